This is an optimization exercise on Yosys and OpenROAD, whose aim is small area, a short achievable clock period and few clock cycles per item, not a production implementation. Where RTL was checked, it was by simulation tests only, not by an equivalence proof against the original. The runs stand in the order in which they began. Some may have run side by side, so a run need not build on the results above it, and the first need not be the original design. The series may have gaps, and a smaller design here may also do less where the tests do not look. For runs 2 to 5, 7 to 10, 12 and 13, only the layout was checked, not whether the RTL still works.

File: config.mk
export PLATFORM = sky130hd
export DESIGN_NAME = warp_offset
export DESIGN_NICKNAME = warp_offset
export VERILOG_FILES = /design/flow/design.v
export SDC_FILE = /design/flow/constraint.sdc
export NUM_CORES = 4
export LEC_CHECK = 0
export CAP_MARGIN = 20
export CORE_MARGIN = 2
export CORE_UTILIZATION = 40
export PLACE_DENSITY = 0.6
export SLEW_MARGIN = 20
File: constraint.sdc
create_clock -name core_clock -period 14.0 [get_ports {clk}]
set_input_delay 2.8000 -clock core_clock [delete_from_list [all_inputs] [get_ports {clk}]]
set_output_delay 2.8000 -clock core_clock [all_outputs]
set_load 0.01 [all_outputs]
File: design.v
module warp_offset (
    input  wire         clk,
    input  wire         rst,
    input  wire         in_valid,
    output wire         in_ready,
    input  wire [14:0]  in_x,
    input  wire [23:0]  in_row,
    input  wire [23:0]  in_rows,
    input  wire [7:0]   in_pitch,
    input  wire [7:0]   in_beam_slow,
    input  wire [7:0]   in_facet_slow,
    input  wire [7:0]   in_slip,
    input  wire [7:0]   in_scr_w_m1,
    input  wire [7:0]   in_scr_h_m1,
    input  wire [7:0]   in_scr_x0,
    input  wire [7:0]   in_scr_y0,
    output reg  [7:0]   node_addr_a,
    output reg  [7:0]   node_addr_b,
    input  wire [15:0]  node_data_a,
    input  wire [15:0]  node_data_b,
    output reg  [24:0]  src_row_a,
    output reg  [24:0]  src_row_b,
    output reg  [14:0]  src_col,
    input  wire [7:0]   src_data_a,
    input  wire [7:0]   src_data_b,
    output reg  [15:0]  scr_cell,
    input  wire [119:0] scr_data,
    output wire         out_valid,
    input  wire         out_ready,
    output reg  [15:0]  out_offset,
    output reg          out_clamp,
    output reg  [24:0]  out_ra,
    output reg  [4:0]   out_w,
    output reg  [24:0]  out_rn,
    output reg  [7:0]   out_c,
    output reg  [3:0]   out_level
);
    localparam [3:0] S_IDLE  = 4'd0,
                     S_CHK   = 4'd1,
                     S_DIV1  = 4'd2,    
                     S_NRD   = 4'd3,    
                     S_MUL   = 4'd4,
                     S_DIV2  = 4'd5,    
                     S_FIX   = 4'd6,
                     S_SUM   = 4'd7,
                     S_SRD   = 4'd8,    
                     S_INTP  = 4'd9,
                     S_DIV3  = 4'd10,   
                     S_DIV4  = 4'd11,   
                     S_CELL  = 4'd12,
                     S_CRD   = 4'd13,   
                     S_LEVEL = 4'd14,
                     S_OUT   = 4'd15;
    localparam integer DW    = 25;      
    localparam [4:0]   DLAST = 5'(DW - 1);
    reg [3:0] state;
    reg [14:0] x_q;
    reg [23:0] row_q;
    reg [23:0] rows_q;
    reg [7:0]  p_q;                     
    reg [7:0]  bt_q, ft_q, sig_q;
    reg [7:0]  wm1_q, hm1_q, x0_q, y0_q;
    reg        sat_q;                   
    reg [7:0]  fr_q;                    
    reg        neg_q;                   
    reg signed [15:0] wc_q;
    reg [7:0]  cx_q;
    reg [7:0]  cy_q;
    reg [DW-1:0] div_quo;
    reg [8:0]    div_rem;
    reg [8:0]    div_d;
    reg [4:0]    div_cnt;
    wire [9:0] div_shift = {div_rem, div_quo[DW-1]};
    wire       div_ge    = div_shift >= {1'b0, div_d};
    wire [9:0] div_next  = div_ge ? div_shift - {1'b0, div_d} : div_shift;
    wire [7:0] div_k     = {div_quo[6:0], div_ge};     
    wire       div_last  = div_cnt == DLAST;
    wire [7:0] pitch_lim = (in_pitch < 8'd16)  ? 8'd16 :
                           (in_pitch > 8'd128) ? 8'd128 : in_pitch;
    wire [15:0] x_limit = {p_q, 8'd0} - {8'd0, p_q};
    wire        x_sat   = {1'b0, x_q} >= x_limit;
    wire signed [15:0] na = node_data_a;
    wire signed [15:0] nb = node_data_b;
    wire signed [8:0]  wa = $signed({1'b0, p_q - fr_q});
    wire signed [8:0]  wb = $signed({1'b0, fr_q});
    wire signed [24:0] num = na * wa + nb * wb + $signed({18'd0, p_q[7:1]});
    wire [24:0]        num_mag = num[24] ? -num : num;
    wire [15:0] q_mag  = div_quo[15:0];
    wire        rem_nz = div_rem != 9'd0;
    wire signed [15:0] wc_floor = neg_q ? -$signed(q_mag + {15'd0, rem_nz})
                                        :  $signed(q_mag);
    wire signed [17:0] sum = {{2{wc_q[15]}}, wc_q} + {{10{bt_q[7]}}, bt_q}
                           + {{10{ft_q[7]}}, ft_q} + {{10{sig_q[7]}}, sig_q};
    wire               clamp_hi = sum > 18'sd2047;
    wire               clamp_lo = sum < -18'sd2048;
    wire signed [15:0] o = clamp_hi ? 16'sd2047 :
                           clamp_lo ? -16'sd2048 : sum[15:0];
    wire signed [29:0] pos    = $signed({1'b0, row_q, 5'd0}) + {{14{o[15]}}, o};
    wire signed [29:0] pos_rn = pos + 30'sd16;
    wire        [24:0] ra     = pos[29:5];
    wire signed [25:0] rows_s  = $signed({2'b0, rows_q});
    wire signed [25:0] row_a_s = $signed({src_row_a[24], src_row_a});
    wire signed [25:0] row_b_s = $signed({src_row_b[24], src_row_b});
    wire        in_a  = (row_a_s >= 26'sd0) && (row_a_s < rows_s);
    wire        in_b  = (row_b_s >= 26'sd0) && (row_b_s < rows_s);
    wire [7:0]  sa    = in_a ? src_data_a : 8'd0;
    wire [7:0]  sb    = in_b ? src_data_b : 8'd0;
    wire [13:0] wgt_b = {9'd0, out_w};
    wire [13:0] wgt_a = 14'd32 - wgt_b;
    wire [13:0] c_sum = {6'd0, sa} * wgt_a + {6'd0, sb} * wgt_b + 14'd16;
    wire [8:0]  scr_w    = {1'b0, wm1_q} + 9'd1;
    wire [8:0]  scr_h    = {1'b0, hm1_q} + 9'd1;
    wire [16:0] cell_sum = {9'd0, cy_q} * {8'd0, scr_w} + {9'd0, cx_q};
    integer i;
    reg [3:0] level;
    always @(*) begin
        level = 4'd0;
        for (i = 0; i < 15; i = i + 1)
            if (out_c > scr_data[8*i +: 8])
                level = level + 4'd1;
    end
    assign in_ready  = state == S_IDLE;
    assign out_valid = state == S_OUT;
    always @(posedge clk) begin
        if (rst) begin
            state       <= S_IDLE;
            node_addr_a <= 8'd0;
            node_addr_b <= 8'd0;
            src_row_a   <= 25'd0;
            src_row_b   <= 25'd0;
            src_col     <= 15'd0;
            scr_cell    <= 16'd0;
        end else begin
            case (state)
                S_IDLE: begin
                    if (in_valid) begin
                        x_q    <= in_x;
                        row_q  <= in_row;
                        rows_q <= in_rows;
                        p_q    <= pitch_lim;
                        bt_q   <= in_beam_slow;
                        ft_q   <= in_facet_slow;
                        sig_q  <= in_slip;
                        wm1_q  <= in_scr_w_m1;
                        hm1_q  <= in_scr_h_m1;
                        x0_q   <= in_scr_x0;
                        y0_q   <= in_scr_y0;
                        state  <= S_CHK;
                    end
                end
                S_CHK: begin
                    sat_q <= x_sat;
                    if (x_sat) begin
                        node_addr_a <= 8'd255;
                        node_addr_b <= 8'd255;
                        state       <= S_NRD;
                    end else begin
                        div_quo <= {{(DW-15){1'b0}}, x_q};
                        div_rem <= 9'd0;
                        div_d   <= {1'b0, p_q};
                        div_cnt <= 5'd0;
                        state   <= S_DIV1;
                    end
                end
                S_DIV1: begin
                    div_rem <= div_next[8:0];
                    div_quo <= {div_quo[DW-2:0], div_ge};
                    div_cnt <= div_cnt + 5'd1;
                    if (div_last) begin
                        node_addr_a <= div_k;
                        node_addr_b <= div_k + 8'd1;
                        fr_q        <= div_next[7:0];
                        state       <= S_NRD;
                    end
                end
                S_NRD: begin
                    state <= S_MUL;
                end
                S_MUL: begin
                    if (sat_q) begin
                        wc_q  <= na;
                        state <= S_SUM;
                    end else begin
                        neg_q   <= num[24];
                        div_quo <= num_mag;
                        div_rem <= 9'd0;
                        div_d   <= {1'b0, p_q};
                        div_cnt <= 5'd0;
                        state   <= S_DIV2;
                    end
                end
                S_DIV2: begin
                    div_rem <= div_next[8:0];
                    div_quo <= {div_quo[DW-2:0], div_ge};
                    div_cnt <= div_cnt + 5'd1;
                    if (div_last)
                        state <= S_FIX;
                end
                S_FIX: begin
                    wc_q  <= wc_floor;
                    state <= S_SUM;
                end
                S_SUM: begin
                    out_offset <= o;
                    out_clamp  <= clamp_hi | clamp_lo;
                    out_ra     <= ra;
                    out_w      <= pos[4:0];
                    out_rn     <= pos_rn[29:5];
                    src_row_a  <= ra;
                    src_row_b  <= ra + 25'd1;
                    src_col    <= x_q;
                    state      <= S_SRD;
                end
                S_SRD: begin
                    state <= S_INTP;
                end
                S_INTP: begin
                    out_c   <= c_sum[12:5];
                    div_quo <= {{(DW-16){1'b0}}, {1'b0, x_q} + {8'd0, x0_q}};
                    div_rem <= 9'd0;
                    div_d   <= scr_w;
                    div_cnt <= 5'd0;
                    state   <= S_DIV3;
                end
                S_DIV3: begin
                    div_rem <= div_next[8:0];
                    div_quo <= {div_quo[DW-2:0], div_ge};
                    div_cnt <= div_cnt + 5'd1;
                    if (div_last) begin
                        cx_q    <= div_next[7:0];
                        div_quo <= {1'b0, row_q} + {17'd0, y0_q};
                        div_rem <= 9'd0;
                        div_d   <= scr_h;
                        div_cnt <= 5'd0;
                        state   <= S_DIV4;
                    end
                end
                S_DIV4: begin
                    div_rem <= div_next[8:0];
                    div_quo <= {div_quo[DW-2:0], div_ge};
                    div_cnt <= div_cnt + 5'd1;
                    if (div_last) begin
                        cy_q  <= div_next[7:0];
                        state <= S_CELL;
                    end
                end
                S_CELL: begin
                    scr_cell <= cell_sum[15:0];
                    state    <= S_CRD;
                end
                S_CRD: begin
                    state <= S_LEVEL;
                end
                S_LEVEL: begin
                    out_level <= level;
                    state     <= S_OUT;
                end
                S_OUT: begin
                    if (out_ready)
                        state <= S_IDLE;
                end
                default: state <= S_IDLE;
            endcase
        end
    end
endmodule
File: run.sh
#!/bin/bash
# synth_recipe.tcl (not shown) runs the flow's synth.tcl, then flattens the netlist and writes it again
# the make line also repeats each setting of config.mk as NAME=value (left out here)
make -C /OpenROAD-flow-scripts/flow DESIGN_CONFIG=/design/flow/config.mk WORK_HOME=/design/flow/orfs CLKGATE_MAP_FILE= SYNTH_SCRIPT=/design/flow/synth_recipe.tcl finish
==> flow_summary_export.csv, run 1 <==
group,metric,value,unit
clock_network,postCtsResizedCells,0,
placed_design,numPortBuffers,481,
route,wl_per_cell,19.9,um
clock_network,cts_root_buf,"clkbuf_16",
layout,nFillCells,9896,
clock_network,clk_latency,0.66,ns
sta,clock_skew,0.0593,ns
setup_path,critPathKind,"in2reg",
clock_network,clock-sinks,397,
min_path,min-delay-start,"scr_cell[13]",
layout,final_cell_mix,"inv_1, clkdlybuf4s50_1, ha_1",
clock_network,cts_tree,"built",
route,drcViolationCount,0,
global_route,antenna_found_initial,8,
sta,hold_violations,0,
sta,layout_setup_ws,1.05,ns
global_route,grt_max_degree,84,
placed_design,routabilityCongestion,0.879,
sta,slew_viol_final,0,
clock_network,path_clk_slew,0.06,ns
logic_synthesis,synthAdderAreaFrac,33.0,%
logic_synthesis,async_reset_ff_share,0,%
logic_synthesis,netlist-cell-type-count,90,
layout,layout-drive-gt1-share,3.55,%
floorplan,io_pins,482,
logic_synthesis,ys_ff_latch,397,
placed_design,dp_hpwl,101,mm
global_route,use_met2,39.4,%
logic_synthesis,synthXorXnorAreaFrac,5.88,%
setup_path,cp.buffers_inverters,5,
layout,areaGrowthSynthToFinish,19.5,%
setup_path,r2r_end,"out_level[1]",
status,status,"timing/DRC/antenna clean",
setup_path,reg2reg_slack,3.17,ns
setup_path,worst-path-max-fanout,7,
setup_path,crit_family,"adder cells",
logic_synthesis,syn_inst,4403,
setup_path,slowest_stage,"clkdlybuf4s50_1",
sta,slew-limit-headroom,24.2,%
sta,setup_tns,0,ns
floorplan,dieArea,0.106,mm2
logic_synthesis,synth_compound_area_share,10.8,%
setup_path,arrival,13.30,ns
clock_network,post_cts_buffers,0,
global_route,grt-ovfl-total,0,
sta,worstMarginPinSlew,1.13,ns
sta,post-route-period-util,92.5,%
floorplan,design.core.area,0.103,mm2
sta,fmax,0.0772,GHz
logic_synthesis,synthesis.nets,5563,
floorplan,num_rows,118,
logic_synthesis,synth_comb_area_leader,"adder cells",
global_route,grt_usage,23.6,%
setup_path,worstSetupStartpointType,"input port",
clock_network,cts_made_buffers,50,
logic_synthesis,synthMuxAreaShare,0.576,%
logic_synthesis,yosys.area_share.simple,15.0,%
layout,final_common_cell,"inv_1",
layout,multiInputGateArea,0.0271,mm2
route,dr.pass1.iters,6,
setup_path,startpoint,"scr_data[1]",
logic_synthesis,synthesis.area,0.0415,mm2
global_route,use_met3,2.81,%
route,dr_total_vias,32500,
floorplan,start_util,40.2,%
global_route,grt_pass1_vias,32500,
logic_synthesis,ys_warn_count,1,
setup_path,reg2reg_from,"out_c[0]",
setup_path,cp-endpoint,"out_level[1]",
floorplan,fp.dieW,326,um
route,final_antenna_net_count,0,
route,drtIter0Drc,2591,
setup_path,crit_cells,50,
setup_path,cp.required,14.35,ns
sta,fin_crit,12.95,ns
min_path,hold_path.class,"reg2reg",
global_route,grt_pass1_wl,194,mm
placed_design,place_ws,0.492,ns
setup_path,end_kind,"register",
layout,nNetsFinal,5997,
logic_synthesis,syn_avg_cell_area,9.42,um2
flow_run,maxCapViolCount,0,
logic_synthesis,yosysSeqAreaShare,26.3,%
clock_network,postCtsHoldBufs,0,
clock_network,h-tree-depth,2,
sta,setup_viol,0,
logic_synthesis,synth-edff-count,296,
route,viasPerCell,5.19,
floorplan,die_h,326,um
global_route,gr-max-usage-layer,"met2",
layout,seqCellArea,0.0109,mm2
clock_network,cts_max_path_buffers,3,
sta,rsz0062_at_grt,"no",
setup_path,cpMostUsedCell,"ha_1",
setup_path,rr_worst_depth,50,
logic_synthesis,synth_flop_cell,"edfxtp_1",
global_route,use_met1,32.1,%
setup_path,slowest_delay,0.45,ns
route,wirelength,125,mm
## cells by family (layout without fill, tap and decap cells)
group                    count (synthesis)  count (layout)
XOR/XNOR                               261             261
multiplexers                            23              23
flip-flops                             397             397
other                                    0               5
AO/OA/AOI/OAI                          690             690
adder cells (fa/ha/maj)                861             861
buffers and inverters                  926            1401
AND/OR/NAND/NOR                       1245            1245
## cell usage after synthesis (6+ instances only)
cell | n | area [um2]
nand4_1 | 47 | 294
and3_1 | 60 | 375
o21a_1 | 32 | 240
edfxtp_1 | 296 | 8890
xor2_1 | 56 | 490
and2_1 | 197 | 1230
nor3_1 | 45 | 225
dfxtp_1 | 101 | 2020
fa_1 | 386 | 7730
and4_1 | 9 | 78.8
xnor2_1 | 195 | 1710
a21oi_1 | 210 | 1050
o21ai_0 | 107 | 536
nand4b_1 | 6 | 52.6
a21o_1 | 88 | 661
nand2b_1 | 38 | 238
or4_1 | 6 | 45.0
or2_2 | 8 | 50.1
or3_1 | 18 | 113
a311oi_1 | 10 | 87.6
ha_1 | 475 | 5940
a221oi_1 | 28 | 245
o22ai_1 | 15 | 93.8
mux2i_1 | 16 | 160
o21bai_1 | 32 | 240
nor3b_1 | 6 | 45.0
o31ai_1 | 10 | 75.1
nand3b_1 | 7 | 52.6
clkbuf_1 | 129 | 484
a22oi_1 | 11 | 82.6
nor2b_1 | 51 | 319
nor4_1 | 13 | 81.3
nand3_1 | 123 | 616
inv_1 | 777 | 2920
a31oi_1 | 16 | 100
o221ai_1 | 13 | 114
mux2_2 | 7 | 78.8
o211ai_1 | 17 | 128
a211oi_1 | 33 | 248
nor2_1 | 225 | 845
nand2_1 | 367 | 1380
o21ai_1 | 12 | 60.1
## state kept, by name, summed over array words and instances, names as in the netlist, 16 cells and up
register,cells
out_ra,25
src_row_b,25
out_rn,25
wc_q,16
div_quo,25
out_offset,16
scr_cell,16
row_q,24
src_row_a,25
rows_q,24
## cell type report
type                       instances  share of cell area (%)
multi-input combinational       3080                    54.8
antenna                            5                  0.0253
clock inverter                    33                   0.730
clock buffer                      60                    2.64
tap                             1380                    3.49
timing repair buffer             524                    10.4
sequential                       397                    22.0
inverter                         784                    5.94
## through the flow
step	hold WS [ns]	cells	util (%)	area, um2
floorplan	0.476	4403	-	41500
global placement	0.440	6164	46.3	47800
detailed placement	0.448	6164	46.3	47800
CTS	0.455	6257	48.0	49500
global route	0.478	6262	48.0	49500
finish	0.450	6263	48.0	49500
## layer usage
metal / up-vias / part of all wire (%)
li1: 15500 / -
met1: 15900 / 44
met2: 899 / 48
met3: 153 / 5.6
met4: 4 / 2.8
met5: - / 0.021
## worst reg2reg max path: cells and delay by family (launching register included)
kind            cells  cell delay, ns
compound gates     15            2.33
mux                 5            1.37
fa+ha+maj          14            4.26
buf+inv             5            0.56
simple gates       11            1.69
flops               1            0.38
## worst min path at each step
stage / endpoint / slack (ns) / cells after the start
final: scr_cell[13] / 0.45 / 2
after global routing: scr_cell[8] / 0.48 / 2
after CTS: scr_cell[13] / 0.45 / 2
after detailed placement: scr_cell[13] / 0.45 / 2
after global placement: scr_cell[8] / 0.44 / 2
after floorplan: scr_cell[11] / 0.48 / 2
Testbench counts, summed over its fixed seeds: cycles 178,690, items 1,600.
Power of run 1 is not shown: the default activity estimate is doubtful for this run.
==> inputs of run 2 (changes only) <==
==> design.v (replaced) <==
module warp_offset (
    input  wire         clk,
    input  wire         rst,
    input  wire         in_valid,
    output wire         in_ready,
    input  wire [14:0]  in_x,
    input  wire [23:0]  in_row,
    input  wire [23:0]  in_rows,
    input  wire [7:0]   in_pitch,
    input  wire [7:0]   in_beam_slow,
    input  wire [7:0]   in_facet_slow,
    input  wire [7:0]   in_slip,
    input  wire [7:0]   in_scr_w_m1,
    input  wire [7:0]   in_scr_h_m1,
    input  wire [7:0]   in_scr_x0,
    input  wire [7:0]   in_scr_y0,
    output wire [7:0]   node_addr_a,
    output wire [7:0]   node_addr_b,
    input  wire [15:0]  node_data_a,
    input  wire [15:0]  node_data_b,
    output wire [24:0]  src_row_a,
    output wire [24:0]  src_row_b,
    output wire [14:0]  src_col,
    input  wire [7:0]   src_data_a,
    input  wire [7:0]   src_data_b,
    output wire [15:0]  scr_cell,
    input  wire [119:0] scr_data,
    output wire         out_valid,
    input  wire         out_ready,
    output wire [15:0]  out_offset,
    output wire         out_clamp,
    output wire [24:0]  out_ra,
    output wire [4:0]   out_w,
    output wire [24:0]  out_rn,
    output wire [7:0]   out_c,
    output wire [3:0]   out_level
);
    reg v1;
    reg v2;
    reg v3;
    reg v4;
    reg v5;
    reg v6;
    reg v7;
    reg v8;
    reg v9;
    reg v10;
    reg v11;
    reg v12;
    wire adv = ~v12 | out_ready;
    reg  hv;         
    assign in_ready  = adv;
    assign out_valid = v12;
    always @(posedge clk) begin
        if (rst) begin
            v1 <= 1'b0; v2 <= 1'b0; v3 <= 1'b0; v4 <= 1'b0; v5 <= 1'b0; v6 <= 1'b0; v7 <= 1'b0; v8 <= 1'b0; v9 <= 1'b0; v10 <= 1'b0; v11 <= 1'b0; v12 <= 1'b0;
            hv <= 1'b0;
        end else begin
            hv <= ~adv;
            if (adv) begin
                v1 <= in_valid;
            v2 <= v1;
            v3 <= v2;
            v4 <= v3;
            v5 <= v4;
            v6 <= v5;
            v7 <= v6;
            v8 <= v7;
            v9 <= v8;
            v10 <= v9;
            v11 <= v10;
            v12 <= v11;
            end
        end
    end
    wire [14:0] x_w;
    reg  [14:0] x_q1;
    reg  [14:0] x_q2;
    reg  [14:0] x_q3;
    reg  [14:0] x_q4;
    reg  [14:0] x_q5;
    reg  [14:0] x_q6;
    reg  [14:0] x_q7;
    reg  [14:0] x_q8;
    reg  [14:0] x_q9;
    wire [23:0] r_w;
    reg  [23:0] r_q1;
    reg  [23:0] r_q2;
    reg  [23:0] r_q3;
    reg  [23:0] r_q4;
    reg  [23:0] r_q5;
    reg  [23:0] r_q6;
    reg  [23:0] r_q7;
    reg  [23:0] r_q8;
    reg  [23:0] r_q9;
    reg  [23:0] r_q10;
    reg  [23:0] r_q11;
    reg  [23:0] r_q12;
    wire [7:0] p_w;
    reg  [7:0] p_q1;
    reg  [7:0] p_q2;
    reg  [7:0] p_q3;
    reg  [7:0] p_q4;
    reg  [7:0] p_q5;
    reg  [7:0] p_q6;
    reg  [7:0] p_q7;
    reg  [7:0] p_q8;
    wire [9:0] s3_w;
    reg  [9:0] s3_q1;
    reg  [9:0] s3_q2;
    reg  [9:0] s3_q3;
    wire [7:0] wm1_w;
    reg  [7:0] wm1_q1;
    reg  [7:0] wm1_q2;
    reg  [7:0] wm1_q3;
    reg  [7:0] wm1_q4;
    reg  [7:0] wm1_q5;
    reg  [7:0] wm1_q6;
    wire [7:0] hm1_w;
    reg  [7:0] hm1_q1;
    reg  [7:0] hm1_q2;
    reg  [7:0] hm1_q3;
    reg  [7:0] hm1_q4;
    reg  [7:0] hm1_q5;
    reg  [7:0] hm1_q6;
    wire [8:0] s9x_w;
    reg  [8:0] s9x_q1;
    reg  [8:0] s9x_q2;
    reg  [8:0] s9x_q3;
    reg  [8:0] s9x_q4;
    wire [8:0] s9y_w;
    reg  [8:0] s9y_q1;
    reg  [8:0] s9y_q2;
    reg  [8:0] s9y_q3;
    reg  [8:0] s9y_q4;
    reg  [8:0] s9y_q5;
    reg  [8:0] s9y_q6;
    wire [24:0] dr25_w;
    wire [7:0] dr_w;
    reg  [7:0] dr_q1;
    reg  [7:0] dr_q2;
    reg  [7:0] dr_q3;
    reg  [7:0] dr_q4;
    reg  [7:0] dr_q5;
    reg  [7:0] dr_q6;
    reg  [7:0] dr_q7;
    reg  [7:0] dr_q8;
    reg  [7:0] dr_q9;
    wire [0:0] sathi_w;
    reg  [0:0] sathi_q2;
    wire [6:0] kr0_w;
    wire [8:0] kd_t0_w;
    wire [0:0] kd_q0_w;
    reg  [0:0] kd_q0_q2;
    wire [6:0] kd_r0_w;
    wire [8:0] kd_t1_w;
    wire [0:0] kd_q1_w;
    reg  [0:0] kd_q1_q2;
    wire [6:0] kd_r1_w;
    wire [8:0] kd_t2_w;
    wire [0:0] kd_q2_w;
    reg  [0:0] kd_q2_q2;
    wire [6:0] kd_r2_w;
    wire [8:0] kd_t3_w;
    wire [0:0] kd_q3_w;
    reg  [0:0] kd_q3_q2;
    wire [6:0] kd_r3_w;
    reg  [6:0] kd_r3_q2;
    wire [8:0] kd_t4_w;
    wire [0:0] kd_q4_w;
    wire [6:0] kd_r4_w;
    wire [8:0] kd_t5_w;
    wire [0:0] kd_q5_w;
    wire [6:0] kd_r5_w;
    wire [8:0] kd_t6_w;
    wire [0:0] kd_q6_w;
    wire [6:0] kd_r6_w;
    wire [8:0] kd_t7_w;
    wire [0:0] kd_q7_w;
    wire [6:0] kd_r7_w;
    wire [7:0] k_w;
    wire [0:0] sat_w;
    wire [6:0] fr_w;
    reg  [6:0] fr_q3;
    reg  [6:0] fr_q4;
    wire [7:0] a1_w;
    reg  [7:0] a1_q3;
    wire [15:0] na_d_w;
    wire [15:0] na_w;
    wire [15:0] nb_d_w;
    wire [15:0] nb_w;
    wire [16:0] d_w;
    wire [0:0] s_w;
    reg  [0:0] s_q4;
    reg  [0:0] s_q5;
    reg  [0:0] s_q6;
    reg  [0:0] s_q7;
    reg  [0:0] s_q8;
    wire [15:0] du_w;
    reg  [15:0] du_q4;
    wire [16:0] nap_w;
    reg  [16:0] nap_q4;
    reg  [16:0] nap_q5;
    reg  [16:0] nap_q6;
    reg  [16:0] nap_q7;
    reg  [16:0] nap_q8;
    wire [7:0] add_w;
    reg  [7:0] add_q4;
    wire [22:0] v_w;
    wire [6:0] vr0_w;
    wire [0:0] vb15_w;
    wire [0:0] vb14_w;
    wire [0:0] vb13_w;
    reg  [0:0] vb13_q5;
    wire [0:0] vb12_w;
    reg  [0:0] vb12_q5;
    wire [0:0] vb11_w;
    reg  [0:0] vb11_q5;
    wire [0:0] vb10_w;
    reg  [0:0] vb10_q5;
    wire [0:0] vb9_w;
    reg  [0:0] vb9_q5;
    reg  [0:0] vb9_q6;
    wire [0:0] vb8_w;
    reg  [0:0] vb8_q5;
    reg  [0:0] vb8_q6;
    wire [0:0] vb7_w;
    reg  [0:0] vb7_q5;
    reg  [0:0] vb7_q6;
    wire [0:0] vb6_w;
    reg  [0:0] vb6_q5;
    reg  [0:0] vb6_q6;
    wire [0:0] vb5_w;
    reg  [0:0] vb5_q5;
    reg  [0:0] vb5_q6;
    reg  [0:0] vb5_q7;
    wire [0:0] vb4_w;
    reg  [0:0] vb4_q5;
    reg  [0:0] vb4_q6;
    reg  [0:0] vb4_q7;
    wire [0:0] vb3_w;
    reg  [0:0] vb3_q5;
    reg  [0:0] vb3_q6;
    reg  [0:0] vb3_q7;
    wire [0:0] vb2_w;
    reg  [0:0] vb2_q5;
    reg  [0:0] vb2_q6;
    reg  [0:0] vb2_q7;
    wire [0:0] vb1_w;
    reg  [0:0] vb1_q5;
    reg  [0:0] vb1_q6;
    reg  [0:0] vb1_q7;
    reg  [0:0] vb1_q8;
    wire [0:0] vb0_w;
    reg  [0:0] vb0_q5;
    reg  [0:0] vb0_q6;
    reg  [0:0] vb0_q7;
    reg  [0:0] vb0_q8;
    wire [8:0] qd_t0_w;
    wire [0:0] qd_q0_w;
    reg  [0:0] qd_q0_q5;
    reg  [0:0] qd_q0_q6;
    reg  [0:0] qd_q0_q7;
    reg  [0:0] qd_q0_q8;
    wire [6:0] qd_r0_w;
    wire [8:0] qd_t1_w;
    wire [0:0] qd_q1_w;
    reg  [0:0] qd_q1_q5;
    reg  [0:0] qd_q1_q6;
    reg  [0:0] qd_q1_q7;
    reg  [0:0] qd_q1_q8;
    wire [6:0] qd_r1_w;
    reg  [6:0] qd_r1_q5;
    wire [8:0] qd_t2_w;
    wire [0:0] qd_q2_w;
    reg  [0:0] qd_q2_q6;
    reg  [0:0] qd_q2_q7;
    reg  [0:0] qd_q2_q8;
    wire [6:0] qd_r2_w;
    wire [8:0] qd_t3_w;
    wire [0:0] qd_q3_w;
    reg  [0:0] qd_q3_q6;
    reg  [0:0] qd_q3_q7;
    reg  [0:0] qd_q3_q8;
    wire [6:0] qd_r3_w;
    wire [8:0] qd_t4_w;
    wire [0:0] qd_q4_w;
    reg  [0:0] qd_q4_q6;
    reg  [0:0] qd_q4_q7;
    reg  [0:0] qd_q4_q8;
    wire [6:0] qd_r4_w;
    wire [8:0] qd_t5_w;
    wire [0:0] qd_q5_w;
    reg  [0:0] qd_q5_q6;
    reg  [0:0] qd_q5_q7;
    reg  [0:0] qd_q5_q8;
    wire [6:0] qd_r5_w;
    reg  [6:0] qd_r5_q6;
    wire [8:0] qd_t6_w;
    wire [0:0] qd_q6_w;
    reg  [0:0] qd_q6_q7;
    reg  [0:0] qd_q6_q8;
    wire [6:0] qd_r6_w;
    wire [8:0] qd_t7_w;
    wire [0:0] qd_q7_w;
    reg  [0:0] qd_q7_q7;
    reg  [0:0] qd_q7_q8;
    wire [6:0] qd_r7_w;
    wire [8:0] qd_t8_w;
    wire [0:0] qd_q8_w;
    reg  [0:0] qd_q8_q7;
    reg  [0:0] qd_q8_q8;
    wire [6:0] qd_r8_w;
    wire [8:0] qd_t9_w;
    wire [0:0] qd_q9_w;
    reg  [0:0] qd_q9_q7;
    reg  [0:0] qd_q9_q8;
    wire [6:0] qd_r9_w;
    reg  [6:0] qd_r9_q7;
    wire [8:0] qd_t10_w;
    wire [0:0] qd_q10_w;
    reg  [0:0] qd_q10_q8;
    wire [6:0] qd_r10_w;
    wire [8:0] qd_t11_w;
    wire [0:0] qd_q11_w;
    reg  [0:0] qd_q11_q8;
    wire [6:0] qd_r11_w;
    wire [8:0] qd_t12_w;
    wire [0:0] qd_q12_w;
    reg  [0:0] qd_q12_q8;
    wire [6:0] qd_r12_w;
    wire [8:0] qd_t13_w;
    wire [0:0] qd_q13_w;
    reg  [0:0] qd_q13_q8;
    wire [6:0] qd_r13_w;
    reg  [6:0] qd_r13_q8;
    wire [8:0] qd_t14_w;
    wire [0:0] qd_q14_w;
    wire [6:0] qd_r14_w;
    wire [8:0] qd_t15_w;
    wire [0:0] qd_q15_w;
    wire [6:0] qd_r15_w;
    wire [15:0] qm_w;
    wire [16:0] sum_w;
    wire [0:0] chi_w;
    wire [0:0] clo_w;
    wire [11:0] o_w;
    reg  [11:0] o_q9;
    reg  [11:0] o_q10;
    reg  [11:0] o_q11;
    reg  [11:0] o_q12;
    wire [0:0] clamp_w;
    reg  [0:0] clamp_q9;
    reg  [0:0] clamp_q10;
    reg  [0:0] clamp_q11;
    reg  [0:0] clamp_q12;
    wire [25:0] ra26_w;
    wire [25:0] ra1_w;
    wire [0:0] ina_w;
    reg  [0:0] ina_q10;
    wire [0:0] inb_w;
    reg  [0:0] inb_q10;
    wire [7:0] sa_w;
    wire [7:0] sb_w;
    wire [12:0] csum_w;
    wire [7:0] c_d_w;
    wire [7:0] c_w;
    reg  [7:0] c_q11;
    reg  [7:0] c_q12;
    wire [9:0] xd_t0_w;
    wire [0:0] xd_q0_w;
    wire [0:0] xd_r0_w;
    wire [9:0] xd_t1_w;
    wire [0:0] xd_q1_w;
    wire [1:0] xd_r1_w;
    reg  [1:0] xd_r1_q1;
    wire [9:0] xd_t2_w;
    wire [0:0] xd_q2_w;
    wire [2:0] xd_r2_w;
    wire [9:0] xd_t3_w;
    wire [0:0] xd_q3_w;
    wire [3:0] xd_r3_w;
    wire [9:0] xd_t4_w;
    wire [0:0] xd_q4_w;
    wire [4:0] xd_r4_w;
    wire [9:0] xd_t5_w;
    wire [0:0] xd_q5_w;
    wire [5:0] xd_r5_w;
    reg  [5:0] xd_r5_q2;
    wire [9:0] xd_t6_w;
    wire [0:0] xd_q6_w;
    wire [6:0] xd_r6_w;
    wire [7:0] xf_w;
    wire [9:0] xe_t0_w;
    wire [0:0] xe_q0_w;
    wire [7:0] xe_r0_w;
    wire [9:0] xe_t1_w;
    wire [0:0] xe_q1_w;
    wire [7:0] xe_r1_w;
    wire [9:0] xe_t2_w;
    wire [0:0] xe_q2_w;
    wire [7:0] xe_r2_w;
    reg  [7:0] xe_r2_q3;
    wire [9:0] xe_t3_w;
    wire [0:0] xe_q3_w;
    wire [7:0] xe_r3_w;
    wire [9:0] xe_t4_w;
    wire [0:0] xe_q4_w;
    wire [7:0] xe_r4_w;
    wire [9:0] xe_t5_w;
    wire [0:0] xe_q5_w;
    wire [7:0] xe_r5_w;
    wire [9:0] xe_t6_w;
    wire [0:0] xe_q6_w;
    wire [7:0] xe_r6_w;
    reg  [7:0] xe_r6_q4;
    wire [9:0] xe_t7_w;
    wire [0:0] xe_q7_w;
    wire [7:0] xe_r7_w;
    reg  [7:0] xe_r7_q5;
    reg  [7:0] xe_r7_q6;
    wire [9:0] yd_t0_w;
    wire [0:0] yd_q0_w;
    wire [0:0] yd_r0_w;
    wire [9:0] yd_t1_w;
    wire [0:0] yd_q1_w;
    wire [1:0] yd_r1_w;
    wire [9:0] yd_t2_w;
    wire [0:0] yd_q2_w;
    wire [2:0] yd_r2_w;
    reg  [2:0] yd_r2_q1;
    wire [9:0] yd_t3_w;
    wire [0:0] yd_q3_w;
    wire [3:0] yd_r3_w;
    wire [9:0] yd_t4_w;
    wire [0:0] yd_q4_w;
    wire [4:0] yd_r4_w;
    wire [9:0] yd_t5_w;
    wire [0:0] yd_q5_w;
    wire [5:0] yd_r5_w;
    wire [9:0] yd_t6_w;
    wire [0:0] yd_q6_w;
    wire [6:0] yd_r6_w;
    reg  [6:0] yd_r6_q2;
    wire [9:0] yd_t7_w;
    wire [0:0] yd_q7_w;
    wire [7:0] yd_r7_w;
    wire [9:0] yd_t8_w;
    wire [0:0] yd_q8_w;
    wire [7:0] yd_r8_w;
    wire [9:0] yd_t9_w;
    wire [0:0] yd_q9_w;
    wire [7:0] yd_r9_w;
    wire [9:0] yd_t10_w;
    wire [0:0] yd_q10_w;
    wire [7:0] yd_r10_w;
    reg  [7:0] yd_r10_q3;
    wire [9:0] yd_t11_w;
    wire [0:0] yd_q11_w;
    wire [7:0] yd_r11_w;
    wire [9:0] yd_t12_w;
    wire [0:0] yd_q12_w;
    wire [7:0] yd_r12_w;
    wire [9:0] yd_t13_w;
    wire [0:0] yd_q13_w;
    wire [7:0] yd_r13_w;
    wire [9:0] yd_t14_w;
    wire [0:0] yd_q14_w;
    wire [7:0] yd_r14_w;
    reg  [7:0] yd_r14_q4;
    wire [9:0] yd_t15_w;
    wire [0:0] yd_q15_w;
    wire [7:0] yd_r15_w;
    wire [7:0] yf_w;
    wire [9:0] ye_t0_w;
    wire [0:0] ye_q0_w;
    wire [7:0] ye_r0_w;
    wire [9:0] ye_t1_w;
    wire [0:0] ye_q1_w;
    wire [7:0] ye_r1_w;
    reg  [7:0] ye_r1_q5;
    wire [9:0] ye_t2_w;
    wire [0:0] ye_q2_w;
    wire [7:0] ye_r2_w;
    wire [9:0] ye_t3_w;
    wire [0:0] ye_q3_w;
    wire [7:0] ye_r3_w;
    wire [9:0] ye_t4_w;
    wire [0:0] ye_q4_w;
    wire [7:0] ye_r4_w;
    wire [9:0] ye_t5_w;
    wire [0:0] ye_q5_w;
    wire [7:0] ye_r5_w;
    reg  [7:0] ye_r5_q6;
    wire [9:0] ye_t6_w;
    wire [0:0] ye_q6_w;
    wire [7:0] ye_r6_w;
    wire [9:0] ye_t7_w;
    wire [0:0] ye_q7_w;
    wire [7:0] ye_r7_w;
    wire [15:0] cell_w;
    reg  [15:0] cell_q7;
    reg  [15:0] cell_q8;
    reg  [15:0] cell_q9;
    reg  [15:0] cell_q10;
    wire [3:0] lvl_d_w;
    wire [3:0] lvl_w;
    reg  [3:0] lvl_q12;
    reg  [15:0] na_h;
    reg  [15:0] nb_h;
    reg  [7:0] c_h;
    reg  [3:0] lvl_h;
    assign x_w = in_x;
    assign r_w = in_row;
    assign p_w = (in_pitch < 8'd16) ? 8'd16 : (in_pitch > 8'd128) ? 8'd128 : in_pitch;
    assign s3_w = {{2{in_beam_slow[7]}}, in_beam_slow} + {{2{in_facet_slow[7]}}, in_facet_slow} + {{2{in_slip[7]}}, in_slip};
    assign wm1_w = in_scr_w_m1;
    assign hm1_w = in_scr_h_m1;
    assign s9x_w = {1'b0, in_x[7:0]} + {1'b0, in_scr_x0};
    assign s9y_w = {1'b0, in_row[7:0]} + {1'b0, in_scr_y0};
    assign dr25_w = {1'b0, in_rows} - {1'b0, in_row};
    assign dr_w = ($signed(dr25_w) > 25'sd65) ? 8'd65 : ($signed(dr25_w) < -25'sd65) ? 8'hBF : dr25_w[7:0];
    assign sathi_w = {1'b0, x_q1[14:8]} >= p_q1;
    assign kr0_w = x_q1[14:8];
    assign kd_t0_w = {1'b0, 8'({kr0_w, x_q1[7]})} - {1'b0, p_q1};
    assign kd_q0_w = ~kd_t0_w[8];
    assign kd_r0_w = kd_q0_w ? kd_t0_w[6:0] : 7'({kr0_w, x_q1[7]});
    assign kd_t1_w = {1'b0, 8'({kd_r0_w, x_q1[6]})} - {1'b0, p_q1};
    assign kd_q1_w = ~kd_t1_w[8];
    assign kd_r1_w = kd_q1_w ? kd_t1_w[6:0] : 7'({kd_r0_w, x_q1[6]});
    assign kd_t2_w = {1'b0, 8'({kd_r1_w, x_q1[5]})} - {1'b0, p_q1};
    assign kd_q2_w = ~kd_t2_w[8];
    assign kd_r2_w = kd_q2_w ? kd_t2_w[6:0] : 7'({kd_r1_w, x_q1[5]});
    assign kd_t3_w = {1'b0, 8'({kd_r2_w, x_q1[4]})} - {1'b0, p_q1};
    assign kd_q3_w = ~kd_t3_w[8];
    assign kd_r3_w = kd_q3_w ? kd_t3_w[6:0] : 7'({kd_r2_w, x_q1[4]});
    assign kd_t4_w = {1'b0, 8'({kd_r3_q2, x_q2[3]})} - {1'b0, p_q2};
    assign kd_q4_w = ~kd_t4_w[8];
    assign kd_r4_w = kd_q4_w ? kd_t4_w[6:0] : 7'({kd_r3_q2, x_q2[3]});
    assign kd_t5_w = {1'b0, 8'({kd_r4_w, x_q2[2]})} - {1'b0, p_q2};
    assign kd_q5_w = ~kd_t5_w[8];
    assign kd_r5_w = kd_q5_w ? kd_t5_w[6:0] : 7'({kd_r4_w, x_q2[2]});
    assign kd_t6_w = {1'b0, 8'({kd_r5_w, x_q2[1]})} - {1'b0, p_q2};
    assign kd_q6_w = ~kd_t6_w[8];
    assign kd_r6_w = kd_q6_w ? kd_t6_w[6:0] : 7'({kd_r5_w, x_q2[1]});
    assign kd_t7_w = {1'b0, 8'({kd_r6_w, x_q2[0]})} - {1'b0, p_q2};
    assign kd_q7_w = ~kd_t7_w[8];
    assign kd_r7_w = kd_q7_w ? kd_t7_w[6:0] : 7'({kd_r6_w, x_q2[0]});
    assign k_w = {kd_q0_q2, kd_q1_q2, kd_q2_q2, kd_q3_q2, kd_q4_w, kd_q5_w, kd_q6_w, kd_q7_w};
    assign sat_w = sathi_q2 | (k_w == 8'hFF);
    assign fr_w = sat_w ? 7'd0 : kd_r7_w;
    assign a1_w = {1'b0, fr_w} + {2'b0, p_q2[7:1] - 7'd1 + {6'd0, p_q2[0]}};
    assign na_d_w = node_data_a;
    assign na_w = hv ? na_h : na_d_w;
    assign nb_d_w = node_data_b;
    assign nb_w = hv ? nb_h : nb_d_w;
    assign d_w = {nb_w[15], nb_w} - {na_w[15], na_w};
    assign s_w = d_w[16];
    assign du_w = d_w[15:0] ^ {16{s_w}};
    assign nap_w = {na_w[15], na_w} + {{7{s3_q3[9]}}, s3_q3};
    assign add_w = s_w ? a1_q3 : {1'b0, p_q3[7:1]};
    assign v_w = {7'd0, du_q4} * {16'd0, fr_q4} + {15'd0, add_q4};
    assign vr0_w = v_w[22:16];
    assign vb15_w = v_w[15];
    assign vb14_w = v_w[14];
    assign vb13_w = v_w[13];
    assign vb12_w = v_w[12];
    assign vb11_w = v_w[11];
    assign vb10_w = v_w[10];
    assign vb9_w = v_w[9];
    assign vb8_w = v_w[8];
    assign vb7_w = v_w[7];
    assign vb6_w = v_w[6];
    assign vb5_w = v_w[5];
    assign vb4_w = v_w[4];
    assign vb3_w = v_w[3];
    assign vb2_w = v_w[2];
    assign vb1_w = v_w[1];
    assign vb0_w = v_w[0];
    assign qd_t0_w = {1'b0, 8'({vr0_w, vb15_w})} - {1'b0, p_q4};
    assign qd_q0_w = ~qd_t0_w[8];
    assign qd_r0_w = qd_q0_w ? qd_t0_w[6:0] : 7'({vr0_w, vb15_w});
    assign qd_t1_w = {1'b0, 8'({qd_r0_w, vb14_w})} - {1'b0, p_q4};
    assign qd_q1_w = ~qd_t1_w[8];
    assign qd_r1_w = qd_q1_w ? qd_t1_w[6:0] : 7'({qd_r0_w, vb14_w});
    assign qd_t2_w = {1'b0, 8'({qd_r1_q5, vb13_q5})} - {1'b0, p_q5};
    assign qd_q2_w = ~qd_t2_w[8];
    assign qd_r2_w = qd_q2_w ? qd_t2_w[6:0] : 7'({qd_r1_q5, vb13_q5});
    assign qd_t3_w = {1'b0, 8'({qd_r2_w, vb12_q5})} - {1'b0, p_q5};
    assign qd_q3_w = ~qd_t3_w[8];
    assign qd_r3_w = qd_q3_w ? qd_t3_w[6:0] : 7'({qd_r2_w, vb12_q5});
    assign qd_t4_w = {1'b0, 8'({qd_r3_w, vb11_q5})} - {1'b0, p_q5};
    assign qd_q4_w = ~qd_t4_w[8];
    assign qd_r4_w = qd_q4_w ? qd_t4_w[6:0] : 7'({qd_r3_w, vb11_q5});
    assign qd_t5_w = {1'b0, 8'({qd_r4_w, vb10_q5})} - {1'b0, p_q5};
    assign qd_q5_w = ~qd_t5_w[8];
    assign qd_r5_w = qd_q5_w ? qd_t5_w[6:0] : 7'({qd_r4_w, vb10_q5});
    assign qd_t6_w = {1'b0, 8'({qd_r5_q6, vb9_q6})} - {1'b0, p_q6};
    assign qd_q6_w = ~qd_t6_w[8];
    assign qd_r6_w = qd_q6_w ? qd_t6_w[6:0] : 7'({qd_r5_q6, vb9_q6});
    assign qd_t7_w = {1'b0, 8'({qd_r6_w, vb8_q6})} - {1'b0, p_q6};
    assign qd_q7_w = ~qd_t7_w[8];
    assign qd_r7_w = qd_q7_w ? qd_t7_w[6:0] : 7'({qd_r6_w, vb8_q6});
    assign qd_t8_w = {1'b0, 8'({qd_r7_w, vb7_q6})} - {1'b0, p_q6};
    assign qd_q8_w = ~qd_t8_w[8];
    assign qd_r8_w = qd_q8_w ? qd_t8_w[6:0] : 7'({qd_r7_w, vb7_q6});
    assign qd_t9_w = {1'b0, 8'({qd_r8_w, vb6_q6})} - {1'b0, p_q6};
    assign qd_q9_w = ~qd_t9_w[8];
    assign qd_r9_w = qd_q9_w ? qd_t9_w[6:0] : 7'({qd_r8_w, vb6_q6});
    assign qd_t10_w = {1'b0, 8'({qd_r9_q7, vb5_q7})} - {1'b0, p_q7};
    assign qd_q10_w = ~qd_t10_w[8];
    assign qd_r10_w = qd_q10_w ? qd_t10_w[6:0] : 7'({qd_r9_q7, vb5_q7});
    assign qd_t11_w = {1'b0, 8'({qd_r10_w, vb4_q7})} - {1'b0, p_q7};
    assign qd_q11_w = ~qd_t11_w[8];
    assign qd_r11_w = qd_q11_w ? qd_t11_w[6:0] : 7'({qd_r10_w, vb4_q7});
    assign qd_t12_w = {1'b0, 8'({qd_r11_w, vb3_q7})} - {1'b0, p_q7};
    assign qd_q12_w = ~qd_t12_w[8];
    assign qd_r12_w = qd_q12_w ? qd_t12_w[6:0] : 7'({qd_r11_w, vb3_q7});
    assign qd_t13_w = {1'b0, 8'({qd_r12_w, vb2_q7})} - {1'b0, p_q7};
    assign qd_q13_w = ~qd_t13_w[8];
    assign qd_r13_w = qd_q13_w ? qd_t13_w[6:0] : 7'({qd_r12_w, vb2_q7});
    assign qd_t14_w = {1'b0, 8'({qd_r13_q8, vb1_q8})} - {1'b0, p_q8};
    assign qd_q14_w = ~qd_t14_w[8];
    assign qd_r14_w = qd_q14_w ? qd_t14_w[6:0] : 7'({qd_r13_q8, vb1_q8});
    assign qd_t15_w = {1'b0, 8'({qd_r14_w, vb0_q8})} - {1'b0, p_q8};
    assign qd_q15_w = ~qd_t15_w[8];
    assign qd_r15_w = qd_q15_w ? qd_t15_w[6:0] : 7'({qd_r14_w, vb0_q8});
    assign qm_w = {qd_q0_q8, qd_q1_q8, qd_q2_q8, qd_q3_q8, qd_q4_q8, qd_q5_q8, qd_q6_q8, qd_q7_q8, qd_q8_q8, qd_q9_q8, qd_q10_q8, qd_q11_q8, qd_q12_q8, qd_q13_q8, qd_q14_w, qd_q15_w};
    assign sum_w = nap_q8 + {s_q8, qm_w ^ {16{s_q8}}} + {16'd0, s_q8};
    assign chi_w = ~sum_w[16] & (sum_w[15:11] != 5'd0);
    assign clo_w = sum_w[16] & (sum_w[15:11] != 5'h1F);
    assign o_w = chi_w ? 12'h7FF : clo_w ? 12'h800 : sum_w[11:0];
    assign clamp_w = chi_w | clo_w;
    assign ra26_w = {2'b0, r_q9} + {{19{o_q9[11]}}, o_q9[11:5]};
    assign ra1_w = {2'b0, r_q9} + {{19{o_q9[11]}}, o_q9[11:5]} + 26'd1;
    assign ina_w = ~ra26_w[25] & ($signed(dr_q9) > $signed(o_q9[11:5]));
    assign inb_w = ~ra1_w[25] & ($signed({dr_q9[7], dr_q9}) > $signed({{2{o_q9[11]}}, o_q9[11:5]}) + 9'sd1);
    assign sa_w = ina_q10 ? src_data_a : 8'd0;
    assign sb_w = inb_q10 ? src_data_b : 8'd0;
    assign csum_w = {5'd0, sa_w} * (13'd32 - {8'd0, o_q10[4:0]}) + {5'd0, sb_w} * {8'd0, o_q10[4:0]} + 13'd16;
    assign c_d_w = csum_w[12:5];
    assign c_w = hv ? c_h : c_d_w;
    assign xd_t0_w = {1'b0, 9'(x_w[14])} + {2'b11, ~wm1_w};
    assign xd_q0_w = ~xd_t0_w[9];
    assign xd_r0_w = xd_q0_w ? xd_t0_w[0:0] : 1'(x_w[14]);
    assign xd_t1_w = {1'b0, 9'({xd_r0_w, x_w[13]})} + {2'b11, ~wm1_w};
    assign xd_q1_w = ~xd_t1_w[9];
    assign xd_r1_w = xd_q1_w ? xd_t1_w[1:0] : 2'({xd_r0_w, x_w[13]});
    assign xd_t2_w = {1'b0, 9'({xd_r1_q1, x_q1[12]})} + {2'b11, ~wm1_q1};
    assign xd_q2_w = ~xd_t2_w[9];
    assign xd_r2_w = xd_q2_w ? xd_t2_w[2:0] : 3'({xd_r1_q1, x_q1[12]});
    assign xd_t3_w = {1'b0, 9'({xd_r2_w, x_q1[11]})} + {2'b11, ~wm1_q1};
    assign xd_q3_w = ~xd_t3_w[9];
    assign xd_r3_w = xd_q3_w ? xd_t3_w[3:0] : 4'({xd_r2_w, x_q1[11]});
    assign xd_t4_w = {1'b0, 9'({xd_r3_w, x_q1[10]})} + {2'b11, ~wm1_q1};
    assign xd_q4_w = ~xd_t4_w[9];
    assign xd_r4_w = xd_q4_w ? xd_t4_w[4:0] : 5'({xd_r3_w, x_q1[10]});
    assign xd_t5_w = {1'b0, 9'({xd_r4_w, x_q1[9]})} + {2'b11, ~wm1_q1};
    assign xd_q5_w = ~xd_t5_w[9];
    assign xd_r5_w = xd_q5_w ? xd_t5_w[5:0] : 6'({xd_r4_w, x_q1[9]});
    assign xd_t6_w = {1'b0, 9'({xd_r5_q2, x_q2[8]})} + {2'b11, ~wm1_q2};
    assign xd_q6_w = ~xd_t6_w[9];
    assign xd_r6_w = xd_q6_w ? xd_t6_w[6:0] : 7'({xd_r5_q2, x_q2[8]});
    assign xf_w = s9x_q2[8] ? ((xd_r6_w == wm1_q2) ? 8'd0 : xd_r6_w + 8'd1) : xd_r6_w;
    assign xe_t0_w = {1'b0, 9'({xf_w, s9x_q2[7]})} + {2'b11, ~wm1_q2};
    assign xe_q0_w = ~xe_t0_w[9];
    assign xe_r0_w = xe_q0_w ? xe_t0_w[7:0] : 8'({xf_w, s9x_q2[7]});
    assign xe_t1_w = {1'b0, 9'({xe_r0_w, s9x_q2[6]})} + {2'b11, ~wm1_q2};
    assign xe_q1_w = ~xe_t1_w[9];
    assign xe_r1_w = xe_q1_w ? xe_t1_w[7:0] : 8'({xe_r0_w, s9x_q2[6]});
    assign xe_t2_w = {1'b0, 9'({xe_r1_w, s9x_q2[5]})} + {2'b11, ~wm1_q2};
    assign xe_q2_w = ~xe_t2_w[9];
    assign xe_r2_w = xe_q2_w ? xe_t2_w[7:0] : 8'({xe_r1_w, s9x_q2[5]});
    assign xe_t3_w = {1'b0, 9'({xe_r2_q3, s9x_q3[4]})} + {2'b11, ~wm1_q3};
    assign xe_q3_w = ~xe_t3_w[9];
    assign xe_r3_w = xe_q3_w ? xe_t3_w[7:0] : 8'({xe_r2_q3, s9x_q3[4]});
    assign xe_t4_w = {1'b0, 9'({xe_r3_w, s9x_q3[3]})} + {2'b11, ~wm1_q3};
    assign xe_q4_w = ~xe_t4_w[9];
    assign xe_r4_w = xe_q4_w ? xe_t4_w[7:0] : 8'({xe_r3_w, s9x_q3[3]});
    assign xe_t5_w = {1'b0, 9'({xe_r4_w, s9x_q3[2]})} + {2'b11, ~wm1_q3};
    assign xe_q5_w = ~xe_t5_w[9];
    assign xe_r5_w = xe_q5_w ? xe_t5_w[7:0] : 8'({xe_r4_w, s9x_q3[2]});
    assign xe_t6_w = {1'b0, 9'({xe_r5_w, s9x_q3[1]})} + {2'b11, ~wm1_q3};
    assign xe_q6_w = ~xe_t6_w[9];
    assign xe_r6_w = xe_q6_w ? xe_t6_w[7:0] : 8'({xe_r5_w, s9x_q3[1]});
    assign xe_t7_w = {1'b0, 9'({xe_r6_q4, s9x_q4[0]})} + {2'b11, ~wm1_q4};
    assign xe_q7_w = ~xe_t7_w[9];
    assign xe_r7_w = xe_q7_w ? xe_t7_w[7:0] : 8'({xe_r6_q4, s9x_q4[0]});
    assign yd_t0_w = {1'b0, 9'(r_w[23])} + {2'b11, ~hm1_w};
    assign yd_q0_w = ~yd_t0_w[9];
    assign yd_r0_w = yd_q0_w ? yd_t0_w[0:0] : 1'(r_w[23]);
    assign yd_t1_w = {1'b0, 9'({yd_r0_w, r_w[22]})} + {2'b11, ~hm1_w};
    assign yd_q1_w = ~yd_t1_w[9];
    assign yd_r1_w = yd_q1_w ? yd_t1_w[1:0] : 2'({yd_r0_w, r_w[22]});
    assign yd_t2_w = {1'b0, 9'({yd_r1_w, r_w[21]})} + {2'b11, ~hm1_w};
    assign yd_q2_w = ~yd_t2_w[9];
    assign yd_r2_w = yd_q2_w ? yd_t2_w[2:0] : 3'({yd_r1_w, r_w[21]});
    assign yd_t3_w = {1'b0, 9'({yd_r2_q1, r_q1[20]})} + {2'b11, ~hm1_q1};
    assign yd_q3_w = ~yd_t3_w[9];
    assign yd_r3_w = yd_q3_w ? yd_t3_w[3:0] : 4'({yd_r2_q1, r_q1[20]});
    assign yd_t4_w = {1'b0, 9'({yd_r3_w, r_q1[19]})} + {2'b11, ~hm1_q1};
    assign yd_q4_w = ~yd_t4_w[9];
    assign yd_r4_w = yd_q4_w ? yd_t4_w[4:0] : 5'({yd_r3_w, r_q1[19]});
    assign yd_t5_w = {1'b0, 9'({yd_r4_w, r_q1[18]})} + {2'b11, ~hm1_q1};
    assign yd_q5_w = ~yd_t5_w[9];
    assign yd_r5_w = yd_q5_w ? yd_t5_w[5:0] : 6'({yd_r4_w, r_q1[18]});
    assign yd_t6_w = {1'b0, 9'({yd_r5_w, r_q1[17]})} + {2'b11, ~hm1_q1};
    assign yd_q6_w = ~yd_t6_w[9];
    assign yd_r6_w = yd_q6_w ? yd_t6_w[6:0] : 7'({yd_r5_w, r_q1[17]});
    assign yd_t7_w = {1'b0, 9'({yd_r6_q2, r_q2[16]})} + {2'b11, ~hm1_q2};
    assign yd_q7_w = ~yd_t7_w[9];
    assign yd_r7_w = yd_q7_w ? yd_t7_w[7:0] : 8'({yd_r6_q2, r_q2[16]});
    assign yd_t8_w = {1'b0, 9'({yd_r7_w, r_q2[15]})} + {2'b11, ~hm1_q2};
    assign yd_q8_w = ~yd_t8_w[9];
    assign yd_r8_w = yd_q8_w ? yd_t8_w[7:0] : 8'({yd_r7_w, r_q2[15]});
    assign yd_t9_w = {1'b0, 9'({yd_r8_w, r_q2[14]})} + {2'b11, ~hm1_q2};
    assign yd_q9_w = ~yd_t9_w[9];
    assign yd_r9_w = yd_q9_w ? yd_t9_w[7:0] : 8'({yd_r8_w, r_q2[14]});
    assign yd_t10_w = {1'b0, 9'({yd_r9_w, r_q2[13]})} + {2'b11, ~hm1_q2};
    assign yd_q10_w = ~yd_t10_w[9];
    assign yd_r10_w = yd_q10_w ? yd_t10_w[7:0] : 8'({yd_r9_w, r_q2[13]});
    assign yd_t11_w = {1'b0, 9'({yd_r10_q3, r_q3[12]})} + {2'b11, ~hm1_q3};
    assign yd_q11_w = ~yd_t11_w[9];
    assign yd_r11_w = yd_q11_w ? yd_t11_w[7:0] : 8'({yd_r10_q3, r_q3[12]});
    assign yd_t12_w = {1'b0, 9'({yd_r11_w, r_q3[11]})} + {2'b11, ~hm1_q3};
    assign yd_q12_w = ~yd_t12_w[9];
    assign yd_r12_w = yd_q12_w ? yd_t12_w[7:0] : 8'({yd_r11_w, r_q3[11]});
    assign yd_t13_w = {1'b0, 9'({yd_r12_w, r_q3[10]})} + {2'b11, ~hm1_q3};
    assign yd_q13_w = ~yd_t13_w[9];
    assign yd_r13_w = yd_q13_w ? yd_t13_w[7:0] : 8'({yd_r12_w, r_q3[10]});
    assign yd_t14_w = {1'b0, 9'({yd_r13_w, r_q3[9]})} + {2'b11, ~hm1_q3};
    assign yd_q14_w = ~yd_t14_w[9];
    assign yd_r14_w = yd_q14_w ? yd_t14_w[7:0] : 8'({yd_r13_w, r_q3[9]});
    assign yd_t15_w = {1'b0, 9'({yd_r14_q4, r_q4[8]})} + {2'b11, ~hm1_q4};
    assign yd_q15_w = ~yd_t15_w[9];
    assign yd_r15_w = yd_q15_w ? yd_t15_w[7:0] : 8'({yd_r14_q4, r_q4[8]});
    assign yf_w = s9y_q4[8] ? ((yd_r15_w == hm1_q4) ? 8'd0 : yd_r15_w + 8'd1) : yd_r15_w;
    assign ye_t0_w = {1'b0, 9'({yf_w, s9y_q4[7]})} + {2'b11, ~hm1_q4};
    assign ye_q0_w = ~ye_t0_w[9];
    assign ye_r0_w = ye_q0_w ? ye_t0_w[7:0] : 8'({yf_w, s9y_q4[7]});
    assign ye_t1_w = {1'b0, 9'({ye_r0_w, s9y_q4[6]})} + {2'b11, ~hm1_q4};
    assign ye_q1_w = ~ye_t1_w[9];
    assign ye_r1_w = ye_q1_w ? ye_t1_w[7:0] : 8'({ye_r0_w, s9y_q4[6]});
    assign ye_t2_w = {1'b0, 9'({ye_r1_q5, s9y_q5[5]})} + {2'b11, ~hm1_q5};
    assign ye_q2_w = ~ye_t2_w[9];
    assign ye_r2_w = ye_q2_w ? ye_t2_w[7:0] : 8'({ye_r1_q5, s9y_q5[5]});
    assign ye_t3_w = {1'b0, 9'({ye_r2_w, s9y_q5[4]})} + {2'b11, ~hm1_q5};
    assign ye_q3_w = ~ye_t3_w[9];
    assign ye_r3_w = ye_q3_w ? ye_t3_w[7:0] : 8'({ye_r2_w, s9y_q5[4]});
    assign ye_t4_w = {1'b0, 9'({ye_r3_w, s9y_q5[3]})} + {2'b11, ~hm1_q5};
    assign ye_q4_w = ~ye_t4_w[9];
    assign ye_r4_w = ye_q4_w ? ye_t4_w[7:0] : 8'({ye_r3_w, s9y_q5[3]});
    assign ye_t5_w = {1'b0, 9'({ye_r4_w, s9y_q5[2]})} + {2'b11, ~hm1_q5};
    assign ye_q5_w = ~ye_t5_w[9];
    assign ye_r5_w = ye_q5_w ? ye_t5_w[7:0] : 8'({ye_r4_w, s9y_q5[2]});
    assign ye_t6_w = {1'b0, 9'({ye_r5_q6, s9y_q6[1]})} + {2'b11, ~hm1_q6};
    assign ye_q6_w = ~ye_t6_w[9];
    assign ye_r6_w = ye_q6_w ? ye_t6_w[7:0] : 8'({ye_r5_q6, s9y_q6[1]});
    assign ye_t7_w = {1'b0, 9'({ye_r6_w, s9y_q6[0]})} + {2'b11, ~hm1_q6};
    assign ye_q7_w = ~ye_t7_w[9];
    assign ye_r7_w = ye_q7_w ? ye_t7_w[7:0] : 8'({ye_r6_w, s9y_q6[0]});
    assign cell_w = {8'd0, ye_r7_w} * {8'd0, wm1_q6} + {8'd0, ye_r7_w} + {8'd0, xe_r7_q6};
    assign lvl_d_w = {3'd0, (c_q11 > scr_data[7:0])} + {3'd0, (c_q11 > scr_data[15:8])} + {3'd0, (c_q11 > scr_data[23:16])} + {3'd0, (c_q11 > scr_data[31:24])} + {3'd0, (c_q11 > scr_data[39:32])} + {3'd0, (c_q11 > scr_data[47:40])} + {3'd0, (c_q11 > scr_data[55:48])} + {3'd0, (c_q11 > scr_data[63:56])} + {3'd0, (c_q11 > scr_data[71:64])} + {3'd0, (c_q11 > scr_data[79:72])} + {3'd0, (c_q11 > scr_data[87:80])} + {3'd0, (c_q11 > scr_data[95:88])} + {3'd0, (c_q11 > scr_data[103:96])} + {3'd0, (c_q11 > scr_data[111:104])} + {3'd0, (c_q11 > scr_data[119:112])};
    assign lvl_w = hv ? lvl_h : lvl_d_w;
    always @(posedge clk) begin
        if (adv) begin
            x_q1 <= x_w;
            x_q2 <= x_q1;
            x_q3 <= x_q2;
            x_q4 <= x_q3;
            x_q5 <= x_q4;
            x_q6 <= x_q5;
            x_q7 <= x_q6;
            x_q8 <= x_q7;
            x_q9 <= x_q8;
            r_q1 <= r_w;
            r_q2 <= r_q1;
            r_q3 <= r_q2;
            r_q4 <= r_q3;
            r_q5 <= r_q4;
            r_q6 <= r_q5;
            r_q7 <= r_q6;
            r_q8 <= r_q7;
            r_q9 <= r_q8;
            r_q10 <= r_q9;
            r_q11 <= r_q10;
            r_q12 <= r_q11;
            p_q1 <= p_w;
            p_q2 <= p_q1;
            p_q3 <= p_q2;
            p_q4 <= p_q3;
            p_q5 <= p_q4;
            p_q6 <= p_q5;
            p_q7 <= p_q6;
            p_q8 <= p_q7;
            s3_q1 <= s3_w;
            s3_q2 <= s3_q1;
            s3_q3 <= s3_q2;
            wm1_q1 <= wm1_w;
            wm1_q2 <= wm1_q1;
            wm1_q3 <= wm1_q2;
            wm1_q4 <= wm1_q3;
            wm1_q5 <= wm1_q4;
            wm1_q6 <= wm1_q5;
            hm1_q1 <= hm1_w;
            hm1_q2 <= hm1_q1;
            hm1_q3 <= hm1_q2;
            hm1_q4 <= hm1_q3;
            hm1_q5 <= hm1_q4;
            hm1_q6 <= hm1_q5;
            s9x_q1 <= s9x_w;
            s9x_q2 <= s9x_q1;
            s9x_q3 <= s9x_q2;
            s9x_q4 <= s9x_q3;
            s9y_q1 <= s9y_w;
            s9y_q2 <= s9y_q1;
            s9y_q3 <= s9y_q2;
            s9y_q4 <= s9y_q3;
            s9y_q5 <= s9y_q4;
            s9y_q6 <= s9y_q5;
            dr_q1 <= dr_w;
            dr_q2 <= dr_q1;
            dr_q3 <= dr_q2;
            dr_q4 <= dr_q3;
            dr_q5 <= dr_q4;
            dr_q6 <= dr_q5;
            dr_q7 <= dr_q6;
            dr_q8 <= dr_q7;
            dr_q9 <= dr_q8;
            sathi_q2 <= sathi_w;
            kd_q0_q2 <= kd_q0_w;
            kd_q1_q2 <= kd_q1_w;
            kd_q2_q2 <= kd_q2_w;
            kd_q3_q2 <= kd_q3_w;
            kd_r3_q2 <= kd_r3_w;
            fr_q3 <= fr_w;
            fr_q4 <= fr_q3;
            a1_q3 <= a1_w;
            s_q4 <= s_w;
            s_q5 <= s_q4;
            s_q6 <= s_q5;
            s_q7 <= s_q6;
            s_q8 <= s_q7;
            du_q4 <= du_w;
            nap_q4 <= nap_w;
            nap_q5 <= nap_q4;
            nap_q6 <= nap_q5;
            nap_q7 <= nap_q6;
            nap_q8 <= nap_q7;
            add_q4 <= add_w;
            vb13_q5 <= vb13_w;
            vb12_q5 <= vb12_w;
            vb11_q5 <= vb11_w;
            vb10_q5 <= vb10_w;
            vb9_q5 <= vb9_w;
            vb9_q6 <= vb9_q5;
            vb8_q5 <= vb8_w;
            vb8_q6 <= vb8_q5;
            vb7_q5 <= vb7_w;
            vb7_q6 <= vb7_q5;
            vb6_q5 <= vb6_w;
            vb6_q6 <= vb6_q5;
            vb5_q5 <= vb5_w;
            vb5_q6 <= vb5_q5;
            vb5_q7 <= vb5_q6;
            vb4_q5 <= vb4_w;
            vb4_q6 <= vb4_q5;
            vb4_q7 <= vb4_q6;
            vb3_q5 <= vb3_w;
            vb3_q6 <= vb3_q5;
            vb3_q7 <= vb3_q6;
            vb2_q5 <= vb2_w;
            vb2_q6 <= vb2_q5;
            vb2_q7 <= vb2_q6;
            vb1_q5 <= vb1_w;
            vb1_q6 <= vb1_q5;
            vb1_q7 <= vb1_q6;
            vb1_q8 <= vb1_q7;
            vb0_q5 <= vb0_w;
            vb0_q6 <= vb0_q5;
            vb0_q7 <= vb0_q6;
            vb0_q8 <= vb0_q7;
            qd_q0_q5 <= qd_q0_w;
            qd_q0_q6 <= qd_q0_q5;
            qd_q0_q7 <= qd_q0_q6;
            qd_q0_q8 <= qd_q0_q7;
            qd_q1_q5 <= qd_q1_w;
            qd_q1_q6 <= qd_q1_q5;
            qd_q1_q7 <= qd_q1_q6;
            qd_q1_q8 <= qd_q1_q7;
            qd_r1_q5 <= qd_r1_w;
            qd_q2_q6 <= qd_q2_w;
            qd_q2_q7 <= qd_q2_q6;
            qd_q2_q8 <= qd_q2_q7;
            qd_q3_q6 <= qd_q3_w;
            qd_q3_q7 <= qd_q3_q6;
            qd_q3_q8 <= qd_q3_q7;
            qd_q4_q6 <= qd_q4_w;
            qd_q4_q7 <= qd_q4_q6;
            qd_q4_q8 <= qd_q4_q7;
            qd_q5_q6 <= qd_q5_w;
            qd_q5_q7 <= qd_q5_q6;
            qd_q5_q8 <= qd_q5_q7;
            qd_r5_q6 <= qd_r5_w;
            qd_q6_q7 <= qd_q6_w;
            qd_q6_q8 <= qd_q6_q7;
            qd_q7_q7 <= qd_q7_w;
            qd_q7_q8 <= qd_q7_q7;
            qd_q8_q7 <= qd_q8_w;
            qd_q8_q8 <= qd_q8_q7;
            qd_q9_q7 <= qd_q9_w;
            qd_q9_q8 <= qd_q9_q7;
            qd_r9_q7 <= qd_r9_w;
            qd_q10_q8 <= qd_q10_w;
            qd_q11_q8 <= qd_q11_w;
            qd_q12_q8 <= qd_q12_w;
            qd_q13_q8 <= qd_q13_w;
            qd_r13_q8 <= qd_r13_w;
            o_q9 <= o_w;
            o_q10 <= o_q9;
            o_q11 <= o_q10;
            o_q12 <= o_q11;
            clamp_q9 <= clamp_w;
            clamp_q10 <= clamp_q9;
            clamp_q11 <= clamp_q10;
            clamp_q12 <= clamp_q11;
            ina_q10 <= ina_w;
            inb_q10 <= inb_w;
            c_q11 <= c_w;
            c_q12 <= c_q11;
            xd_r1_q1 <= xd_r1_w;
            xd_r5_q2 <= xd_r5_w;
            xe_r2_q3 <= xe_r2_w;
            xe_r6_q4 <= xe_r6_w;
            xe_r7_q5 <= xe_r7_w;
            xe_r7_q6 <= xe_r7_q5;
            yd_r2_q1 <= yd_r2_w;
            yd_r6_q2 <= yd_r6_w;
            yd_r10_q3 <= yd_r10_w;
            yd_r14_q4 <= yd_r14_w;
            ye_r1_q5 <= ye_r1_w;
            ye_r5_q6 <= ye_r5_w;
            cell_q7 <= cell_w;
            cell_q8 <= cell_q7;
            cell_q9 <= cell_q8;
            cell_q10 <= cell_q9;
            lvl_q12 <= lvl_w;
        end
        if (!adv && !hv) begin
            na_h <= na_d_w;
            nb_h <= nb_d_w;
            c_h <= c_d_w;
            lvl_h <= lvl_d_w;
        end
    end
    assign node_addr_a = sat_w ? 8'hFF : k_w;
    assign node_addr_b = k_w + 8'd1;
    assign src_row_a = ra26_w[24:0];
    assign src_row_b = ra1_w[24:0];
    assign src_col = x_q9;
    assign scr_cell = cell_q10;
    assign out_offset = {{4{o_q12[11]}}, o_q12};
    assign out_clamp = clamp_q12;
    assign out_w = o_q12[4:0];
    assign out_ra = r_q12 + {{18{o_q12[11]}}, o_q12[11:5]};
    assign out_rn = r_q12 + {{18{o_q12[11]}}, o_q12[11:5]} + {24'd0, o_q12[4]};
    assign out_c = c_q12;
    assign out_level = lvl_q12;
endmodule
==> run 2 against run 1 <==
Maximum frequency decreased by 0.88%. Sequential share of layout area grew 18 points. Die area grew 94%. Critical path type is now reg2out. Largest cell class unchanged. Clock-buffer cell count rose by 110.
==> flow_summary_export.csv, run 2 <==
group,metric,value,unit
setup_path,arrival,10.26,ns
setup_path,cpMostUsedCell,"a21o_1",
layout,final_common_cell,"edfxtp_1",
setup_path,rr_worst_depth,41,
logic_synthesis,ys_ff_latch,1270,
setup_path,slowest_stage,"edfxtp_1",
global_route,grt_pass1_wl,283,mm
layout,areaGrowthSynthToFinish,16.0,%
setup_path,reg2reg_from,"wm1_q2[1]",
placed_design,routabilityCongestion,0.883,
logic_synthesis,yosysSeqAreaShare,46.9,%
logic_synthesis,ys_warn_count,1,
setup_path,end_kind,"output pin",
logic_synthesis,synth_flop_cell,"edfxtp_1",
sta,hold_violations,0,
route,wirelength,179,mm
layout,nNetsFinal,8809,
clock_network,clock-sinks,1270,
sta,fmax,0.0766,GHz
floorplan,design.core.area,0.202,mm2
sta,worstMarginPinSlew,1.05,ns
route,viasPerCell,5.06,
min_path,hold_path_depth,0,
logic_synthesis,async_reset_ff_share,0,%
route,final_antenna_net_count,0,
setup_path,r2r_end,"xe_r2_q3[7]",
logic_synthesis,synthTopCellsByCount,"edfxtp_1, ha_1, inv_1, a21oi_1, xnor2_1",
global_route,grt_usage,17.3,%
sta,setup_viol,0,
status,status,"timing/DRC/antenna clean",
logic_synthesis,netlist-cell-type-count,99,
clock_network,cts_root_buf,"clkbuf_16",
logic_synthesis,synth_top_area_share,46.5,%
sta,clock_skew,0.0300,ns
logic_synthesis,synth-edff-count,1257,
floorplan,die_h,454,um
global_route,grt-ovfl-total,0,
layout,nFillCells,18200,
layout,layout-drive-gt1-share,7.82,%
min_path,hold_path.class,"reg2reg",
clock_network,h-tree-depth,4,
floorplan,num_rows,165,
sta,slew-limit-headroom,29.8,%
clock_network,cts_tree,"built",
route,drtIter0Drc,2661,
logic_synthesis,synthTopCellsByArea,"edfxtp_1, ha_1, fa_1",
placed_design,numPortBuffers,481,
setup_path,worst-path-max-fanout,11,
global_route,antenna_found_initial,18,
setup_path,worstSetupStartpointType,"register",
min_path,min-delay-start,"x_q8[3]",
floorplan,fp.dieW,454,um
logic_synthesis,synthesis.nets,8228,
flow_run,maxCapViolCount,0,
clock_network,cts_made_buffers,141,
layout,multiInputGateArea,0.0397,mm2
route,dr_total_vias,51200,
floorplan,io_pins,482,
global_route,grt_pass1_vias,51800,
sta,slew_viol_final,0,
sta,rsz0062_at_grt,"no",
route,wl_per_cell,17.6,um
route,drcViolationCount,0,
clock_network,path_clk_slew,0.06,ns
logic_synthesis,syn_inst,6760,
setup_path,cp.required,11.20,ns
floorplan,start_util,40.2,%
logic_synthesis,syn_avg_cell_area,12.0,um2
floorplan,dieArea,0.206,mm2
global_route,grt_max_degree,203,
clock_network,clk_latency,0.80,ns
route,dr.pass1.iters,7,
setup_path,slowest_delay,0.51,ns
sta,setup_tns,0,ns
min_path,hold_end,"x_q9[3]",
setup_path,reg2reg_slack,2.83,ns
layout,final_cell_mix,"edfxtp_1, ha_1, inv_1",
layout,seqCellArea,0.0380,mm2
logic_synthesis,yosysMostFrequentCell,"edfxtp_1",
sta,post-route-period-util,93.3,%
logic_synthesis,synth_top_area_cell,"edfxtp_1",
logic_synthesis,synthesis.area,0.0811,mm2
setup_path,critPathKind,"reg2out",
sta,fin_crit,13.06,ns
clock_network,cts_max_path_buffers,3,
placed_design,dp_hpwl,139,mm
==> run 2: changes by cell type in the layout (fill, tap and decap cells not counted), sizes merged, moves of 115 or more <==
cell and change:
edfxtp +961, ha +423, a21oi +243, a21o +143
mux2 +265, fa -115, xnor2 +173
==> run 2: what timing repair did <==
item                                    CTS  global route
gates resized for setup                   0             5
endpoints found under the hold margin     0             0
setup buffers                             0             0
hold buffers                              0             0
endpoints found under the setup margin    0             5
==> run 2: layout make-up <==
cell class                 instances  area share, %
sequential                      1270           40.4
tap                             2672           3.55
inverter                         839           3.36
timing repair buffer             513           5.42
antenna                            5         0.0133
clock buffer                     170           3.89
multi-input combinational       4576           42.2
clock inverter                    91           1.19
==> run 2: worst max-delay path, delay by kind of cell, from the launching register on <==
family	cells	cell delay (ns)
fa+ha+maj	6	1.93
mux	3	1.15
flops	1	0.51
buf+inv	5	1.19
compound gates	21	3.84
simple gates	7	0.86
==> run 2: kinds of logic (layout without fill, tap and decap cells) <==
group	after synthesis	in the layout	share of synthesized area, %
other cells	0	5	0
compound gates	1301	1301	10.3
flops	1270	1270	46.9
buf+inv	914	1613	4.29
mux	351	351	4.76
fa+ha+maj	1169	1169	20.5
xor+xnor	519	519	5.61
simple gates	1236	1236	7.61
==> run 2: worst max-delay path by stage <==
stage          startpoint  cells after the start             end
6_report          p_q2[0]                     42  node_addr_a[0]
5_1_grt           p_q2[0]                     42  node_addr_a[0]
4_1_cts           p_q2[0]                     42  node_addr_a[0]
3_5_place_dp      p_q2[0]                     42  node_addr_a[0]
3_3_place_gp      p_q2[0]                     42  node_addr_a[0]
2_1_floorplan   out_ready                      4          c_h[0]
==> run 2: layer usage <==
metal	GRT usage (%)	wire length (um)	share of wire, %
met1	21.6	77400	43
met2	30.7	90000	50
met3	2.48	5950	3.3
met4	5.35	5360	3.0
met5	0	6	0.0034
==> run 2: per-stage QoR <==
step	cells	cell area [um2]	utilization, %	hold WS (ns)	setup slack, ns
2_1_floorplan	6760	81100	-	0.400	1.76
3_3_place_gp	9869	89200	44.2	0.400	0.970
3_5_place_dp	9869	89200	44.2	0.405	0.941
4_1_cts	10100	94000	46.6	0.400	0.0342
5_1_grt	10100	94100	46.6	0.415	0.0411
6_report	10100	94100	46.6	0.400	0.939
Power of run 2 is left out: the tool's default activity adds up to more than one toggle a clock period on the data nets, which glitch-free logic cannot reach.
==> inputs of run 3 (changes only) <==
--- a/config.mk
+++ b/config.mk
@@ -9,4 +9,5 @@
 export CORE_MARGIN = 2
 export CORE_UTILIZATION = 40
 export PLACE_DENSITY = 0.6
+export SETUP_SLACK_MARGIN = 5
 export SLEW_MARGIN = 20
==> run 3 against run 2 <==
Cell area rose by 3.8%. Global-route usage rose by 0.54 points. Routed wire length rose by 4.4%. Sequential share of layout area fell by 1.5 points. Critical path depth rose by 3. Clock skew rose by 0.0039 ns. Hold slack got worse by 0.0085 ns. First-iteration DRC count fell by 1.5%.
==> flow_summary_export.csv, run 3 <==
group,metric,value,unit
layout,final_cell_mix,"edfxtp_1, ha_1, inv_1",
logic_synthesis,netlist-cell-type-count,99,
logic_synthesis,ys_warn_count,1,
status,status,"timing/DRC/antenna clean",
placed_design,numPortBuffers,481,
global_route,grt_pass1_vias,53400,
logic_synthesis,synthesis.area,0.0811,mm2
sta,worstMarginPinSlew,1.09,ns
logic_synthesis,syn_avg_cell_area,12.0,um2
sta,clock_skew,0.0339,ns
route,top_layer,"met4",
route,viasPerCell,5.05,
sta,rsz0062_at_grt,"yes",
logic_synthesis,synth_top_area_cell,"edfxtp_1",
floorplan,design.core.area,0.202,mm2
placed_design,routabilityCongestion,0.866,
logic_synthesis,yosysSeqAreaShare,46.9,%
setup_path,slowest_delay,0.42,ns
setup_path,end_kind,"output pin",
global_route,grt-ovfl-total,0,
logic_synthesis,synth_flop_cell,"edfxtp_1",
placed_design,dpl_cell_area,0.0892,mm2
setup_path,cp.required,11.20,ns
sta,layout_setup_ws,2.79,ns
layout,multiInputGateArea,0.0410,mm2
route,drt-met1-wl,80.0,mm
logic_synthesis,synthTopCellsByCount,"edfxtp_1, ha_1, inv_1, a21oi_1, xnor2_1",
route,drtIter0Drc,2620,
route,dr_wl_met3,6.41,mm
placed_design,dp.cells,9871,
setup_path,r2r_end,"a1_q3[7]",
setup_path,slowest_stage,"edfxtp_1",
sta,fmax,0.0892,GHz
setup_path,rr_worst_depth,75,
layout,instances_no_fill,10400,
floorplan,io_pins,482,
layout,layout-drive-gt1-share,14.1,%
clock_network,clk_latency,0.79,ns
layout,post-route-cell-area,0.0977,mm2
layout,nNetsFinal,9103,
setup_path,cp-endpoint,"node_addr_b[5]",
clock_network,postCtsHoldBufs,0,
sta,setup_tns,0,ns
logic_synthesis,synthTopCellsByArea,"edfxtp_1, ha_1, fa_1",
route,dr.pass1.iters,6,
floorplan,die_h,454,um
global_route,grt_max_degree,189,
logic_synthesis,async_reset_ff_share,0,%
sta,fin_crit,11.21,ns
clock_network,cts_root_buf,"clkbuf_16",
sta,hold_violations,0,
setup_path,worstSetupStartpointType,"register",
logic_synthesis,ys_ff_latch,1270,
setup_path,cpMostUsedCell,"a21o_1",
logic_synthesis,synth-edff-count,1257,
clock_network,cts_made_buffers,143,
route,drcViolationCount,0,
setup_path,reg2reg_slack,3.07,ns
logic_synthesis,synthesis.nets,8228,
placed_design,place_ws,1.15,ns
floorplan,start_util,40.2,%
sta,slew_viol_final,0,
route,wl_per_cell,17.9,um
clock_network,h-tree-depth,4,
route,dr_total_vias,52700,
global_route,antenna_found_initial,20,
logic_synthesis,yosysMostFrequentCell,"edfxtp_1",
floorplan,dieArea,0.206,mm2
setup_path,startpoint,"x_q2[3]",
logic_synthesis,syn_inst,6760,
min_path,min-delay-start,"qd_q1_q6",
global_route,grt_usage,17.8,%
min_path,hold_path.class,"reg2reg",
layout,nFillCells,17800,
clock_network,cts_max_path_buffers,3,
floorplan,fp.dieW,454,um
setup_path,arrival,8.41,ns
flow_run,maxCapViolCount,0,
floorplan,num_rows,165,
placed_design,dp_hpwl,140,mm
setup_path,critPathKind,"reg2out",
setup_path,worst-path-max-fanout,8,
layout,areaGrowthSynthToFinish,20.4,%
route,wirelength,187,mm
clock_network,clock-sinks,1270,
global_route,grt_pass1_wl,291,mm
clock_network,cts_tree,"built",
logic_synthesis,synth_top_area_share,46.5,%
layout,seqCellArea,0.0380,mm2
sta,post-route-period-util,80.1,%
clock_network,path_clk_slew,0.06,ns
route,final_antenna_net_count,0,
sta,setup_viol,0,
layout,final_common_cell,"edfxtp_1",
sta,slew-limit-headroom,25.0,%
setup_path,reg2reg_from,"x_q2[3]",
route,dr_wl_met2,94.3,mm
## run 3: cell type report
type                            instances  share of cell area [%]
Multi-Input combinational cell       4577                    42.0
Clock buffer                          163                    3.76
Antenna cell                            7                  0.0179
Inverter                              839                    3.28
Clock inverter                         91                   0.968
Timing Repair Buffer                  804                    7.68
Sequential cell                      1270                    38.9
Tap cell                             2672                    3.42
## run 3: kinds of logic after synthesis
family	after synthesis	synth area share, %
buf+inv	914	4.29
flops	1270	46.9
mux	351	4.76
fa+ha+maj	1169	20.5
simple gates	1236	7.61
xor+xnor	519	5.61
compound gates	1301	10.3
## run 3: metrics by stage
stage / util (%) / hold slack [ns]
after floorplan: - / 0.400
after global routing: 48.4 / 0.398
after detailed placement: 44.2 / 0.405
after global placement: 44.2 / 0.400
after CTS: 47.3 / 0.388
final: 48.4 / 0.392
## run 3: repair_timing
| item | in CTS | in global routing |
|---|---|---|
| setup buffers | 134 | 155 |
| cloned | 0 | 1 |
| gates resized for setup | 210 | 192 |
| pin swaps | 54 | 118 |
| endpoints found under the setup margin | 115 | 118 |
## run 3: worst min-delay path by stage
stage | to | slack (ns) | cells after the start
after floorplan | cell_q10[0] | 0.40 | 0
final | qd_q1_q7 | 0.39 | 0
after global placement | s9x_q3[1] | 0.40 | 0
after global routing | qd_q1_q7 | 0.40 | 0
after CTS | qd_q1_q7 | 0.39 | 0
after detailed placement | cell_q10[1] | 0.40 | 0
## run 3: layer usage
metal	track usage (%)	vias to the layer above
met5	0	-
met4	5.89	0
met3	2.56	293
met2	31.6	856
met1	22.1	25500
li1	-	26000
## run 3: critical path, delay by kind of cell, from the launching register on
family          cells  cell delay, ns
flops               1            0.42
buf+inv             8            1.13
fa+ha+maj           5            1.25
xor+xnor            1            0.18
mux                 3            0.88
compound gates     21            3.18
simple gates        7            0.57
Power of run 3 is left out for the same reason.
--- run 4: outline of the changes from run 3 ---
design.v: 969 -> 1242 lines; modules unchanged: 0
  warp_offset: edited, 969 -> 1242 lines, shown in part
==> module warp_offset, changes in run 4, first 60 of 1455 lines <==
@@ -47,17 +47,32 @@
     reg v10;
     reg v11;
     reg v12;
-    wire adv = ~v12 | out_ready;
+    reg v13;
+    reg v14;
+    reg v15;
+    reg v16;
+    reg v17;
+    reg  sv;         
     reg  hv;         
+    wire adv    = ~sv;
+    wire o_free = ~v17 | out_ready;
+    wire o_load = sv ? out_ready : o_free;
+    wire s_load = ~sv & ~o_free;
     assign in_ready  = adv;
-    assign out_valid = v12;
+    assign out_valid = v17;
     always @(posedge clk) begin
         if (rst) begin
-            v1 <= 1'b0; v2 <= 1'b0; v3 <= 1'b0; v4 <= 1'b0; v5 <= 1'b0; v6 <= 1'b0; v7 <= 1'b0; v8 <= 1'b0; v9 <= 1'b0; v10 <= 1'b0; v11 <= 1'b0; v12 <= 1'b0;
+            v1 <= 1'b0; v2 <= 1'b0; v3 <= 1'b0; v4 <= 1'b0; v5 <= 1'b0; v6 <= 1'b0; v7 <= 1'b0; v8 <= 1'b0; v9 <= 1'b0; v10 <= 1'b0; v11 <= 1'b0; v12 <= 1'b0; v13 <= 1'b0; v14 <= 1'b0; v15 <= 1'b0; v16 <= 1'b0; v17 <= 1'b0;
+            sv <= 1'b0;
             hv <= 1'b0;
         end else begin
-            hv <= ~adv;
-            if (adv) begin
+            hv <= sv;
+            if (sv) begin
+                if (out_ready) begin
+                    v17 <= 1'b1;
+                    sv <= 1'b0;
+                end
+            end else begin
                 v1 <= in_valid;
             v2 <= v1;
             v3 <= v2;
@@ -70,9 +85,20 @@
             v10 <= v9;
             v11 <= v10;
             v12 <= v11;
+            v13 <= v12;
+            v14 <= v13;
+            v15 <= v14;
+            v16 <= v15;
+                if (o_free) v17 <= v16;
+                else sv <= v16;
             end
         end
     end
+    reg  [3:0] lvl_s;
+    reg  [7:0] c_s;
+    reg  [0:0] clamp_s;
+    reg  [11:0] o_s;
+    reg  [23:0] r_s;
     wire [14:0] x_w;
     reg  [14:0] x_q1;
     reg  [14:0] x_q2;
@@ -83,6 +109,11 @@
--- a/config.mk
+++ b/config.mk
@@ -9,5 +9,4 @@
 export CORE_MARGIN = 2
 export CORE_UTILIZATION = 40
 export PLACE_DENSITY = 0.6
-export SETUP_SLACK_MARGIN = 5
 export SLEW_MARGIN = 20
==> run 4 against run 3 <==
Still clean on timing, DRC and antenna. Final cell count up 14%. Register-to-register slack improved by 3.4 ns. Area after synthesis up 28%. Worst setup slack better by 2.6 ns. Clock skew is 0.011 ns higher. Non-clock buffer count shrank 269. Routed wire length increased by 9.2%. Die area up 28%. Critical path type unchanged. Critical endpoint is now out_rn[23]. Highest routed layer is now met5.
==> flow_summary_export.csv, run 4 <==
group,metric,value,unit
clock_network,path_clk_slew,0.06,ns
setup_path,end_kind,"output pin",
placed_design,routabilityCongestion,0.853,
logic_synthesis,synthesis.nets,9119,
clock_network,clk_latency,0.86,ns
sta,worstMarginPinSlew,1.04,ns
logic_synthesis,synthTopCellsByCount,"edfxtp_1, inv_1, ha_1, a21oi_1, xnor2_1",
layout,seqCellArea,0.0599,mm2
sta,hold_violations,0,
logic_synthesis,synthesis.area,0.104,mm2
global_route,antenna_found_initial,24,
global_route,grt_max_degree,193,
clock_network,clock-sinks,2001,
logic_synthesis,synth-edff-count,1982,
clock_network,postCtsHoldBufs,0,
sta,setup_viol,0,
floorplan,start_util,40.1,%
floorplan,fp.dieW,514,um
layout,final_common_cell,"edfxtp_1",
sta,post-route-period-util,61.7,%
floorplan,design.core.area,0.259,mm2
route,dr.pass1.iters,5,
layout,nFillCells,22800,
min_path,hold_path_depth,0,
sta,slew-limit-headroom,30.5,%
global_route,grt_pass1_vias,60100,
floorplan,num_rows,187,
route,drtIter0Drc,3129,
floorplan,die_h,514,um
layout,multiInputGateArea,0.0400,mm2
clock_network,cts_made_buffers,214,
global_route,grt-ovfl-total,0,
clock_network,h-tree-depth,4,
sta,fmax,0.116,GHz
setup_path,critPathKind,"reg2out",
route,wl_per_cell,17.1,um
setup_path,arrival,5.84,ns
sta,holdWs,0.373,ns
logic_synthesis,yosysSeqAreaShare,57.7,%
layout,final_cell_mix,"edfxtp_1, inv_1, ha_1",
floorplan,io_pins,482,
logic_synthesis,synth_flop_cell,"edfxtp_1",
layout,post-route-util,46.4,%
logic_synthesis,syn_inst,7651,
clock_network,cts_root_buf,"clkbuf_16",
logic_synthesis,synth_top_area_cell,"edfxtp_1",
setup_path,cp.required,11.20,ns
clock_network,cts_max_path_buffers,3,
layout,post-route-cell-area,0.120,mm2
logic_synthesis,ys_ff_latch,2001,
setup_path,worst-path-max-fanout,24,
status,status,"timing/DRC/antenna clean",
global_route,grt_pass1_wl,327,mm
sta,clock_skew,0.0451,ns
flow_run,maxCapViolCount,0,
layout,layout-drive-gt1-share,8.47,%
sta,slew_viol_final,0,
setup_path,worstSetupStartpointType,"register",
route,final_antenna_net_count,0,
logic_synthesis,ys_warn_count,1,
clock_network,post_cts_buffers,0,
min_path,hold_path.class,"reg2reg",
placed_design,dp_hpwl,153,mm
logic_synthesis,syn_avg_cell_area,13.6,um2
route,drcViolationCount,0,
sta,fin_crit,8.64,ns
route,wirelength,204,mm
logic_synthesis,yosysMostFrequentCell,"edfxtp_1",
placed_design,dpl_cell_area,0.113,mm2
layout,areaGrowthSynthToFinish,15.6,%
setup_path,rr_worst_depth,30,
floorplan,dieArea,0.264,mm2
sta,rsz0062_at_grt,"no",
logic_synthesis,async_reset_ff_share,0,%
setup_path,reg2reg_slack,6.50,ns
route,viasPerCell,4.92,
sta,setup_tns,0,ns
logic_synthesis,synth_top_area_share,57.3,%
logic_synthesis,netlist-cell-type-count,95,
clock_network,postCtsResizedCells,0,
logic_synthesis,synthTopCellsByArea,"edfxtp_1, ha_1, fa_1",
clock_network,cts_tree,"built",
route,dr_total_vias,58600,
global_route,grt_usage,15.5,%
layout,nNetsFinal,9773,
placed_design,numPortBuffers,481,
run 4: final timing paths:
check        startpoint            to
max           o_q17[11]    out_rn[23]
min            dr_q2[6]      dr_q3[6]
max reg2reg   hm1_q9[1]  cell_q10[15]
min reg2reg    dr_q2[6]      dr_q3[6]
run 4: metrics by stage:
stage	setup WS, ns	cells
2_1_floorplan	4.03	7651
3_3_place_gp	5.30	11500
3_5_place_dp	5.26	11500
4_1_cts	5.27	11900
5_1_grt	4.95	11900
6_report	5.36	11900
run 4: cell families (layout without fill, tap and decap cells):
family	after synthesis	in the layout	share of synthesized area [%]
AOI/OAI and AO/OA	1273	1273	7.73
other	0	12	0
xor gates and xnor gates	534	534	4.50
buffers and inverters	1065	1902	3.89
and+or+nand+nor	1209	1209	5.94
DFF	2001	2001	57.7
muxes	400	400	4.25
adders and majority gates	1169	1169	16.0
run 4: layer usage:
layer,routed length (um),track usage (%),up-vias
li1,-,-,28900
met1,90400,19.9,28400
met2,99900,26.7,897
met4,6220,5.08,4
met3,7010,2.40,338
met5,24,0,-
run 4: worst max-delay path, stage by stage, from the launching register on:
cell,delay [ns]
edfxtp_1,0.97
ha_1,0.43
a21oi_1,0.34
o211a_1,0.24
nor2_1,0.07
o41a_1,0.40
xnor2_1,0.27
nor3_1,0.35
nand3_1,0.20
nand4bb_1,0.58
nor4_1,0.41
xor2_1,0.17
clkdlybuf4s50_1,0.58
run 4: final cells by class:
cell class,instances,share of cell area [%]
clock inverters,140,1.19
repair buffers,535,4.39
diodes,12,0.0250
well taps,3402,3.54
flip-flops and latches,2001,49.9
clock buffers,259,4.62
inverters,968,3.05
multi-input cells,4585,33.3
Power of run 4 is left out for the same reason.
==> inputs of run 5 (changes only) <==
==> design.v (replaced) <==
module warp_offset (
    input  wire         clk,
    input  wire         rst,
    input  wire         in_valid,
    output wire         in_ready,
    input  wire [14:0]  in_x,
    input  wire [23:0]  in_row,
    input  wire [23:0]  in_rows,
    input  wire [7:0]   in_pitch,
    input  wire [7:0]   in_beam_slow,
    input  wire [7:0]   in_facet_slow,
    input  wire [7:0]   in_slip,
    input  wire [7:0]   in_scr_w_m1,
    input  wire [7:0]   in_scr_h_m1,
    input  wire [7:0]   in_scr_x0,
    input  wire [7:0]   in_scr_y0,
    output wire [7:0]   node_addr_a,
    output wire [7:0]   node_addr_b,
    input  wire [15:0]  node_data_a,
    input  wire [15:0]  node_data_b,
    output wire [24:0]  src_row_a,
    output wire [24:0]  src_row_b,
    output wire [14:0]  src_col,
    input  wire [7:0]   src_data_a,
    input  wire [7:0]   src_data_b,
    output wire [15:0]  scr_cell,
    input  wire [119:0] scr_data,
    output wire         out_valid,
    input  wire         out_ready,
    output wire [15:0]  out_offset,
    output wire         out_clamp,
    output wire [24:0]  out_ra,
    output wire [4:0]   out_w,
    output wire [24:0]  out_rn,
    output wire [7:0]   out_c,
    output wire [3:0]   out_level
);
    reg v1;
    reg v2;
    reg v3;
    reg v4;
    reg v5;
    reg v6;
    reg v7;
    reg v8;
    reg v9;
    reg v10;
    reg v11;
    reg v12;
    reg v13;
    reg v14;
    reg v15;
    reg  sv;         
    reg  hv;         
    wire adv    = ~sv;
    wire o_free = ~v15 | out_ready;
    wire o_load = sv ? out_ready : o_free;
    wire s_load = ~sv & ~o_free;
    assign in_ready  = adv;
    assign out_valid = v15;
    always @(posedge clk) begin
        if (rst) begin
            v1 <= 1'b0; v2 <= 1'b0; v3 <= 1'b0; v4 <= 1'b0; v5 <= 1'b0; v6 <= 1'b0; v7 <= 1'b0; v8 <= 1'b0; v9 <= 1'b0; v10 <= 1'b0; v11 <= 1'b0; v12 <= 1'b0; v13 <= 1'b0; v14 <= 1'b0; v15 <= 1'b0;
            sv <= 1'b0;
            hv <= 1'b0;
        end else begin
            hv <= sv;
            if (sv) begin
                if (out_ready) begin
                    v15 <= 1'b1;
                    sv <= 1'b0;
                end
            end else begin
                v1 <= in_valid;
            v2 <= v1;
            v3 <= v2;
            v4 <= v3;
            v5 <= v4;
            v6 <= v5;
            v7 <= v6;
            v8 <= v7;
            v9 <= v8;
            v10 <= v9;
            v11 <= v10;
            v12 <= v11;
            v13 <= v12;
            v14 <= v13;
                if (o_free) v15 <= v14;
                else sv <= v14;
            end
        end
    end
    reg  [3:0] lvl_s;
    reg  [7:0] c_s;
    reg  [24:0] ra_s;
    reg  [0:0] clamp_s;
    reg  [11:0] o_s;
    wire [14:0] x_w;
    reg  [14:0] x_q1;
    reg  [14:0] x_q2;
    reg  [14:0] x_q3;
    reg  [14:0] x_q4;
    reg  [14:0] x_q5;
    reg  [14:0] x_q6;
    reg  [14:0] x_q7;
    reg  [14:0] x_q8;
    reg  [14:0] x_q9;
    reg  [14:0] x_q10;
    reg  [14:0] x_q11;
    reg  [14:0] x_q12;
    wire [23:0] r_w;
    reg  [23:0] r_q1;
    reg  [23:0] r_q2;
    reg  [23:0] r_q3;
    reg  [23:0] r_q4;
    reg  [23:0] r_q5;
    reg  [23:0] r_q6;
    reg  [23:0] r_q7;
    reg  [23:0] r_q8;
    reg  [23:0] r_q9;
    reg  [23:0] r_q10;
    reg  [23:0] r_q11;
    wire [7:0] p_w;
    reg  [7:0] p_q1;
    reg  [7:0] p_q2;
    reg  [7:0] p_q3;
    reg  [7:0] p_q4;
    reg  [7:0] p_q5;
    reg  [7:0] p_q6;
    reg  [7:0] p_q7;
    reg  [7:0] p_q8;
    reg  [7:0] p_q9;
    reg  [7:0] p_q10;
    wire [9:0] s3_w;
    reg  [9:0] s3_q1;
    reg  [9:0] s3_q2;
    reg  [9:0] s3_q3;
    reg  [9:0] s3_q4;
    wire [7:0] wm1_w;
    reg  [7:0] wm1_q1;
    reg  [7:0] wm1_q2;
    reg  [7:0] wm1_q3;
    reg  [7:0] wm1_q4;
    reg  [7:0] wm1_q5;
    reg  [7:0] wm1_q6;
    reg  [7:0] wm1_q7;
    reg  [7:0] wm1_q8;
    wire [7:0] hm1_w;
    reg  [7:0] hm1_q1;
    reg  [7:0] hm1_q2;
    reg  [7:0] hm1_q3;
    reg  [7:0] hm1_q4;
    reg  [7:0] hm1_q5;
    reg  [7:0] hm1_q6;
    reg  [7:0] hm1_q7;
    wire [8:0] s9x_w;
    reg  [8:0] s9x_q1;
    reg  [8:0] s9x_q2;
    reg  [8:0] s9x_q3;
    reg  [8:0] s9x_q4;
    wire [8:0] s9y_w;
    reg  [8:0] s9y_q1;
    reg  [8:0] s9y_q2;
    reg  [8:0] s9y_q3;
    reg  [8:0] s9y_q4;
    reg  [8:0] s9y_q5;
    reg  [8:0] s9y_q6;
    reg  [8:0] s9y_q7;
    wire [24:0] dr25_w;
    wire [7:0] dr_w;
    reg  [7:0] dr_q1;
    reg  [7:0] dr_q2;
    reg  [7:0] dr_q3;
    reg  [7:0] dr_q4;
    reg  [7:0] dr_q5;
    reg  [7:0] dr_q6;
    reg  [7:0] dr_q7;
    reg  [7:0] dr_q8;
    reg  [7:0] dr_q9;
    reg  [7:0] dr_q10;
    reg  [7:0] dr_q11;
    wire [0:0] sathi_w;
    reg  [0:0] sathi_q1;
    reg  [0:0] sathi_q2;
    reg  [0:0] sathi_q3;
    wire [6:0] kr0_w;
    wire [8:0] kd_t0_w;
    wire [0:0] kd_q0_w;
    reg  [0:0] kd_q0_q1;
    reg  [0:0] kd_q0_q2;
    wire [6:0] kd_r0_w;
    reg  [6:0] kd_r0_q1;
    wire [8:0] kd_t1_w;
    reg  [8:0] kd_t1_q1;
    wire [0:0] kd_q1_w;
    reg  [0:0] kd_q1_q1;
    reg  [0:0] kd_q1_q2;
    wire [6:0] kd_r1_w;
    wire [8:0] kd_t2_w;
    wire [0:0] kd_q2_w;
    reg  [0:0] kd_q2_q2;
    wire [6:0] kd_r2_w;
    wire [8:0] kd_t3_w;
    wire [0:0] kd_q3_w;
    reg  [0:0] kd_q3_q2;
    wire [6:0] kd_r3_w;
    reg  [6:0] kd_r3_q2;
    wire [8:0] kd_t4_w;
    reg  [8:0] kd_t4_q2;
    wire [0:0] kd_q4_w;
    reg  [0:0] kd_q4_q2;
    wire [6:0] kd_r4_w;
    wire [8:0] kd_t5_w;
    wire [0:0] kd_q5_w;
    wire [6:0] kd_r5_w;
    wire [8:0] kd_t6_w;
    wire [0:0] kd_q6_w;
    wire [6:0] kd_r6_w;
    reg  [6:0] kd_r6_q3;
    wire [8:0] kd_t7_w;
    reg  [8:0] kd_t7_q3;
    wire [0:0] kd_q7_w;
    reg  [0:0] kd_q7_q3;
    wire [6:0] kd_r7_w;
    wire [7:0] k_w;
    reg  [7:0] k_q3;
    wire [0:0] sat_w;
    wire [6:0] fr_w;
    reg  [6:0] fr_q4;
    reg  [6:0] fr_q5;
    wire [7:0] a1_w;
    reg  [7:0] a1_q4;
    wire [15:0] na_d_w;
    wire [15:0] na_w;
    wire [15:0] nb_d_w;
    wire [15:0] nb_w;
    wire [16:0] d_w;
    wire [0:0] s_w;
    reg  [0:0] s_q5;
    reg  [0:0] s_q6;
    reg  [0:0] s_q7;
    reg  [0:0] s_q8;
    reg  [0:0] s_q9;
    reg  [0:0] s_q10;
    reg  [0:0] s_q11;
    wire [15:0] du_w;
    reg  [15:0] du_q5;
    wire [16:0] nap_w;
    reg  [16:0] nap_q5;
    reg  [16:0] nap_q6;
    reg  [16:0] nap_q7;
    reg  [16:0] nap_q8;
    reg  [16:0] nap_q9;
    reg  [16:0] nap_q10;
    reg  [16:0] nap_q11;
    wire [7:0] add_w;
    reg  [7:0] add_q5;
    wire [22:0] v_w;
    wire [6:0] vr0_w;
    wire [0:0] vb15_w;
    wire [0:0] vb14_w;
    reg  [0:0] vb14_q6;
    wire [0:0] vb13_w;
    reg  [0:0] vb13_q6;
    wire [0:0] vb12_w;
    reg  [0:0] vb12_q6;
    wire [0:0] vb11_w;
    reg  [0:0] vb11_q6;
    reg  [0:0] vb11_q7;
    wire [0:0] vb10_w;
    reg  [0:0] vb10_q6;
    reg  [0:0] vb10_q7;
    wire [0:0] vb9_w;
    reg  [0:0] vb9_q6;
    reg  [0:0] vb9_q7;
    wire [0:0] vb8_w;
    reg  [0:0] vb8_q6;
    reg  [0:0] vb8_q7;
    reg  [0:0] vb8_q8;
    wire [0:0] vb7_w;
    reg  [0:0] vb7_q6;
    reg  [0:0] vb7_q7;
    reg  [0:0] vb7_q8;
    wire [0:0] vb6_w;
    reg  [0:0] vb6_q6;
    reg  [0:0] vb6_q7;
    reg  [0:0] vb6_q8;
    wire [0:0] vb5_w;
    reg  [0:0] vb5_q6;
    reg  [0:0] vb5_q7;
    reg  [0:0] vb5_q8;
    reg  [0:0] vb5_q9;
    wire [0:0] vb4_w;
    reg  [0:0] vb4_q6;
    reg  [0:0] vb4_q7;
    reg  [0:0] vb4_q8;
    reg  [0:0] vb4_q9;
    wire [0:0] vb3_w;
    reg  [0:0] vb3_q6;
    reg  [0:0] vb3_q7;
    reg  [0:0] vb3_q8;
    reg  [0:0] vb3_q9;
    wire [0:0] vb2_w;
    reg  [0:0] vb2_q6;
    reg  [0:0] vb2_q7;
    reg  [0:0] vb2_q8;
    reg  [0:0] vb2_q9;
    reg  [0:0] vb2_q10;
    wire [0:0] vb1_w;
    reg  [0:0] vb1_q6;
    reg  [0:0] vb1_q7;
    reg  [0:0] vb1_q8;
    reg  [0:0] vb1_q9;
    reg  [0:0] vb1_q10;
    wire [0:0] vb0_w;
    reg  [0:0] vb0_q6;
    reg  [0:0] vb0_q7;
    reg  [0:0] vb0_q8;
    reg  [0:0] vb0_q9;
    reg  [0:0] vb0_q10;
    wire [8:0] qd_t0_w;
    wire [0:0] qd_q0_w;
    reg  [0:0] qd_q0_q6;
    reg  [0:0] qd_q0_q7;
    reg  [0:0] qd_q0_q8;
    reg  [0:0] qd_q0_q9;
    reg  [0:0] qd_q0_q10;
    wire [6:0] qd_r0_w;
    reg  [6:0] qd_r0_q6;
    wire [8:0] qd_t1_w;
    wire [0:0] qd_q1_w;
    reg  [0:0] qd_q1_q7;
    reg  [0:0] qd_q1_q8;
    reg  [0:0] qd_q1_q9;
    reg  [0:0] qd_q1_q10;
    wire [6:0] qd_r1_w;
    wire [8:0] qd_t2_w;
    wire [0:0] qd_q2_w;
    reg  [0:0] qd_q2_q7;
    reg  [0:0] qd_q2_q8;
    reg  [0:0] qd_q2_q9;
    reg  [0:0] qd_q2_q10;
    wire [6:0] qd_r2_w;
    wire [8:0] qd_t3_w;
    wire [0:0] qd_q3_w;
    reg  [0:0] qd_q3_q7;
    reg  [0:0] qd_q3_q8;
    reg  [0:0] qd_q3_q9;
    reg  [0:0] qd_q3_q10;
    wire [6:0] qd_r3_w;
    reg  [6:0] qd_r3_q7;
    wire [8:0] qd_t4_w;
    wire [0:0] qd_q4_w;
    reg  [0:0] qd_q4_q8;
    reg  [0:0] qd_q4_q9;
    reg  [0:0] qd_q4_q10;
    wire [6:0] qd_r4_w;
    wire [8:0] qd_t5_w;
    wire [0:0] qd_q5_w;
    reg  [0:0] qd_q5_q8;
    reg  [0:0] qd_q5_q9;
    reg  [0:0] qd_q5_q10;
    wire [6:0] qd_r5_w;
    wire [8:0] qd_t6_w;
    wire [0:0] qd_q6_w;
    reg  [0:0] qd_q6_q8;
    reg  [0:0] qd_q6_q9;
    reg  [0:0] qd_q6_q10;
    wire [6:0] qd_r6_w;
    reg  [6:0] qd_r6_q8;
    wire [8:0] qd_t7_w;
    wire [0:0] qd_q7_w;
    reg  [0:0] qd_q7_q9;
    reg  [0:0] qd_q7_q10;
    wire [6:0] qd_r7_w;
    wire [8:0] qd_t8_w;
    wire [0:0] qd_q8_w;
    reg  [0:0] qd_q8_q9;
    reg  [0:0] qd_q8_q10;
    wire [6:0] qd_r8_w;
    wire [8:0] qd_t9_w;
    wire [0:0] qd_q9_w;
    reg  [0:0] qd_q9_q9;
    reg  [0:0] qd_q9_q10;
    wire [6:0] qd_r9_w;
    reg  [6:0] qd_r9_q9;
    wire [8:0] qd_t10_w;
    wire [0:0] qd_q10_w;
    reg  [0:0] qd_q10_q10;
    wire [6:0] qd_r10_w;
    wire [8:0] qd_t11_w;
    wire [0:0] qd_q11_w;
    reg  [0:0] qd_q11_q10;
    wire [6:0] qd_r11_w;
    wire [8:0] qd_t12_w;
    wire [0:0] qd_q12_w;
    reg  [0:0] qd_q12_q10;
    wire [6:0] qd_r12_w;
    reg  [6:0] qd_r12_q10;
    wire [8:0] qd_t13_w;
    wire [0:0] qd_q13_w;
    wire [6:0] qd_r13_w;
    wire [8:0] qd_t14_w;
    wire [0:0] qd_q14_w;
    wire [6:0] qd_r14_w;
    wire [8:0] qd_t15_w;
    wire [0:0] qd_q15_w;
    wire [6:0] qd_r15_w;
    wire [15:0] qm_w;
    reg  [15:0] qm_q11;
    wire [16:0] sum_w;
    wire [0:0] chi_w;
    wire [0:0] clo_w;
    wire [11:0] o_w;
    reg  [11:0] o_q12;
    reg  [11:0] o_q13;
    reg  [11:0] o_q14;
    reg  [11:0] o_q15;
    wire [0:0] clamp_w;
    reg  [0:0] clamp_q12;
    reg  [0:0] clamp_q13;
    reg  [0:0] clamp_q14;
    reg  [0:0] clamp_q15;
    wire [25:0] ra26_w;
    wire [24:0] ra_w;
    reg  [24:0] ra_q12;
    reg  [24:0] ra_q13;
    reg  [24:0] ra_q14;
    reg  [24:0] ra_q15;
    wire [0:0] ina_w;
    reg  [0:0] ina_q12;
    reg  [0:0] ina_q13;
    wire [0:0] inb_w;
    reg  [0:0] inb_q12;
    reg  [0:0] inb_q13;
    wire [7:0] sda_w;
    wire [7:0] sdb_w;
    wire [7:0] sa_w;
    wire [7:0] sb_w;
    wire [12:0] csum_w;
    wire [7:0] c_d_w;
    wire [7:0] c_w;
    reg  [7:0] c_q14;
    reg  [7:0] c_q15;
    wire [9:0] xd_t0_w;
    wire [0:0] xd_q0_w;
    wire [0:0] xd_r0_w;
    wire [9:0] xd_t1_w;
    wire [0:0] xd_q1_w;
    wire [1:0] xd_r1_w;
    wire [9:0] xd_t2_w;
    wire [0:0] xd_q2_w;
    wire [2:0] xd_r2_w;
    wire [9:0] xd_t3_w;
    wire [0:0] xd_q3_w;
    wire [3:0] xd_r3_w;
    reg  [3:0] xd_r3_q1;
    wire [9:0] xd_t4_w;
    wire [0:0] xd_q4_w;
    wire [4:0] xd_r4_w;
    wire [9:0] xd_t5_w;
    wire [0:0] xd_q5_w;
    wire [5:0] xd_r5_w;
    reg  [5:0] xd_r5_q2;
    wire [9:0] xd_t6_w;
    reg  [9:0] xd_t6_q2;
    wire [0:0] xd_q6_w;
    reg  [0:0] xd_q6_q2;
    wire [6:0] xd_r6_w;
    wire [7:0] xf_w;
    wire [9:0] xe_t0_w;
    wire [0:0] xe_q0_w;
    wire [7:0] xe_r0_w;
    wire [9:0] xe_t1_w;
    wire [0:0] xe_q1_w;
    wire [7:0] xe_r1_w;
    reg  [7:0] xe_r1_q3;
    wire [9:0] xe_t2_w;
    wire [0:0] xe_q2_w;
    wire [7:0] xe_r2_w;
    wire [9:0] xe_t3_w;
    wire [0:0] xe_q3_w;
    wire [7:0] xe_r3_w;
    wire [9:0] xe_t4_w;
    wire [0:0] xe_q4_w;
    wire [7:0] xe_r4_w;
    reg  [7:0] xe_r4_q4;
    wire [9:0] xe_t5_w;
    wire [0:0] xe_q5_w;
    wire [7:0] xe_r5_w;
    wire [9:0] xe_t6_w;
    wire [0:0] xe_q6_w;
    wire [7:0] xe_r6_w;
    wire [9:0] xe_t7_w;
    wire [0:0] xe_q7_w;
    wire [7:0] xe_r7_w;
    reg  [7:0] xe_r7_q5;
    reg  [7:0] xe_r7_q6;
    reg  [7:0] xe_r7_q7;
    reg  [7:0] xe_r7_q8;
    wire [9:0] yd_t0_w;
    wire [0:0] yd_q0_w;
    wire [0:0] yd_r0_w;
    wire [9:0] yd_t1_w;
    wire [0:0] yd_q1_w;
    wire [1:0] yd_r1_w;
    wire [9:0] yd_t2_w;
    wire [0:0] yd_q2_w;
    wire [2:0] yd_r2_w;
    wire [9:0] yd_t3_w;
    wire [0:0] yd_q3_w;
    wire [3:0] yd_r3_w;
    reg  [3:0] yd_r3_q1;
    wire [9:0] yd_t4_w;
    wire [0:0] yd_q4_w;
    wire [4:0] yd_r4_w;
    wire [9:0] yd_t5_w;
    wire [0:0] yd_q5_w;
    wire [5:0] yd_r5_w;
    reg  [5:0] yd_r5_q2;
    wire [9:0] yd_t6_w;
    reg  [9:0] yd_t6_q2;
    wire [0:0] yd_q6_w;
    reg  [0:0] yd_q6_q2;
    wire [6:0] yd_r6_w;
    wire [9:0] yd_t7_w;
    wire [0:0] yd_q7_w;
    wire [7:0] yd_r7_w;
    wire [9:0] yd_t8_w;
    wire [0:0] yd_q8_w;
    wire [7:0] yd_r8_w;
    reg  [7:0] yd_r8_q3;
    wire [9:0] yd_t9_w;
    reg  [9:0] yd_t9_q3;
    wire [0:0] yd_q9_w;
    reg  [0:0] yd_q9_q3;
    wire [7:0] yd_r9_w;
    wire [9:0] yd_t10_w;
    wire [0:0] yd_q10_w;
    wire [7:0] yd_r10_w;
    wire [9:0] yd_t11_w;
    wire [0:0] yd_q11_w;
    wire [7:0] yd_r11_w;
    reg  [7:0] yd_r11_q4;
    wire [9:0] yd_t12_w;
    reg  [9:0] yd_t12_q4;
    wire [0:0] yd_q12_w;
    reg  [0:0] yd_q12_q4;
    wire [7:0] yd_r12_w;
    wire [9:0] yd_t13_w;
    wire [0:0] yd_q13_w;
    wire [7:0] yd_r13_w;
    wire [9:0] yd_t14_w;
    wire [0:0] yd_q14_w;
    wire [7:0] yd_r14_w;
    reg  [7:0] yd_r14_q5;
    wire [9:0] yd_t15_w;
    reg  [9:0] yd_t15_q5;
    wire [0:0] yd_q15_w;
    reg  [0:0] yd_q15_q5;
    wire [7:0] yd_r15_w;
    wire [7:0] yf_w;
    wire [9:0] ye_t0_w;
    wire [0:0] ye_q0_w;
    wire [7:0] ye_r0_w;
    wire [9:0] ye_t1_w;
    wire [0:0] ye_q1_w;
    wire [7:0] ye_r1_w;
    reg  [7:0] ye_r1_q6;
    wire [9:0] ye_t2_w;
    wire [0:0] ye_q2_w;
    wire [7:0] ye_r2_w;
    wire [9:0] ye_t3_w;
    wire [0:0] ye_q3_w;
    wire [7:0] ye_r3_w;
    wire [9:0] ye_t4_w;
    wire [0:0] ye_q4_w;
    wire [7:0] ye_r4_w;
    reg  [7:0] ye_r4_q7;
    wire [9:0] ye_t5_w;
    wire [0:0] ye_q5_w;
    wire [7:0] ye_r5_w;
    wire [9:0] ye_t6_w;
    wire [0:0] ye_q6_w;
    wire [7:0] ye_r6_w;
    wire [9:0] ye_t7_w;
    wire [0:0] ye_q7_w;
    wire [7:0] ye_r7_w;
    reg  [7:0] ye_r7_q8;
    wire [15:0] cell_w;
    reg  [15:0] cell_q9;
    reg  [15:0] cell_q10;
    reg  [15:0] cell_q11;
    reg  [15:0] cell_q12;
    reg  [15:0] cell_q13;
    wire [3:0] lvl_d_w;
    wire [3:0] lvl_w;
    reg  [3:0] lvl_q15;
    reg  [15:0] na_h;
    reg  [15:0] nb_h;
    reg  [7:0] c_h;
    reg  [3:0] lvl_h;
    assign x_w = in_x;
    assign r_w = in_row;
    assign p_w = (in_pitch < 8'd16) ? 8'd16 : (in_pitch > 8'd128) ? 8'd128 : in_pitch;
    assign s3_w = {{2{in_beam_slow[7]}}, in_beam_slow} + {{2{in_facet_slow[7]}}, in_facet_slow} + {{2{in_slip[7]}}, in_slip};
    assign wm1_w = in_scr_w_m1;
    assign hm1_w = in_scr_h_m1;
    assign s9x_w = {1'b0, in_x[7:0]} + {1'b0, in_scr_x0};
    assign s9y_w = {1'b0, in_row[7:0]} + {1'b0, in_scr_y0};
    assign dr25_w = {1'b0, in_rows} - {1'b0, in_row};
    assign dr_w = ($signed(dr25_w) > 25'sd65) ? 8'd65 : ($signed(dr25_w) < -25'sd65) ? 8'hBF : dr25_w[7:0];
    assign sathi_w = {1'b0, x_w[14:8]} >= p_w;
    assign kr0_w = x_w[14:8];
    assign kd_t0_w = {1'b0, 8'({kr0_w, x_w[7]})} - {1'b0, p_w};
    assign kd_q0_w = ~kd_t0_w[8];
    assign kd_r0_w = kd_q0_w ? kd_t0_w[6:0] : 7'({kr0_w, x_w[7]});
    assign kd_t1_w = {1'b0, 8'({kd_r0_w, x_w[6]})} - {1'b0, p_w};
    assign kd_q1_w = ~kd_t1_w[8];
    assign kd_r1_w = kd_q1_q1 ? kd_t1_q1[6:0] : 7'({kd_r0_q1, x_q1[6]});
    assign kd_t2_w = {1'b0, 8'({kd_r1_w, x_q1[5]})} - {1'b0, p_q1};
    assign kd_q2_w = ~kd_t2_w[8];
    assign kd_r2_w = kd_q2_w ? kd_t2_w[6:0] : 7'({kd_r1_w, x_q1[5]});
    assign kd_t3_w = {1'b0, 8'({kd_r2_w, x_q1[4]})} - {1'b0, p_q1};
    assign kd_q3_w = ~kd_t3_w[8];
    assign kd_r3_w = kd_q3_w ? kd_t3_w[6:0] : 7'({kd_r2_w, x_q1[4]});
    assign kd_t4_w = {1'b0, 8'({kd_r3_w, x_q1[3]})} - {1'b0, p_q1};
    assign kd_q4_w = ~kd_t4_w[8];
    assign kd_r4_w = kd_q4_q2 ? kd_t4_q2[6:0] : 7'({kd_r3_q2, x_q2[3]});
    assign kd_t5_w = {1'b0, 8'({kd_r4_w, x_q2[2]})} - {1'b0, p_q2};
    assign kd_q5_w = ~kd_t5_w[8];
    assign kd_r5_w = kd_q5_w ? kd_t5_w[6:0] : 7'({kd_r4_w, x_q2[2]});
    assign kd_t6_w = {1'b0, 8'({kd_r5_w, x_q2[1]})} - {1'b0, p_q2};
    assign kd_q6_w = ~kd_t6_w[8];
    assign kd_r6_w = kd_q6_w ? kd_t6_w[6:0] : 7'({kd_r5_w, x_q2[1]});
    assign kd_t7_w = {1'b0, 8'({kd_r6_w, x_q2[0]})} - {1'b0, p_q2};
    assign kd_q7_w = ~kd_t7_w[8];
    assign kd_r7_w = kd_q7_q3 ? kd_t7_q3[6:0] : 7'({kd_r6_q3, x_q3[0]});
    assign k_w = {kd_q0_q2, kd_q1_q2, kd_q2_q2, kd_q3_q2, kd_q4_q2, kd_q5_w, kd_q6_w, kd_q7_w};
    assign sat_w = sathi_q3 | (k_q3 == 8'hFF);
    assign fr_w = sat_w ? 7'd0 : kd_r7_w;
    assign a1_w = {1'b0, fr_w} + {2'b0, p_q3[7:1] - 7'd1 + {6'd0, p_q3[0]}};
    assign na_d_w = node_data_a;
    assign na_w = hv ? na_h : na_d_w;
    assign nb_d_w = node_data_b;
    assign nb_w = hv ? nb_h : nb_d_w;
    assign d_w = {nb_w[15], nb_w} - {na_w[15], na_w};
    assign s_w = d_w[16];
    assign du_w = d_w[15:0] ^ {16{s_w}};
    assign nap_w = {na_w[15], na_w} + {{7{s3_q4[9]}}, s3_q4};
    assign add_w = s_w ? a1_q4 : {1'b0, p_q4[7:1]};
    assign v_w = {7'd0, du_q5} * {16'd0, fr_q5} + {15'd0, add_q5};
    assign vr0_w = v_w[22:16];
    assign vb15_w = v_w[15];
    assign vb14_w = v_w[14];
    assign vb13_w = v_w[13];
    assign vb12_w = v_w[12];
    assign vb11_w = v_w[11];
    assign vb10_w = v_w[10];
    assign vb9_w = v_w[9];
    assign vb8_w = v_w[8];
    assign vb7_w = v_w[7];
    assign vb6_w = v_w[6];
    assign vb5_w = v_w[5];
    assign vb4_w = v_w[4];
    assign vb3_w = v_w[3];
    assign vb2_w = v_w[2];
    assign vb1_w = v_w[1];
    assign vb0_w = v_w[0];
    assign qd_t0_w = {1'b0, 8'({vr0_w, vb15_w})} - {1'b0, p_q5};
    assign qd_q0_w = ~qd_t0_w[8];
    assign qd_r0_w = qd_q0_w ? qd_t0_w[6:0] : 7'({vr0_w, vb15_w});
    assign qd_t1_w = {1'b0, 8'({qd_r0_q6, vb14_q6})} - {1'b0, p_q6};
    assign qd_q1_w = ~qd_t1_w[8];
    assign qd_r1_w = qd_q1_w ? qd_t1_w[6:0] : 7'({qd_r0_q6, vb14_q6});
    assign qd_t2_w = {1'b0, 8'({qd_r1_w, vb13_q6})} - {1'b0, p_q6};
    assign qd_q2_w = ~qd_t2_w[8];
    assign qd_r2_w = qd_q2_w ? qd_t2_w[6:0] : 7'({qd_r1_w, vb13_q6});
    assign qd_t3_w = {1'b0, 8'({qd_r2_w, vb12_q6})} - {1'b0, p_q6};
    assign qd_q3_w = ~qd_t3_w[8];
    assign qd_r3_w = qd_q3_w ? qd_t3_w[6:0] : 7'({qd_r2_w, vb12_q6});
    assign qd_t4_w = {1'b0, 8'({qd_r3_q7, vb11_q7})} - {1'b0, p_q7};
    assign qd_q4_w = ~qd_t4_w[8];
    assign qd_r4_w = qd_q4_w ? qd_t4_w[6:0] : 7'({qd_r3_q7, vb11_q7});
    assign qd_t5_w = {1'b0, 8'({qd_r4_w, vb10_q7})} - {1'b0, p_q7};
    assign qd_q5_w = ~qd_t5_w[8];
    assign qd_r5_w = qd_q5_w ? qd_t5_w[6:0] : 7'({qd_r4_w, vb10_q7});
    assign qd_t6_w = {1'b0, 8'({qd_r5_w, vb9_q7})} - {1'b0, p_q7};
    assign qd_q6_w = ~qd_t6_w[8];
    assign qd_r6_w = qd_q6_w ? qd_t6_w[6:0] : 7'({qd_r5_w, vb9_q7});
    assign qd_t7_w = {1'b0, 8'({qd_r6_q8, vb8_q8})} - {1'b0, p_q8};
    assign qd_q7_w = ~qd_t7_w[8];
    assign qd_r7_w = qd_q7_w ? qd_t7_w[6:0] : 7'({qd_r6_q8, vb8_q8});
    assign qd_t8_w = {1'b0, 8'({qd_r7_w, vb7_q8})} - {1'b0, p_q8};
    assign qd_q8_w = ~qd_t8_w[8];
    assign qd_r8_w = qd_q8_w ? qd_t8_w[6:0] : 7'({qd_r7_w, vb7_q8});
    assign qd_t9_w = {1'b0, 8'({qd_r8_w, vb6_q8})} - {1'b0, p_q8};
    assign qd_q9_w = ~qd_t9_w[8];
    assign qd_r9_w = qd_q9_w ? qd_t9_w[6:0] : 7'({qd_r8_w, vb6_q8});
    assign qd_t10_w = {1'b0, 8'({qd_r9_q9, vb5_q9})} - {1'b0, p_q9};
    assign qd_q10_w = ~qd_t10_w[8];
    assign qd_r10_w = qd_q10_w ? qd_t10_w[6:0] : 7'({qd_r9_q9, vb5_q9});
    assign qd_t11_w = {1'b0, 8'({qd_r10_w, vb4_q9})} - {1'b0, p_q9};
    assign qd_q11_w = ~qd_t11_w[8];
    assign qd_r11_w = qd_q11_w ? qd_t11_w[6:0] : 7'({qd_r10_w, vb4_q9});
    assign qd_t12_w = {1'b0, 8'({qd_r11_w, vb3_q9})} - {1'b0, p_q9};
    assign qd_q12_w = ~qd_t12_w[8];
    assign qd_r12_w = qd_q12_w ? qd_t12_w[6:0] : 7'({qd_r11_w, vb3_q9});
    assign qd_t13_w = {1'b0, 8'({qd_r12_q10, vb2_q10})} - {1'b0, p_q10};
    assign qd_q13_w = ~qd_t13_w[8];
    assign qd_r13_w = qd_q13_w ? qd_t13_w[6:0] : 7'({qd_r12_q10, vb2_q10});
    assign qd_t14_w = {1'b0, 8'({qd_r13_w, vb1_q10})} - {1'b0, p_q10};
    assign qd_q14_w = ~qd_t14_w[8];
    assign qd_r14_w = qd_q14_w ? qd_t14_w[6:0] : 7'({qd_r13_w, vb1_q10});
    assign qd_t15_w = {1'b0, 8'({qd_r14_w, vb0_q10})} - {1'b0, p_q10};
    assign qd_q15_w = ~qd_t15_w[8];
    assign qd_r15_w = qd_q15_w ? qd_t15_w[6:0] : 7'({qd_r14_w, vb0_q10});
    assign qm_w = {qd_q0_q10, qd_q1_q10, qd_q2_q10, qd_q3_q10, qd_q4_q10, qd_q5_q10, qd_q6_q10, qd_q7_q10, qd_q8_q10, qd_q9_q10, qd_q10_q10, qd_q11_q10, qd_q12_q10, qd_q13_w, qd_q14_w, qd_q15_w};
    assign sum_w = nap_q11 + {s_q11, qm_q11 ^ {16{s_q11}}} + {16'd0, s_q11};
    assign chi_w = ~sum_w[16] & (sum_w[15:11] != 5'd0);
    assign clo_w = sum_w[16] & (sum_w[15:11] != 5'h1F);
    assign o_w = chi_w ? 12'h7FF : clo_w ? 12'h800 : sum_w[11:0];
    assign clamp_w = chi_w | clo_w;
    assign ra26_w = {2'b0, r_q11} + {{19{o_w[11]}}, o_w[11:5]};
    assign ra_w = ra26_w[24:0];
    assign ina_w = ~ra26_w[25] & ($signed(dr_q11) > $signed(o_w[11:5]));
    assign inb_w = (~ra26_w[25] | (&ra26_w)) & ($signed({dr_q11[7], dr_q11}) > $signed({{2{o_w[11]}}, o_w[11:5]}) + 9'sd1);
    assign sda_w = src_data_a;
    assign sdb_w = src_data_b;
    assign sa_w = ina_q13 ? sda_w : 8'd0;
    assign sb_w = inb_q13 ? sdb_w : 8'd0;
    assign csum_w = {5'd0, sa_w} * (13'd32 - {8'd0, o_q13[4:0]}) + {5'd0, sb_w} * {8'd0, o_q13[4:0]} + 13'd16;
    assign c_d_w = csum_w[12:5];
    assign c_w = hv ? c_h : c_d_w;
    assign xd_t0_w = {1'b0, 9'(x_w[14])} + {2'b11, ~wm1_w};
    assign xd_q0_w = ~xd_t0_w[9];
    assign xd_r0_w = xd_q0_w ? xd_t0_w[0:0] : 1'(x_w[14]);
    assign xd_t1_w = {1'b0, 9'({xd_r0_w, x_w[13]})} + {2'b11, ~wm1_w};
    assign xd_q1_w = ~xd_t1_w[9];
    assign xd_r1_w = xd_q1_w ? xd_t1_w[1:0] : 2'({xd_r0_w, x_w[13]});
    assign xd_t2_w = {1'b0, 9'({xd_r1_w, x_w[12]})} + {2'b11, ~wm1_w};
    assign xd_q2_w = ~xd_t2_w[9];
    assign xd_r2_w = xd_q2_w ? xd_t2_w[2:0] : 3'({xd_r1_w, x_w[12]});
    assign xd_t3_w = {1'b0, 9'({xd_r2_w, x_w[11]})} + {2'b11, ~wm1_w};
    assign xd_q3_w = ~xd_t3_w[9];
    assign xd_r3_w = xd_q3_w ? xd_t3_w[3:0] : 4'({xd_r2_w, x_w[11]});
    assign xd_t4_w = {1'b0, 9'({xd_r3_q1, x_q1[10]})} + {2'b11, ~wm1_q1};
    assign xd_q4_w = ~xd_t4_w[9];
    assign xd_r4_w = xd_q4_w ? xd_t4_w[4:0] : 5'({xd_r3_q1, x_q1[10]});
    assign xd_t5_w = {1'b0, 9'({xd_r4_w, x_q1[9]})} + {2'b11, ~wm1_q1};
    assign xd_q5_w = ~xd_t5_w[9];
    assign xd_r5_w = xd_q5_w ? xd_t5_w[5:0] : 6'({xd_r4_w, x_q1[9]});
    assign xd_t6_w = {1'b0, 9'({xd_r5_w, x_q1[8]})} + {2'b11, ~wm1_q1};
    assign xd_q6_w = ~xd_t6_w[9];
    assign xd_r6_w = xd_q6_q2 ? xd_t6_q2[6:0] : 7'({xd_r5_q2, x_q2[8]});
    assign xf_w = s9x_q2[8] ? ((xd_r6_w == wm1_q2) ? 8'd0 : xd_r6_w + 8'd1) : xd_r6_w;
    assign xe_t0_w = {1'b0, 9'({xf_w, s9x_q2[7]})} + {2'b11, ~wm1_q2};
    assign xe_q0_w = ~xe_t0_w[9];
    assign xe_r0_w = xe_q0_w ? xe_t0_w[7:0] : 8'({xf_w, s9x_q2[7]});
    assign xe_t1_w = {1'b0, 9'({xe_r0_w, s9x_q2[6]})} + {2'b11, ~wm1_q2};
    assign xe_q1_w = ~xe_t1_w[9];
    assign xe_r1_w = xe_q1_w ? xe_t1_w[7:0] : 8'({xe_r0_w, s9x_q2[6]});
    assign xe_t2_w = {1'b0, 9'({xe_r1_q3, s9x_q3[5]})} + {2'b11, ~wm1_q3};
    assign xe_q2_w = ~xe_t2_w[9];
    assign xe_r2_w = xe_q2_w ? xe_t2_w[7:0] : 8'({xe_r1_q3, s9x_q3[5]});
    assign xe_t3_w = {1'b0, 9'({xe_r2_w, s9x_q3[4]})} + {2'b11, ~wm1_q3};
    assign xe_q3_w = ~xe_t3_w[9];
    assign xe_r3_w = xe_q3_w ? xe_t3_w[7:0] : 8'({xe_r2_w, s9x_q3[4]});
    assign xe_t4_w = {1'b0, 9'({xe_r3_w, s9x_q3[3]})} + {2'b11, ~wm1_q3};
    assign xe_q4_w = ~xe_t4_w[9];
    assign xe_r4_w = xe_q4_w ? xe_t4_w[7:0] : 8'({xe_r3_w, s9x_q3[3]});
    assign xe_t5_w = {1'b0, 9'({xe_r4_q4, s9x_q4[2]})} + {2'b11, ~wm1_q4};
    assign xe_q5_w = ~xe_t5_w[9];
    assign xe_r5_w = xe_q5_w ? xe_t5_w[7:0] : 8'({xe_r4_q4, s9x_q4[2]});
    assign xe_t6_w = {1'b0, 9'({xe_r5_w, s9x_q4[1]})} + {2'b11, ~wm1_q4};
    assign xe_q6_w = ~xe_t6_w[9];
    assign xe_r6_w = xe_q6_w ? xe_t6_w[7:0] : 8'({xe_r5_w, s9x_q4[1]});
    assign xe_t7_w = {1'b0, 9'({xe_r6_w, s9x_q4[0]})} + {2'b11, ~wm1_q4};
    assign xe_q7_w = ~xe_t7_w[9];
    assign xe_r7_w = xe_q7_w ? xe_t7_w[7:0] : 8'({xe_r6_w, s9x_q4[0]});
    assign yd_t0_w = {1'b0, 9'(r_w[23])} + {2'b11, ~hm1_w};
    assign yd_q0_w = ~yd_t0_w[9];
    assign yd_r0_w = yd_q0_w ? yd_t0_w[0:0] : 1'(r_w[23]);
    assign yd_t1_w = {1'b0, 9'({yd_r0_w, r_w[22]})} + {2'b11, ~hm1_w};
    assign yd_q1_w = ~yd_t1_w[9];
    assign yd_r1_w = yd_q1_w ? yd_t1_w[1:0] : 2'({yd_r0_w, r_w[22]});
    assign yd_t2_w = {1'b0, 9'({yd_r1_w, r_w[21]})} + {2'b11, ~hm1_w};
    assign yd_q2_w = ~yd_t2_w[9];
    assign yd_r2_w = yd_q2_w ? yd_t2_w[2:0] : 3'({yd_r1_w, r_w[21]});
    assign yd_t3_w = {1'b0, 9'({yd_r2_w, r_w[20]})} + {2'b11, ~hm1_w};
    assign yd_q3_w = ~yd_t3_w[9];
    assign yd_r3_w = yd_q3_w ? yd_t3_w[3:0] : 4'({yd_r2_w, r_w[20]});
    assign yd_t4_w = {1'b0, 9'({yd_r3_q1, r_q1[19]})} + {2'b11, ~hm1_q1};
    assign yd_q4_w = ~yd_t4_w[9];
    assign yd_r4_w = yd_q4_w ? yd_t4_w[4:0] : 5'({yd_r3_q1, r_q1[19]});
    assign yd_t5_w = {1'b0, 9'({yd_r4_w, r_q1[18]})} + {2'b11, ~hm1_q1};
    assign yd_q5_w = ~yd_t5_w[9];
    assign yd_r5_w = yd_q5_w ? yd_t5_w[5:0] : 6'({yd_r4_w, r_q1[18]});
    assign yd_t6_w = {1'b0, 9'({yd_r5_w, r_q1[17]})} + {2'b11, ~hm1_q1};
    assign yd_q6_w = ~yd_t6_w[9];
    assign yd_r6_w = yd_q6_q2 ? yd_t6_q2[6:0] : 7'({yd_r5_q2, r_q2[17]});
    assign yd_t7_w = {1'b0, 9'({yd_r6_w, r_q2[16]})} + {2'b11, ~hm1_q2};
    assign yd_q7_w = ~yd_t7_w[9];
    assign yd_r7_w = yd_q7_w ? yd_t7_w[7:0] : 8'({yd_r6_w, r_q2[16]});
    assign yd_t8_w = {1'b0, 9'({yd_r7_w, r_q2[15]})} + {2'b11, ~hm1_q2};
    assign yd_q8_w = ~yd_t8_w[9];
    assign yd_r8_w = yd_q8_w ? yd_t8_w[7:0] : 8'({yd_r7_w, r_q2[15]});
    assign yd_t9_w = {1'b0, 9'({yd_r8_w, r_q2[14]})} + {2'b11, ~hm1_q2};
    assign yd_q9_w = ~yd_t9_w[9];
    assign yd_r9_w = yd_q9_q3 ? yd_t9_q3[7:0] : 8'({yd_r8_q3, r_q3[14]});
    assign yd_t10_w = {1'b0, 9'({yd_r9_w, r_q3[13]})} + {2'b11, ~hm1_q3};
    assign yd_q10_w = ~yd_t10_w[9];
    assign yd_r10_w = yd_q10_w ? yd_t10_w[7:0] : 8'({yd_r9_w, r_q3[13]});
    assign yd_t11_w = {1'b0, 9'({yd_r10_w, r_q3[12]})} + {2'b11, ~hm1_q3};
    assign yd_q11_w = ~yd_t11_w[9];
    assign yd_r11_w = yd_q11_w ? yd_t11_w[7:0] : 8'({yd_r10_w, r_q3[12]});
    assign yd_t12_w = {1'b0, 9'({yd_r11_w, r_q3[11]})} + {2'b11, ~hm1_q3};
    assign yd_q12_w = ~yd_t12_w[9];
    assign yd_r12_w = yd_q12_q4 ? yd_t12_q4[7:0] : 8'({yd_r11_q4, r_q4[11]});
    assign yd_t13_w = {1'b0, 9'({yd_r12_w, r_q4[10]})} + {2'b11, ~hm1_q4};
    assign yd_q13_w = ~yd_t13_w[9];
    assign yd_r13_w = yd_q13_w ? yd_t13_w[7:0] : 8'({yd_r12_w, r_q4[10]});
    assign yd_t14_w = {1'b0, 9'({yd_r13_w, r_q4[9]})} + {2'b11, ~hm1_q4};
    assign yd_q14_w = ~yd_t14_w[9];
    assign yd_r14_w = yd_q14_w ? yd_t14_w[7:0] : 8'({yd_r13_w, r_q4[9]});
    assign yd_t15_w = {1'b0, 9'({yd_r14_w, r_q4[8]})} + {2'b11, ~hm1_q4};
    assign yd_q15_w = ~yd_t15_w[9];
    assign yd_r15_w = yd_q15_q5 ? yd_t15_q5[7:0] : 8'({yd_r14_q5, r_q5[8]});
    assign yf_w = s9y_q5[8] ? ((yd_r15_w == hm1_q5) ? 8'd0 : yd_r15_w + 8'd1) : yd_r15_w;
    assign ye_t0_w = {1'b0, 9'({yf_w, s9y_q5[7]})} + {2'b11, ~hm1_q5};
    assign ye_q0_w = ~ye_t0_w[9];
    assign ye_r0_w = ye_q0_w ? ye_t0_w[7:0] : 8'({yf_w, s9y_q5[7]});
    assign ye_t1_w = {1'b0, 9'({ye_r0_w, s9y_q5[6]})} + {2'b11, ~hm1_q5};
    assign ye_q1_w = ~ye_t1_w[9];
    assign ye_r1_w = ye_q1_w ? ye_t1_w[7:0] : 8'({ye_r0_w, s9y_q5[6]});
    assign ye_t2_w = {1'b0, 9'({ye_r1_q6, s9y_q6[5]})} + {2'b11, ~hm1_q6};
    assign ye_q2_w = ~ye_t2_w[9];
    assign ye_r2_w = ye_q2_w ? ye_t2_w[7:0] : 8'({ye_r1_q6, s9y_q6[5]});
    assign ye_t3_w = {1'b0, 9'({ye_r2_w, s9y_q6[4]})} + {2'b11, ~hm1_q6};
    assign ye_q3_w = ~ye_t3_w[9];
    assign ye_r3_w = ye_q3_w ? ye_t3_w[7:0] : 8'({ye_r2_w, s9y_q6[4]});
    assign ye_t4_w = {1'b0, 9'({ye_r3_w, s9y_q6[3]})} + {2'b11, ~hm1_q6};
    assign ye_q4_w = ~ye_t4_w[9];
    assign ye_r4_w = ye_q4_w ? ye_t4_w[7:0] : 8'({ye_r3_w, s9y_q6[3]});
    assign ye_t5_w = {1'b0, 9'({ye_r4_q7, s9y_q7[2]})} + {2'b11, ~hm1_q7};
    assign ye_q5_w = ~ye_t5_w[9];
    assign ye_r5_w = ye_q5_w ? ye_t5_w[7:0] : 8'({ye_r4_q7, s9y_q7[2]});
    assign ye_t6_w = {1'b0, 9'({ye_r5_w, s9y_q7[1]})} + {2'b11, ~hm1_q7};
    assign ye_q6_w = ~ye_t6_w[9];
    assign ye_r6_w = ye_q6_w ? ye_t6_w[7:0] : 8'({ye_r5_w, s9y_q7[1]});
    assign ye_t7_w = {1'b0, 9'({ye_r6_w, s9y_q7[0]})} + {2'b11, ~hm1_q7};
    assign ye_q7_w = ~ye_t7_w[9];
    assign ye_r7_w = ye_q7_w ? ye_t7_w[7:0] : 8'({ye_r6_w, s9y_q7[0]});
    assign cell_w = {8'd0, ye_r7_q8} * {8'd0, wm1_q8} + {8'd0, ye_r7_q8} + {8'd0, xe_r7_q8};
    assign lvl_d_w = {3'd0, (c_q14 > scr_data[7:0])} + {3'd0, (c_q14 > scr_data[15:8])} + {3'd0, (c_q14 > scr_data[23:16])} + {3'd0, (c_q14 > scr_data[31:24])} + {3'd0, (c_q14 > scr_data[39:32])} + {3'd0, (c_q14 > scr_data[47:40])} + {3'd0, (c_q14 > scr_data[55:48])} + {3'd0, (c_q14 > scr_data[63:56])} + {3'd0, (c_q14 > scr_data[71:64])} + {3'd0, (c_q14 > scr_data[79:72])} + {3'd0, (c_q14 > scr_data[87:80])} + {3'd0, (c_q14 > scr_data[95:88])} + {3'd0, (c_q14 > scr_data[103:96])} + {3'd0, (c_q14 > scr_data[111:104])} + {3'd0, (c_q14 > scr_data[119:112])};
    assign lvl_w = hv ? lvl_h : lvl_d_w;
    always @(posedge clk) begin
        if (adv) begin
            x_q1 <= x_w;
            x_q2 <= x_q1;
            x_q3 <= x_q2;
            x_q4 <= x_q3;
            x_q5 <= x_q4;
            x_q6 <= x_q5;
            x_q7 <= x_q6;
            x_q8 <= x_q7;
            x_q9 <= x_q8;
            x_q10 <= x_q9;
            x_q11 <= x_q10;
            x_q12 <= x_q11;
            r_q1 <= r_w;
            r_q2 <= r_q1;
            r_q3 <= r_q2;
            r_q4 <= r_q3;
            r_q5 <= r_q4;
            r_q6 <= r_q5;
            r_q7 <= r_q6;
            r_q8 <= r_q7;
            r_q9 <= r_q8;
            r_q10 <= r_q9;
            r_q11 <= r_q10;
            p_q1 <= p_w;
            p_q2 <= p_q1;
            p_q3 <= p_q2;
            p_q4 <= p_q3;
            p_q5 <= p_q4;
            p_q6 <= p_q5;
            p_q7 <= p_q6;
            p_q8 <= p_q7;
            p_q9 <= p_q8;
            p_q10 <= p_q9;
            s3_q1 <= s3_w;
            s3_q2 <= s3_q1;
            s3_q3 <= s3_q2;
            s3_q4 <= s3_q3;
            wm1_q1 <= wm1_w;
            wm1_q2 <= wm1_q1;
            wm1_q3 <= wm1_q2;
            wm1_q4 <= wm1_q3;
            wm1_q5 <= wm1_q4;
            wm1_q6 <= wm1_q5;
            wm1_q7 <= wm1_q6;
            wm1_q8 <= wm1_q7;
            hm1_q1 <= hm1_w;
            hm1_q2 <= hm1_q1;
            hm1_q3 <= hm1_q2;
            hm1_q4 <= hm1_q3;
            hm1_q5 <= hm1_q4;
            hm1_q6 <= hm1_q5;
            hm1_q7 <= hm1_q6;
            s9x_q1 <= s9x_w;
            s9x_q2 <= s9x_q1;
            s9x_q3 <= s9x_q2;
            s9x_q4 <= s9x_q3;
            s9y_q1 <= s9y_w;
            s9y_q2 <= s9y_q1;
            s9y_q3 <= s9y_q2;
            s9y_q4 <= s9y_q3;
            s9y_q5 <= s9y_q4;
            s9y_q6 <= s9y_q5;
            s9y_q7 <= s9y_q6;
            dr_q1 <= dr_w;
            dr_q2 <= dr_q1;
            dr_q3 <= dr_q2;
            dr_q4 <= dr_q3;
            dr_q5 <= dr_q4;
            dr_q6 <= dr_q5;
            dr_q7 <= dr_q6;
            dr_q8 <= dr_q7;
            dr_q9 <= dr_q8;
            dr_q10 <= dr_q9;
            dr_q11 <= dr_q10;
            sathi_q1 <= sathi_w;
            sathi_q2 <= sathi_q1;
            sathi_q3 <= sathi_q2;
            kd_q0_q1 <= kd_q0_w;
            kd_q0_q2 <= kd_q0_q1;
            kd_r0_q1 <= kd_r0_w;
            kd_t1_q1 <= kd_t1_w;
            kd_q1_q1 <= kd_q1_w;
            kd_q1_q2 <= kd_q1_q1;
            kd_q2_q2 <= kd_q2_w;
            kd_q3_q2 <= kd_q3_w;
            kd_r3_q2 <= kd_r3_w;
            kd_t4_q2 <= kd_t4_w;
            kd_q4_q2 <= kd_q4_w;
            kd_r6_q3 <= kd_r6_w;
            kd_t7_q3 <= kd_t7_w;
            kd_q7_q3 <= kd_q7_w;
            k_q3 <= k_w;
            fr_q4 <= fr_w;
            fr_q5 <= fr_q4;
            a1_q4 <= a1_w;
            s_q5 <= s_w;
            s_q6 <= s_q5;
            s_q7 <= s_q6;
            s_q8 <= s_q7;
            s_q9 <= s_q8;
            s_q10 <= s_q9;
            s_q11 <= s_q10;
            du_q5 <= du_w;
            nap_q5 <= nap_w;
            nap_q6 <= nap_q5;
            nap_q7 <= nap_q6;
            nap_q8 <= nap_q7;
            nap_q9 <= nap_q8;
            nap_q10 <= nap_q9;
            nap_q11 <= nap_q10;
            add_q5 <= add_w;
            vb14_q6 <= vb14_w;
            vb13_q6 <= vb13_w;
            vb12_q6 <= vb12_w;
            vb11_q6 <= vb11_w;
            vb11_q7 <= vb11_q6;
            vb10_q6 <= vb10_w;
            vb10_q7 <= vb10_q6;
            vb9_q6 <= vb9_w;
            vb9_q7 <= vb9_q6;
            vb8_q6 <= vb8_w;
            vb8_q7 <= vb8_q6;
            vb8_q8 <= vb8_q7;
            vb7_q6 <= vb7_w;
            vb7_q7 <= vb7_q6;
            vb7_q8 <= vb7_q7;
            vb6_q6 <= vb6_w;
            vb6_q7 <= vb6_q6;
            vb6_q8 <= vb6_q7;
            vb5_q6 <= vb5_w;
            vb5_q7 <= vb5_q6;
            vb5_q8 <= vb5_q7;
            vb5_q9 <= vb5_q8;
            vb4_q6 <= vb4_w;
            vb4_q7 <= vb4_q6;
            vb4_q8 <= vb4_q7;
            vb4_q9 <= vb4_q8;
            vb3_q6 <= vb3_w;
            vb3_q7 <= vb3_q6;
            vb3_q8 <= vb3_q7;
            vb3_q9 <= vb3_q8;
            vb2_q6 <= vb2_w;
            vb2_q7 <= vb2_q6;
            vb2_q8 <= vb2_q7;
            vb2_q9 <= vb2_q8;
            vb2_q10 <= vb2_q9;
            vb1_q6 <= vb1_w;
            vb1_q7 <= vb1_q6;
            vb1_q8 <= vb1_q7;
            vb1_q9 <= vb1_q8;
            vb1_q10 <= vb1_q9;
            vb0_q6 <= vb0_w;
            vb0_q7 <= vb0_q6;
            vb0_q8 <= vb0_q7;
            vb0_q9 <= vb0_q8;
            vb0_q10 <= vb0_q9;
            qd_q0_q6 <= qd_q0_w;
            qd_q0_q7 <= qd_q0_q6;
            qd_q0_q8 <= qd_q0_q7;
            qd_q0_q9 <= qd_q0_q8;
            qd_q0_q10 <= qd_q0_q9;
            qd_r0_q6 <= qd_r0_w;
            qd_q1_q7 <= qd_q1_w;
            qd_q1_q8 <= qd_q1_q7;
            qd_q1_q9 <= qd_q1_q8;
            qd_q1_q10 <= qd_q1_q9;
            qd_q2_q7 <= qd_q2_w;
            qd_q2_q8 <= qd_q2_q7;
            qd_q2_q9 <= qd_q2_q8;
            qd_q2_q10 <= qd_q2_q9;
            qd_q3_q7 <= qd_q3_w;
            qd_q3_q8 <= qd_q3_q7;
            qd_q3_q9 <= qd_q3_q8;
            qd_q3_q10 <= qd_q3_q9;
            qd_r3_q7 <= qd_r3_w;
            qd_q4_q8 <= qd_q4_w;
            qd_q4_q9 <= qd_q4_q8;
            qd_q4_q10 <= qd_q4_q9;
            qd_q5_q8 <= qd_q5_w;
            qd_q5_q9 <= qd_q5_q8;
            qd_q5_q10 <= qd_q5_q9;
            qd_q6_q8 <= qd_q6_w;
            qd_q6_q9 <= qd_q6_q8;
            qd_q6_q10 <= qd_q6_q9;
            qd_r6_q8 <= qd_r6_w;
            qd_q7_q9 <= qd_q7_w;
            qd_q7_q10 <= qd_q7_q9;
            qd_q8_q9 <= qd_q8_w;
            qd_q8_q10 <= qd_q8_q9;
            qd_q9_q9 <= qd_q9_w;
            qd_q9_q10 <= qd_q9_q9;
            qd_r9_q9 <= qd_r9_w;
            qd_q10_q10 <= qd_q10_w;
            qd_q11_q10 <= qd_q11_w;
            qd_q12_q10 <= qd_q12_w;
            qd_r12_q10 <= qd_r12_w;
            qm_q11 <= qm_w;
            o_q12 <= o_w;
            o_q13 <= o_q12;
            o_q14 <= o_q13;
            clamp_q12 <= clamp_w;
            clamp_q13 <= clamp_q12;
            clamp_q14 <= clamp_q13;
            ra_q12 <= ra_w;
            ra_q13 <= ra_q12;
            ra_q14 <= ra_q13;
            ina_q12 <= ina_w;
            ina_q13 <= ina_q12;
            inb_q12 <= inb_w;
            inb_q13 <= inb_q12;
            c_q14 <= c_w;
            xd_r3_q1 <= xd_r3_w;
            xd_r5_q2 <= xd_r5_w;
            xd_t6_q2 <= xd_t6_w;
            xd_q6_q2 <= xd_q6_w;
            xe_r1_q3 <= xe_r1_w;
            xe_r4_q4 <= xe_r4_w;
            xe_r7_q5 <= xe_r7_w;
            xe_r7_q6 <= xe_r7_q5;
            xe_r7_q7 <= xe_r7_q6;
            xe_r7_q8 <= xe_r7_q7;
            yd_r3_q1 <= yd_r3_w;
            yd_r5_q2 <= yd_r5_w;
            yd_t6_q2 <= yd_t6_w;
            yd_q6_q2 <= yd_q6_w;
            yd_r8_q3 <= yd_r8_w;
            yd_t9_q3 <= yd_t9_w;
            yd_q9_q3 <= yd_q9_w;
            yd_r11_q4 <= yd_r11_w;
            yd_t12_q4 <= yd_t12_w;
            yd_q12_q4 <= yd_q12_w;
            yd_r14_q5 <= yd_r14_w;
            yd_t15_q5 <= yd_t15_w;
            yd_q15_q5 <= yd_q15_w;
            ye_r1_q6 <= ye_r1_w;
            ye_r4_q7 <= ye_r4_w;
            ye_r7_q8 <= ye_r7_w;
            cell_q9 <= cell_w;
            cell_q10 <= cell_q9;
            cell_q11 <= cell_q10;
            cell_q12 <= cell_q11;
            cell_q13 <= cell_q12;
        end
        if (s_load) begin
            o_s <= o_q14;
            clamp_s <= clamp_q14;
            ra_s <= ra_q14;
            c_s <= c_q14;
            lvl_s <= lvl_w;
        end
        if (o_load) begin
            o_q15 <= sv ? o_s : o_q14;
            clamp_q15 <= sv ? clamp_s : clamp_q14;
            ra_q15 <= sv ? ra_s : ra_q14;
            c_q15 <= sv ? c_s : c_q14;
            lvl_q15 <= sv ? lvl_s : lvl_w;
        end
        if (!adv && !hv) begin
            na_h <= na_d_w;
            nb_h <= nb_d_w;
            c_h <= c_d_w;
            lvl_h <= lvl_d_w;
        end
    end
    assign node_addr_a = sat_w ? 8'hFF : k_q3;
    assign node_addr_b = k_q3 + 8'd1;
    assign src_row_a = ra_q12;
    assign src_row_b = ra_q12 + 25'd1;
    assign src_col = x_q12;
    assign scr_cell = cell_q13;
    assign out_offset = {{4{o_q15[11]}}, o_q15};
    assign out_clamp = clamp_q15;
    assign out_w = o_q15[4:0];
    assign out_ra = ra_q15;
    assign out_rn = ra_q15 + {24'd0, o_q15[4]};
    assign out_c = c_q15;
    assign out_level = lvl_q15;
endmodule
==> run 5 against run 4 <==
Sequential cell count fell by 265. Clock skew fell by 0.00065 ns. Area after synthesis fell by 8.9%. Clock-buffer cell count fell by 41. First-iteration DRC count fell by 5.4%. Global-route usage rose by 0.43 points. Still clean on timing, DRC and antenna. Critical endpoint is now c_q14[7]. Register-to-register slack got worse by 0.43 ns.
==> flow_summary_export.csv, run 5 <==
group,metric,value,unit
status,status,"timing/DRC/antenna clean",
placed_design,routabilityCongestion,0.872,
clock_network,h-tree-depth,4,
route,drtIter0Drc,2959,
layout,areaGrowthSynthToFinish,16.0,%
setup_path,critPathKind,"in2reg",
logic_synthesis,netlist-cell-type-count,90,
logic_synthesis,synth_top_area_cell,"edfxtp_1",
sta,slew-limit-headroom,29.4,%
logic_synthesis,yosysMostFrequentCell,"edfxtp_1",
logic_synthesis,synth_flop_cell,"edfxtp_1",
logic_synthesis,synthAdderAreaFrac,17.3,%
sta,setup_viol,0,
clock_network,path_clk_slew,0.06,ns
min_path,hold_path.class,"reg2reg",
setup_path,cp.required,14.58,ns
setup_path,crit_chain,"clkdlybuf4s50_1 -> nand3_1 -> fa_1 -> inv_1 -> fa_1 -> fa_1 -> inv_1 -> fa_1 -> inv_1 -> fa_1 -> ha_1 -> a21oi_1 -> o21bai_1 -> a21oi_1 -> o21bai_1 -> a2111oi_0 -> o41ai_1 -> xor2_1 -> mux2_2",
floorplan,start_util,40.2,%
setup_path,slowest_delay,0.64,ns
flow_run,maxCapViolCount,0,
setup_path,slowest_stage,"clkdlybuf4s50_1",
layout,nFillCells,21000,
global_route,use_met1,21.1,%
sta,holdWs,0.402,ns
logic_synthesis,synthMuxAreaShare,4.89,%
logic_synthesis,synth_top_area_share,54.6,%
layout,final_common_cell,"edfxtp_1",
logic_synthesis,synthTopCellsByArea,"edfxtp_1, ha_1, fa_1",
logic_synthesis,synth_compound_area_share,7.91,%
floorplan,num_rows,178,
logic_synthesis,yosysSeqAreaShare,54.9,%
floorplan,design.core.area,0.235,mm2
logic_synthesis,yosys.area_share.simple,6.22,%
route,dr_total_vias,54600,
logic_synthesis,syn_avg_cell_area,13.3,um2
clock_network,cts_root_buf,"clkbuf_16",
logic_synthesis,synth_comb_area_leader,"adder cells",
floorplan,io_pins,482,
sta,layout_setup_ws,5.84,ns
layout,layout-drive-gt1-share,8.83,%
route,final_antenna_net_count,0,
clock_network,cts_tree,"built",
setup_path,cpMostUsedCell,"fa_1",
global_route,grt_usage,15.9,%
sta,post-route-period-util,58.3,%
sta,fin_crit,8.16,ns
route,dr.pass1.iters,6,
sta,clock_skew,0.0444,ns
logic_synthesis,ys_warn_count,1,
sta,hold_violations,0,
global_route,grt-ovfl-total,0,
logic_synthesis,async_reset_ff_share,0,%
clock_network,clk_latency,0.84,ns
clock_network,cts_max_path_buffers,3,
sta,setup_tns,0,ns
setup_path,arrival,8.74,ns
global_route,grt_max_degree,187,
global_route,antenna_found_initial,11,
setup_path,worstSetupStartpointType,"input port",
setup_path,reg2reg_slack,6.07,ns
clock_network,postCtsResizedCells,0,
setup_path,worst-path-max-fanout,6,
logic_synthesis,synthXorXnorAreaFrac,4.88,%
floorplan,fp.dieW,490,um
logic_synthesis,ys_ff_latch,1736,
global_route,grt_pass1_vias,56100,
route,drcViolationCount,0,
logic_synthesis,synthTopCellsByCount,"edfxtp_1, ha_1, inv_1, a21oi_1, xnor2_1",
clock_network,postCtsHoldBufs,0,
clock_network,clock-sinks,1736,
layout,final_cell_mix,"edfxtp_1, ha_1, inv_1",
placed_design,dpl_cell_area,0.103,mm2
logic_synthesis,synthesis.nets,8551,
sta,fmax,0.122,GHz
global_route,grt_pass1_wl,307,mm
sta,worstMarginPinSlew,1.06,ns
clock_network,post_cts_buffers,0,
placed_design,place_ws,4.91,ns
layout,post-route-cell-area,0.110,mm2
placed_design,numPortBuffers,481,
global_route,gr-max-usage-layer,"met2",
setup_path,end_kind,"register",
sta,rsz0062_at_grt,"no",
route,viasPerCell,4.94,
global_route,use_met3,2.59,%
placed_design,dp_hpwl,144,mm
route,wirelength,192,mm
route,wl_per_cell,17.4,um
sta,slew_viol_final,0,
logic_synthesis,synth-edff-count,1719,
floorplan,dieArea,0.240,mm2
logic_synthesis,syn_inst,7103,
logic_synthesis,synthesis.area,0.0946,mm2
floorplan,die_h,490,um
clock_network,cts_made_buffers,187,
global_route,use_met2,26.9,%
layout,nNetsFinal,9166,
## run 5: changes by cell type after synthesis, moves of 18 or more
cell      delta
edfxtp_1   -263
inv_1      -118
o21ai_0     -42
nor2_1      -24
ha_1        -19
o21bai_1    -19
a211oi_1    -18
## run 5: path summary, 6_finish.rpt
check / start / end / depth (start not counted)
hold / removal: nap_q9[13] / nap_q10[13] / 0
setup / recovery: src_data_a[1] / c_q14[7] / 19
hold reg to reg: nap_q9[13] / nap_q10[13] / 0
setup reg to reg: wm1_q3[1] / xe_r4_q4[2] / 29
## run 5: kinds of logic after synthesis
family	Yosys count
flip-flops	1736
AO/OA/AOI/OAI	1176
AND/OR/NAND/NOR	1152
adder cells (fa/ha/maj)	1149
buffers and inverters	947
XOR/XNOR	527
multiplexers	416
## run 5: cell type report
class	instances	area (um2)	share of cell area, %
antenna	5	12.5	0.0114
clock buffer	218	4870	4.43
clock inverter	133	1540	1.40
inverter	848	3210	2.92
multi-input combinational	4420	39100	35.6
sequential	1736	52000	47.3
tap	3150	3940	3.59
timing repair buffer	525	5190	4.72
## run 5: per-stage QoR
stage,instances,util [%]
after floorplan,7103,-
after global placement,10700,43.9
after detailed placement,10700,43.9
after CTS,11000,46.7
after global routing,11000,46.7
final,11000,46.7
## run 5: layer usage
layer	share of wire, %	vias to the layer above
met4	2.3	0
li1	-	26800
met3	3.9	254
met2	48	969
met1	45	26500
met5	0	-
## run 5: critical path: cells and delay by family
kind,cells,cell delay [ns]
xor gates and xnor gates,1,0.18
and+or+nand+nor,1,0.16
adders and majority gates,6,2.84
AOI/OAI and AO/OA,6,1.70
muxes,1,0.28
buffers and inverters,4,0.80
Power of run 5 is left out for the same reason.
==> run 6: too many edits to list; what changed since run 5 <==
design.v: 1136 -> 1342 lines; modules unchanged: 0
  warp_offset: edited, 1136 -> 1342 lines, shown in part
==> module warp_offset, changes in run 6, first 55 of 1609 lines <==
@@ -50,24 +50,29 @@
     reg v13;
     reg v14;
     reg v15;
+    reg v16;
+    reg v17;
+    reg v18;
+    reg v19;
+    reg v20;
     reg  sv;         
     reg  hv;         
     wire adv    = ~sv;
-    wire o_free = ~v15 | out_ready;
+    wire o_free = ~v20 | out_ready;
     wire o_load = sv ? out_ready : o_free;
     wire s_load = ~sv & ~o_free;
     assign in_ready  = adv;
-    assign out_valid = v15;
+    assign out_valid = v20;
     always @(posedge clk) begin
         if (rst) begin
-            v1 <= 1'b0; v2 <= 1'b0; v3 <= 1'b0; v4 <= 1'b0; v5 <= 1'b0; v6 <= 1'b0; v7 <= 1'b0; v8 <= 1'b0; v9 <= 1'b0; v10 <= 1'b0; v11 <= 1'b0; v12 <= 1'b0; v13 <= 1'b0; v14 <= 1'b0; v15 <= 1'b0;
+            v1 <= 1'b0; v2 <= 1'b0; v3 <= 1'b0; v4 <= 1'b0; v5 <= 1'b0; v6 <= 1'b0; v7 <= 1'b0; v8 <= 1'b0; v9 <= 1'b0; v10 <= 1'b0; v11 <= 1'b0; v12 <= 1'b0; v13 <= 1'b0; v14 <= 1'b0; v15 <= 1'b0; v16 <= 1'b0; v17 <= 1'b0; v18 <= 1'b0; v19 <= 1'b0; v20 <= 1'b0;
             sv <= 1'b0;
             hv <= 1'b0;
         end else begin
             hv <= sv;
             if (sv) begin
                 if (out_ready) begin
-                    v15 <= 1'b1;
+                    v20 <= 1'b1;
                     sv <= 1'b0;
                 end
             end else begin
@@ -85,8 +90,13 @@
             v12 <= v11;
             v13 <= v12;
             v14 <= v13;
-                if (o_free) v15 <= v14;
-                else sv <= v14;
+            v15 <= v14;
+            v16 <= v15;
+            v17 <= v16;
+            v18 <= v17;
+            v19 <= v18;
+                if (o_free) v20 <= v19;
+                else sv <= v19;
             end
         end
     end
@@ -108,6 +118,11 @@
     reg  [14:0] x_q10;
     reg  [14:0] x_q11;
     reg  [14:0] x_q12;
+    reg  [14:0] x_q13;
==> run 6 against run 5 <==
Worst setup slack better by 0.39 ns. Area after synthesis is 17% higher. Via count increased by 10%. Routed wire length up 8.0%. Critical path depth unchanged. Maximum frequency up 5.0%. Final cell count grew 13%.
==> flow_summary_export.csv, run 6 <==
group,metric,value,unit
global_route,grt_max_degree,199,
setup_path,worstSetupStartpointType,"input port",
sta,setup_tns,0,ns
flow_run,maxCapViolCount,0,
setup_path,slowest_stage,"clkdlybuf4s50_1",
global_route,antenna_found_initial,7,
clock_network,cts_root_buf,"clkbuf_16",
route,drtIter0Drc,3041,
setup_path,critPathKind,"in2reg",
sta,clock_skew,0.0552,ns
layout,nNetsFinal,9953,
setup_path,worst-path-max-fanout,6,
route,wirelength,207,mm
setup_path,cpMostUsedCell,"fa_1",
route,final_antenna_net_count,0,
min_path,hold_path.class,"reg2reg",
setup_path,crit_chain,"clkdlybuf4s50_1 -> and3_1 -> fa_1 -> inv_1 -> fa_1 -> fa_1 -> inv_1 -> fa_1 -> fa_1 -> ha_1 -> a21oi_1 -> o21bai_1 -> nand2_1 -> a21oi_1 -> o21a_1 -> o41ai_1 -> o21bai_1 -> xnor2_1 -> mux2_2",
sta,post-route-period-util,55.6,%
sta,slew_viol_final,0,
clock_network,path_clk_slew,0.06,ns
placed_design,routabilityCongestion,0.851,
layout,final_common_cell,"edfxtp_1",
route,dr.pass1.iters,5,
clock_network,postCtsResizedCells,0,
sta,fmax,0.129,GHz
logic_synthesis,synth_top_area_share,61.2,%
clock_network,clk_latency,0.88,ns
logic_synthesis,syn_avg_cell_area,14.1,um2
layout,areaGrowthSynthToFinish,15.6,%
setup_path,cp.buffers_inverters,3,
logic_synthesis,yosysSeqAreaShare,61.6,%
setup_path,crit_family,"adder cells",
logic_synthesis,synth_top_area_cell,"edfxtp_1",
global_route,grt_pass1_vias,62000,
logic_synthesis,syn_inst,7876,
layout,post-route-util,46.4,%
logic_synthesis,synth-edff-count,2257,
floorplan,io_pins,482,
clock_network,clock-sinks,2279,
layout,final_cell_mix,"edfxtp_1, inv_1, ha_1",
logic_synthesis,synthTopCellsByCount,"edfxtp_1, inv_1, ha_1, a21oi_1, xnor2_1",
route,wl_per_cell,16.7,um
sta,worstMarginPinSlew,1.07,ns
floorplan,die_h,530,um
sta,rsz0062_at_grt,"no",
setup_path,end_kind,"register",
clock_network,postCtsHoldBufs,0,
placed_design,dp_hpwl,151,mm
logic_synthesis,synthesis.nets,9302,
sta,setup_viol,0,
floorplan,design.core.area,0.276,mm2
placed_design,numPortBuffers,481,
setup_path,cp.required,14.63,ns
route,dr_total_vias,60100,
logic_synthesis,synthTopCellsByArea,"edfxtp_1, ha_1, fa_1",
clock_network,cts_made_buffers,239,
sta,slew-limit-headroom,28.6,%
logic_synthesis,ys_warn_count,1,
logic_synthesis,synth_flop_cell,"edfxtp_1",
setup_path,arrival,8.41,ns
global_route,grt_pass1_wl,331,mm
clock_network,post_cts_buffers,0,
logic_synthesis,ys_ff_latch,2279,
floorplan,start_util,40.1,%
global_route,grt_usage,14.7,%
logic_synthesis,synthesis.area,0.111,mm2
floorplan,dieArea,0.281,mm2
floorplan,num_rows,193,
logic_synthesis,netlist-cell-type-count,91,
sta,fin_crit,7.78,ns
layout,layout-drive-gt1-share,8.20,%
global_route,grt-ovfl-total,0,
floorplan,fp.dieW,530,um
logic_synthesis,yosysMostFrequentCell,"edfxtp_1",
clock_network,h-tree-depth,4,
sta,hold_violations,0,
route,viasPerCell,4.83,
clock_network,cts_max_path_buffers,3,
clock_network,cts_tree,"built",
setup_path,slowest_delay,0.54,ns
route,drcViolationCount,0,
status,status,"timing/DRC/antenna clean",
logic_synthesis,async_reset_ff_share,0,%
[run 6: changes by cell type after synthesis, moves of 22 or more]
cell	delta
edfxtp_1	+538
ha_1	-22
nor2_1	+122
clkbuf_1	+26
a21oi_1	+50
inv_1	+131
mux2_2	-42
nand2_1	+46
a21o_1	-22
xnor2_1	+24
xor2_1	-22
[run 6: final cells by class]
type,count,area [um2]
Timing Repair Buffer,534,5280
Clock buffer,269,6110
Fill cell,24000,148000
Sequential cell,2279,68200
Tap cell,3705,4640
Clock inverter,172,1750
Inverter,978,3700
Multi-Input combinational cell,4495,38400
Antenna cell,3,7.51
[run 6: per-stage QoR]
stage                     hold WS, ns  area [um2]  setup slack [ns]  cells
after floorplan                 0.400      111000              3.22   7876
after global placement          0.400      120000              5.34  12000
after detailed placement        0.405      120000              5.29  12000
after CTS                       0.367      128000              6.26  12400
after global routing            0.384      128000              5.88  12400
final                           0.372      128000              6.22  12400
[run 6: kinds of logic after synthesis]
family | Yosys count | share of synthesized area, %
simple gates | 1302 | 5.78
xor+xnor | 529 | 4.18
flops | 2279 | 61.6
compound gates | 1182 | 6.62
buf+inv | 1102 | 3.80
fa+ha+maj | 1127 | 14.6
mux | 355 | 3.49
[run 6: worst paths after layout]
path / start / to / slack (ns) / cells after the start
hold / removal: cell_q12[13] / cell_q13[13] / 0.37 / 0
hold reg to reg: cell_q12[13] / cell_q13[13] / 0.37 / 0
setup reg to reg: o_q18[0] / c_q19[7] / 7.00 / 21
setup / recovery: src_data_a[1] / c_q19[7] / 6.22 / 19
[run 6: metal layers]
| metal | routed length (um) | track usage [%] |
|---|---|---|
| met1 | 90400 | 18.6 |
| met2 | 101000 | 25.2 |
| met3 | 10100 | 2.82 |
| met4 | 5870 | 4.97 |
| met5 | 8 | 0 |
Testbench counts for the RTL of run 6, summed over its fixed seeds: cycles 1,760, items 1,600.
Power of run 6 is not shown: the default activity estimate is doubtful for this run.
## Run 7: large edit since run 6, in outline
design.v: 1342 -> 1292 lines; modules unchanged: 0
  warp_offset: edited, 1342 -> 1292 lines, shown in part
==> module warp_offset, changes in run 7, first 52 of 1263 lines <==
@@ -53,26 +53,24 @@
     reg v16;
     reg v17;
     reg v18;
-    reg v19;
-    reg v20;
     reg  sv;         
     reg  hv;         
     wire adv    = ~sv;
-    wire o_free = ~v20 | out_ready;
+    wire o_free = ~v18 | out_ready;
     wire o_load = sv ? out_ready : o_free;
     wire s_load = ~sv & ~o_free;
     assign in_ready  = adv;
-    assign out_valid = v20;
+    assign out_valid = v18;
     always @(posedge clk) begin
         if (rst) begin
-            v1 <= 1'b0; v2 <= 1'b0; v3 <= 1'b0; v4 <= 1'b0; v5 <= 1'b0; v6 <= 1'b0; v7 <= 1'b0; v8 <= 1'b0; v9 <= 1'b0; v10 <= 1'b0; v11 <= 1'b0; v12 <= 1'b0; v13 <= 1'b0; v14 <= 1'b0; v15 <= 1'b0; v16 <= 1'b0; v17 <= 1'b0; v18 <= 1'b0; v19 <= 1'b0; v20 <= 1'b0;
+            v1 <= 1'b0; v2 <= 1'b0; v3 <= 1'b0; v4 <= 1'b0; v5 <= 1'b0; v6 <= 1'b0; v7 <= 1'b0; v8 <= 1'b0; v9 <= 1'b0; v10 <= 1'b0; v11 <= 1'b0; v12 <= 1'b0; v13 <= 1'b0; v14 <= 1'b0; v15 <= 1'b0; v16 <= 1'b0; v17 <= 1'b0; v18 <= 1'b0;
             sv <= 1'b0;
             hv <= 1'b0;
         end else begin
             hv <= sv;
             if (sv) begin
                 if (out_ready) begin
-                    v20 <= 1'b1;
+                    v18 <= 1'b1;
                     sv <= 1'b0;
                 end
             end else begin
@@ -93,10 +91,8 @@
             v15 <= v14;
             v16 <= v15;
             v17 <= v16;
-            v18 <= v17;
-            v19 <= v18;
-                if (o_free) v20 <= v19;
-                else sv <= v19;
+                if (o_free) v18 <= v17;
+                else sv <= v17;
             end
         end
     end
@@ -121,8 +117,6 @@
     reg  [14:0] x_q13;
     reg  [14:0] x_q14;
     reg  [14:0] x_q15;
-    reg  [14:0] x_q16;
-    reg  [14:0] x_q17;
     wire [23:0] r_w;
     reg  [23:0] r_q1;
==> run 7 against run 6 <==
Still clean on timing, DRC and antenna. Worst setup slack got worse by 0.95 ns. Non-clock buffer count shrank 7. Maximum frequency is 11% lower. Critical path type is now reg2reg. Highest routed layer unchanged.
==> flow_summary_export.csv, run 7 <==
group,metric,value,unit
setup_path,worstSetupStartpointType,"register",
clock_network,postCtsHoldBufs,0,
logic_synthesis,async_reset_ff_share,0,%
clock_network,cts_root_buf,"clkbuf_16",
logic_synthesis,syn_inst,7733,
clock_network,cts_max_path_buffers,3,
clock_network,postCtsResizedCells,0,
logic_synthesis,synthTopCellsByCount,"edfxtp_1, ha_1, inv_1, a21oi_1, xnor2_1",
sta,hold_violations,0,
layout,final_cell_mix,"edfxtp_1, ha_1, inv_1",
logic_synthesis,yosysSeqAreaShare,59.7,%
logic_synthesis,synth_top_area_share,59.3,%
global_route,grt_max_degree,198,
sta,post-route-period-util,62.3,%
logic_synthesis,synthXorXnorAreaFrac,4.30,%
flow_run,maxCapViolCount,0,
setup_path,arrival,9.30,ns
setup_path,reg2reg_slack,5.27,ns
setup_path,cp.required,14.57,ns
logic_synthesis,yosysMostFrequentCell,"edfxtp_1",
logic_synthesis,netlist-cell-type-count,92,
setup_path,slowest_stage,"o41ai_1",
layout,post-route-cell-area,0.124,mm2
clock_network,clock-sinks,2129,
sta,worstMarginPinSlew,1.09,ns
route,dr_total_vias,59000,
floorplan,dieArea,0.271,mm2
clock_network,cts_made_buffers,225,
sta,rsz0062_at_grt,"no",
global_route,grt_pass1_vias,60800,
logic_synthesis,syn_avg_cell_area,13.8,um2
placed_design,dpl_cell_area,0.116,mm2
floorplan,num_rows,189,
setup_path,cp.buffers_inverters,2,
placed_design,numPortBuffers,481,
logic_synthesis,synthesis.area,0.107,mm2
floorplan,design.core.area,0.265,mm2
layout,areaGrowthSynthToFinish,15.9,%
setup_path,crit_family,"adder cells",
sta,slew-limit-headroom,26.5,%
route,wirelength,201,mm
route,viasPerCell,4.87,
placed_design,routabilityCongestion,0.849,
logic_synthesis,synthTopCellsByArea,"edfxtp_1, ha_1, fa_1",
logic_synthesis,yosys.area_share.simple,5.96,%
logic_synthesis,synthesis.nets,9185,
route,wl_per_cell,16.6,um
sta,slew_viol_final,0,
floorplan,die_h,521,um
setup_path,worst-path-max-fanout,17,
global_route,antenna_found_initial,4,
logic_synthesis,synthAdderAreaFrac,15.3,%
floorplan,io_pins,482,
sta,setup_tns,0,ns
clock_network,h-tree-depth,4,
route,drcViolationCount,0,
setup_path,cpMostUsedCell,"fa_1",
sta,setup_viol,0,
clock_network,path_clk_slew,0.06,ns
logic_synthesis,ys_warn_count,1,
logic_synthesis,synthMuxAreaShare,3.73,%
placed_design,dp_hpwl,148,mm
floorplan,fp.dieW,521,um
global_route,grt_usage,14.8,%
setup_path,critPathKind,"reg2reg",
logic_synthesis,synth_top_area_cell,"edfxtp_1",
route,drtIter0Drc,2974,
sta,fmax,0.115,GHz
setup_path,slowest_delay,0.63,ns
sta,fin_crit,8.73,ns
logic_synthesis,synth_flop_cell,"edfxtp_1",
global_route,grt-ovfl-total,0,
floorplan,start_util,40.2,%
clock_network,cts_tree,"built",
layout,nNetsFinal,9846,
route,dr.pass1.iters,5,
layout,layout-drive-gt1-share,8.45,%
clock_network,clk_latency,0.89,ns
min_path,hold_path.class,"reg2reg",
sta,clock_skew,0.0700,ns
logic_synthesis,synth-edff-count,2109,
status,status,"timing/DRC/antenna clean",
setup_path,end_kind,"register",
global_route,grt_pass1_wl,324,mm
logic_synthesis,synth_compound_area_share,7.52,%
logic_synthesis,ys_ff_latch,2129,
layout,final_common_cell,"edfxtp_1",
route,final_antenna_net_count,0,
clock_network,post_cts_buffers,0,
logic_synthesis,synth_comb_area_leader,"adder cells",
[run 7: worst paths after layout]
| kind | cells past startpoint | from | to |
|---|---|---|---|
| worst max-delay path | 25 | pa_q17[2] | lvl_q18[2] |
| worst min-delay path | 0 | cell_q13[4] | cell_q14[4] |
| worst max register to register | 25 | pa_q17[2] | lvl_q18[2] |
| worst min register to register | 0 | cell_q13[4] | cell_q14[4] |
[run 7: cell type report]
class	instances	area, um2
Antenna cell	2	5.00
Fill cell	23300	142000
Tap cell	3533	4420
Clock buffer	266	5900
Multi-Input combinational cell	4616	39300
Inverter	895	3370
Timing Repair Buffer	527	5200
Sequential cell	2129	63700
Clock inverter	161	1750
[run 7: worst reg2reg max path, delay by kind of cell (launching register included)]
family / cells / cell delay, ns
buffers and inverters: 2 / 0.30
DFF: 1 / 0.37
adders and majority gates: 9 / 4.01
and+or+nand+nor: 2 / 0.18
xor gates and xnor gates: 2 / 0.39
AOI/OAI and AO/OA: 8 / 2.66
muxes: 2 / 0.54
[run 7: logic make-up after synthesis]
family,Yosys count
compound gates,1293
simple gates,1283
mux,363
xor+xnor,524
fa+ha+maj,1153
flops,2129
buf+inv,988
[run 7: per-layer routing]
| metal | GRT usage, % | vias to the layer above | part of all wire (%) |
|---|---|---|---|
| met1 | 19.8 | 28500 | 46 |
| met4 | 4.24 | 6 | 2.5 |
| met5 | 0 | - | 0.016 |
| met2 | 24.8 | 952 | 47 |
| met3 | 2.49 | 277 | 4.0 |
| li1 | - | 29300 | - |
[run 7: stage by stage]
stage	utilization, %	hold WS, ns	instances	setup slack [ns]
global placement	43.7	0.400	11700	5.23
CTS	46.6	0.362	12100	5.18
floorplan	-	0.400	7733	2.52
detailed placement	43.7	0.405	11700	5.28
global route	46.6	0.367	12100	4.89
finish	46.6	0.368	12100	5.27
Power of run 7 is not shown: the default activity estimate is doubtful for this run.
==> inputs of run 8 (changes only) <==
--- a/design.v
+++ b/design.v
@@ -132,20 +132,20 @@
     reg  [23:0] r_q12;
     reg  [23:0] r_q13;
     reg  [23:0] r_q14;
-    wire [7:0] p_w;
-    reg  [7:0] p_q1;
-    reg  [7:0] p_q2;
-    reg  [7:0] p_q3;
-    reg  [7:0] p_q4;
-    reg  [7:0] p_q5;
-    reg  [7:0] p_q6;
-    reg  [7:0] p_q7;
-    reg  [7:0] p_q8;
-    reg  [7:0] p_q9;
-    reg  [7:0] p_q10;
-    reg  [7:0] p_q11;
-    reg  [7:0] p_q12;
-    reg  [7:0] p_q13;
+    wire [6:0] pm_w;
+    reg  [6:0] pm_q1;
+    reg  [6:0] pm_q2;
+    reg  [6:0] pm_q3;
+    reg  [6:0] pm_q4;
+    reg  [6:0] pm_q5;
+    reg  [6:0] pm_q6;
+    reg  [6:0] pm_q7;
+    reg  [6:0] pm_q8;
+    reg  [6:0] pm_q9;
+    reg  [6:0] pm_q10;
+    reg  [6:0] pm_q11;
+    reg  [6:0] pm_q12;
+    reg  [6:0] pm_q13;
     wire [9:0] s3_w;
     reg  [9:0] s3_q1;
     reg  [9:0] s3_q2;
@@ -288,6 +288,12 @@
     reg  [16:0] nap_q11;
     reg  [16:0] nap_q12;
     reg  [16:0] nap_q13;
+    wire [6:0] hh_w;
+    reg  [6:0] hh_q1;
+    reg  [6:0] hh_q2;
+    reg  [6:0] hh_q3;
+    reg  [6:0] hh_q4;
+    reg  [6:0] hh_q5;
     wire [7:0] add_w;
     reg  [7:0] add_q6;
     wire [22:0] v_w;
@@ -509,14 +515,14 @@
     wire [0:0] inb_w;
     reg  [0:0] inb_q15;
     reg  [0:0] inb_q16;
+    wire [7:0] sda_d_w;
     wire [7:0] sda_w;
+    wire [7:0] sdb_d_w;
     wire [7:0] sdb_w;
     wire [7:0] sa_w;
     wire [7:0] sb_w;
-    wire [12:0] pa_d_w;
     wire [12:0] pa_w;
     reg  [12:0] pa_q17;
-    wire [12:0] pb_d_w;
     wire [12:0] pb_w;
     reg  [12:0] pb_q17;
     wire [9:0] xd_t0_w;
@@ -678,12 +684,12 @@
     reg  [3:0] lvl_q18;
     reg  [15:0] na_h;
     reg  [15:0] nb_h;
-    reg  [12:0] pa_h;
-    reg  [12:0] pb_h;
+    reg  [7:0] sda_h;
+    reg  [7:0] sdb_h;
     reg  [3:0] lvl_h;
     assign x_w = in_x;
     assign r_w = in_row;
-    assign p_w = (in_pitch < 8'd16) ? 8'd16 : (in_pitch > 8'd128) ? 8'd128 : in_pitch;
+    assign pm_w = (in_pitch < 8'd16) ? 7'd15 : (in_pitch > 8'd128) ? 7'd127 : 7'(in_pitch - 8'd1);
     assign s3_w = {{2{in_beam_slow[7]}}, in_beam_slow} + {{2{in_facet_slow[7]}}, in_facet_slow} + {{2{in_slip[7]}}, in_slip};
     assign wm1_w = in_scr_w_m1;
     assign hm1_w = in_scr_h_m1;
@@ -691,36 +697,36 @@
     assign s9y_w = {1'b0, in_row[7:0]} + {1'b0, in_scr_y0};
     assign dr25_w = {1'b0, in_rows} - {1'b0, in_row};
     assign dr_w = ($signed(dr25_w) > 25'sd65) ? 8'd65 : ($signed(dr25_w) < -25'sd65) ? 8'hBF : dr25_w[7:0];
-    assign sathi_w = {1'b0, x_w[14:8]} >= p_w;
+    assign sathi_w = x_w[14:8] > pm_w;
     assign kr0_w = x_w[14:8];
-    assign kd_t0_w = {1'b0, 8'({kr0_w, x_w[7]})} - {1'b0, p_w};
+    assign kd_t0_w = {1'b0, 8'({kr0_w, x_w[7]})} + {2'b11, ~pm_w};
     assign kd_q0_w = ~kd_t0_w[8];
     assign kd_r0_w = kd_q0_w ? kd_t0_w[6:0] : 7'({kr0_w, x_w[7]});
-    assign kd_t1_w = {1'b0, 8'({kd_r0_q1, x_q1[6]})} - {1'b0, p_q1};
+    assign kd_t1_w = {1'b0, 8'({kd_r0_q1, x_q1[6]})} + {2'b11, ~pm_q1};
     assign kd_q1_w = ~kd_t1_w[8];
     assign kd_r1_w = kd_q1_w ? kd_t1_w[6:0] : 7'({kd_r0_q1, x_q1[6]});
-    assign kd_t2_w = {1'b0, 8'({kd_r1_w, x_q1[5]})} - {1'b0, p_q1};
+    assign kd_t2_w = {1'b0, 8'({kd_r1_w, x_q1[5]})} + {2'b11, ~pm_q1};
     assign kd_q2_w = ~kd_t2_w[8];
     assign kd_r2_w = kd_q2_w ? kd_t2_w[6:0] : 7'({kd_r1_w, x_q1[5]});
-    assign kd_t3_w = {1'b0, 8'({kd_r2_w, x_q1[4]})} - {1'b0, p_q1};
+    assign kd_t3_w = {1'b0, 8'({kd_r2_w, x_q1[4]})} + {2'b11, ~pm_q1};
     assign kd_q3_w = ~kd_t3_w[8];
     assign kd_r3_w = kd_q3_q2 ? kd_t3_q2[6:0] : 7'({kd_r2_q2, x_q2[4]});
-    assign kd_t4_w = {1'b0, 8'({kd_r3_w, x_q2[3]})} - {1'b0, p_q2};
+    assign kd_t4_w = {1'b0, 8'({kd_r3_w, x_q2[3]})} + {2'b11, ~pm_q2};
     assign kd_q4_w = ~kd_t4_w[8];
     assign kd_r4_w = kd_q4_w ? kd_t4_w[6:0] : 7'({kd_r3_w, x_q2[3]});
-    assign kd_t5_w = {1'b0, 8'({kd_r4_w, x_q2[2]})} - {1'b0, p_q2};
+    assign kd_t5_w = {1'b0, 8'({kd_r4_w, x_q2[2]})} + {2'b11, ~pm_q2};
     assign kd_q5_w = ~kd_t5_w[8];
     assign kd_r5_w = kd_q5_w ? kd_t5_w[6:0] : 7'({kd_r4_w, x_q2[2]});
-    assign kd_t6_w = {1'b0, 8'({kd_r5_q3, x_q3[1]})} - {1'b0, p_q3};
+    assign kd_t6_w = {1'b0, 8'({kd_r5_q3, x_q3[1]})} + {2'b11, ~pm_q3};
     assign kd_q6_w = ~kd_t6_w[8];
     assign kd_r6_w = kd_q6_w ? kd_t6_w[6:0] : 7'({kd_r5_q3, x_q3[1]});
-    assign kd_t7_w = {1'b0, 8'({kd_r6_w, x_q3[0]})} - {1'b0, p_q3};
+    assign kd_t7_w = {1'b0, 8'({kd_r6_w, x_q3[0]})} + {2'b11, ~pm_q3};
     assign kd_q7_w = ~kd_t7_w[8];
     assign kd_r7_w = kd_q7_w ? kd_t7_w[6:0] : 7'({kd_r6_w, x_q3[0]});
     assign k_w = {kd_q0_q3, kd_q1_q3, kd_q2_q3, kd_q3_q3, kd_q4_q3, kd_q5_q3, kd_q6_w, kd_q7_w};
     assign sat_w = sathi_q3 | (k_w == 8'hFF);
     assign fr_w = sat_w ? 7'd0 : kd_r7_w;
-    assign a1_w = {1'b0, fr_q4} + {2'b0, p_q4[7:1] - 7'd1 + {6'd0, p_q4[0]}};
+    assign a1_w = {1'b0, fr_q4} + {2'b0, pm_q4[6:1]};
     assign na_d_w = node_data_a;
     assign na_w = hv ? na_h : na_d_w;
     assign nb_d_w = node_data_b;
@@ -729,7 +735,8 @@
     assign s_w = d_w[16];
     assign du_w = d_w[15:0] ^ {16{s_w}};
     assign nap_w = {na_w[15], na_w} + {{7{s3_q5[9]}}, s3_q5};
-    assign add_w = s_w ? a1_q5 : {1'b0, p_q5[7:1]};
+    assign hh_w = {1'b0, pm_w[6:1]} + {6'd0, pm_w[0]};
+    assign add_w = s_w ? a1_q5 : {1'b0, hh_q5};
     assign v_w = {7'd0, du_q6} * {16'd0, fr_q6} + {15'd0, add_q6};
     assign vr0_w = v_w[22:16];
     assign vb15_w = v_w[15];
@@ -748,52 +755,52 @@
     assign vb2_w = v_w[2];
     assign vb1_w = v_w[1];
     assign vb0_w = v_w[0];
-    assign qd_t0_w = {1'b0, 8'({vr0_q7, vb15_q7})} - {1'b0, p_q7};
+    assign qd_t0_w = {1'b0, 8'({vr0_q7, vb15_q7})} + {2'b11, ~pm_q7};
     assign qd_q0_w = ~qd_t0_w[8];
     assign qd_r0_w = qd_q0_w ? qd_t0_w[6:0] : 7'({vr0_q7, vb15_q7});
-    assign qd_t1_w = {1'b0, 8'({qd_r0_w, vb14_q7})} - {1'b0, p_q7};
+    assign qd_t1_w = {1'b0, 8'({qd_r0_w, vb14_q7})} + {2'b11, ~pm_q7};
     assign qd_q1_w = ~qd_t1_w[8];
     assign qd_r1_w = qd_q1_w ? qd_t1_w[6:0] : 7'({qd_r0_w, vb14_q7});
-    assign qd_t2_w = {1'b0, 8'({qd_r1_w, vb13_q7})} - {1'b0, p_q7};
+    assign qd_t2_w = {1'b0, 8'({qd_r1_w, vb13_q7})} + {2'b11, ~pm_q7};
     assign qd_q2_w = ~qd_t2_w[8];
     assign qd_r2_w = qd_q2_q8 ? qd_t2_q8[6:0] : 7'({qd_r1_q8, vb13_q8});
-    assign qd_t3_w = {1'b0, 8'({qd_r2_w, vb12_q8})} - {1'b0, p_q8};
+    assign qd_t3_w = {1'b0, 8'({qd_r2_w, vb12_q8})} + {2'b11, ~pm_q8};
     assign qd_q3_w = ~qd_t3_w[8];
     assign qd_r3_w = qd_q3_w ? qd_t3_w[6:0] : 7'({qd_r2_w, vb12_q8});
-    assign qd_t4_w = {1'b0, 8'({qd_r3_w, vb11_q8})} - {1'b0, p_q8};
+    assign qd_t4_w = {1'b0, 8'({qd_r3_w, vb11_q8})} + {2'b11, ~pm_q8};
     assign qd_q4_w = ~qd_t4_w[8];
     assign qd_r4_w = qd_q4_w ? qd_t4_w[6:0] : 7'({qd_r3_w, vb11_q8});
-    assign qd_t5_w = {1'b0, 8'({qd_r4_q9, vb10_q9})} - {1'b0, p_q9};
+    assign qd_t5_w = {1'b0, 8'({qd_r4_q9, vb10_q9})} + {2'b11, ~pm_q9};
     assign qd_q5_w = ~qd_t5_w[8];
     assign qd_r5_w = qd_q5_w ? qd_t5_w[6:0] : 7'({qd_r4_q9, vb10_q9});
-    assign qd_t6_w = {1'b0, 8'({qd_r5_w, vb9_q9})} - {1'b0, p_q9};
+    assign qd_t6_w = {1'b0, 8'({qd_r5_w, vb9_q9})} + {2'b11, ~pm_q9};
     assign qd_q6_w = ~qd_t6_w[8];
     assign qd_r6_w = qd_q6_w ? qd_t6_w[6:0] : 7'({qd_r5_w, vb9_q9});
-    assign qd_t7_w = {1'b0, 8'({qd_r6_w, vb8_q9})} - {1'b0, p_q9};
+    assign qd_t7_w = {1'b0, 8'({qd_r6_w, vb8_q9})} + {2'b11, ~pm_q9};
     assign qd_q7_w = ~qd_t7_w[8];
     assign qd_r7_w = qd_q7_q10 ? qd_t7_q10[6:0] : 7'({qd_r6_q10, vb8_q10});
-    assign qd_t8_w = {1'b0, 8'({qd_r7_w, vb7_q10})} - {1'b0, p_q10};
+    assign qd_t8_w = {1'b0, 8'({qd_r7_w, vb7_q10})} + {2'b11, ~pm_q10};
     assign qd_q8_w = ~qd_t8_w[8];
     assign qd_r8_w = qd_q8_w ? qd_t8_w[6:0] : 7'({qd_r7_w, vb7_q10});
-    assign qd_t9_w = {1'b0, 8'({qd_r8_w, vb6_q10})} - {1'b0, p_q10};
+    assign qd_t9_w = {1'b0, 8'({qd_r8_w, vb6_q10})} + {2'b11, ~pm_q10};
     assign qd_q9_w = ~qd_t9_w[8];
     assign qd_r9_w = qd_q9_w ? qd_t9_w[6:0] : 7'({qd_r8_w, vb6_q10});
-    assign qd_t10_w = {1'b0, 8'({qd_r9_q11, vb5_q11})} - {1'b0, p_q11};
+    assign qd_t10_w = {1'b0, 8'({qd_r9_q11, vb5_q11})} + {2'b11, ~pm_q11};
     assign qd_q10_w = ~qd_t10_w[8];
     assign qd_r10_w = qd_q10_w ? qd_t10_w[6:0] : 7'({qd_r9_q11, vb5_q11});
-    assign qd_t11_w = {1'b0, 8'({qd_r10_w, vb4_q11})} - {1'b0, p_q11};
+    assign qd_t11_w = {1'b0, 8'({qd_r10_w, vb4_q11})} + {2'b11, ~pm_q11};
     assign qd_q11_w = ~qd_t11_w[8];
     assign qd_r11_w = qd_q11_w ? qd_t11_w[6:0] : 7'({qd_r10_w, vb4_q11});
-    assign qd_t12_w = {1'b0, 8'({qd_r11_w, vb3_q11})} - {1'b0, p_q11};
+    assign qd_t12_w = {1'b0, 8'({qd_r11_w, vb3_q11})} + {2'b11, ~pm_q11};
     assign qd_q12_w = ~qd_t12_w[8];
     assign qd_r12_w = qd_q12_q12 ? qd_t12_q12[6:0] : 7'({qd_r11_q12, vb3_q12});
-    assign qd_t13_w = {1'b0, 8'({qd_r12_w, vb2_q12})} - {1'b0, p_q12};
+    assign qd_t13_w = {1'b0, 8'({qd_r12_w, vb2_q12})} + {2'b11, ~pm_q12};
     assign qd_q13_w = ~qd_t13_w[8];
     assign qd_r13_w = qd_q13_w ? qd_t13_w[6:0] : 7'({qd_r12_w, vb2_q12});
-    assign qd_t14_w = {1'b0, 8'({qd_r13_w, vb1_q12})} - {1'b0, p_q12};
+    assign qd_t14_w = {1'b0, 8'({qd_r13_w, vb1_q12})} + {2'b11, ~pm_q12};
     assign qd_q14_w = ~qd_t14_w[8];
     assign qd_r14_w = qd_q14_w ? qd_t14_w[6:0] : 7'({qd_r13_w, vb1_q12});
-    assign qd_t15_w = {1'b0, 8'({qd_r14_q13, vb0_q13})} - {1'b0, p_q13};
+    assign qd_t15_w = {1'b0, 8'({qd_r14_q13, vb0_q13})} + {2'b11, ~pm_q13};
     assign qd_q15_w = ~qd_t15_w[8];
     assign qd_r15_w = qd_q15_w ? qd_t15_w[6:0] : 7'({qd_r14_q13, vb0_q13});
     assign qm_w = {qd_q0_q13, qd_q1_q13, qd_q2_q13, qd_q3_q13, qd_q4_q13, qd_q5_q13, qd_q6_q13, qd_q7_q13, qd_q8_q13, qd_q9_q13, qd_q10_q13, qd_q11_q13, qd_q12_q13, qd_q13_q13, qd_q14_q13, qd_q15_w};
@@ -806,14 +813,14 @@
     assign ra_w = ra26_w[24:0];
     assign ina_w = ~ra26_w[25] & ($signed(dr_q14) > $signed(o_q14[11:5]));
     assign inb_w = (~ra26_w[25] | (&ra26_w)) & ($signed({dr_q14[7], dr_q14}) > $signed({{2{o_q14[11]}}, o_q14[11:5]}) + 9'sd1);
-    assign sda_w = src_data_a;
-    assign sdb_w = src_data_b;
+    assign sda_d_w = src_data_a;
+    assign sda_w = hv ? sda_h : sda_d_w;
+    assign sdb_d_w = src_data_b;
+    assign sdb_w = hv ? sdb_h : sdb_d_w;
     assign sa_w = ina_q16 ? sda_w : 8'd0;
     assign sb_w = inb_q16 ? sdb_w : 8'd0;
-    assign pa_d_w = {5'd0, sa_w} * (13'd32 - {8'd0, o_q16[4:0]});
-    assign pa_w = hv ? pa_h : pa_d_w;
-    assign pb_d_w = {5'd0, sb_w} * {8'd0, o_q16[4:0]};
-    assign pb_w = hv ? pb_h : pb_d_w;
+    assign pa_w = {5'd0, sa_w} * (13'd32 - {8'd0, o_q16[4:0]});
+    assign pb_w = {5'd0, sb_w} * {8'd0, o_q16[4:0]};
     assign xd_t0_w = {1'b0, 9'(x_w[14])} + {2'b11, ~wm1_w};
     assign xd_q0_w = ~xd_t0_w[9];
     assign xd_r0_w = xd_q0_w ? xd_t0_w[0:0] : 1'(x_w[14]);
@@ -969,19 +976,19 @@
             r_q12 <= r_q11;
             r_q13 <= r_q12;
             r_q14 <= r_q13;
-            p_q1 <= p_w;
-            p_q2 <= p_q1;
-            p_q3 <= p_q2;
-            p_q4 <= p_q3;
-            p_q5 <= p_q4;
-            p_q6 <= p_q5;
-            p_q7 <= p_q6;
-            p_q8 <= p_q7;
-            p_q9 <= p_q8;
-            p_q10 <= p_q9;
-            p_q11 <= p_q10;
-            p_q12 <= p_q11;
-            p_q13 <= p_q12;
+            pm_q1 <= pm_w;
+            pm_q2 <= pm_q1;
+            pm_q3 <= pm_q2;
+            pm_q4 <= pm_q3;
+            pm_q5 <= pm_q4;
+            pm_q6 <= pm_q5;
+            pm_q7 <= pm_q6;
+            pm_q8 <= pm_q7;
+            pm_q9 <= pm_q8;
+            pm_q10 <= pm_q9;
+            pm_q11 <= pm_q10;
+            pm_q12 <= pm_q11;
+            pm_q13 <= pm_q12;
             s3_q1 <= s3_w;
             s3_q2 <= s3_q1;
             s3_q3 <= s3_q2;
@@ -1079,6 +1086,11 @@
             nap_q11 <= nap_q10;
             nap_q12 <= nap_q11;
             nap_q13 <= nap_q12;
+            hh_q1 <= hh_w;
+            hh_q2 <= hh_q1;
+            hh_q3 <= hh_q2;
+            hh_q4 <= hh_q3;
+            hh_q5 <= hh_q4;
             add_q6 <= add_w;
             vr0_q7 <= vr0_w;
             vb15_q7 <= vb15_w;
@@ -1271,8 +1283,8 @@
         if (!adv && !hv) begin
             na_h <= na_d_w;
             nb_h <= nb_d_w;
-            pa_h <= pa_d_w;
-            pb_h <= pb_d_w;
+            sda_h <= sda_d_w;
+            sdb_h <= sdb_d_w;
             lvl_h <= lvl_d_w;
         end
     end
--- a/config.mk
+++ b/config.mk
@@ -7,6 +7,7 @@
 export LEC_CHECK = 0
 export CAP_MARGIN = 20
 export CORE_MARGIN = 2
-export CORE_UTILIZATION = 40
-export PLACE_DENSITY = 0.6
+export CORE_UTILIZATION = 60
+export CTS_BUF_LIST = sky130_fd_sc_hd__clkbuf_4 sky130_fd_sc_hd__clkbuf_8
+export PLACE_DENSITY = 0.72
 export SLEW_MARGIN = 20
==> run 8 against run 7 <==
Area after synthesis down 0.14%. Sequential share of layout area grew 1.3 points. Routed wire length decreased by 3.6%. Hold slack got worse by 0.011 ns. Final cell count down 8.4%. Global-route usage rose by 6.8 points. First-iteration DRC count grew 19%. Register-to-register slack better by 0.72 ns.
==> flow_summary_export.csv, run 8 <==
group,metric,value,unit
status,status,"timing/DRC/antenna clean",
floorplan,die_h,426,um
global_route,grt_pass1_wl,312,mm
global_route,grt_usage,21.6,%
layout,nNetsFinal,9945,
logic_synthesis,syn_inst,7712,
floorplan,fp.dieW,426,um
clock_network,postCtsResizedCells,0,
route,wl_per_cell,17.5,um
sta,post-route-period-util,57.2,%
setup_path,worst-path-max-fanout,17,
logic_synthesis,synthTopCellsByCount,"edfxtp_1, inv_1, ha_1, a21oi_1, xnor2_1",
layout,instances_no_fill,11100,
logic_synthesis,synth-edff-count,2121,
setup_path,slowest_stage,"fa_1",
clock_network,path_clk_slew,0.06,ns
route,final_antenna_net_count,0,
layout,final_common_cell,"edfxtp_1",
sta,setup_tns,0,ns
global_route,use_met1,28.0,%
global_route,grt-ovfl-total,0,
min_path,hold_path.class,"reg2reg",
clock_network,clk_latency,1.09,ns
setup_path,cpMostUsedCell,"fa_1",
global_route,antenna_found_initial,8,
logic_synthesis,syn_avg_cell_area,13.8,um2
global_route,grt_max_degree,209,
logic_synthesis,ys_warn_count,1,
global_route,grt_pass1_vias,61100,
logic_synthesis,yosysSeqAreaShare,60.1,%
sta,layout_setup_ws,5.99,ns
floorplan,dieArea,0.181,mm2
logic_synthesis,async_reset_ff_share,0,%
logic_synthesis,synthTopCellsByArea,"edfxtp_1, ha_1, fa_1",
sta,clock_skew,0.0792,ns
logic_synthesis,synth_top_area_share,59.7,%
route,dr_total_vias,59600,
sta,rsz0062_at_grt,"no",
logic_synthesis,synthAdderAreaFrac,15.0,%
clock_network,post_cts_buffers,0,
layout,post-route-util,68.8,%
sta,slew-limit-headroom,30.0,%
clock_network,h-tree-depth,5,
route,viasPerCell,5.37,
sta,hold_violations,0,
layout,areaGrowthSynthToFinish,13.7,%
layout,layout-drive-gt1-share,9.93,%
clock_network,cts_root_buf,"clkbuf_8",
logic_synthesis,netlist-cell-type-count,80,
route,drcViolationCount,0,
setup_path,slowest_delay,0.55,ns
global_route,use_met2,36.5,%
setup_path,worstSetupStartpointType,"register",
clock_network,postCtsHoldBufs,0,
floorplan,design.core.area,0.176,mm2
route,wirelength,194,mm
placed_design,numPortBuffers,481,
setup_path,arrival,8.79,ns
sta,fin_crit,8.01,ns
logic_synthesis,synth_comb_area_leader,"adder cells",
global_route,use_met3,3.84,%
route,drtIter0Drc,3538,
sta,slew_viol_final,0,
layout,nFillCells,12300,
floorplan,num_rows,154,
sta,setup_viol,0,
logic_synthesis,yosysMostFrequentCell,"edfxtp_1",
clock_network,cts_made_buffers,357,
logic_synthesis,ys_ff_latch,2141,
logic_synthesis,yosys.area_share.simple,5.94,%
logic_synthesis,synth_top_area_cell,"edfxtp_1",
logic_synthesis,synth_flop_cell,"edfxtp_1",
layout,final_cell_mix,"edfxtp_1, inv_1, ha_1",
setup_path,cp.buffers_inverters,4,
clock_network,cts_max_path_buffers,4,
setup_path,cp.required,14.78,ns
logic_synthesis,synthesis.area,0.107,mm2
setup_path,critPathKind,"reg2reg",
logic_synthesis,synth_compound_area_share,7.29,%
placed_design,place_ws,5.29,ns
clock_network,clock-sinks,2141,
setup_path,crit_family,"adder cells",
logic_synthesis,synthesis.nets,9140,
global_route,gr-max-usage-layer,"met2",
placed_design,routabilityCongestion,0.872,
setup_path,end_kind,"register",
floorplan,start_util,60.5,%
sta,worstMarginPinSlew,1.05,ns
flow_run,maxCapViolCount,0,
placed_design,dp.cells,10500,
sta,fmax,0.125,GHz
placed_design,dp_hpwl,141,mm
route,dr.pass1.iters,5,
logic_synthesis,synthXorXnorAreaFrac,4.33,%
logic_synthesis,synthMuxAreaShare,3.75,%
floorplan,io_pins,482,
clock_network,cts_tree,"built",
run 8: cell types whose count changed after synthesis, moves of 21 or more:
cell	change
ha_1	-24
mux2_2	-21
and2_1	+25
inv_1	+41
and3_1	-25
nor2_1	+34
nand2b_1	-35
a21o_1	-40
mux2i_1	+23
run 8: logic make-up (layout without fill, tap and decap cells):
logic type,count (synthesis),in the layout
DFF,2141,2141
and+or+nand+nor,1295,1295
AOI/OAI and AO/OA,1247,1247
adders and majority gates,1129,1129
buffers and inverters,1006,2056
xor gates and xnor gates,527,527
muxes,367,367
other,0,3
run 8: routing by layer:
metal | wire length, um | up-vias
met3 | 8660 | 367
met1 | 83800 | 28600
met4 | 5840 | 2
met2 | 95500 | 1214
li1 | - | 29400
met5 | 13 | -
run 8: layout make-up:
| cell class | count | area [um2] | area share [%] |
|---|---|---|---|
| flip-flops and latches | 2141 | 64100 | 52.8 |
| inverters | 932 | 3510 | 2.89 |
| repair buffers | 520 | 5200 | 4.29 |
| diodes | 3 | 7.51 | 0.00619 |
| clock inverters | 128 | 877 | 0.723 |
| well taps | 2340 | 2930 | 2.41 |
| clock buffers | 476 | 5840 | 4.82 |
| multi-input cells | 4565 | 38800 | 32.0 |
run 8: stage by stage:
stage	cell area [um2]	hold WS [ns]
final	121000	0.357
after global routing	121000	0.359
after CTS	121000	0.353
after detailed placement	115000	0.405
after global placement	115000	0.400
after floorplan	107000	0.400
run 8: final timing paths:
| kind | slack [ns] | endpoint | cells after the start | startpoint |
|---|---|---|---|---|
| hold reg to reg | 0.36 | r_q14[16] | 0 | r_q13[16] |
| hold / removal | 0.36 | r_q14[16] | 0 | r_q13[16] |
| setup / recovery | 5.99 | lvl_q18[2] | 31 | pa_q17[2] |
| setup reg to reg | 5.99 | lvl_q18[2] | 31 | pa_q17[2] |
Power of run 8 is not shown: the default activity estimate is doubtful for this run.
==> inputs of run 9 (changes only) <==
--- a/design.v
+++ b/design.v
@@ -521,10 +521,22 @@
     wire [7:0] sdb_w;
     wire [7:0] sa_w;
     wire [7:0] sb_w;
-    wire [12:0] pa_w;
-    reg  [12:0] pa_q17;
-    wire [12:0] pb_w;
-    reg  [12:0] pb_q17;
+    wire [12:0] cr0_w;
+    wire [12:0] cr1_w;
+    wire [12:0] cr2_w;
+    wire [12:0] cr3_w;
+    wire [12:0] cr4_w;
+    wire [12:0] cr5_w;
+    wire [12:0] f1s_w;
+    wire [12:0] f1c_w;
+    wire [12:0] f2s_w;
+    wire [12:0] f2c_w;
+    wire [12:0] f3s_w;
+    wire [12:0] f3c_w;
+    wire [12:0] f4s_w;
+    reg  [12:0] f4s_q17;
+    wire [12:0] f4c_w;
+    reg  [12:0] f4c_q17;
     wire [9:0] xd_t0_w;
     wire [0:0] xd_q0_w;
     wire [0:0] xd_r0_w;
@@ -819,8 +831,20 @@
     assign sdb_w = hv ? sdb_h : sdb_d_w;
     assign sa_w = ina_q16 ? sda_w : 8'd0;
     assign sb_w = inb_q16 ? sdb_w : 8'd0;
-    assign pa_w = {5'd0, sa_w} * (13'd32 - {8'd0, o_q16[4:0]});
-    assign pb_w = {5'd0, sb_w} * {8'd0, o_q16[4:0]};
+    assign cr0_w = {5'd0, sa_w};
+    assign cr1_w = {5'd0, (o_q16[0] ? sb_w : sa_w)};
+    assign cr2_w = {4'd0, (o_q16[1] ? sb_w : sa_w), 1'd0};
+    assign cr3_w = {3'd0, (o_q16[2] ? sb_w : sa_w), 2'd0};
+    assign cr4_w = {2'd0, (o_q16[3] ? sb_w : sa_w), 3'd0};
+    assign cr5_w = {1'd0, (o_q16[4] ? sb_w : sa_w), 4'd0};
+    assign f1s_w = cr0_w ^ cr1_w ^ cr2_w;
+    assign f1c_w = {((cr0_w & cr1_w) | (cr0_w & cr2_w) | (cr1_w & cr2_w)), 1'b0};
+    assign f2s_w = cr3_w ^ cr4_w ^ cr5_w;
+    assign f2c_w = {((cr3_w & cr4_w) | (cr3_w & cr5_w) | (cr4_w & cr5_w)), 1'b0};
+    assign f3s_w = f1s_w ^ f1c_w ^ f2s_w;
+    assign f3c_w = {((f1s_w & f1c_w) | (f1s_w & f2s_w) | (f1c_w & f2s_w)), 1'b0};
+    assign f4s_w = f3s_w ^ f3c_w ^ f2c_w;
+    assign f4c_w = {((f3s_w & f3c_w) | (f3s_w & f2c_w) | (f3c_w & f2c_w)), 1'b0};
     assign xd_t0_w = {1'b0, 9'(x_w[14])} + {2'b11, ~wm1_w};
     assign xd_q0_w = ~xd_t0_w[9];
     assign xd_r0_w = xd_q0_w ? xd_t0_w[0:0] : 1'(x_w[14]);
@@ -941,7 +965,7 @@
     assign ye_q7_w = ~ye_t7_w[9];
     assign ye_r7_w = ye_q7_w ? ye_t7_w[7:0] : 8'({ye_r6_w, s9y_q10[0]});
     assign cell_w = {8'd0, ye_r7_q11} * {8'd0, wm1_q11} + {8'd0, ye_r7_q11} + {8'd0, xe_r7_q11};
-    assign csum2_w = pa_q17 + pb_q17 + 13'd16;
+    assign csum2_w = f4s_q17 + f4c_q17 + 13'd16;
     assign c_w = csum2_w[12:5];
     assign lvl_d_w = {3'd0, (c_w > scr_data[7:0])} + {3'd0, (c_w > scr_data[15:8])} + {3'd0, (c_w > scr_data[23:16])} + {3'd0, (c_w > scr_data[31:24])} + {3'd0, (c_w > scr_data[39:32])} + {3'd0, (c_w > scr_data[47:40])} + {3'd0, (c_w > scr_data[55:48])} + {3'd0, (c_w > scr_data[63:56])} + {3'd0, (c_w > scr_data[71:64])} + {3'd0, (c_w > scr_data[79:72])} + {3'd0, (c_w > scr_data[87:80])} + {3'd0, (c_w > scr_data[95:88])} + {3'd0, (c_w > scr_data[103:96])} + {3'd0, (c_w > scr_data[111:104])} + {3'd0, (c_w > scr_data[119:112])};
     assign lvl_w = hv ? lvl_h : lvl_d_w;
@@ -1232,8 +1256,8 @@
             ina_q16 <= ina_q15;
             inb_q15 <= inb_w;
             inb_q16 <= inb_q15;
-            pa_q17 <= pa_w;
-            pb_q17 <= pb_w;
+            f4s_q17 <= f4s_w;
+            f4c_q17 <= f4c_w;
             xd_r2_q1 <= xd_r2_w;
             xd_r4_q2 <= xd_r4_w;
             xd_t5_q2 <= xd_t5_w;
==> flow/run.sh (new file) <==
#!/bin/bash
# The standard layout, with ORFS's timing repair aimed at a tighter
# setup target than the clock period (the SDC itself is unchanged).
# Gate cloning is off so that no register is duplicated.
set -euo pipefail
bash standard.sh SETUP_SLACK_MARGIN=8 SKIP_GATE_CLONING=1 finish > standard_make.log 2>&1
==> standard.sh (new file) <==
#!/bin/bash
# synth_recipe.tcl (not shown) runs the flow's synth.tcl, then flattens the netlist and writes it again
# the make line also repeats each setting of config.mk as NAME=value (left out here)
make -C /OpenROAD-flow-scripts/flow DESIGN_CONFIG=/design/flow/config.mk WORK_HOME=/design/flow/orfs CLKGATE_MAP_FILE= SYNTH_SCRIPT=/design/flow/synth_recipe.tcl "${@:-finish}"
--- a/config.mk
+++ b/config.mk
@@ -7,7 +7,6 @@
 export LEC_CHECK = 0
 export CAP_MARGIN = 20
 export CORE_MARGIN = 2
-export CORE_UTILIZATION = 60
-export CTS_BUF_LIST = sky130_fd_sc_hd__clkbuf_4 sky130_fd_sc_hd__clkbuf_8
-export PLACE_DENSITY = 0.72
+export CORE_UTILIZATION = 40
+export PLACE_DENSITY = 0.6
 export SLEW_MARGIN = 20
removed: run.sh
==> run 9 against run 8 <==
Via count fell by 1.3%. Sequential cell count fell by 7. First-iteration DRC count fell by 2.1%. Still clean on timing, DRC and antenna. Critical endpoint unchanged. Critical path type is now in2reg.
==> flow_summary_export.csv, run 9 <==
group,metric,value,unit
clock_network,clk_latency,0.86,ns
floorplan,design.core.area,0.262,mm2
logic_synthesis,syn_avg_cell_area,14.0,um2
status,status,"timing/DRC/antenna clean",
setup_path,slowest_stage,"fa_2",
setup_path,critPathKind,"in2reg",
logic_synthesis,synth-edff-count,2114,
placed_design,dp_hpwl,151,mm
setup_path,worst-path-max-fanout,2,
logic_synthesis,syn_inst,7520,
sta,clock_skew,0.0693,ns
route,viasPerCell,4.91,
logic_synthesis,ys_warn_count,1,
logic_synthesis,synth_top_area_share,60.2,%
min_path,hold_path_depth,0,
floorplan,die_h,517,um
route,wirelength,210,mm
floorplan,dieArea,0.268,mm2
sta,post-route-period-util,51.5,%
setup_path,slowest_delay,0.51,ns
clock_network,cts_made_buffers,229,
setup_path,worstSetupStartpointType,"input port",
placed_design,numPortBuffers,481,
route,top_layer,"met5",
logic_synthesis,synthTopCellsByCount,"edfxtp_1, inv_1, ha_1, a21oi_1, xnor2_1",
setup_path,crit_family,"adder cells",
setup_path,cp.required,14.60,ns
global_route,grt_usage,15.5,%
clock_network,path_clk_slew,0.06,ns
global_route,grt_pass1_wl,327,mm
placed_design,routabilityCongestion,0.858,
setup_path,crit_chain,"dlygate4sd2_1 -> inv_2 -> ha_4 -> nor2b_2 -> o21a_1 -> o21ai_1 -> nand2b_1 -> a21oi_2 -> o21ai_2 -> o21ai_2 -> fa_2 -> fa_2 -> fa_1 -> inv_1 -> fa_1 -> inv_2 -> fa_2 -> fa_2 -> xnor2_2 -> mux2_4 -> mux2_4",
floorplan,start_util,40.2,%
setup_path,r2r_end,"lvl_q18[2]",
flow_run,maxCapViolCount,0,
logic_synthesis,synthTopCellsByArea,"edfxtp_1, ha_1, fa_1",
route,drcViolationCount,0,
floorplan,fp.dieW,517,um
route,wl_per_cell,17.5,um
layout,final_common_cell,"edfxtp_1",
sta,hold_violations,0,
min_path,hold_path.class,"reg2reg",
clock_network,clock-sinks,2134,
route,drtIter0Drc,3463,
floorplan,num_rows,188,
global_route,antenna_found_initial,27,
setup_path,startpoint,"scr_data[113]",
logic_synthesis,ys_ff_latch,2134,
logic_synthesis,synth_top_area_cell,"edfxtp_1",
sta,slew-limit-headroom,31.0,%
logic_synthesis,async_reset_ff_share,0,%
sta,slew_viol_final,0,
logic_synthesis,synth_flop_cell,"edfxtp_1",
sta,fin_crit,7.20,ns
layout,areaGrowthSynthToFinish,18.0,%
floorplan,io_pins,482,
setup_path,arrival,7.80,ns
layout,nFillCells,22600,
layout,layout-drive-gt1-share,12.2,%
route,dr_wl_met2,100,mm
route,dr_wl_met3,10.4,mm
setup_path,reg2reg_from,"f4s_q17[5]",
layout,final_cell_mix,"edfxtp_1, inv_1, ha_1",
global_route,grt-ovfl-total,0,
clock_network,h-tree-depth,4,
sta,rsz0062_at_grt,"yes",
sta,worstMarginPinSlew,1.04,ns
min_path,min-delay-start,"dr_q5[6]",
global_route,grt_max_degree,173,
logic_synthesis,synthesis.nets,8880,
clock_network,cts_tree,"built",
logic_synthesis,synthesis.area,0.105,mm2
sta,setup_viol,0,
global_route,grt_pass1_vias,59700,
route,dr.pass1.iters,6,
route,final_antenna_net_count,0,
setup_path,reg2reg_slack,6.97,ns
sta,setup_tns,0,ns
logic_synthesis,yosysMostFrequentCell,"edfxtp_1",
route,dr_total_vias,58800,
clock_network,cts_max_path_buffers,3,
setup_path,rr_worst_depth,29,
min_path,hold_end,"dr_q6[6]",
setup_path,cp.buffers_inverters,4,
clock_network,cts_root_buf,"clkbuf_16",
setup_path,end_kind,"register",
logic_synthesis,netlist-cell-type-count,97,
sta,fmax,0.139,GHz
layout,nNetsFinal,9636,
logic_synthesis,yosysSeqAreaShare,60.6,%
setup_path,cpMostUsedCell,"fa_2",
route,drt-met1-wl,91.3,mm
==> run 9: cell type report <==
class	count	area [um2]	share of cell area (%)
diodes	7	17.5	0.0141
clock buffers	272	6030	4.85
clock inverters	155	1840	1.48
inverters	907	3440	2.77
multi-input cells	4386	38800	31.2
flip-flops and latches	2134	63900	51.4
well taps	3515	4400	3.54
repair buffers	618	6020	4.84
==> run 9: metal layers <==
metal / up-vias / track usage [%]
met1: 28500 / 19.6
met5: - / 0
met2: 1046 / 26.1
met3: 380 / 3.13
li1: 28800 / -
met4: 22 / 5.78
==> run 9: cell families (layout without fill, tap and decap cells) <==
family | after synthesis | in the layout | share of synthesized area [%]
AO/OA/AOI/OAI | 1208 | 1208 | 7.19
XOR/XNOR | 485 | 485 | 4.04
adder cells (fa/ha/maj) | 1061 | 1061 | 14.3
buffers and inverters | 1000 | 1952 | 3.62
flip-flops | 2134 | 2134 | 60.6
multiplexers | 446 | 446 | 4.59
other | 0 | 7 | 0
AND/OR/NAND/NOR | 1186 | 1186 | 5.68
==> run 9: repair_timing <==
item                                   in CTS  in global routing
setup endpoints to repair                  82                328
pin swaps                                  59                 74
setup buffers                              49                 46
resized for setup                         157                164
hold buffers                                0                  0
endpoints found under the hold margin       0                  0
==> run 9: worst max-delay path by stage <==
stage                      end  slack [ns]  cells after the start
CTS                 lvl_q18[2]        6.74                     23
detailed placement  lvl_q18[2]        5.51                     22
floorplan             lvl_h[0]        4.06                      4
global route        lvl_q18[2]        6.75                     21
finish              lvl_q18[2]        6.80                     21
global placement    lvl_q18[2]        5.52                     22
==> run 9: stage by stage <==
stage                     hold WS, ns  std cells  utilization [%]  setup slack [ns]  instance area, um2
after floorplan                 0.400       7520                -              4.06              106000
after global placement          0.400      11500             43.7              5.52              115000
after detailed placement        0.405      11500             43.7              5.51              115000
after CTS                       0.365      11900             47.0              6.74              123000
after global routing            0.382      12000             47.4              6.75              124000
final                           0.369      12000             47.4              6.80              124000
Power of run 9 is not shown: the default activity estimate is doubtful for this run.
==> run 10: too many edits to list; what changed since run 9 <==
design.v: 1328 -> 1248 lines; modules unchanged: 0
  warp_offset: edited, 1328 -> 1248 lines, shown in part
==> module warp_offset, changes in run 10, first 54 of 1286 lines <==
@@ -52,25 +52,24 @@
     reg v15;
     reg v16;
     reg v17;
-    reg v18;
     reg  sv;         
     reg  hv;         
     wire adv    = ~sv;
-    wire o_free = ~v18 | out_ready;
+    wire o_free = ~v17 | out_ready;
     wire o_load = sv ? out_ready : o_free;
     wire s_load = ~sv & ~o_free;
     assign in_ready  = adv;
-    assign out_valid = v18;
+    assign out_valid = v17;
     always @(posedge clk) begin
         if (rst) begin
-            v1 <= 1'b0; v2 <= 1'b0; v3 <= 1'b0; v4 <= 1'b0; v5 <= 1'b0; v6 <= 1'b0; v7 <= 1'b0; v8 <= 1'b0; v9 <= 1'b0; v10 <= 1'b0; v11 <= 1'b0; v12 <= 1'b0; v13 <= 1'b0; v14 <= 1'b0; v15 <= 1'b0; v16 <= 1'b0; v17 <= 1'b0; v18 <= 1'b0;
+            v1 <= 1'b0; v2 <= 1'b0; v3 <= 1'b0; v4 <= 1'b0; v5 <= 1'b0; v6 <= 1'b0; v7 <= 1'b0; v8 <= 1'b0; v9 <= 1'b0; v10 <= 1'b0; v11 <= 1'b0; v12 <= 1'b0; v13 <= 1'b0; v14 <= 1'b0; v15 <= 1'b0; v16 <= 1'b0; v17 <= 1'b0;
             sv <= 1'b0;
             hv <= 1'b0;
         end else begin
             hv <= sv;
             if (sv) begin
                 if (out_ready) begin
-                    v18 <= 1'b1;
+                    v17 <= 1'b1;
                     sv <= 1'b0;
                 end
             end else begin
@@ -90,12 +89,12 @@
             v14 <= v13;
             v15 <= v14;
             v16 <= v15;
-            v17 <= v16;
-                if (o_free) v18 <= v17;
-                else sv <= v17;
+                if (o_free) v17 <= v16;
+                else sv <= v16;
             end
         end
     end
+    reg  [24:0] rn_s;
     reg  [3:0] lvl_s;
     reg  [7:0] c_s;
     reg  [24:0] ra_s;
@@ -115,8 +114,6 @@
     reg  [14:0] x_q11;
     reg  [14:0] x_q12;
     reg  [14:0] x_q13;
-    reg  [14:0] x_q14;
-    reg  [14:0] x_q15;
     wire [23:0] r_w;
     reg  [23:0] r_q1;
--- a/config.mk
+++ b/config.mk
@@ -7,6 +7,6 @@
 export LEC_CHECK = 0
 export CAP_MARGIN = 20
 export CORE_MARGIN = 2
-export CORE_UTILIZATION = 40
-export PLACE_DENSITY = 0.6
+export CORE_UTILIZATION = 55
+export PLACE_DENSITY = 0.7
 export SLEW_MARGIN = 20
==> run 10 against run 9 <==
Maximum frequency is 12% higher. Sequential share of layout area down 2.7 points. Synthesized cell count is 2.3% lower. Critical path type unchanged. Non-clock buffer count rose by 351. Worst setup slack better by 0.76 ns. Still clean on timing, DRC and antenna.
==> flow_summary_export.csv, run 10 <==
group,metric,value,unit
status,status,"timing/DRC/antenna clean",
logic_synthesis,yosysSeqAreaShare,58.8,%
setup_path,end_kind,"register",
placed_design,dp_hpwl,143,mm
global_route,grt_max_degree,209,
sta,slew-limit-headroom,20.8,%
global_route,antenna_found_initial,40,
route,dr_total_vias,59800,
layout,final_cell_mix,"edfxtp_1, inv_1, ha_1",
floorplan,io_pins,482,
route,final_antenna_net_count,0,
global_route,grt_usage,21.7,%
clock_network,clk_latency,0.84,ns
clock_network,path_clk_slew,0.06,ns
logic_synthesis,synth-edff-count,1972,
clock_network,cts_tree,"built",
logic_synthesis,synth_top_area_cell,"edfxtp_1",
route,top_layer,"met5",
floorplan,die_h,433,um
route,drtIter0Drc,3624,
logic_synthesis,synthesis.nets,8709,
sta,rsz0062_at_grt,"yes",
logic_synthesis,netlist-cell-type-count,86,
layout,final_common_cell,"edfxtp_1",
floorplan,num_rows,157,
logic_synthesis,synth_top_area_share,58.4,%
logic_synthesis,syn_avg_cell_area,13.8,um2
clock_network,postCtsHoldBufs,0,
min_path,hold_end,"qd_q1_q9",
floorplan,dieArea,0.188,mm2
route,dr_wl_met3,7.89,mm
floorplan,start_util,55.4,%
global_route,grt_pass1_wl,322,mm
setup_path,worstSetupStartpointType,"input port",
setup_path,cp.required,14.58,ns
sta,slew_viol_final,0,
sta,post-route-period-util,46.1,%
setup_path,r2r_end,"yd_r13_q5[0]",
logic_synthesis,synthTopCellsByArea,"edfxtp_1, ha_1, fa_1",
setup_path,reg2reg_slack,7.56,ns
layout,areaGrowthSynthToFinish,20.8,%
route,drt-met1-wl,84.4,mm
route,viasPerCell,5.41,
clock_network,clock-sinks,1991,
setup_path,reg2reg_from,"hm1_q4[1]",
route,dr_wl_met2,105,mm
placed_design,numPortBuffers,481,
clock_network,cts_root_buf,"clkbuf_16",
floorplan,fp.dieW,433,um
sta,hold_violations,0,
sta,fmax,0.155,GHz
floorplan,design.core.area,0.183,mm2
route,dr.pass1.iters,6,
clock_network,cts_made_buffers,201,
logic_synthesis,synthesis.area,0.101,mm2
clock_network,cts_max_path_buffers,3,
setup_path,arrival,7.03,ns
sta,setup_tns,0,ns
logic_synthesis,async_reset_ff_share,0,%
logic_synthesis,syn_inst,7348,
sta,fin_crit,6.45,ns
global_route,grt-ovfl-total,0,
global_route,grt_pass1_vias,61000,
logic_synthesis,synth_flop_cell,"edfxtp_1",
setup_path,critPathKind,"in2reg",
min_path,min-delay-start,"qd_q1_q8",
sta,clock_skew,0.0463,ns
layout,nNetsFinal,9777,
setup_path,worst-path-max-fanout,4,
logic_synthesis,ys_warn_count,1,
logic_synthesis,ys_ff_latch,1991,
layout,layout-drive-gt1-share,19.5,%
route,wl_per_cell,18.7,um
sta,setup_viol,0,
logic_synthesis,yosysMostFrequentCell,"edfxtp_1",
setup_path,rr_worst_depth,30,
route,drcViolationCount,0,
clock_network,h-tree-depth,4,
placed_design,routabilityCongestion,0.886,
sta,worstMarginPinSlew,1.19,ns
min_path,hold_path_depth,0,
flow_run,maxCapViolCount,0,
route,wirelength,207,mm
min_path,hold_path.class,"reg2reg",
logic_synthesis,synthTopCellsByCount,"edfxtp_1, ha_1, inv_1, a21oi_1, xnor2_1",
-- run 10: cell count changes in the layout (fill, tap and decap cells not counted), moves of 39 or more --
cell / before / now
mux2_4: 7 / 52
edfxtp_1: 2114 / 1972
o21ai_0: 194 / 155
nor2_1: 245 / 299
inv_1: 883 / 769
mux2i_1: 143 / 103
a21oi_1: 410 / 355
buf_4: 104 / 430
a21oi_2: 21 / 97
nand2_1: 314 / 234
-- run 10: worst max path at each step --
stage	from	endpoint	cells past startpoint
final	in_scr_w_m1[4]	xd_r3_q1[0]	22
after floorplan	sv	cmpv_h[0]	4
after CTS	in_scr_w_m1[4]	xd_r3_q1[0]	22
after global placement	in_scr_w_m1[5]	xd_r3_q1[2]	22
after global routing	hm1_q4[1]	yd_r13_q5[4]	31
after detailed placement	in_scr_h_m1[5]	yd_r3_q1[2]	22
-- run 10: what timing repair did --
item                       4_1_cts  5_1_grt
pin swaps                      185      222
hold endpoints to repair         0        0
setup buffers                  273      179
resized for setup              591      326
setup endpoints to repair      177      187
-- run 10: logic make-up after synthesis --
group	after synthesis	synth area share, %
flip-flops	1991	58.8
buffers and inverters	913	3.42
AO/OA/AOI/OAI	1230	7.69
adder cells (fa/ha/maj)	1062	14.9
XOR/XNOR	513	4.43
multiplexers	470	5.07
AND/OR/NAND/NOR	1169	5.70
-- run 10: layout make-up --
type	instances	area, um2
flip-flops and latches	1991	59600
diodes	18	45.0
well taps	2464	3080
clock buffers	233	5200
clock inverters	136	1320
inverters	809	3080
fillers	12800	60600
multi-input cells	4444	41500
repair buffers	969	8670
-- run 10: critical path, stage by stage --
cell and delay (ns):
buf_6 0.09, or4_4 0.56, nor3_4 0.16, nand3_2 0.09, mux2_4 0.33, ha_4 0.27
a21oi_2 0.06, nor4_2 0.19, mux2_4 0.35, ha_4 0.25, a21o_1 0.11, a21oi_2 0.06
nor3_4 0.18, mux2i_2 0.25, inv_1 0.06, ha_1 0.29, a21o_1 0.16, a21oi_2 0.14
inv_1 0.07, a21oi_2 0.18, nor2_4 0.08, mux2_4 0.30
-- run 10: metrics by stage --
step | cell area [um2] | worst slack, ns | hold slack, ns | utilization [%] | instances
2_1_floorplan | 101000 | 4.20 | 0.400 | - | 7348
6_report | 122000 | 7.55 | 0.393 | 66.9 | 11100
4_1_cts | 120000 | 7.37 | 0.390 | 65.5 | 10900
3_3_place_gp | 109000 | 5.34 | 0.400 | 59.7 | 10200
5_1_grt | 122000 | 7.31 | 0.404 | 66.9 | 11100
3_5_place_dp | 109000 | 5.50 | 0.405 | 59.7 | 10200
-- run 10: layer usage --
layer	track usage, %	vias to the layer above
met2	38.2	1265
met4	9.62	10
met1	26.6	29300
li1	-	28900
met3	3.14	439
met5	0	-
Power of run 10 is not shown: the default activity estimate is doubtful for this run.
## Run 11: large edit since run 10, in outline
design.v: 1248 -> 1412 lines; modules unchanged: 0
  warp_offset: edited, 1248 -> 1412 lines, shown in part
==> module warp_offset, changes in run 11, first 52 of 1670 lines <==
@@ -52,24 +52,29 @@
     reg v15;
     reg v16;
     reg v17;
+    reg v18;
+    reg v19;
+    reg v20;
+    reg v21;
+    reg v22;
     reg  sv;         
     reg  hv;         
     wire adv    = ~sv;
-    wire o_free = ~v17 | out_ready;
+    wire o_free = ~v22 | out_ready;
     wire o_load = sv ? out_ready : o_free;
     wire s_load = ~sv & ~o_free;
     assign in_ready  = adv;
-    assign out_valid = v17;
+    assign out_valid = v22;
     always @(posedge clk) begin
         if (rst) begin
-            v1 <= 1'b0; v2 <= 1'b0; v3 <= 1'b0; v4 <= 1'b0; v5 <= 1'b0; v6 <= 1'b0; v7 <= 1'b0; v8 <= 1'b0; v9 <= 1'b0; v10 <= 1'b0; v11 <= 1'b0; v12 <= 1'b0; v13 <= 1'b0; v14 <= 1'b0; v15 <= 1'b0; v16 <= 1'b0; v17 <= 1'b0;
+            v1 <= 1'b0; v2 <= 1'b0; v3 <= 1'b0; v4 <= 1'b0; v5 <= 1'b0; v6 <= 1'b0; v7 <= 1'b0; v8 <= 1'b0; v9 <= 1'b0; v10 <= 1'b0; v11 <= 1'b0; v12 <= 1'b0; v13 <= 1'b0; v14 <= 1'b0; v15 <= 1'b0; v16 <= 1'b0; v17 <= 1'b0; v18 <= 1'b0; v19 <= 1'b0; v20 <= 1'b0; v21 <= 1'b0; v22 <= 1'b0;
             sv <= 1'b0;
             hv <= 1'b0;
         end else begin
             hv <= sv;
             if (sv) begin
                 if (out_ready) begin
-                    v17 <= 1'b1;
+                    v22 <= 1'b1;
                     sv <= 1'b0;
                 end
             end else begin
@@ -89,8 +94,13 @@
             v14 <= v13;
             v15 <= v14;
             v16 <= v15;
-                if (o_free) v17 <= v16;
-                else sv <= v16;
+            v17 <= v16;
+            v18 <= v17;
+            v19 <= v18;
+            v20 <= v19;
+            v21 <= v20;
+                if (o_free) v22 <= v21;
+                else sv <= v21;
             end
         end
     end
@@ -114,6 +124,11 @@
     reg  [14:0] x_q11;
==> flow/run.sh (replaced) <==
#!/bin/bash
# The standard layout, with ORFS's timing repair aimed at a tighter
# setup target than the clock period (the SDC itself is unchanged).
# Gate cloning is off so that no register is duplicated.
set -euo pipefail
bash standard.sh SETUP_SLACK_MARGIN=9 SKIP_GATE_CLONING=1 finish > standard_make.log 2>&1
==> run 11 against run 10 <==
Clock skew grew 0.013 ns. Global-route usage shrank 2.3 points. Utilization shrank 2.1 points. Final cell count grew 8.7%. Routed wire length grew 5.2%. Via count grew 7.2%. Area after synthesis grew 18%. Sequential share of layout area grew 6.9 points. Clock-buffer cell count grew 113. Hold slack lost 0.017 ns. Highest routed layer is now met4.
==> flow_summary_export.csv, run 11 <==
group,metric,value,unit
layout,post-route-cell-area,0.140,mm2
clock_network,clk_latency,0.93,ns
floorplan,io_pins,482,
flow_run,maxCapViolCount,0,
logic_synthesis,synthTopCellsByArea,"edfxtp_1, ha_1, fa_1",
sta,slew-limit-headroom,28.2,%
setup_path,critPathKind,"reg2reg",
logic_synthesis,synth_top_area_share,64.8,%
setup_path,r2r_end,"cell_q14[14]",
sta,clock_skew,0.0591,ns
logic_synthesis,syn_inst,8042,
floorplan,fp.dieW,470,um
layout,final_common_cell,"edfxtp_1",
clock_network,cts_max_path_buffers,4,
logic_synthesis,netlist-cell-type-count,89,
clock_network,cts_tree,"built",
sta,fmax,0.185,GHz
setup_path,arrival,6.03,ns
sta,rsz0062_at_grt,"yes",
global_route,grt_pass1_wl,346,mm
clock_network,cts_made_buffers,286,
floorplan,num_rows,171,
setup_path,cp-endpoint,"cell_q14[14]",
sta,setup_tns,0,ns
global_route,antenna_found_initial,19,
route,viasPerCell,5.33,
status,status,"timing/DRC/antenna clean",
placed_design,routabilityCongestion,0.867,
setup_path,end_kind,"register",
route,drtIter0Drc,3631,
min_path,hold_path.class,"reg2reg",
floorplan,start_util,55.2,%
logic_synthesis,yosysSeqAreaShare,65.2,%
layout,nFillCells,15300,
logic_synthesis,synthTopCellsByCount,"edfxtp_1, inv_1, ha_1, a21oi_1, xnor2_1",
logic_synthesis,synthesis.area,0.119,mm2
sta,hold_violations,0,
layout,multiInputGateArea,0.0393,mm2
route,dr_total_vias,64100,
logic_synthesis,ys_ff_latch,2602,
layout,instances_no_fill,12000,
layout,seqCellArea,0.0779,mm2
floorplan,dieArea,0.221,mm2
setup_path,reg2reg_slack,8.61,ns
logic_synthesis,synthesis.nets,9403,
placed_design,dpl_cell_area,0.128,mm2
route,wl_per_cell,18.1,um
logic_synthesis,synth_flop_cell,"edfxtp_1",
route,final_antenna_net_count,0,
placed_design,dp.cells,11300,
global_route,grt_usage,19.5,%
layout,areaGrowthSynthToFinish,17.4,%
setup_path,reg2reg_from,"wm1_q13[1]",
global_route,grt_max_degree,186,
route,wirelength,217,mm
floorplan,die_h,470,um
route,drcViolationCount,0,
clock_network,cts_root_buf,"clkbuf_16",
sta,worstMarginPinSlew,1.08,ns
floorplan,design.core.area,0.217,mm2
layout,layout-drive-gt1-share,13.9,%
logic_synthesis,synth-edff-count,2578,
global_route,grt-ovfl-total,0,
clock_network,path_clk_slew,0.06,ns
setup_path,rr_worst_depth,20,
layout,nNetsFinal,10300,
clock_network,h-tree-depth,5,
route,dr.pass1.iters,5,
setup_path,cp.required,14.64,ns
setup_path,startpoint,"wm1_q13[1]",
logic_synthesis,syn_avg_cell_area,14.9,um2
clock_network,clock-sinks,2602,
sta,post-route-period-util,38.5,%
logic_synthesis,async_reset_ff_share,0,%
sta,setup_viol,0,
logic_synthesis,ys_warn_count,1,
sta,slew_viol_final,0,
sta,fin_crit,5.39,ns
placed_design,dp_hpwl,151,mm
layout,final_cell_mix,"edfxtp_1, inv_1, ha_1",
setup_path,worstSetupStartpointType,"register",
logic_synthesis,synth_top_area_cell,"edfxtp_1",
placed_design,numPortBuffers,481,
logic_synthesis,yosysMostFrequentCell,"edfxtp_1",
global_route,grt_pass1_vias,66300,
setup_path,worst-path-max-fanout,4,
## run 11: cell types whose count changed after synthesis, sizes merged, moves of 24 or more
cell,previous run,this run
edfxtp,1972,2578
a21oi,474,520
inv,809,986
xnor2,378,347
and2,116,140
mux2,342,303
## run 11: worst min-delay path by stage
stage                 from          end  slack, ns  cells past startpoint
6_report         s9x_q3[0]    s9x_q4[0]       0.38                      0
5_1_grt          s9x_q3[0]    s9x_q4[0]       0.38                      0
4_1_cts          s9x_q3[0]    s9x_q4[0]       0.37                      0
3_5_place_dp   cell_q14[0]  cell_q15[0]       0.40                      0
3_3_place_gp     x_q15[12]    x_q16[12]       0.40                      0
2_1_floorplan  cell_q14[0]  cell_q15[0]       0.40                      0
## run 11: repair_timing
action                                  4_1_cts  5_1_grt
endpoints found under the setup margin      321      363
gates resized for setup                     266      257
setup buffers                                93      101
pin swaps                                   103      145
hold buffers                                  0        0
## run 11: logic make-up after synthesis
kind of cell               synth area share [%]
DFF                                        65.2
AOI/OAI and AO/OA                          6.46
and+or+nand+nor                            4.70
buffers and inverters                      3.43
adders and majority gates                  12.6
xor gates and xnor gates                   3.61
muxes                                      3.97
## run 11: cell type report
cell class | instances | share of cell area (%)
Clock buffer | 346 | 5.35
Sequential cell | 2602 | 55.6
Antenna cell | 12 | 0.0214
Clock inverter | 142 | 0.899
Timing Repair Buffer | 725 | 4.93
Multi-Input combinational cell | 4361 | 28.0
Inverter | 986 | 2.66
Tap cell | 2854 | 2.55
## run 11: layer usage
| metal | routed length (um) | vias up | global-route usage [%] |
|---|---|---|---|
| met3 | 8910 | 400 | 3.07 |
| met2 | 111000 | 1272 | 34.0 |
| met5 | 0 | - | 0 |
| met1 | 91600 | 31400 | 24.8 |
| li1 | - | 31000 | - |
| met4 | 6140 | 0 | 6.68 |
## run 11: worst max-delay path, stage by stage (launching register included)
cell and delay [ns]:
edfxtp_1 0.42, buf_4 0.14, nand2_2 0.07, fa_1 0.54, inv_1 0.06, fa_1 0.49
inv_1 0.05, fa_1 0.49, inv_2 0.04, fa_1 0.53, inv_1 0.06, fa_1 0.51
inv_2 0.05, ha_4 0.25, nor2b_4 0.12, o21a_1 0.18, o31a_1 0.30, or4_4 0.43
a41o_1 0.20, a21oi_2 0.13, xnor2_1 0.07
## run 11: metrics by stage
| step | util, % | setup WS, ns | hold slack, ns |
|---|---|---|---|
| floorplan | - | 1.43 | 0.400 |
| global placement | 59.1 | 6.67 | 0.400 |
| detailed placement | 59.1 | 6.69 | 0.405 |
| CTS | 63.9 | 8.68 | 0.369 |
| global route | 64.8 | 8.50 | 0.375 |
| finish | 64.8 | 8.61 | 0.376 |
Testbench counts for the RTL of run 11, summed over its fixed seeds: cycles 1,776, items 1,600.
Power of run 11 is not shown: the default activity estimate is doubtful for this run.
==> inputs of run 12 (changes only) <==
--- a/design.v
+++ b/design.v
@@ -57,24 +57,25 @@
     reg v20;
     reg v21;
     reg v22;
+    reg v23;
     reg  sv;         
     reg  hv;         
     wire adv    = ~sv;
-    wire o_free = ~v22 | out_ready;
+    wire o_free = ~v23 | out_ready;
     wire o_load = sv ? out_ready : o_free;
     wire s_load = ~sv & ~o_free;
     assign in_ready  = adv;
-    assign out_valid = v22;
+    assign out_valid = v23;
     always @(posedge clk) begin
         if (rst) begin
-            v1 <= 1'b0; v2 <= 1'b0; v3 <= 1'b0; v4 <= 1'b0; v5 <= 1'b0; v6 <= 1'b0; v7 <= 1'b0; v8 <= 1'b0; v9 <= 1'b0; v10 <= 1'b0; v11 <= 1'b0; v12 <= 1'b0; v13 <= 1'b0; v14 <= 1'b0; v15 <= 1'b0; v16 <= 1'b0; v17 <= 1'b0; v18 <= 1'b0; v19 <= 1'b0; v20 <= 1'b0; v21 <= 1'b0; v22 <= 1'b0;
+            v1 <= 1'b0; v2 <= 1'b0; v3 <= 1'b0; v4 <= 1'b0; v5 <= 1'b0; v6 <= 1'b0; v7 <= 1'b0; v8 <= 1'b0; v9 <= 1'b0; v10 <= 1'b0; v11 <= 1'b0; v12 <= 1'b0; v13 <= 1'b0; v14 <= 1'b0; v15 <= 1'b0; v16 <= 1'b0; v17 <= 1'b0; v18 <= 1'b0; v19 <= 1'b0; v20 <= 1'b0; v21 <= 1'b0; v22 <= 1'b0; v23 <= 1'b0;
             sv <= 1'b0;
             hv <= 1'b0;
         end else begin
             hv <= sv;
             if (sv) begin
                 if (out_ready) begin
-                    v22 <= 1'b1;
+                    v23 <= 1'b1;
                     sv <= 1'b0;
                 end
             end else begin
@@ -99,8 +100,9 @@
             v19 <= v18;
             v20 <= v19;
             v21 <= v20;
-                if (o_free) v22 <= v21;
-                else sv <= v21;
+            v22 <= v21;
+                if (o_free) v23 <= v22;
+                else sv <= v22;
             end
         end
     end
@@ -129,6 +131,7 @@
     reg  [14:0] x_q16;
     reg  [14:0] x_q17;
     reg  [14:0] x_q18;
+    reg  [14:0] x_q19;
     wire [23:0] r_w;
     reg  [23:0] r_q1;
     reg  [23:0] r_q2;
@@ -147,6 +150,7 @@
     reg  [23:0] r_q15;
     reg  [23:0] r_q16;
     reg  [23:0] r_q17;
+    reg  [23:0] r_q18;
     wire [6:0] pm_w;
     reg  [6:0] pm_q1;
     reg  [6:0] pm_q2;
@@ -163,6 +167,7 @@
     reg  [6:0] pm_q13;
     reg  [6:0] pm_q14;
     reg  [6:0] pm_q15;
+    reg  [6:0] pm_q16;
     wire [9:0] s3_w;
     reg  [9:0] s3_q1;
     reg  [9:0] s3_q2;
@@ -219,8 +224,8 @@
     reg  [8:0] s9y_q11;
     reg  [8:0] s9y_q12;
     wire [24:0] dr25_w;
+    reg  [24:0] dr25_q1;
     wire [7:0] dr_w;
-    reg  [7:0] dr_q1;
     reg  [7:0] dr_q2;
     reg  [7:0] dr_q3;
     reg  [7:0] dr_q4;
@@ -237,6 +242,7 @@
     reg  [7:0] dr_q15;
     reg  [7:0] dr_q16;
     reg  [7:0] dr_q17;
+    reg  [7:0] dr_q18;
     wire [0:0] sathi_w;
     reg  [0:0] sathi_q1;
     reg  [0:0] sathi_q2;
@@ -295,13 +301,16 @@
     reg  [6:0] fr_q5;
     reg  [6:0] fr_q6;
     reg  [6:0] fr_q7;
+    reg  [6:0] fr_q8;
     wire [7:0] a1_w;
     reg  [7:0] a1_q6;
+    reg  [7:0] a1_q7;
     wire [15:0] na_d_w;
     wire [15:0] na_w;
     wire [15:0] nb_d_w;
     wire [15:0] nb_w;
     wire [16:0] d_w;
+    reg  [16:0] d_q7;
     wire [0:0] s_w;
     reg  [0:0] s_q7;
     reg  [0:0] s_q8;
@@ -313,8 +322,9 @@
     reg  [0:0] s_q14;
     reg  [0:0] s_q15;
     reg  [0:0] s_q16;
+    reg  [0:0] s_q17;
     wire [15:0] du_w;
-    reg  [15:0] du_q7;
+    reg  [15:0] du_q8;
     wire [16:0] nap_w;
     reg  [16:0] nap_q7;
     reg  [16:0] nap_q8;
@@ -326,195 +336,191 @@
     reg  [16:0] nap_q14;
     reg  [16:0] nap_q15;
     reg  [16:0] nap_q16;
+    reg  [16:0] nap_q17;
     wire [6:0] hh_w;
-    reg  [6:0] hh_q1;
-    reg  [6:0] hh_q2;
-    reg  [6:0] hh_q3;
-    reg  [6:0] hh_q4;
-    reg  [6:0] hh_q5;
-    reg  [6:0] hh_q6;
+    reg  [6:0] hh_q7;
     wire [7:0] add_w;
-    reg  [7:0] add_q7;
+    reg  [7:0] add_q8;
     wire [22:0] v_w;
-    reg  [22:0] v_q8;
+    reg  [22:0] v_q9;
     wire [6:0] vr0_w;
     wire [0:0] vb15_w;
     wire [0:0] vb14_w;
     wire [0:0] vb13_w;
-    reg  [0:0] vb13_q9;
+    reg  [0:0] vb13_q10;
     wire [0:0] vb12_w;
-    reg  [0:0] vb12_q9;
+    reg  [0:0] vb12_q10;
     wire [0:0] vb11_w;
-    reg  [0:0] vb11_q9;
     reg  [0:0] vb11_q10;
+    reg  [0:0] vb11_q11;
     wire [0:0] vb10_w;
-    reg  [0:0] vb10_q9;
     reg  [0:0] vb10_q10;
+    reg  [0:0] vb10_q11;
     wire [0:0] vb9_w;
-    reg  [0:0] vb9_q9;
     reg  [0:0] vb9_q10;
     reg  [0:0] vb9_q11;
+    reg  [0:0] vb9_q12;
     wire [0:0] vb8_w;
-    reg  [0:0] vb8_q9;
     reg  [0:0] vb8_q10;
     reg  [0:0] vb8_q11;
+    reg  [0:0] vb8_q12;
     wire [0:0] vb7_w;
-    reg  [0:0] vb7_q9;
     reg  [0:0] vb7_q10;
     reg  [0:0] vb7_q11;
     reg  [0:0] vb7_q12;
+    reg  [0:0] vb7_q13;
     wire [0:0] vb6_w;
-    reg  [0:0] vb6_q9;
     reg  [0:0] vb6_q10;
     reg  [0:0] vb6_q11;
     reg  [0:0] vb6_q12;
+    reg  [0:0] vb6_q13;
     wire [0:0] vb5_w;
-    reg  [0:0] vb5_q9;
     reg  [0:0] vb5_q10;
     reg  [0:0] vb5_q11;
     reg  [0:0] vb5_q12;
     reg  [0:0] vb5_q13;
+    reg  [0:0] vb5_q14;
     wire [0:0] vb4_w;
-    reg  [0:0] vb4_q9;
     reg  [0:0] vb4_q10;
     reg  [0:0] vb4_q11;
     reg  [0:0] vb4_q12;
     reg  [0:0] vb4_q13;
+    reg  [0:0] vb4_q14;
     wire [0:0] vb3_w;
-    reg  [0:0] vb3_q9;
     reg  [0:0] vb3_q10;
     reg  [0:0] vb3_q11;
     reg  [0:0] vb3_q12;
     reg  [0:0] vb3_q13;
     reg  [0:0] vb3_q14;
+    reg  [0:0] vb3_q15;
     wire [0:0] vb2_w;
-    reg  [0:0] vb2_q9;
     reg  [0:0] vb2_q10;
     reg  [0:0] vb2_q11;
     reg  [0:0] vb2_q12;
     reg  [0:0] vb2_q13;
     reg  [0:0] vb2_q14;
+    reg  [0:0] vb2_q15;
     wire [0:0] vb1_w;
-    reg  [0:0] vb1_q9;
     reg  [0:0] vb1_q10;
     reg  [0:0] vb1_q11;
     reg  [0:0] vb1_q12;
     reg  [0:0] vb1_q13;
     reg  [0:0] vb1_q14;
     reg  [0:0] vb1_q15;
+    reg  [0:0] vb1_q16;
     wire [0:0] vb0_w;
-    reg  [0:0] vb0_q9;
     reg  [0:0] vb0_q10;
     reg  [0:0] vb0_q11;
     reg  [0:0] vb0_q12;
     reg  [0:0] vb0_q13;
     reg  [0:0] vb0_q14;
     reg  [0:0] vb0_q15;
+    reg  [0:0] vb0_q16;
     wire [8:0] qd_t0_w;
     wire [0:0] qd_q0_w;
-    reg  [0:0] qd_q0_q9;
     reg  [0:0] qd_q0_q10;
     reg  [0:0] qd_q0_q11;
     reg  [0:0] qd_q0_q12;
     reg  [0:0] qd_q0_q13;
     reg  [0:0] qd_q0_q14;
     reg  [0:0] qd_q0_q15;
+    reg  [0:0] qd_q0_q16;
     wire [6:0] qd_r0_w;
     wire [8:0] qd_t1_w;
     wire [0:0] qd_q1_w;
-    reg  [0:0] qd_q1_q9;
     reg  [0:0] qd_q1_q10;
     reg  [0:0] qd_q1_q11;
     reg  [0:0] qd_q1_q12;
     reg  [0:0] qd_q1_q13;
     reg  [0:0] qd_q1_q14;
     reg  [0:0] qd_q1_q15;
+    reg  [0:0] qd_q1_q16;
     wire [6:0] qd_r1_w;
-    reg  [6:0] qd_r1_q9;
+    reg  [6:0] qd_r1_q10;
     wire [8:0] qd_t2_w;
     wire [0:0] qd_q2_w;
-    reg  [0:0] qd_q2_q10;
     reg  [0:0] qd_q2_q11;
     reg  [0:0] qd_q2_q12;
     reg  [0:0] qd_q2_q13;
     reg  [0:0] qd_q2_q14;
     reg  [0:0] qd_q2_q15;
+    reg  [0:0] qd_q2_q16;
     wire [6:0] qd_r2_w;
     wire [8:0] qd_t3_w;
     wire [0:0] qd_q3_w;
-    reg  [0:0] qd_q3_q10;
     reg  [0:0] qd_q3_q11;
     reg  [0:0] qd_q3_q12;
     reg  [0:0] qd_q3_q13;
     reg  [0:0] qd_q3_q14;
     reg  [0:0] qd_q3_q15;
+    reg  [0:0] qd_q3_q16;
     wire [6:0] qd_r3_w;
-    reg  [6:0] qd_r3_q10;
+    reg  [6:0] qd_r3_q11;
     wire [8:0] qd_t4_w;
     wire [0:0] qd_q4_w;
-    reg  [0:0] qd_q4_q11;
     reg  [0:0] qd_q4_q12;
     reg  [0:0] qd_q4_q13;
     reg  [0:0] qd_q4_q14;
     reg  [0:0] qd_q4_q15;
+    reg  [0:0] qd_q4_q16;
     wire [6:0] qd_r4_w;
     wire [8:0] qd_t5_w;
     wire [0:0] qd_q5_w;
-    reg  [0:0] qd_q5_q11;
     reg  [0:0] qd_q5_q12;
     reg  [0:0] qd_q5_q13;
     reg  [0:0] qd_q5_q14;
     reg  [0:0] qd_q5_q15;
+    reg  [0:0] qd_q5_q16;
     wire [6:0] qd_r5_w;
-    reg  [6:0] qd_r5_q11;
+    reg  [6:0] qd_r5_q12;
     wire [8:0] qd_t6_w;
     wire [0:0] qd_q6_w;
-    reg  [0:0] qd_q6_q12;
     reg  [0:0] qd_q6_q13;
     reg  [0:0] qd_q6_q14;
     reg  [0:0] qd_q6_q15;
+    reg  [0:0] qd_q6_q16;
     wire [6:0] qd_r6_w;
     wire [8:0] qd_t7_w;
     wire [0:0] qd_q7_w;
-    reg  [0:0] qd_q7_q12;
     reg  [0:0] qd_q7_q13;
     reg  [0:0] qd_q7_q14;
     reg  [0:0] qd_q7_q15;
+    reg  [0:0] qd_q7_q16;
     wire [6:0] qd_r7_w;
-    reg  [6:0] qd_r7_q12;
+    reg  [6:0] qd_r7_q13;
     wire [8:0] qd_t8_w;
     wire [0:0] qd_q8_w;
-    reg  [0:0] qd_q8_q13;
     reg  [0:0] qd_q8_q14;
     reg  [0:0] qd_q8_q15;
+    reg  [0:0] qd_q8_q16;
     wire [6:0] qd_r8_w;
     wire [8:0] qd_t9_w;
     wire [0:0] qd_q9_w;
-    reg  [0:0] qd_q9_q13;
     reg  [0:0] qd_q9_q14;
     reg  [0:0] qd_q9_q15;
+    reg  [0:0] qd_q9_q16;
     wire [6:0] qd_r9_w;
-    reg  [6:0] qd_r9_q13;
+    reg  [6:0] qd_r9_q14;
     wire [8:0] qd_t10_w;
     wire [0:0] qd_q10_w;
-    reg  [0:0] qd_q10_q14;
     reg  [0:0] qd_q10_q15;
+    reg  [0:0] qd_q10_q16;
     wire [6:0] qd_r10_w;
     wire [8:0] qd_t11_w;
     wire [0:0] qd_q11_w;
-    reg  [0:0] qd_q11_q14;
     reg  [0:0] qd_q11_q15;
+    reg  [0:0] qd_q11_q16;
     wire [6:0] qd_r11_w;
-    reg  [6:0] qd_r11_q14;
+    reg  [6:0] qd_r11_q15;
     wire [8:0] qd_t12_w;
     wire [0:0] qd_q12_w;
-    reg  [0:0] qd_q12_q15;
+    reg  [0:0] qd_q12_q16;
     wire [6:0] qd_r12_w;
     wire [8:0] qd_t13_w;
     wire [0:0] qd_q13_w;
-    reg  [0:0] qd_q13_q15;
+    reg  [0:0] qd_q13_q16;
     wire [6:0] qd_r13_w;
-    reg  [6:0] qd_r13_q15;
+    reg  [6:0] qd_r13_q16;
     wire [8:0] qd_t14_w;
     wire [0:0] qd_q14_w;
     wire [6:0] qd_r14_w;
@@ -522,39 +528,39 @@
     wire [0:0] qd_q15_w;
     wire [6:0] qd_r15_w;
     wire [15:0] qm_w;
-    reg  [15:0] qm_q16;
+    reg  [15:0] qm_q17;
     wire [16:0] sum_w;
     wire [0:0] chi_w;
     wire [0:0] clo_w;
     wire [11:0] o_w;
-    reg  [11:0] o_q17;
     reg  [11:0] o_q18;
     reg  [11:0] o_q19;
     reg  [11:0] o_q20;
     reg  [11:0] o_q21;
     reg  [11:0] o_q22;
+    reg  [11:0] o_q23;
     wire [0:0] clamp_w;
-    reg  [0:0] clamp_q17;
     reg  [0:0] clamp_q18;
     reg  [0:0] clamp_q19;
     reg  [0:0] clamp_q20;
     reg  [0:0] clamp_q21;
     reg  [0:0] clamp_q22;
+    reg  [0:0] clamp_q23;
     wire [25:0] ra26_w;
     wire [24:0] ra_w;
-    reg  [24:0] ra_q18;
     reg  [24:0] ra_q19;
     reg  [24:0] ra_q20;
     reg  [24:0] ra_q21;
     reg  [24:0] ra_q22;
+    reg  [24:0] ra_q23;
     wire [0:0] ina_w;
-    reg  [0:0] ina_q18;
     reg  [0:0] ina_q19;
+    reg  [0:0] ina_q20;
     wire [0:0] inb_w;
-    reg  [0:0] inb_q18;
     reg  [0:0] inb_q19;
+    reg  [0:0] inb_q20;
     wire [24:0] ra1_w;
-    reg  [24:0] ra1_q18;
+    reg  [24:0] ra1_q19;
     wire [7:0] sda_d_w;
     wire [7:0] sda_w;
     wire [7:0] sdb_d_w;
@@ -574,9 +580,9 @@
     wire [12:0] f3s_w;
     wire [12:0] f3c_w;
     wire [12:0] f4s_w;
-    reg  [12:0] f4s_q20;
+    reg  [12:0] f4s_q21;
     wire [12:0] f4c_w;
-    reg  [12:0] f4c_q20;
+    reg  [12:0] f4c_q21;
     wire [9:0] xd_t0_w;
     wire [0:0] xd_q0_w;
     wire [0:0] xd_r0_w;
@@ -636,6 +642,7 @@
     reg  [7:0] xe_r7_q11;
     reg  [7:0] xe_r7_q12;
     reg  [7:0] xe_r7_q13;
+    reg  [7:0] xe_r7_q14;
     wire [9:0] yd_t0_w;
     wire [0:0] yd_q0_w;
     wire [0:0] yd_r0_w;
@@ -722,24 +729,26 @@
     wire [0:0] ye_q7_w;
     wire [7:0] ye_r7_w;
     reg  [7:0] ye_r7_q13;
+    wire [15:0] cellm_w;
+    reg  [15:0] cellm_q14;
     wire [15:0] cell_w;
-    reg  [15:0] cell_q14;
     reg  [15:0] cell_q15;
     reg  [15:0] cell_q16;
     reg  [15:0] cell_q17;
     reg  [15:0] cell_q18;
     reg  [15:0] cell_q19;
+    reg  [15:0] cell_q20;
     wire [12:0] csum2_w;
     wire [7:0] c_w;
-    reg  [7:0] c_q21;
     reg  [7:0] c_q22;
+    reg  [7:0] c_q23;
     wire [14:0] cmpv_d_w;
     wire [14:0] cmpv_w;
-    reg  [14:0] cmpv_q21;
+    reg  [14:0] cmpv_q22;
     wire [3:0] lvl_w;
-    reg  [3:0] lvl_q22;
+    reg  [3:0] lvl_q23;
     wire [24:0] rn_w;
-    reg  [24:0] rn_q22;
+    reg  [24:0] rn_q23;
     reg  [15:0] na_h;
     reg  [15:0] nb_h;
     reg  [7:0] sda_h;
@@ -754,7 +763,7 @@
     assign s9x_w = {1'b0, in_x[7:0]} + {1'b0, in_scr_x0};
     assign s9y_w = {1'b0, in_row[7:0]} + {1'b0, in_scr_y0};
     assign dr25_w = {1'b0, in_rows} - {1'b0, in_row};
-    assign dr_w = ($signed(dr25_w) > 25'sd65) ? 8'd65 : ($signed(dr25_w) < -25'sd65) ? 8'hBF : dr25_w[7:0];
+    assign dr_w = ($signed(dr25_q1) > 25'sd65) ? 8'd65 : ($signed(dr25_q1) < -25'sd65) ? 8'hBF : dr25_q1[7:0];
     assign sathi_w = x_w[14:8] > pm_w;
     assign kr0_w = x_w[14:8];
     assign kd_t0_w = {1'b0, 8'({kr0_w, x_w[7]})} + {2'b11, ~pm_w};
@@ -791,99 +800,99 @@
     assign nb_w = hv ? nb_h : nb_d_w;
     assign d_w = {nb_w[15], nb_w} - {na_w[15], na_w};
     assign s_w = d_w[16];
-    assign du_w = d_w[15:0] ^ {16{s_w}};
+    assign du_w = d_q7[15:0] ^ {16{s_q7}};
     assign nap_w = {na_w[15], na_w} + {{7{s3_q6[9]}}, s3_q6};
-    assign hh_w = {1'b0, pm_w[6:1]} + {6'd0, pm_w[0]};
-    assign add_w = s_w ? a1_q6 : {1'b0, hh_q6};
-    assign v_w = {7'd0, du_q7} * {16'd0, fr_q7} + {15'd0, add_q7};
-    assign vr0_w = v_q8[22:16];
-    assign vb15_w = v_q8[15];
-    assign vb14_w = v_q8[14];
-    assign vb13_w = v_q8[13];
-    assign vb12_w = v_q8[12];
-    assign vb11_w = v_q8[11];
-    assign vb10_w = v_q8[10];
-    assign vb9_w = v_q8[9];
-    assign vb8_w = v_q8[8];
-    assign vb7_w = v_q8[7];
-    assign vb6_w = v_q8[6];
-    assign vb5_w = v_q8[5];
-    assign vb4_w = v_q8[4];
-    assign vb3_w = v_q8[3];
-    assign vb2_w = v_q8[2];
-    assign vb1_w = v_q8[1];
-    assign vb0_w = v_q8[0];
-    assign qd_t0_w = {1'b0, 8'({vr0_w, vb15_w})} + {2'b11, ~pm_q8};
+    assign hh_w = {1'b0, pm_q6[6:1]} + {6'd0, pm_q6[0]};
+    assign add_w = s_q7 ? a1_q7 : {1'b0, hh_q7};
+    assign v_w = {7'd0, du_q8} * {16'd0, fr_q8} + {15'd0, add_q8};
+    assign vr0_w = v_q9[22:16];
+    assign vb15_w = v_q9[15];
+    assign vb14_w = v_q9[14];
+    assign vb13_w = v_q9[13];
+    assign vb12_w = v_q9[12];
+    assign vb11_w = v_q9[11];
+    assign vb10_w = v_q9[10];
+    assign vb9_w = v_q9[9];
+    assign vb8_w = v_q9[8];
+    assign vb7_w = v_q9[7];
+    assign vb6_w = v_q9[6];
+    assign vb5_w = v_q9[5];
+    assign vb4_w = v_q9[4];
+    assign vb3_w = v_q9[3];
+    assign vb2_w = v_q9[2];
+    assign vb1_w = v_q9[1];
+    assign vb0_w = v_q9[0];
+    assign qd_t0_w = {1'b0, 8'({vr0_w, vb15_w})} + {2'b11, ~pm_q9};
     assign qd_q0_w = ~qd_t0_w[8];
     assign qd_r0_w = qd_q0_w ? qd_t0_w[6:0] : 7'({vr0_w, vb15_w});
-    assign qd_t1_w = {1'b0, 8'({qd_r0_w, vb14_w})} + {2'b11, ~pm_q8};
+    assign qd_t1_w = {1'b0, 8'({qd_r0_w, vb14_w})} + {2'b11, ~pm_q9};
     assign qd_q1_w = ~qd_t1_w[8];
     assign qd_r1_w = qd_q1_w ? qd_t1_w[6:0] : 7'({qd_r0_w, vb14_w});
-    assign qd_t2_w = {1'b0, 8'({qd_r1_q9, vb13_q9})} + {2'b11, ~pm_q9};
+    assign qd_t2_w = {1'b0, 8'({qd_r1_q10, vb13_q10})} + {2'b11, ~pm_q10};
     assign qd_q2_w = ~qd_t2_w[8];
-    assign qd_r2_w = qd_q2_w ? qd_t2_w[6:0] : 7'({qd_r1_q9, vb13_q9});
-    assign qd_t3_w = {1'b0, 8'({qd_r2_w, vb12_q9})} + {2'b11, ~pm_q9};
+    assign qd_r2_w = qd_q2_w ? qd_t2_w[6:0] : 7'({qd_r1_q10, vb13_q10});
+    assign qd_t3_w = {1'b0, 8'({qd_r2_w, vb12_q10})} + {2'b11, ~pm_q10};
     assign qd_q3_w = ~qd_t3_w[8];
-    assign qd_r3_w = qd_q3_w ? qd_t3_w[6:0] : 7'({qd_r2_w, vb12_q9});
-    assign qd_t4_w = {1'b0, 8'({qd_r3_q10, vb11_q10})} + {2'b11, ~pm_q10};
+    assign qd_r3_w = qd_q3_w ? qd_t3_w[6:0] : 7'({qd_r2_w, vb12_q10});
+    assign qd_t4_w = {1'b0, 8'({qd_r3_q11, vb11_q11})} + {2'b11, ~pm_q11};
     assign qd_q4_w = ~qd_t4_w[8];
-    assign qd_r4_w = qd_q4_w ? qd_t4_w[6:0] : 7'({qd_r3_q10, vb11_q10});
-    assign qd_t5_w = {1'b0, 8'({qd_r4_w, vb10_q10})} + {2'b11, ~pm_q10};
+    assign qd_r4_w = qd_q4_w ? qd_t4_w[6:0] : 7'({qd_r3_q11, vb11_q11});
+    assign qd_t5_w = {1'b0, 8'({qd_r4_w, vb10_q11})} + {2'b11, ~pm_q11};
     assign qd_q5_w = ~qd_t5_w[8];
-    assign qd_r5_w = qd_q5_w ? qd_t5_w[6:0] : 7'({qd_r4_w, vb10_q10});
-    assign qd_t6_w = {1'b0, 8'({qd_r5_q11, vb9_q11})} + {2'b11, ~pm_q11};
+    assign qd_r5_w = qd_q5_w ? qd_t5_w[6:0] : 7'({qd_r4_w, vb10_q11});
+    assign qd_t6_w = {1'b0, 8'({qd_r5_q12, vb9_q12})} + {2'b11, ~pm_q12};
     assign qd_q6_w = ~qd_t6_w[8];
-    assign qd_r6_w = qd_q6_w ? qd_t6_w[6:0] : 7'({qd_r5_q11, vb9_q11});
-    assign qd_t7_w = {1'b0, 8'({qd_r6_w, vb8_q11})} + {2'b11, ~pm_q11};
+    assign qd_r6_w = qd_q6_w ? qd_t6_w[6:0] : 7'({qd_r5_q12, vb9_q12});
+    assign qd_t7_w = {1'b0, 8'({qd_r6_w, vb8_q12})} + {2'b11, ~pm_q12};
     assign qd_q7_w = ~qd_t7_w[8];
-    assign qd_r7_w = qd_q7_w ? qd_t7_w[6:0] : 7'({qd_r6_w, vb8_q11});
-    assign qd_t8_w = {1'b0, 8'({qd_r7_q12, vb7_q12})} + {2'b11, ~pm_q12};
+    assign qd_r7_w = qd_q7_w ? qd_t7_w[6:0] : 7'({qd_r6_w, vb8_q12});
+    assign qd_t8_w = {1'b0, 8'({qd_r7_q13, vb7_q13})} + {2'b11, ~pm_q13};
     assign qd_q8_w = ~qd_t8_w[8];
-    assign qd_r8_w = qd_q8_w ? qd_t8_w[6:0] : 7'({qd_r7_q12, vb7_q12});
-    assign qd_t9_w = {1'b0, 8'({qd_r8_w, vb6_q12})} + {2'b11, ~pm_q12};
+    assign qd_r8_w = qd_q8_w ? qd_t8_w[6:0] : 7'({qd_r7_q13, vb7_q13});
+    assign qd_t9_w = {1'b0, 8'({qd_r8_w, vb6_q13})} + {2'b11, ~pm_q13};
     assign qd_q9_w = ~qd_t9_w[8];
-    assign qd_r9_w = qd_q9_w ? qd_t9_w[6:0] : 7'({qd_r8_w, vb6_q12});
-    assign qd_t10_w = {1'b0, 8'({qd_r9_q13, vb5_q13})} + {2'b11, ~pm_q13};
+    assign qd_r9_w = qd_q9_w ? qd_t9_w[6:0] : 7'({qd_r8_w, vb6_q13});
+    assign qd_t10_w = {1'b0, 8'({qd_r9_q14, vb5_q14})} + {2'b11, ~pm_q14};
     assign qd_q10_w = ~qd_t10_w[8];
-    assign qd_r10_w = qd_q10_w ? qd_t10_w[6:0] : 7'({qd_r9_q13, vb5_q13});
-    assign qd_t11_w = {1'b0, 8'({qd_r10_w, vb4_q13})} + {2'b11, ~pm_q13};
+    assign qd_r10_w = qd_q10_w ? qd_t10_w[6:0] : 7'({qd_r9_q14, vb5_q14});
+    assign qd_t11_w = {1'b0, 8'({qd_r10_w, vb4_q14})} + {2'b11, ~pm_q14};
     assign qd_q11_w = ~qd_t11_w[8];
-    assign qd_r11_w = qd_q11_w ? qd_t11_w[6:0] : 7'({qd_r10_w, vb4_q13});
-    assign qd_t12_w = {1'b0, 8'({qd_r11_q14, vb3_q14})} + {2'b11, ~pm_q14};
+    assign qd_r11_w = qd_q11_w ? qd_t11_w[6:0] : 7'({qd_r10_w, vb4_q14});
+    assign qd_t12_w = {1'b0, 8'({qd_r11_q15, vb3_q15})} + {2'b11, ~pm_q15};
     assign qd_q12_w = ~qd_t12_w[8];
-    assign qd_r12_w = qd_q12_w ? qd_t12_w[6:0] : 7'({qd_r11_q14, vb3_q14});
-    assign qd_t13_w = {1'b0, 8'({qd_r12_w, vb2_q14})} + {2'b11, ~pm_q14};
+    assign qd_r12_w = qd_q12_w ? qd_t12_w[6:0] : 7'({qd_r11_q15, vb3_q15});
+    assign qd_t13_w = {1'b0, 8'({qd_r12_w, vb2_q15})} + {2'b11, ~pm_q15};
     assign qd_q13_w = ~qd_t13_w[8];
-    assign qd_r13_w = qd_q13_w ? qd_t13_w[6:0] : 7'({qd_r12_w, vb2_q14});
-    assign qd_t14_w = {1'b0, 8'({qd_r13_q15, vb1_q15})} + {2'b11, ~pm_q15};
+    assign qd_r13_w = qd_q13_w ? qd_t13_w[6:0] : 7'({qd_r12_w, vb2_q15});
+    assign qd_t14_w = {1'b0, 8'({qd_r13_q16, vb1_q16})} + {2'b11, ~pm_q16};
     assign qd_q14_w = ~qd_t14_w[8];
-    assign qd_r14_w = qd_q14_w ? qd_t14_w[6:0] : 7'({qd_r13_q15, vb1_q15});
-    assign qd_t15_w = {1'b0, 8'({qd_r14_w, vb0_q15})} + {2'b11, ~pm_q15};
+    assign qd_r14_w = qd_q14_w ? qd_t14_w[6:0] : 7'({qd_r13_q16, vb1_q16});
+    assign qd_t15_w = {1'b0, 8'({qd_r14_w, vb0_q16})} + {2'b11, ~pm_q16};
     assign qd_q15_w = ~qd_t15_w[8];
-    assign qd_r15_w = qd_q15_w ? qd_t15_w[6:0] : 7'({qd_r14_w, vb0_q15});
-    assign qm_w = {qd_q0_q15, qd_q1_q15, qd_q2_q15, qd_q3_q15, qd_q4_q15, qd_q5_q15, qd_q6_q15, qd_q7_q15, qd_q8_q15, qd_q9_q15, qd_q10_q15, qd_q11_q15, qd_q12_q15, qd_q13_q15, qd_q14_w, qd_q15_w};
-    assign sum_w = nap_q16 + {s_q16, qm_q16 ^ {16{s_q16}}} + {16'd0, s_q16};
+    assign qd_r15_w = qd_q15_w ? qd_t15_w[6:0] : 7'({qd_r14_w, vb0_q16});
+    assign qm_w = {qd_q0_q16, qd_q1_q16, qd_q2_q16, qd_q3_q16, qd_q4_q16, qd_q5_q16, qd_q6_q16, qd_q7_q16, qd_q8_q16, qd_q9_q16, qd_q10_q16, qd_q11_q16, qd_q12_q16, qd_q13_q16, qd_q14_w, qd_q15_w};
+    assign sum_w = nap_q17 + {s_q17, qm_q17 ^ {16{s_q17}}} + {16'd0, s_q17};
     assign chi_w = ~sum_w[16] & (sum_w[15:11] != 5'd0);
     assign clo_w = sum_w[16] & (sum_w[15:11] != 5'h1F);
     assign o_w = chi_w ? 12'h7FF : clo_w ? 12'h800 : sum_w[11:0];
     assign clamp_w = chi_w | clo_w;
-    assign ra26_w = {2'b0, r_q17} + {{19{o_q17[11]}}, o_q17[11:5]};
+    assign ra26_w = {2'b0, r_q18} + {{19{o_q18[11]}}, o_q18[11:5]};
     assign ra_w = ra26_w[24:0];
-    assign ina_w = ~ra26_w[25] & ($signed(dr_q17) > $signed(o_q17[11:5]));
-    assign inb_w = (~ra26_w[25] | (&ra26_w)) & ($signed({dr_q17[7], dr_q17}) > $signed({{2{o_q17[11]}}, o_q17[11:5]}) + 9'sd1);
-    assign ra1_w = r_q17 + {{18{o_q17[11]}}, o_q17[11:5]} + 25'd1;
+    assign ina_w = ~ra26_w[25] & ($signed(dr_q18) > $signed(o_q18[11:5]));
+    assign inb_w = (~ra26_w[25] | (&ra26_w)) & ($signed({dr_q18[7], dr_q18}) > $signed({{2{o_q18[11]}}, o_q18[11:5]}) + 9'sd1);
+    assign ra1_w = r_q18 + {{18{o_q18[11]}}, o_q18[11:5]} + 25'd1;
     assign sda_d_w = src_data_a;
     assign sda_w = hv ? sda_h : sda_d_w;
     assign sdb_d_w = src_data_b;
     assign sdb_w = hv ? sdb_h : sdb_d_w;
-    assign sa_w = ina_q19 ? sda_w : 8'd0;
-    assign sb_w = inb_q19 ? sdb_w : 8'd0;
+    assign sa_w = ina_q20 ? sda_w : 8'd0;
+    assign sb_w = inb_q20 ? sdb_w : 8'd0;
     assign cr0_w = {5'd0, sa_w};
-    assign cr1_w = {5'd0, (o_q19[0] ? sb_w : sa_w)};
-    assign cr2_w = {4'd0, (o_q19[1] ? sb_w : sa_w), 1'd0};
-    assign cr3_w = {3'd0, (o_q19[2] ? sb_w : sa_w), 2'd0};
-    assign cr4_w = {2'd0, (o_q19[3] ? sb_w : sa_w), 3'd0};
-    assign cr5_w = {1'd0, (o_q19[4] ? sb_w : sa_w), 4'd0};
+    assign cr1_w = {5'd0, (o_q20[0] ? sb_w : sa_w)};
+    assign cr2_w = {4'd0, (o_q20[1] ? sb_w : sa_w), 1'd0};
+    assign cr3_w = {3'd0, (o_q20[2] ? sb_w : sa_w), 2'd0};
+    assign cr4_w = {2'd0, (o_q20[3] ? sb_w : sa_w), 3'd0};
+    assign cr5_w = {1'd0, (o_q20[4] ? sb_w : sa_w), 4'd0};
     assign f1s_w = cr0_w ^ cr1_w ^ cr2_w;
     assign f1c_w = {((cr0_w & cr1_w) | (cr0_w & cr2_w) | (cr1_w & cr2_w)), 1'b0};
     assign f2s_w = cr3_w ^ cr4_w ^ cr5_w;
@@ -1011,13 +1020,14 @@
     assign ye_t7_w = {1'b0, 9'({ye_r6_w, s9y_q12[0]})} + {2'b11, ~hm1_q12};
     assign ye_q7_w = ~ye_t7_w[9];
     assign ye_r7_w = ye_q7_w ? ye_t7_w[7:0] : 8'({ye_r6_w, s9y_q12[0]});
-    assign cell_w = {8'd0, ye_r7_q13} * {8'd0, wm1_q13} + {8'd0, ye_r7_q13} + {8'd0, xe_r7_q13};
-    assign csum2_w = f4s_q20 + f4c_q20 + 13'd16;
+    assign cellm_w = {8'd0, ye_r7_q13} * {8'd0, wm1_q13} + {8'd0, ye_r7_q13};
+    assign cell_w = cellm_q14 + {8'd0, xe_r7_q14};
+    assign csum2_w = f4s_q21 + f4c_q21 + 13'd16;
     assign c_w = csum2_w[12:5];
     assign cmpv_d_w = {(c_w > scr_data[119:112]), (c_w > scr_data[111:104]), (c_w > scr_data[103:96]), (c_w > scr_data[95:88]), (c_w > scr_data[87:80]), (c_w > scr_data[79:72]), (c_w > scr_data[71:64]), (c_w > scr_data[63:56]), (c_w > scr_data[55:48]), (c_w > scr_data[47:40]), (c_w > scr_data[39:32]), (c_w > scr_data[31:24]), (c_w > scr_data[23:16]), (c_w > scr_data[15:8]), (c_w > scr_data[7:0])};
     assign cmpv_w = hv ? cmpv_h : cmpv_d_w;
-    assign lvl_w = {3'd0, cmpv_q21[0]} + {3'd0, cmpv_q21[1]} + {3'd0, cmpv_q21[2]} + {3'd0, cmpv_q21[3]} + {3'd0, cmpv_q21[4]} + {3'd0, cmpv_q21[5]} + {3'd0, cmpv_q21[6]} + {3'd0, cmpv_q21[7]} + {3'd0, cmpv_q21[8]} + {3'd0, cmpv_q21[9]} + {3'd0, cmpv_q21[10]} + {3'd0, cmpv_q21[11]} + {3'd0, cmpv_q21[12]} + {3'd0, cmpv_q21[13]} + {3'd0, cmpv_q21[14]};
-    assign rn_w = ra_q21 + {24'd0, o_q21[4]};
+    assign lvl_w = {3'd0, cmpv_q22[0]} + {3'd0, cmpv_q22[1]} + {3'd0, cmpv_q22[2]} + {3'd0, cmpv_q22[3]} + {3'd0, cmpv_q22[4]} + {3'd0, cmpv_q22[5]} + {3'd0, cmpv_q22[6]} + {3'd0, cmpv_q22[7]} + {3'd0, cmpv_q22[8]} + {3'd0, cmpv_q22[9]} + {3'd0, cmpv_q22[10]} + {3'd0, cmpv_q22[11]} + {3'd0, cmpv_q22[12]} + {3'd0, cmpv_q22[13]} + {3'd0, cmpv_q22[14]};
+    assign rn_w = ra_q22 + {24'd0, o_q22[4]};
     always @(posedge clk) begin
         if (adv) begin
             x_q1 <= x_w;
@@ -1038,6 +1048,7 @@
             x_q16 <= x_q15;
             x_q17 <= x_q16;
             x_q18 <= x_q17;
+            x_q19 <= x_q18;
             r_q1 <= r_w;
             r_q2 <= r_q1;
             r_q3 <= r_q2;
@@ -1055,6 +1066,7 @@
             r_q15 <= r_q14;
             r_q16 <= r_q15;
             r_q17 <= r_q16;
+            r_q18 <= r_q17;
             pm_q1 <= pm_w;
             pm_q2 <= pm_q1;
             pm_q3 <= pm_q2;
@@ -1070,6 +1082,7 @@
             pm_q13 <= pm_q12;
             pm_q14 <= pm_q13;
             pm_q15 <= pm_q14;
+            pm_q16 <= pm_q15;
             s3_q1 <= s3_w;
             s3_q2 <= s3_q1;
             s3_q3 <= s3_q2;
@@ -1120,8 +1133,8 @@
             s9y_q10 <= s9y_q9;
             s9y_q11 <= s9y_q10;
             s9y_q12 <= s9y_q11;
-            dr_q1 <= dr_w;
-            dr_q2 <= dr_q1;
+            dr25_q1 <= dr25_w;
+            dr_q2 <= dr_w;
             dr_q3 <= dr_q2;
             dr_q4 <= dr_q3;
             dr_q5 <= dr_q4;
@@ -1137,6 +1150,7 @@
             dr_q15 <= dr_q14;
             dr_q16 <= dr_q15;
             dr_q17 <= dr_q16;
+            dr_q18 <= dr_q17;
             sathi_q1 <= sathi_w;
             sathi_q2 <= sathi_q1;
             sathi_q3 <= sathi_q2;
@@ -1166,7 +1180,10 @@
             fr_q5 <= fr_w;
             fr_q6 <= fr_q5;
             fr_q7 <= fr_q6;
+            fr_q8 <= fr_q7;
             a1_q6 <= a1_w;
+            a1_q7 <= a1_q6;
+            d_q7 <= d_w;
             s_q7 <= s_w;
             s_q8 <= s_q7;
             s_q9 <= s_q8;
@@ -1177,7 +1194,8 @@
             s_q14 <= s_q13;
             s_q15 <= s_q14;
             s_q16 <= s_q15;
-            du_q7 <= du_w;
+            s_q17 <= s_q16;
+            du_q8 <= du_w;
             nap_q7 <= nap_w;
             nap_q8 <= nap_q7;
             nap_q9 <= nap_q8;
@@ -1188,155 +1206,151 @@
             nap_q14 <= nap_q13;
             nap_q15 <= nap_q14;
             nap_q16 <= nap_q15;
-            hh_q1 <= hh_w;
-            hh_q2 <= hh_q1;
-            hh_q3 <= hh_q2;
-            hh_q4 <= hh_q3;
-            hh_q5 <= hh_q4;
-            hh_q6 <= hh_q5;
-            add_q7 <= add_w;
-            v_q8 <= v_w;
-            vb13_q9 <= vb13_w;
-            vb12_q9 <= vb12_w;
-            vb11_q9 <= vb11_w;
-            vb11_q10 <= vb11_q9;
-            vb10_q9 <= vb10_w;
-            vb10_q10 <= vb10_q9;
-            vb9_q9 <= vb9_w;
-            vb9_q10 <= vb9_q9;
+            nap_q17 <= nap_q16;
+            hh_q7 <= hh_w;
+            add_q8 <= add_w;
+            v_q9 <= v_w;
+            vb13_q10 <= vb13_w;
+            vb12_q10 <= vb12_w;
+            vb11_q10 <= vb11_w;
+            vb11_q11 <= vb11_q10;
+            vb10_q10 <= vb10_w;
+            vb10_q11 <= vb10_q10;
+            vb9_q10 <= vb9_w;
             vb9_q11 <= vb9_q10;
-            vb8_q9 <= vb8_w;
-            vb8_q10 <= vb8_q9;
+            vb9_q12 <= vb9_q11;
+            vb8_q10 <= vb8_w;
             vb8_q11 <= vb8_q10;
-            vb7_q9 <= vb7_w;
-            vb7_q10 <= vb7_q9;
+            vb8_q12 <= vb8_q11;
+            vb7_q10 <= vb7_w;
             vb7_q11 <= vb7_q10;
             vb7_q12 <= vb7_q11;
-            vb6_q9 <= vb6_w;
-            vb6_q10 <= vb6_q9;
+            vb7_q13 <= vb7_q12;
+            vb6_q10 <= vb6_w;
             vb6_q11 <= vb6_q10;
             vb6_q12 <= vb6_q11;
-            vb5_q9 <= vb5_w;
-            vb5_q10 <= vb5_q9;
+            vb6_q13 <= vb6_q12;
+            vb5_q10 <= vb5_w;
             vb5_q11 <= vb5_q10;
             vb5_q12 <= vb5_q11;
             vb5_q13 <= vb5_q12;
-            vb4_q9 <= vb4_w;
-            vb4_q10 <= vb4_q9;
+            vb5_q14 <= vb5_q13;
+            vb4_q10 <= vb4_w;
             vb4_q11 <= vb4_q10;
             vb4_q12 <= vb4_q11;
             vb4_q13 <= vb4_q12;
-            vb3_q9 <= vb3_w;
-            vb3_q10 <= vb3_q9;
+            vb4_q14 <= vb4_q13;
+            vb3_q10 <= vb3_w;
             vb3_q11 <= vb3_q10;
             vb3_q12 <= vb3_q11;
             vb3_q13 <= vb3_q12;
             vb3_q14 <= vb3_q13;
-            vb2_q9 <= vb2_w;
-            vb2_q10 <= vb2_q9;
+            vb3_q15 <= vb3_q14;
+            vb2_q10 <= vb2_w;
             vb2_q11 <= vb2_q10;
             vb2_q12 <= vb2_q11;
             vb2_q13 <= vb2_q12;
             vb2_q14 <= vb2_q13;
-            vb1_q9 <= vb1_w;
-            vb1_q10 <= vb1_q9;
+            vb2_q15 <= vb2_q14;
+            vb1_q10 <= vb1_w;
             vb1_q11 <= vb1_q10;
             vb1_q12 <= vb1_q11;
             vb1_q13 <= vb1_q12;
             vb1_q14 <= vb1_q13;
             vb1_q15 <= vb1_q14;
-            vb0_q9 <= vb0_w;
-            vb0_q10 <= vb0_q9;
+            vb1_q16 <= vb1_q15;
+            vb0_q10 <= vb0_w;
             vb0_q11 <= vb0_q10;
             vb0_q12 <= vb0_q11;
             vb0_q13 <= vb0_q12;
             vb0_q14 <= vb0_q13;
             vb0_q15 <= vb0_q14;
-            qd_q0_q9 <= qd_q0_w;
-            qd_q0_q10 <= qd_q0_q9;
+            vb0_q16 <= vb0_q15;
+            qd_q0_q10 <= qd_q0_w;
             qd_q0_q11 <= qd_q0_q10;
             qd_q0_q12 <= qd_q0_q11;
             qd_q0_q13 <= qd_q0_q12;
             qd_q0_q14 <= qd_q0_q13;
             qd_q0_q15 <= qd_q0_q14;
-            qd_q1_q9 <= qd_q1_w;
-            qd_q1_q10 <= qd_q1_q9;
+            qd_q0_q16 <= qd_q0_q15;
+            qd_q1_q10 <= qd_q1_w;
             qd_q1_q11 <= qd_q1_q10;
             qd_q1_q12 <= qd_q1_q11;
             qd_q1_q13 <= qd_q1_q12;
             qd_q1_q14 <= qd_q1_q13;
             qd_q1_q15 <= qd_q1_q14;
-            qd_r1_q9 <= qd_r1_w;
-            qd_q2_q10 <= qd_q2_w;
-            qd_q2_q11 <= qd_q2_q10;
+            qd_q1_q16 <= qd_q1_q15;
+            qd_r1_q10 <= qd_r1_w;
+            qd_q2_q11 <= qd_q2_w;
             qd_q2_q12 <= qd_q2_q11;
             qd_q2_q13 <= qd_q2_q12;
             qd_q2_q14 <= qd_q2_q13;
             qd_q2_q15 <= qd_q2_q14;
-            qd_q3_q10 <= qd_q3_w;
-            qd_q3_q11 <= qd_q3_q10;
+            qd_q2_q16 <= qd_q2_q15;
+            qd_q3_q11 <= qd_q3_w;
             qd_q3_q12 <= qd_q3_q11;
             qd_q3_q13 <= qd_q3_q12;
             qd_q3_q14 <= qd_q3_q13;
             qd_q3_q15 <= qd_q3_q14;
-            qd_r3_q10 <= qd_r3_w;
-            qd_q4_q11 <= qd_q4_w;
-            qd_q4_q12 <= qd_q4_q11;
+            qd_q3_q16 <= qd_q3_q15;
+            qd_r3_q11 <= qd_r3_w;
+            qd_q4_q12 <= qd_q4_w;
             qd_q4_q13 <= qd_q4_q12;
             qd_q4_q14 <= qd_q4_q13;
             qd_q4_q15 <= qd_q4_q14;
-            qd_q5_q11 <= qd_q5_w;
-            qd_q5_q12 <= qd_q5_q11;
+            qd_q4_q16 <= qd_q4_q15;
+            qd_q5_q12 <= qd_q5_w;
             qd_q5_q13 <= qd_q5_q12;
             qd_q5_q14 <= qd_q5_q13;
             qd_q5_q15 <= qd_q5_q14;
-            qd_r5_q11 <= qd_r5_w;
-            qd_q6_q12 <= qd_q6_w;
-            qd_q6_q13 <= qd_q6_q12;
+            qd_q5_q16 <= qd_q5_q15;
+            qd_r5_q12 <= qd_r5_w;
+            qd_q6_q13 <= qd_q6_w;
             qd_q6_q14 <= qd_q6_q13;
             qd_q6_q15 <= qd_q6_q14;
-            qd_q7_q12 <= qd_q7_w;
-            qd_q7_q13 <= qd_q7_q12;
+            qd_q6_q16 <= qd_q6_q15;
+            qd_q7_q13 <= qd_q7_w;
             qd_q7_q14 <= qd_q7_q13;
             qd_q7_q15 <= qd_q7_q14;
-            qd_r7_q12 <= qd_r7_w;
-            qd_q8_q13 <= qd_q8_w;
-            qd_q8_q14 <= qd_q8_q13;
+            qd_q7_q16 <= qd_q7_q15;
+            qd_r7_q13 <= qd_r7_w;
+            qd_q8_q14 <= qd_q8_w;
             qd_q8_q15 <= qd_q8_q14;
-            qd_q9_q13 <= qd_q9_w;
-            qd_q9_q14 <= qd_q9_q13;
+            qd_q8_q16 <= qd_q8_q15;
+            qd_q9_q14 <= qd_q9_w;
             qd_q9_q15 <= qd_q9_q14;
-            qd_r9_q13 <= qd_r9_w;
-            qd_q10_q14 <= qd_q10_w;
-            qd_q10_q15 <= qd_q10_q14;
-            qd_q11_q14 <= qd_q11_w;
-            qd_q11_q15 <= qd_q11_q14;
-            qd_r11_q14 <= qd_r11_w;
-            qd_q12_q15 <= qd_q12_w;
-            qd_q13_q15 <= qd_q13_w;
-            qd_r13_q15 <= qd_r13_w;
-            qm_q16 <= qm_w;
-            o_q17 <= o_w;
-            o_q18 <= o_q17;
+            qd_q9_q16 <= qd_q9_q15;
+            qd_r9_q14 <= qd_r9_w;
+            qd_q10_q15 <= qd_q10_w;
+            qd_q10_q16 <= qd_q10_q15;
+            qd_q11_q15 <= qd_q11_w;
+            qd_q11_q16 <= qd_q11_q15;
+            qd_r11_q15 <= qd_r11_w;
+            qd_q12_q16 <= qd_q12_w;
+            qd_q13_q16 <= qd_q13_w;
+            qd_r13_q16 <= qd_r13_w;
+            qm_q17 <= qm_w;
+            o_q18 <= o_w;
             o_q19 <= o_q18;
             o_q20 <= o_q19;
             o_q21 <= o_q20;
-            clamp_q17 <= clamp_w;
-            clamp_q18 <= clamp_q17;
+            o_q22 <= o_q21;
+            clamp_q18 <= clamp_w;
             clamp_q19 <= clamp_q18;
             clamp_q20 <= clamp_q19;
             clamp_q21 <= clamp_q20;
-            ra_q18 <= ra_w;
-            ra_q19 <= ra_q18;
+            clamp_q22 <= clamp_q21;
+            ra_q19 <= ra_w;
             ra_q20 <= ra_q19;
             ra_q21 <= ra_q20;
-            ina_q18 <= ina_w;
-            ina_q19 <= ina_q18;
-            inb_q18 <= inb_w;
-            inb_q19 <= inb_q18;
-            ra1_q18 <= ra1_w;
-            f4s_q20 <= f4s_w;
-            f4c_q20 <= f4c_w;
+            ra_q22 <= ra_q21;
+            ina_q19 <= ina_w;
+            ina_q20 <= ina_q19;
+            inb_q19 <= inb_w;
+            inb_q20 <= inb_q19;
+            ra1_q19 <= ra1_w;
+            f4s_q21 <= f4s_w;
+            f4c_q21 <= f4c_w;
             xd_r1_q1 <= xd_r1_w;
             xd_r3_q2 <= xd_r3_w;
             xd_r5_q3 <= xd_r5_w;
@@ -1350,6 +1364,7 @@
             xe_r7_q11 <= xe_r7_q10;
             xe_r7_q12 <= xe_r7_q11;
             xe_r7_q13 <= xe_r7_q12;
+            xe_r7_q14 <= xe_r7_q13;
             yd_r1_q1 <= yd_r1_w;
             yd_r3_q2 <= yd_r3_w;
             yd_r5_q3 <= yd_r5_w;
@@ -1363,30 +1378,31 @@
             ye_r3_q11 <= ye_r3_w;
             ye_r5_q12 <= ye_r5_w;
             ye_r7_q13 <= ye_r7_w;
-            cell_q14 <= cell_w;
-            cell_q15 <= cell_q14;
+            cellm_q14 <= cellm_w;
+            cell_q15 <= cell_w;
             cell_q16 <= cell_q15;
             cell_q17 <= cell_q16;
             cell_q18 <= cell_q17;
             cell_q19 <= cell_q18;
-            c_q21 <= c_w;
-            cmpv_q21 <= cmpv_w;
+            cell_q20 <= cell_q19;
+            c_q22 <= c_w;
+            cmpv_q22 <= cmpv_w;
         end
         if (s_load) begin
-            o_s <= o_q21;
-            clamp_s <= clamp_q21;
-            ra_s <= ra_q21;
-            c_s <= c_q21;
+            o_s <= o_q22;
+            clamp_s <= clamp_q22;
+            ra_s <= ra_q22;
+            c_s <= c_q22;
             lvl_s <= lvl_w;
             rn_s <= rn_w;
         end
         if (o_load) begin
-            o_q22 <= sv ? o_s : o_q21;
-            clamp_q22 <= sv ? clamp_s : clamp_q21;
-            ra_q22 <= sv ? ra_s : ra_q21;
-            c_q22 <= sv ? c_s : c_q21;
-            lvl_q22 <= sv ? lvl_s : lvl_w;
-            rn_q22 <= sv ? rn_s : rn_w;
+            o_q23 <= sv ? o_s : o_q22;
+            clamp_q23 <= sv ? clamp_s : clamp_q22;
+            ra_q23 <= sv ? ra_s : ra_q22;
+            c_q23 <= sv ? c_s : c_q22;
+            lvl_q23 <= sv ? lvl_s : lvl_w;
+            rn_q23 <= sv ? rn_s : rn_w;
         end
         if (!adv && !hv) begin
             na_h <= na_d_w;
@@ -1398,15 +1414,15 @@
     end
     assign node_addr_a = sat_q5 ? 8'hFF : k_q5;
     assign node_addr_b = k_q5 + 8'd1;
-    assign src_row_a = ra_q18;
-    assign src_row_b = ra1_q18;
-    assign src_col = x_q18;
-    assign scr_cell = cell_q19;
-    assign out_offset = {{4{o_q22[11]}}, o_q22};
-    assign out_clamp = clamp_q22;
-    assign out_w = o_q22[4:0];
-    assign out_ra = ra_q22;
-    assign out_rn = rn_q22;
-    assign out_c = c_q22;
-    assign out_level = lvl_q22;
+    assign src_row_a = ra_q19;
+    assign src_row_b = ra1_q19;
+    assign src_col = x_q19;
+    assign scr_cell = cell_q20;
+    assign out_offset = {{4{o_q23[11]}}, o_q23};
+    assign out_clamp = clamp_q23;
+    assign out_w = o_q23[4:0];
+    assign out_ra = ra_q23;
+    assign out_rn = rn_q23;
+    assign out_c = c_q23;
+    assign out_level = lvl_q23;
 endmodule
==> flow/run.sh (replaced) <==
#!/bin/bash
# The standard layout, with ORFS's timing repair aimed at a tighter
# setup target than the clock period (the SDC itself is unchanged).
# Gate cloning is off so that no register is duplicated.
set -euo pipefail
bash standard.sh SETUP_SLACK_MARGIN=9.4 SKIP_GATE_CLONING=1 finish > standard_make.log 2>&1
==> run 12 against run 11 <==
Clock-buffer cell count rose by 1. Routed wire length rose by 1.9%. Cell area rose by 4.2%. Non-clock buffer count rose by 169. Final cell count rose by 3.3%. Critical endpoint is now node_addr_b[6]. Highest routed layer unchanged.
==> flow_summary_export.csv, run 12 <==
group,metric,value,unit
floorplan,io_pins,482,
route,wirelength,222,mm
route,viasPerCell,5.28,
logic_synthesis,synth_top_area_share,65.5,%
layout,final_cell_mix,"edfxtp_1, inv_1, ha_1",
logic_synthesis,yosysMostFrequentCell,"edfxtp_1",
logic_synthesis,synth_flop_cell,"edfxtp_1",
sta,rsz0062_at_grt,"yes",
floorplan,num_rows,173,
setup_path,end_kind,"output pin",
logic_synthesis,ys_warn_count,1,
global_route,grt-ovfl-total,0,
logic_synthesis,syn_inst,8149,
sta,setup_tns,0,ns
global_route,grt_pass1_wl,351,mm
layout,layout-drive-gt1-share,17.5,%
layout,areaGrowthSynthToFinish,18.6,%
floorplan,dieArea,0.228,mm2
clock_network,cts_made_buffers,292,
layout,nFillCells,15700,
sta,fin_crit,5.02,ns
sta,clock_skew,0.0734,ns
placed_design,routabilityCongestion,0.862,
placed_design,dp_hpwl,148,mm
sta,worstMarginPinSlew,1.07,ns
sta,setup_viol,0,
logic_synthesis,synthesis.area,0.123,mm2
sta,post-route-period-util,35.9,%
setup_path,slowest_delay,0.50,ns
floorplan,die_h,477,um
status,status,"timing/DRC/antenna clean",
clock_network,path_clk_slew,0.06,ns
clock_network,cts_tree,"built",
setup_path,slowest_stage,"edfxtp_1",
clock_network,clock-sinks,2712,
setup_path,worstSetupStartpointType,"register",
setup_path,critPathKind,"reg2out",
logic_synthesis,synthesis.nets,9501,
sta,fmax,0.199,GHz
flow_run,maxCapViolCount,0,
global_route,grt_max_degree,208,
logic_synthesis,ys_ff_latch,2712,
placed_design,numPortBuffers,481,
route,dr.pass1.iters,6,
route,final_antenna_net_count,0,
route,wl_per_cell,17.8,um
sta,hold_violations,0,
logic_synthesis,synth_top_area_cell,"edfxtp_1",
global_route,grt_pass1_vias,66600,
global_route,antenna_found_initial,3,
floorplan,fp.dieW,477,um
min_path,hold_path.class,"reg2reg",
clock_network,cts_root_buf,"clkbuf_16",
floorplan,design.core.area,0.223,mm2
logic_synthesis,syn_avg_cell_area,15.1,um2
clock_network,clk_latency,0.92,ns
global_route,grt_usage,19.1,%
logic_synthesis,yosysSeqAreaShare,65.9,%
clock_network,postCtsHoldBufs,0,
layout,nNetsFinal,10600,
setup_path,worst-path-max-fanout,2,
sta,slew-limit-headroom,28.7,%
setup_path,cp.required,11.20,ns
floorplan,start_util,55.4,%
route,drtIter0Drc,3642,
logic_synthesis,async_reset_ff_share,0,%
setup_path,arrival,2.22,ns
logic_synthesis,synth-edff-count,2687,
route,drcViolationCount,0,
sta,slew_viol_final,0,
logic_synthesis,synthTopCellsByCount,"edfxtp_1, inv_1, ha_1, a21oi_1, mux2_2",
logic_synthesis,netlist-cell-type-count,79,
clock_network,cts_max_path_buffers,4,
route,dr_total_vias,65600,
setup_path,crit_chain,"buf_6 -> ha_4 -> and3_4 -> nand3_2 -> xnor2_1 -> buf_2",
logic_synthesis,synthTopCellsByArea,"edfxtp_1, ha_1, fa_1",
layout,final_common_cell,"edfxtp_1",
clock_network,h-tree-depth,5,
==> run 12: critical path: cells and delay by family (launching register included) <==
family	cells	cell delay (ns)
adder cells (fa/ha/maj)	1	0.15
XOR/XNOR	1	0.11
flip-flops	1	0.50
buffers and inverters	2	0.33
AND/OR/NAND/NOR	2	0.25
==> run 12: cells by family after synthesis <==
| group | synth area share, % |
|---|---|
| simple gates | 4.59 |
| fa+ha+maj | 12.1 |
| buf+inv | 3.33 |
| xor+xnor | 3.55 |
| mux | 4.69 |
| flops | 65.9 |
| compound gates | 5.85 |
==> run 12: routing by layer <==
layer	track usage (%)	wire [um]
met1	25.6	97000
met2	32.3	110000
met3	2.94	8470
met4	5.58	5820
met5	0	0
==> run 12: repair_timing <==
action / in CTS / in global routing
gates cloned: 0 / 0
endpoints found under the setup margin: 421 / 756
resized for setup: 669 / 344
pin swaps: 191 / 263
setup buffers: 219 / 151
==> run 12: final cells by class <==
class                           count  area, um2  area share, %
Clock buffer                      347       7640           5.23
Sequential cell                  2712      81200           55.6
Multi-Input combinational cell   4359      40300           27.6
Antenna cell                        2       5.00        0.00342
Tap cell                         2975       3720           2.55
Inverter                          981       3710           2.54
Timing Repair Buffer              894       8190           5.60
Clock inverter                    153       1420          0.969
==> run 12: final timing paths <==
check	start	end	slack, ns	cells past startpoint
hold reg to reg	o_q21[3]	o_q22[3]	0.35	0
setup / recovery	k_q5[0]	node_addr_b[6]	8.98	6
hold / removal	o_q21[3]	o_q22[3]	0.35	0
setup reg to reg	fr_q8[3]	v_q9[16]	9.08	20
==> run 12: through the flow <==
stage               std cells  cell area, um2  util [%]  setup slack [ns]  hold slack (ns)
floorplan                8149          123000         -             0.931            0.400
CTS                     12300          144000      64.7              8.94            0.347
global placement        11600          132000      59.3              7.46            0.400
global route            12400          146000      65.7              8.89            0.354
detailed placement      11600          132000      59.3              7.41            0.405
finish                  12400          146000      65.7              8.98            0.348
Power of run 12 is not shown: the default activity estimate is doubtful for this run.
==> inputs of run 13 (changes only) <==
--- a/design.v
+++ b/design.v
@@ -57,25 +57,24 @@
     reg v20;
     reg v21;
     reg v22;
-    reg v23;
     reg  sv;         
     reg  hv;         
     wire adv    = ~sv;
-    wire o_free = ~v23 | out_ready;
+    wire o_free = ~v22 | out_ready;
     wire o_load = sv ? out_ready : o_free;
     wire s_load = ~sv & ~o_free;
     assign in_ready  = adv;
-    assign out_valid = v23;
+    assign out_valid = v22;
     always @(posedge clk) begin
         if (rst) begin
-            v1 <= 1'b0; v2 <= 1'b0; v3 <= 1'b0; v4 <= 1'b0; v5 <= 1'b0; v6 <= 1'b0; v7 <= 1'b0; v8 <= 1'b0; v9 <= 1'b0; v10 <= 1'b0; v11 <= 1'b0; v12 <= 1'b0; v13 <= 1'b0; v14 <= 1'b0; v15 <= 1'b0; v16 <= 1'b0; v17 <= 1'b0; v18 <= 1'b0; v19 <= 1'b0; v20 <= 1'b0; v21 <= 1'b0; v22 <= 1'b0; v23 <= 1'b0;
+            v1 <= 1'b0; v2 <= 1'b0; v3 <= 1'b0; v4 <= 1'b0; v5 <= 1'b0; v6 <= 1'b0; v7 <= 1'b0; v8 <= 1'b0; v9 <= 1'b0; v10 <= 1'b0; v11 <= 1'b0; v12 <= 1'b0; v13 <= 1'b0; v14 <= 1'b0; v15 <= 1'b0; v16 <= 1'b0; v17 <= 1'b0; v18 <= 1'b0; v19 <= 1'b0; v20 <= 1'b0; v21 <= 1'b0; v22 <= 1'b0;
             sv <= 1'b0;
             hv <= 1'b0;
         end else begin
             hv <= sv;
             if (sv) begin
                 if (out_ready) begin
-                    v23 <= 1'b1;
+                    v22 <= 1'b1;
                     sv <= 1'b0;
                 end
             end else begin
@@ -100,9 +99,8 @@
             v19 <= v18;
             v20 <= v19;
             v21 <= v20;
-            v22 <= v21;
-                if (o_free) v23 <= v22;
-                else sv <= v22;
+                if (o_free) v22 <= v21;
+                else sv <= v21;
             end
         end
     end
@@ -131,7 +129,6 @@
     reg  [14:0] x_q16;
     reg  [14:0] x_q17;
     reg  [14:0] x_q18;
-    reg  [14:0] x_q19;
     wire [23:0] r_w;
     reg  [23:0] r_q1;
     reg  [23:0] r_q2;
@@ -150,7 +147,6 @@
     reg  [23:0] r_q15;
     reg  [23:0] r_q16;
     reg  [23:0] r_q17;
-    reg  [23:0] r_q18;
     wire [6:0] pm_w;
     reg  [6:0] pm_q1;
     reg  [6:0] pm_q2;
@@ -167,7 +163,6 @@
     reg  [6:0] pm_q13;
     reg  [6:0] pm_q14;
     reg  [6:0] pm_q15;
-    reg  [6:0] pm_q16;
     wire [9:0] s3_w;
     reg  [9:0] s3_q1;
     reg  [9:0] s3_q2;
@@ -175,6 +170,16 @@
     reg  [9:0] s3_q4;
     reg  [9:0] s3_q5;
     reg  [9:0] s3_q6;
+    reg  [9:0] s3_q7;
+    reg  [9:0] s3_q8;
+    reg  [9:0] s3_q9;
+    reg  [9:0] s3_q10;
+    reg  [9:0] s3_q11;
+    reg  [9:0] s3_q12;
+    reg  [9:0] s3_q13;
+    reg  [9:0] s3_q14;
+    reg  [9:0] s3_q15;
+    reg  [9:0] s3_q16;
     wire [7:0] wm1_w;
     reg  [7:0] wm1_q1;
     reg  [7:0] wm1_q2;
@@ -242,7 +247,6 @@
     reg  [7:0] dr_q15;
     reg  [7:0] dr_q16;
     reg  [7:0] dr_q17;
-    reg  [7:0] dr_q18;
     wire [0:0] sathi_w;
     reg  [0:0] sathi_q1;
     reg  [0:0] sathi_q2;
@@ -301,226 +305,197 @@
     reg  [6:0] fr_q5;
     reg  [6:0] fr_q6;
     reg  [6:0] fr_q7;
-    reg  [6:0] fr_q8;
-    wire [7:0] a1_w;
-    reg  [7:0] a1_q6;
-    reg  [7:0] a1_q7;
+    wire [7:0] pf_w;
+    reg  [7:0] pf_q6;
+    reg  [7:0] pf_q7;
     wire [15:0] na_d_w;
     wire [15:0] na_w;
+    reg  [15:0] na_q7;
     wire [15:0] nb_d_w;
     wire [15:0] nb_w;
-    wire [16:0] d_w;
-    reg  [16:0] d_q7;
-    wire [0:0] s_w;
-    reg  [0:0] s_q7;
-    reg  [0:0] s_q8;
-    reg  [0:0] s_q9;
-    reg  [0:0] s_q10;
-    reg  [0:0] s_q11;
-    reg  [0:0] s_q12;
-    reg  [0:0] s_q13;
-    reg  [0:0] s_q14;
-    reg  [0:0] s_q15;
-    reg  [0:0] s_q16;
-    reg  [0:0] s_q17;
-    wire [15:0] du_w;
-    reg  [15:0] du_q8;
-    wire [16:0] nap_w;
-    reg  [16:0] nap_q7;
-    reg  [16:0] nap_q8;
-    reg  [16:0] nap_q9;
-    reg  [16:0] nap_q10;
-    reg  [16:0] nap_q11;
-    reg  [16:0] nap_q12;
-    reg  [16:0] nap_q13;
-    reg  [16:0] nap_q14;
-    reg  [16:0] nap_q15;
-    reg  [16:0] nap_q16;
-    reg  [16:0] nap_q17;
+    reg  [15:0] nb_q7;
     wire [6:0] hh_w;
     reg  [6:0] hh_q7;
-    wire [7:0] add_w;
-    reg  [7:0] add_q8;
     wire [22:0] v_w;
-    reg  [22:0] v_q9;
+    reg  [22:0] v_q8;
     wire [6:0] vr0_w;
     wire [0:0] vb15_w;
     wire [0:0] vb14_w;
     wire [0:0] vb13_w;
-    reg  [0:0] vb13_q10;
+    reg  [0:0] vb13_q9;
     wire [0:0] vb12_w;
-    reg  [0:0] vb12_q10;
+    reg  [0:0] vb12_q9;
     wire [0:0] vb11_w;
+    reg  [0:0] vb11_q9;
     reg  [0:0] vb11_q10;
-    reg  [0:0] vb11_q11;
     wire [0:0] vb10_w;
+    reg  [0:0] vb10_q9;
     reg  [0:0] vb10_q10;
-    reg  [0:0] vb10_q11;
     wire [0:0] vb9_w;
+    reg  [0:0] vb9_q9;
     reg  [0:0] vb9_q10;
     reg  [0:0] vb9_q11;
-    reg  [0:0] vb9_q12;
     wire [0:0] vb8_w;
+    reg  [0:0] vb8_q9;
     reg  [0:0] vb8_q10;
     reg  [0:0] vb8_q11;
-    reg  [0:0] vb8_q12;
     wire [0:0] vb7_w;
+    reg  [0:0] vb7_q9;
     reg  [0:0] vb7_q10;
     reg  [0:0] vb7_q11;
     reg  [0:0] vb7_q12;
-    reg  [0:0] vb7_q13;
     wire [0:0] vb6_w;
+    reg  [0:0] vb6_q9;
     reg  [0:0] vb6_q10;
     reg  [0:0] vb6_q11;
     reg  [0:0] vb6_q12;
-    reg  [0:0] vb6_q13;
     wire [0:0] vb5_w;
+    reg  [0:0] vb5_q9;
     reg  [0:0] vb5_q10;
     reg  [0:0] vb5_q11;
     reg  [0:0] vb5_q12;
     reg  [0:0] vb5_q13;
-    reg  [0:0] vb5_q14;
     wire [0:0] vb4_w;
+    reg  [0:0] vb4_q9;
     reg  [0:0] vb4_q10;
     reg  [0:0] vb4_q11;
     reg  [0:0] vb4_q12;
     reg  [0:0] vb4_q13;
-    reg  [0:0] vb4_q14;
     wire [0:0] vb3_w;
+    reg  [0:0] vb3_q9;
     reg  [0:0] vb3_q10;
     reg  [0:0] vb3_q11;
     reg  [0:0] vb3_q12;
     reg  [0:0] vb3_q13;
     reg  [0:0] vb3_q14;
-    reg  [0:0] vb3_q15;
     wire [0:0] vb2_w;
+    reg  [0:0] vb2_q9;
     reg  [0:0] vb2_q10;
     reg  [0:0] vb2_q11;
     reg  [0:0] vb2_q12;
     reg  [0:0] vb2_q13;
     reg  [0:0] vb2_q14;
-    reg  [0:0] vb2_q15;
     wire [0:0] vb1_w;
+    reg  [0:0] vb1_q9;
     reg  [0:0] vb1_q10;
     reg  [0:0] vb1_q11;
     reg  [0:0] vb1_q12;
     reg  [0:0] vb1_q13;
     reg  [0:0] vb1_q14;
     reg  [0:0] vb1_q15;
-    reg  [0:0] vb1_q16;
     wire [0:0] vb0_w;
+    reg  [0:0] vb0_q9;
     reg  [0:0] vb0_q10;
     reg  [0:0] vb0_q11;
     reg  [0:0] vb0_q12;
     reg  [0:0] vb0_q13;
     reg  [0:0] vb0_q14;
     reg  [0:0] vb0_q15;
-    reg  [0:0] vb0_q16;
     wire [8:0] qd_t0_w;
     wire [0:0] qd_q0_w;
+    reg  [0:0] qd_q0_q9;
     reg  [0:0] qd_q0_q10;
     reg  [0:0] qd_q0_q11;
     reg  [0:0] qd_q0_q12;
     reg  [0:0] qd_q0_q13;
     reg  [0:0] qd_q0_q14;
     reg  [0:0] qd_q0_q15;
-    reg  [0:0] qd_q0_q16;
     wire [6:0] qd_r0_w;
     wire [8:0] qd_t1_w;
     wire [0:0] qd_q1_w;
+    reg  [0:0] qd_q1_q9;
     reg  [0:0] qd_q1_q10;
     reg  [0:0] qd_q1_q11;
     reg  [0:0] qd_q1_q12;
     reg  [0:0] qd_q1_q13;
     reg  [0:0] qd_q1_q14;
     reg  [0:0] qd_q1_q15;
-    reg  [0:0] qd_q1_q16;
     wire [6:0] qd_r1_w;
-    reg  [6:0] qd_r1_q10;
+    reg  [6:0] qd_r1_q9;
     wire [8:0] qd_t2_w;
     wire [0:0] qd_q2_w;
+    reg  [0:0] qd_q2_q10;
     reg  [0:0] qd_q2_q11;
     reg  [0:0] qd_q2_q12;
     reg  [0:0] qd_q2_q13;
     reg  [0:0] qd_q2_q14;
     reg  [0:0] qd_q2_q15;
-    reg  [0:0] qd_q2_q16;
     wire [6:0] qd_r2_w;
     wire [8:0] qd_t3_w;
     wire [0:0] qd_q3_w;
+    reg  [0:0] qd_q3_q10;
     reg  [0:0] qd_q3_q11;
     reg  [0:0] qd_q3_q12;
     reg  [0:0] qd_q3_q13;
     reg  [0:0] qd_q3_q14;
     reg  [0:0] qd_q3_q15;
-    reg  [0:0] qd_q3_q16;
     wire [6:0] qd_r3_w;
-    reg  [6:0] qd_r3_q11;
+    reg  [6:0] qd_r3_q10;
     wire [8:0] qd_t4_w;
     wire [0:0] qd_q4_w;
+    reg  [0:0] qd_q4_q11;
     reg  [0:0] qd_q4_q12;
     reg  [0:0] qd_q4_q13;
     reg  [0:0] qd_q4_q14;
     reg  [0:0] qd_q4_q15;
-    reg  [0:0] qd_q4_q16;
     wire [6:0] qd_r4_w;
     wire [8:0] qd_t5_w;
     wire [0:0] qd_q5_w;
+    reg  [0:0] qd_q5_q11;
     reg  [0:0] qd_q5_q12;
     reg  [0:0] qd_q5_q13;
     reg  [0:0] qd_q5_q14;
     reg  [0:0] qd_q5_q15;
-    reg  [0:0] qd_q5_q16;
     wire [6:0] qd_r5_w;
-    reg  [6:0] qd_r5_q12;
+    reg  [6:0] qd_r5_q11;
     wire [8:0] qd_t6_w;
     wire [0:0] qd_q6_w;
+    reg  [0:0] qd_q6_q12;
     reg  [0:0] qd_q6_q13;
     reg  [0:0] qd_q6_q14;
     reg  [0:0] qd_q6_q15;
-    reg  [0:0] qd_q6_q16;
     wire [6:0] qd_r6_w;
     wire [8:0] qd_t7_w;
     wire [0:0] qd_q7_w;
+    reg  [0:0] qd_q7_q12;
     reg  [0:0] qd_q7_q13;
     reg  [0:0] qd_q7_q14;
     reg  [0:0] qd_q7_q15;
-    reg  [0:0] qd_q7_q16;
     wire [6:0] qd_r7_w;
-    reg  [6:0] qd_r7_q13;
+    reg  [6:0] qd_r7_q12;
     wire [8:0] qd_t8_w;
     wire [0:0] qd_q8_w;
+    reg  [0:0] qd_q8_q13;
     reg  [0:0] qd_q8_q14;
     reg  [0:0] qd_q8_q15;
-    reg  [0:0] qd_q8_q16;
     wire [6:0] qd_r8_w;
     wire [8:0] qd_t9_w;
     wire [0:0] qd_q9_w;
+    reg  [0:0] qd_q9_q13;
     reg  [0:0] qd_q9_q14;
     reg  [0:0] qd_q9_q15;
-    reg  [0:0] qd_q9_q16;
     wire [6:0] qd_r9_w;
-    reg  [6:0] qd_r9_q14;
+    reg  [6:0] qd_r9_q13;
     wire [8:0] qd_t10_w;
     wire [0:0] qd_q10_w;
+    reg  [0:0] qd_q10_q14;
     reg  [0:0] qd_q10_q15;
-    reg  [0:0] qd_q10_q16;
     wire [6:0] qd_r10_w;
     wire [8:0] qd_t11_w;
     wire [0:0] qd_q11_w;
+    reg  [0:0] qd_q11_q14;
     reg  [0:0] qd_q11_q15;
-    reg  [0:0] qd_q11_q16;
     wire [6:0] qd_r11_w;
-    reg  [6:0] qd_r11_q15;
+    reg  [6:0] qd_r11_q14;
     wire [8:0] qd_t12_w;
     wire [0:0] qd_q12_w;
-    reg  [0:0] qd_q12_q16;
+    reg  [0:0] qd_q12_q15;
     wire [6:0] qd_r12_w;
     wire [8:0] qd_t13_w;
     wire [0:0] qd_q13_w;
-    reg  [0:0] qd_q13_q16;
+    reg  [0:0] qd_q13_q15;
     wire [6:0] qd_r13_w;
-    reg  [6:0] qd_r13_q16;
+    reg  [6:0] qd_r13_q15;
     wire [8:0] qd_t14_w;
     wire [0:0] qd_q14_w;
     wire [6:0] qd_r14_w;
@@ -528,39 +503,39 @@
     wire [0:0] qd_q15_w;
     wire [6:0] qd_r15_w;
     wire [15:0] qm_w;
-    reg  [15:0] qm_q17;
+    reg  [15:0] qm_q16;
     wire [16:0] sum_w;
     wire [0:0] chi_w;
     wire [0:0] clo_w;
     wire [11:0] o_w;
+    reg  [11:0] o_q17;
     reg  [11:0] o_q18;
     reg  [11:0] o_q19;
     reg  [11:0] o_q20;
     reg  [11:0] o_q21;
     reg  [11:0] o_q22;
-    reg  [11:0] o_q23;
     wire [0:0] clamp_w;
+    reg  [0:0] clamp_q17;
     reg  [0:0] clamp_q18;
     reg  [0:0] clamp_q19;
     reg  [0:0] clamp_q20;
     reg  [0:0] clamp_q21;
     reg  [0:0] clamp_q22;
-    reg  [0:0] clamp_q23;
     wire [25:0] ra26_w;
     wire [24:0] ra_w;
+    reg  [24:0] ra_q18;
     reg  [24:0] ra_q19;
     reg  [24:0] ra_q20;
     reg  [24:0] ra_q21;
     reg  [24:0] ra_q22;
-    reg  [24:0] ra_q23;
     wire [0:0] ina_w;
+    reg  [0:0] ina_q18;
     reg  [0:0] ina_q19;
-    reg  [0:0] ina_q20;
     wire [0:0] inb_w;
+    reg  [0:0] inb_q18;
     reg  [0:0] inb_q19;
-    reg  [0:0] inb_q20;
     wire [24:0] ra1_w;
-    reg  [24:0] ra1_q19;
+    reg  [24:0] ra1_q18;
     wire [7:0] sda_d_w;
     wire [7:0] sda_w;
     wire [7:0] sdb_d_w;
@@ -580,9 +555,9 @@
     wire [12:0] f3s_w;
     wire [12:0] f3c_w;
     wire [12:0] f4s_w;
-    reg  [12:0] f4s_q21;
+    reg  [12:0] f4s_q20;
     wire [12:0] f4c_w;
-    reg  [12:0] f4c_q21;
+    reg  [12:0] f4c_q20;
     wire [9:0] xd_t0_w;
     wire [0:0] xd_q0_w;
     wire [0:0] xd_r0_w;
@@ -737,18 +712,17 @@
     reg  [15:0] cell_q17;
     reg  [15:0] cell_q18;
     reg  [15:0] cell_q19;
-    reg  [15:0] cell_q20;
     wire [12:0] csum2_w;
     wire [7:0] c_w;
+    reg  [7:0] c_q21;
     reg  [7:0] c_q22;
-    reg  [7:0] c_q23;
     wire [14:0] cmpv_d_w;
     wire [14:0] cmpv_w;
-    reg  [14:0] cmpv_q22;
+    reg  [14:0] cmpv_q21;
     wire [3:0] lvl_w;
-    reg  [3:0] lvl_q23;
+    reg  [3:0] lvl_q22;
     wire [24:0] rn_w;
-    reg  [24:0] rn_q23;
+    reg  [24:0] rn_q22;
     reg  [15:0] na_h;
     reg  [15:0] nb_h;
     reg  [7:0] sda_h;
@@ -793,106 +767,101 @@
     assign k_w = {kd_q0_q4, kd_q1_q4, kd_q2_q4, kd_q3_q4, kd_q4_q4, kd_q5_q4, kd_q6_q4, kd_q7_w};
     assign sat_w = sathi_q4 | (k_w == 8'hFF);
     assign fr_w = sat_w ? 7'd0 : kd_r7_w;
-    assign a1_w = {1'b0, fr_q5} + {2'b0, pm_q5[6:1]};
+    assign pf_w = {1'b0, pm_q5} + 8'd1 - {1'b0, fr_q5};
     assign na_d_w = node_data_a;
     assign na_w = hv ? na_h : na_d_w;
     assign nb_d_w = node_data_b;
     assign nb_w = hv ? nb_h : nb_d_w;
-    assign d_w = {nb_w[15], nb_w} - {na_w[15], na_w};
-    assign s_w = d_w[16];
-    assign du_w = d_q7[15:0] ^ {16{s_q7}};
-    assign nap_w = {na_w[15], na_w} + {{7{s3_q6[9]}}, s3_q6};
     assign hh_w = {1'b0, pm_q6[6:1]} + {6'd0, pm_q6[0]};
-    assign add_w = s_q7 ? a1_q7 : {1'b0, hh_q7};
-    assign v_w = {7'd0, du_q8} * {16'd0, fr_q8} + {15'd0, add_q8};
-    assign vr0_w = v_q9[22:16];
-    assign vb15_w = v_q9[15];
-    assign vb14_w = v_q9[14];
-    assign vb13_w = v_q9[13];
-    assign vb12_w = v_q9[12];
-    assign vb11_w = v_q9[11];
-    assign vb10_w = v_q9[10];
-    assign vb9_w = v_q9[9];
-    assign vb8_w = v_q9[8];
-    assign vb7_w = v_q9[7];
-    assign vb6_w = v_q9[6];
-    assign vb5_w = v_q9[5];
-    assign vb4_w = v_q9[4];
-    assign vb3_w = v_q9[3];
-    assign vb2_w = v_q9[2];
-    assign vb1_w = v_q9[1];
-    assign vb0_w = v_q9[0];
-    assign qd_t0_w = {1'b0, 8'({vr0_w, vb15_w})} + {2'b11, ~pm_q9};
+    assign v_w = {7'd0, na_q7 ^ 16'h8000} * {15'd0, pf_q7} + {7'd0, nb_q7 ^ 16'h8000} * {16'd0, fr_q7} + {16'd0, hh_q7};
+    assign vr0_w = v_q8[22:16];
+    assign vb15_w = v_q8[15];
+    assign vb14_w = v_q8[14];
+    assign vb13_w = v_q8[13];
+    assign vb12_w = v_q8[12];
+    assign vb11_w = v_q8[11];
+    assign vb10_w = v_q8[10];
+    assign vb9_w = v_q8[9];
+    assign vb8_w = v_q8[8];
+    assign vb7_w = v_q8[7];
+    assign vb6_w = v_q8[6];
+    assign vb5_w = v_q8[5];
+    assign vb4_w = v_q8[4];
+    assign vb3_w = v_q8[3];
+    assign vb2_w = v_q8[2];
+    assign vb1_w = v_q8[1];
+    assign vb0_w = v_q8[0];
+    assign qd_t0_w = {1'b0, 8'({vr0_w, vb15_w})} + {2'b11, ~pm_q8};
     assign qd_q0_w = ~qd_t0_w[8];
     assign qd_r0_w = qd_q0_w ? qd_t0_w[6:0] : 7'({vr0_w, vb15_w});
-    assign qd_t1_w = {1'b0, 8'({qd_r0_w, vb14_w})} + {2'b11, ~pm_q9};
+    assign qd_t1_w = {1'b0, 8'({qd_r0_w, vb14_w})} + {2'b11, ~pm_q8};
     assign qd_q1_w = ~qd_t1_w[8];
     assign qd_r1_w = qd_q1_w ? qd_t1_w[6:0] : 7'({qd_r0_w, vb14_w});
-    assign qd_t2_w = {1'b0, 8'({qd_r1_q10, vb13_q10})} + {2'b11, ~pm_q10};
+    assign qd_t2_w = {1'b0, 8'({qd_r1_q9, vb13_q9})} + {2'b11, ~pm_q9};
     assign qd_q2_w = ~qd_t2_w[8];
-    assign qd_r2_w = qd_q2_w ? qd_t2_w[6:0] : 7'({qd_r1_q10, vb13_q10});
-    assign qd_t3_w = {1'b0, 8'({qd_r2_w, vb12_q10})} + {2'b11, ~pm_q10};
+    assign qd_r2_w = qd_q2_w ? qd_t2_w[6:0] : 7'({qd_r1_q9, vb13_q9});
+    assign qd_t3_w = {1'b0, 8'({qd_r2_w, vb12_q9})} + {2'b11, ~pm_q9};
     assign qd_q3_w = ~qd_t3_w[8];
-    assign qd_r3_w = qd_q3_w ? qd_t3_w[6:0] : 7'({qd_r2_w, vb12_q10});
-    assign qd_t4_w = {1'b0, 8'({qd_r3_q11, vb11_q11})} + {2'b11, ~pm_q11};
+    assign qd_r3_w = qd_q3_w ? qd_t3_w[6:0] : 7'({qd_r2_w, vb12_q9});
+    assign qd_t4_w = {1'b0, 8'({qd_r3_q10, vb11_q10})} + {2'b11, ~pm_q10};
     assign qd_q4_w = ~qd_t4_w[8];
-    assign qd_r4_w = qd_q4_w ? qd_t4_w[6:0] : 7'({qd_r3_q11, vb11_q11});
-    assign qd_t5_w = {1'b0, 8'({qd_r4_w, vb10_q11})} + {2'b11, ~pm_q11};
+    assign qd_r4_w = qd_q4_w ? qd_t4_w[6:0] : 7'({qd_r3_q10, vb11_q10});
+    assign qd_t5_w = {1'b0, 8'({qd_r4_w, vb10_q10})} + {2'b11, ~pm_q10};
     assign qd_q5_w = ~qd_t5_w[8];
-    assign qd_r5_w = qd_q5_w ? qd_t5_w[6:0] : 7'({qd_r4_w, vb10_q11});
-    assign qd_t6_w = {1'b0, 8'({qd_r5_q12, vb9_q12})} + {2'b11, ~pm_q12};
+    assign qd_r5_w = qd_q5_w ? qd_t5_w[6:0] : 7'({qd_r4_w, vb10_q10});
+    assign qd_t6_w = {1'b0, 8'({qd_r5_q11, vb9_q11})} + {2'b11, ~pm_q11};
     assign qd_q6_w = ~qd_t6_w[8];
-    assign qd_r6_w = qd_q6_w ? qd_t6_w[6:0] : 7'({qd_r5_q12, vb9_q12});
-    assign qd_t7_w = {1'b0, 8'({qd_r6_w, vb8_q12})} + {2'b11, ~pm_q12};
+    assign qd_r6_w = qd_q6_w ? qd_t6_w[6:0] : 7'({qd_r5_q11, vb9_q11});
+    assign qd_t7_w = {1'b0, 8'({qd_r6_w, vb8_q11})} + {2'b11, ~pm_q11};
     assign qd_q7_w = ~qd_t7_w[8];
-    assign qd_r7_w = qd_q7_w ? qd_t7_w[6:0] : 7'({qd_r6_w, vb8_q12});
-    assign qd_t8_w = {1'b0, 8'({qd_r7_q13, vb7_q13})} + {2'b11, ~pm_q13};
+    assign qd_r7_w = qd_q7_w ? qd_t7_w[6:0] : 7'({qd_r6_w, vb8_q11});
+    assign qd_t8_w = {1'b0, 8'({qd_r7_q12, vb7_q12})} + {2'b11, ~pm_q12};
     assign qd_q8_w = ~qd_t8_w[8];
-    assign qd_r8_w = qd_q8_w ? qd_t8_w[6:0] : 7'({qd_r7_q13, vb7_q13});
-    assign qd_t9_w = {1'b0, 8'({qd_r8_w, vb6_q13})} + {2'b11, ~pm_q13};
+    assign qd_r8_w = qd_q8_w ? qd_t8_w[6:0] : 7'({qd_r7_q12, vb7_q12});
+    assign qd_t9_w = {1'b0, 8'({qd_r8_w, vb6_q12})} + {2'b11, ~pm_q12};
     assign qd_q9_w = ~qd_t9_w[8];
-    assign qd_r9_w = qd_q9_w ? qd_t9_w[6:0] : 7'({qd_r8_w, vb6_q13});
-    assign qd_t10_w = {1'b0, 8'({qd_r9_q14, vb5_q14})} + {2'b11, ~pm_q14};
+    assign qd_r9_w = qd_q9_w ? qd_t9_w[6:0] : 7'({qd_r8_w, vb6_q12});
+    assign qd_t10_w = {1'b0, 8'({qd_r9_q13, vb5_q13})} + {2'b11, ~pm_q13};
     assign qd_q10_w = ~qd_t10_w[8];
-    assign qd_r10_w = qd_q10_w ? qd_t10_w[6:0] : 7'({qd_r9_q14, vb5_q14});
-    assign qd_t11_w = {1'b0, 8'({qd_r10_w, vb4_q14})} + {2'b11, ~pm_q14};
+    assign qd_r10_w = qd_q10_w ? qd_t10_w[6:0] : 7'({qd_r9_q13, vb5_q13});
+    assign qd_t11_w = {1'b0, 8'({qd_r10_w, vb4_q13})} + {2'b11, ~pm_q13};
     assign qd_q11_w = ~qd_t11_w[8];
-    assign qd_r11_w = qd_q11_w ? qd_t11_w[6:0] : 7'({qd_r10_w, vb4_q14});
-    assign qd_t12_w = {1'b0, 8'({qd_r11_q15, vb3_q15})} + {2'b11, ~pm_q15};
+    assign qd_r11_w = qd_q11_w ? qd_t11_w[6:0] : 7'({qd_r10_w, vb4_q13});
+    assign qd_t12_w = {1'b0, 8'({qd_r11_q14, vb3_q14})} + {2'b11, ~pm_q14};
     assign qd_q12_w = ~qd_t12_w[8];
-    assign qd_r12_w = qd_q12_w ? qd_t12_w[6:0] : 7'({qd_r11_q15, vb3_q15});
-    assign qd_t13_w = {1'b0, 8'({qd_r12_w, vb2_q15})} + {2'b11, ~pm_q15};
+    assign qd_r12_w = qd_q12_w ? qd_t12_w[6:0] : 7'({qd_r11_q14, vb3_q14});
+    assign qd_t13_w = {1'b0, 8'({qd_r12_w, vb2_q14})} + {2'b11, ~pm_q14};
     assign qd_q13_w = ~qd_t13_w[8];
-    assign qd_r13_w = qd_q13_w ? qd_t13_w[6:0] : 7'({qd_r12_w, vb2_q15});
-    assign qd_t14_w = {1'b0, 8'({qd_r13_q16, vb1_q16})} + {2'b11, ~pm_q16};
+    assign qd_r13_w = qd_q13_w ? qd_t13_w[6:0] : 7'({qd_r12_w, vb2_q14});
+    assign qd_t14_w = {1'b0, 8'({qd_r13_q15, vb1_q15})} + {2'b11, ~pm_q15};
     assign qd_q14_w = ~qd_t14_w[8];
-    assign qd_r14_w = qd_q14_w ? qd_t14_w[6:0] : 7'({qd_r13_q16, vb1_q16});
-    assign qd_t15_w = {1'b0, 8'({qd_r14_w, vb0_q16})} + {2'b11, ~pm_q16};
+    assign qd_r14_w = qd_q14_w ? qd_t14_w[6:0] : 7'({qd_r13_q15, vb1_q15});
+    assign qd_t15_w = {1'b0, 8'({qd_r14_w, vb0_q15})} + {2'b11, ~pm_q15};
     assign qd_q15_w = ~qd_t15_w[8];
-    assign qd_r15_w = qd_q15_w ? qd_t15_w[6:0] : 7'({qd_r14_w, vb0_q16});
-    assign qm_w = {qd_q0_q16, qd_q1_q16, qd_q2_q16, qd_q3_q16, qd_q4_q16, qd_q5_q16, qd_q6_q16, qd_q7_q16, qd_q8_q16, qd_q9_q16, qd_q10_q16, qd_q11_q16, qd_q12_q16, qd_q13_q16, qd_q14_w, qd_q15_w};
-    assign sum_w = nap_q17 + {s_q17, qm_q17 ^ {16{s_q17}}} + {16'd0, s_q17};
+    assign qd_r15_w = qd_q15_w ? qd_t15_w[6:0] : 7'({qd_r14_w, vb0_q15});
+    assign qm_w = {qd_q0_q15, qd_q1_q15, qd_q2_q15, qd_q3_q15, qd_q4_q15, qd_q5_q15, qd_q6_q15, qd_q7_q15, qd_q8_q15, qd_q9_q15, qd_q10_q15, qd_q11_q15, qd_q12_q15, qd_q13_q15, qd_q14_w, qd_q15_w};
+    assign sum_w = {qm_q16[15] ^ 1'b1, qm_q16[15] ^ 1'b1, qm_q16[14:0]} + {{7{s3_q16[9]}}, s3_q16};
     assign chi_w = ~sum_w[16] & (sum_w[15:11] != 5'd0);
     assign clo_w = sum_w[16] & (sum_w[15:11] != 5'h1F);
     assign o_w = chi_w ? 12'h7FF : clo_w ? 12'h800 : sum_w[11:0];
     assign clamp_w = chi_w | clo_w;
-    assign ra26_w = {2'b0, r_q18} + {{19{o_q18[11]}}, o_q18[11:5]};
+    assign ra26_w = {2'b0, r_q17} + {{19{o_q17[11]}}, o_q17[11:5]};
     assign ra_w = ra26_w[24:0];
-    assign ina_w = ~ra26_w[25] & ($signed(dr_q18) > $signed(o_q18[11:5]));
-    assign inb_w = (~ra26_w[25] | (&ra26_w)) & ($signed({dr_q18[7], dr_q18}) > $signed({{2{o_q18[11]}}, o_q18[11:5]}) + 9'sd1);
-    assign ra1_w = r_q18 + {{18{o_q18[11]}}, o_q18[11:5]} + 25'd1;
+    assign ina_w = ~ra26_w[25] & ($signed(dr_q17) > $signed(o_q17[11:5]));
+    assign inb_w = (~ra26_w[25] | (&ra26_w)) & ($signed({dr_q17[7], dr_q17}) > $signed({{2{o_q17[11]}}, o_q17[11:5]}) + 9'sd1);
+    assign ra1_w = r_q17 + {{18{o_q17[11]}}, o_q17[11:5]} + 25'd1;
     assign sda_d_w = src_data_a;
     assign sda_w = hv ? sda_h : sda_d_w;
     assign sdb_d_w = src_data_b;
     assign sdb_w = hv ? sdb_h : sdb_d_w;
-    assign sa_w = ina_q20 ? sda_w : 8'd0;
-    assign sb_w = inb_q20 ? sdb_w : 8'd0;
+    assign sa_w = ina_q19 ? sda_w : 8'd0;
+    assign sb_w = inb_q19 ? sdb_w : 8'd0;
     assign cr0_w = {5'd0, sa_w};
-    assign cr1_w = {5'd0, (o_q20[0] ? sb_w : sa_w)};
-    assign cr2_w = {4'd0, (o_q20[1] ? sb_w : sa_w), 1'd0};
-    assign cr3_w = {3'd0, (o_q20[2] ? sb_w : sa_w), 2'd0};
-    assign cr4_w = {2'd0, (o_q20[3] ? sb_w : sa_w), 3'd0};
-    assign cr5_w = {1'd0, (o_q20[4] ? sb_w : sa_w), 4'd0};
+    assign cr1_w = {5'd0, (o_q19[0] ? sb_w : sa_w)};
+    assign cr2_w = {4'd0, (o_q19[1] ? sb_w : sa_w), 1'd0};
+    assign cr3_w = {3'd0, (o_q19[2] ? sb_w : sa_w), 2'd0};
+    assign cr4_w = {2'd0, (o_q19[3] ? sb_w : sa_w), 3'd0};
+    assign cr5_w = {1'd0, (o_q19[4] ? sb_w : sa_w), 4'd0};
     assign f1s_w = cr0_w ^ cr1_w ^ cr2_w;
     assign f1c_w = {((cr0_w & cr1_w) | (cr0_w & cr2_w) | (cr1_w & cr2_w)), 1'b0};
     assign f2s_w = cr3_w ^ cr4_w ^ cr5_w;
@@ -1022,12 +991,12 @@
     assign ye_r7_w = ye_q7_w ? ye_t7_w[7:0] : 8'({ye_r6_w, s9y_q12[0]});
     assign cellm_w = {8'd0, ye_r7_q13} * {8'd0, wm1_q13} + {8'd0, ye_r7_q13};
     assign cell_w = cellm_q14 + {8'd0, xe_r7_q14};
-    assign csum2_w = f4s_q21 + f4c_q21 + 13'd16;
+    assign csum2_w = f4s_q20 + f4c_q20 + 13'd16;
     assign c_w = csum2_w[12:5];
     assign cmpv_d_w = {(c_w > scr_data[119:112]), (c_w > scr_data[111:104]), (c_w > scr_data[103:96]), (c_w > scr_data[95:88]), (c_w > scr_data[87:80]), (c_w > scr_data[79:72]), (c_w > scr_data[71:64]), (c_w > scr_data[63:56]), (c_w > scr_data[55:48]), (c_w > scr_data[47:40]), (c_w > scr_data[39:32]), (c_w > scr_data[31:24]), (c_w > scr_data[23:16]), (c_w > scr_data[15:8]), (c_w > scr_data[7:0])};
     assign cmpv_w = hv ? cmpv_h : cmpv_d_w;
-    assign lvl_w = {3'd0, cmpv_q22[0]} + {3'd0, cmpv_q22[1]} + {3'd0, cmpv_q22[2]} + {3'd0, cmpv_q22[3]} + {3'd0, cmpv_q22[4]} + {3'd0, cmpv_q22[5]} + {3'd0, cmpv_q22[6]} + {3'd0, cmpv_q22[7]} + {3'd0, cmpv_q22[8]} + {3'd0, cmpv_q22[9]} + {3'd0, cmpv_q22[10]} + {3'd0, cmpv_q22[11]} + {3'd0, cmpv_q22[12]} + {3'd0, cmpv_q22[13]} + {3'd0, cmpv_q22[14]};
-    assign rn_w = ra_q22 + {24'd0, o_q22[4]};
+    assign lvl_w = {3'd0, cmpv_q21[0]} + {3'd0, cmpv_q21[1]} + {3'd0, cmpv_q21[2]} + {3'd0, cmpv_q21[3]} + {3'd0, cmpv_q21[4]} + {3'd0, cmpv_q21[5]} + {3'd0, cmpv_q21[6]} + {3'd0, cmpv_q21[7]} + {3'd0, cmpv_q21[8]} + {3'd0, cmpv_q21[9]} + {3'd0, cmpv_q21[10]} + {3'd0, cmpv_q21[11]} + {3'd0, cmpv_q21[12]} + {3'd0, cmpv_q21[13]} + {3'd0, cmpv_q21[14]};
+    assign rn_w = ra_q21 + {24'd0, o_q21[4]};
     always @(posedge clk) begin
         if (adv) begin
             x_q1 <= x_w;
@@ -1048,7 +1017,6 @@
             x_q16 <= x_q15;
             x_q17 <= x_q16;
             x_q18 <= x_q17;
-            x_q19 <= x_q18;
             r_q1 <= r_w;
             r_q2 <= r_q1;
             r_q3 <= r_q2;
@@ -1066,7 +1034,6 @@
             r_q15 <= r_q14;
             r_q16 <= r_q15;
             r_q17 <= r_q16;
-            r_q18 <= r_q17;
             pm_q1 <= pm_w;
             pm_q2 <= pm_q1;
             pm_q3 <= pm_q2;
@@ -1082,13 +1049,22 @@
             pm_q13 <= pm_q12;
             pm_q14 <= pm_q13;
             pm_q15 <= pm_q14;
-            pm_q16 <= pm_q15;
             s3_q1 <= s3_w;
             s3_q2 <= s3_q1;
             s3_q3 <= s3_q2;
             s3_q4 <= s3_q3;
             s3_q5 <= s3_q4;
             s3_q6 <= s3_q5;
+            s3_q7 <= s3_q6;
+            s3_q8 <= s3_q7;
+            s3_q9 <= s3_q8;
+            s3_q10 <= s3_q9;
+            s3_q11 <= s3_q10;
+            s3_q12 <= s3_q11;
+            s3_q13 <= s3_q12;
+            s3_q14 <= s3_q13;
+            s3_q15 <= s3_q14;
+            s3_q16 <= s3_q15;
             wm1_q1 <= wm1_w;
             wm1_q2 <= wm1_q1;
             wm1_q3 <= wm1_q2;
@@ -1150,7 +1126,6 @@
             dr_q15 <= dr_q14;
             dr_q16 <= dr_q15;
             dr_q17 <= dr_q16;
-            dr_q18 <= dr_q17;
             sathi_q1 <= sathi_w;
             sathi_q2 <= sathi_q1;
             sathi_q3 <= sathi_q2;
@@ -1180,177 +1155,153 @@
             fr_q5 <= fr_w;
             fr_q6 <= fr_q5;
             fr_q7 <= fr_q6;
-            fr_q8 <= fr_q7;
-            a1_q6 <= a1_w;
-            a1_q7 <= a1_q6;
-            d_q7 <= d_w;
-            s_q7 <= s_w;
-            s_q8 <= s_q7;
-            s_q9 <= s_q8;
-            s_q10 <= s_q9;
-            s_q11 <= s_q10;
-            s_q12 <= s_q11;
-            s_q13 <= s_q12;
-            s_q14 <= s_q13;
-            s_q15 <= s_q14;
-            s_q16 <= s_q15;
-            s_q17 <= s_q16;
-            du_q8 <= du_w;
-            nap_q7 <= nap_w;
-            nap_q8 <= nap_q7;
-            nap_q9 <= nap_q8;
-            nap_q10 <= nap_q9;
-            nap_q11 <= nap_q10;
-            nap_q12 <= nap_q11;
-            nap_q13 <= nap_q12;
-            nap_q14 <= nap_q13;
-            nap_q15 <= nap_q14;
-            nap_q16 <= nap_q15;
-            nap_q17 <= nap_q16;
+            pf_q6 <= pf_w;
+            pf_q7 <= pf_q6;
+            na_q7 <= na_w;
+            nb_q7 <= nb_w;
             hh_q7 <= hh_w;
-            add_q8 <= add_w;
-            v_q9 <= v_w;
-            vb13_q10 <= vb13_w;
-            vb12_q10 <= vb12_w;
-            vb11_q10 <= vb11_w;
-            vb11_q11 <= vb11_q10;
-            vb10_q10 <= vb10_w;
-            vb10_q11 <= vb10_q10;
-            vb9_q10 <= vb9_w;
+            v_q8 <= v_w;
+            vb13_q9 <= vb13_w;
+            vb12_q9 <= vb12_w;
+            vb11_q9 <= vb11_w;
+            vb11_q10 <= vb11_q9;
+            vb10_q9 <= vb10_w;
+            vb10_q10 <= vb10_q9;
+            vb9_q9 <= vb9_w;
+            vb9_q10 <= vb9_q9;
             vb9_q11 <= vb9_q10;
-            vb9_q12 <= vb9_q11;
-            vb8_q10 <= vb8_w;
+            vb8_q9 <= vb8_w;
+            vb8_q10 <= vb8_q9;
             vb8_q11 <= vb8_q10;
-            vb8_q12 <= vb8_q11;
-            vb7_q10 <= vb7_w;
+            vb7_q9 <= vb7_w;
+            vb7_q10 <= vb7_q9;
             vb7_q11 <= vb7_q10;
             vb7_q12 <= vb7_q11;
-            vb7_q13 <= vb7_q12;
-            vb6_q10 <= vb6_w;
+            vb6_q9 <= vb6_w;
+            vb6_q10 <= vb6_q9;
             vb6_q11 <= vb6_q10;
             vb6_q12 <= vb6_q11;
-            vb6_q13 <= vb6_q12;
-            vb5_q10 <= vb5_w;
+            vb5_q9 <= vb5_w;
+            vb5_q10 <= vb5_q9;
             vb5_q11 <= vb5_q10;
             vb5_q12 <= vb5_q11;
             vb5_q13 <= vb5_q12;
-            vb5_q14 <= vb5_q13;
-            vb4_q10 <= vb4_w;
+            vb4_q9 <= vb4_w;
+            vb4_q10 <= vb4_q9;
             vb4_q11 <= vb4_q10;
             vb4_q12 <= vb4_q11;
             vb4_q13 <= vb4_q12;
-            vb4_q14 <= vb4_q13;
-            vb3_q10 <= vb3_w;
+            vb3_q9 <= vb3_w;
+            vb3_q10 <= vb3_q9;
             vb3_q11 <= vb3_q10;
             vb3_q12 <= vb3_q11;
             vb3_q13 <= vb3_q12;
             vb3_q14 <= vb3_q13;
-            vb3_q15 <= vb3_q14;
-            vb2_q10 <= vb2_w;
+            vb2_q9 <= vb2_w;
+            vb2_q10 <= vb2_q9;
             vb2_q11 <= vb2_q10;
             vb2_q12 <= vb2_q11;
             vb2_q13 <= vb2_q12;
             vb2_q14 <= vb2_q13;
-            vb2_q15 <= vb2_q14;
-            vb1_q10 <= vb1_w;
+            vb1_q9 <= vb1_w;
+            vb1_q10 <= vb1_q9;
             vb1_q11 <= vb1_q10;
             vb1_q12 <= vb1_q11;
             vb1_q13 <= vb1_q12;
             vb1_q14 <= vb1_q13;
             vb1_q15 <= vb1_q14;
-            vb1_q16 <= vb1_q15;
-            vb0_q10 <= vb0_w;
+            vb0_q9 <= vb0_w;
+            vb0_q10 <= vb0_q9;
             vb0_q11 <= vb0_q10;
             vb0_q12 <= vb0_q11;
             vb0_q13 <= vb0_q12;
             vb0_q14 <= vb0_q13;
             vb0_q15 <= vb0_q14;
-            vb0_q16 <= vb0_q15;
-            qd_q0_q10 <= qd_q0_w;
+            qd_q0_q9 <= qd_q0_w;
+            qd_q0_q10 <= qd_q0_q9;
             qd_q0_q11 <= qd_q0_q10;
             qd_q0_q12 <= qd_q0_q11;
             qd_q0_q13 <= qd_q0_q12;
             qd_q0_q14 <= qd_q0_q13;
             qd_q0_q15 <= qd_q0_q14;
-            qd_q0_q16 <= qd_q0_q15;
-            qd_q1_q10 <= qd_q1_w;
+            qd_q1_q9 <= qd_q1_w;
+            qd_q1_q10 <= qd_q1_q9;
             qd_q1_q11 <= qd_q1_q10;
             qd_q1_q12 <= qd_q1_q11;
             qd_q1_q13 <= qd_q1_q12;
             qd_q1_q14 <= qd_q1_q13;
             qd_q1_q15 <= qd_q1_q14;
-            qd_q1_q16 <= qd_q1_q15;
-            qd_r1_q10 <= qd_r1_w;
-            qd_q2_q11 <= qd_q2_w;
+            qd_r1_q9 <= qd_r1_w;
+            qd_q2_q10 <= qd_q2_w;
+            qd_q2_q11 <= qd_q2_q10;
             qd_q2_q12 <= qd_q2_q11;
             qd_q2_q13 <= qd_q2_q12;
             qd_q2_q14 <= qd_q2_q13;
             qd_q2_q15 <= qd_q2_q14;
-            qd_q2_q16 <= qd_q2_q15;
-            qd_q3_q11 <= qd_q3_w;
+            qd_q3_q10 <= qd_q3_w;
+            qd_q3_q11 <= qd_q3_q10;
             qd_q3_q12 <= qd_q3_q11;
             qd_q3_q13 <= qd_q3_q12;
             qd_q3_q14 <= qd_q3_q13;
             qd_q3_q15 <= qd_q3_q14;
-            qd_q3_q16 <= qd_q3_q15;
-            qd_r3_q11 <= qd_r3_w;
-            qd_q4_q12 <= qd_q4_w;
+            qd_r3_q10 <= qd_r3_w;
+            qd_q4_q11 <= qd_q4_w;
+            qd_q4_q12 <= qd_q4_q11;
             qd_q4_q13 <= qd_q4_q12;
             qd_q4_q14 <= qd_q4_q13;
             qd_q4_q15 <= qd_q4_q14;
-            qd_q4_q16 <= qd_q4_q15;
-            qd_q5_q12 <= qd_q5_w;
+            qd_q5_q11 <= qd_q5_w;
+            qd_q5_q12 <= qd_q5_q11;
             qd_q5_q13 <= qd_q5_q12;
             qd_q5_q14 <= qd_q5_q13;
             qd_q5_q15 <= qd_q5_q14;
-            qd_q5_q16 <= qd_q5_q15;
-            qd_r5_q12 <= qd_r5_w;
-            qd_q6_q13 <= qd_q6_w;
+            qd_r5_q11 <= qd_r5_w;
+            qd_q6_q12 <= qd_q6_w;
+            qd_q6_q13 <= qd_q6_q12;
             qd_q6_q14 <= qd_q6_q13;
             qd_q6_q15 <= qd_q6_q14;
-            qd_q6_q16 <= qd_q6_q15;
-            qd_q7_q13 <= qd_q7_w;
+            qd_q7_q12 <= qd_q7_w;
+            qd_q7_q13 <= qd_q7_q12;
             qd_q7_q14 <= qd_q7_q13;
             qd_q7_q15 <= qd_q7_q14;
-            qd_q7_q16 <= qd_q7_q15;
-            qd_r7_q13 <= qd_r7_w;
-            qd_q8_q14 <= qd_q8_w;
+            qd_r7_q12 <= qd_r7_w;
+            qd_q8_q13 <= qd_q8_w;
+            qd_q8_q14 <= qd_q8_q13;
             qd_q8_q15 <= qd_q8_q14;
-            qd_q8_q16 <= qd_q8_q15;
-            qd_q9_q14 <= qd_q9_w;
+            qd_q9_q13 <= qd_q9_w;
+            qd_q9_q14 <= qd_q9_q13;
             qd_q9_q15 <= qd_q9_q14;
-            qd_q9_q16 <= qd_q9_q15;
-            qd_r9_q14 <= qd_r9_w;
-            qd_q10_q15 <= qd_q10_w;
-            qd_q10_q16 <= qd_q10_q15;
-            qd_q11_q15 <= qd_q11_w;
-            qd_q11_q16 <= qd_q11_q15;
-            qd_r11_q15 <= qd_r11_w;
-            qd_q12_q16 <= qd_q12_w;
-            qd_q13_q16 <= qd_q13_w;
-            qd_r13_q16 <= qd_r13_w;
-            qm_q17 <= qm_w;
-            o_q18 <= o_w;
+            qd_r9_q13 <= qd_r9_w;
+            qd_q10_q14 <= qd_q10_w;
+            qd_q10_q15 <= qd_q10_q14;
+            qd_q11_q14 <= qd_q11_w;
+            qd_q11_q15 <= qd_q11_q14;
+            qd_r11_q14 <= qd_r11_w;
+            qd_q12_q15 <= qd_q12_w;
+            qd_q13_q15 <= qd_q13_w;
+            qd_r13_q15 <= qd_r13_w;
+            qm_q16 <= qm_w;
+            o_q17 <= o_w;
+            o_q18 <= o_q17;
             o_q19 <= o_q18;
             o_q20 <= o_q19;
             o_q21 <= o_q20;
-            o_q22 <= o_q21;
-            clamp_q18 <= clamp_w;
+            clamp_q17 <= clamp_w;
+            clamp_q18 <= clamp_q17;
             clamp_q19 <= clamp_q18;
             clamp_q20 <= clamp_q19;
             clamp_q21 <= clamp_q20;
-            clamp_q22 <= clamp_q21;
-            ra_q19 <= ra_w;
+            ra_q18 <= ra_w;
+            ra_q19 <= ra_q18;
             ra_q20 <= ra_q19;
             ra_q21 <= ra_q20;
-            ra_q22 <= ra_q21;
-            ina_q19 <= ina_w;
-            ina_q20 <= ina_q19;
-            inb_q19 <= inb_w;
-            inb_q20 <= inb_q19;
-            ra1_q19 <= ra1_w;
-            f4s_q21 <= f4s_w;
-            f4c_q21 <= f4c_w;
+            ina_q18 <= ina_w;
+            ina_q19 <= ina_q18;
+            inb_q18 <= inb_w;
+            inb_q19 <= inb_q18;
+            ra1_q18 <= ra1_w;
+            f4s_q20 <= f4s_w;
+            f4c_q20 <= f4c_w;
             xd_r1_q1 <= xd_r1_w;
             xd_r3_q2 <= xd_r3_w;
             xd_r5_q3 <= xd_r5_w;
@@ -1384,25 +1335,24 @@
             cell_q17 <= cell_q16;
             cell_q18 <= cell_q17;
             cell_q19 <= cell_q18;
-            cell_q20 <= cell_q19;
-            c_q22 <= c_w;
-            cmpv_q22 <= cmpv_w;
+            c_q21 <= c_w;
+            cmpv_q21 <= cmpv_w;
         end
         if (s_load) begin
-            o_s <= o_q22;
-            clamp_s <= clamp_q22;
-            ra_s <= ra_q22;
-            c_s <= c_q22;
+            o_s <= o_q21;
+            clamp_s <= clamp_q21;
+            ra_s <= ra_q21;
+            c_s <= c_q21;
             lvl_s <= lvl_w;
             rn_s <= rn_w;
         end
         if (o_load) begin
-            o_q23 <= sv ? o_s : o_q22;
-            clamp_q23 <= sv ? clamp_s : clamp_q22;
-            ra_q23 <= sv ? ra_s : ra_q22;
-            c_q23 <= sv ? c_s : c_q22;
-            lvl_q23 <= sv ? lvl_s : lvl_w;
-            rn_q23 <= sv ? rn_s : rn_w;
+            o_q22 <= sv ? o_s : o_q21;
+            clamp_q22 <= sv ? clamp_s : clamp_q21;
+            ra_q22 <= sv ? ra_s : ra_q21;
+            c_q22 <= sv ? c_s : c_q21;
+            lvl_q22 <= sv ? lvl_s : lvl_w;
+            rn_q22 <= sv ? rn_s : rn_w;
         end
         if (!adv && !hv) begin
             na_h <= na_d_w;
@@ -1414,15 +1364,15 @@
     end
     assign node_addr_a = sat_q5 ? 8'hFF : k_q5;
     assign node_addr_b = k_q5 + 8'd1;
-    assign src_row_a = ra_q19;
-    assign src_row_b = ra1_q19;
-    assign src_col = x_q19;
-    assign scr_cell = cell_q20;
-    assign out_offset = {{4{o_q23[11]}}, o_q23};
-    assign out_clamp = clamp_q23;
-    assign out_w = o_q23[4:0];
-    assign out_ra = ra_q23;
-    assign out_rn = rn_q23;
-    assign out_c = c_q23;
-    assign out_level = lvl_q23;
+    assign src_row_a = ra_q18;
+    assign src_row_b = ra1_q18;
+    assign src_col = x_q18;
+    assign scr_cell = cell_q19;
+    assign out_offset = {{4{o_q22[11]}}, o_q22};
+    assign out_clamp = clamp_q22;
+    assign out_w = o_q22[4:0];
+    assign out_ra = ra_q22;
+    assign out_rn = rn_q22;
+    assign out_c = c_q22;
+    assign out_level = lvl_q22;
 endmodule
==> run 13 against run 12 <==
Via count grew 0.12%. Synthesized cell count increased by 1.4%. First-iteration DRC count up 4.2%. Sequential share of layout area fell by 2.3 points. Worst setup slack lost 0.89 ns. Global-route usage is 0.98 points higher. Clock skew fell by 0.0017 ns. Critical path type is now reg2reg.
==> flow_summary_export.csv, run 13 <==
group,metric,value,unit
min_path,hold_path.class,"reg2reg",
sta,holdWs,0.352,ns
logic_synthesis,synthTopCellsByArea,"edfxtp_1, ha_1, fa_1",
route,drt-met1-wl,95.0,mm
sta,clock_skew,0.0717,ns
logic_synthesis,synth_top_area_share,62.3,%
clock_network,clk_latency,0.94,ns
setup_path,crit_chain,"buf_6 -> and2_1 -> fa_1 -> inv_2 -> fa_1 -> inv_1 -> fa_1 -> fa_1 -> fa_1 -> inv_1 -> fa_1 -> inv_2 -> ha_4 -> buf_4 -> buf_6 -> and2_4 -> a22oi_2 -> a21o_1 -> a41oi_2 -> o21a_1 -> nor2_1 -> xnor2_1",
route,wl_per_cell,18.2,um
setup_path,worstSetupStartpointType,"register",
route,drtIter0Drc,3796,
route,dr.pass1.iters,5,
clock_network,cts_root_buf,"clkbuf_16",
setup_path,slowest_delay,0.56,ns
floorplan,fp.dieW,473,um
logic_synthesis,synth_flop_cell,"edfxtp_1",
sta,hold_violations,0,
layout,final_common_cell,"edfxtp_1",
setup_path,cpMostUsedCell,"fa_1",
layout,post-route-util,64.8,%
placed_design,dpl_cell_area,0.129,mm2
logic_synthesis,synthesis.area,0.121,mm2
global_route,grt_pass1_vias,67400,
layout,post-route-cell-area,0.142,mm2
setup_path,rr_worst_depth,22,
logic_synthesis,ys_ff_latch,2528,
route,dr_wl_met3,10.3,mm
logic_synthesis,syn_inst,8261,
logic_synthesis,synth-edff-count,2504,
setup_path,arrival,6.55,ns
logic_synthesis,yosysMostFrequentCell,"edfxtp_1",
sta,fmax,0.169,GHz
route,dr_wl_met2,113,mm
floorplan,io_pins,482,
sta,post-route-period-util,42.2,%
sta,worstMarginPinSlew,1.13,ns
layout,nFillCells,15800,
sta,slew-limit-headroom,24.8,%
setup_path,worst-path-max-fanout,6,
flow_run,maxCapViolCount,0,
logic_synthesis,async_reset_ff_share,0,%
clock_network,cts_max_path_buffers,4,
sta,setup_tns,0,ns
route,top_layer,"met5",
logic_synthesis,yosysSeqAreaShare,62.7,%
clock_network,path_clk_slew,0.06,ns
layout,nNetsFinal,10700,
route,dr_total_vias,65700,
global_route,grt-ovfl-total,0,
sta,setup_viol,0,
global_route,grt_max_degree,202,
setup_path,cp.required,14.64,ns
min_path,hold_path_depth,0,
clock_network,cts_tree,"built",
clock_network,cts_made_buffers,281,
status,status,"timing/DRC/antenna clean",
clock_network,postCtsHoldBufs,0,
global_route,antenna_found_initial,22,
setup_path,slowest_stage,"edfxtp_1",
route,wirelength,225,mm
setup_path,cp.buffers_inverters,7,
route,final_antenna_net_count,0,
sta,fin_crit,5.91,ns
placed_design,numPortBuffers,481,
placed_design,dp_hpwl,155,mm
layout,areaGrowthSynthToFinish,17.6,%
route,viasPerCell,5.33,
floorplan,start_util,55.1,%
global_route,grt_usage,20.1,%
logic_synthesis,synth_top_area_cell,"edfxtp_1",
setup_path,end_kind,"register",
logic_synthesis,netlist-cell-type-count,81,
global_route,grt_pass1_wl,357,mm
logic_synthesis,syn_avg_cell_area,14.6,um2
placed_design,routabilityCongestion,0.856,
logic_synthesis,ys_warn_count,1,
layout,final_cell_mix,"edfxtp_1, inv_1, ha_1",
logic_synthesis,synthesis.nets,9735,
route,drcViolationCount,0,
floorplan,die_h,473,um
clock_network,clock-sinks,2528,
setup_path,critPathKind,"reg2reg",
floorplan,num_rows,172,
sta,slew_viol_final,0,
layout,layout-drive-gt1-share,16.3,%
setup_path,crit_cells,22,
sta,rsz0062_at_grt,"yes",
logic_synthesis,synthTopCellsByCount,"edfxtp_1, inv_1, ha_1, mux2_2, a21oi_1",
floorplan,dieArea,0.223,mm2
floorplan,design.core.area,0.219,mm2
setup_path,crit_family,"adder cells",
clock_network,h-tree-depth,5,
-- run 13: cell types whose count changed in the layout (fill, tap and decap cells not counted), sizes merged, moves of 55 or more --
cell	delta
buf	-87
a21oi	-55
edfxtp	-183
nand2	+98
nor2	-56
inv	+148
fa	+118
-- run 13: worst paths after layout --
kind	to	startpoint	slack [ns]
worst min register to register	ra_q21[1]	ra_q20[1]	0.35
worst min-delay path	ra_q21[1]	ra_q20[1]	0.35
worst max register to register	v_q8[22]	pf_q7[3]	8.09
worst max-delay path	v_q8[22]	pf_q7[3]	8.09
-- run 13: cell families (layout without fill, tap and decap cells) --
kind of cell | Yosys count | count (layout) | synth area share (%)
flops | 2528 | 2528 | 62.7
other cells | 0 | 15 | 0
fa+ha+maj | 1175 | 1175 | 14.4
simple gates | 1228 | 1228 | 5.12
compound gates | 1155 | 1155 | 6.17
mux | 525 | 525 | 4.75
buf+inv | 1227 | 2405 | 3.85
xor+xnor | 423 | 423 | 3.07
-- run 13: repair_timing --
action,in CTS,in global routing
gates cloned,0,0
setup buffers,179,110
setup endpoints to repair,390,240
gates resized for setup,578,275
pin swaps,128,150
-- run 13: worst register-to-register path, stage by stage, from the launching register on --
cell and delay, ns:
edfxtp_1 0.56, buf_6 0.20, and2_1 0.14, fa_1 0.50, inv_2 0.05, fa_1 0.53
inv_1 0.06, fa_1 0.47, fa_1 0.50, fa_1 0.49, inv_1 0.05, fa_1 0.53
inv_2 0.06, ha_4 0.23, buf_4 0.14, buf_6 0.11, and2_4 0.14, a22oi_2 0.17
a21o_1 0.21, a41oi_2 0.14, o21a_1 0.21, nor2_1 0.12, xnor2_1 0.07
-- run 13: per-layer routing --
layer / track usage, % / vias to the layer above
li1: - / 31800
met1: 25.7 / 32100
met2: 34.4 / 1351
met3: 3.56 / 410
met4: 7.06 / 6
met5: 0 / -
-- run 13: area by class of cell --
class | instances | area [um2] | area share (%)
diodes | 15 | 37.5 | 0.0264
clock buffers | 344 | 7450 | 5.24
clock inverters | 133 | 1340 | 0.941
inverters | 1119 | 4220 | 2.97
multi-input cells | 4506 | 42400 | 29.8
flip-flops and latches | 2528 | 75700 | 53.3
well taps | 2871 | 3590 | 2.53
repair buffers | 809 | 7370 | 5.19
-- run 13: stage by stage --
step | worst slack, ns | std cells
2_1_floorplan | 1.75 | 8261
3_3_place_gp | 7.46 | 11500
3_5_place_dp | 7.39 | 11500
4_1_cts | 8.07 | 12200
5_1_grt | 7.83 | 12300
6_report | 8.09 | 12300
Power of run 13 is left out: the tool's default activity adds up to more than one toggle a clock period on the data nets, which glitch-free logic cannot reach.
==> inputs of run 14 (changes only) <==
--- a/design.v
+++ b/design.v
@@ -170,16 +170,6 @@
     reg  [9:0] s3_q4;
     reg  [9:0] s3_q5;
     reg  [9:0] s3_q6;
-    reg  [9:0] s3_q7;
-    reg  [9:0] s3_q8;
-    reg  [9:0] s3_q9;
-    reg  [9:0] s3_q10;
-    reg  [9:0] s3_q11;
-    reg  [9:0] s3_q12;
-    reg  [9:0] s3_q13;
-    reg  [9:0] s3_q14;
-    reg  [9:0] s3_q15;
-    reg  [9:0] s3_q16;
     wire [7:0] wm1_w;
     reg  [7:0] wm1_q1;
     reg  [7:0] wm1_q2;
@@ -298,24 +288,49 @@
     wire [0:0] kd_q7_w;
     wire [6:0] kd_r7_w;
     wire [7:0] k_w;
-    reg  [7:0] k_q5;
     wire [0:0] sat_w;
-    reg  [0:0] sat_q5;
     wire [6:0] fr_w;
     reg  [6:0] fr_q5;
     reg  [6:0] fr_q6;
     reg  [6:0] fr_q7;
-    wire [7:0] pf_w;
-    reg  [7:0] pf_q6;
-    reg  [7:0] pf_q7;
-    wire [15:0] na_d_w;
+    wire [7:0] nada_w;
+    reg  [7:0] nada_q5;
+    reg  [7:0] nada_q6;
+    wire [7:0] nadb_w;
+    reg  [7:0] nadb_q5;
+    reg  [7:0] nadb_q6;
+    wire [7:0] a1_w;
+    reg  [7:0] a1_q6;
     wire [15:0] na_w;
-    reg  [15:0] na_q7;
-    wire [15:0] nb_d_w;
     wire [15:0] nb_w;
-    reg  [15:0] nb_q7;
+    wire [16:0] d_w;
+    wire [0:0] s_w;
+    reg  [0:0] s_q7;
+    reg  [0:0] s_q8;
+    reg  [0:0] s_q9;
+    reg  [0:0] s_q10;
+    reg  [0:0] s_q11;
+    reg  [0:0] s_q12;
+    reg  [0:0] s_q13;
+    reg  [0:0] s_q14;
+    reg  [0:0] s_q15;
+    reg  [0:0] s_q16;
+    wire [15:0] du_w;
+    reg  [15:0] du_q7;
+    wire [16:0] nap_w;
+    reg  [16:0] nap_q7;
+    reg  [16:0] nap_q8;
+    reg  [16:0] nap_q9;
+    reg  [16:0] nap_q10;
+    reg  [16:0] nap_q11;
+    reg  [16:0] nap_q12;
+    reg  [16:0] nap_q13;
+    reg  [16:0] nap_q14;
+    reg  [16:0] nap_q15;
+    reg  [16:0] nap_q16;
     wire [6:0] hh_w;
-    reg  [6:0] hh_q7;
+    wire [7:0] add_w;
+    reg  [7:0] add_q7;
     wire [22:0] v_w;
     reg  [22:0] v_q8;
     wire [6:0] vr0_w;
@@ -723,8 +738,6 @@
     reg  [3:0] lvl_q22;
     wire [24:0] rn_w;
     reg  [24:0] rn_q22;
-    reg  [15:0] na_h;
-    reg  [15:0] nb_h;
     reg  [7:0] sda_h;
     reg  [7:0] sdb_h;
     reg  [14:0] cmpv_h;
@@ -767,13 +780,18 @@
     assign k_w = {kd_q0_q4, kd_q1_q4, kd_q2_q4, kd_q3_q4, kd_q4_q4, kd_q5_q4, kd_q6_q4, kd_q7_w};
     assign sat_w = sathi_q4 | (k_w == 8'hFF);
     assign fr_w = sat_w ? 7'd0 : kd_r7_w;
-    assign pf_w = {1'b0, pm_q5} + 8'd1 - {1'b0, fr_q5};
-    assign na_d_w = node_data_a;
-    assign na_w = hv ? na_h : na_d_w;
-    assign nb_d_w = node_data_b;
-    assign nb_w = hv ? nb_h : nb_d_w;
+    assign nada_w = sat_w ? 8'hFF : k_w;
+    assign nadb_w = k_w + 8'd1;
+    assign a1_w = {1'b0, fr_q5} + {2'b0, pm_q5[6:1]};
+    assign na_w = node_data_a;
+    assign nb_w = node_data_b;
+    assign d_w = {nb_w[15], nb_w} - {na_w[15], na_w};
+    assign s_w = d_w[16];
+    assign du_w = d_w[15:0] ^ {16{s_w}};
+    assign nap_w = {na_w[15], na_w} + {{7{s3_q6[9]}}, s3_q6};
     assign hh_w = {1'b0, pm_q6[6:1]} + {6'd0, pm_q6[0]};
-    assign v_w = {7'd0, na_q7 ^ 16'h8000} * {15'd0, pf_q7} + {7'd0, nb_q7 ^ 16'h8000} * {16'd0, fr_q7} + {16'd0, hh_q7};
+    assign add_w = s_w ? a1_q6 : {1'b0, hh_w};
+    assign v_w = {7'd0, du_q7} * {16'd0, fr_q7} + {15'd0, add_q7};
     assign vr0_w = v_q8[22:16];
     assign vb15_w = v_q8[15];
     assign vb14_w = v_q8[14];
@@ -840,7 +858,7 @@
     assign qd_q15_w = ~qd_t15_w[8];
     assign qd_r15_w = qd_q15_w ? qd_t15_w[6:0] : 7'({qd_r14_w, vb0_q15});
     assign qm_w = {qd_q0_q15, qd_q1_q15, qd_q2_q15, qd_q3_q15, qd_q4_q15, qd_q5_q15, qd_q6_q15, qd_q7_q15, qd_q8_q15, qd_q9_q15, qd_q10_q15, qd_q11_q15, qd_q12_q15, qd_q13_q15, qd_q14_w, qd_q15_w};
-    assign sum_w = {qm_q16[15] ^ 1'b1, qm_q16[15] ^ 1'b1, qm_q16[14:0]} + {{7{s3_q16[9]}}, s3_q16};
+    assign sum_w = nap_q16 + {s_q16, qm_q16 ^ {16{s_q16}}} + {16'd0, s_q16};
     assign chi_w = ~sum_w[16] & (sum_w[15:11] != 5'd0);
     assign clo_w = sum_w[16] & (sum_w[15:11] != 5'h1F);
     assign o_w = chi_w ? 12'h7FF : clo_w ? 12'h800 : sum_w[11:0];
@@ -1055,16 +1073,6 @@
             s3_q4 <= s3_q3;
             s3_q5 <= s3_q4;
             s3_q6 <= s3_q5;
-            s3_q7 <= s3_q6;
-            s3_q8 <= s3_q7;
-            s3_q9 <= s3_q8;
-            s3_q10 <= s3_q9;
-            s3_q11 <= s3_q10;
-            s3_q12 <= s3_q11;
-            s3_q13 <= s3_q12;
-            s3_q14 <= s3_q13;
-            s3_q15 <= s3_q14;
-            s3_q16 <= s3_q15;
             wm1_q1 <= wm1_w;
             wm1_q2 <= wm1_q1;
             wm1_q3 <= wm1_q2;
@@ -1150,16 +1158,36 @@
             kd_q5_q4 <= kd_q5_w;
             kd_q6_q4 <= kd_q6_w;
             kd_r6_q4 <= kd_r6_w;
-            k_q5 <= k_w;
-            sat_q5 <= sat_w;
             fr_q5 <= fr_w;
             fr_q6 <= fr_q5;
             fr_q7 <= fr_q6;
-            pf_q6 <= pf_w;
-            pf_q7 <= pf_q6;
-            na_q7 <= na_w;
-            nb_q7 <= nb_w;
-            hh_q7 <= hh_w;
+            nada_q5 <= nada_w;
+            nada_q6 <= nada_q5;
+            nadb_q5 <= nadb_w;
+            nadb_q6 <= nadb_q5;
+            a1_q6 <= a1_w;
+            s_q7 <= s_w;
+            s_q8 <= s_q7;
+            s_q9 <= s_q8;
+            s_q10 <= s_q9;
+            s_q11 <= s_q10;
+            s_q12 <= s_q11;
+            s_q13 <= s_q12;
+            s_q14 <= s_q13;
+            s_q15 <= s_q14;
+            s_q16 <= s_q15;
+            du_q7 <= du_w;
+            nap_q7 <= nap_w;
+            nap_q8 <= nap_q7;
+            nap_q9 <= nap_q8;
+            nap_q10 <= nap_q9;
+            nap_q11 <= nap_q10;
+            nap_q12 <= nap_q11;
+            nap_q13 <= nap_q12;
+            nap_q14 <= nap_q13;
+            nap_q15 <= nap_q14;
+            nap_q16 <= nap_q15;
+            add_q7 <= add_w;
             v_q8 <= v_w;
             vb13_q9 <= vb13_w;
             vb12_q9 <= vb12_w;
@@ -1355,15 +1383,13 @@
             rn_q22 <= sv ? rn_s : rn_w;
         end
         if (!adv && !hv) begin
-            na_h <= na_d_w;
-            nb_h <= nb_d_w;
             sda_h <= sda_d_w;
             sdb_h <= sdb_d_w;
             cmpv_h <= cmpv_d_w;
         end
     end
-    assign node_addr_a = sat_q5 ? 8'hFF : k_q5;
-    assign node_addr_b = k_q5 + 8'd1;
+    assign node_addr_a = sv ? nada_q6 : nada_q5;
+    assign node_addr_b = sv ? nadb_q6 : nadb_q5;
     assign src_row_a = ra_q18;
     assign src_row_b = ra1_q18;
     assign src_col = x_q18;
==> run 14 against run 13 <==
Still clean on timing, DRC and antenna. Clock-buffer cell count down 4. Global-route usage down 0.73 points. Worst setup slack better by 0.62 ns. Routed wire length down 3.8%. Sequential share of layout area up 1.0 points. Via count down 2.6%. Utilization up 1.1 points.
==> flow_summary_export.csv, run 14 <==
group,metric,value,unit
placed_design,numPortBuffers,481,
clock_network,cts_tree,"built",
route,wl_per_cell,17.9,um
setup_path,end_kind,"register",
logic_synthesis,yosysMostFrequentCell,"edfxtp_1",
logic_synthesis,syn_avg_cell_area,14.9,um2
sta,rsz0062_at_grt,"yes",
sta,setup_viol,0,
sta,setup_tns,0,ns
logic_synthesis,yosysSeqAreaShare,64.6,%
route,drcViolationCount,0,
setup_path,slowest_delay,0.54,ns
clock_network,postCtsHoldBufs,0,
clock_network,path_clk_slew,0.06,ns
sta,worstMarginPinSlew,1.07,ns
logic_synthesis,ys_ff_latch,2576,
route,dr.pass1.iters,6,
setup_path,cp.required,14.65,ns
logic_synthesis,ys_warn_count,1,
sta,clock_skew,0.0597,ns
global_route,grt_pass1_vias,65300,
sta,slew_viol_final,0,
placed_design,dp_hpwl,144,mm
floorplan,io_pins,482,
route,viasPerCell,5.28,
setup_path,arrival,5.94,ns
floorplan,fp.dieW,469,um
clock_network,cts_made_buffers,286,
min_path,hold_path.class,"reg2reg",
global_route,grt_max_degree,209,
sta,post-route-period-util,37.8,%
clock_network,cts_root_buf,"clkbuf_16",
clock_network,cts_max_path_buffers,4,
setup_path,crit_family,"adder cells",
layout,final_cell_mix,"edfxtp_1, inv_1, ha_1",
setup_path,cp.buffers_inverters,2,
sta,fmax,0.189,GHz
global_route,grt-ovfl-total,0,
logic_synthesis,synth_top_area_share,64.0,%
layout,nNetsFinal,10400,
setup_path,critPathKind,"reg2reg",
logic_synthesis,synthTopCellsByCount,"edfxtp_1, inv_1, ha_1, xnor2_1, a21oi_1",
logic_synthesis,synth-edff-count,2536,
floorplan,design.core.area,0.215,mm2
setup_path,slowest_stage,"edfxtp_1",
floorplan,dieArea,0.220,mm2
global_route,grt_pass1_wl,343,mm
clock_network,h-tree-depth,5,
route,drtIter0Drc,3903,
sta,hold_violations,0,
layout,final_common_cell,"edfxtp_1",
layout,layout-drive-gt1-share,17.7,%
setup_path,cpMostUsedCell,"fa_1",
logic_synthesis,synthTopCellsByArea,"edfxtp_1, ha_1, fa_1",
global_route,antenna_found_initial,3,
clock_network,clk_latency,0.92,ns
floorplan,num_rows,170,
logic_synthesis,synthesis.area,0.119,mm2
setup_path,worstSetupStartpointType,"register",
flow_run,maxCapViolCount,0,
setup_path,crit_chain,"and2_4 -> fa_1 -> fa_1 -> fa_1 -> inv_2 -> fa_1 -> inv_2 -> ha_4 -> a211oi_4 -> o2111ai_1 -> and3_1 -> o41a_1 -> a41o_1 -> o41a_1 -> a21bo_1 -> a21oi_2 -> xnor2_1",
floorplan,die_h,469,um
floorplan,start_util,55.4,%
route,dr_total_vias,64000,
logic_synthesis,netlist-cell-type-count,85,
logic_synthesis,synth_flop_cell,"edfxtp_1",
sta,fin_crit,5.29,ns
layout,areaGrowthSynthToFinish,19.1,%
logic_synthesis,synthesis.nets,9331,
placed_design,routabilityCongestion,0.853,
sta,slew-limit-headroom,28.9,%
logic_synthesis,syn_inst,7979,
global_route,grt_usage,19.3,%
clock_network,clock-sinks,2576,
setup_path,worst-path-max-fanout,5,
logic_synthesis,synth_top_area_cell,"edfxtp_1",
status,status,"timing/DRC/antenna clean",
route,final_antenna_net_count,0,
route,wirelength,216,mm
logic_synthesis,async_reset_ff_share,0,%
run 14: cell count changes in the layout (fill, tap and decap cells not counted), sizes merged, moves of 23 or more:
cell | previous run | this run
a31oi | 39 | 12
xnor2 | 325 | 391
xor2 | 98 | 121
nand2 | 315 | 236
inv | 1130 | 1001
o21ai | 211 | 244
fa | 353 | 235
and2 | 160 | 123
edfxtp | 2504 | 2536
a211oi | 50 | 25
buf | 346 | 435
nor2 | 264 | 332
run 14: repair_timing:
| item | 4_1_cts | 5_1_grt |
|---|---|---|
| resized for setup | 581 | 386 |
| pin swaps | 146 | 234 |
| cloned | 0 | 0 |
| setup endpoints to repair | 590 | 362 |
| setup buffers | 236 | 141 |
run 14: worst reg2reg max path, delay by kind of cell, from the launching register on:
family | cells | cell delay (ns)
AO/OA/AOI/OAI | 7 | 1.68
AND/OR/NAND/NOR | 2 | 0.46
flip-flops | 1 | 0.54
XOR/XNOR | 1 | 0.07
adder cells (fa/ha/maj) | 5 | 2.22
buffers and inverters | 2 | 0.09
run 14: stage by stage:
step / util (%) / setup slack (ns) / hold slack [ns] / instance area (um2) / std cells
6_report: 66.0 / 8.71 / 0.371 / 142000 / 12100
5_1_grt: 66.0 / 8.58 / 0.381 / 142000 / 12100
4_1_cts: 64.8 / 8.67 / 0.371 / 139000 / 12000
3_5_place_dp: 59.3 / 7.56 / 0.405 / 127000 / 11300
3_3_place_gp: 59.3 / 7.59 / 0.400 / 127000 / 11300
2_1_floorplan: - / 4.14 / 0.400 / 119000 / 7979
run 14: final cells by class:
| type | instances | area, um2 |
|---|---|---|
| antenna | 2 | 5.00 |
| clock buffer | 340 | 7420 |
| clock inverter | 142 | 1530 |
| fill | 15200 | 73100 |
| inverter | 987 | 3720 |
| multi-input combinational | 4333 | 40300 |
| sequential | 2576 | 77000 |
| tap | 2838 | 3550 |
| timing repair buffer | 894 | 8240 |
run 14: per-layer routing:
metal  part of all wire (%)  global-route usage (%)  up-vias
met3                    3.8                    3.05      455
met2                     49                    32.1     1234
li1                       -                       -    31200
met4                    3.5                    7.34        0
met1                     44                    25.7    31100
met5                      0                       0        -
run 14: final timing paths:
check / startpoint / end / cells past startpoint / slack, ns
worst min-delay path: x_q12[11] / x_q13[11] / 0 / 0.37
worst max-delay path: fr_q7[2] / v_q8[21] / 17 / 8.71
worst max register to register: fr_q7[2] / v_q8[21] / 17 / 8.71
worst min register to register: x_q12[11] / x_q13[11] / 0 / 0.37
run 14: cell families after synthesis:
kind of cell,after synthesis,share of synthesized area (%)
DFF,2576,64.6
AOI/OAI and AO/OA,1138,6.14
and+or+nand+nor,1126,4.78
buffers and inverters,1070,3.43
adders and majority gates,1053,12.5
xor gates and xnor gates,512,3.77
muxes,504,4.68
Testbench counts for the RTL of run 14, summed over its fixed seeds: cycles 1,776, items 1,600.
Power of run 14 is not shown: the default activity estimate is doubtful for this run.
==> inputs of run 15 (changes only) <==
--- a/config.mk
+++ b/config.mk
@@ -8,5 +8,7 @@
 export CAP_MARGIN = 20
 export CORE_MARGIN = 2
 export CORE_UTILIZATION = 55
+export CTS_CLUSTER_DIAMETER = 120
+export CTS_CLUSTER_SIZE = 30
 export PLACE_DENSITY = 0.7
 export SLEW_MARGIN = 20
==> run 15 against run 14 <==
Sequential share of layout area rose by 2.2 points. Die area unchanged. Cell area shrank 3.9%. Maximum frequency decreased by 0.62%. Critical path depth up 2. Worst setup slack worse by 0.033 ns. Register-to-register slack got worse by 0.03 ns. Routed wire length decreased by 2.6%. Via count fell by 2.0%. First-iteration DRC count is essentially flat. Final cell count is 2.6% lower.
==> flow_summary_export.csv, run 15 <==
group,metric,value,unit
status,status,"timing/DRC/antenna clean",
clock_network,path_clk_slew,0.11,ns
logic_synthesis,ys_ff_latch,2576,
route,dr_total_vias,62700,
route,wirelength,211,mm
floorplan,num_rows,170,
setup_path,worst-path-max-fanout,5,
route,dr_wl_met3,8.09,mm
setup_path,arrival,5.87,ns
global_route,grt_pass1_wl,333,mm
sta,setup_viol,0,
sta,worstMarginPinSlew,1.14,ns
logic_synthesis,synth_compound_area_share,6.14,%
layout,layout-drive-gt1-share,15.9,%
logic_synthesis,ys_warn_count,1,
sta,slew_viol_final,0,
logic_synthesis,synthTopCellsByArea,"edfxtp_1, ha_1, fa_1",
logic_synthesis,synthesis.area,0.119,mm2
logic_synthesis,synth_flop_cell,"edfxtp_1",
placed_design,routabilityCongestion,0.853,
logic_synthesis,yosysSeqAreaShare,64.6,%
placed_design,numPortBuffers,481,
clock_network,cts_tree,"built",
global_route,grt-ovfl-total,0,
floorplan,io_pins,482,
sta,hold_violations,0,
setup_path,crit_chain,"buf_6 -> buf_6 -> and2_4 -> fa_1 -> fa_2 -> fa_1 -> inv_2 -> fa_2 -> inv_2 -> ha_4 -> a211oi_4 -> o2111ai_1 -> and3_1 -> o41a_1 -> a41o_1 -> o41a_1 -> a21bo_1 -> a21oi_2 -> xnor2_1",
global_route,antenna_found_initial,3,
clock_network,clock-sinks,2576,
setup_path,cp.required,14.54,ns
sta,fin_crit,5.32,ns
clock_network,cts_made_buffers,96,
setup_path,worstSetupStartpointType,"register",
logic_synthesis,synthTopCellsByCount,"edfxtp_1, inv_1, ha_1, xnor2_1, a21oi_1",
sta,setup_tns,0,ns
clock_network,h-tree-depth,3,
setup_path,crit_family,"adder cells",
setup_path,end_kind,"register",
setup_path,cp.buffers_inverters,4,
logic_synthesis,netlist-cell-type-count,85,
sta,clock_skew,0.0330,ns
min_path,hold_path.class,"reg2reg",
floorplan,dieArea,0.220,mm2
route,dr.pass1.iters,7,
floorplan,start_util,55.4,%
layout,final_cell_mix,"edfxtp_1, inv_1, ha_1",
logic_synthesis,synth-edff-count,2536,
setup_path,critPathKind,"reg2reg",
floorplan,die_h,469,um
setup_path,slowest_stage,"fa_1",
logic_synthesis,synth_comb_area_leader,"adder cells",
clock_network,postCtsHoldBufs,0,
sta,slew-limit-headroom,24.2,%
logic_synthesis,yosys.area_share.simple,4.78,%
layout,final_common_cell,"edfxtp_1",
flow_run,maxCapViolCount,0,
logic_synthesis,syn_inst,7979,
floorplan,fp.dieW,469,um
setup_path,reg2reg_slack,8.68,ns
logic_synthesis,synthMuxAreaShare,4.68,%
logic_synthesis,yosysMostFrequentCell,"edfxtp_1",
clock_network,clk_latency,0.78,ns
global_route,grt_usage,18.7,%
route,dr_wl_met2,105,mm
route,drcViolationCount,0,
sta,rsz0062_at_grt,"yes",
logic_synthesis,async_reset_ff_share,0,%
layout,nFillCells,15600,
floorplan,design.core.area,0.215,mm2
route,wl_per_cell,17.9,um
global_route,grt_pass1_vias,63200,
sta,fmax,0.188,GHz
logic_synthesis,syn_avg_cell_area,14.9,um2
setup_path,slowest_delay,0.56,ns
route,drt-met1-wl,92.7,mm
layout,areaGrowthSynthToFinish,14.4,%
logic_synthesis,synthAdderAreaFrac,12.5,%
route,drtIter0Drc,3902,
logic_synthesis,synthXorXnorAreaFrac,3.77,%
logic_synthesis,synthesis.nets,9331,
logic_synthesis,synth_top_area_share,64.0,%
route,final_antenna_net_count,0,
route,viasPerCell,5.31,
placed_design,dp_hpwl,144,mm
clock_network,cts_root_buf,"clkbuf_16",
global_route,grt_max_degree,209,
route,top_layer,"met4",
sta,post-route-period-util,38.0,%
logic_synthesis,synth_top_area_cell,"edfxtp_1",
clock_network,cts_max_path_buffers,3,
layout,nNetsFinal,10300,
run 15: cell counts after synthesis:
No cell type changed its count.
run 15: final timing paths:
kind / from / endpoint / cells after the start
setup / recovery: fr_q7[3] / v_q8[21] / 19
hold / removal: x_q3[0] / x_q4[0] / 0
setup reg to reg: fr_q7[3] / v_q8[21] / 19
hold reg to reg: x_q3[0] / x_q4[0] / 0
run 15: stage by stage:
| stage | hold WS [ns] | instances | cell area (um2) | util, % | setup slack, ns |
|---|---|---|---|---|---|
| 2_1_floorplan | 0.400 | 7979 | 119000 | - | 4.14 |
| 3_3_place_gp | 0.400 | 11300 | 127000 | 59.3 | 7.59 |
| 3_5_place_dp | 0.405 | 11300 | 127000 | 59.3 | 7.56 |
| 4_1_cts | 0.408 | 11600 | 133000 | 62.1 | 8.62 |
| 5_1_grt | 0.409 | 11800 | 136000 | 63.4 | 8.55 |
| 6_report | 0.402 | 11800 | 136000 | 63.4 | 8.68 |
run 15: final cells by class:
class | count | area, um2 | share of cell area, %
Multi-Input combinational cell | 4333 | 40500 | 29.7
Timing Repair Buffer | 927 | 8730 | 6.42
Antenna cell | 2 | 5.00 | 0.00368
Clock inverter | 11 | 148 | 0.108
Inverter | 987 | 3720 | 2.73
Clock buffer | 127 | 2520 | 1.85
Sequential cell | 2576 | 77000 | 56.5
Tap cell | 2838 | 3550 | 2.61
run 15: routing by layer:
layer,vias to the layer above,GRT usage [%]
met4,0,5.33
li1,30700,-
met2,1089,31.9
met5,-,0
met1,30700,25.4
met3,228,2.23
run 15: logic make-up (layout without fill, tap and decap cells):
family	Yosys count	in the layout
flip-flops	2576	2576
AO/OA/AOI/OAI	1138	1138
AND/OR/NAND/NOR	1126	1126
buffers and inverters	1070	2052
adder cells (fa/ha/maj)	1053	1053
XOR/XNOR	512	512
multiplexers	504	504
other	0	2
run 15: what timing repair did:
item | in CTS | in global routing
hold endpoints to repair | 0 | 0
setup buffers | 251 | 158
gates resized for setup | 567 | 408
endpoints found under the setup margin | 497 | 437
pin swaps | 178 | 255
Power of run 15 is not shown: the default activity estimate is doubtful for this run.
==> inputs of run 16 (changes only) <==
--- a/design.v
+++ b/design.v
@@ -330,53 +330,86 @@
     reg  [16:0] nap_q16;
     wire [6:0] hh_w;
     wire [7:0] add_w;
-    reg  [7:0] add_q7;
+    wire [22:0] mp0_w;
+    wire [22:0] mp1_w;
+    wire [22:0] mp2_w;
+    wire [22:0] mp3_w;
+    wire [22:0] mp4_w;
+    wire [22:0] mp5_w;
+    wire [22:0] mp6_w;
+    wire [22:0] mp7_w;
+    reg  [22:0] mp7_q7;
+    wire [22:0] mc0_0s_w;
+    wire [22:0] mc0_0c_w;
+    wire [22:0] mc0_2s_w;
+    wire [22:0] mc0_2c_w;
+    wire [22:0] mc1_0s_w;
+    wire [22:0] mc1_0c_w;
+    wire [22:0] mc1_2s_w;
+    wire [22:0] mc1_2c_w;
+    wire [22:0] mc2_0s_w;
+    wire [22:0] mc2_0c_w;
+    wire [22:0] mc3_0s_w;
+    wire [22:0] mc3_0c_w;
     wire [22:0] v_w;
-    reg  [22:0] v_q8;
     wire [6:0] vr0_w;
+    reg  [6:0] vr0_q8;
     wire [0:0] vb15_w;
+    reg  [0:0] vb15_q8;
     wire [0:0] vb14_w;
+    reg  [0:0] vb14_q8;
     wire [0:0] vb13_w;
+    reg  [0:0] vb13_q8;
     reg  [0:0] vb13_q9;
     wire [0:0] vb12_w;
+    reg  [0:0] vb12_q8;
     reg  [0:0] vb12_q9;
     wire [0:0] vb11_w;
+    reg  [0:0] vb11_q8;
     reg  [0:0] vb11_q9;
     reg  [0:0] vb11_q10;
     wire [0:0] vb10_w;
+    reg  [0:0] vb10_q8;
     reg  [0:0] vb10_q9;
     reg  [0:0] vb10_q10;
     wire [0:0] vb9_w;
+    reg  [0:0] vb9_q8;
     reg  [0:0] vb9_q9;
     reg  [0:0] vb9_q10;
     reg  [0:0] vb9_q11;
     wire [0:0] vb8_w;
+    reg  [0:0] vb8_q8;
     reg  [0:0] vb8_q9;
     reg  [0:0] vb8_q10;
     reg  [0:0] vb8_q11;
     wire [0:0] vb7_w;
+    reg  [0:0] vb7_q8;
     reg  [0:0] vb7_q9;
     reg  [0:0] vb7_q10;
     reg  [0:0] vb7_q11;
     reg  [0:0] vb7_q12;
     wire [0:0] vb6_w;
+    reg  [0:0] vb6_q8;
     reg  [0:0] vb6_q9;
     reg  [0:0] vb6_q10;
     reg  [0:0] vb6_q11;
     reg  [0:0] vb6_q12;
     wire [0:0] vb5_w;
+    reg  [0:0] vb5_q8;
     reg  [0:0] vb5_q9;
     reg  [0:0] vb5_q10;
     reg  [0:0] vb5_q11;
     reg  [0:0] vb5_q12;
     reg  [0:0] vb5_q13;
     wire [0:0] vb4_w;
+    reg  [0:0] vb4_q8;
     reg  [0:0] vb4_q9;
     reg  [0:0] vb4_q10;
     reg  [0:0] vb4_q11;
     reg  [0:0] vb4_q12;
     reg  [0:0] vb4_q13;
     wire [0:0] vb3_w;
+    reg  [0:0] vb3_q8;
     reg  [0:0] vb3_q9;
     reg  [0:0] vb3_q10;
     reg  [0:0] vb3_q11;
@@ -384,6 +417,7 @@
     reg  [0:0] vb3_q13;
     reg  [0:0] vb3_q14;
     wire [0:0] vb2_w;
+    reg  [0:0] vb2_q8;
     reg  [0:0] vb2_q9;
     reg  [0:0] vb2_q10;
     reg  [0:0] vb2_q11;
@@ -391,6 +425,7 @@
     reg  [0:0] vb2_q13;
     reg  [0:0] vb2_q14;
     wire [0:0] vb1_w;
+    reg  [0:0] vb1_q8;
     reg  [0:0] vb1_q9;
     reg  [0:0] vb1_q10;
     reg  [0:0] vb1_q11;
@@ -399,6 +434,7 @@
     reg  [0:0] vb1_q14;
     reg  [0:0] vb1_q15;
     wire [0:0] vb0_w;
+    reg  [0:0] vb0_q8;
     reg  [0:0] vb0_q9;
     reg  [0:0] vb0_q10;
     reg  [0:0] vb0_q11;
@@ -791,30 +827,50 @@
     assign nap_w = {na_w[15], na_w} + {{7{s3_q6[9]}}, s3_q6};
     assign hh_w = {1'b0, pm_q6[6:1]} + {6'd0, pm_q6[0]};
     assign add_w = s_w ? a1_q6 : {1'b0, hh_w};
-    assign v_w = {7'd0, du_q7} * {16'd0, fr_q7} + {15'd0, add_q7};
-    assign vr0_w = v_q8[22:16];
-    assign vb15_w = v_q8[15];
-    assign vb14_w = v_q8[14];
-    assign vb13_w = v_q8[13];
-    assign vb12_w = v_q8[12];
-    assign vb11_w = v_q8[11];
-    assign vb10_w = v_q8[10];
-    assign vb9_w = v_q8[9];
-    assign vb8_w = v_q8[8];
-    assign vb7_w = v_q8[7];
-    assign vb6_w = v_q8[6];
-    assign vb5_w = v_q8[5];
-    assign vb4_w = v_q8[4];
-    assign vb3_w = v_q8[3];
-    assign vb2_w = v_q8[2];
-    assign vb1_w = v_q8[1];
-    assign vb0_w = v_q8[0];
-    assign qd_t0_w = {1'b0, 8'({vr0_w, vb15_w})} + {2'b11, ~pm_q8};
+    assign mp0_w = {7'd0, fr_q7[0] ? du_q7 : 16'd0};
+    assign mp1_w = {6'd0, fr_q7[1] ? du_q7 : 16'd0, 1'd0};
+    assign mp2_w = {5'd0, fr_q7[2] ? du_q7 : 16'd0, 2'd0};
+    assign mp3_w = {4'd0, fr_q7[3] ? du_q7 : 16'd0, 3'd0};
+    assign mp4_w = {3'd0, fr_q7[4] ? du_q7 : 16'd0, 4'd0};
+    assign mp5_w = {2'd0, fr_q7[5] ? du_q7 : 16'd0, 5'd0};
+    assign mp6_w = {1'd0, fr_q7[6] ? du_q7 : 16'd0, 6'd0};
+    assign mp7_w = {15'd0, add_w};
+    assign mc0_0s_w = mp0_w ^ mp1_w ^ mp2_w;
+    assign mc0_0c_w = {((mp0_w & mp1_w) | (mp0_w & mp2_w) | (mp1_w & mp2_w)), 1'b0};
+    assign mc0_2s_w = mp3_w ^ mp4_w ^ mp5_w;
+    assign mc0_2c_w = {((mp3_w & mp4_w) | (mp3_w & mp5_w) | (mp4_w & mp5_w)), 1'b0};
+    assign mc1_0s_w = mc0_0s_w ^ mc0_0c_w ^ mc0_2s_w;
+    assign mc1_0c_w = {((mc0_0s_w & mc0_0c_w) | (mc0_0s_w & mc0_2s_w) | (mc0_0c_w & mc0_2s_w)), 1'b0};
+    assign mc1_2s_w = mc0_2c_w ^ mp6_w ^ mp7_q7;
+    assign mc1_2c_w = {((mc0_2c_w & mp6_w) | (mc0_2c_w & mp7_q7) | (mp6_w & mp7_q7)), 1'b0};
+    assign mc2_0s_w = mc1_0s_w ^ mc1_0c_w ^ mc1_2s_w;
+    assign mc2_0c_w = {((mc1_0s_w & mc1_0c_w) | (mc1_0s_w & mc1_2s_w) | (mc1_0c_w & mc1_2s_w)), 1'b0};
+    assign mc3_0s_w = mc2_0s_w ^ mc2_0c_w ^ mc1_2c_w;
+    assign mc3_0c_w = {((mc2_0s_w & mc2_0c_w) | (mc2_0s_w & mc1_2c_w) | (mc2_0c_w & mc1_2c_w)), 1'b0};
+    assign v_w = mc3_0s_w + mc3_0c_w;
+    assign vr0_w = v_w[22:16];
+    assign vb15_w = v_w[15];
+    assign vb14_w = v_w[14];
+    assign vb13_w = v_w[13];
+    assign vb12_w = v_w[12];
+    assign vb11_w = v_w[11];
+    assign vb10_w = v_w[10];
+    assign vb9_w = v_w[9];
+    assign vb8_w = v_w[8];
+    assign vb7_w = v_w[7];
+    assign vb6_w = v_w[6];
+    assign vb5_w = v_w[5];
+    assign vb4_w = v_w[4];
+    assign vb3_w = v_w[3];
+    assign vb2_w = v_w[2];
+    assign vb1_w = v_w[1];
+    assign vb0_w = v_w[0];
+    assign qd_t0_w = {1'b0, 8'({vr0_q8, vb15_q8})} + {2'b11, ~pm_q8};
     assign qd_q0_w = ~qd_t0_w[8];
-    assign qd_r0_w = qd_q0_w ? qd_t0_w[6:0] : 7'({vr0_w, vb15_w});
-    assign qd_t1_w = {1'b0, 8'({qd_r0_w, vb14_w})} + {2'b11, ~pm_q8};
+    assign qd_r0_w = qd_q0_w ? qd_t0_w[6:0] : 7'({vr0_q8, vb15_q8});
+    assign qd_t1_w = {1'b0, 8'({qd_r0_w, vb14_q8})} + {2'b11, ~pm_q8};
     assign qd_q1_w = ~qd_t1_w[8];
-    assign qd_r1_w = qd_q1_w ? qd_t1_w[6:0] : 7'({qd_r0_w, vb14_w});
+    assign qd_r1_w = qd_q1_w ? qd_t1_w[6:0] : 7'({qd_r0_w, vb14_q8});
     assign qd_t2_w = {1'b0, 8'({qd_r1_q9, vb13_q9})} + {2'b11, ~pm_q9};
     assign qd_q2_w = ~qd_t2_w[8];
     assign qd_r2_w = qd_q2_w ? qd_t2_w[6:0] : 7'({qd_r1_q9, vb13_q9});
@@ -1187,58 +1243,74 @@
             nap_q14 <= nap_q13;
             nap_q15 <= nap_q14;
             nap_q16 <= nap_q15;
-            add_q7 <= add_w;
-            v_q8 <= v_w;
-            vb13_q9 <= vb13_w;
-            vb12_q9 <= vb12_w;
-            vb11_q9 <= vb11_w;
+            mp7_q7 <= mp7_w;
+            vr0_q8 <= vr0_w;
+            vb15_q8 <= vb15_w;
+            vb14_q8 <= vb14_w;
+            vb13_q8 <= vb13_w;
+            vb13_q9 <= vb13_q8;
+            vb12_q8 <= vb12_w;
+            vb12_q9 <= vb12_q8;
+            vb11_q8 <= vb11_w;
+            vb11_q9 <= vb11_q8;
             vb11_q10 <= vb11_q9;
-            vb10_q9 <= vb10_w;
+            vb10_q8 <= vb10_w;
+            vb10_q9 <= vb10_q8;
             vb10_q10 <= vb10_q9;
-            vb9_q9 <= vb9_w;
+            vb9_q8 <= vb9_w;
+            vb9_q9 <= vb9_q8;
             vb9_q10 <= vb9_q9;
             vb9_q11 <= vb9_q10;
-            vb8_q9 <= vb8_w;
+            vb8_q8 <= vb8_w;
+            vb8_q9 <= vb8_q8;
             vb8_q10 <= vb8_q9;
             vb8_q11 <= vb8_q10;
-            vb7_q9 <= vb7_w;
+            vb7_q8 <= vb7_w;
+            vb7_q9 <= vb7_q8;
             vb7_q10 <= vb7_q9;
             vb7_q11 <= vb7_q10;
             vb7_q12 <= vb7_q11;
-            vb6_q9 <= vb6_w;
+            vb6_q8 <= vb6_w;
+            vb6_q9 <= vb6_q8;
             vb6_q10 <= vb6_q9;
             vb6_q11 <= vb6_q10;
             vb6_q12 <= vb6_q11;
-            vb5_q9 <= vb5_w;
+            vb5_q8 <= vb5_w;
+            vb5_q9 <= vb5_q8;
             vb5_q10 <= vb5_q9;
             vb5_q11 <= vb5_q10;
             vb5_q12 <= vb5_q11;
             vb5_q13 <= vb5_q12;
-            vb4_q9 <= vb4_w;
+            vb4_q8 <= vb4_w;
+            vb4_q9 <= vb4_q8;
             vb4_q10 <= vb4_q9;
             vb4_q11 <= vb4_q10;
             vb4_q12 <= vb4_q11;
             vb4_q13 <= vb4_q12;
-            vb3_q9 <= vb3_w;
+            vb3_q8 <= vb3_w;
+            vb3_q9 <= vb3_q8;
             vb3_q10 <= vb3_q9;
             vb3_q11 <= vb3_q10;
             vb3_q12 <= vb3_q11;
             vb3_q13 <= vb3_q12;
             vb3_q14 <= vb3_q13;
-            vb2_q9 <= vb2_w;
+            vb2_q8 <= vb2_w;
+            vb2_q9 <= vb2_q8;
             vb2_q10 <= vb2_q9;
             vb2_q11 <= vb2_q10;
             vb2_q12 <= vb2_q11;
             vb2_q13 <= vb2_q12;
             vb2_q14 <= vb2_q13;
-            vb1_q9 <= vb1_w;
+            vb1_q8 <= vb1_w;
+            vb1_q9 <= vb1_q8;
             vb1_q10 <= vb1_q9;
             vb1_q11 <= vb1_q10;
             vb1_q12 <= vb1_q11;
             vb1_q13 <= vb1_q12;
             vb1_q14 <= vb1_q13;
             vb1_q15 <= vb1_q14;
-            vb0_q9 <= vb0_w;
+            vb0_q8 <= vb0_w;
+            vb0_q9 <= vb0_q8;
             vb0_q10 <= vb0_q9;
             vb0_q11 <= vb0_q10;
             vb0_q12 <= vb0_q11;
--- a/config.mk
+++ b/config.mk
@@ -8,7 +8,7 @@
 export CAP_MARGIN = 20
 export CORE_MARGIN = 2
 export CORE_UTILIZATION = 55
-export CTS_CLUSTER_DIAMETER = 120
-export CTS_CLUSTER_SIZE = 30
+export CTS_CLUSTER_DIAMETER = 100
+export CTS_CLUSTER_SIZE = 24
 export PLACE_DENSITY = 0.7
 export SLEW_MARGIN = 20
==> run 16 against run 15 <==
Still clean on timing, DRC and antenna. Maximum frequency rose by 8.4%. Non-clock buffer count rose by 9. First-iteration DRC count fell by 1.5%. Area after synthesis fell by 0.38%. Sequential share of layout area fell by 0.21 points. Clock skew rose by 0.014 ns. Sequential cell count did not move. Utilization rose by 0.36 points. Critical path depth fell by 3. Final cell count rose by 0.67%. Clock-buffer cell count rose by 45. Critical path type is now in2reg. Largest cell class unchanged. Highest routed layer is now met5.
==> flow_summary_export.csv, run 16 <==
group,metric,value,unit
setup_path,critPathKind,"in2reg",
clock_network,clock-sinks,2576,
global_route,grt_pass1_wl,336,mm
placed_design,dp.cells,11300,
setup_path,worst-path-max-fanout,6,
logic_synthesis,yosysMostFrequentCell,"edfxtp_1",
floorplan,num_rows,170,
logic_synthesis,ys_warn_count,1,
sta,fin_crit,4.91,ns
global_route,use_met2,33.5,%
clock_network,path_clk_slew,0.09,ns
clock_network,cts_made_buffers,120,
global_route,grt_usage,19.3,%
sta,rsz0062_at_grt,"yes",
route,viasPerCell,5.31,
sta,fmax,0.204,GHz
logic_synthesis,synth_top_area_cell,"edfxtp_1",
setup_path,slowest_stage,"fa_2",
global_route,use_met1,25.4,%
setup_path,end_kind,"register",
layout,nNetsFinal,10300,
setup_path,cpMostUsedCell,"buf_12",
logic_synthesis,synthAdderAreaFrac,12.6,%
route,drtIter0Drc,3842,
sta,setup_tns,0,ns
sta,post-route-period-util,35.1,%
global_route,grt_pass1_vias,63500,
route,wirelength,216,mm
min_path,hold_path_depth,0,
clock_network,clk_latency,0.81,ns
logic_synthesis,syn_inst,8004,
sta,hold_violations,0,
route,dr.pass1.iters,5,
logic_synthesis,syn_avg_cell_area,14.8,um2
placed_design,numPortBuffers,481,
floorplan,fp.dieW,468,um
setup_path,rr_worst_depth,18,
floorplan,io_pins,482,
route,final_antenna_net_count,0,
flow_run,maxCapViolCount,0,
global_route,grt-ovfl-total,0,
layout,areaGrowthSynthToFinish,15.2,%
sta,clock_skew,0.0472,ns
setup_path,slowest_delay,0.35,ns
layout,final_common_cell,"edfxtp_1",
status,status,"timing/DRC/antenna clean",
layout,nFillCells,15500,
min_path,hold_path.class,"reg2reg",
route,wl_per_cell,18.2,um
logic_synthesis,async_reset_ff_share,0,%
logic_synthesis,synthesis.nets,9355,
setup_path,cp.required,14.56,ns
floorplan,die_h,468,um
clock_network,h-tree-depth,3,
logic_synthesis,synthXorXnorAreaFrac,3.71,%
setup_path,worstSetupStartpointType,"input port",
logic_synthesis,synth-edff-count,2536,
sta,slew-limit-headroom,28.6,%
logic_synthesis,ys_ff_latch,2576,
placed_design,routabilityCongestion,0.899,
global_route,antenna_found_initial,2,
floorplan,design.core.area,0.214,mm2
setup_path,crit_chain,"buf_6 -> inv_4 -> ha_4 -> inv_2 -> fa_2 -> a21o_1 -> a21oi_2 -> o21bai_2 -> a31oi_2 -> o21ai_2 -> o41ai_4 -> nor2_1 -> or2_1 -> buf_12 -> buf_12 -> mux2_4",
sta,slew_viol_final,0,
layout,layout-drive-gt1-share,16.3,%
route,drcViolationCount,0,
logic_synthesis,synthTopCellsByArea,"edfxtp_1, ha_1, fa_1",
clock_network,cts_tree,"built",
logic_synthesis,synth_compound_area_share,6.39,%
logic_synthesis,netlist-cell-type-count,81,
setup_path,arrival,5.47,ns
sta,setup_viol,0,
layout,final_cell_mix,"edfxtp_1, inv_1, ha_1",
route,dr_total_vias,63100,
layout,instances_no_fill,11900,
setup_path,reg2reg_slack,9.11,ns
sta,worstMarginPinSlew,1.07,ns
logic_synthesis,synth_flop_cell,"edfxtp_1",
global_route,gr-max-usage-layer,"met2",
clock_network,cts_max_path_buffers,3,
logic_synthesis,yosys.area_share.simple,4.47,%
logic_synthesis,synth_top_area_share,64.2,%
logic_synthesis,yosysSeqAreaShare,64.9,%
clock_network,cts_root_buf,"clkbuf_16",
global_route,grt_max_degree,215,
global_route,use_met3,2.52,%
logic_synthesis,synthTopCellsByCount,"edfxtp_1, inv_1, ha_1, a21oi_1, xnor2_1",
placed_design,dp_hpwl,148,mm
floorplan,dieArea,0.219,mm2
floorplan,start_util,55.3,%
logic_synthesis,synthesis.area,0.119,mm2
logic_synthesis,synth_comb_area_leader,"adder cells",
logic_synthesis,synthMuxAreaShare,4.42,%
[run 16: cell types whose count changed after synthesis, sizes merged, moves of 16 or more]
cell	previous run	this run
clkbuf	58	74
nand2	236	283
and2	123	81
a21oi	379	421
nand3	61	77
a21o	168	194
o21bai	78	107
xor2	121	139
nor2	332	297
o21a	91	60
xnor2	391	363
inv	987	1008
mux2	379	356
[run 16: layout make-up]
class	instances	area (um2)	share of cell area, %
Antenna cell	3	7.51	0.00549
Clock buffer	172	3220	2.36
Clock inverter	20	275	0.201
Inverter	1008	3810	2.79
Multi-Input combinational cell	4327	40100	29.3
Sequential cell	2576	77000	56.3
Tap cell	2838	3550	2.60
Timing Repair Buffer	936	8730	6.39
[run 16: logic make-up (layout without fill, tap and decap cells)]
family,Yosys count,count (layout)
mux,479,479
simple gates,1092,1092
buf+inv,1101,2136
compound gates,1202,1202
fa+ha+maj,1052,1052
other cells,0,3
flops,2576,2576
xor+xnor,502,502
[run 16: routing by layer]
| layer | up-vias | part of all wire [%] |
|---|---|---|
| li1 | 30800 | - |
| met3 | 293 | 4.0 |
| met4 | 2 | 3.0 |
| met5 | - | 0.0060 |
| met1 | 30900 | 43 |
| met2 | 1140 | 50 |
[run 16: what timing repair did]
item                       4_1_cts  5_1_grt
setup endpoints to repair      920      732
gates resized for setup        682      377
hold buffers                     0        0
setup buffers                  236      170
pin swaps                      159      247
[run 16: path summary, 6_finish.rpt]
check              end           start
max reg2reg  vr0_q8[5]        fr_q7[1]
max          mp7_q7[6]  node_data_b[0]
min reg2reg   r_q15[1]        r_q14[1]
min           r_q15[1]        r_q14[1]
[run 16: through the flow]
stage / util (%) / hold WS, ns / area (um2) / setup slack, ns
floorplan: - / 0.400 / 119000 / 4.14
global placement: 59.3 / 0.400 / 127000 / 7.17
detailed placement: 59.3 / 0.405 / 127000 / 7.16
CTS: 62.5 / 0.401 / 134000 / 9.04
global route: 63.7 / 0.405 / 137000 / 8.93
finish: 63.7 / 0.408 / 137000 / 9.09
[run 16: worst max-delay path: cells and delay by family]
family,cells,cell delay (ns)
fa+ha+maj,2,0.48
simple gates,2,0.36
buf+inv,5,0.47
compound gates,6,1.07
mux,1,0.29
Testbench counts for the RTL of run 16, summed over its fixed seeds: cycles 1,776, items 1,600.
Power of run 16 is not shown: the default activity estimate is doubtful for this run.
==> inputs of run 17 (changes only) <==
==> flow/run.sh (replaced) <==
#!/bin/bash
# The standard layout, with ORFS's timing repair aimed at a tighter
# setup target than the clock period (the SDC itself is unchanged).
# Gate cloning is off so that no register is duplicated.
set -euo pipefail
bash standard.sh SETUP_SLACK_MARGIN=9.8 SKIP_GATE_CLONING=1 finish > standard_make.log 2>&1
--- a/config.mk
+++ b/config.mk
@@ -10,5 +10,5 @@
 export CORE_UTILIZATION = 55
 export CTS_CLUSTER_DIAMETER = 100
 export CTS_CLUSTER_SIZE = 24
-export PLACE_DENSITY = 0.7
+export PLACE_DENSITY = 0.75
 export SLEW_MARGIN = 20
==> run 17 against run 16 <==
Still clean on timing, DRC and antenna. Non-clock buffer count is 281 higher. Clock skew is 0.011 ns lower. Critical path depth grew 4. Critical endpoint is now vr0_q8[5].
==> flow_summary_export.csv, run 17 <==
group,metric,value,unit
status,status,"timing/DRC/antenna clean",
setup_path,worstSetupStartpointType,"register",
placed_design,dp_hpwl,151,mm
logic_synthesis,syn_inst,8004,
flow_run,maxCapViolCount,0,
route,dr.pass1.iters,5,
layout,layout-drive-gt1-share,24.3,%
global_route,grt_usage,20.1,%
route,wirelength,229,mm
logic_synthesis,ys_ff_latch,2576,
logic_synthesis,synthXorXnorAreaFrac,3.71,%
clock_network,cts_max_path_buffers,3,
placed_design,numPortBuffers,481,
route,drcViolationCount,0,
setup_path,crit_family,"adder cells",
logic_synthesis,synthAdderAreaFrac,12.6,%
floorplan,start_util,55.3,%
logic_synthesis,ys_warn_count,1,
logic_synthesis,synth-edff-count,2536,
logic_synthesis,synthesis.area,0.119,mm2
clock_network,cts_made_buffers,130,
setup_path,crit_chain,"buf_6 -> nand2_1 -> fa_1 -> inv_2 -> fa_1 -> inv_2 -> fa_1 -> fa_1 -> inv_2 -> ha_4 -> o21a_1 -> o21ai_2 -> inv_2 -> a2111oi_4 -> o31ai_4 -> o21ai_2 -> a21boi_2 -> nand2b_1 -> a311o_1 -> xnor2_1",
sta,rsz0062_at_grt,"yes",
logic_synthesis,synth_flop_cell,"edfxtp_1",
route,final_antenna_net_count,0,
logic_synthesis,synthMuxAreaShare,4.42,%
logic_synthesis,synth_top_area_share,64.2,%
setup_path,worst-path-max-fanout,6,
setup_path,arrival,5.47,ns
route,wl_per_cell,18.8,um
logic_synthesis,syn_avg_cell_area,14.8,um2
sta,fin_crit,4.91,ns
clock_network,postCtsHoldBufs,0,
floorplan,io_pins,482,
logic_synthesis,synthTopCellsByCount,"edfxtp_1, inv_1, ha_1, a21oi_1, xnor2_1",
logic_synthesis,netlist-cell-type-count,81,
sta,post-route-period-util,35.0,%
clock_network,h-tree-depth,4,
setup_path,end_kind,"register",
logic_synthesis,yosys.area_share.simple,4.47,%
sta,setup_viol,0,
clock_network,clock-sinks,2576,
logic_synthesis,synth_compound_area_share,6.39,%
global_route,grt_pass1_wl,348,mm
logic_synthesis,synth_top_area_cell,"edfxtp_1",
sta,fmax,0.204,GHz
setup_path,slowest_delay,0.57,ns
layout,nNetsFinal,10600,
layout,areaGrowthSynthToFinish,18.7,%
setup_path,crit_cells,20,
setup_path,startpoint,"du_q7[2]",
clock_network,clk_latency,0.81,ns
logic_synthesis,synthTopCellsByArea,"edfxtp_1, ha_1, fa_1",
layout,final_cell_mix,"edfxtp_1, inv_1, ha_1",
floorplan,die_h,468,um
layout,post-route-util,65.7,%
clock_network,cts_root_buf,"clkbuf_16",
setup_path,critPathKind,"reg2reg",
setup_path,slowest_stage,"edfxtp_1",
setup_path,reg2reg_from,"du_q7[2]",
logic_synthesis,async_reset_ff_share,0,%
sta,hold_violations,0,
placed_design,routabilityCongestion,0.876,
route,viasPerCell,5.36,
setup_path,cp.buffers_inverters,5,
floorplan,fp.dieW,468,um
clock_network,cts_tree,"built",
min_path,hold_path.class,"reg2reg",
sta,slew-limit-headroom,30.9,%
logic_synthesis,yosysSeqAreaShare,64.9,%
sta,setup_tns,0,ns
global_route,antenna_found_initial,4,
setup_path,cp.required,14.57,ns
floorplan,dieArea,0.219,mm2
floorplan,num_rows,170,
logic_synthesis,synthesis.nets,9355,
route,dr_total_vias,65100,
global_route,grt_pass1_vias,65500,
min_path,min-delay-start,"vb3_q11",
floorplan,design.core.area,0.214,mm2
global_route,grt-ovfl-total,0,
layout,final_common_cell,"edfxtp_1",
setup_path,rr_worst_depth,20,
min_path,hold_path_depth,0,
clock_network,path_clk_slew,0.10,ns
sta,slew_viol_final,0,
sta,clock_skew,0.0362,ns
route,drtIter0Drc,3971,
sta,worstMarginPinSlew,1.04,ns
logic_synthesis,synth_comb_area_leader,"adder cells",
logic_synthesis,yosysMostFrequentCell,"edfxtp_1",
global_route,grt_max_degree,216,
==> run 17: cell counts after synthesis <==
Identical to the previous run, type by type.
==> run 17: worst paths after layout <==
| path | slack [ns] | end |
|---|---|---|
| worst min register to register | 0.40 | vb3_q12 |
| worst min-delay path | 0.40 | vb3_q12 |
| worst max register to register | 9.09 | vr0_q8[5] |
| worst max-delay path | 9.09 | vr0_q8[5] |
==> run 17: kinds of logic (layout without fill, tap and decap cells) <==
group / after synthesis / in the layout
muxes: 479 / 479
adders and majority gates: 1052 / 1052
DFF: 2576 / 2576
other: 0 / 3
and+or+nand+nor: 1092 / 1092
buffers and inverters: 1101 / 2410
xor gates and xnor gates: 502 / 502
AOI/OAI and AO/OA: 1202 / 1202
==> run 17: final cells by class <==
| class | instances | area [um2] |
|---|---|---|
| Sequential cell | 2576 | 77000 |
| Fill cell | 14600 | 73600 |
| Multi-Input combinational cell | 4327 | 41900 |
| Timing Repair Buffer | 1217 | 10800 |
| Inverter | 1008 | 3830 |
| Tap cell | 2838 | 3550 |
| Clock buffer | 161 | 3430 |
| Clock inverter | 24 | 305 |
| Antenna cell | 3 | 7.51 |
==> run 17: worst reg2reg max path: stages (launching register included) <==
cell and delay (ns):
edfxtp_1 0.57, buf_6 0.16, nand2_1 0.06, fa_1 0.40, inv_2 0.09, fa_1 0.42, inv_2 0.07, fa_1 0.42
fa_1 0.53, inv_2 0.06, ha_4 0.28, o21a_1 0.17, o21ai_2 0.08, inv_2 0.09, a2111oi_4 0.09, o31ai_4 0.30
o21ai_2 0.11, a21boi_2 0.20, nand2b_1 0.09, a311o_1 0.37, xnor2_1 0.13
==> run 17: stage by stage <==
step	hold WS, ns	setup slack, ns	cell area (um2)	std cells
after floorplan	0.400	4.14	119000	8004
after global placement	0.400	7.21	127000	11300
final	0.403	9.09	141000	12200
after detailed placement	0.405	7.22	127000	11300
after CTS	0.408	9.16	137000	11900
after global routing	0.414	8.95	141000	12200
==> run 17: routing by layer <==
| layer | part of all wire (%) | global-route usage (%) | up-vias |
|---|---|---|---|
| met5 | 0.0066 | 0 | - |
| li1 | - | - | 31400 |
| met4 | 3.8 | 7.62 | 2 |
| met2 | 50 | 34.7 | 1350 |
| met3 | 4.1 | 2.98 | 396 |
| met1 | 42 | 25.7 | 32000 |
==> run 17: what timing repair did <==
item	4_1_cts	5_1_grt
setup endpoints to repair	1453	1201
pin swaps	446	425
resized for setup	1849	553
setup buffers	485	209
Power of run 17 is not shown: the default activity estimate is doubtful for this run.

## port drivers added, routing unchanged
No port has a modelled driver above. Below, the same layouts with a new extraction and two added sets of constraints.
Step 1 sets driving cells, clkbuf_16 on the clock port and buf_2 on the other inputs (assumed; they add their load-dependent delay and slew).
Step 2 moves the port delays by t, midway between the first and last clock arrival at a register: inputs arrive t later, outputs are due t later. That takes back most of the time a late clock gives input paths.
Slacks: ideal / step 1 / step 2; pairs: ideal / step 1.
run | t, ns | slack for setup (ns) | latest minus earliest clock arrival (ns) | worst data-port slew with drivers (ns)
run 1 | 0.701 | 1.054 / 1.099 / 0.398 | 0.060 / 0.060 | 0.14
run 2 | 0.862 | 0.939 / 0.856 / 1.718 | 0.042 / 0.042 | 0.17
run 3 | 0.855 | 2.787 / 2.703 / 3.066 | 0.035 / 0.035 | 0.17
run 4 | 0.918 | 5.360 / 5.272 / 5.291 | 0.068 / 0.069 | 0.23
run 5 | 0.904 | 5.836 / 5.887 / 4.983 | 0.051 / 0.050 | 0.14
run 6 | 0.950 | 6.222 / 6.269 / 5.320 | 0.063 / 0.063 | 0.12
run 7 | 0.938 | 5.272 / 5.272 / 5.181 | 0.075 / 0.075 | 0.11
run 8 | 1.126 | 5.992 / 5.992 / 5.305 | 0.090 / 0.090 | 0.25
run 9 | 0.914 | 6.796 / 6.863 / 5.949 | 0.074 / 0.074 | 0.19
run 10 | 0.893 | 7.552 / 7.492 / 6.708 | 0.046 / 0.047 | 0.17
run 11 | 0.980 | 8.609 / 8.609 / 7.766 | 0.092 / 0.093 | 0.15
run 12 | 0.970 | 8.975 / 8.887 / 8.368 | 0.077 / 0.077 | 0.09
run 13 | 0.994 | 8.087 / 8.087 / 8.087 | 0.083 / 0.083 | 0.19
run 14 | 0.979 | 8.711 / 8.711 / 8.402 | 0.068 / 0.068 | 0.10
run 15 | 0.853 | 8.678 / 8.678 / 8.573 | 0.049 / 0.049 | 0.10
run 16 | 0.877 | 9.089 / 9.018 / 8.269 | 0.053 / 0.053 | 0.08
run 17 | 0.893 | 9.095 / 9.095 / 8.347 | 0.044 / 0.043 | 0.13
After both steps setup and hold are still met in every run listed. The setup slack of run 6, which loses most, moves by +0.047 ns with the drivers and by -0.902 ns with both steps.
